What follows belongs to an exercise in optimizing a design on an open flow for small area, a short achievable clock period and few clock cycles; a production flow would make more cautious choices.
RTL that was checked went through simulation tests only; none was proved equivalent to the original.
Order is by start time. A run may have started before the one above it ended, and the first run may already hold edits.
Some runs may be left out. An edit can pass the tests and still lose a function that they never use.
Only the layout flow was run in runs 2 and 11 to 15; the RTL was not checked for function there.
Power is estimated from default activity; no workload was simulated.

==> design.v <==
module cvu_ctx (
    input  wire        clk,
    input  wire        rst,
    input  wire        wr,
    input  wire [6:0]  off,
    input  wire [31:0] wdata,
    output wire        can_accept,
    input  wire [6:0]  roff,
    output reg  [31:0] rdata,
    output wire        idle,
    output wire        bad_write,
    output wire        half_feed
);
    localparam [6:0] O_CTL     = 7'h00, O_CFG     = 7'h04,
                     O_POLY_L  = 7'h08, O_POLY_H  = 7'h0C,
                     O_INIT_L  = 7'h10, O_INIT_H  = 7'h14,
                     O_XOR_L   = 7'h18, O_XOR_H   = 7'h1C,
                     O_FOLD_L  = 7'h20, O_FOLD_H  = 7'h24,
                     O_VAL_L   = 7'h28, O_VAL_H   = 7'h2C,
                     O_RES_L   = 7'h30, O_RES_H   = 7'h34,
                     O_COUNT   = 7'h38,
                     O_FEED8   = 7'h40, O_FEED16  = 7'h44,
                     O_FEED32  = 7'h48, O_F64_LO  = 7'h4C,
                     O_F64_HI  = 7'h50;
    localparam [1:0] K_FEED = 2'd0, K_START = 2'd1, K_SETV = 2'd2;
    function [63:0] width_mask(input [6:0] w);
        integer i;
        begin
            for (i = 0; i < 64; i = i + 1)
                width_mask[i] = (i < w);
        end
    endfunction
    function [63:0] crc_byte(input [63:0] v_in, input [7:0] b, input [6:0] w,
                             input refin, input [63:0] poly);
        integer i;
        reg [63:0] v;
        reg [63:0] m;
        reg bit_in, top;
        begin
            v = v_in;
            m = width_mask(w);
            for (i = 0; i < 8; i = i + 1) begin
                bit_in = refin ? b[i] : b[7 - i];
                top = v[w - 7'd1] ^ bit_in;
                v = (v << 1) & m;
                if (top)
                    v = v ^ poly;
            end
            crc_byte = v;
        end
    endfunction
    function [63:0] reflect_w(input [63:0] v, input [6:0] w);
        integer i;
        reg [63:0] r;
        begin
            for (i = 0; i < 64; i = i + 1)
                r[i] = v[63 - i];
            reflect_w = r >> (7'd64 - w);
        end
    endfunction
    reg        cfg_refin, cfg_refout;
    reg [3:0]  cfg_foldlen;
    reg [6:0]  cfg_width;
    reg [63:0] poly, init, xorout, fold;
    reg [31:0] f64_lo;
    reg        f64_lo_valid;
    reg [31:0] val_lo;
    reg        l_refin, l_refout;
    reg [3:0]  l_foldlen;
    reg [6:0]  l_width;
    reg [63:0] l_poly, l_xorout, l_fold;
    reg [63:0] v;
    reg [31:0] count;
    reg [1:0]  q_kind [0:7];
    reg [1:0]  q_len  [0:7];    
    reg [63:0] q_data [0:7];
    reg [2:0]  wp, rp;
    reg [3:0]  level;
    reg [3:0]  starts;          
    reg [3:0]  pos;             
    wire [63:0] cfg_mask = width_mask(cfg_width);
    wire [63:0] l_mask   = width_mask(l_width);
    wire is_start = (off == O_CTL) && wdata[31];
    wire is_setv  = (off == O_VAL_H);
    wire is_feed  = (off == O_FEED8) || (off == O_FEED16) ||
                    (off == O_FEED32) || (off == O_F64_HI);
    wire is_qwrite = is_start || is_setv || is_feed;
    wire is_cfgwrite = (off >= O_CFG) && (off <= O_FOLD_H);
    wire full = (level == 4'd8);
    assign can_accept = !(is_qwrite && full) && !(is_cfgwrite && starts != 4'd0);
    assign idle = (level == 4'd0);
    wire [6:0] new_width   = wdata[6:0];
    wire [3:0] new_foldlen = wdata[19:16];
    wire bad_width   = (new_width == 7'd0) || (new_width > 7'd64);
    wire bad_foldlen = (new_foldlen > 4'd8);
    assign bad_write = wr && (off == O_CFG) && (bad_width || bad_foldlen);
    assign half_feed = wr && (off == O_F64_HI) && !f64_lo_valid;
    reg [1:0]  e_kind, e_len;
    reg [63:0] e_data;
    always @(*) begin
        e_kind = K_FEED;
        e_len  = 2'd0;
        e_data = 64'd0;
        case (off)
            O_CTL:    e_kind = K_START;
            O_VAL_H:  begin e_kind = K_SETV; e_data = {wdata, val_lo}; end
            O_FEED8:  begin e_len = 2'd0; e_data = {56'd0, wdata[7:0]}; end
            O_FEED16: begin e_len = 2'd1; e_data = {48'd0, wdata[15:0]}; end
            O_FEED32: begin e_len = 2'd2; e_data = {32'd0, wdata}; end
            O_F64_HI: begin e_len = 2'd3; e_data = {wdata, f64_lo_valid ? f64_lo : 32'd0}; end
            default:  ;
        endcase
    end
    wire [1:0]  h_kind = q_kind[rp];
    wire [1:0]  h_len  = q_len[rp];
    wire [63:0] h_data = q_data[rp];
    wire [3:0]  h_bytes = 4'd1 << h_len;
    wire active = (level != 4'd0);
    reg        pop;
    wire push = wr && is_qwrite;
    wire [2:0]  fold_idx  = pos[2:0] - 3'd1;
    wire [7:0]  feed_byte = h_data[pos[2:0]*8 +: 8];
    wire [7:0]  fold_byte = l_fold[fold_idx*8 +: 8];
    wire [7:0]  in_byte   = (h_kind == K_START) ? fold_byte : feed_byte;
    wire [63:0] v_next    = crc_byte(v, in_byte, l_width, l_refin, l_poly);
    always @(*) begin
        pop = 1'b0;
        if (active) begin
            case (h_kind)
                K_FEED:  pop = (pos == h_bytes - 4'd1);
                K_START: pop = (pos == 4'd0) ? (cfg_foldlen == 4'd0) : (pos == l_foldlen);
                default: pop = 1'b1;
            endcase
        end
    end
    always @(posedge clk) begin
        if (rst) begin
            cfg_refin    <= 1'b1;
            cfg_refout   <= 1'b1;
            cfg_foldlen  <= 4'd0;
            cfg_width    <= 7'd32;
            poly         <= 64'h0000_0000_04C1_1DB7;
            init         <= 64'h0000_0000_FFFF_FFFF;
            xorout       <= 64'h0000_0000_FFFF_FFFF;
            fold         <= 64'd0;
            f64_lo       <= 32'd0;
            f64_lo_valid <= 1'b0;
            val_lo       <= 32'd0;
            l_refin      <= 1'b1;
            l_refout     <= 1'b1;
            l_foldlen    <= 4'd0;
            l_width      <= 7'd32;
            l_poly       <= 64'h0000_0000_04C1_1DB7;
            l_xorout     <= 64'h0000_0000_FFFF_FFFF;
            l_fold       <= 64'd0;
            v            <= 64'h0000_0000_FFFF_FFFF;
            count        <= 32'd0;
            wp           <= 3'd0;
            rp           <= 3'd0;
            level        <= 4'd0;
            starts       <= 4'd0;
            pos          <= 4'd0;
        end else begin
            if (wr) begin
                case (off)
                    O_CFG: begin
                        cfg_refin  <= wdata[31];
                        cfg_refout <= wdata[30];
                        if (!bad_width)   cfg_width   <= new_width;
                        if (!bad_foldlen) cfg_foldlen <= new_foldlen;
                    end
                    O_POLY_L: poly[31:0]    <= wdata & cfg_mask[31:0];
                    O_POLY_H: poly[63:32]   <= wdata & cfg_mask[63:32];
                    O_INIT_L: init[31:0]    <= wdata & cfg_mask[31:0];
                    O_INIT_H: init[63:32]   <= wdata & cfg_mask[63:32];
                    O_XOR_L:  xorout[31:0]  <= wdata & cfg_mask[31:0];
                    O_XOR_H:  xorout[63:32] <= wdata & cfg_mask[63:32];
                    O_FOLD_L: fold[31:0]    <= wdata;
                    O_FOLD_H: fold[63:32]   <= wdata;
                    O_VAL_L:  val_lo        <= wdata;
                    O_F64_LO: begin f64_lo <= wdata; f64_lo_valid <= 1'b1; end
                    O_F64_HI: f64_lo_valid  <= 1'b0;
                    default: ;
                endcase
            end
            if (push) begin
                q_kind[wp] <= e_kind;
                q_len[wp]  <= e_len;
                q_data[wp] <= e_data;
                wp <= wp + 3'd1;
            end
            if (pop)
                rp <= rp + 3'd1;
            level  <= level + {3'd0, push} - {3'd0, pop};
            starts <= starts + {3'd0, push && is_start} - {3'd0, pop && h_kind == K_START};
            if (active) begin
                pos <= pop ? 4'd0 : pos + 4'd1;
                case (h_kind)
                    K_FEED: begin
                        v <= v_next;
                        if (count != 32'hFFFF_FFFF)
                            count <= count + 32'd1;
                    end
                    K_START: begin
                        if (pos == 4'd0) begin
                            l_refin   <= cfg_refin;
                            l_refout  <= cfg_refout;
                            l_foldlen <= cfg_foldlen;
                            l_width   <= cfg_width;
                            l_poly    <= poly & cfg_mask;
                            l_xorout  <= xorout & cfg_mask;
                            l_fold    <= fold;
                            v         <= init & cfg_mask;
                            count     <= 32'd0;
                        end else begin
                            v <= v_next;
                        end
                    end
                    default: v <= h_data & l_mask;
                endcase
            end
        end
    end
    wire [63:0] result = (l_refout ? reflect_w(v, l_width) : v) ^ l_xorout;
    wire [63:0] poly_r = poly & cfg_mask;
    wire [63:0] init_r = init & cfg_mask;
    wire [63:0] xor_r  = xorout & cfg_mask;
    always @(*) begin
        case (roff)
            O_CFG:    rdata = {cfg_refin, cfg_refout, 10'd0, cfg_foldlen, 9'd0, cfg_width};
            O_POLY_L: rdata = poly_r[31:0];
            O_POLY_H: rdata = poly_r[63:32];
            O_INIT_L: rdata = init_r[31:0];
            O_INIT_H: rdata = init_r[63:32];
            O_XOR_L:  rdata = xor_r[31:0];
            O_XOR_H:  rdata = xor_r[63:32];
            O_FOLD_L: rdata = fold[31:0];
            O_FOLD_H: rdata = fold[63:32];
            O_VAL_L:  rdata = v[31:0];
            O_VAL_H:  rdata = v[63:32];
            O_RES_L:  rdata = result[31:0];
            O_RES_H:  rdata = result[63:32];
            O_COUNT:  rdata = count;
            default:  rdata = 32'd0;
        endcase
    end
endmodule
module cvu (
    input  wire        clk,
    input  wire        rst,
    input  wire        req_valid,
    output wire        req_ready,
    input  wire        req_write,
    input  wire [11:0] req_addr,
    input  wire [31:0] req_wdata,
    output reg         rsp_valid,
    output reg  [31:0] rsp_rdata,
    output wire        alert
);
    localparam NCTX = 2;
    localparam [11:0] A_STICKY   = 12'h000,
                      A_ALERT_EN = 12'h004,
                      A_CNT_BADW = 12'h008;
    reg [1:0]  sticky;       
    reg [1:0]  alert_en;
    reg [31:0] cnt_badw;
    assign alert = |(sticky & alert_en);
    wire        req_ctx_hit = (req_addr >= 12'h100) && (req_addr < 12'h100 + 12'h080 * NCTX);
    wire [11:0] req_rel     = req_addr - 12'h100;
    wire [3:0]  req_ctx     = req_rel[10:7];
    wire [6:0]  req_off     = {req_addr[6:2], 2'b00};
    reg         rd_pending;
    reg [11:0]  rd_addr;
    wire        rd_ctx_hit = (rd_addr >= 12'h100) && (rd_addr < 12'h100 + 12'h080 * NCTX);
    wire [11:0] rd_rel     = rd_addr - 12'h100;
    wire [3:0]  rd_ctx     = rd_rel[10:7];
    wire [6:0]  rd_off     = {rd_addr[6:2], 2'b00};
    wire        rd_waits   = rd_ctx_hit && (rd_off >= 7'h28) && (rd_off <= 7'h38);
    wire [NCTX-1:0] ctx_can_accept;
    wire [NCTX-1:0] ctx_idle;
    wire [NCTX-1:0] ctx_bad_write;
    wire [NCTX-1:0] ctx_half_feed;
    wire [31:0]     ctx_rdata [0:NCTX-1];
    wire req_blocked = req_write && req_ctx_hit && !ctx_can_accept[req_ctx];
    assign req_ready = !rd_pending && !req_blocked;
    wire accept = req_valid && req_ready;
    wire wr_acc = accept && req_write;
    genvar c;
    generate
        for (c = 0; c < NCTX; c = c + 1) begin : g_ctx
            cvu_ctx u_ctx (
                .clk        (clk),
                .rst        (rst),
                .wr         (wr_acc && req_ctx_hit && req_ctx == c),
                .off        (req_off),
                .wdata      (req_wdata),
                .can_accept (ctx_can_accept[c]),
                .roff       (rd_off),
                .rdata      (ctx_rdata[c]),
                .idle       (ctx_idle[c]),
                .bad_write  (ctx_bad_write[c]),
                .half_feed  (ctx_half_feed[c])
            );
        end
    endgenerate
    wire any_bad  = |ctx_bad_write;
    wire any_half = |ctx_half_feed;
    reg [31:0] rd_data;
    always @(*) begin
        rd_data = 32'd0;
        if (rd_ctx_hit)
            rd_data = ctx_rdata[rd_ctx];
        else if (rd_addr == A_STICKY)
            rd_data = {30'd0, sticky};
        else if (rd_addr == A_ALERT_EN)
            rd_data = {30'd0, alert_en};
        else if (rd_addr == A_CNT_BADW)
            rd_data = cnt_badw;
    end
    wire rd_done = rd_pending && (!rd_waits || ctx_idle[rd_ctx]);
    always @(posedge clk) begin
        if (rst) begin
            sticky     <= 2'b00;
            alert_en   <= 2'b11;
            cnt_badw   <= 32'd0;
            rd_pending <= 1'b0;
            rd_addr    <= 12'd0;
            rsp_valid  <= 1'b0;
            rsp_rdata  <= 32'd0;
        end else begin
            if (wr_acc && {req_addr[11:2], 2'b00} == A_STICKY)
                sticky <= sticky & ~req_wdata[1:0];
            else
                sticky <= sticky | {any_half, any_bad};
            if (wr_acc && {req_addr[11:2], 2'b00} == A_ALERT_EN)
                alert_en <= req_wdata[1:0];
            if (wr_acc && {req_addr[11:2], 2'b00} == A_CNT_BADW) begin
                if (req_wdata == 32'd0)
                    cnt_badw <= 32'd0;
            end else if (any_bad && cnt_badw != 32'hFFFF_FFFF) begin
                cnt_badw <= cnt_badw + 32'd1;
            end
            if (accept && !req_write) begin
                rd_pending <= 1'b1;
                rd_addr    <= {req_addr[11:2], 2'b00};
            end else if (rd_done) begin
                rd_pending <= 1'b0;
            end
            rsp_valid <= rd_done;
            if (rd_done)
                rsp_rdata <= rd_data;
        end
    end
endmodule
==> run.sh <==
#!/bin/bash
# synth_recipe.tcl (not shown) runs the flow's synth.tcl, then flattens the netlist and writes it again
# the make line also repeats each setting of config.mk as NAME=value (left out here)
make -C /OpenROAD-flow-scripts/flow DESIGN_CONFIG=/design/flow/config.mk WORK_HOME=/design/flow/orfs CLKGATE_MAP_FILE= SYNTH_SCRIPT=/design/flow/synth_recipe.tcl finish
==> config.mk <==
export PLATFORM = sky130hd
export DESIGN_NAME = cvu
export DESIGN_NICKNAME = cvu
export VERILOG_FILES = /design/flow/design.v
export SDC_FILE = /design/flow/constraint.sdc
export NUM_CORES = 8
export LEC_CHECK = 0
export CAP_MARGIN = 30
export CORE_MARGIN = 2
export CORE_UTILIZATION = 30
export PLACE_DENSITY = 0.45
export SLEW_MARGIN = 30
==> constraint.sdc <==
create_clock -name core_clock -period 24.0 [get_ports {clk}]
set_input_delay 4.8000 -clock core_clock [delete_from_list [all_inputs] [get_ports {clk}]]
set_output_delay 4.8000 -clock core_clock [all_outputs]
set_load 0.01 [all_outputs]
==> flow_summary.json, run 1 <==
{
  "setup.worst_path.start": "g_ctx[1].u_ctx.l_width[1]$_SDFFE_PP0P_",
  "crit_path_max_fanout": 50,
  "ioPinCount": 83,
  "hold_viol": 0,
  "placement.io_buffers": 82,
  "fin_setup_tns_ps": 0,
  "clock_sinks": 2480,
  "drt_first_iter_violations": 27800,
  "fraction_of_synthesized_area_in_multiplexers": 0.08715,
  "synth_edf_count": 1088,
  "drc": 0,
  "grt.overflow.total": 0,
  "flow.area_growth_from_synthesis_pct": 13.77,
  "worstHoldPathType": "flop to flop",
  "std_cell_rows": 264,
  "synth.top_cells.by_area": "sky130_fd_sc_hd__edfxtp_1 21%, sky130_fd_sc_hd__dfxtp_1 18%, sky130_fd_sc_hd__nand2_1 7.2%",
  "gr-usage-all-layers": 0.3418,
  "timing.max_cap.violations": 0,
  "grt_antenna_before_repair": 105,
  "final.setup_skew_ps": 86.59,
  "cellPowerDensity_nw_per_um2": 134.9,
  "hp-start": "g_ctx[0].u_ctx.xorout[62]$_SDFFE_PP0P_",
  "postSynth.asyncResetShare": 0,
  "synthFlopType": "sky130_fd_sc_hd__dfxtp_1",
  "floorplan.core_area_um2": 516300,
  "run_status": "complete, no violations",
  "synth-warning-count": 2,
  "syn_area_per_cell_um2": 8.680,
  "synth.distinct_cells": 162,
  "seq_area_frac_synth": 0.3898,
  "timing.critical_path.required_ps": 24790,
  "worst_r2r_startpoint": "g_ctx[1].u_ctx.l_width[1]$_SDFFE_PP0P_",
  "syn_nets": 17980,
  "synthDominantCellAreaShare": 0.2104,
  "synth_adder_area_share": 0.003900,
  "final_nets": 17880,
  "timing.final.crit_share": 0.9685,
  "cts_resized": 0,
  "detail_route.wirelength_mm": 937.3,
  "grt_setup_unrepaired": "no",
  "wl_per_cell_um": 37.50,
  "maximum_number_of_pins_on_one_net_before_global_route_repair": 171,
  "slew_violations": 0,
  "critPathMostFrequentCell": "sky130_fd_sc_hd__buf_4",
  "static-leakage-power_nw": 56.27,
  "r2r_slack_ps": 760,
  "dieHeight_um": 723.5,
  "min_delay_path_depth": 2,
  "vias": 158200,
  "yosys.area_share.simple": 0.1954,
  "worstReg2RegEnd": "g_ctx[1].u_ctx.v[52]$_SDFFE_PP0N_",
  "worstMarginPinSlew_ps": 1154,
  "design.die.area_um2": 523400,
  "cts-htree-levels": 5,
  "post_route_cells_drive_above_1_share": 0.1445,
  "postCtsSetupBuffers": 0,
  "dpl_cell_area_um2": 166700,
  "number_of_global_route_vias_before_repair": 141100,
  "half_perimeter_wire_length_after_placement_mm": 690.0,
  "netlist_instances": 17890,
  "worst-r2r-cell-count": 57,
  "number_of_storage_elements_in_the_synthesis_netlist": 2480,
  "synth_top_cell_by_area": "sky130_fd_sc_hd__edfxtp_1",
  "timing.critical_path.slowest_stage_cell": "sky130_fd_sc_hd__a41oi_1",
  "hold_crit_endpoint": "g_ctx[0].u_ctx.l_xorout[62]$_SDFFE_PP0P_",
  "max_stage_delay_ps": 920,
  "cts_bufs_inserted": 287,
  "worst_ir_drop_on_vdd_uv": 129.6,
  "worstSkewPairLatency_ps": 1020,
  "initial_utilization": 0.3008,
  "postLayoutCellArea_um2": 176700,
  "drt-vias-per-instance": 6.330,
  "worstSetupPathType": "flop to flop",
  "post_synth_xor_area_fraction": 0.06186,
  "layout_min_cycle_time_ps": 23240,
  "clock.fmax_mhz": 43.02,
  "cts.root.buffer_cell": "sky130_fd_sc_hd__clkbuf_16",
  "cp_launch_type": "flop",
  "synth_comb_area_leader": "compound AO/OA/AOI/OAI gates",
  "cts_hold_buf": 0,
  "floorplan.die.width_um": 723.5,
  "clock_slew_at_reported_path_ffs_ps": 60,
  "gp_congestion": 1.053,
  "tritoncts": "done",
  "grt_pass1_wl_mm": 1250,
  "netlist_area_before_placement_um2": 155300,
  "post_synthesis_compound_gate_area_fraction": 0.2044,
  "ant_nets": 0,
  "critical_path.endpoint_type": "flop",
  "setup_viol": 0,
  "slew_headroom": 0.2233,
  "detail_route.first_pass.iterations": 10,
  "total_power_w": 0.02384,
  "timing.critical_path.arrival_ps": 24030,
  "clock_tree.buffer_depth": 4
}
-- where the power goes --
group | switching (W) | internal, W
Clock | 0.00196 | 0.00253
Combinational | 0.00979 | 0.00482
Sequential | 0.000235 | 0.00450
-- cell usage after synthesis (all sizes together), types with 115 or more instances --
library cell,instances
a21oi,1550
mux4,407
nor3,215
a31oi,370
a211oi,139
a211o,281
mux2i,320
xnor2,640
buf,386
edfxtp,1088
nor2,1910
and3,250
and2,181
o22ai,157
nand4,171
dfxtp,1392
o21ai,693
nand2,2990
inv,247
o211ai,115
a22oi,124
o221ai,122
clkbuf,1194
nand3,596
xor2,452
-- layout by cell type (no fill, tap or decap), types with 72 or more instances in the layout --
cell and n:
sky130_fd_sc_hd__nor2_1 1853, sky130_fd_sc_hd__nand2_1 2955, sky130_fd_sc_hd__nand3_1 581, sky130_fd_sc_hd__or3_1 81, sky130_fd_sc_hd__buf_4 1063, sky130_fd_sc_hd__a31oi_1 362
sky130_fd_sc_hd__a222oi_1 108, sky130_fd_sc_hd__a311oi_1 86, sky130_fd_sc_hd__a21oi_1 1534, sky130_fd_sc_hd__a221oi_1 82, sky130_fd_sc_hd__a22oi_1 123, sky130_fd_sc_hd__nand4_1 170
sky130_fd_sc_hd__dfxtp_1 1372, sky130_fd_sc_hd__o21ai_1 75, sky130_fd_sc_hd__xnor2_1 624, sky130_fd_sc_hd__mux2i_1 297, sky130_fd_sc_hd__mux2_2 98, sky130_fd_sc_hd__and3_1 234
sky130_fd_sc_hd__o211ai_1 110, sky130_fd_sc_hd__o221ai_1 122, sky130_fd_sc_hd__nor4_1 97, sky130_fd_sc_hd__edfxtp_1 1088, sky130_fd_sc_hd__o21ai_0 607, sky130_fd_sc_hd__nor3_1 187
sky130_fd_sc_hd__mux4_2 399, sky130_fd_sc_hd__xor2_1 442, sky130_fd_sc_hd__a211o_1 278, sky130_fd_sc_hd__a211oi_1 134, sky130_fd_sc_hd__a221o_1 72, sky130_fd_sc_hd__o22ai_1 156
sky130_fd_sc_hd__clkbuf_16 289, sky130_fd_sc_hd__and2_1 166, sky130_fd_sc_hd__inv_1 242
-- routing by layer --
layer | wire length [um] | vias up | global-route usage
met5 | 1857 | - | 0.006869
met4 | 44490 | 90 | 0.1324
met3 | 140900 | 2118 | 0.1479
met2 | 370000 | 11490 | 0.4710
met1 | 380200 | 79180 | 0.4650
li1 | - | 65320 | -
-- registers in the layout, summed over array words and instances, names as in the netlist, 128 cells and up, named ones only --
register              count
g_ctx.u_ctx.v           128
g_ctx.u_ctx.l_fold      128
g_ctx.u_ctx.xorout      128
g_ctx.u_ctx.l_xorout    128
g_ctx.u_ctx.fold        128
g_ctx.u_ctx.q_data     1024
g_ctx.u_ctx.init        128
g_ctx.u_ctx.l_poly      128
g_ctx.u_ctx.poly        128
-- how the worst max path moves through the flow --
stage | endpoint
finish | g_ctx[1].u_ctx.v[52]$_SDFFE_PP0N_
floorplan | g_ctx[0].u_ctx.v[27]$_SDFFE_PP1N_
global route | g_ctx[1].u_ctx.v[50]$_SDFFE_PP0N_
global placement | g_ctx[1].u_ctx.v[43]$_SDFFE_PP0N_
CTS | g_ctx[1].u_ctx.v[43]$_SDFFE_PP0N_
detailed placement | g_ctx[1].u_ctx.v[13]$_SDFFE_PP1N_
-- logic make-up after synthesis --
logic type	after synthesis
DFF	2480
xor gates and xnor gates	1092
buffers and inverters	1847
and+or+nand+nor	6868
muxes	828
adders and majority gates	46
AOI/OAI and AO/OA	4729
-- metrics by stage --
stage / setup slack (ps) / hold slack, ps / cells / util
2_1_floorplan: 6859 / 431.8 / 17890 / -
3_3_place_gp: 2214 / 438.2 / 24390 / 0.3224
3_5_place_dp: 2273 / 443.8 / 24400 / 0.3230
4_1_cts: 2220 / 452.4 / 24920 / 0.3412
5_1_grt: 935.5 / 466.1 / 24950 / 0.3420
6_report: 756.4 / 445.6 / 24990 / 0.3422
-- worst max-delay path: cells and delay by family, from the launching register on --
kind / cells / cell delay, ps
buffers and inverters: 8 / 2410
adder cells (fa/ha/maj): 1 / 900
multiplexers: 3 / 1780
AO/OA/AOI/OAI: 25 / 10010
XOR/XNOR: 4 / 780
flip-flops: 1 / 680
AND/OR/NAND/NOR: 16 / 6280
-- cell type report --
type / instances / area, um2
diodes: 57 / 142.6
clock buffers: 391 / 8005
clock inverters: 129 / 1423
fillers: 53790 / 339600
inverters: 252 / 948.4
multi-input cells: 13560 / 87130
flip-flops and latches: 2480 / 60590
well taps: 6916 / 8653
repair buffers: 1205 / 9776
Testbench counts, summed over its fixed seeds: cycles 75,291.
==> run 2, diff against run 1 <==
==> design.v (replaced) <==
module cvu (
    input  wire        clk,
    input  wire        rst,
    input  wire        req_valid,
    output wire        req_ready,
    input  wire        req_write,
    input  wire [11:0] req_addr,
    input  wire [31:0] req_wdata,
    output reg         rsp_valid,
    output reg  [31:0] rsp_rdata,
    output wire        alert
);
    localparam [4:0] O_CTL = 5'd0,  O_CFG = 5'd1,
                     O_POLY_L = 5'd2, O_POLY_H = 5'd3,
                     O_INIT_L = 5'd4, O_INIT_H = 5'd5,
                     O_XOR_L = 5'd6,  O_XOR_H = 5'd7,
                     O_FOLD_L = 5'd8, O_FOLD_H = 5'd9,
                     O_VAL_L = 5'd10, O_VAL_H = 5'd11,
                     O_RES_L = 5'd12, O_RES_H = 5'd13,
                     O_COUNT = 5'd14,
                     O_FEED8 = 5'd16, O_FEED16 = 5'd17, O_FEED32 = 5'd18,
                     O_F64_LO = 5'd19, O_F64_HI = 5'd20;
    localparam [2:0] P_DONE = 3'd0, P_SF = 3'd1, P_MU1 = 3'd2, P_MU2 = 3'd3, P_VF = 3'd4;
    localparam [1:0] K_DATA = 2'd0, K_START = 2'd1, K_VSET = 2'd2;
    localparam NF = 5;    
    function [63:0] width_mask(input [6:0] w);
        integer i;
        begin
            for (i = 0; i < 64; i = i + 1)
                width_mask[i] = (i < w);
        end
    endfunction
    function [63:0] refl(input [63:0] x, input [6:0] w);
        reg [63:0] r;
        integer i;
        begin
            for (i = 0; i < 64; i = i + 1)
                r[i] = x[63 - i];
            refl = r >> (7'd64 - w);
        end
    endfunction
    function [7:0] rev8(input [7:0] b);
        integer i;
        begin
            for (i = 0; i < 8; i = i + 1)
                rev8[i] = b[7 - i];
        end
    endfunction
    function [31:0] bord(input [31:0] d, input refin);
        begin
            bord = refin ? d : {rev8(d[31:24]), rev8(d[23:16]), rev8(d[15:8]), rev8(d[7:0])};
        end
    endfunction
    function [31:0] place(input [31:0] d, input [1:0] nm1);
        begin
            case (nm1)
                2'd0: place = {d[7:0], 24'd0};
                2'd1: place = {d[15:0], 16'd0};
                2'd2: place = {d[23:0], 8'd0};
                default: place = d;
            endcase
        end
    endfunction
    function [7:0] q8(input [6:0] p);
        reg [7:0] q;
        integer m, k;
        begin
            q = 8'd1;
            for (m = 1; m < 8; m = m + 1)
                for (k = 1; k <= m; k = k + 1)
                    q[m] = q[m] ^ (p[k - 1] & q[m - k]);
            q8 = q;
        end
    endfunction
    reg [1:0]  sticky;
    reg [1:0]  alert_en;
    reg [31:0] cnt_badw;
    assign alert = |(sticky & alert_en);
    reg        cfg_refin  [0:1];
    reg        cfg_refout [0:1];
    reg [3:0]  cfg_fl     [0:1];
    reg [6:0]  cfg_w      [0:1];
    reg [63:0] poly   [0:1];
    reg [63:0] init   [0:1];
    reg [63:0] xorout [0:1];
    reg [63:0] fold   [0:1];
    reg [31:0] f64_lo [0:1];
    reg        f64_v  [0:1];
    reg [31:0] val_lo [0:1];
    reg        l_refin  [0:1];
    reg        l_refout [0:1];
    reg [6:0]  l_w      [0:1];
    reg [63:0] l_xor    [0:1];
    reg [63:0] pr   [0:1];
    reg [31:1] mu   [0:1];
    reg [63:0] vr   [0:1];
    reg [31:0] count [0:1];
    reg [2:0]  phase [0:1];
    reg          fv    [0:NF-1];
    reg          fctx  [0:NF-1];
    reg [1:0]    fkind [0:NF-1];
    reg [1:0]    fn    [0:NF-1];
    reg [31:0]   fdata [0:NF-1];
    reg [2:0]    wp, rp;
    reg [2:0]    fcnt;
    reg        ready_q;
    reg        blk;
    reg        rd_pend;
    reg        rd_glob;      
    reg        rd_ctx;
    reg [4:0]  rd_off;       
    assign req_ready = ready_q;
    wire       acc    = req_valid && ready_q;
    wire       wacc   = acc && req_write;
    wire       g_hit  = (req_addr[11:5] == 7'd0);           
    wire       c_hit  = (req_addr[11:8] == 4'd1);
    wire       c      = req_addr[7];
    wire [4:0] off    = req_addr[6:2];
    wire [4:0] ga     = req_addr[6:2];
    integer i;
    reg [NF-1:0] has0_v, has1_v;
    always @(*) begin
        for (i = 0; i < NF; i = i + 1) begin
            has0_v[i] = fv[i] && !fctx[i];
            has1_v[i] = fv[i] && fctx[i];
        end
    end
    wire idle0 = !(|has0_v) && phase[0] == P_DONE;
    wire idle1 = !(|has1_v) && phase[1] == P_DONE;
    wire idle_c = c ? idle1 : idle0;
    wire [63:0] cmask0 = width_mask(cfg_w[0]);
    wire [63:0] cmask1 = width_mask(cfg_w[1]);
    wire [63:0] cmask_c = c ? cmask1 : cmask0;
    wire        h_v    = fv[rp];
    wire        h_ctx  = fctx[rp];
    wire [1:0]  h_kind = fkind[rp];
    wire [1:0]  h_n    = fn[rp];
    wire [31:0] h_data = fdata[rp];
    wire        h_ready = h_v && (phase[h_ctx] == P_DONE);
    wire mu0 = (phase[0] == P_MU1) || (phase[0] == P_MU2);
    wire mu1 = (phase[1] == P_MU1) || (phase[1] == P_MU2);
    wire mu_go  = mu0 || mu1;
    wire mu_ctx = !mu0;
    wire h_exec = h_ready && (h_kind != K_DATA || !mu_go);
    wire d_go   = h_exec && h_kind == K_DATA;
    wire        e_ctx = mu_go ? mu_ctx : h_ctx;
    wire [63:0] e_vr  = vr[e_ctx];
    wire [63:0] e_pr  = pr[e_ctx];
    wire [31:0] e_mu  = {mu[e_ctx], 1'b1};
    wire        e_mu2 = (phase[e_ctx] == P_MU2);
    reg [31:0] a_low;
    reg [63:0] e_hi;
    always @(*) begin
        case (h_n)
            2'd0: begin a_low = {e_vr[7:0],  24'd0}; e_hi = e_vr >> 8;  end
            2'd1: begin a_low = {e_vr[15:0], 16'd0}; e_hi = e_vr >> 16; end
            2'd2: begin a_low = {e_vr[23:0], 8'd0};  e_hi = e_vr >> 24; end
            default: begin a_low = e_vr[31:0];       e_hi = e_vr >> 32; end
        endcase
        a_low = a_low ^ h_data;
    end
    wire [7:0]  e_q8 = q8(e_pr[6:0]);
    wire [15:0] e_q  = e_mu2 ? e_mu[15:0] : {8'd0, e_q8};
    reg  [31:0] sp_q;
    always @(*) begin
        for (i = 0; i < 16; i = i + 1) begin
            sp_q[2*i]   = e_q[i];
            sp_q[2*i+1] = 1'b0;
        end
    end
    wire [31:0] t_m = mu_go ? {e_pr[30:0], 1'b1} : e_mu;
    wire [31:0] t_a = mu_go ? sp_q : a_low;
    reg [31:0] tops;
    integer j;
    always @(*) begin
        for (i = 0; i < 32; i = i + 1) begin
            tops[i] = 1'b0;
            for (j = 0; j <= i; j = j + 1)
                tops[i] = tops[i] ^ (t_m[i - j] & t_a[j]);
        end
    end
    reg [63:0] e_out;
    always @(*) begin
        e_out = e_hi;
        for (j = 0; j < 32; j = j + 1)
            if (tops[j])
                e_out = e_out ^ (e_pr >> (31 - j));
    end
    wire        sf0 = (phase[0] == P_SF);
    wire        sf1 = (phase[1] == P_SF);
    wire        vf0 = (phase[0] == P_VF);
    wire        vf1 = (phase[1] == P_VF);
    wire        fp_ctx = sf1;
    wire        fv_ctx = (sf1 || vf1) ? 1'b1 : (sf0 || vf0) ? 1'b0 : rd_ctx;
    wire [63:0] fp_out = refl(pr[fp_ctx], l_w[fp_ctx]);
    wire [63:0] fv_out = refl(vr[fv_ctx], l_w[fv_ctx]);
    wire req_start = wacc && c_hit && off == O_CTL && req_wdata[31];
    wire st_now    = req_start && idle_c;
    wire st_head   = h_exec && h_kind == K_START;
    wire st_go     = st_now || st_head;
    wire st_ctx    = st_head ? h_ctx : c;
    wire [3:0]  st_fl  = cfg_fl[st_ctx];
    wire [63:0] st_fold = fold[st_ctx];
    wire        st_refin = cfg_refin[st_ctx];
    wire        st_f1 = st_go && st_fl != 4'd0;
    wire        st_f2 = st_go && st_fl > 4'd4;
    wire [1:0]  st_n1 = (st_fl >= 4'd4) ? 2'd3 : st_fl[1:0] - 2'd1;
    wire [1:0]  st_n2 = st_fl[1:0] - 2'd1;    
    wire [31:0] st_d1 = place(bord(st_fold[31:0], st_refin), st_n1);
    wire [31:0] st_d2 = place(bord(st_fold[63:32], st_refin), st_n2);
    wire        l_refin_c = l_refin[c];
    wire        req_feed  = wacc && c_hit && (off == O_FEED8 || off == O_FEED16 ||
                                              off == O_FEED32 || off == O_F64_HI);
    wire        req_f64h  = wacc && c_hit && off == O_F64_HI;
    wire        req_vseth = wacc && c_hit && off == O_VAL_H;
    wire [31:0] f_lo      = f64_v[c] ? f64_lo[c] : 32'd0;
    reg  [1:0]  fd_n;
    reg  [31:0] fd_d1;
    always @(*) begin
        case (off)
            O_FEED8:  fd_n = 2'd0;
            O_FEED16: fd_n = 2'd1;
            default:  fd_n = 2'd3;
        endcase
        fd_d1 = place(bord(req_f64h ? f_lo : req_wdata, l_refin_c), fd_n);
    end
    wire [31:0] fd_d2 = bord(req_wdata, l_refin_c);
    wire        req_defer = (req_start && !idle_c) || req_vseth;
    wire        push1 = st_f1 || req_feed || req_defer;
    wire        push2 = st_f2 || req_f64h;
    reg         p1_ctx, p2_ctx;
    reg  [1:0]  p1_kind, p1_n, p2_n;
    reg  [31:0] p1_d, p2_d;
    always @(*) begin
        if (st_go) begin
            p1_ctx = st_ctx; p1_kind = K_DATA; p1_n = st_n1; p1_d = st_d1;
            p2_ctx = st_ctx; p2_n = st_n2; p2_d = st_d2;
        end else begin
            p1_ctx = c;
            p1_kind = req_start ? K_START : req_vseth ? K_VSET : K_DATA;
            p1_n = fd_n;
            p1_d = req_vseth ? req_wdata : fd_d1;
            p2_ctx = c; p2_n = 2'd3; p2_d = fd_d2;
        end
    end
    wire [2:0] wp1 = (wp == NF - 1) ? 3'd0 : wp + 3'd1;
    wire [2:0] wp2 = (wp1 == NF - 1) ? 3'd0 : wp1 + 3'd1;
    wire [2:0] rp1 = (rp == NF - 1) ? 3'd0 : rp + 3'd1;
    wire       pop = h_exec;
    wire [2:0] fcnt_n = fcnt + {2'd0, push1} + {2'd0, push2} - {2'd0, pop};
    wire       rd_wait_reg = !rd_glob && (rd_off == O_VAL_L || rd_off == O_VAL_H ||
                                          rd_off == O_RES_L || rd_off == O_RES_H);
    wire       rd_idle = rd_ctx ? idle1 : idle0;
    wire       rd_done = rd_pend && (!rd_wait_reg || rd_idle) && !(rd_wait_reg && (sf0 || sf1 || vf0 || vf1));
    wire [63:0] r_res = (l_refout[rd_ctx] ? vr[rd_ctx] : fv_out) ^ l_xor[rd_ctx];
    wire [63:0] r_mask = rd_ctx ? cmask1 : cmask0;
    reg  [31:0] rdata;
    always @(*) begin
        rdata = 32'd0;
        if (rd_glob) begin
            case (rd_off)
                5'd0: rdata = {30'd0, sticky};
                5'd1: rdata = {30'd0, alert_en};
                5'd2: rdata = cnt_badw;
                default: rdata = 32'd0;
            endcase
        end else begin
            case (rd_off)
                O_CFG:    rdata = {cfg_refin[rd_ctx], cfg_refout[rd_ctx], 10'd0, cfg_fl[rd_ctx], 9'd0, cfg_w[rd_ctx]};
                O_POLY_L: rdata = poly[rd_ctx][31:0]    & r_mask[31:0];
                O_POLY_H: rdata = poly[rd_ctx][63:32]   & r_mask[63:32];
                O_INIT_L: rdata = init[rd_ctx][31:0]    & r_mask[31:0];
                O_INIT_H: rdata = init[rd_ctx][63:32]   & r_mask[63:32];
                O_XOR_L:  rdata = xorout[rd_ctx][31:0]  & r_mask[31:0];
                O_XOR_H:  rdata = xorout[rd_ctx][63:32] & r_mask[63:32];
                O_FOLD_L: rdata = fold[rd_ctx][31:0];
                O_FOLD_H: rdata = fold[rd_ctx][63:32];
                O_VAL_L:  rdata = fv_out[31:0];
                O_VAL_H:  rdata = fv_out[63:32];
                O_RES_L:  rdata = r_res[31:0];
                O_RES_H:  rdata = r_res[63:32];
                O_COUNT:  rdata = count[rd_ctx];
                default:  rdata = 32'd0;
            endcase
        end
    end
    wire [6:0] new_w  = req_wdata[6:0];
    wire [3:0] new_fl = req_wdata[19:16];
    wire bad_w  = (new_w == 7'd0) || (new_w > 7'd64);
    wire bad_fl = (new_fl > 4'd8);
    wire ev_bad  = wacc && c_hit && off == O_CFG && (bad_w || bad_fl);
    wire ev_half = req_f64h && !f64_v[c];
    wire rd_acc     = acc && !req_write;
    wire rd_pend_n  = rd_acc || (rd_pend && !rd_done);
    wire blk_n      = (blk && !(st_head || (h_exec && h_kind == K_VSET))) || (wacc && req_defer);
    wire ready_n    = !rd_pend_n && !blk_n && (fcnt_n <= 3'd3);
    integer k;
    always @(posedge clk) begin
        if (rst) begin
            sticky   <= 2'b00;
            alert_en <= 2'b11;
            cnt_badw <= 32'd0;
            ready_q  <= 1'b1;
            blk      <= 1'b0;
            rd_pend  <= 1'b0;
            rd_glob  <= 1'b0;
            rd_ctx   <= 1'b0;
            rd_off   <= 5'd0;
            rsp_valid <= 1'b0;
            wp <= 3'd0; rp <= 3'd0; fcnt <= 3'd0;
            for (k = 0; k < NF; k = k + 1)
                fv[k] <= 1'b0;
            for (k = 0; k < 2; k = k + 1) begin
                cfg_refin[k]  <= 1'b1;
                cfg_refout[k] <= 1'b1;
                cfg_fl[k]     <= 4'd0;
                cfg_w[k]      <= 7'd32;
                poly[k]       <= 64'h0000_0000_04C1_1DB7;
                init[k]       <= 64'h0000_0000_FFFF_FFFF;
                xorout[k]     <= 64'h0000_0000_FFFF_FFFF;
                fold[k]       <= 64'd0;
                f64_lo[k]     <= 32'd0;
                f64_v[k]      <= 1'b0;
                val_lo[k]     <= 32'd0;
                l_refin[k]    <= 1'b1;
                l_refout[k]   <= 1'b1;
                l_w[k]        <= 7'd32;
                l_xor[k]      <= 64'h0000_0000_FFFF_FFFF;
                pr[k]         <= 64'h0000_0000_EDB8_8320;
                mu[k]         <= 31'h7B80_8B20;    
                vr[k]         <= 64'h0000_0000_FFFF_FFFF;
                count[k]      <= 32'd0;
                phase[k]      <= P_DONE;
            end
        end else begin
            ready_q <= ready_n;
            blk     <= blk_n;
            rd_pend <= rd_pend_n;
            if (rd_acc) begin
                rd_glob <= !c_hit;
                rd_ctx  <= c;
                rd_off  <= g_hit ? ga : c_hit ? off : 5'd31;
            end
            rsp_valid <= rd_done;
            if (rd_done)
                rsp_rdata <= rdata;
            if (wacc && g_hit && ga == 5'd0)
                sticky <= sticky & ~req_wdata[1:0];
            else
                sticky <= sticky | {ev_half, ev_bad};
            if (wacc && g_hit && ga == 5'd1)
                alert_en <= req_wdata[1:0];
            if (wacc && g_hit && ga == 5'd2) begin
                if (req_wdata == 32'd0)
                    cnt_badw <= 32'd0;
            end else if (ev_bad && cnt_badw != 32'hFFFF_FFFF) begin
                cnt_badw <= cnt_badw + 32'd1;
            end
            if (wacc && c_hit) begin
                case (off)
                    O_CFG: begin
                        cfg_refin[c]  <= req_wdata[31];
                        cfg_refout[c] <= req_wdata[30];
                        if (!bad_w)  cfg_w[c]  <= new_w;
                        if (!bad_fl) cfg_fl[c] <= new_fl;
                    end
                    O_POLY_L: poly[c][31:0]    <= req_wdata & cmask_c[31:0];
                    O_POLY_H: poly[c][63:32]   <= req_wdata & cmask_c[63:32];
                    O_INIT_L: init[c][31:0]    <= req_wdata & cmask_c[31:0];
                    O_INIT_H: init[c][63:32]   <= req_wdata & cmask_c[63:32];
                    O_XOR_L:  xorout[c][31:0]  <= req_wdata & cmask_c[31:0];
                    O_XOR_H:  xorout[c][63:32] <= req_wdata & cmask_c[63:32];
                    O_FOLD_L: fold[c][31:0]    <= req_wdata;
                    O_FOLD_H: fold[c][63:32]   <= req_wdata;
                    O_VAL_L:  val_lo[c]        <= req_wdata;
                    O_F64_LO: begin f64_lo[c] <= req_wdata; f64_v[c] <= 1'b1; end
                    O_F64_HI: f64_v[c] <= 1'b0;
                    default: ;
                endcase
            end
            if (req_feed) begin : cnt_upd
                reg [32:0] s;
                case (off)
                    O_FEED8:  s = {1'b0, count[c]} + 33'd1;
                    O_FEED16: s = {1'b0, count[c]} + 33'd2;
                    O_FEED32: s = {1'b0, count[c]} + 33'd4;
                    default:  s = {1'b0, count[c]} + 33'd8;
                endcase
                count[c] <= s[32] ? 32'hFFFF_FFFF : s[31:0];
            end
            for (k = 0; k < 2; k = k + 1) begin
                case (phase[k])
                    P_SF: begin
                        pr[k] <= fp_out;
                        vr[k] <= fv_out;
                        phase[k] <= P_MU1;
                    end
                    P_VF: begin
                        vr[k] <= fv_out;
                        phase[k] <= P_DONE;
                    end
                    P_MU1: if (mu_ctx == k) begin
                        mu[k] <= tops[31:1];
                        phase[k] <= P_MU2;
                    end
                    P_MU2: if (mu_ctx == k) begin
                        mu[k] <= tops[31:1];
                        phase[k] <= P_DONE;
                    end
                    default: ;
                endcase
            end
            if (d_go)
                vr[h_ctx] <= e_out;
            if (h_exec && h_kind == K_VSET) begin
                vr[h_ctx] <= {h_data, val_lo[h_ctx]};
                phase[h_ctx] <= P_VF;
            end
            if (st_go) begin
                l_refin[st_ctx]  <= cfg_refin[st_ctx];
                l_refout[st_ctx] <= cfg_refout[st_ctx];
                l_w[st_ctx]      <= cfg_w[st_ctx];
                l_xor[st_ctx]    <= xorout[st_ctx] & (st_ctx ? cmask1 : cmask0);
                pr[st_ctx]       <= poly[st_ctx];
                vr[st_ctx]       <= init[st_ctx];
                count[st_ctx]    <= 32'd0;
                phase[st_ctx]    <= P_SF;
            end
            if (pop) begin
                fv[rp] <= 1'b0;
                rp <= rp1;
            end
            if (push1) begin
                fv[wp] <= 1'b1; fctx[wp] <= p1_ctx; fkind[wp] <= p1_kind;
                fn[wp] <= p1_n; fdata[wp] <= p1_d;
            end
            if (push2) begin
                fv[wp1] <= 1'b1; fctx[wp1] <= p2_ctx; fkind[wp1] <= K_DATA;
                fn[wp1] <= p2_n; fdata[wp1] <= p2_d;
            end
            wp <= push2 ? wp2 : push1 ? wp1 : wp;
            fcnt <= fcnt_n;
        end
    end
endmodule
==> run 2 against run 1 <==
Net effect: still clean on timing, DRC and antenna; die area shrank 19%; flip-flop and latch count shrank 990; via count shrank 24%; synthesized cell count shrank 16%; clock-buffer cell count shrank 146; area after synthesis shrank 19%; utilization shrank 0.53 points; critical path type unchanged; largest cell class unchanged.
==> flow_summary.json, run 2 <==
{
  "postSynth.asyncResetShare": 0,
  "initial_utilization": 0.3014,
  "largest_register_ff_count": 160,
  "cp_launch_type": "flop",
  "flow.area_growth_from_synthesis_pct": 11.77,
  "cts.root.buffer_cell": "sky130_fd_sc_hd__clkbuf_16",
  "netlist_instances": 14960,
  "final_nets": 14580,
  "cts-htree-levels": 4,
  "placement.io_buffers": 80,
  "gr-usage-all-layers": 0.3343,
  "top_library_cells_by_usage_in_the_layout_fill_and_taps_aside": "2884 x sky130_fd_sc_hd__nor2_1, 1784 x sky130_fd_sc_hd__nand2_1, 1314 x sky130_fd_sc_hd__xnor2_1, 1272 x sky130_fd_sc_hd__edfxtp_1, 921 x sky130_fd_sc_hd__mux2i_1",
  "synth_edf_count": 1272,
  "vias": 120800,
  "drt-vias-per-instance": 5.978,
  "final.setup_skew_ps": 101.1,
  "clock.fmax_mhz": 85.04,
  "timing.critical_path.slowest_stage_cell": "sky130_fd_sc_hd__o21ai_4",
  "synth.distinct_cells": 105,
  "timing.critical_path.required_ps": 24580,
  "pre_cts_slack_ps": 12590,
  "netlist_area_before_placement_um2": 125700,
  "detail_route.wirelength_mm": 738.4,
  "dpl_cell_area_um2": 134300,
  "cts_bufs_inserted": 184,
  "critical_path.endpoint_type": "flop",
  "slew_violations": 0,
  "worstSkewPairLatency_ps": 940,
  "layout_setup_ws_ps": 12240,
  "number_of_storage_elements_in_the_synthesis_netlist": 1490,
  "fin_setup_tns_ps": 0,
  "grt.overflow.total": 0,
  "syn_nets": 15030,
  "cts_hold_buf": 0,
  "wl_per_cell_um": 36.55,
  "worst-path-buf-inv": 7,
  "cts_resized": 0,
  "clock_tree.buffer_depth": 4,
  "yosysMostFrequentCell": "sky130_fd_sc_hd__nor2_1",
  "max_stage_delay_ps": 790,
  "ant_nets": 0,
  "critPathMostFrequentCell": "sky130_fd_sc_hd__buf_4",
  "postLayoutCellArea_um2": 140400,
  "drt_first_iter_violations": 18170,
  "worstHoldPathType": "flop to flop",
  "drc": 0,
  "layout_commonest_cell": "sky130_fd_sc_hd__nor2_1",
  "detail_route.first_pass.iterations": 10,
  "synth-warning-count": 2,
  "clock_sinks": 1490,
  "worstMarginPinSlew_ps": 1196,
  "design.die.area_um2": 424000,
  "std_cell_rows": 237,
  "slew_headroom": 0.1975,
  "timing.final.crit_share": 0.4900,
  "setup_viol": 0,
  "seq_area_frac_synth": 0.3387,
  "timing.critical_path.arrival_ps": 12340,
  "layout_min_cycle_time_ps": 11760,
  "grt_antenna_before_repair": 90,
  "fin_worst_hold_slack_ps": 455.5,
  "ys_top_cells_by_count": "2921 x sky130_fd_sc_hd__nor2_1, 1799 x sky130_fd_sc_hd__nand2_1, 1332 x sky130_fd_sc_hd__xnor2_1, 1272 x sky130_fd_sc_hd__edfxtp_1, 985 x sky130_fd_sc_hd__mux2i_1",
  "post_route_cells_drive_above_1_share": 0.09916,
  "synthFlopType": "sky130_fd_sc_hd__edfxtp_1",
  "grt_setup_unrepaired": "no",
  "crit_path_max_fanout": 44,
  "timing.max_cap.violations": 0,
  "floorplan.die.width_um": 651.2,
  "number_of_global_route_vias_before_repair": 110200,
  "maximum_number_of_pins_on_one_net_before_global_route_repair": 141,
  "ioPinCount": 83,
  "run_status": "complete, no violations",
  "worstSetupPathType": "flop to flop",
  "clock_slew_at_reported_path_ffs_ps": 60,
  "grt_pass1_wl_mm": 985.7,
  "postCtsSetupBuffers": 0,
  "hold_viol": 0,
  "top_register": "fdata",
  "synth_top_cell_by_area": "sky130_fd_sc_hd__edfxtp_1",
  "syn_area_per_cell_um2": 8.401,
  "half_perimeter_wire_length_after_placement_mm": 522.8,
  "dieHeight_um": 651.2,
  "tritoncts": "done",
  "gp_congestion": 1.061,
  "floorplan.core_area_um2": 416900,
  "top_family_by_delay_on_critical_path": "XOR/XNOR gates",
  "synth.top_cells.by_area": "sky130_fd_sc_hd__edfxtp_1 30%, sky130_fd_sc_hd__xnor2_1 9.3%, sky130_fd_sc_hd__nor2_1 8.7%",
  "layout.filler_cells": 43780,
  "synthDominantCellAreaShare": 0.3040
}
-- run 2: cell count changes after synthesis, moves of 266 or more --
cell                      delta
sky130_fd_sc_hd__xnor2_1   +695
sky130_fd_sc_hd__nor2_1   +1019
sky130_fd_sc_hd__a21oi_1   -748
sky130_fd_sc_hd__dfxtp_1  -1174
sky130_fd_sc_hd__mux2i_1   +665
sky130_fd_sc_hd__a211o_1   -266
sky130_fd_sc_hd__mux4_2    -362
sky130_fd_sc_hd__nand2_1  -1172
-- run 2: kinds of logic (layout without fill, tap and decap cells) --
family | Yosys count | in the layout | share of synthesized area
flip-flops | 1490 | 1490 | 0.3387
AND/OR/NAND/NOR | 6119 | 6119 | 0.2066
adder cells (fa/ha/maj) | 22 | 22 | 0.002310
AO/OA/AOI/OAI | 2792 | 2792 | 0.1424
other | 0 | 53 | 0
multiplexers | 1247 | 1247 | 0.1053
XOR/XNOR | 1929 | 1929 | 0.1613
buffers and inverters | 1358 | 1054 | 0.04344
-- run 2: final cells by class --
| class | count | area, um2 | share of cell area |
|---|---|---|---|
| inverters | 80 | 311.5 | 0.002218 |
| flip-flops and latches | 1490 | 42590 | 0.3032 |
| multi-input cells | 12110 | 79510 | 0.5661 |
| diodes | 53 | 132.6 | 0.0009443 |
| clock inverters | 88 | 782.0 | 0.005568 |
| well taps | 5497 | 6878 | 0.04897 |
| repair buffers | 641 | 5156 | 0.03671 |
| clock buffers | 245 | 5089 | 0.03623 |
-- run 2: worst reg2reg max path: cells and delay by family, from the launching register on --
| family | cells | cell delay (ps) |
|---|---|---|
| mux | 1 | 390 |
| xor+xnor | 9 | 3030 |
| fa+ha+maj | 1 | 420 |
| compound gates | 6 | 3040 |
| buf+inv | 7 | 2390 |
| flops | 1 | 310 |
| simple gates | 9 | 1880 |
-- run 2: metrics by stage --
stage	std cells	util
after floorplan	14960	-
after global placement	19800	0.3215
after detailed placement	19810	0.3220
after CTS	20140	0.3361
after global routing	20170	0.3366
final	20200	0.3369
-- run 2: metal layers --
layer  vias up  global-route usage  part of all wire
met4        20              0.2241             0.081
met1     59950              0.4253              0.39
met5         -                   0           0.00018
li1      51340                   -                 -
met2      7802              0.4881              0.42
met3      1672             0.09817              0.12
-- run 2: final timing paths --
path | start | to | slack [ps] | cells past startpoint
min | fv[7]$_DFF_P_ | fv[7]$_DFF_P_ | 460 | 1
min reg2reg | fv[7]$_DFF_P_ | fv[7]$_DFF_P_ | 460 | 1
max | flop | vr[1][9]$_DFFE_PP_ | 12240 | 33
max reg2reg | flop | vr[1][9]$_DFFE_PP_ | 12240 | 33
Power of run 2 is not shown: the default activity estimate is doubtful for this run.
==> run 3, diff against run 2 <==
==> design.v (replaced) <==
module cvu (
    input  wire        clk,
    input  wire        rst,
    input  wire        req_valid,
    output wire        req_ready,
    input  wire        req_write,
    input  wire [11:0] req_addr,
    input  wire [31:0] req_wdata,
    output reg         rsp_valid,
    output reg  [31:0] rsp_rdata,
    output reg         alert
);
    localparam [4:0] O_CTL = 5'd0,  O_CFG = 5'd1,
                     O_POLY_L = 5'd2, O_POLY_H = 5'd3,
                     O_INIT_L = 5'd4, O_INIT_H = 5'd5,
                     O_XOR_L = 5'd6,  O_XOR_H = 5'd7,
                     O_FOLD_L = 5'd8, O_FOLD_H = 5'd9,
                     O_VAL_L = 5'd10, O_VAL_H = 5'd11,
                     O_RES_L = 5'd12, O_RES_H = 5'd13,
                     O_COUNT = 5'd14,
                     O_FEED8 = 5'd16, O_FEED16 = 5'd17, O_FEED32 = 5'd18,
                     O_F64_LO = 5'd19, O_F64_HI = 5'd20;
    localparam [2:0] P_DONE = 3'd0, P_SF = 3'd1, P_MQ = 3'd2, P_MU = 3'd3,
                     P_VF = 3'd4, P_RS = 3'd5, P_RW = 3'd6;
    localparam [1:0] K_DATA = 2'd0, K_START = 2'd1, K_VSET = 2'd2;
    localparam NF = 5;    
    integer i, j, k;
    function [63:0] width_mask(input [6:0] w);
        integer b;
        begin
            for (b = 0; b < 64; b = b + 1)
                width_mask[b] = (b < w);
        end
    endfunction
    function [63:0] refl(input [63:0] x, input [5:0] s);
        reg [63:0] r;
        integer b;
        begin
            for (b = 0; b < 64; b = b + 1)
                r[b] = x[63 - b];
            refl = r >> s;
        end
    endfunction
    function [7:0] rev8(input [7:0] v);
        integer b;
        begin
            for (b = 0; b < 8; b = b + 1)
                rev8[b] = v[7 - b];
        end
    endfunction
    function [31:0] bord(input [31:0] d, input refin);
        begin
            bord = refin ? d : {rev8(d[31:24]), rev8(d[23:16]), rev8(d[15:8]), rev8(d[7:0])};
        end
    endfunction
    function [15:1] q16(input [14:0] p);
        reg [15:0] q, s, r, cc;
        integer m, n;
        begin
            cc = {p, 1'b1};
            q = 16'd1;
            for (m = 1; m < 8; m = m + 1)
                for (n = 1; n <= m; n = n + 1)
                    q[m] = q[m] ^ (cc[n] & q[m - n]);
            s = 16'd0;
            for (m = 0; m < 8; m = m + 1)
                s[2*m] = q[m];
            r = 16'd0;
            for (m = 0; m < 16; m = m + 1)
                for (n = 0; n <= m; n = n + 1)
                    r[m] = r[m] ^ (cc[m - n] & s[n]);
            q16 = r[15:1];
        end
    endfunction
    reg [1:0]  sticky;
    reg [1:0]  alert_en;
    reg [31:0] cnt_badw;
    reg        cfg_refin  [0:1];
    reg        cfg_refout [0:1];
    reg [3:0]  cfg_fl     [0:1];
    reg [6:0]  cfg_w      [0:1];
    reg [63:0] poly   [0:1];
    reg [63:0] init   [0:1];
    reg [63:0] xorout [0:1];
    reg [63:0] fold   [0:1];
    reg [31:0] f64_lo [0:1];
    reg        f64_v  [0:1];
    reg [31:0] val_lo [0:1];
    reg        l_refout [0:1];
    reg [5:0]  l_s      [0:1];     
    reg [63:0] l_xor    [0:1];
    reg [63:0] vA, vB, pA, pB;
    reg [31:1] mA, mB;
    reg        riA, riB;
    reg [31:0] count [0:1];
    reg [2:0]  phase [0:1];
    reg          fv    [0:NF-1];
    reg          fctx  [0:NF-1];
    reg [1:0]    fkind [0:NF-1];
    reg [1:0]    fn    [0:NF-1];    
    reg [31:0]   fdata [0:NF-1];    
    reg [2:0]    fcnt;
    reg        eng_mu;      
    reg        eng_ctx;     
    reg        f_pr;        
    reg        f_mu;        
    reg        f_vf;        
    reg        f_rd;        
    reg        f_ctx;
    wire [63:0] vr0 = eng_ctx ? vB : vA;
    wire [63:0] vr1 = eng_ctx ? vA : vB;
    reg        ready_q;
    reg        blk;
    reg        rv, rw, rlov;
    reg        r_start_q, r_feed_q, r_f64h_q, r_vseth_q, r_rdv_q;
    reg        room1_q, room2_q, idle0_q, idle1_q;
    reg [9:0]  ra;
    reg [31:0] rdw;
    assign req_ready = ready_q;
    wire       r_g     = (ra[9:3] == 7'd0);
    wire       r_c_hit = (ra[9:6] == 4'd1);
    wire       r_c     = ra[5];
    wire [4:0] r_off   = ra[4:0];
    wire       acc   = req_valid && ready_q;
    wire       wacc  = acc && req_write;
    wire       i_g   = (req_addr[11:5] == 7'd0);
    wire       i_c_hit = (req_addr[11:8] == 4'd1);
    wire       i_c   = req_addr[7];
    wire [4:0] i_off = req_addr[6:2];
    wire r_idle = r_c ? idle1_q : idle0_q;
    wire [63:0] cmask0 = width_mask(cfg_w[0]);
    wire [63:0] cmask1 = width_mask(cfg_w[1]);
    wire [63:0] r_mask = r_c ? cmask1 : cmask0;
    wire        h_v    = fv[0];
    wire        h_ctx  = fctx[0];
    wire [1:0]  h_kind = fkind[0];
    wire        h_ready = h_v && (phase[h_ctx] == P_DONE);
    wire        h_exec  = h_ready && (h_kind != K_DATA || !eng_mu);
    wire        d_go    = h_exec && h_kind == K_DATA;
    wire [63:0] e_vr = vA;
    wire [63:0] e_pr = pA;
    wire [31:0] e_mu = {mA, 1'b1};
    wire [31:0] e_d  = bord(fdata[0], riA) ^ e_vr[31:0];
    reg [31:0] a_low;
    reg [63:0] e_hi;
    always @(*) begin
        case (fn[0])
            2'd0: begin a_low = {e_d[7:0],  24'd0}; e_hi = e_vr >> 8;  end
            2'd1: begin a_low = {e_d[15:0], 16'd0}; e_hi = e_vr >> 16; end
            2'd2: begin a_low = {e_d[23:0], 8'd0};  e_hi = e_vr >> 24; end
            default: begin a_low = e_d;             e_hi = e_vr >> 32; end
        endcase
    end
    reg [31:0] sp_q;
    always @(*) begin
        for (i = 0; i < 16; i = i + 1) begin
            sp_q[2*i]   = e_mu[i];
            sp_q[2*i+1] = 1'b0;
        end
    end
    wire [31:0] t_m = eng_mu ? {e_pr[30:0], 1'b1} : e_mu;
    wire [31:0] t_a = eng_mu ? sp_q : a_low;
    reg [31:0] tops;
    always @(*) begin
        for (i = 0; i < 32; i = i + 1) begin
            tops[i] = 1'b0;
            for (j = 0; j <= i; j = j + 1)
                tops[i] = tops[i] ^ (t_m[i - j] & t_a[j]);
        end
    end
    reg [63:0] e_out;
    always @(*) begin
        e_out = e_hi;
        for (j = 0; j < 32; j = j + 1)
            if (tops[j])
                e_out = e_out ^ (e_pr >> (31 - j));
    end
    wire        f_a   = (f_ctx == eng_ctx);
    wire [63:0] f_in  = f_pr ? (f_a ? pA : pB) : (f_a ? vA : vB);
    wire [63:0] f_out = refl(f_in, l_s[f_ctx]);
    wire        mq_ctx = (phase[1] == P_MQ);
    wire [15:1] mq_q   = q16(mq_ctx == eng_ctx ? pA[14:0] : pB[14:0]);
    wire r_start  = rv && r_start_q;
    wire r_feed   = rv && r_feed_q;
    wire r_f64h   = rv && r_f64h_q;
    wire r_vseth  = rv && r_vseth_q;
    wire r_room   = (r_start_q || r_f64h_q) ? room2_q : (r_feed_q || r_vseth_q) ? room1_q : 1'b1;
    wire r_rd_ok  = !r_rdv_q || (r_idle && f_rd);
    wire r_exec   = rv && !blk && (rw ? r_room : r_rd_ok);
    wire wx       = r_exec && rw;           
    wire rdone    = r_exec && !rw;          
    wire st_now   = wx && r_start && r_idle;
    wire st_head  = h_exec && h_kind == K_START;
    wire rs0      = (phase[0] == P_RS);
    wire rs1      = (phase[1] == P_RS);
    wire st_go    = st_now || st_head || rs0 || rs1;
    wire st_ctx   = st_head ? h_ctx : rs0 ? 1'b0 : rs1 ? 1'b1 : r_c;
    wire [3:0]  st_fl = cfg_fl[st_ctx];
    wire        st_f1 = st_go && st_fl != 4'd0;
    wire        st_f2 = st_go && st_fl > 4'd4;
    wire [1:0]  st_n1 = (st_fl >= 4'd4) ? 2'd3 : st_fl[1:0] - 2'd1;
    wire [1:0]  st_n2 = st_fl[1:0] - 2'd1;    
    wire [6:0]  st_w  = cfg_w[st_ctx];
    wire        r_defer = wx && ((r_start && !r_idle) || r_vseth);
    wire        push1 = st_f1 || (wx && r_feed) || r_defer;
    wire        push2 = st_f2 || (wx && r_f64h);
    wire        p1_ctx  = st_go ? st_ctx : r_c;
    wire [1:0]  p1_kind = st_go ? K_DATA : r_start ? K_START : r_vseth ? K_VSET : K_DATA;
    wire [1:0]  p1_n    = st_go ? st_n1 :
                          (r_off == O_FEED8) ? 2'd0 : (r_off == O_FEED16) ? 2'd1 : 2'd3;
    wire [31:0] p1_d    = st_go ? fold[st_ctx][31:0] :
                          r_f64h ? (rlov ? f64_lo[r_c] : 32'd0) : rdw;
    wire [1:0]  p2_n    = st_go ? st_n2 : 2'd3;
    wire [31:0] p2_d    = st_go ? fold[st_ctx][63:32] : rdw;
    wire        pop     = h_exec;
    wire [2:0]  base    = fcnt - {2'd0, pop};
    wire [2:0]  fcnt_n  = base + {2'd0, push1} + {2'd0, push2};
    reg          fctx_n  [0:NF-1];
    reg [1:0]    fkind_n [0:NF-1];
    reg [1:0]    fn_n    [0:NF-1];
    reg [31:0]   fdata_n [0:NF-1];
    always @(*) begin
        for (i = 0; i < NF; i = i + 1) begin
            if (push1 && base == i) begin
                fctx_n[i] = p1_ctx; fkind_n[i] = p1_kind; fn_n[i] = p1_n; fdata_n[i] = p1_d;
            end else if (push2 && base + 3'd1 == i) begin
                fctx_n[i] = p1_ctx; fkind_n[i] = K_DATA; fn_n[i] = p2_n; fdata_n[i] = p2_d;
            end else if (pop && i < NF - 1) begin
                fctx_n[i] = fctx[i+1]; fkind_n[i] = fkind[i+1]; fn_n[i] = fn[i+1]; fdata_n[i] = fdata[i+1];
            end else begin
                fctx_n[i] = fctx[i]; fkind_n[i] = fkind[i]; fn_n[i] = fn[i]; fdata_n[i] = fdata[i];
            end
        end
    end
    reg [2:0] phase_n [0:1];
    always @(*) begin
        for (k = 0; k < 2; k = k + 1) begin
            phase_n[k] = phase[k];
            case (phase[k])
                P_RW: phase_n[k] = P_RS;
                P_SF: phase_n[k] = P_MQ;
                P_MQ: phase_n[k] = P_MU;
                P_MU: if (eng_mu && eng_ctx == k) phase_n[k] = P_DONE;
                P_VF: if (f_vf && f_ctx == k) phase_n[k] = P_DONE;
                default: ;
            endcase
            if (st_go && st_ctx == k)
                phase_n[k] = P_SF;
            if (h_exec && h_kind == K_VSET && h_ctx == k)
                phase_n[k] = P_VF;
        end
    end
    reg [NF-1:0] has0_n, has1_n;
    always @(*) begin
        for (i = 0; i < NF; i = i + 1) begin
            has0_n[i] = (i < fcnt_n) && !fctx_n[i];
            has1_n[i] = (i < fcnt_n) && fctx_n[i];
        end
    end
    wire idle0_n = !(|has0_n) && phase_n[0] == P_DONE;
    wire idle1_n = !(|has1_n) && phase_n[1] == P_DONE;
    wire        x_v    = acc || (rv && !r_exec);
    wire        x_w    = acc ? req_write : rw;
    wire        x_c    = acc ? i_c : r_c;
    wire sf_n0 = (phase_n[0] == P_SF), sf_n1 = (phase_n[1] == P_SF);
    wire mu_n0 = (phase_n[0] == P_MU), mu_n1 = (phase_n[1] == P_MU);
    wire vf_n0 = (phase_n[0] == P_VF), vf_n1 = (phase_n[1] == P_VF);
    wire g_sf  = sf_n0 || sf_n1;
    wire g_mu  = !g_sf && (mu_n0 || mu_n1);
    wire g_vf  = !g_sf && !(mu_n0 || mu_n1) && (vf_n0 || vf_n1);
    wire g_rd  = !g_sf && !(mu_n0 || mu_n1) && !(vf_n0 || vf_n1);
    wire g_ctx = g_sf ? sf_n1 : g_mu ? !mu_n0 : g_vf ? !vf_n0 : x_c;
    wire eng_ctx_n = g_mu ? !mu_n0 : fctx_n[0];
    wire swap = (eng_ctx_n != eng_ctx);
    wire [63:0] r_res = (l_refout[r_c] ? (r_c ? vr1 : vr0) : f_out) ^ l_xor[r_c];
    reg  [31:0] rdata;
    always @(*) begin
        rdata = 32'd0;
        if (r_g) begin
            case (r_off)
                5'd0: rdata = {30'd0, sticky};
                5'd1: rdata = {30'd0, alert_en};
                5'd2: rdata = cnt_badw;
                default: rdata = 32'd0;
            endcase
        end else if (r_c_hit) begin
            case (r_off)
                O_CFG:    rdata = {cfg_refin[r_c], cfg_refout[r_c], 10'd0, cfg_fl[r_c], 9'd0, cfg_w[r_c]};
                O_POLY_L: rdata = poly[r_c][31:0]    & r_mask[31:0];
                O_POLY_H: rdata = poly[r_c][63:32]   & r_mask[63:32];
                O_INIT_L: rdata = init[r_c][31:0]    & r_mask[31:0];
                O_INIT_H: rdata = init[r_c][63:32]   & r_mask[63:32];
                O_XOR_L:  rdata = xorout[r_c][31:0]  & r_mask[31:0];
                O_XOR_H:  rdata = xorout[r_c][63:32] & r_mask[63:32];
                O_FOLD_L: rdata = fold[r_c][31:0];
                O_FOLD_H: rdata = fold[r_c][63:32];
                O_VAL_L:  rdata = f_out[31:0];
                O_VAL_H:  rdata = f_out[63:32];
                O_RES_L:  rdata = r_res[31:0];
                O_RES_H:  rdata = r_res[63:32];
                O_COUNT:  rdata = count[r_c];
                default:  rdata = 32'd0;
            endcase
        end
    end
    wire [6:0] r_nw   = rdw[6:0];
    wire [3:0] r_nfl  = rdw[19:16];
    wire r_bad_w  = (r_nw == 7'd0) || (r_nw > 7'd64);
    wire r_bad_fl = (r_nfl > 4'd8);
    wire [6:0] i_nw  = req_wdata[6:0];
    wire [3:0] i_nfl = req_wdata[19:16];
    wire i_bad  = wacc && i_c_hit && i_off == O_CFG &&
                  ((i_nw == 7'd0) || (i_nw > 7'd64) || (i_nfl > 4'd8));
    wire i_half = wacc && i_c_hit && i_off == O_F64_HI && !f64_v[i_c];
    wire i_start = req_write && i_c_hit && i_off == O_CTL && req_wdata[31];
    wire i_feed  = req_write && i_c_hit && (i_off == O_FEED8 || i_off == O_FEED16 ||
                                            i_off == O_FEED32 || i_off == O_F64_HI);
    wire i_f64h  = req_write && i_c_hit && i_off == O_F64_HI;
    wire i_vseth = req_write && i_c_hit && i_off == O_VAL_H;
    wire i_rdv   = !req_write && i_c_hit && (i_off == O_VAL_L || i_off == O_VAL_H ||
                                             i_off == O_RES_L || i_off == O_RES_H);
    wire [1:0] sticky_n   = (wacc && i_g && i_off == 5'd0) ? (sticky & ~req_wdata[1:0])
                                                          : (sticky | {i_half, i_bad});
    wire [1:0] alert_en_n = (wacc && i_g && i_off == 5'd1) ? req_wdata[1:0] : alert_en;
    wire blk_n   = (blk && !(st_head || (h_exec && h_kind == K_VSET))) || r_defer;
    wire rs_pend = rs0 || rs1 || (phase[1] == P_RW);
    wire ready_n = !rs_pend && (!x_v || (x_w && !blk_n && fcnt_n <= NF - 2));
    reg [32:0] cnt_sum;
    always @(*) begin
        case (r_off)
            O_FEED8:  cnt_sum = {1'b0, count[r_c]} + 33'd1;
            O_FEED16: cnt_sum = {1'b0, count[r_c]} + 33'd2;
            O_FEED32: cnt_sum = {1'b0, count[r_c]} + 33'd4;
            default:  cnt_sum = {1'b0, count[r_c]} + 33'd8;
        endcase
    end
    wire        ctxA = eng_ctx, ctxB = !eng_ctx;
    wire        stA  = st_go && st_ctx == ctxA, stB = st_go && st_ctx == ctxB;
    wire        vsA  = h_exec && h_kind == K_VSET && h_ctx == ctxA;
    wire        vsB  = h_exec && h_kind == K_VSET && h_ctx == ctxB;
    wire        fvA  = (f_mu || f_vf) && f_ctx == ctxA, fvB = (f_mu || f_vf) && f_ctx == ctxB;
    wire        fpA  = f_pr && f_ctx == ctxA, fpB = f_pr && f_ctx == ctxB;
    wire        mqA  = phase[ctxA] == P_MQ, mqB = phase[ctxB] == P_MQ;
    wire [63:0] vA_r = stA ? init[ctxA] : vsA ? {fdata[0], val_lo[ctxA]} : fvA ? f_out : vA;
    wire [63:0] vB_n = stB ? init[ctxB] : vsB ? {fdata[0], val_lo[ctxB]} : fvB ? f_out : vB;
    wire [63:0] pA_n = stA ? poly[ctxA] : fpA ? f_out : pA;
    wire [63:0] pB_n = stB ? poly[ctxB] : fpB ? f_out : pB;
    wire [31:1] mA_n = eng_mu ? tops[31:1] : mqA ? {mA[31:16], mq_q} : mA;
    wire [31:1] mB_n = mqB ? {mB[31:16], mq_q} : mB;
    wire        riA_n = stA ? cfg_refin[ctxA] : riA;
    wire        riB_n = stB ? cfg_refin[ctxB] : riB;
    always @(posedge clk) begin
        if (rst) begin
            sticky    <= 2'b00;
            alert_en  <= 2'b11;
            alert     <= 1'b0;
            cnt_badw  <= 32'd0;
            ready_q   <= 1'b0;
            blk       <= 1'b0;
            rv        <= 1'b0;
            rsp_valid <= 1'b0;
            fcnt      <= 3'd0;
            eng_mu    <= 1'b0;
            eng_ctx   <= 1'b0;
            room1_q   <= 1'b1;
            room2_q   <= 1'b1;
            idle0_q   <= 1'b0;
            idle1_q   <= 1'b0;
            f_pr      <= 1'b0;
            f_mu      <= 1'b0;
            f_vf      <= 1'b0;
            f_rd      <= 1'b0;
            f_ctx     <= 1'b0;
            for (i = 0; i < NF; i = i + 1)
                fv[i] <= 1'b0;
            for (k = 0; k < 2; k = k + 1) begin
                cfg_refin[k]  <= 1'b1;
                cfg_refout[k] <= 1'b1;
                cfg_fl[k]     <= 4'd0;
                cfg_w[k]      <= 7'd32;
                poly[k]       <= 64'h0000_0000_04C1_1DB7;
                init[k]       <= 64'h0000_0000_FFFF_FFFF;
                xorout[k]     <= 64'h0000_0000_FFFF_FFFF;
                fold[k]       <= 64'd0;
                f64_v[k]      <= 1'b0;
                val_lo[k]     <= 32'd0;
            end
            phase[0] <= P_RS;
            phase[1] <= P_RW;
        end else begin
            ready_q   <= ready_n;
            blk       <= blk_n;
            rv        <= x_v;
            rsp_valid <= rdone;
            sticky    <= sticky_n;
            alert_en  <= alert_en_n;
            alert     <= |(sticky_n & alert_en_n);
            fcnt      <= fcnt_n;
            eng_mu    <= g_mu;
            eng_ctx   <= eng_ctx_n;
            room1_q   <= fcnt_n <= NF - 1;
            room2_q   <= fcnt_n <= NF - 2;
            idle0_q   <= idle0_n;
            idle1_q   <= idle1_n;
            f_pr      <= g_sf;
            f_mu      <= g_mu;
            f_vf      <= g_vf;
            f_rd      <= g_rd;
            f_ctx     <= g_ctx;
            for (i = 0; i < NF; i = i + 1)
                fv[i] <= (i < fcnt_n);
            for (k = 0; k < 2; k = k + 1)
                phase[k] <= phase_n[k];
            if (wacc && i_c_hit && i_off == O_F64_LO)
                f64_v[i_c] <= 1'b1;
            if (wacc && i_c_hit && i_off == O_F64_HI)
                f64_v[i_c] <= 1'b0;
            if (wx && r_g && r_off == 5'd2) begin
                if (rdw == 32'd0)
                    cnt_badw <= 32'd0;
            end else if (wx && r_c_hit && r_off == O_CFG && (r_bad_w || r_bad_fl) &&
                         cnt_badw != 32'hFFFF_FFFF) begin
                cnt_badw <= cnt_badw + 32'd1;
            end
            if (wx && r_c_hit) begin
                case (r_off)
                    O_CFG: begin
                        cfg_refin[r_c]  <= rdw[31];
                        cfg_refout[r_c] <= rdw[30];
                        if (!r_bad_w)  cfg_w[r_c]  <= r_nw;
                        if (!r_bad_fl) cfg_fl[r_c] <= r_nfl;
                    end
                    O_POLY_L: poly[r_c][31:0]    <= rdw & r_mask[31:0];
                    O_POLY_H: poly[r_c][63:32]   <= rdw & r_mask[63:32];
                    O_INIT_L: init[r_c][31:0]    <= rdw & r_mask[31:0];
                    O_INIT_H: init[r_c][63:32]   <= rdw & r_mask[63:32];
                    O_XOR_L:  xorout[r_c][31:0]  <= rdw & r_mask[31:0];
                    O_XOR_H:  xorout[r_c][63:32] <= rdw & r_mask[63:32];
                    O_FOLD_L: fold[r_c][31:0]    <= rdw;
                    O_FOLD_H: fold[r_c][63:32]   <= rdw;
                    O_VAL_L:  val_lo[r_c]        <= rdw;
                    default: ;
                endcase
            end
        end
    end
    always @(posedge clk) begin
        rsp_rdata <= rdata;
        if (acc) begin
            rw   <= req_write;
            ra   <= req_addr[11:2];
            rdw  <= req_wdata;
            rlov <= f64_v[i_c];
            r_start_q <= i_start;
            r_feed_q  <= i_feed;
            r_f64h_q  <= i_f64h;
            r_vseth_q <= i_vseth;
            r_rdv_q   <= i_rdv;
        end
        if (wx && r_c_hit && r_off == O_F64_LO)
            f64_lo[r_c] <= rdw;
        for (i = 0; i < NF; i = i + 1) begin
            fctx[i]  <= fctx_n[i];
            fkind[i] <= fkind_n[i];
            fn[i]    <= fn_n[i];
            fdata[i] <= fdata_n[i];
        end
        if (!rst) begin
            if (wx && r_feed)
                count[r_c] <= cnt_sum[32] ? 32'hFFFF_FFFF : cnt_sum[31:0];
            vA  <= (d_go && !swap) ? e_out : swap ? vB_n : vA_r;
            vB  <= (d_go && swap)  ? e_out : swap ? vA_r : vB_n;
            pA  <= swap ? pB_n : pA_n;
            pB  <= swap ? pA_n : pB_n;
            mA  <= swap ? mB_n : mA_n;
            mB  <= swap ? mA_n : mB_n;
            riA <= swap ? riB_n : riA_n;
            riB <= swap ? riA_n : riB_n;
            if (st_go) begin
                l_refout[st_ctx] <= cfg_refout[st_ctx];
                l_s[st_ctx]      <= 6'd0 - st_w[5:0];
                l_xor[st_ctx]    <= xorout[st_ctx] & (st_ctx ? cmask1 : cmask0);
                count[st_ctx]    <= 32'd0;
            end
        end
    end
endmodule
==> flow/run.sh (new file) <==
#!/bin/bash
set -euo pipefail
bash standard.sh SETUP_SLACK_MARGIN=17.5 finish > standard.log 2>&1
==> standard.sh (new file) <==
#!/bin/bash
# synth_recipe.tcl (not shown) runs the flow's synth.tcl, then flattens the netlist and writes it again
# the make line also repeats each setting of config.mk as NAME=value (left out here)
make -C /OpenROAD-flow-scripts/flow DESIGN_CONFIG=/design/flow/config.mk WORK_HOME=/design/flow/orfs CLKGATE_MAP_FILE= SYNTH_SCRIPT=/design/flow/synth_recipe.tcl "${@:-finish}"
removed: run.sh
==> run 3 against run 2 <==
Net effect: still clean; via count down 4.2%; cell count down 3.0%; register-to-register slack better by 5100 ps; clock skew down 2.9 ps; critical path type unchanged; highest routed layer unchanged.
==> flow_summary.json, run 3 <==
{
  "setup_viol": 0,
  "floorplan.die.width_um": 644.6,
  "syn_area_per_cell_um2": 8.561,
  "hold_crit_endpoint": "count[0][31]$_SDFFE_PP0P_",
  "initial_utilization": 0.3008,
  "layout_setup_ws_ps": 17380,
  "top_register": "fdata",
  "seq_area_frac_synth": 0.3575,
  "synthFlopType": "sky130_fd_sc_hd__edfxtp_1",
  "cts_bufs_inserted": 184,
  "min_delay_path_depth": 2,
  "vias": 115700,
  "worst_r2r_startpoint": "eng_ctx$_SDFF_PP0_",
  "postSynth.asyncResetShare": 0,
  "half_perimeter_wire_length_after_placement_mm": 460.8,
  "cts-htree-levels": 4,
  "timing.final.crit_share": 0.2760,
  "ys_top_cells_by_count": "2980 x sky130_fd_sc_hd__nand2_1, 1483 x sky130_fd_sc_hd__xnor2_1, 1440 x sky130_fd_sc_hd__nor2_1, 1354 x sky130_fd_sc_hd__edfxtp_1, 1045 x sky130_fd_sc_hd__a21oi_1",
  "netlist_instances": 14380,
  "synthDominantCellAreaShare": 0.3302,
  "timing.critical_path.required_ps": 24790,
  "top_library_cells_by_usage_in_the_layout_fill_and_taps_aside": "2956 x sky130_fd_sc_hd__nand2_1, 1443 x sky130_fd_sc_hd__xnor2_1, 1412 x sky130_fd_sc_hd__nor2_1, 1354 x sky130_fd_sc_hd__edfxtp_1, 1022 x sky130_fd_sc_hd__a21oi_1",
  "wl_per_cell_um": 34.60,
  "final.setup_skew_ps": 98.25,
  "final_nets": 14030,
  "max_stage_delay_ps": 730,
  "worstReg2RegEnd": "rsp_rdata[1]$_DFF_P_",
  "grt_pass1_wl_mm": 907.2,
  "drt-vias-per-instance": 5.902,
  "worstSetupPathType": "flop to flop",
  "drc": 0,
  "yosysMostFrequentCell": "sky130_fd_sc_hd__nand2_1",
  "largest_register_ff_count": 160,
  "crit_path_max_fanout": 88,
  "flow.area_growth_from_synthesis_pct": 12.83,
  "synth.top_cells.by_area": "sky130_fd_sc_hd__edfxtp_1 33%, sky130_fd_sc_hd__xnor2_1 11%, sky130_fd_sc_hd__nand2_1 9.1%",
  "clock_tree.buffer_depth": 4,
  "timing.critical_path.arrival_ps": 7410,
  "std_cell_rows": 235,
  "detail_route.first_pass.iterations": 9,
  "worstSkewPairLatency_ps": 940,
  "postLayoutCellArea_um2": 138900,
  "post_route_cells_drive_above_1_share": 0.1013,
  "fin_setup_tns_ps": 0,
  "critical_path.endpoint_type": "flop",
  "worstPathCellList": "buf_16 -> xnor2_2 -> clkbuf_16 -> mux4_2 -> nand2_1 -> o22ai_1 -> a211oi_2 -> mux2_2 -> nor2_1 -> a21oi_1 -> a211oi_4 -> buf_4 -> a21oi_1 -> xor2_1 -> a21oi_1 -> o22ai_2",
  "detail_route.wirelength_mm": 678.0,
  "ant_nets": 0,
  "r2r_slack_ps": 17380,
  "layout_commonest_cell": "sky130_fd_sc_hd__nand2_1",
  "cts.root.buffer_cell": "sky130_fd_sc_hd__clkbuf_16",
  "maximum_number_of_pins_on_one_net_before_global_route_repair": 107,
  "drt_first_iter_violations": 18150,
  "number_of_global_route_vias_before_repair": 103100,
  "tritoncts": "done",
  "multi_input_area_um2": 75410,
  "slew_violations": 0,
  "floorplan.core_area_um2": 409300,
  "worstHoldPathType": "flop to flop",
  "synth_edf_count": 1354,
  "slew_headroom": 0.1745,
  "netlist_area_before_placement_um2": 123100,
  "worst-r2r-cell-count": 16,
  "critPathMostFrequentCell": "sky130_fd_sc_hd__a21oi_1",
  "timing.max_cap.violations": 0,
  "gp_congestion": 1.001,
  "grt_antenna_before_repair": 68,
  "timing.critical_path.slowest_stage_cell": "sky130_fd_sc_hd__mux4_2",
  "hp-start": "count[0][31]$_SDFFE_PP0P_",
  "placement.io_buffers": 80,
  "dpl_cell_area_um2": 130600,
  "clock.fmax_mhz": 151.0,
  "pre_cts_slack_ps": 15710,
  "worstMarginPinSlew_ps": 1231,
  "regArea_um2": 44040,
  "synth.distinct_cells": 92,
  "grt.overflow.total": 0,
  "cp_launch_type": "flop",
  "number_of_storage_elements_in_the_synthesis_netlist": 1522,
  "design.die.area_um2": 415600,
  "synth_top_cell_by_area": "sky130_fd_sc_hd__edfxtp_1",
  "gr-usage-all-layers": 0.3118,
  "layout.filler_cells": 42750,
  "hold_viol": 0,
  "dieHeight_um": 644.6,
  "run_status": "complete, no violations",
  "clock_sinks": 1522,
  "layout_min_cycle_time_ps": 6623,
  "grt_setup_unrepaired": "yes",
  "synth-warning-count": 12,
  "ioPinCount": 83,
  "clock_slew_at_reported_path_ffs_ps": 60,
  "syn_nets": 14450
}
-- run 3: changes by cell type in the layout (fill, tap and decap cells not counted), moves of 58 or more --
cell / delta
sky130_fd_sc_hd__mux2i_1: -79
sky130_fd_sc_hd__nor2_1: -1472
sky130_fd_sc_hd__nor3_1: -74
sky130_fd_sc_hd__and2_1: -294
sky130_fd_sc_hd__edfxtp_1: +82
sky130_fd_sc_hd__xnor2_1: +129
sky130_fd_sc_hd__a22oi_1: +61
sky130_fd_sc_hd__a221oi_1: -78
sky130_fd_sc_hd__buf_4: -58
sky130_fd_sc_hd__nand2_1: +1172
sky130_fd_sc_hd__and3_1: +122
sky130_fd_sc_hd__nand3_1: -73
sky130_fd_sc_hd__mux2_2: -67
sky130_fd_sc_hd__a21oi_1: +237
-- run 3: how the worst max path moves through the flow --
stage | slack [ps] | cells past startpoint | end | start
after floorplan | 16850 | 4 | fold[1][0]$_SDFFCE_PN0P_ | rst
after global placement | 15640 | 18 | vB[38]$_DFFE_PN_ | fctx[0]$_DFF_P_
after detailed placement | 15710 | 5 | mA[10]$_DFFE_PN_ | rst
after CTS | 17370 | 16 | rsp_rdata[1]$_DFF_P_ | eng_ctx$_SDFF_PP0_
after global routing | 17430 | 19 | vB[36]$_DFFE_PN_ | riA$_DFFE_PN_
final | 17380 | 16 | rsp_rdata[1]$_DFF_P_ | eng_ctx$_SDFF_PP0_
-- run 3: kinds of logic (layout without fill, tap and decap cells) --
family,after synthesis,after routing,synth area share
flip-flops,1522,1522,0.3575
AO/OA/AOI/OAI,2917,2917,0.1437
AND/OR/NAND/NOR,5418,5420,0.1834
multiplexers,1134,1135,0.1027
XOR/XNOR,2026,2028,0.1656
other,0,39,0
buffers and inverters,1341,1061,0.04458
adder cells (fa/ha/maj),24,24,0.002439
-- run 3: cell type report --
| cell class | count | share of cell area |
|---|---|---|
| diodes | 39 | 0.0007025 |
| clock buffers | 253 | 0.03662 |
| clock inverters | 79 | 0.005170 |
| inverters | 58 | 0.001648 |
| multi-input cells | 11520 | 0.5428 |
| flip-flops and latches | 1522 | 0.3170 |
| well taps | 5451 | 0.04910 |
| repair buffers | 671 | 0.04693 |
-- run 3: repair_timing --
item                                    CTS  global route
gates cloned                              7             5
endpoints found under the setup margin  864           337
hold buffers                              0             0
setup buffers                            60            27
gates resized for setup                 181           106
pin swaps                                 6            11
-- run 3: stage by stage --
stage | hold slack [ps] | cells | util
final | 455.7 | 19600 | 0.3394
after global routing | 478.5 | 19560 | 0.3392
after CTS | 456.2 | 19530 | 0.3370
after detailed placement | 447.9 | 19130 | 0.3191
after global placement | 445.7 | 19110 | 0.3182
after floorplan | 435.7 | 14380 | -
-- run 3: worst max-delay path, delay by kind of cell, from the launching register on --
| family | cells | cell delay [ps] |
|---|---|---|
| buffers and inverters | 3 | 1170 |
| flip-flops | 1 | 650 |
| XOR/XNOR | 2 | 800 |
| AND/OR/NAND/NOR | 2 | 310 |
| multiplexers | 2 | 1070 |
| AO/OA/AOI/OAI | 7 | 2140 |
-- run 3: routing by layer --
| layer | part of all wire | wire [um] | up-vias | global-route usage |
|---|---|---|---|---|
| met5 | 0.00038 | 261 | - | 0 |
| met4 | 0.068 | 45940 | 30 | 0.1735 |
| met3 | 0.12 | 81300 | 1349 | 0.08355 |
| met2 | 0.41 | 278800 | 7611 | 0.4517 |
| met1 | 0.40 | 271700 | 57310 | 0.4184 |
| li1 | - | - | 49360 | - |
Testbench counts for the RTL of run 3, summed over its fixed seeds: cycles 36,108.
Power of run 3 is left out: the tool's default activity adds up to more than one toggle a clock period on the data nets, which glitch-free logic cannot reach.
==> run 4, diff against run 3 <==
==> flow/run.sh (replaced) <==
#!/bin/bash
set -euo pipefail
bash standard.sh SETUP_SLACK_MARGIN=18 finish > standard.log 2>&1
==> run 4 against run 3 <==
Net effect: still clean; worst hold slack got worse by 89 ps; via count rose by 1.2%; critical path depth fell by 1; final area rose by 3.2%; critical path type unchanged; highest routed layer unchanged.
==> flow_summary.json, run 4 <==
{
  "timing.max_cap.violations": 0,
  "top_register": "fdata",
  "slew_headroom": 0.2015,
  "top_library_cells_by_usage_in_the_layout_fill_and_taps_aside": "2948 x sky130_fd_sc_hd__nand2_1, 1410 x sky130_fd_sc_hd__nor2_1, 1407 x sky130_fd_sc_hd__xnor2_1, 1354 x sky130_fd_sc_hd__edfxtp_1, 1008 x sky130_fd_sc_hd__a21oi_1",
  "synth-warning-count": 12,
  "number_of_storage_elements_in_the_synthesis_netlist": 1522,
  "critPathMostFrequentCell": "sky130_fd_sc_hd__mux2i_1",
  "ys_top_cells_by_count": "2980 x sky130_fd_sc_hd__nand2_1, 1483 x sky130_fd_sc_hd__xnor2_1, 1440 x sky130_fd_sc_hd__nor2_1, 1354 x sky130_fd_sc_hd__edfxtp_1, 1045 x sky130_fd_sc_hd__a21oi_1",
  "run_status": "complete, no violations",
  "hold_viol": 0,
  "synthDominantCellAreaShare": 0.3302,
  "layout_commonest_cell": "sky130_fd_sc_hd__nand2_1",
  "gr-usage-all-layers": 0.3205,
  "floorplan.die.width_um": 644.6,
  "grt_setup_unrepaired": "yes",
  "vias": 117100,
  "layout_min_cycle_time_ps": 6218,
  "synth.top_cells.by_area": "sky130_fd_sc_hd__edfxtp_1 33%, sky130_fd_sc_hd__xnor2_1 11%, sky130_fd_sc_hd__nand2_1 9.1%",
  "std_cell_rows": 235,
  "max_stage_delay_ps": 770,
  "netlist_area_before_placement_um2": 123100,
  "worstSetupPathType": "flop to flop",
  "regArea_um2": 44070,
  "worst_r2r_startpoint": "eng_ctx$_SDFF_PP0_",
  "post_route_cells_drive_above_1_share": 0.1259,
  "largest_register_ff_count": 160,
  "top_family_by_delay_on_critical_path": "compound AO/OA/AOI/OAI gates",
  "detail_route.first_pass.iterations": 7,
  "worstPathCellList": "buf_12 -> xnor2_2 -> buf_12 -> mux2i_1 -> mux2i_1 -> o21ai_0 -> a32oi_1 -> nand2_1 -> a21boi_0 -> mux2i_1 -> o22a_1 -> a21oi_1 -> xnor2_1 -> a21oi_1 -> o21ai_0",
  "timing.critical_path.slowest_stage_cell": "sky130_fd_sc_hd__o22a_1",
  "slew_violations": 0,
  "cts.root.buffer_cell": "sky130_fd_sc_hd__clkbuf_16",
  "number_of_global_route_vias_before_repair": 103600,
  "clock_slew_at_reported_path_ffs_ps": 60,
  "cts_bufs_inserted": 190,
  "synth_edf_count": 1354,
  "clock_sinks": 1522,
  "critical_path.endpoint_type": "flop",
  "floorplan.core_area_um2": 409300,
  "worstHoldPathType": "flop to flop",
  "dieHeight_um": 644.6,
  "drt-vias-per-instance": 5.924,
  "worstMarginPinSlew_ps": 1185,
  "clock.fmax_mhz": 160.8,
  "maximum_number_of_pins_on_one_net_before_global_route_repair": 116,
  "tritoncts": "done",
  "cts-htree-levels": 4,
  "grt.overflow.total": 0,
  "half_perimeter_wire_length_after_placement_mm": 463.7,
  "worstSkewPairLatency_ps": 980,
  "layout.filler_cells": 42280,
  "grt_pass1_wl_mm": 929.0,
  "wl_per_cell_um": 35.82,
  "timing.final.crit_share": 0.2591,
  "seq_area_frac_synth": 0.3575,
  "final_nets": 14210,
  "worst-path-buf-inv": 2,
  "ant_nets": 0,
  "setup.worst_path.start": "eng_ctx$_SDFF_PP0_",
  "timing.critical_path.arrival_ps": 7100,
  "netlist_instances": 14380,
  "timing.critical_path.required_ps": 24880,
  "final.setup_skew_ps": 160.6,
  "drt_first_iter_violations": 19430,
  "synthFlopType": "sky130_fd_sc_hd__edfxtp_1",
  "synth_top_cell_by_area": "sky130_fd_sc_hd__edfxtp_1",
  "fin_setup_tns_ps": 0,
  "syn_area_per_cell_um2": 8.561,
  "hp-start": "cnt_badw[22]$_SDFFE_PP0P_",
  "cts_hold_buf": 0,
  "design.die.area_um2": 415600,
  "initial_utilization": 0.3008,
  "multi_input_area_um2": 76620,
  "fin_worst_hold_slack_ps": 366.7,
  "flow.area_growth_from_synthesis_pct": 16.48,
  "gp_congestion": 0.9904,
  "detail_route.wirelength_mm": 708.0,
  "ioPinCount": 83,
  "drc": 0,
  "postSynth.asyncResetShare": 0,
  "crit_path_max_fanout": 49,
  "syn_nets": 14450,
  "placement.io_buffers": 80,
  "grt_antenna_before_repair": 72,
  "synth.distinct_cells": 92,
  "setup_viol": 0,
  "clock_tree.buffer_depth": 4,
  "yosysMostFrequentCell": "sky130_fd_sc_hd__nand2_1",
  "cp_launch_type": "flop"
}
## run 4: path summary, 6_finish.rpt
check                          end  slack [ps]  cells after the start
max          rsp_rdata[17]$_DFF_P_       17780                     15
min reg2reg  rsp_rdata[22]$_DFF_P_         370                      2
min          rsp_rdata[22]$_DFF_P_         370                      2
max reg2reg  rsp_rdata[17]$_DFF_P_       17780                     15
## run 4: layer usage
metal	routed length [um]	share of wire	GRT usage
met2	288600	0.41	0.4596
met1	274500	0.39	0.4211
met5	131	0.00019	0
met3	90650	0.13	0.09823
met4	54160	0.076	0.1916
## run 4: worst min-delay path, stage by stage, from the launching register on
cell and delay [ps]:
sky130_fd_sc_hd__dfxtp_1 340, sky130_fd_sc_hd__nand2_1 60, sky130_fd_sc_hd__o21ai_0 60
## run 4: cells by family (layout without fill, tap and decap cells)
| logic type | count (synthesis) | count (layout) | synth area share |
|---|---|---|---|
| compound gates | 2917 | 2917 | 0.1437 |
| xor+xnor | 2026 | 2030 | 0.1656 |
| fa+ha+maj | 24 | 24 | 0.002439 |
| buf+inv | 1341 | 1242 | 0.04458 |
| flops | 1522 | 1522 | 0.3575 |
| mux | 1134 | 1135 | 0.1027 |
| other cells | 0 | 20 | 0 |
| simple gates | 5418 | 5425 | 0.1834 |
## run 4: cell type report
cell class / instances / share of cell area
multi-input combinational: 11530 / 0.5343
sequential: 1522 / 0.3073
timing repair buffer: 837 / 0.06659
tap: 5451 / 0.04756
clock buffer: 249 / 0.03650
clock inverter: 98 / 0.005802
inverter: 58 / 0.001658
antenna: 20 / 0.0003490
## run 4: through the flow
stage                     area (um2)    util  std cells  worst slack, ps
after detailed placement      130700  0.3193      19140            15380
after floorplan               123600       -      14380            17360
after global placement        130400  0.3185      19120            14940
final                         143400  0.3504      19770            17780
after global routing          143400  0.3503      19750            17770
after CTS                     140500  0.3434      19610            17750
## run 4: timing repair
action | 4_1_cts | 5_1_grt
pin swaps | 34 | 94
setup buffers | 98 | 100
cloned | 33 | 33
setup endpoints to repair | 1366 | 446
resized for setup | 550 | 238
Power of run 4 is left out for the same reason.
==> run 5, diff against run 4 <==
--- a/design.v
+++ b/design.v
@@ -22,5 +22,4 @@
                      O_F64_LO = 5'd19, O_F64_HI = 5'd20;
-    localparam [2:0] P_DONE = 3'd0, P_SF = 3'd1, P_MQ = 3'd2, P_MU = 3'd3,
+    localparam [2:0] P_DONE = 3'd0, P_MQ = 3'd2, P_MU = 3'd3,
                      P_VF = 3'd4, P_RS = 3'd5, P_RW = 3'd6;
-    localparam [1:0] K_DATA = 2'd0, K_START = 2'd1, K_VSET = 2'd2;
     localparam NF = 5;    
@@ -74,2 +73,17 @@
     endfunction
+    function [31:16] q32(input [30:0] p, input [15:0] q);
+        reg [31:0] s, r, cc;
+        integer m, n;
+        begin
+            cc = {p, 1'b1};
+            s = 32'd0;
+            for (m = 0; m < 16; m = m + 1)
+                s[2*m] = q[m];
+            r = 32'd0;
+            for (m = 16; m < 32; m = m + 1)
+                for (n = 0; n <= m; n = n + 2)
+                    r[m] = r[m] ^ (cc[m - n] & s[n]);
+            q32 = r[31:16];
+        end
+    endfunction
     reg [1:0]  sticky;
@@ -91,10 +105,10 @@
     reg [63:0] l_xor    [0:1];
-    reg [63:0] vA, vB, pA, pB;
-    reg [31:1] mA, mB;
-    reg        riA, riB;
+    reg [63:0] pr   [0:1];
     reg [31:0] count [0:1];
     reg [2:0]  phase [0:1];
+    reg [63:0] vA, vB;
+    reg [31:1] mA, mB;
+    reg        riA, riB;
     reg          fv    [0:NF-1];
     reg          fctx  [0:NF-1];
-    reg [1:0]    fkind [0:NF-1];
     reg [1:0]    fn    [0:NF-1];    
@@ -102,5 +116,4 @@
     reg [2:0]    fcnt;
-    reg        eng_mu;      
     reg        eng_ctx;     
-    reg        f_pr;        
+    reg        f_st;        
     reg        f_mu;        
@@ -112,8 +125,7 @@
     reg        ready_q;
-    reg        blk;
     reg        rv, rw, rlov;
-    reg        r_start_q, r_feed_q, r_f64h_q, r_vseth_q, r_rdv_q;
-    reg        room1_q, room2_q, idle0_q, idle1_q;
     reg [9:0]  ra;
     reg [31:0] rdw;
+    reg        r_start_q, r_feed_q, r_f64h_q, r_vseth_q, r_rdv_q;
+    reg        room1_q, room2_q, idle0_q, idle1_q;
     assign req_ready = ready_q;
@@ -135,10 +147,7 @@
     wire        h_ctx  = fctx[0];
-    wire [1:0]  h_kind = fkind[0];
-    wire        h_ready = h_v && (phase[h_ctx] == P_DONE);
-    wire        h_exec  = h_ready && (h_kind != K_DATA || !eng_mu);
-    wire        d_go    = h_exec && h_kind == K_DATA;
-    wire [63:0] e_vr = vA;
-    wire [63:0] e_pr = pA;
+    wire        h_exec = h_v && (phase[h_ctx] == P_DONE);
+    wire        d_go   = h_exec;
+    wire [63:0] e_pr = pr[eng_ctx];
     wire [31:0] e_mu = {mA, 1'b1};
-    wire [31:0] e_d  = bord(fdata[0], riA) ^ e_vr[31:0];
+    wire [31:0] e_d  = bord(fdata[0], riA) ^ vA[31:0];
     reg [31:0] a_low;
@@ -147,17 +156,8 @@
         case (fn[0])
-            2'd0: begin a_low = {e_d[7:0],  24'd0}; e_hi = e_vr >> 8;  end
-            2'd1: begin a_low = {e_d[15:0], 16'd0}; e_hi = e_vr >> 16; end
-            2'd2: begin a_low = {e_d[23:0], 8'd0};  e_hi = e_vr >> 24; end
-            default: begin a_low = e_d;             e_hi = e_vr >> 32; end
+            2'd0: begin a_low = {e_d[7:0],  24'd0}; e_hi = vA >> 8;  end
+            2'd1: begin a_low = {e_d[15:0], 16'd0}; e_hi = vA >> 16; end
+            2'd2: begin a_low = {e_d[23:0], 8'd0};  e_hi = vA >> 24; end
+            default: begin a_low = e_d;             e_hi = vA >> 32; end
         endcase
     end
-    reg [31:0] sp_q;
-    always @(*) begin
-        for (i = 0; i < 16; i = i + 1) begin
-            sp_q[2*i]   = e_mu[i];
-            sp_q[2*i+1] = 1'b0;
-        end
-    end
-    wire [31:0] t_m = eng_mu ? {e_pr[30:0], 1'b1} : e_mu;
-    wire [31:0] t_a = eng_mu ? sp_q : a_low;
     reg [31:0] tops;
@@ -167,3 +167,3 @@
             for (j = 0; j <= i; j = j + 1)
-                tops[i] = tops[i] ^ (t_m[i - j] & t_a[j]);
+                tops[i] = tops[i] ^ (e_mu[i - j] & a_low[j]);
         end
@@ -178,6 +178,9 @@
     wire        f_a   = (f_ctx == eng_ctx);
-    wire [63:0] f_in  = f_pr ? (f_a ? pA : pB) : (f_a ? vA : vB);
-    wire [63:0] f_out = refl(f_in, l_s[f_ctx]);
+    wire [63:0] f_in  = f_st ? poly[f_ctx] : (f_a ? vA : vB);
+    wire [5:0]  f_s   = f_st ? 6'd0 - cfg_w[f_ctx][5:0] : l_s[f_ctx];
+    wire [63:0] f_out = refl(f_in, f_s);
     wire        mq_ctx = (phase[1] == P_MQ);
-    wire [15:1] mq_q   = q16(mq_ctx == eng_ctx ? pA[14:0] : pB[14:0]);
+    wire [15:1] mq_q   = q16(pr[mq_ctx][14:0]);
+    wire        mu_ctx = f_ctx;
+    wire [31:16] mu_q  = q32(pr[mu_ctx][30:0], mu_ctx == eng_ctx ? {mA[15:1], 1'b1} : {mB[15:1], 1'b1});
     wire r_start  = rv && r_start_q;
@@ -186,13 +189,14 @@
     wire r_vseth  = rv && r_vseth_q;
-    wire r_room   = (r_start_q || r_f64h_q) ? room2_q : (r_feed_q || r_vseth_q) ? room1_q : 1'b1;
+    wire r_room   = (r_start_q || r_f64h_q) ? room2_q : r_feed_q ? room1_q : 1'b1;
+    wire r_stv    = r_start_q || r_vseth_q;
     wire r_rd_ok  = !r_rdv_q || (r_idle && f_rd);
-    wire r_exec   = rv && !blk && (rw ? r_room : r_rd_ok);
+    wire r_exec   = rv && (rw ? (r_room && (!r_stv || r_idle)) : r_rd_ok);
     wire wx       = r_exec && rw;           
     wire rdone    = r_exec && !rw;          
-    wire st_now   = wx && r_start && r_idle;
-    wire st_head  = h_exec && h_kind == K_START;
+    wire st_now   = wx && r_start;
+    wire vs_now   = wx && r_vseth;
     wire rs0      = (phase[0] == P_RS);
     wire rs1      = (phase[1] == P_RS);
-    wire st_go    = st_now || st_head || rs0 || rs1;
-    wire st_ctx   = st_head ? h_ctx : rs0 ? 1'b0 : rs1 ? 1'b1 : r_c;
+    wire st_go    = st_now || rs0 || rs1;
+    wire st_ctx   = rs0 ? 1'b0 : rs1 ? 1'b1 : r_c;
     wire [3:0]  st_fl = cfg_fl[st_ctx];
@@ -203,7 +207,5 @@
     wire [6:0]  st_w  = cfg_w[st_ctx];
-    wire        r_defer = wx && ((r_start && !r_idle) || r_vseth);
-    wire        push1 = st_f1 || (wx && r_feed) || r_defer;
+    wire        push1 = st_f1 || (wx && r_feed);
     wire        push2 = st_f2 || (wx && r_f64h);
     wire        p1_ctx  = st_go ? st_ctx : r_c;
-    wire [1:0]  p1_kind = st_go ? K_DATA : r_start ? K_START : r_vseth ? K_VSET : K_DATA;
     wire [1:0]  p1_n    = st_go ? st_n1 :
@@ -218,3 +220,2 @@
     reg          fctx_n  [0:NF-1];
-    reg [1:0]    fkind_n [0:NF-1];
     reg [1:0]    fn_n    [0:NF-1];
@@ -224,9 +225,9 @@
             if (push1 && base == i) begin
-                fctx_n[i] = p1_ctx; fkind_n[i] = p1_kind; fn_n[i] = p1_n; fdata_n[i] = p1_d;
+                fctx_n[i] = p1_ctx; fn_n[i] = p1_n; fdata_n[i] = p1_d;
             end else if (push2 && base + 3'd1 == i) begin
-                fctx_n[i] = p1_ctx; fkind_n[i] = K_DATA; fn_n[i] = p2_n; fdata_n[i] = p2_d;
+                fctx_n[i] = p1_ctx; fn_n[i] = p2_n; fdata_n[i] = p2_d;
             end else if (pop && i < NF - 1) begin
-                fctx_n[i] = fctx[i+1]; fkind_n[i] = fkind[i+1]; fn_n[i] = fn[i+1]; fdata_n[i] = fdata[i+1];
+                fctx_n[i] = fctx[i+1]; fn_n[i] = fn[i+1]; fdata_n[i] = fdata[i+1];
             end else begin
-                fctx_n[i] = fctx[i]; fkind_n[i] = fkind[i]; fn_n[i] = fn[i]; fdata_n[i] = fdata[i];
+                fctx_n[i] = fctx[i]; fn_n[i] = fn[i]; fdata_n[i] = fdata[i];
             end
@@ -240,5 +241,4 @@
                 P_RW: phase_n[k] = P_RS;
-                P_SF: phase_n[k] = P_MQ;
                 P_MQ: phase_n[k] = P_MU;
-                P_MU: if (eng_mu && eng_ctx == k) phase_n[k] = P_DONE;
+                P_MU: if (f_mu && f_ctx == k) phase_n[k] = P_DONE;
                 P_VF: if (f_vf && f_ctx == k) phase_n[k] = P_DONE;
@@ -247,4 +247,4 @@
             if (st_go && st_ctx == k)
-                phase_n[k] = P_SF;
-            if (h_exec && h_kind == K_VSET && h_ctx == k)
+                phase_n[k] = P_MQ;
+            if (vs_now && r_c == k)
                 phase_n[k] = P_VF;
@@ -264,6 +264,16 @@
     wire        x_c    = acc ? i_c : r_c;
-    wire sf_n0 = (phase_n[0] == P_SF), sf_n1 = (phase_n[1] == P_SF);
+    wire i_start = req_write && i_c_hit && i_off == O_CTL && req_wdata[31];
+    wire i_feed  = req_write && i_c_hit && (i_off == O_FEED8 || i_off == O_FEED16 ||
+                                            i_off == O_FEED32 || i_off == O_F64_HI);
+    wire i_f64h  = req_write && i_c_hit && i_off == O_F64_HI;
+    wire i_vseth = req_write && i_c_hit && i_off == O_VAL_H;
+    wire i_rdv   = !req_write && i_c_hit && (i_off == O_VAL_L || i_off == O_VAL_H ||
+                                             i_off == O_RES_L || i_off == O_RES_H);
+    wire x_start = acc ? i_start : r_start_q;
+    wire x_stv   = acc ? (i_start || i_vseth) : r_stv;
+    wire x_idle  = x_c ? idle1_n : idle0_n;
+    wire rs_n0 = (phase_n[0] == P_RS), rs_n1 = (phase_n[1] == P_RS);
     wire mu_n0 = (phase_n[0] == P_MU), mu_n1 = (phase_n[1] == P_MU);
     wire vf_n0 = (phase_n[0] == P_VF), vf_n1 = (phase_n[1] == P_VF);
-    wire g_sf  = sf_n0 || sf_n1;
+    wire g_sf  = (x_v && x_start && x_idle) || rs_n0 || rs_n1;
     wire g_mu  = !g_sf && (mu_n0 || mu_n1);
@@ -271,4 +281,5 @@
     wire g_rd  = !g_sf && !(mu_n0 || mu_n1) && !(vf_n0 || vf_n1);
-    wire g_ctx = g_sf ? sf_n1 : g_mu ? !mu_n0 : g_vf ? !vf_n0 : x_c;
-    wire eng_ctx_n = g_mu ? !mu_n0 : fctx_n[0];
+    wire g_ctx = g_sf ? (rs_n0 ? 1'b0 : rs_n1 ? 1'b1 : x_c) :
+                 g_mu ? !mu_n0 : g_vf ? !vf_n0 : x_c;
+    wire eng_ctx_n = (fcnt_n != 3'd0) ? fctx_n[0] : eng_ctx;
     wire swap = (eng_ctx_n != eng_ctx);
@@ -314,9 +325,2 @@
     wire i_half = wacc && i_c_hit && i_off == O_F64_HI && !f64_v[i_c];
-    wire i_start = req_write && i_c_hit && i_off == O_CTL && req_wdata[31];
-    wire i_feed  = req_write && i_c_hit && (i_off == O_FEED8 || i_off == O_FEED16 ||
-                                            i_off == O_FEED32 || i_off == O_F64_HI);
-    wire i_f64h  = req_write && i_c_hit && i_off == O_F64_HI;
-    wire i_vseth = req_write && i_c_hit && i_off == O_VAL_H;
-    wire i_rdv   = !req_write && i_c_hit && (i_off == O_VAL_L || i_off == O_VAL_H ||
-                                             i_off == O_RES_L || i_off == O_RES_H);
     wire [1:0] sticky_n   = (wacc && i_g && i_off == 5'd0) ? (sticky & ~req_wdata[1:0])
@@ -324,5 +328,4 @@
     wire [1:0] alert_en_n = (wacc && i_g && i_off == 5'd1) ? req_wdata[1:0] : alert_en;
-    wire blk_n   = (blk && !(st_head || (h_exec && h_kind == K_VSET))) || r_defer;
     wire rs_pend = rs0 || rs1 || (phase[1] == P_RW);
-    wire ready_n = !rs_pend && (!x_v || (x_w && !blk_n && fcnt_n <= NF - 2));
+    wire ready_n = !rs_pend && (!x_v || (x_w && fcnt_n <= NF - 2 && (!x_stv || x_idle)));
     reg [32:0] cnt_sum;
@@ -338,13 +341,11 @@
     wire        stA  = st_go && st_ctx == ctxA, stB = st_go && st_ctx == ctxB;
-    wire        vsA  = h_exec && h_kind == K_VSET && h_ctx == ctxA;
-    wire        vsB  = h_exec && h_kind == K_VSET && h_ctx == ctxB;
+    wire        vsA  = vs_now && r_c == ctxA;
+    wire        vsB  = vs_now && r_c == ctxB;
     wire        fvA  = (f_mu || f_vf) && f_ctx == ctxA, fvB = (f_mu || f_vf) && f_ctx == ctxB;
-    wire        fpA  = f_pr && f_ctx == ctxA, fpB = f_pr && f_ctx == ctxB;
     wire        mqA  = phase[ctxA] == P_MQ, mqB = phase[ctxB] == P_MQ;
-    wire [63:0] vA_r = stA ? init[ctxA] : vsA ? {fdata[0], val_lo[ctxA]} : fvA ? f_out : vA;
-    wire [63:0] vB_n = stB ? init[ctxB] : vsB ? {fdata[0], val_lo[ctxB]} : fvB ? f_out : vB;
-    wire [63:0] pA_n = stA ? poly[ctxA] : fpA ? f_out : pA;
-    wire [63:0] pB_n = stB ? poly[ctxB] : fpB ? f_out : pB;
-    wire [31:1] mA_n = eng_mu ? tops[31:1] : mqA ? {mA[31:16], mq_q} : mA;
-    wire [31:1] mB_n = mqB ? {mB[31:16], mq_q} : mB;
+    wire        muA  = f_mu && f_ctx == ctxA, muB = f_mu && f_ctx == ctxB;
+    wire [63:0] vA_r = stA ? init[ctxA] : vsA ? {rdw, val_lo[ctxA]} : fvA ? f_out : vA;
+    wire [63:0] vB_n = stB ? init[ctxB] : vsB ? {rdw, val_lo[ctxB]} : fvB ? f_out : vB;
+    wire [31:1] mA_n = mqA ? {mA[31:16], mq_q} : muA ? {mu_q, mA[15:1]} : mA;
+    wire [31:1] mB_n = mqB ? {mB[31:16], mq_q} : muB ? {mu_q, mB[15:1]} : mB;
     wire        riA_n = stA ? cfg_refin[ctxA] : riA;
@@ -358,3 +359,2 @@
             ready_q   <= 1'b0;
-            blk       <= 1'b0;
             rv        <= 1'b0;
@@ -362,3 +362,2 @@
             fcnt      <= 3'd0;
-            eng_mu    <= 1'b0;
             eng_ctx   <= 1'b0;
@@ -368,3 +367,3 @@
             idle1_q   <= 1'b0;
-            f_pr      <= 1'b0;
+            f_st      <= 1'b1;      
             f_mu      <= 1'b0;
@@ -391,3 +390,2 @@
             ready_q   <= ready_n;
-            blk       <= blk_n;
             rv        <= x_v;
@@ -398,3 +396,2 @@
             fcnt      <= fcnt_n;
-            eng_mu    <= g_mu;
             eng_ctx   <= eng_ctx_n;
@@ -404,3 +401,3 @@
             idle1_q   <= idle1_n;
-            f_pr      <= g_sf;
+            f_st      <= g_sf;
             f_mu      <= g_mu;
@@ -463,3 +460,2 @@
             fctx[i]  <= fctx_n[i];
-            fkind[i] <= fkind_n[i];
             fn[i]    <= fn_n[i];
@@ -472,4 +468,2 @@
             vB  <= (d_go && swap)  ? e_out : swap ? vA_r : vB_n;
-            pA  <= swap ? pB_n : pA_n;
-            pB  <= swap ? pA_n : pB_n;
             mA  <= swap ? mB_n : mA_n;
@@ -482,2 +476,3 @@
                 l_xor[st_ctx]    <= xorout[st_ctx] & (st_ctx ? cmask1 : cmask0);
+                pr[st_ctx]       <= f_out;
                 count[st_ctx]    <= 32'd0;
==> flow/run.sh (replaced) <==
#!/bin/bash
set -euo pipefail
bash standard.sh SETUP_SLACK_MARGIN=18 CORE_UTILIZATION=50 PLACE_DENSITY=0.6 finish > standard.log 2>&1
==> run 5 against run 4 <==
Net effect: utilization is 21 points higher; critical path type is now flop to output pin; die area is 41% lower; critical endpoint is now req_ready; wire length is 18% lower; non-clock buffer count is 219 lower; clock-buffer cell count is 22 lower; register-to-register slack worse by 30 ps; critical path depth is 14 lower; worst hold slack better by 130 ps; synthesized cell count is 6.1% lower; area after synthesis is 1.4% lower.
==> flow_summary.json, run 5 <==
{
  "run_status": "complete, no violations",
  "number_of_storage_elements_in_the_synthesis_netlist": 1511,
  "number_of_global_route_vias_before_repair": 103300,
  "synth.distinct_cells": 96,
  "ys_top_cells_by_count": "2464 x sky130_fd_sc_hd__nor2_1, 1554 x sky130_fd_sc_hd__nand2_1, 1500 x sky130_fd_sc_hd__xnor2_1, 1343 x sky130_fd_sc_hd__edfxtp_1, 891 x sky130_fd_sc_hd__mux2i_1",
  "grt_antenna_before_repair": 60,
  "grt.overflow.total": 0,
  "seq_area_frac_synth": 0.3599,
  "timing.max_cap.violations": 0,
  "fin_setup_tns_ps": 0,
  "maximum_number_of_pins_on_one_net_before_global_route_repair": 129,
  "tritoncts": "done",
  "detail_route.first_pass.iterations": 9,
  "post_route_cells_drive_above_1_share": 0.1340,
  "synth_edf_count": 1343,
  "ioPinCount": 83,
  "grt_pass1_wl_mm": 800.9,
  "netlist_instances": 13510,
  "fraction_of_synthesized_area_in_multiplexers": 0.1322,
  "cts_hold_buf": 0,
  "drt_first_iter_violations": 20710,
  "top_library_cells_by_usage_in_the_layout_fill_and_taps_aside": "2428 x sky130_fd_sc_hd__nor2_1, 1530 x sky130_fd_sc_hd__nand2_1, 1436 x sky130_fd_sc_hd__xnor2_1, 1343 x sky130_fd_sc_hd__edfxtp_1, 802 x sky130_fd_sc_hd__mux2i_1",
  "crit_path_max_fanout": 2,
  "clock_sinks": 1511,
  "clock_slew_at_reported_path_ffs_ps": 60,
  "clock_tree.buffer_depth": 3,
  "worstMarginPinSlew_ps": 1181,
  "yosysMostFrequentCell": "sky130_fd_sc_hd__nor2_1",
  "synth.top_cells.by_area": "sky130_fd_sc_hd__edfxtp_1 33%, sky130_fd_sc_hd__xnor2_1 11%, sky130_fd_sc_hd__nor2_1 7.6%",
  "post_synth_xor_area_fraction": 0.1802,
  "flow.area_growth_from_synthesis_pct": 11.72,
  "std_cell_rows": 180,
  "slew_headroom": 0.2118,
  "cts_bufs_inserted": 170,
  "synth_comb_area_leader": "XOR/XNOR gates",
  "synth_adder_area_share": 0.002494,
  "hold_viol": 0,
  "drt-vias-per-instance": 6.849,
  "top_family_by_delay_on_critical_path": "flip-flops",
  "worstPathCellList": "buf_8",
  "synth-warning-count": 10,
  "grt_setup_unrepaired": "yes",
  "netlist_area_before_placement_um2": 121400,
  "initial_utilization": 0.5037,
  "post_synthesis_compound_gate_area_fraction": 0.1164,
  "timing.critical_path.arrival_ps": 1460,
  "ant_nets": 0,
  "final_nets": 13250,
  "worst-path-buf-inv": 1,
  "worstSkewPairLatency_ps": 880,
  "syn_nets": 13580,
  "yosys.area_share.simple": 0.1675,
  "cp_launch_type": "flop",
  "vias": 113300,
  "worstSetupPathType": "flop to output pin",
  "timing.final.crit_share": 0.2606,
  "clock.fmax_mhz": 159.9,
  "synth_top_cell_by_area": "sky130_fd_sc_hd__edfxtp_1",
  "slew_violations": 0,
  "setup_viol": 0,
  "postSynth.asyncResetShare": 0,
  "detail_route.wirelength_mm": 583.1,
  "worstHoldPathType": "flop to flop",
  "layout_commonest_cell": "sky130_fd_sc_hd__nor2_1",
  "gr-usage-all-layers": 0.4570,
  "half_perimeter_wire_length_after_placement_mm": 386.3,
  "drc": 0,
  "critical_path.endpoint_type": "output pin",
  "synthFlopType": "sky130_fd_sc_hd__edfxtp_1",
  "timing.critical_path.required_ps": 19200,
  "wl_per_cell_um": 35.25,
  "floorplan.core_area_um2": 241000,
  "synthDominantCellAreaShare": 0.3322,
  "cts.root.buffer_cell": "sky130_fd_sc_hd__clkbuf_16",
  "top_register": "fdata",
  "final.setup_skew_ps": 79.97,
  "floorplan.die.width_um": 496.7,
  "max_stage_delay_ps": 420,
  "placement.io_buffers": 80,
  "dieHeight_um": 496.7,
  "design.die.area_um2": 246700,
  "gp_congestion": 1.073,
  "syn_area_per_cell_um2": 8.989,
  "cts-htree-levels": 4,
  "layout_min_cycle_time_ps": 6255,
  "largest_register_ff_count": 160,
  "timing.critical_path.slowest_stage_cell": "sky130_fd_sc_hd__dfxtp_4"
}
-- run 5: cell types whose count changed after synthesis, sizes merged, moves of 55 or more --
cell,change
a211oi,-96
mux4,+61
a21oi,-380
clkbuf,-109
nor2b,-55
a22oi,-120
o211ai,-114
nand2,-1426
nand3,-75
nor2,+1031
xor2,+114
mux2,+168
-- run 5: routing by layer --
metal / global-route usage / vias up / part of all wire / routed length [um]
met5: 0.01699 / - / 0.0012 / 725
met4: 0.3048 / 44 / 0.086 / 50160
met3: 0.2026 / 2197 / 0.16 / 92070
met2: 0.6474 / 9349 / 0.41 / 238100
met1: 0.5573 / 55100 / 0.35 / 202000
li1: - / 46610 / - / -
-- run 5: through the flow --
step / area (um2) / setup WS (ps) / std cells / hold WS (ps) / utilization
3_3_place_gp: 126400 / 15870 / 16070 / 472.6 / 0.5247
5_1_grt: 135500 / 17760 / 16500 / 517.1 / 0.5624
3_5_place_dp: 126800 / 15970 / 16090 / 488.4 / 0.5262
6_report: 135600 / 17740 / 16540 / 496.5 / 0.5628
2_1_floorplan: 121900 / 17540 / 13510 / 443.0 / -
4_1_cts: 134100 / 17680 / 16440 / 496.4 / 0.5563
-- run 5: cells by family after synthesis --
group,count (synthesis)
AOI/OAI and AO/OA,2312
xor gates and xnor gates,2171
adders and majority gates,24
buffers and inverters,1226
DFF,1511
muxes,1373
and+or+nand+nor,4888
-- run 5: final timing paths --
| path | from | endpoint | slack (ps) | depth (start not counted) |
|---|---|---|---|---|
| min | count[1][29]$_SDFFE_PP0P_ | count[1][29]$_SDFFE_PP0P_ | 500 | 2 |
| max reg2reg | f_ctx$_SDFF_PP0_ | rsp_rdata[21]$_DFF_P_ | 17750 | 19 |
| max | ready_q$_SDFF_PP0_ | req_ready | 17740 | 1 |
| min reg2reg | count[1][29]$_SDFFE_PP0P_ | count[1][29]$_SDFFE_PP0P_ | 500 | 2 |
-- run 5: cell type report --
type	count	area (um2)
Fill cell	21230	105400
Multi-Input combinational cell	10780	75800
Sequential cell	1511	43730
Timing Repair Buffer	618	6041
Clock buffer	227	4643
Tap cell	3185	3985
Clock inverter	79	855.8
Inverter	98	424.2
Antenna cell	40	100.1
Timing Repair inverter	3	38.79
-- run 5: what timing repair did --
action                                   CTS  global route
hold endpoints to repair                   0             0
pin swaps                                 19            27
resized for setup                        417           177
gates cloned                              17             7
endpoints found under the setup margin  1665           758
setup buffers                             28            45
Testbench counts for the RTL of run 5, summed over its fixed seeds: cycles 35,877.
Power of run 5 is left out for the same reason.
==> run 6, diff against run 5 <==
==> flow/run.sh (replaced) <==
#!/bin/bash
set -euo pipefail
bash standard.sh SETUP_SLACK_MARGIN=18 finish > standard.log 2>&1
==> run 6 against run 5 <==
Net effect: fmax rose by 1.0%; area after synthesis unchanged; first-iteration DRC count decreased by 27%; clock-buffer cell count increased by 12; synthesized cell count is the same; non-clock buffer count rose by 132; wire length rose by 8.5%; critical path depth did not move; worst setup slack better by 64 ps; via count fell by 3.8%; critical path type unchanged; critical endpoint is now rsp_rdata[9]; highest routed layer unchanged.
==> flow_summary.json, run 6 <==
{
  "ys_top_cells_by_count": "2464 x sky130_fd_sc_hd__nor2_1, 1554 x sky130_fd_sc_hd__nand2_1, 1500 x sky130_fd_sc_hd__xnor2_1, 1343 x sky130_fd_sc_hd__edfxtp_1, 891 x sky130_fd_sc_hd__mux2i_1",
  "layout_setup_ws_ps": 17810,
  "final_nets": 13390,
  "synthFlopType": "sky130_fd_sc_hd__edfxtp_1",
  "grt_antenna_before_repair": 58,
  "wl_per_cell_um": 33.47,
  "timing.critical_path.arrival_ps": 1390,
  "detail_route.first_pass.iterations": 6,
  "r2r_slack_ps": 17820,
  "crit_path_max_fanout": 1,
  "syn_area_per_cell_um2": 8.989,
  "syn_nets": 13580,
  "critical_path.endpoint_type": "output pin",
  "initial_utilization": 0.3013,
  "drt-vias-per-instance": 5.765,
  "slew_headroom": 0.2181,
  "half_perimeter_wire_length_after_placement_mm": 419.5,
  "final.setup_skew_ps": 163.3,
  "clock_slew_at_reported_path_ffs_ps": 60,
  "drc": 0,
  "vias": 108900,
  "floorplan.core_area_um2": 402900,
  "number_of_storage_elements_in_the_synthesis_netlist": 1511,
  "slew_violations": 0,
  "worstMarginPinSlew_ps": 1173,
  "worstSetupPathType": "flop to output pin",
  "maximum_number_of_pins_on_one_net_before_global_route_repair": 110,
  "synthDominantCellAreaShare": 0.3322,
  "setup_viol": 0,
  "synth.top_cells.by_area": "sky130_fd_sc_hd__edfxtp_1 33%, sky130_fd_sc_hd__xnor2_1 11%, sky130_fd_sc_hd__nor2_1 7.6%",
  "timing.final.crit_share": 0.2580,
  "clock_tree.buffer_depth": 4,
  "number_of_global_route_vias_before_repair": 99820,
  "flow.area_growth_from_synthesis_pct": 15.41,
  "ioPinCount": 83,
  "postSynth.asyncResetShare": 0,
  "synth.distinct_cells": 96,
  "ant_nets": 0,
  "cts_hold_buf": 0,
  "run_status": "complete, no violations",
  "detail_route.wirelength_mm": 632.5,
  "cts_bufs_inserted": 186,
  "cts.root.buffer_cell": "sky130_fd_sc_hd__clkbuf_16",
  "floorplan.die.width_um": 640.1,
  "top_family_by_delay_on_critical_path": "flip-flops",
  "grt_setup_unrepaired": "yes",
  "netlist_instances": 13510,
  "worstHoldPathType": "flop to flop",
  "drt_first_iter_violations": 15080,
  "multi_input_area_um2": 75870,
  "layout_min_cycle_time_ps": 6192,
  "worstPathCellList": "buf_6",
  "seq_area_frac_synth": 0.3599,
  "timing.critical_path.slowest_stage_cell": "sky130_fd_sc_hd__dfxtp_4",
  "placement.io_buffers": 80,
  "grt.overflow.total": 0,
  "regArea_um2": 43740,
  "pre_cts_slack_ps": 15910,
  "layout.filler_cells": 41410,
  "top_register": "fdata",
  "dieHeight_um": 640.1,
  "tritoncts": "done",
  "synth-warning-count": 10,
  "timing.critical_path.required_ps": 19200,
  "max_stage_delay_ps": 360,
  "gp_congestion": 1.005,
  "layout_commonest_cell": "sky130_fd_sc_hd__nor2_1",
  "clock_sinks": 1511,
  "cp_launch_type": "flop",
  "worst-path-buf-inv": 1,
  "hold_viol": 0,
  "yosysMostFrequentCell": "sky130_fd_sc_hd__nor2_1",
  "clock.fmax_mhz": 161.5,
  "worstSkewPairLatency_ps": 950,
  "top_library_cells_by_usage_in_the_layout_fill_and_taps_aside": "2425 x sky130_fd_sc_hd__nor2_1, 1533 x sky130_fd_sc_hd__nand2_1, 1432 x sky130_fd_sc_hd__xnor2_1, 1343 x sky130_fd_sc_hd__edfxtp_1, 794 x sky130_fd_sc_hd__mux2i_1",
  "gr-usage-all-layers": 0.2953,
  "netlist_area_before_placement_um2": 121400,
  "cts-htree-levels": 4,
  "std_cell_rows": 233,
  "synth_edf_count": 1343,
  "synth_top_cell_by_area": "sky130_fd_sc_hd__edfxtp_1",
  "grt_pass1_wl_mm": 851.0,
  "timing.max_cap.violations": 0,
  "post_route_cells_drive_above_1_share": 0.1450,
  "design.die.area_um2": 409700,
  "fin_setup_tns_ps": 0,
  "largest_register_ff_count": 160
}
run 6: cell counts after synthesis:
Identical to the previous run, type by type.
run 6: worst paths after layout:
kind | to | start | cells after the start
worst max-delay path | rsp_rdata[9] | rsp_rdata[9]$_DFF_P_ | 1
worst min-delay path | count[0][17]$_SDFFE_PP0P_ | count[0][17]$_SDFFE_PP0P_ | 2
worst max register to register | rsp_rdata[10]$_DFF_P_ | f_ctx$_SDFF_PP0_ | 14
worst min register to register | count[0][17]$_SDFFE_PP0P_ | count[0][17]$_SDFFE_PP0P_ | 2
run 6: per-stage QoR:
| step | hold WS [ps] | cells | area [um2] | util |
|---|---|---|---|---|
| 6_report | 490.0 | 18900 | 140100 | 0.3477 |
| 5_1_grt | 511.8 | 18870 | 140000 | 0.3475 |
| 4_1_cts | 494.6 | 18790 | 138400 | 0.3436 |
| 3_5_place_dp | 489.0 | 18390 | 130300 | 0.3234 |
| 3_3_place_gp | 480.7 | 18380 | 130000 | 0.3226 |
| 2_1_floorplan | 443.0 | 13510 | 121900 | - |
run 6: kinds of logic (layout without fill, tap and decap cells):
logic type | count (synthesis) | count (layout) | synth area share
mux | 1373 | 1375 | 0.1322
compound gates | 2312 | 2312 | 0.1164
simple gates | 4888 | 4889 | 0.1675
fa+ha+maj | 24 | 24 | 0.002494
other cells | 0 | 31 | 0
buf+inv | 1226 | 1177 | 0.04129
flops | 1511 | 1511 | 0.3599
xor+xnor | 2171 | 2174 | 0.1802
run 6: area by class of cell:
cell class / instances / share of cell area
repair buffers: 750 / 0.05126
clock buffers: 239 / 0.03633
clock inverters: 88 / 0.006573
flip-flops and latches: 1511 / 0.3122
multi-input cells: 10770 / 0.5416
inverters: 98 / 0.002983
repair inverters: 2 / 0.0001786
well taps: 5405 / 0.04827
diodes: 31 / 0.0005537
run 6: repair_timing:
action | CTS | global route
setup buffers | 61 | 67
pin swaps | 25 | 33
setup endpoints to repair | 1349 | 313
cloned | 10 | 9
gates resized for setup | 456 | 146
run 6: metal layers:
layer / routed length (um) / track usage
met1: 251300 / 0.3838
met2: 264000 / 0.4319
met3: 75430 / 0.09780
met4: 41220 / 0.1559
met5: 600 / 0.006617
Power of run 6 is left out for the same reason.
==> run 7, diff against run 6 <==
==> flow/run.sh (replaced) <==
#!/bin/bash
set -euo pipefail
bash standard.sh SETUP_SLACK_MARGIN=18 CTS_CLUSTER_SIZE=25 CTS_CLUSTER_DIAMETER=80 finish > standard.log 2>&1
==> run 7 against run 6 <==
Net effect: via count about the same; cell count decreased by 0.61%; final area decreased by 1.2%; critical path depth increased by 14; worst setup slack got worse by 73 ps; clock-buffer cell count decreased by 129; wire length about the same; global-route usage about the same; critical path type is now flop to flop; critical endpoint is now rsp_rdata[3]$_DFF_P_.
==> flow_summary.json, run 7 <==
{
  "run_status": "complete, no violations",
  "floorplan.core_area_um2": 402900,
  "vias": 108900,
  "drt_first_iter_violations": 15370,
  "cts.root.buffer_cell": "sky130_fd_sc_hd__clkbuf_16",
  "top_register": "fdata",
  "maximum_number_of_pins_on_one_net_before_global_route_repair": 110,
  "synth-warning-count": 10,
  "worst-path-buf-inv": 3,
  "crit_path_max_fanout": 31,
  "detail_route.wirelength_mm": 632.3,
  "ys_top_cells_by_count": "2464 x sky130_fd_sc_hd__nor2_1, 1554 x sky130_fd_sc_hd__nand2_1, 1500 x sky130_fd_sc_hd__xnor2_1, 1343 x sky130_fd_sc_hd__edfxtp_1, 891 x sky130_fd_sc_hd__mux2i_1",
  "netlist_instances": 13510,
  "post_layout_nonfiller_instances": 18780,
  "ioPinCount": 83,
  "cts-htree-levels": 3,
  "clock.fmax_mhz": 159.6,
  "seq_area_frac_synth": 0.3599,
  "timing.max_cap.violations": 0,
  "wl_per_cell_um": 33.67,
  "worstReg2RegEnd": "rsp_rdata[3]$_DFF_P_",
  "postSynth.asyncResetShare": 0,
  "worstSkewPairLatency_ps": 890,
  "top_library_cells_by_usage_in_the_layout_fill_and_taps_aside": "2425 x sky130_fd_sc_hd__nor2_1, 1532 x sky130_fd_sc_hd__nand2_1, 1423 x sky130_fd_sc_hd__xnor2_1, 1343 x sky130_fd_sc_hd__edfxtp_1, 791 x sky130_fd_sc_hd__mux2i_1",
  "number_of_global_route_vias_before_repair": 99070,
  "critical_path.endpoint_type": "flop",
  "synth_edf_count": 1343,
  "timing.critical_path.required_ps": 24760,
  "grt_pass1_wl_mm": 848.9,
  "worstMarginPinSlew_ps": 1191,
  "synth.distinct_cells": 96,
  "grt_antenna_before_repair": 65,
  "worst_r2r_startpoint": "f_ctx$_SDFF_PP0_",
  "clock_sinks": 1511,
  "top_family_by_delay_on_critical_path": "compound AO/OA/AOI/OAI gates",
  "cts_bufs_inserted": 105,
  "detail_route.first_pass.iterations": 6,
  "placement.io_buffers": 80,
  "slew_violations": 0,
  "timing.final.crit_share": 0.2610,
  "fin_setup_tns_ps": 0,
  "hold_crit_endpoint": "count[0][17]$_SDFFE_PP0P_",
  "final.setup_skew_ps": 137.6,
  "ant_nets": 0,
  "syn_area_per_cell_um2": 8.989,
  "hp-start": "count[0][17]$_SDFFE_PP0P_",
  "worstSetupPathType": "flop to flop",
  "syn_nets": 13580,
  "max_stage_delay_ps": 690,
  "grt.overflow.total": 0,
  "r2r_slack_ps": 17740,
  "gp_congestion": 1.005,
  "worstPathCellList": "buf_6 -> xnor2_4 -> buf_6 -> mux2i_1 -> mux4_2 -> and2_1 -> o32ai_1 -> mux2_2 -> a21oi_1 -> a21oi_1 -> buf_4 -> a21oi_1 -> xnor2_2 -> o221ai_1 -> a22o_1",
  "largest_register_ff_count": 160,
  "cts_hold_buf": 0,
  "half_perimeter_wire_length_after_placement_mm": 419.5,
  "layout_commonest_cell": "sky130_fd_sc_hd__nor2_1",
  "final_nets": 13320,
  "dieHeight_um": 640.1,
  "min_delay_path_depth": 2,
  "synth.top_cells.by_area": "sky130_fd_sc_hd__edfxtp_1 33%, sky130_fd_sc_hd__xnor2_1 11%, sky130_fd_sc_hd__nor2_1 7.6%",
  "hold_viol": 0,
  "timing.critical_path.arrival_ps": 7030,
  "number_of_storage_elements_in_the_synthesis_netlist": 1511,
  "yosysMostFrequentCell": "sky130_fd_sc_hd__nor2_1",
  "tritoncts": "done",
  "post_route_cells_drive_above_1_share": 0.1428,
  "gr-usage-all-layers": 0.2948,
  "setup_viol": 0,
  "layout_min_cycle_time_ps": 6265,
  "initial_utilization": 0.3013,
  "drt-vias-per-instance": 5.799,
  "cp_launch_type": "flop",
  "clock_tree.buffer_depth": 3,
  "slew_headroom": 0.2029,
  "numPlacedInstances": 18390,
  "critPathMostFrequentCell": "sky130_fd_sc_hd__a21oi_1",
  "setup.worst_path.start": "f_ctx$_SDFF_PP0_",
  "worstHoldPathType": "flop to flop",
  "drc": 0,
  "design.die.area_um2": 409700,
  "std_cell_rows": 233,
  "floorplan.die.width_um": 640.1,
  "synth_top_cell_by_area": "sky130_fd_sc_hd__edfxtp_1",
  "worst-r2r-cell-count": 15,
  "synthDominantCellAreaShare": 0.3322,
  "flow.area_growth_from_synthesis_pct": 14.01,
  "grt_setup_unrepaired": "yes",
  "clock_slew_at_reported_path_ffs_ps": 100,
  "synthFlopType": "sky130_fd_sc_hd__edfxtp_1",
  "timing.critical_path.slowest_stage_cell": "sky130_fd_sc_hd__mux4_2",
  "netlist_area_before_placement_um2": 121400
}
## run 7: cell counts after synthesis
No cell type changed its count.
## run 7: final cells by class
cell class	instances	area, um2
inverters	98	417.9
repair inverters	2	25.02
multi-input cells	10780	76080
diodes	40	100.1
flip-flops and latches	1511	43740
fillers	41520	264500
clock buffers	110	2646
well taps	5405	6763
clock inverters	89	1287
repair buffers	752	7332
## run 7: what timing repair did
item | in CTS | in global routing
cloned | 13 | 10
endpoints found under the setup margin | 1400 | 271
resized for setup | 481 | 162
hold endpoints to repair | 0 | 0
pin swaps | 34 | 41
setup buffers | 64 | 64
## run 7: per-stage QoR
stage | setup slack, ps | hold WS, ps | area [um2] | utilization
6_report | 17740 | 495.5 | 138400 | 0.3435
5_1_grt | 17820 | 518.6 | 138300 | 0.3433
4_1_cts | 17770 | 500.6 | 136700 | 0.3392
3_5_place_dp | 15910 | 489.0 | 130300 | 0.3234
3_3_place_gp | 15900 | 480.7 | 130000 | 0.3226
2_1_floorplan | 17540 | 443.0 | 121900 | -
## run 7: routing by layer
metal / vias up / GRT usage / routed length, um
met1: 54680 / 0.3850 / 253800
met5: - / 0.007444 / 682
met2: 6310 / 0.4338 / 266400
met4: 34 / 0.1517 / 38800
met3: 1247 / 0.09357 / 72690
li1: 46660 / - / -
## run 7: worst max-delay path by stage
stage,cells after the start,slack (ps),endpoint
after global routing,1,17820,req_ready
after global placement,5,15900,mB[30]$_DFFE_PN_
after CTS,1,17770,req_ready
after floorplan,4,17540,fold[0][0]$_SDFFCE_PN0P_
after detailed placement,5,15910,mB[24]$_DFFE_PN_
final,15,17740,rsp_rdata[3]$_DFF_P_
## run 7: kinds of logic after synthesis
group,Yosys count,synth area share
AND/OR/NAND/NOR,4888,0.1675
multiplexers,1373,0.1322
adder cells (fa/ha/maj),24,0.002494
flip-flops,1511,0.3599
buffers and inverters,1226,0.04129
XOR/XNOR,2171,0.1802
AO/OA/AOI/OAI,2312,0.1164
## run 7: worst reg2reg max path, cell delays in order, from the launching register on
cell and delay, ps:
sky130_fd_sc_hd__dfxtp_4 440, sky130_fd_sc_hd__buf_6 430, sky130_fd_sc_hd__xnor2_4 330, sky130_fd_sc_hd__buf_6 460, sky130_fd_sc_hd__mux2i_1 300, sky130_fd_sc_hd__mux4_2 690, sky130_fd_sc_hd__and2_1 280, sky130_fd_sc_hd__o32ai_1 640
sky130_fd_sc_hd__mux2_2 320, sky130_fd_sc_hd__a21oi_1 90, sky130_fd_sc_hd__a21oi_1 190, sky130_fd_sc_hd__buf_4 420, sky130_fd_sc_hd__a21oi_1 210, sky130_fd_sc_hd__xnor2_2 580, sky130_fd_sc_hd__o221ai_1 470, sky130_fd_sc_hd__a22o_1 320
Power of run 7 is left out for the same reason.
==> run 8, diff against run 7 <==
--- a/design.v
+++ b/design.v
@@ -95,2 +95,3 @@
     reg [6:0]  cfg_w      [0:1];
+    reg [5:0]  cfg_s      [0:1];     
     reg [63:0] poly   [0:1];
@@ -122,2 +123,4 @@
     reg        f_ctx;
+    reg        f_sA;        
+    reg        st_exec;     
     wire [63:0] vr0 = eng_ctx ? vB : vA;
@@ -129,2 +132,3 @@
     reg        r_start_q, r_feed_q, r_f64h_q, r_vseth_q, r_rdv_q;
+    reg [10:0] r_wsel;    
     reg        room1_q, room2_q, idle0_q, idle1_q;
@@ -177,5 +181,4 @@
     end
-    wire        f_a   = (f_ctx == eng_ctx);
-    wire [63:0] f_in  = f_st ? poly[f_ctx] : (f_a ? vA : vB);
-    wire [5:0]  f_s   = f_st ? 6'd0 - cfg_w[f_ctx][5:0] : l_s[f_ctx];
+    wire [63:0] f_in  = f_st ? poly[f_ctx] : f_sA ? vA : vB;
+    wire [5:0]  f_s   = f_st ? cfg_s[f_ctx] : l_s[f_ctx];    
     wire [63:0] f_out = refl(f_in, f_s);
@@ -195,3 +198,3 @@
     wire rdone    = r_exec && !rw;          
-    wire st_now   = wx && r_start;
+    wire st_now   = st_exec;    
     wire vs_now   = wx && r_vseth;
@@ -206,3 +209,2 @@
     wire [1:0]  st_n2 = st_fl[1:0] - 2'd1;    
-    wire [6:0]  st_w  = cfg_w[st_ctx];
     wire        push1 = st_f1 || (wx && r_feed);
@@ -271,2 +273,14 @@
                                              i_off == O_RES_L || i_off == O_RES_H);
+    wire [10:0] i_wsel;
+    assign i_wsel[0]  = req_write && i_c_hit && i_off == O_CFG;
+    assign i_wsel[1]  = req_write && i_c_hit && i_off == O_POLY_L;
+    assign i_wsel[2]  = req_write && i_c_hit && i_off == O_POLY_H;
+    assign i_wsel[3]  = req_write && i_c_hit && i_off == O_INIT_L;
+    assign i_wsel[4]  = req_write && i_c_hit && i_off == O_INIT_H;
+    assign i_wsel[5]  = req_write && i_c_hit && i_off == O_XOR_L;
+    assign i_wsel[6]  = req_write && i_c_hit && i_off == O_XOR_H;
+    assign i_wsel[7]  = req_write && i_c_hit && i_off == O_FOLD_L;
+    assign i_wsel[8]  = req_write && i_c_hit && i_off == O_FOLD_H;
+    assign i_wsel[9]  = req_write && i_c_hit && i_off == O_VAL_L;
+    assign i_wsel[10] = req_write && i_c_hit && i_off == O_F64_LO;
     wire x_start = acc ? i_start : r_start_q;
@@ -284,2 +298,3 @@
     wire eng_ctx_n = (fcnt_n != 3'd0) ? fctx_n[0] : eng_ctx;
+    wire        g_vctx = (mu_n0 || mu_n1) ? !mu_n0 : (vf_n0 || vf_n1) ? !vf_n0 : x_c;
     wire swap = (eng_ctx_n != eng_ctx);
@@ -368,2 +383,4 @@
             f_st      <= 1'b1;      
+            f_sA      <= 1'b0;
+            st_exec   <= 1'b0;
             f_mu      <= 1'b0;
@@ -379,2 +396,3 @@
                 cfg_w[k]      <= 7'd32;
+                cfg_s[k]      <= 6'd32;
                 poly[k]       <= 64'h0000_0000_04C1_1DB7;
@@ -402,2 +420,4 @@
             f_st      <= g_sf;
+            f_sA      <= (g_vctx == eng_ctx_n);
+            st_exec   <= x_v && x_start && x_idle && (fcnt_n <= NF - 2);
             f_mu      <= g_mu;
@@ -417,3 +437,3 @@
                     cnt_badw <= 32'd0;
-            end else if (wx && r_c_hit && r_off == O_CFG && (r_bad_w || r_bad_fl) &&
+            end else if (rv && r_wsel[0] && (r_bad_w || r_bad_fl) &&
                          cnt_badw != 32'hFFFF_FFFF) begin
@@ -421,21 +441,18 @@
             end
-            if (wx && r_c_hit) begin
-                case (r_off)
-                    O_CFG: begin
-                        cfg_refin[r_c]  <= rdw[31];
-                        cfg_refout[r_c] <= rdw[30];
-                        if (!r_bad_w)  cfg_w[r_c]  <= r_nw;
-                        if (!r_bad_fl) cfg_fl[r_c] <= r_nfl;
-                    end
-                    O_POLY_L: poly[r_c][31:0]    <= rdw & r_mask[31:0];
-                    O_POLY_H: poly[r_c][63:32]   <= rdw & r_mask[63:32];
-                    O_INIT_L: init[r_c][31:0]    <= rdw & r_mask[31:0];
-                    O_INIT_H: init[r_c][63:32]   <= rdw & r_mask[63:32];
-                    O_XOR_L:  xorout[r_c][31:0]  <= rdw & r_mask[31:0];
-                    O_XOR_H:  xorout[r_c][63:32] <= rdw & r_mask[63:32];
-                    O_FOLD_L: fold[r_c][31:0]    <= rdw;
-                    O_FOLD_H: fold[r_c][63:32]   <= rdw;
-                    O_VAL_L:  val_lo[r_c]        <= rdw;
-                    default: ;
-                endcase
+            if (rv) begin
+                if (r_wsel[0]) begin
+                    cfg_refin[r_c]  <= rdw[31];
+                    cfg_refout[r_c] <= rdw[30];
+                    if (!r_bad_w)  begin cfg_w[r_c] <= r_nw; cfg_s[r_c] <= 6'd0 - r_nw[5:0]; end
+                    if (!r_bad_fl) cfg_fl[r_c] <= r_nfl;
+                end
+                if (r_wsel[1])  poly[r_c][31:0]    <= rdw & r_mask[31:0];
+                if (r_wsel[2])  poly[r_c][63:32]   <= rdw & r_mask[63:32];
+                if (r_wsel[3])  init[r_c][31:0]    <= rdw & r_mask[31:0];
+                if (r_wsel[4])  init[r_c][63:32]   <= rdw & r_mask[63:32];
+                if (r_wsel[5])  xorout[r_c][31:0]  <= rdw & r_mask[31:0];
+                if (r_wsel[6])  xorout[r_c][63:32] <= rdw & r_mask[63:32];
+                if (r_wsel[7])  fold[r_c][31:0]    <= rdw;
+                if (r_wsel[8])  fold[r_c][63:32]   <= rdw;
+                if (r_wsel[9])  val_lo[r_c]        <= rdw;
             end
@@ -455,4 +472,5 @@
             r_rdv_q   <= i_rdv;
+            r_wsel    <= i_wsel;
         end
-        if (wx && r_c_hit && r_off == O_F64_LO)
+        if (rv && r_wsel[10])
             f64_lo[r_c] <= rdw;
@@ -463,18 +481,16 @@
         end
-        if (!rst) begin
-            if (wx && r_feed)
-                count[r_c] <= cnt_sum[32] ? 32'hFFFF_FFFF : cnt_sum[31:0];
-            vA  <= (d_go && !swap) ? e_out : swap ? vB_n : vA_r;
-            vB  <= (d_go && swap)  ? e_out : swap ? vA_r : vB_n;
-            mA  <= swap ? mB_n : mA_n;
-            mB  <= swap ? mA_n : mB_n;
-            riA <= swap ? riB_n : riA_n;
-            riB <= swap ? riA_n : riB_n;
-            if (st_go) begin
-                l_refout[st_ctx] <= cfg_refout[st_ctx];
-                l_s[st_ctx]      <= 6'd0 - st_w[5:0];
-                l_xor[st_ctx]    <= xorout[st_ctx] & (st_ctx ? cmask1 : cmask0);
-                pr[st_ctx]       <= f_out;
-                count[st_ctx]    <= 32'd0;
-            end
+        if (wx && r_feed)
+            count[r_c] <= cnt_sum[32] ? 32'hFFFF_FFFF : cnt_sum[31:0];
+        vA  <= (d_go && !swap) ? e_out : swap ? vB_n : vA_r;
+        vB  <= (d_go && swap)  ? e_out : swap ? vA_r : vB_n;
+        mA  <= swap ? mB_n : mA_n;
+        mB  <= swap ? mA_n : mB_n;
+        riA <= swap ? riB_n : riA_n;
+        riB <= swap ? riA_n : riB_n;
+        if (st_go) begin
+            l_refout[st_ctx] <= cfg_refout[st_ctx];
+            l_s[st_ctx]      <= cfg_s[st_ctx];
+            l_xor[st_ctx]    <= xorout[st_ctx] & (st_ctx ? cmask1 : cmask0);
+            pr[st_ctx]       <= f_out;
+            count[st_ctx]    <= 32'd0;
         end
==> run 8 against run 7 <==
Net effect: fmax about the same; register-to-register slack better by 90 ps; critical endpoint is now req_ready; area after synthesis decreased by 1.4%; via count grew 0.92%; clock skew shrank 44 ps; die area decreased by 1.4%; wire length rose by 0.32%; worst setup slack improved by 5.3 ps; synthesized cell count grew 3.6%; clock-buffer cell count rose by 15; worst hold slack got worse by 32 ps.
==> flow_summary.json, run 8 <==
{
  "critical_path_cell_count": 1,
  "grt_pass1_wl_mm": 853.8,
  "fraction_of_synthesized_area_in_multiplexers": 0.1191,
  "drt_first_iter_violations": 15110,
  "post_route_cells_drive_above_1_share": 0.1150,
  "worst-r2r-cell-count": 14,
  "flow.area_growth_from_synthesis_pct": 12.96,
  "clock_sinks": 1534,
  "post_synthesis_compound_gate_area_fraction": 0.1224,
  "max_stage_delay_ps": 400,
  "tritoncts": "done",
  "worstSkewPairLatency_ps": 960,
  "timing.final.crit_share": 0.2608,
  "synth_edf_count": 1172,
  "vias": 109900,
  "wl_per_cell_um": 33.45,
  "grt_setup_unrepaired": "yes",
  "maximum_number_of_pins_on_one_net_before_global_route_repair": 129,
  "setup.worst_path.start": "ready_q$_SDFF_PP0_",
  "slew_violations": 0,
  "number_of_storage_elements_in_the_synthesis_netlist": 1534,
  "number_of_global_route_vias_before_repair": 99170,
  "ys_top_cells_by_count": "2684 x sky130_fd_sc_hd__nor2_1, 1737 x sky130_fd_sc_hd__xnor2_1, 1523 x sky130_fd_sc_hd__nand2_1, 1172 x sky130_fd_sc_hd__edfxtp_1, 1030 x sky130_fd_sc_hd__mux2i_1",
  "worstPathCellList": "buf_6",
  "r2r_slack_ps": 17830,
  "ant_nets": 0,
  "placement.io_buffers": 80,
  "yosys.area_share.simple": 0.1807,
  "synth.distinct_cells": 93,
  "clock_slew_at_reported_path_ffs_ps": 100,
  "worstMarginPinSlew_ps": 1214,
  "layout_min_cycle_time_ps": 6260,
  "timing.critical_path.slowest_stage_cell": "sky130_fd_sc_hd__dfxtp_4",
  "synth_top_cell_by_area": "sky130_fd_sc_hd__edfxtp_1",
  "synthDominantCellAreaShare": 0.2942,
  "crit_path_max_fanout": 2,
  "synth.top_cells.by_area": "sky130_fd_sc_hd__edfxtp_1 29%, sky130_fd_sc_hd__xnor2_1 13%, sky130_fd_sc_hd__mux2i_1 8.6%",
  "top_library_cells_by_usage_in_the_layout_fill_and_taps_aside": "2659 x sky130_fd_sc_hd__nor2_1, 1687 x sky130_fd_sc_hd__xnor2_1, 1477 x sky130_fd_sc_hd__nand2_1, 1172 x sky130_fd_sc_hd__edfxtp_1, 950 x sky130_fd_sc_hd__mux2i_1",
  "gp_congestion": 0.9965,
  "top_family_by_delay_on_critical_path": "flip-flops",
  "layout_commonest_cell": "sky130_fd_sc_hd__nor2_1",
  "ioPinCount": 83,
  "synth_comb_area_leader": "simple AND/OR/NAND/NOR gates",
  "worstHoldPathType": "flop to flop",
  "final_nets": 13670,
  "seq_area_frac_synth": 0.3547,
  "final.setup_skew_ps": 93.47,
  "fin_setup_tns_ps": 0,
  "postSynth.asyncResetShare": 0,
  "hold_viol": 0,
  "dieHeight_um": 635.5,
  "detail_route.wirelength_mm": 634.4,
  "worst_r2r_startpoint": "f_ctx$_SDFF_PP0_",
  "cts_bufs_inserted": 117,
  "half_perimeter_wire_length_after_placement_mm": 416.3,
  "synthFlopType": "sky130_fd_sc_hd__edfxtp_1",
  "netlist_instances": 13990,
  "largest_register_ff_count": 160,
  "post_synth_xor_area_fraction": 0.1772,
  "clock_tree.buffer_depth": 4,
  "initial_utilization": 0.3017,
  "floorplan.core_area_um2": 396500,
  "worst-path-buf-inv": 1,
  "cts.root.buffer_cell": "sky130_fd_sc_hd__clkbuf_16",
  "top_register": "fdata",
  "syn_area_per_cell_um2": 8.554,
  "worstSetupPathType": "flop to output pin",
  "std_cell_rows": 231,
  "grt_antenna_before_repair": 60,
  "clock.fmax_mhz": 159.8,
  "critical_path.endpoint_type": "output pin",
  "netlist_area_before_placement_um2": 119600,
  "timing.max_cap.violations": 0,
  "design.die.area_um2": 403900,
  "cp_launch_type": "flop",
  "run_status": "complete, no violations",
  "drt-vias-per-instance": 5.795,
  "synth_adder_area_share": 0.002426,
  "cts-htree-levels": 3,
  "timing.critical_path.arrival_ps": 1460,
  "slew_headroom": 0.1893,
  "synth-warning-count": 10,
  "detail_route.first_pass.iterations": 7,
  "syn_nets": 14060,
  "grt.overflow.total": 0,
  "floorplan.die.width_um": 635.5,
  "gr-usage-all-layers": 0.2991,
  "worstReg2RegEnd": "rsp_rdata[26]$_DFF_P_",
  "timing.critical_path.required_ps": 19200,
  "setup_viol": 0,
  "critPathCapture": "req_ready",
  "yosysMostFrequentCell": "sky130_fd_sc_hd__nor2_1",
  "drc": 0
}
==> run 8: cells by family (layout without fill, tap and decap cells) <==
group	Yosys count	count (layout)
fa+ha+maj	23	23
other cells	0	27
mux	1323	1325
xor+xnor	2278	2280
simple gates	5185	5202
flops	1534	1534
buf+inv	1290	982
compound gates	2353	2353
==> run 8: worst min path at each step <==
stage                                   start                   endpoint  depth (start not counted)
floorplan           count[0][28]$_SDFFE_PP0P_  count[0][28]$_SDFFE_PP0P_                          2
global placement    count[0][28]$_SDFFE_PP0P_  count[0][28]$_SDFFE_PP0P_                          2
detailed placement  count[0][28]$_SDFFE_PP0P_  count[0][28]$_SDFFE_PP0P_                          2
CTS                 count[0][28]$_SDFFE_PP0P_  count[0][28]$_SDFFE_PP0P_                          2
global route        count[0][28]$_SDFFE_PP0P_  count[0][28]$_SDFFE_PP0P_                          2
finish              count[0][28]$_SDFFE_PP0P_  count[0][28]$_SDFFE_PP0P_                          2
==> run 8: final cells by class <==
type | instances | area, um2
tap | 5242 | 6559
inverter | 90 | 372.9
antenna | 27 | 67.56
timing repair inverter | 1 | 8.758
multi-input combinational | 11180 | 75040
fill | 41220 | 261400
clock buffer | 125 | 2999
sequential | 1534 | 42500
clock inverter | 91 | 1171
timing repair buffer | 675 | 6437
==> run 8: what timing repair did <==
| action | in CTS | in global routing |
|---|---|---|
| setup buffers | 53 | 33 |
| gates cloned | 27 | 5 |
| endpoints found under the setup margin | 1443 | 379 |
| gates resized for setup | 393 | 106 |
| pin swaps | 26 | 13 |
| hold buffers | 0 | 0 |
==> run 8: per-layer routing <==
metal | part of all wire | global-route usage | up-vias
met4 | 0.064 | 0.1522 | 20
met2 | 0.42 | 0.4416 | 6431
met1 | 0.40 | 0.3927 | 54650
met3 | 0.12 | 0.09076 | 1301
li1 | - | - | 47530
met5 | 0.00021 | 0 | -
==> run 8: stage by stage <==
stage | hold WS, ps | setup WS (ps) | instances | area, um2 | utilization
finish | 463.4 | 17740 | 18970 | 135200 | 0.3408
CTS | 463.8 | 17640 | 18900 | 134100 | 0.3381
global placement | 443.7 | 15290 | 18600 | 127600 | 0.3218
detailed placement | 450.1 | 15310 | 18610 | 127800 | 0.3224
floorplan | 435.7 | 17190 | 13990 | 120700 | -
global route | 500.2 | 17710 | 18940 | 135100 | 0.3407
Testbench counts for the RTL of run 8, summed over its fixed seeds: cycles 35,877.
Power of run 8 is left out for the same reason.
==> run 9, diff against run 8 <==
==> flow/run.sh (replaced) <==
#!/bin/bash
set -euo pipefail
bash standard.sh SETUP_SLACK_MARGIN=18 CTS_CLUSTER_SIZE=25 CTS_CLUSTER_DIAMETER=80 CORE_UTILIZATION=45 PLACE_DENSITY=0.55 finish > standard.log 2>&1
==> run 9 against run 8 <==
Net effect: still clean on timing, DRC and antenna; critical path type is now flop to flop; non-clock buffer count down 50; flip-flop and latch count unchanged; final area fell by 2.3%; worst hold slack improved by 5.3 ps; register-to-register slack worse by 190 ps; clock-buffer cell count shrank 9; synthesized cell count stayed put.
==> flow_summary.json, run 9 <==
{
  "run_status": "complete, no violations",
  "number_of_storage_elements_in_the_synthesis_netlist": 1534,
  "cts.root.buffer_cell": "sky130_fd_sc_hd__clkbuf_16",
  "clock_tree.buffer_depth": 3,
  "final.setup_skew_ps": 72.29,
  "synthFlopType": "sky130_fd_sc_hd__edfxtp_1",
  "fin_setup_tns_ps": 0,
  "grt_setup_unrepaired": "yes",
  "hold_viol": 0,
  "timing.critical_path.slowest_stage_cell": "sky130_fd_sc_hd__mux2i_1",
  "gp_congestion": 1.036,
  "maximum_number_of_pins_on_one_net_before_global_route_repair": 175,
  "timing.critical_path.arrival_ps": 7020,
  "crit_path_max_fanout": 55,
  "flow.area_growth_from_synthesis_pct": 10.39,
  "syn_area_per_cell_um2": 8.554,
  "worstSetupPathType": "flop to flop",
  "top_library_cells_by_usage_in_the_layout_fill_and_taps_aside": "2659 x sky130_fd_sc_hd__nor2_1, 1684 x sky130_fd_sc_hd__xnor2_1, 1476 x sky130_fd_sc_hd__nand2_1, 1172 x sky130_fd_sc_hd__edfxtp_1, 945 x sky130_fd_sc_hd__mux2i_1",
  "timing.max_cap.violations": 0,
  "syn_nets": 14060,
  "synthDominantCellAreaShare": 0.2942,
  "clock_slew_at_reported_path_ffs_ps": 100,
  "dieHeight_um": 519.6,
  "setup_viol": 0,
  "floorplan.die.width_um": 519.6,
  "slew_headroom": 0.2067,
  "timing.critical_path.required_ps": 24660,
  "netlist_area_before_placement_um2": 119600,
  "number_of_global_route_vias_before_repair": 103100,
  "wl_per_cell_um": 35.47,
  "ys_top_cells_by_count": "2684 x sky130_fd_sc_hd__nor2_1, 1737 x sky130_fd_sc_hd__xnor2_1, 1523 x sky130_fd_sc_hd__nand2_1, 1172 x sky130_fd_sc_hd__edfxtp_1, 1030 x sky130_fd_sc_hd__mux2i_1",
  "seq_area_frac_synth": 0.3547,
  "largest_register_ff_count": 160,
  "yosysMostFrequentCell": "sky130_fd_sc_hd__nor2_1",
  "slew_violations": 0,
  "clock_sinks": 1534,
  "synth.top_cells.by_area": "sky130_fd_sc_hd__edfxtp_1 29%, sky130_fd_sc_hd__xnor2_1 13%, sky130_fd_sc_hd__mux2i_1 8.6%",
  "netlist_instances": 13990,
  "post_route_cells_drive_above_1_share": 0.1122,
  "design.die.area_um2": 270000,
  "cts_bufs_inserted": 101,
  "cts-htree-levels": 3,
  "grt_pass1_wl_mm": 835.2,
  "ant_nets": 0,
  "half_perimeter_wire_length_after_placement_mm": 396.3,
  "grt.overflow.total": 0,
  "tritoncts": "done",
  "layout_min_cycle_time_ps": 6357,
  "dr_wl_met2_mm": 243.3,
  "initial_utilization": 0.4517,
  "ioPinCount": 83,
  "wirelength_met1_mm": 222.2,
  "timing.final.crit_share": 0.2649,
  "postSynth.asyncResetShare": 0,
  "worstHoldPathType": "flop to flop",
  "placement.io_buffers": 80,
  "critical_path.endpoint_type": "flop",
  "synth-warning-count": 10,
  "top_register": "fdata",
  "synth_top_cell_by_area": "sky130_fd_sc_hd__edfxtp_1",
  "synth.distinct_cells": 93,
  "gr-usage-all-layers": 0.4353,
  "detail_route.first_pass.iterations": 12,
  "vias": 114400,
  "drt-vias-per-instance": 6.639,
  "drc": 0,
  "max_stage_delay_ps": 910,
  "grt_antenna_before_repair": 75,
  "worstMarginPinSlew_ps": 1181,
  "worstSkewPairLatency_ps": 850,
  "detail_route.wirelength_mm": 611.1,
  "clock.fmax_mhz": 157.3,
  "floorplan.core_area_um2": 264900,
  "synth_edf_count": 1172,
  "worstPathCellList": "buf_12 -> mux2i_1 -> mux2i_1 -> mux2_2 -> nor2_1 -> a211oi_1 -> a211oi_1 -> a211o_1 -> o211ai_1 -> o21a_2 -> buf_4 -> a21oi_1 -> xnor2_1 -> o221ai_1 -> a22o_1",
  "routed-wl-met3_mm": 89.49,
  "final_nets": 13610,
  "std_cell_rows": 189,
  "cp_launch_type": "flop",
  "route.top_layer_used": "met5",
  "layout_commonest_cell": "sky130_fd_sc_hd__nor2_1",
  "drt_first_iter_violations": 19160
}
[run 9: cell counts after synthesis]
Identical to the previous run, type by type.
[run 9: final timing paths]
path | start | endpoint | slack [ps] | cells past startpoint
min | count[1][28]$_SDFFE_PP0P_ | count[1][28]$_SDFFE_PP0P_ | 470 | 2
max reg2reg | f_ctx$_SDFF_PP0_ | rsp_rdata[2]$_DFF_P_ | 17640 | 15
min reg2reg | count[1][28]$_SDFFE_PP0P_ | count[1][28]$_SDFFE_PP0P_ | 470 | 2
max | f_ctx$_SDFF_PP0_ | rsp_rdata[2]$_DFF_P_ | 17640 | 15
[run 9: through the flow]
step	cell area [um2]	hold WS, ps	std cells	setup slack [ps]	util
floorplan	120700	435.7	13990	17190	-
global placement	125000	442.3	16840	15200	0.4721
detailed placement	125400	454.6	16850	15180	0.4733
CTS	131000	468.4	17130	17840	0.4946
global route	131900	495.0	17170	17850	0.4981
finish	132100	468.8	17230	17640	0.4986
[run 9: cell type report]
| type | instances | area (um2) |
|---|---|---|
| antenna | 67 | 167.7 |
| clock buffer | 116 | 2636 |
| clock inverter | 74 | 1065 |
| fill | 24880 | 132800 |
| inverter | 90 | 360.3 |
| multi-input combinational | 11190 | 75170 |
| sequential | 1534 | 42490 |
| tap | 3533 | 4420 |
| timing repair buffer | 625 | 5747 |
| timing repair inverter | 1 | 8.758 |
[run 9: layer usage]
metal,track usage,up-vias
met5,0.01281,-
met4,0.3090,40
met3,0.1830,2197
met2,0.6048,9049
met1,0.5392,55620
li1,-,47500
[run 9: worst max-delay path: cells and delay by family (launching register included)]
family                 cells  cell delay, ps
buffers and inverters      2             760
AO/OA/AOI/OAI              8            2380
AND/OR/NAND/NOR            1              50
flip-flops                 1             720
multiplexers               3            1470
XOR/XNOR                   1             600
[run 9: logic make-up (layout without fill, tap and decap cells)]
group / Yosys count / after routing / synth area share
and+or+nand+nor: 5185 / 5211 / 0.1807
AOI/OAI and AO/OA: 2353 / 2353 / 0.1224
xor gates and xnor gates: 2278 / 2281 / 0.1772
DFF: 1534 / 1534 / 0.3547
muxes: 1323 / 1323 / 0.1191
buffers and inverters: 1290 / 906 / 0.04347
adders and majority gates: 23 / 23 / 0.002426
other: 0 / 67 / 0
[run 9: repair_timing]
item	in CTS	in global routing
resized for setup	362	105
hold buffers	0	0
pin swaps	32	17
gates cloned	34	3
setup buffers	61	24
setup endpoints to repair	1512	177
Power of run 9 is left out for the same reason.
==> run 10, diff against run 9 <==
==> flow/run.sh (replaced) <==
#!/bin/bash
set -euo pipefail
bash standard.sh SETUP_SLACK_MARGIN=18 "CTS_ARGS=-sink_clustering_enable -repair_clock_nets -sink_clustering_size 25 -sink_clustering_max_diameter 80 -apply_ndr full" finish > standard.log 2>&1
==> run 10 against run 9 <==
Net effect: clock skew is 22 ps higher; still clean; critical path depth is 14 lower; critical path type is now flop to output pin; critical endpoint is now req_ready; fmax is 1.6% higher.
==> flow_summary.json, run 10 <==
{
  "hold_viol": 0,
  "half_perimeter_wire_length_after_placement_mm": 416.3,
  "cp_launch_type": "flop",
  "drt_first_iter_violations": 15240,
  "slew_violations": 0,
  "placement.io_buffers": 80,
  "tritoncts": "done",
  "max_stage_delay_ps": 400,
  "syn_area_per_cell_um2": 8.554,
  "synth_edf_count": 1172,
  "detail_route.wirelength_mm": 634.8,
  "worst-path-buf-inv": 1,
  "worstPathCellList": "buf_6",
  "synth-warning-count": 10,
  "clock_slew_at_reported_path_ffs_ps": 100,
  "top_library_cells_by_usage_in_the_layout_fill_and_taps_aside": "2658 x sky130_fd_sc_hd__nor2_1, 1683 x sky130_fd_sc_hd__xnor2_1, 1476 x sky130_fd_sc_hd__nand2_1, 1172 x sky130_fd_sc_hd__edfxtp_1, 952 x sky130_fd_sc_hd__mux2i_1",
  "synthDominantCellAreaShare": 0.2942,
  "pre_cts_slack_ps": 15310,
  "layout_min_cycle_time_ps": 6256,
  "finish.utilization": 0.3410,
  "slew_headroom": 0.1932,
  "critical_path_cell_count": 1,
  "layout_commonest_cell": "sky130_fd_sc_hd__nor2_1",
  "clock_tree.buffer_depth": 4,
  "dpl_cell_area_um2": 127800,
  "final_nets": 13670,
  "grt.overflow.total": 0,
  "cts-htree-levels": 3,
  "worstReg2RegEnd": "rsp_rdata[24]$_DFF_P_",
  "timing.final.crit_share": 0.2607,
  "min_delay_path_depth": 2,
  "worstSkewPairLatency_ps": 950,
  "initial_utilization": 0.3017,
  "postLayoutCellArea_um2": 135200,
  "drt-vias-per-instance": 5.802,
  "top_register": "fdata",
  "r2r_slack_ps": 17770,
  "std_cell_rows": 231,
  "gr-usage-all-layers": 0.2995,
  "synthFlopType": "sky130_fd_sc_hd__edfxtp_1",
  "worstSetupPathType": "flop to output pin",
  "netlist_area_before_placement_um2": 119600,
  "grt_pass1_wl_mm": 854.0,
  "yosysMostFrequentCell": "sky130_fd_sc_hd__nor2_1",
  "synth_top_cell_by_area": "sky130_fd_sc_hd__edfxtp_1",
  "worstHoldPathType": "flop to flop",
  "drc": 0,
  "ant_nets": 0,
  "grt_antenna_before_repair": 56,
  "postSynth.asyncResetShare": 0,
  "number_of_global_route_vias_before_repair": 99130,
  "hp-start": "count[0][28]$_SDFFE_PP0P_",
  "cts.root.buffer_cell": "sky130_fd_sc_hd__clkbuf_16",
  "fin_setup_tns_ps": 0,
  "layout_setup_ws_ps": 17740,
  "post_route_cells_drive_above_1_share": 0.1155,
  "synth.distinct_cells": 93,
  "ioPinCount": 83,
  "dieHeight_um": 635.5,
  "hold_crit_endpoint": "count[0][28]$_SDFFE_PP0P_",
  "flow.area_growth_from_synthesis_pct": 13.03,
  "detail_route.first_pass.iterations": 8,
  "ys_top_cells_by_count": "2684 x sky130_fd_sc_hd__nor2_1, 1737 x sky130_fd_sc_hd__xnor2_1, 1523 x sky130_fd_sc_hd__nand2_1, 1172 x sky130_fd_sc_hd__edfxtp_1, 1030 x sky130_fd_sc_hd__mux2i_1",
  "maximum_number_of_pins_on_one_net_before_global_route_repair": 129,
  "clock.fmax_mhz": 159.8,
  "seq_area_frac_synth": 0.3547,
  "run_status": "complete, no violations",
  "worst_r2r_startpoint": "f_ctx$_SDFF_PP0_",
  "gp_congestion": 0.9965,
  "grt_setup_unrepaired": "yes",
  "layout.filler_cells": 41200,
  "netlist_instances": 13990,
  "design.die.area_um2": 403900,
  "timing.critical_path.arrival_ps": 1460,
  "cts_bufs_inserted": 117,
  "syn_nets": 14060,
  "number_of_storage_elements_in_the_synthesis_netlist": 1534,
  "wl_per_cell_um": 33.46,
  "worstMarginPinSlew_ps": 1176,
  "timing.max_cap.violations": 0,
  "synth.top_cells.by_area": "sky130_fd_sc_hd__edfxtp_1 29%, sky130_fd_sc_hd__xnor2_1 13%, sky130_fd_sc_hd__mux2i_1 8.6%",
  "largest_register_ff_count": 160,
  "cts_hold_buf": 0,
  "floorplan.core_area_um2": 396500,
  "crit_path_max_fanout": 2,
  "final.setup_skew_ps": 94.25,
  "vias": 110100,
  "clock_sinks": 1534,
  "worst-r2r-cell-count": 15,
  "critical_path.endpoint_type": "output pin",
  "floorplan.die.width_um": 635.5,
  "setup_viol": 0,
  "top_family_by_delay_on_critical_path": "flip-flops",
  "timing.critical_path.slowest_stage_cell": "sky130_fd_sc_hd__dfxtp_4",
  "timing.critical_path.required_ps": 19200
}
run 10: per-layer routing:
layer / GRT usage / routed length, um / part of all wire / up-vias
li1: - / - / - / 47550
met1: 0.3923 / 254000 / 0.40 / 54810
met2: 0.4403 / 265900 / 0.42 / 6445
met3: 0.09354 / 75370 / 0.12 / 1259
met4: 0.1550 / 39170 / 0.062 / 22
met5: 0 / 398 / 0.00063 / -
run 10: stage by stage:
stage	hold slack (ps)	cells
final	461.9	18970
after global routing	500.2	18940
after CTS	463.8	18900
after detailed placement	450.1	18610
after global placement	443.7	18600
after floorplan	435.7	13990
run 10: cell families after synthesis:
kind of cell	after synthesis	share of synthesized area
mux	1323	0.1191
compound gates	2353	0.1224
simple gates	5185	0.1807
xor+xnor	2278	0.1772
flops	1534	0.3547
fa+ha+maj	23	0.002426
buf+inv	1290	0.04347
run 10: final cells by class:
type,count,area (um2),area share
Clock buffer,125,2999,0.02218
Multi-Input combinational cell,11180,75090,0.5553
Antenna cell,34,85.08,0.0006292
Inverter,90,372.9,0.002757
Timing Repair inverter,1,8.758,0.00006477
Sequential cell,1534,42500,0.3143
Timing Repair Buffer,674,6437,0.04760
Tap cell,5242,6559,0.04850
Clock inverter,91,1171,0.008660
run 10: worst max path at each step:
stage,endpoint,from
after floorplan,f_rd$_SDFF_PP0_,req_valid
after global placement,poly[1][14]$_SDFFCE_PN0P_,rst
after detailed placement,poly[1][12]$_SDFFCE_PN1P_,rst
after CTS,req_ready,ready_q$_SDFF_PP0_
after global routing,req_ready,ready_q$_SDFF_PP0_
final,req_ready,ready_q$_SDFF_PP0_
run 10: repair_timing:
item / 4_1_cts / 5_1_grt
setup endpoints to repair: 1443 / 427
resized for setup: 393 / 112
endpoints found under the hold margin: 0 / 0
setup buffers: 53 / 31
gates cloned: 27 / 6
pin swaps: 26 / 15
Power of run 10 is left out for the same reason.
==> run 11, diff against run 10 <==
--- a/design.v
+++ b/design.v
@@ -132,3 +132,4 @@
     reg        r_start_q, r_feed_q, r_f64h_q, r_vseth_q, r_rdv_q;
-    reg [10:0] r_wsel;    
+    reg [10:0] r_wsel;
+    reg [16:0] r_rsel;    
     reg        room1_q, room2_q, idle0_q, idle1_q;
@@ -273,2 +274,12 @@
                                              i_off == O_RES_L || i_off == O_RES_H);
+    wire [16:0] i_rsel;
+    assign i_rsel[0]  = !req_write && i_g && i_off == 5'd0;
+    assign i_rsel[1]  = !req_write && i_g && i_off == 5'd1;
+    assign i_rsel[2]  = !req_write && i_g && i_off == 5'd2;
+    genvar gi;
+    generate
+        for (gi = 3; gi <= 16; gi = gi + 1) begin : g_rsel
+            assign i_rsel[gi] = !req_write && i_c_hit && i_off == gi - 2;
+        end
+    endgenerate
     wire [10:0] i_wsel;
@@ -301,32 +312,19 @@
     wire [63:0] r_res = (l_refout[r_c] ? (r_c ? vr1 : vr0) : f_out) ^ l_xor[r_c];
-    reg  [31:0] rdata;
-    always @(*) begin
-        rdata = 32'd0;
-        if (r_g) begin
-            case (r_off)
-                5'd0: rdata = {30'd0, sticky};
-                5'd1: rdata = {30'd0, alert_en};
-                5'd2: rdata = cnt_badw;
-                default: rdata = 32'd0;
-            endcase
-        end else if (r_c_hit) begin
-            case (r_off)
-                O_CFG:    rdata = {cfg_refin[r_c], cfg_refout[r_c], 10'd0, cfg_fl[r_c], 9'd0, cfg_w[r_c]};
-                O_POLY_L: rdata = poly[r_c][31:0]    & r_mask[31:0];
-                O_POLY_H: rdata = poly[r_c][63:32]   & r_mask[63:32];
-                O_INIT_L: rdata = init[r_c][31:0]    & r_mask[31:0];
-                O_INIT_H: rdata = init[r_c][63:32]   & r_mask[63:32];
-                O_XOR_L:  rdata = xorout[r_c][31:0]  & r_mask[31:0];
-                O_XOR_H:  rdata = xorout[r_c][63:32] & r_mask[63:32];
-                O_FOLD_L: rdata = fold[r_c][31:0];
-                O_FOLD_H: rdata = fold[r_c][63:32];
-                O_VAL_L:  rdata = f_out[31:0];
-                O_VAL_H:  rdata = f_out[63:32];
-                O_RES_L:  rdata = r_res[31:0];
-                O_RES_H:  rdata = r_res[63:32];
-                O_COUNT:  rdata = count[r_c];
-                default:  rdata = 32'd0;
-            endcase
-        end
-    end
+    wire [63:0] r_poly = poly[r_c], r_init = init[r_c], r_xor = xorout[r_c];
+    wire [31:0] r_mlo = ({32{r_rsel[4]}} & r_poly[31:0])  | ({32{r_rsel[6]}} & r_init[31:0]) |
+                        ({32{r_rsel[8]}} & r_xor[31:0]);
+    wire [31:0] r_mhi = ({32{r_rsel[5]}} & r_poly[63:32]) | ({32{r_rsel[7]}} & r_init[63:32]) |
+                        ({32{r_rsel[9]}} & r_xor[63:32]);
+    wire [31:0] rdata = ({32{r_rsel[0]}}  & {30'd0, sticky}) |
+                        ({32{r_rsel[1]}}  & {30'd0, alert_en}) |
+                        ({32{r_rsel[2]}}  & cnt_badw) |
+                        ({32{r_rsel[3]}}  & {cfg_refin[r_c], cfg_refout[r_c], 10'd0, cfg_fl[r_c], 9'd0, cfg_w[r_c]}) |
+                        (r_mlo & r_mask[31:0]) | (r_mhi & r_mask[63:32]) |
+                        ({32{r_rsel[10]}} & fold[r_c][31:0]) |
+                        ({32{r_rsel[11]}} & fold[r_c][63:32]) |
+                        ({32{r_rsel[12]}} & f_out[31:0]) |
+                        ({32{r_rsel[13]}} & f_out[63:32]) |
+                        ({32{r_rsel[14]}} & r_res[31:0]) |
+                        ({32{r_rsel[15]}} & r_res[63:32]) |
+                        ({32{r_rsel[16]}} & count[r_c]);
     wire [6:0] r_nw   = rdw[6:0];
@@ -473,2 +471,3 @@
             r_wsel    <= i_wsel;
+            r_rsel    <= i_rsel;
         end
==> flow/run.sh (replaced) <==
#!/bin/bash
set -euo pipefail
bash standard.sh SETUP_SLACK_MARGIN=18 CTS_CLUSTER_SIZE=25 CTS_CLUSTER_DIAMETER=80 finish > standard.log 2>&1
==> run 11 against run 10 <==
Net effect: wire length is 2.6% lower; utilization fell by 0.31 points; synthesized cell count shrank 4.0%; area after synthesis down 0.28%; non-clock buffer count fell by 56; global-route usage fell by 0.50 points; flip-flop and latch count is 17 higher; worst setup slack got worse by 130 ps; critical path type unchanged; highest routed layer unchanged.
==> flow_summary.json, run 11 <==
{
  "run_status": "complete, no violations",
  "design.die.area_um2": 402700,
  "floorplan.core_area_um2": 396000,
  "seq_area_frac_synth": 0.3600,
  "top_family_by_delay_on_critical_path": "flip-flops",
  "timing.critical_path.required_ps": 19200,
  "synthFlopType": "sky130_fd_sc_hd__edfxtp_1",
  "final.setup_skew_ps": 150.4,
  "placement.io_buffers": 80,
  "synth.distinct_cells": 97,
  "worstMarginPinSlew_ps": 1183,
  "flow.area_growth_from_synthesis_pct": 12.15,
  "yosysMostFrequentCell": "sky130_fd_sc_hd__nor2_1",
  "layout_commonest_cell": "sky130_fd_sc_hd__nor2_1",
  "max_stage_delay_ps": 450,
  "gr-usage-all-layers": 0.2945,
  "tritoncts": "done",
  "post_synth_xor_area_fraction": 0.1835,
  "worstHoldPathType": "flop to flop",
  "synthDominantCellAreaShare": 0.2993,
  "pre_cts_slack_ps": 15700,
  "slew_violations": 0,
  "timing.max_cap.violations": 0,
  "postSynth.asyncResetShare": 0,
  "slew_headroom": 0.1884,
  "clock.fmax_mhz": 156.7,
  "timing.critical_path.slowest_stage_cell": "sky130_fd_sc_hd__dfxtp_4",
  "post_layout_nonfiller_instances": 18360,
  "detail_route.first_pass.iterations": 15,
  "largest_register_ff_count": 160,
  "post_synthesis_compound_gate_area_fraction": 0.1286,
  "layout.filler_cells": 40970,
  "clock_sinks": 1551,
  "worstSkewPairLatency_ps": 990,
  "number_of_global_route_vias_before_repair": 95820,
  "drt-vias-per-instance": 5.821,
  "cts-htree-levels": 3,
  "final_nets": 13060,
  "cts_hold_buf": 0,
  "cts_bufs_inserted": 112,
  "ys_top_cells_by_count": "2750 x sky130_fd_sc_hd__nor2_1, 1483 x sky130_fd_sc_hd__xnor2_1, 1245 x sky130_fd_sc_hd__nand2_1, 1189 x sky130_fd_sc_hd__edfxtp_1, 1050 x sky130_fd_sc_hd__mux2i_1",
  "worstSetupPathType": "flop to output pin",
  "ant_nets": 0,
  "synth_adder_area_share": 0.002349,
  "netlist_instances": 13430,
  "post_route_cells_drive_above_1_share": 0.1108,
  "clock_slew_at_reported_path_ffs_ps": 100,
  "initial_utilization": 0.3013,
  "wl_per_cell_um": 33.66,
  "setup_viol": 0,
  "fraction_of_synthesized_area_in_multiplexers": 0.1142,
  "timing.final.crit_share": 0.2660,
  "cts.root.buffer_cell": "sky130_fd_sc_hd__clkbuf_16",
  "drt_first_iter_violations": 15650,
  "top_register": "fdata",
  "yosys.area_share.simple": 0.1681,
  "timing.critical_path.arrival_ps": 1580,
  "synth_comb_area_leader": "XOR/XNOR gates",
  "synth.top_cells.by_area": "sky130_fd_sc_hd__edfxtp_1 30%, sky130_fd_sc_hd__xnor2_1 11%, sky130_fd_sc_hd__mux2i_1 8.8%",
  "hold_viol": 0,
  "number_of_storage_elements_in_the_synthesis_netlist": 1551,
  "fin_worst_hold_slack_ps": 499.6,
  "netlist_area_before_placement_um2": 119300,
  "synth_edf_count": 1189,
  "cp_launch_type": "flop",
  "grt_pass1_wl_mm": 833.1,
  "vias": 106900,
  "synth-warning-count": 10,
  "critical_path.endpoint_type": "output pin",
  "gp_congestion": 0.9951,
  "grt.overflow.total": 0,
  "half_perimeter_wire_length_after_placement_mm": 409.7,
  "worst-path-buf-inv": 1,
  "worstPathCellList": "buf_6",
  "r2r_slack_ps": 17970,
  "synth_top_cell_by_area": "sky130_fd_sc_hd__edfxtp_1",
  "crit_path_max_fanout": 3,
  "fin_setup_tns_ps": 0,
  "numPlacedInstances": 18030,
  "syn_area_per_cell_um2": 8.886,
  "std_cell_rows": 231,
  "clock_tree.buffer_depth": 4,
  "grt_setup_unrepaired": "yes",
  "grt_antenna_before_repair": 63,
  "layout_setup_ws_ps": 17620,
  "drc": 0,
  "maximum_number_of_pins_on_one_net_before_global_route_repair": 129,
  "syn_nets": 13500,
  "top_library_cells_by_usage_in_the_layout_fill_and_taps_aside": "2732 x sky130_fd_sc_hd__nor2_1, 1440 x sky130_fd_sc_hd__xnor2_1, 1211 x sky130_fd_sc_hd__nand2_1, 1189 x sky130_fd_sc_hd__edfxtp_1, 957 x sky130_fd_sc_hd__mux2i_1",
  "layout_min_cycle_time_ps": 6383,
  "dieHeight_um": 634.6,
  "ioPinCount": 83,
  "detail_route.wirelength_mm": 618.1,
  "floorplan.die.width_um": 634.6
}
-- run 11: cell types whose count changed after synthesis, moves of 43 or more --
cell and delta:
sky130_fd_sc_hd__nand2_1 -278, sky130_fd_sc_hd__xnor3_1 +126, sky130_fd_sc_hd__a222oi_1 +147, sky130_fd_sc_hd__a21oi_1 -94, sky130_fd_sc_hd__mux2_2 -46, sky130_fd_sc_hd__a211oi_1 +43
sky130_fd_sc_hd__o21ai_0 -85, sky130_fd_sc_hd__a221o_1 +87, sky130_fd_sc_hd__nand3_1 -78, sky130_fd_sc_hd__nor2_1 +66, sky130_fd_sc_hd__xnor2_1 -254
-- run 11: per-layer routing --
layer	global-route usage	up-vias	routed length (um)
li1	-	46100	-
met1	0.3962	53490	251800
met2	0.4317	6179	258000
met3	0.07107	1092	67380
met4	0.1623	28	40700
met5	0	-	194
-- run 11: stage by stage --
| stage | util | cell area [um2] |
|---|---|---|
| after floorplan | - | 119800 |
| after global placement | 0.3203 | 126800 |
| after detailed placement | 0.3210 | 127100 |
| after CTS | 0.3350 | 132700 |
| after global routing | 0.3378 | 133700 |
| final | 0.3379 | 133800 |
-- run 11: cell families (layout without fill, tap and decap cells) --
kind of cell	Yosys count	after routing
other	0	40
AO/OA/AOI/OAI	2315	2315
flip-flops	1551	1551
multiplexers	1283	1283
XOR/XNOR	2155	2159
buffers and inverters	1268	906
AND/OR/NAND/NOR	4832	4843
adder cells (fa/ha/maj)	22	22
-- run 11: final cells by class --
class	count	area [um2]	share of cell area
Inverter	80	319.1	0.002385
Clock inverter	88	1211	0.009052
Sequential cell	1551	43010	0.3215
Antenna cell	40	100.1	0.0007481
Multi-Input combinational cell	10620	73910	0.5524
Timing Repair Buffer	618	5833	0.04359
Clock buffer	119	2849	0.02129
Tap cell	5242	6559	0.04902
Timing Repair inverter	1	5.005	0.00003740
-- run 11: timing repair --
| item | in CTS | in global routing |
|---|---|---|
| setup buffers | 26 | 25 |
| gates cloned | 20 | 7 |
| endpoints found under the setup margin | 1058 | 286 |
| gates resized for setup | 383 | 121 |
| pin swaps | 19 | 19 |
-- run 11: final timing paths --
path / from / end / cells after the start
setup / recovery: ready_q$_SDFF_PP0_ / req_ready / 1
hold / removal: count[0][31]$_SDFFE_PP0P_ / count[0][31]$_SDFFE_PP0P_ / 2
setup reg to reg: f_ctx$_SDFF_PP0_ / rsp_rdata[16]$_DFF_P_ / 13
hold reg to reg: count[0][31]$_SDFFE_PP0P_ / count[0][31]$_SDFFE_PP0P_ / 2
Power of run 11 is left out for the same reason.
==> run 12, diff against run 11 <==
--- a/design.v
+++ b/design.v
@@ -124,2 +124,3 @@
     reg        f_sA;        
+    reg [5:0]  f_cs, f_ls;  
     reg        st_exec;     
@@ -127,3 +128,4 @@
     wire [63:0] vr1 = eng_ctx ? vA : vB;
-    reg        ready_q;
+    reg        ready_q;     
+    reg        busy;        
     reg        rv, rw, rlov;
@@ -140,3 +142,3 @@
     wire [4:0] r_off   = ra[4:0];
-    wire       acc   = req_valid && ready_q;
+    wire       acc   = req_valid && !busy;
     wire       wacc  = acc && req_write;
@@ -183,3 +185,3 @@
     wire [63:0] f_in  = f_st ? poly[f_ctx] : f_sA ? vA : vB;
-    wire [5:0]  f_s   = f_st ? cfg_s[f_ctx] : l_s[f_ctx];    
+    wire [5:0]  f_s   = f_st ? f_cs : f_ls;    
     wire [63:0] f_out = refl(f_in, f_s);
@@ -310,2 +312,8 @@
     wire        g_vctx = (mu_n0 || mu_n1) ? !mu_n0 : (vf_n0 || vf_n1) ? !vf_n0 : x_c;
+    wire        g_sctx = rs_n0 ? 1'b0 : rs_n1 ? 1'b1 : x_c;
+    wire        cfgw_wr  = rv && r_wsel[0] && !r_bad_w;
+    wire [5:0]  cfg_s_n0 = (cfgw_wr && !r_c) ? 6'd0 - r_nw[5:0] : cfg_s[0];
+    wire [5:0]  cfg_s_n1 = (cfgw_wr && r_c)  ? 6'd0 - r_nw[5:0] : cfg_s[1];
+    wire [5:0]  l_s_n0   = (st_go && !st_ctx) ? cfg_s[0] : l_s[0];
+    wire [5:0]  l_s_n1   = (st_go && st_ctx)  ? cfg_s[1] : l_s[1];
     wire swap = (eng_ctx_n != eng_ctx);
@@ -372,2 +380,3 @@
             ready_q   <= 1'b0;
+            busy      <= 1'b1;
             rv        <= 1'b0;
@@ -382,2 +391,4 @@
             f_sA      <= 1'b0;
+            f_cs      <= 6'd32;
+            f_ls      <= 6'd32;
             st_exec   <= 1'b0;
@@ -406,2 +417,3 @@
             ready_q   <= ready_n;
+            busy      <= !ready_n;
             rv        <= x_v;
@@ -419,2 +431,4 @@
             f_sA      <= (g_vctx == eng_ctx_n);
+            f_cs      <= g_sctx ? cfg_s_n1 : cfg_s_n0;
+            f_ls      <= g_vctx ? l_s_n1 : l_s_n0;
             st_exec   <= x_v && x_start && x_idle && (fcnt_n <= NF - 2);
@@ -460,3 +474,3 @@
         rsp_rdata <= rdata;
-        if (acc) begin
+        if (!(rv && !r_exec)) begin
             rw   <= req_write;
==> run 12 against run 11 <==
Net effect: critical path depth rose by 10; via count rose by 1.2%; worst setup slack gained 170 ps; register-to-register slack worse by 180 ps; non-clock buffer count up 17; sequential share of layout area shrank 0.29 points; cell count rose by 1.3%; critical endpoint is now rsp_rdata[20]$_DFF_P_.
==> flow_summary.json, run 12 <==
{
  "top_library_cells_by_usage_in_the_layout_fill_and_taps_aside": "2642 x sky130_fd_sc_hd__nor2_1, 1259 x sky130_fd_sc_hd__xnor2_1, 1191 x sky130_fd_sc_hd__edfxtp_1, 1176 x sky130_fd_sc_hd__nand2_1, 810 x sky130_fd_sc_hd__mux2i_1",
  "maximum_number_of_pins_on_one_net_before_global_route_repair": 126,
  "layout_min_cycle_time_ps": 6212,
  "half_perimeter_wire_length_after_placement_mm": 423.3,
  "placement.io_buffers": 80,
  "run_status": "complete, no violations",
  "vias": 108200,
  "grt_setup_unrepaired": "yes",
  "final.setup_skew_ps": 118.0,
  "worstPathCellList": "buf_6 -> buf_4 -> mux2i_1 -> mux4_2 -> a221oi_1 -> mux2i_1 -> o2bb2ai_1 -> buf_4 -> a21oi_1 -> xor2_1 -> a221o_1",
  "timing.final.crit_share": 0.2588,
  "syn_area_per_cell_um2": 8.983,
  "synthDominantCellAreaShare": 0.2948,
  "worst-r2r-cell-count": 11,
  "slew_violations": 0,
  "largest_register_ff_count": 160,
  "fin_setup_tns_ps": 0,
  "syn_nets": 13570,
  "synth_top_cell_by_area": "sky130_fd_sc_hd__edfxtp_1",
  "worstMarginPinSlew_ps": 1178,
  "timing.max_cap.violations": 0,
  "synthFlopType": "sky130_fd_sc_hd__edfxtp_1",
  "worst_r2r_startpoint": "f_ctx$_SDFF_PP0_",
  "synth-warning-count": 10,
  "number_of_global_route_vias_before_repair": 98090,
  "flow.area_growth_from_synthesis_pct": 12.00,
  "setup.worst_path.start": "f_ctx$_SDFF_PP0_",
  "drt_first_iter_violations": 15590,
  "max_stage_delay_ps": 830,
  "cts_bufs_inserted": 105,
  "synth_edf_count": 1191,
  "netlist_area_before_placement_um2": 121300,
  "gp_congestion": 1.021,
  "slew_headroom": 0.1922,
  "clock_tree.buffer_depth": 4,
  "netlist_instances": 13510,
  "detail_route.first_pass.iterations": 13,
  "timing.critical_path.required_ps": 24710,
  "wl_per_cell_um": 33.69,
  "design.die.area_um2": 409500,
  "post_route_cells_drive_above_1_share": 0.1216,
  "crit_path_max_fanout": 35,
  "ys_top_cells_by_count": "2662 x sky130_fd_sc_hd__nor2_1, 1288 x sky130_fd_sc_hd__xnor2_1, 1214 x sky130_fd_sc_hd__nand2_1, 1191 x sky130_fd_sc_hd__edfxtp_1, 907 x sky130_fd_sc_hd__mux2i_1",
  "std_cell_rows": 233,
  "gr-usage-all-layers": 0.2941,
  "timing.critical_path.arrival_ps": 6920,
  "finish.utilization": 0.3375,
  "clock_slew_at_reported_path_ffs_ps": 90,
  "dieHeight_um": 639.9,
  "grt_antenna_before_repair": 58,
  "worstSetupPathType": "flop to flop",
  "floorplan.core_area_um2": 402600,
  "worstReg2RegEnd": "rsp_rdata[20]$_DFF_P_",
  "cp_launch_type": "flop",
  "critPathCapture": "rsp_rdata[20]$_DFF_P_",
  "synth.top_cells.by_area": "sky130_fd_sc_hd__edfxtp_1 29%, sky130_fd_sc_hd__xnor2_1 9.3%, sky130_fd_sc_hd__nor2_1 8.2%",
  "timing.critical_path.slowest_stage_cell": "sky130_fd_sc_hd__a221oi_1",
  "initial_utilization": 0.3013,
  "cts.root.buffer_cell": "sky130_fd_sc_hd__clkbuf_16",
  "cts-htree-levels": 3,
  "hold_viol": 0,
  "top_register": "fdata",
  "floorplan.die.width_um": 639.9,
  "detail_route.wirelength_mm": 626.6,
  "yosysMostFrequentCell": "sky130_fd_sc_hd__nor2_1",
  "r2r_slack_ps": 17790,
  "drc": 0,
  "postSynth.asyncResetShare": 0,
  "clock_sinks": 1564,
  "grt.overflow.total": 0,
  "tritoncts": "done",
  "clock.fmax_mhz": 161.0,
  "worstHoldPathType": "flop to flop",
  "ioPinCount": 83,
  "grt_pass1_wl_mm": 847.9,
  "layout_commonest_cell": "sky130_fd_sc_hd__nor2_1",
  "seq_area_frac_synth": 0.3563,
  "drt-vias-per-instance": 5.815,
  "ant_nets": 0,
  "synth.distinct_cells": 95,
  "setup_viol": 0,
  "critical_path.endpoint_type": "flop",
  "final_nets": 13130,
  "worstSkewPairLatency_ps": 960,
  "number_of_storage_elements_in_the_synthesis_netlist": 1564
}
run 12: cell types whose count changed after synthesis, sizes merged, moves of 45 or more:
cell | previous run | this run
o21ai | 569 | 674
a21oi | 653 | 743
o221ai | 55 | 10
nor2 | 2757 | 2663
mux2i | 1062 | 912
mux2 | 185 | 292
xnor2 | 1484 | 1292
mux4 | 36 | 85
a221o | 122 | 62
xnor3 | 213 | 306
run 12: cell families after synthesis:
kind of cell | count (synthesis) | share of synthesized area
buffers and inverters | 1301 | 0.04259
AND/OR/NAND/NOR | 4778 | 0.1641
AO/OA/AOI/OAI | 2509 | 0.1323
flip-flops | 1564 | 0.3563
multiplexers | 1289 | 0.1185
XOR/XNOR | 2042 | 0.1838
adder cells (fa/ha/maj) | 22 | 0.002310
run 12: timing repair:
item | in CTS | in global routing
gates cloned | 22 | 5
setup buffers | 50 | 14
resized for setup | 377 | 128
hold buffers | 0 | 0
pin swaps | 30 | 15
endpoints found under the setup margin | 1199 | 330
run 12: area by class of cell:
| type | count | area, um2 |
|---|---|---|
| inverter | 88 | 367.9 |
| multi-input combinational | 10660 | 75770 |
| fill | 41510 | 266700 |
| clock buffer | 124 | 2858 |
| clock inverter | 68 | 875.8 |
| tap | 5405 | 6763 |
| sequential | 1564 | 43290 |
| timing repair buffer | 635 | 5821 |
| antenna | 54 | 135.1 |
run 12: worst max-delay path, delay by kind of cell, from the launching register on:
kind / cells / cell delay [ps]
AO/OA/AOI/OAI: 4 / 2020
XOR/XNOR: 1 / 530
buffers and inverters: 3 / 1430
flip-flops: 1 / 540
multiplexers: 3 / 1330
run 12: how the worst min path moves through the flow:
stage | endpoint | depth (start not counted) | slack (ps) | from
after floorplan | f64_lo[0][19]$_DFFE_PP_ | 0 | 440 | rdw[19]$_DFFE_PN_
after global placement | count[0][31]$_SDFFE_PP0P_ | 2 | 460 | count[0][31]$_SDFFE_PP0P_
after detailed placement | count[0][31]$_SDFFE_PP0P_ | 2 | 460 | count[0][31]$_SDFFE_PP0P_
after CTS | count[0][31]$_SDFFE_PP0P_ | 2 | 480 | count[0][31]$_SDFFE_PP0P_
after global routing | count[0][31]$_SDFFE_PP0P_ | 2 | 510 | count[0][31]$_SDFFE_PP0P_
final | count[0][31]$_SDFFE_PP0P_ | 2 | 480 | count[0][31]$_SDFFE_PP0P_
run 12: routing by layer:
layer / vias to the layer above / track usage / share of wire
li1: 46680 / - / -
met1: 54080 / 0.3943 / 0.41
met2: 6324 / 0.4384 / 0.43
met3: 1036 / 0.06023 / 0.10
met4: 28 / 0.1675 / 0.066
met5: - / 0 / 0.00038
run 12: stage by stage:
step           instances  hold WS (ps)  setup slack [ps]  instance area (um2)
4_1_cts            18520         479.9             17780               134900
5_1_grt            18550         511.5             17770               135800
3_3_place_gp       18250         460.4             15590               129300
3_5_place_dp       18260         464.2             15600               129600
6_report           18600         481.7             17790               135900
2_1_floorplan      13510         443.0             17730               122300
Power of run 12 is left out for the same reason.
==> run 13, diff against run 12 <==
--- a/design.v
+++ b/design.v
@@ -124,2 +124,3 @@
     reg        f_sA;        
+    reg        f_pctx;      
     reg [5:0]  f_cs, f_ls;  
@@ -184,3 +185,3 @@
     end
-    wire [63:0] f_in  = f_st ? poly[f_ctx] : f_sA ? vA : vB;
+    wire [63:0] f_in  = f_st ? (f_pctx ? poly[1] : poly[0]) : f_sA ? vA : vB;
     wire [5:0]  f_s   = f_st ? f_cs : f_ls;    
@@ -391,2 +392,3 @@
             f_sA      <= 1'b0;
+            f_pctx    <= 1'b0;
             f_cs      <= 6'd32;
@@ -431,2 +433,3 @@
             f_sA      <= (g_vctx == eng_ctx_n);
+            f_pctx    <= g_sctx;
             f_cs      <= g_sctx ? cfg_s_n1 : cfg_s_n0;
==> run 13 against run 12 <==
Net effect: sequential share of layout area grew 0.18 points; synthesized cell count up 0.85%; critical path type is now flop to output pin; non-clock buffer count is 13 lower; register-to-register slack got worse by 40 ps; final area fell by 0.53%; via count hardly changed; first-iteration DRC count fell by 0.17%; largest cell class unchanged; still clean on timing, DRC and antenna; utilization down 0.11 points; die area fell by 0.42%; clock-buffer cell count is 4 higher; worst hold slack improved by 12 ps.
==> flow_summary.json, run 13 <==
{
  "synth-warning-count": 10,
  "top_library_cells_by_usage_in_the_layout_fill_and_taps_aside": "2668 x sky130_fd_sc_hd__nor2_1, 1529 x sky130_fd_sc_hd__xnor2_1, 1286 x sky130_fd_sc_hd__nand2_1, 1191 x sky130_fd_sc_hd__edfxtp_1, 854 x sky130_fd_sc_hd__mux2i_1",
  "cts-htree-levels": 3,
  "synth.top_cells.by_area": "sky130_fd_sc_hd__edfxtp_1 30%, sky130_fd_sc_hd__xnor2_1 11%, sky130_fd_sc_hd__nor2_1 8.4%",
  "flow.area_growth_from_synthesis_pct": 11.89,
  "worstSetupPathType": "flop to output pin",
  "number_of_global_route_vias_before_repair": 98200,
  "vias": 108100,
  "synth_edf_count": 1191,
  "maximum_number_of_pins_on_one_net_before_global_route_repair": 81,
  "multi_input_area_um2": 74990,
  "worst-r2r-cell-count": 13,
  "setup.worst_path.start": "ready_q$_SDFF_PP0_",
  "worstPathCellList": "buf_6",
  "timing.critical_path.slowest_stage_cell": "sky130_fd_sc_hd__dfxtp_4",
  "grt_antenna_before_repair": 42,
  "hp-start": "count[1][26]$_SDFFE_PP0P_",
  "slew_violations": 0,
  "cts_bufs_inserted": 116,
  "synthDominantCellAreaShare": 0.2961,
  "worstReg2RegEnd": "rsp_rdata[20]$_DFF_P_",
  "drc": 0,
  "clock.fmax_mhz": 159.4,
  "post_layout_nonfiller_instances": 18570,
  "timing.final.crit_share": 0.2614,
  "floorplan.core_area_um2": 401700,
  "drt-vias-per-instance": 5.820,
  "r2r_slack_ps": 17750,
  "gp_congestion": 1.029,
  "critical_path.endpoint_type": "output pin",
  "ant_nets": 0,
  "largest_register_ff_count": 160,
  "placement.io_buffers": 80,
  "hold_viol": 0,
  "dieHeight_um": 638.6,
  "crit_path_max_fanout": 1,
  "gr-usage-all-layers": 0.2938,
  "syn_nets": 13690,
  "cts_hold_buf": 0,
  "synthFlopType": "sky130_fd_sc_hd__edfxtp_1",
  "syn_area_per_cell_um2": 8.870,
  "grt_pass1_wl_mm": 846.3,
  "postSynth.asyncResetShare": 0,
  "top_register": "fdata",
  "numPlacedInstances": 18240,
  "worst-path-buf-inv": 1,
  "std_cell_rows": 233,
  "grt_setup_unrepaired": "yes",
  "slew_headroom": 0.1661,
  "cts.root.buffer_cell": "sky130_fd_sc_hd__clkbuf_16",
  "hold_crit_endpoint": "count[1][26]$_SDFFE_PP0P_",
  "layout_min_cycle_time_ps": 6274,
  "cp_launch_type": "flop",
  "netlist_instances": 13620,
  "wl_per_cell_um": 33.61,
  "ioPinCount": 83,
  "number_of_storage_elements_in_the_synthesis_netlist": 1565,
  "initial_utilization": 0.3007,
  "top_family_by_delay_on_critical_path": "flip-flops",
  "clock_sinks": 1565,
  "seq_area_frac_synth": 0.3580,
  "worstHoldPathType": "flop to flop",
  "worstSkewPairLatency_ps": 990,
  "timing.critical_path.required_ps": 19200,
  "half_perimeter_wire_length_after_placement_mm": 426.0,
  "ys_top_cells_by_count": "2691 x sky130_fd_sc_hd__nor2_1, 1568 x sky130_fd_sc_hd__xnor2_1, 1319 x sky130_fd_sc_hd__nand2_1, 1191 x sky130_fd_sc_hd__edfxtp_1, 938 x sky130_fd_sc_hd__mux2i_1",
  "layout.filler_cells": 41530,
  "synth.distinct_cells": 98,
  "clock_tree.buffer_depth": 4,
  "yosysMostFrequentCell": "sky130_fd_sc_hd__nor2_1",
  "floorplan.die.width_um": 638.6,
  "run_status": "complete, no violations",
  "timing.critical_path.arrival_ps": 1470,
  "synth_top_cell_by_area": "sky130_fd_sc_hd__edfxtp_1",
  "detail_route.first_pass.iterations": 14,
  "detail_route.wirelength_mm": 624.0,
  "tritoncts": "done",
  "layout_commonest_cell": "sky130_fd_sc_hd__nor2_1",
  "timing.max_cap.violations": 0,
  "setup_viol": 0,
  "worstMarginPinSlew_ps": 1216,
  "post_route_cells_drive_above_1_share": 0.1141,
  "min_delay_path_depth": 2,
  "final_nets": 13220,
  "drt_first_iter_violations": 15560,
  "netlist_area_before_placement_um2": 120800,
  "max_stage_delay_ps": 380,
  "final.setup_skew_ps": 176.2,
  "fin_worst_hold_slack_ps": 493.9,
  "regArea_um2": 43310,
  "worst_r2r_startpoint": "f_st$_SDFF_PP1_",
  "grt.overflow.total": 0,
  "design.die.area_um2": 407800,
  "fin_setup_tns_ps": 0,
  "clock_slew_at_reported_path_ffs_ps": 90
}
## run 13: cell families after synthesis
kind of cell / after synthesis / share of synthesized area
compound gates: 2354 / 0.1287
fa+ha+maj: 23 / 0.002403
buf+inv: 1311 / 0.04411
mux: 1231 / 0.1129
flops: 1565 / 0.3580
simple gates: 4964 / 0.1719
xor+xnor: 2172 / 0.1819
## run 13: worst max path at each step
stage               cells past startpoint  slack, ps              end
finish                                  1      17730        req_ready
global route                            1      17670        req_ready
CTS                                     1      17640        req_ready
detailed placement                     17      15760   vB[33]$_DFF_P_
global placement                        8      15830  f_rd$_SDFF_PP0_
floorplan                               8      17580  f_rd$_SDFF_PP0_
## run 13: cell type report
class | instances | share of cell area
clock buffers | 128 | 0.02204
well taps | 5287 | 0.04894
repair buffers | 622 | 0.04271
multi-input cells | 10750 | 0.5548
diodes | 34 | 0.0006295
inverters | 92 | 0.002675
flip-flops and latches | 1565 | 0.3204
clock inverters | 87 | 0.007804
## run 13: routing by layer
metal / GRT usage / wire length (um) / vias up
li1: - / - / 46750
met1: 0.3985 / 257800 / 54160
met2: 0.4237 / 257800 / 6036
met3: 0.07034 / 65490 / 1092
met4: 0.1698 / 42760 / 30
met5: 0 / 218 / -
## run 13: per-stage QoR
stage	setup WS (ps)	cell area [um2]	util
detailed placement	15760	128700	0.3204
global route	17670	135100	0.3363
CTS	17640	134100	0.3338
finish	17730	135200	0.3365
floorplan	17580	121400	-
global placement	15830	128400	0.3197
## run 13: timing repair
action                                 CTS  global route
setup endpoints to repair              887           206
setup buffers                           28            36
gates resized for setup                381           116
pin swaps                               17            24
gates cloned                            13             2
endpoints found under the hold margin    0             0
Power of run 13 is left out for the same reason.
==> run 14, diff against run 13 <==
==> flow/run.sh (replaced) <==
#!/bin/bash
set -euo pipefail
bash standard.sh SETUP_SLACK_MARGIN=18 "CTS_ARGS=-sink_clustering_enable -repair_clock_nets -sink_clustering_size 25 -sink_clustering_max_diameter 80 -distance_between_buffers 300" finish > standard.log 2>&1
==> run 14 against run 13 <==
Net effect: flip-flop and latch count is the same; global-route usage is essentially flat; cell count grew 0.16%; utilization is essentially flat; clock-buffer cell count shrank 5; critical path type is now flop to flop; synthesized cell count is the same; worst setup slack gained 13 ps; clock skew shrank 42 ps; sequential share of layout area is essentially flat.
==> flow_summary.json, run 14 <==
{
  "design.die.area_um2": 407800,
  "clock.fmax_mhz": 159.7,
  "syn_nets": 13690,
  "drc": 0,
  "largest_register_ff_count": 160,
  "synthDominantCellAreaShare": 0.2961,
  "worstMarginPinSlew_ps": 1179,
  "cts_hold_buf": 0,
  "floorplan.core_area_um2": 401700,
  "initial_utilization": 0.3007,
  "final.setup_skew_ps": 134.4,
  "synth-warning-count": 10,
  "postSynth.asyncResetShare": 0,
  "number_of_global_route_vias_before_repair": 98120,
  "timing.critical_path.arrival_ps": 7020,
  "ioPinCount": 83,
  "crit_path_max_fanout": 32,
  "layout.filler_cells": 41540,
  "ys_top_cells_by_count": "2691 x sky130_fd_sc_hd__nor2_1, 1568 x sky130_fd_sc_hd__xnor2_1, 1319 x sky130_fd_sc_hd__nand2_1, 1191 x sky130_fd_sc_hd__edfxtp_1, 938 x sky130_fd_sc_hd__mux2i_1",
  "netlist_area_before_placement_um2": 120800,
  "r2r_slack_ps": 17740,
  "fin_setup_tns_ps": 0,
  "synth_top_cell_by_area": "sky130_fd_sc_hd__edfxtp_1",
  "vias": 108300,
  "postLayoutCellArea_um2": 135200,
  "regArea_um2": 43310,
  "dpl_cell_area_um2": 128700,
  "placement.io_buffers": 80,
  "layout_setup_ws_ps": 17740,
  "synth.top_cells.by_area": "sky130_fd_sc_hd__edfxtp_1 30%, sky130_fd_sc_hd__xnor2_1 11%, sky130_fd_sc_hd__nor2_1 8.4%",
  "detail_route.wirelength_mm": 625.5,
  "syn_area_per_cell_um2": 8.870,
  "worst_r2r_startpoint": "f_st$_SDFF_PP1_",
  "layout_min_cycle_time_ps": 6261,
  "worstSetupPathType": "flop to flop",
  "maximum_number_of_pins_on_one_net_before_global_route_repair": 81,
  "gr-usage-all-layers": 0.2939,
  "run_status": "complete, no violations",
  "grt_antenna_before_repair": 48,
  "synthFlopType": "sky130_fd_sc_hd__edfxtp_1",
  "clock_sinks": 1565,
  "hold_crit_endpoint": "count[1][26]$_SDFFE_PP0P_",
  "top_library_cells_by_usage_in_the_layout_fill_and_taps_aside": "2668 x sky130_fd_sc_hd__nor2_1, 1532 x sky130_fd_sc_hd__xnor2_1, 1287 x sky130_fd_sc_hd__nand2_1, 1191 x sky130_fd_sc_hd__edfxtp_1, 854 x sky130_fd_sc_hd__mux2i_1",
  "slew_violations": 0,
  "std_cell_rows": 233,
  "drt-vias-per-instance": 5.823,
  "worst-r2r-cell-count": 13,
  "timing.max_cap.violations": 0,
  "floorplan.die.width_um": 638.6,
  "min_delay_path_depth": 2,
  "final_nets": 13220,
  "slew_headroom": 0.1914,
  "worstSkewPairLatency_ps": 900,
  "cts_bufs_inserted": 112,
  "yosysMostFrequentCell": "sky130_fd_sc_hd__nor2_1",
  "ant_nets": 0,
  "timing.final.crit_share": 0.2609,
  "setup_viol": 0,
  "pre_cts_slack_ps": 15760,
  "layout_commonest_cell": "sky130_fd_sc_hd__nor2_1",
  "wl_per_cell_um": 33.64,
  "clock_tree.buffer_depth": 3,
  "worstHoldPathType": "flop to flop",
  "multi_input_area_um2": 74940,
  "cp_launch_type": "flop",
  "worstReg2RegEnd": "rsp_rdata[20]$_DFF_P_",
  "cts.root.buffer_cell": "sky130_fd_sc_hd__clkbuf_16",
  "gp_congestion": 1.029,
  "half_perimeter_wire_length_after_placement_mm": 426.0,
  "timing.critical_path.required_ps": 24760,
  "flow.area_growth_from_synthesis_pct": 11.91,
  "dieHeight_um": 638.6,
  "grt_pass1_wl_mm": 846.1,
  "top_register": "fdata",
  "cts-htree-levels": 3,
  "clock_slew_at_reported_path_ffs_ps": 100,
  "number_of_storage_elements_in_the_synthesis_netlist": 1565,
  "post_route_cells_drive_above_1_share": 0.1140,
  "grt.overflow.total": 0,
  "hp-start": "count[1][26]$_SDFFE_PP0P_",
  "drt_first_iter_violations": 15920,
  "synth_edf_count": 1191,
  "tritoncts": "done",
  "critical_path.endpoint_type": "flop",
  "grt_setup_unrepaired": "yes",
  "synth.distinct_cells": 98,
  "hold_viol": 0,
  "netlist_instances": 13620,
  "seq_area_frac_synth": 0.3580,
  "detail_route.first_pass.iterations": 14
}
==> run 14: cell types whose count changed in the layout (fill, tap and decap cells not counted), moves of 3 or more <==
cell                            delta
sky130_fd_sc_hd__dlygate4sd2_1     -3
sky130_fd_sc_hd__nand2_4           +3
sky130_fd_sc_hd__clkbuf_16         -4
sky130_fd_sc_hd__buf_6             +3
sky130_fd_sc_hd__clkinv_16         +5
sky130_fd_sc_hd__xnor2_2           -3
sky130_fd_sc_hd__xnor2_1           +3
sky130_fd_sc_hd__diode_2          +28
==> run 14: per-layer routing <==
| metal | part of all wire | vias to the layer above | track usage | routed length, um |
|---|---|---|---|---|
| li1 | - | 46780 | - | - |
| met1 | 0.41 | 54080 | 0.4007 | 259300 |
| met2 | 0.42 | 6318 | 0.4257 | 260400 |
| met3 | 0.10 | 1093 | 0.06602 | 65060 |
| met4 | 0.065 | 22 | 0.1676 | 40620 |
| met5 | 0.00023 | - | 0 | 144 |
==> run 14: worst max-delay path by stage <==
stage,depth (start not counted),slack [ps],to,start
finish,13,17740,rsp_rdata[20]$_DFF_P_,f_st$_SDFF_PP1_
global route,1,17760,req_ready,ready_q$_SDFF_PP0_
CTS,1,17730,req_ready,ready_q$_SDFF_PP0_
detailed placement,17,15760,vB[33]$_DFF_P_,fn[0][1]$_DFFE_PP_
global placement,8,15830,f_rd$_SDFF_PP0_,req_valid
floorplan,8,17580,f_rd$_SDFF_PP0_,req_valid
==> run 14: area by class of cell <==
cell class,instances,area share
clock buffers,123,0.02111
repair buffers,623,0.04262
inverters,92,0.002675
well taps,5287,0.04893
multi-input cells,10750,0.5543
diodes,62,0.001148
flip-flops and latches,1565,0.3203
clock inverters,91,0.008848
==> run 14: what timing repair did <==
| item | 4_1_cts | 5_1_grt |
|---|---|---|
| resized for setup | 394 | 109 |
| pin swaps | 25 | 18 |
| setup buffers | 32 | 31 |
| gates cloned | 13 | 5 |
| setup endpoints to repair | 994 | 187 |
==> run 14: cells by family after synthesis <==
group / count (synthesis) / synth area share
simple gates: 4964 / 0.1719
fa+ha+maj: 23 / 0.002403
xor+xnor: 2172 / 0.1819
compound gates: 2354 / 0.1287
buf+inv: 1311 / 0.04411
flops: 1565 / 0.3580
mux: 1231 / 0.1129
==> run 14: critical path: stages (launching register included) <==
cell and delay (ps):
sky130_fd_sc_hd__dfxtp_4 740, sky130_fd_sc_hd__mux2i_4 310, sky130_fd_sc_hd__buf_4 450, sky130_fd_sc_hd__buf_4 580
sky130_fd_sc_hd__mux2i_1 360, sky130_fd_sc_hd__mux4_2 600, sky130_fd_sc_hd__mux2i_1 260, sky130_fd_sc_hd__a22oi_1 170
sky130_fd_sc_hd__nor2_1 480, sky130_fd_sc_hd__buf_4 280, sky130_fd_sc_hd__a21oi_1 130, sky130_fd_sc_hd__xor2_1 980
sky130_fd_sc_hd__a221o_1 300, sky130_fd_sc_hd__a221o_1 410
==> run 14: per-stage QoR <==
| step | utilization | hold WS, ps | cells |
|---|---|---|---|
| floorplan | - | 443.0 | 13620 |
| global placement | 0.3197 | 474.2 | 18230 |
| detailed placement | 0.3204 | 479.5 | 18240 |
| CTS | 0.3340 | 503.3 | 18500 |
| global route | 0.3363 | 522.6 | 18560 |
| finish | 0.3365 | 496.1 | 18600 |
Power of run 14 is left out for the same reason.
==> run 15, diff against run 14 <==
==> flow/run.sh (replaced) <==
#!/bin/bash
set -euo pipefail
bash standard.sh SETUP_SLACK_MARGIN=17.75 CTS_CLUSTER_SIZE=25 CTS_CLUSTER_DIAMETER=80 finish > standard.log 2>&1
==> run 15 against run 14 <==
Net effect: flip-flop and latch count did not move; area after synthesis did not move; sequential share of layout area rose by 0.13 points; global-route usage barely moved; die area did not move; critical path depth fell by 8; synthesized cell count did not move; register-to-register slack got worse by 20 ps; cell count barely moved; clock-buffer cell count fell by 1; worst setup slack got worse by 75 ps; utilization fell by 0.14 points; critical path type is now primary input to flop; critical endpoint is now init[0][20]$_SDFFCE_PN1P_; highest routed layer unchanged.
==> flow_summary.json, run 15 <==
{
  "yosysMostFrequentCell": "sky130_fd_sc_hd__nor2_1",
  "synth_comb_area_leader": "XOR/XNOR gates",
  "clock.fmax_mhz": 157.8,
  "post_layout_nonfiller_instances": 18610,
  "final.setup_skew_ps": 160.7,
  "floorplan.die.width_um": 638.6,
  "half_perimeter_wire_length_after_placement_mm": 426.0,
  "timing.critical_path.required_ps": 24590,
  "syn_nets": 13690,
  "worstSetupPathType": "primary input to flop",
  "ant_nets": 0,
  "slew_violations": 0,
  "ys_top_cells_by_count": "2691 x sky130_fd_sc_hd__nor2_1, 1568 x sky130_fd_sc_hd__xnor2_1, 1319 x sky130_fd_sc_hd__nand2_1, 1191 x sky130_fd_sc_hd__edfxtp_1, 938 x sky130_fd_sc_hd__mux2i_1",
  "run_status": "complete, no violations",
  "placement.io_buffers": 80,
  "worstSkewPairLatency_ps": 1000,
  "ioPinCount": 83,
  "design.die.area_um2": 407800,
  "crit_path_max_fanout": 34,
  "detail_route.first_pass.iterations": 14,
  "hold_viol": 0,
  "synth.distinct_cells": 98,
  "grt_setup_unrepaired": "yes",
  "cts_bufs_inserted": 111,
  "std_cell_rows": 233,
  "timing.max_cap.violations": 0,
  "top_library_cells_by_usage_in_the_layout_fill_and_taps_aside": "2667 x sky130_fd_sc_hd__nor2_1, 1522 x sky130_fd_sc_hd__xnor2_1, 1295 x sky130_fd_sc_hd__nand2_1, 1191 x sky130_fd_sc_hd__edfxtp_1, 850 x sky130_fd_sc_hd__mux2i_1",
  "clock_tree.buffer_depth": 4,
  "post_synth_xor_area_fraction": 0.1819,
  "floorplan.core_area_um2": 401700,
  "slew_headroom": 0.2013,
  "gr-usage-all-layers": 0.2940,
  "initial_utilization": 0.3007,
  "synthFlopType": "sky130_fd_sc_hd__edfxtp_1",
  "final_nets": 13200,
  "clock_sinks": 1565,
  "largest_register_ff_count": 160,
  "grt.met2_usage": 0.4356,
  "cts-htree-levels": 3,
  "grt.overflow.total": 0,
  "worstHoldPathType": "flop to flop",
  "netlist_area_before_placement_um2": 120800,
  "drt_first_iter_violations": 16620,
  "post_synthesis_compound_gate_area_fraction": 0.1287,
  "grt_pass1_wl_mm": 847.2,
  "cp_launch_type": "primary input",
  "clock_slew_at_reported_path_ffs_ps": 90,
  "netlist_instances": 13620,
  "numPlacedInstances": 18240,
  "dieHeight_um": 638.6,
  "syn_area_per_cell_um2": 8.870,
  "tritoncts": "done",
  "vias": 108200,
  "fin_worst_hold_slack_ps": 500.5,
  "synthDominantCellAreaShare": 0.2961,
  "cts.root.buffer_cell": "sky130_fd_sc_hd__clkbuf_16",
  "layout_commonest_cell": "sky130_fd_sc_hd__nor2_1",
  "setup_viol": 0,
  "grtUsageMet3": 0.06825,
  "drc": 0,
  "yosys.area_share.simple": 0.1719,
  "layout_min_cycle_time_ps": 6336,
  "grtUsageMet1": 0.3934,
  "synth-warning-count": 10,
  "postSynth.asyncResetShare": 0,
  "worstMarginPinSlew_ps": 1198,
  "flow.area_growth_from_synthesis_pct": 11.43,
  "number_of_storage_elements_in_the_synthesis_netlist": 1565,
  "cts_hold_buf": 0,
  "synth_edf_count": 1191,
  "critical_path.endpoint_type": "flop",
  "detail_route.wirelength_mm": 624.7,
  "fin_setup_tns_ps": 0,
  "timing.critical_path.arrival_ps": 6920,
  "gr-max-usage-layer": "met2",
  "gp_congestion": 1.076,
  "seq_area_frac_synth": 0.3580,
  "fraction_of_synthesized_area_in_multiplexers": 0.1129,
  "top_register": "fdata",
  "number_of_global_route_vias_before_repair": 98500,
  "synth_adder_area_share": 0.002403,
  "wl_per_cell_um": 33.56,
  "maximum_number_of_pins_on_one_net_before_global_route_repair": 120,
  "drt-vias-per-instance": 5.814,
  "layout.filler_cells": 41450,
  "post_route_cells_drive_above_1_share": 0.1101,
  "synth_top_cell_by_area": "sky130_fd_sc_hd__edfxtp_1",
  "timing.final.crit_share": 0.2640,
  "synth.top_cells.by_area": "sky130_fd_sc_hd__edfxtp_1 30%, sky130_fd_sc_hd__xnor2_1 11%, sky130_fd_sc_hd__nor2_1 8.4%",
  "grt_antenna_before_repair": 64
}
==> run 15: cell counts after synthesis <==
No cell type changed its count.
==> run 15: timing repair <==
| action | in CTS | in global routing |
|---|---|---|
| cloned | 11 | 5 |
| setup buffers | 27 | 22 |
| pin swaps | 15 | 9 |
| gates resized for setup | 326 | 81 |
| setup endpoints to repair | 1054 | 292 |
| hold endpoints to repair | 0 | 0 |
==> run 15: logic make-up (layout without fill, tap and decap cells) <==
family                   count (synthesis)  in the layout
XOR/XNOR                              2172           2174
buffers and inverters                 1311            906
adder cells (fa/ha/maj)                 23             23
flip-flops                            1565           1565
other                                    0             99
AND/OR/NAND/NOR                       4964           4974
multiplexers                          1231           1231
AO/OA/AOI/OAI                         2354           2354
==> run 15: cell type report <==
cell class | count | area, um2 | area share
timing repair buffer | 609 | 5371 | 0.03990
antenna | 99 | 247.7 | 0.001840
clock inverter | 83 | 1104 | 0.008198
inverter | 92 | 356.6 | 0.002649
sequential | 1565 | 43290 | 0.3216
tap | 5287 | 6615 | 0.04914
clock buffer | 122 | 2893 | 0.02149
multi-input combinational | 10760 | 74730 | 0.5552
==> run 15: through the flow <==
step / instance area, um2 / setup slack, ps / utilization
floorplan: 121000 / 17570 / -
global placement: 128300 / 15690 / 0.3192
detailed placement: 128500 / 15680 / 0.3198
CTS: 133700 / 17690 / 0.3327
global route: 134500 / 17730 / 0.3349
finish: 134600 / 17660 / 0.3351
==> run 15: routing by layer <==
layer / vias to the layer above / wire length, um
met5: - / 127
met4: 22 / 40340
met3: 1059 / 66150
met2: 6191 / 264300
met1: 54170 / 253700
li1: 46770 / -
==> run 15: critical path, stage by stage <==
cell and delay [ps]:
sky130_fd_sc_hd__buf_4 220, sky130_fd_sc_hd__nor2_4 300, sky130_fd_sc_hd__and2_1 170, sky130_fd_sc_hd__buf_4 570
sky130_fd_sc_hd__or2_2 790
==> run 15: path summary, 6_finish.rpt <==
check / endpoint / cells after the start / startpoint / slack (ps)
setup / recovery: init[0][20]$_SDFFCE_PN1P_ / 5 / rst / 17660
hold / removal: count[0][26]$_SDFFE_PP0P_ / 2 / count[0][26]$_SDFFE_PP0P_ / 500
setup reg to reg: rsp_rdata[3]$_DFF_P_ / 14 / f_pctx$_SDFF_PP0_ / 17720
hold reg to reg: count[0][26]$_SDFFE_PP0P_ / 2 / count[0][26]$_SDFFE_PP0P_ / 500
Power of run 15 is left out for the same reason.
==> run 16, diff against run 15 <==
--- a/design.v
+++ b/design.v
@@ -95,3 +95,2 @@
     reg [6:0]  cfg_w      [0:1];
-    reg [5:0]  cfg_s      [0:1];     
     reg [63:0] poly   [0:1];
@@ -315,6 +314,8 @@
     wire        cfgw_wr  = rv && r_wsel[0] && !r_bad_w;
-    wire [5:0]  cfg_s_n0 = (cfgw_wr && !r_c) ? 6'd0 - r_nw[5:0] : cfg_s[0];
-    wire [5:0]  cfg_s_n1 = (cfgw_wr && r_c)  ? 6'd0 - r_nw[5:0] : cfg_s[1];
-    wire [5:0]  l_s_n0   = (st_go && !st_ctx) ? cfg_s[0] : l_s[0];
-    wire [5:0]  l_s_n1   = (st_go && st_ctx)  ? cfg_s[1] : l_s[1];
+    wire [5:0]  cfg_s0   = 6'd0 - cfg_w[0][5:0];
+    wire [5:0]  cfg_s1   = 6'd0 - cfg_w[1][5:0];
+    wire [5:0]  cfg_s_n0 = (cfgw_wr && !r_c) ? 6'd0 - r_nw[5:0] : cfg_s0;
+    wire [5:0]  cfg_s_n1 = (cfgw_wr && r_c)  ? 6'd0 - r_nw[5:0] : cfg_s1;
+    wire [5:0]  l_s_n0   = (st_go && !st_ctx) ? cfg_s0 : l_s[0];
+    wire [5:0]  l_s_n1   = (st_go && st_ctx)  ? cfg_s1 : l_s[1];
     wire swap = (eng_ctx_n != eng_ctx);
@@ -407,3 +408,2 @@
                 cfg_w[k]      <= 7'd32;
-                cfg_s[k]      <= 6'd32;
                 poly[k]       <= 64'h0000_0000_04C1_1DB7;
@@ -460,3 +460,3 @@
                     cfg_refout[r_c] <= rdw[30];
-                    if (!r_bad_w)  begin cfg_w[r_c] <= r_nw; cfg_s[r_c] <= 6'd0 - r_nw[5:0]; end
+                    if (!r_bad_w)  cfg_w[r_c]  <= r_nw;
                     if (!r_bad_fl) cfg_fl[r_c] <= r_nfl;
@@ -507,3 +507,3 @@
             l_refout[st_ctx] <= cfg_refout[st_ctx];
-            l_s[st_ctx]      <= cfg_s[st_ctx];
+            l_s[st_ctx]      <= st_ctx ? cfg_s1 : cfg_s0;
             l_xor[st_ctx]    <= xorout[st_ctx] & (st_ctx ? cmask1 : cmask0);
==> flow/run.sh (replaced) <==
#!/bin/bash
set -euo pipefail
bash standard.sh SETUP_SLACK_MARGIN=18 CTS_CLUSTER_SIZE=25 CTS_CLUSTER_DIAMETER=80 finish > standard.log 2>&1
==> run 16 against run 15 <==
Net effect: synthesized cell count increased by 1.5%; still clean on timing, DRC and antenna; fmax increased by 1.5%; cell count increased by 1.5%; worst setup slack improved by 94 ps; utilization increased by 0.18 points; via count increased by 0.80%; critical path depth decreased by 4; worst hold slack got worse by 4.5 ps; largest cell class unchanged; critical path type is now flop to output pin.
==> flow_summary.json, run 16 <==
{
  "run_status": "complete, no violations",
  "grt.overflow.total": 0,
  "synth_edf_count": 1181,
  "synth.distinct_cells": 94,
  "design.die.area_um2": 409300,
  "floorplan.core_area_um2": 402600,
  "number_of_global_route_vias_before_repair": 97930,
  "top_family_by_delay_on_critical_path": "flip-flops",
  "half_perimeter_wire_length_after_placement_mm": 428.1,
  "maximum_number_of_pins_on_one_net_before_global_route_repair": 102,
  "postSynth.asyncResetShare": 0,
  "worstSkewPairLatency_ps": 970,
  "seq_area_frac_synth": 0.3542,
  "std_cell_rows": 233,
  "floorplan.die.width_um": 639.8,
  "drc": 0,
  "synth-warning-count": 10,
  "timing.critical_path.required_ps": 19200,
  "final_nets": 13430,
  "timing.critical_path.arrival_ps": 1440,
  "worstPathCellList": "buf_6",
  "drt_first_iter_violations": 16120,
  "clock.fmax_mhz": 160.2,
  "clock_slew_at_reported_path_ffs_ps": 90,
  "ys_top_cells_by_count": "2552 x sky130_fd_sc_hd__nor2_1, 1592 x sky130_fd_sc_hd__xnor2_1, 1530 x sky130_fd_sc_hd__nand2_1, 1181 x sky130_fd_sc_hd__edfxtp_1, 982 x sky130_fd_sc_hd__mux2i_1",
  "worstMarginPinSlew_ps": 1184,
  "top_library_cells_by_usage_in_the_layout_fill_and_taps_aside": "2533 x sky130_fd_sc_hd__nor2_1, 1565 x sky130_fd_sc_hd__xnor2_1, 1503 x sky130_fd_sc_hd__nand2_1, 1181 x sky130_fd_sc_hd__edfxtp_1, 901 x sky130_fd_sc_hd__mux2i_1",
  "layout_min_cycle_time_ps": 6242,
  "cts_bufs_inserted": 110,
  "synthFlopType": "sky130_fd_sc_hd__edfxtp_1",
  "timing.critical_path.slowest_stage_cell": "sky130_fd_sc_hd__dfxtp_4",
  "gp_congestion": 1.026,
  "slew_violations": 0,
  "tritoncts": "done",
  "timing.max_cap.violations": 0,
  "setup_viol": 0,
  "drt-vias-per-instance": 5.774,
  "wl_per_cell_um": 33.46,
  "clock_sinks": 1555,
  "crit_path_max_fanout": 1,
  "ant_nets": 0,
  "synth.top_cells.by_area": "sky130_fd_sc_hd__edfxtp_1 29%, sky130_fd_sc_hd__xnor2_1 11%, sky130_fd_sc_hd__mux2i_1 8.1%",
  "critical_path.endpoint_type": "output pin",
  "placement.io_buffers": 80,
  "grt_setup_unrepaired": "yes",
  "layout_commonest_cell": "sky130_fd_sc_hd__nor2_1",
  "dieHeight_um": 639.8,
  "cp_launch_type": "flop",
  "grt_pass1_wl_mm": 849.8,
  "clock_tree.buffer_depth": 4,
  "cts-htree-levels": 3,
  "syn_nets": 13890,
  "synthDominantCellAreaShare": 0.2925,
  "largest_register_ff_count": 160,
  "detail_route.wirelength_mm": 632.2,
  "worstSetupPathType": "flop to output pin",
  "hold_viol": 0,
  "final.setup_skew_ps": 158.9,
  "grt_antenna_before_repair": 55,
  "netlist_area_before_placement_um2": 121300,
  "layout.filler_cells": 41540,
  "syn_area_per_cell_um2": 8.774,
  "post_route_cells_drive_above_1_share": 0.1092,
  "timing.final.crit_share": 0.2601,
  "ioPinCount": 83,
  "fin_setup_tns_ps": 0,
  "yosysMostFrequentCell": "sky130_fd_sc_hd__nor2_1",
  "worstHoldPathType": "flop to flop",
  "initial_utilization": 0.3012,
  "gr-usage-all-layers": 0.2956,
  "cts.root.buffer_cell": "sky130_fd_sc_hd__clkbuf_16",
  "synth_top_cell_by_area": "sky130_fd_sc_hd__edfxtp_1",
  "vias": 109100,
  "netlist_instances": 13820,
  "flow.area_growth_from_synthesis_pct": 11.84,
  "slew_headroom": 0.1882,
  "number_of_storage_elements_in_the_synthesis_netlist": 1555,
  "top_register": "fdata",
  "detail_route.first_pass.iterations": 14,
  "max_stage_delay_ps": 370,
  "worst-path-buf-inv": 1
}
[run 16: cell types whose count changed after synthesis, moves of 46 or more]
cell                       delta
sky130_fd_sc_hd__o21ai_0    +261
sky130_fd_sc_hd__nand2_1    +211
sky130_fd_sc_hd__nor2_1     -139
sky130_fd_sc_hd__a211oi_1   -100
sky130_fd_sc_hd__a21oi_1     -77
sky130_fd_sc_hd__nand3_1     +53
sky130_fd_sc_hd__nor3_1      -52
sky130_fd_sc_hd__mux2_2      -46
[run 16: worst paths after layout]
kind / end / slack, ps / cells after the start / start
worst max register to register: rsp_rdata[28]$_DFF_P_ / 17890 / 13 / f_pctx$_SDFF_PP0_
worst min register to register: count[1][30]$_SDFFE_PP0P_ / 500 / 2 / count[1][30]$_SDFFE_PP0P_
worst max-delay path: req_ready / 17760 / 1 / ready_q$_SDFF_PP0_
worst min-delay path: count[1][30]$_SDFFE_PP0P_ / 500 / 2 / count[1][30]$_SDFFE_PP0P_
[run 16: timing repair]
action / CTS / global route
gates resized for setup: 385 / 103
pin swaps: 20 / 18
gates cloned: 15 / 11
setup buffers: 29 / 29
hold buffers: 0 / 0
endpoints found under the setup margin: 930 / 234
[run 16: layout make-up]
class	instances	area, um2	area share
antenna	38	95.09	0.0007012
clock buffer	117	2820	0.02080
clock inverter	85	1206	0.008894
inverter	90	360.3	0.002657
multi-input combinational	10960	75400	0.5560
sequential	1555	43010	0.3171
tap	5405	6763	0.04987
timing repair buffer	641	5962	0.04396
[run 16: per-layer routing]
| metal | routed length [um] | vias to the layer above | global-route usage |
|---|---|---|---|
| met4 | 43530 | 22 | 0.1722 |
| met1 | 256400 | 54420 | 0.3960 |
| met3 | 68100 | 1082 | 0.06896 |
| li1 | - | 47270 | - |
| met2 | 264000 | 6289 | 0.4328 |
| met5 | 161 | - | 0 |
[run 16: logic make-up (layout without fill, tap and decap cells)]
family,Yosys count,count (layout),synth area share
adders and majority gates,24,24,0.002518
other,0,38,0
buffers and inverters,1319,933,0.04444
muxes,1238,1238,0.1137
xor gates and xnor gates,2204,2209,0.1822
and+or+nand+nor,5073,5084,0.1757
DFF,1555,1555,0.3542
AOI/OAI and AO/OA,2406,2407,0.1272
[run 16: stage by stage]
step | std cells | cell area (um2) | setup WS, ps | hold slack, ps | utilization
after floorplan | 13820 | 121700 | 17680 | 443.0 | -
after global placement | 18540 | 128800 | 15830 | 469.6 | 0.3200
after detailed placement | 18560 | 129100 | 15770 | 481.3 | 0.3207
after CTS | 18800 | 134500 | 17670 | 499.8 | 0.3341
after global routing | 18860 | 135500 | 17710 | 514.2 | 0.3366
final | 18890 | 135600 | 17760 | 495.9 | 0.3368
Testbench counts for the RTL of run 16, summed over its fixed seeds: cycles 35,877.
Power of run 16 is left out for the same reason.
==> run 17, diff against run 16 <==
--- a/design.v
+++ b/design.v
@@ -23,3 +23,3 @@
     localparam [2:0] P_DONE = 3'd0, P_MQ = 3'd2, P_MU = 3'd3,
-                     P_VF = 3'd4, P_RS = 3'd5, P_RW = 3'd6;
+                     P_RS = 3'd5, P_RW = 3'd6;
     localparam NF = 5;    
@@ -109,4 +109,4 @@
     reg [63:0] vA, vB;
-    reg [31:1] mA, mB;
-    reg        riA, riB;
+    reg [31:1] mu0, mu1;           
+    reg        l_refin0, l_refin1;
     reg          fv    [0:NF-1];
@@ -118,4 +118,4 @@
     reg        f_st;        
+    reg        f_vs;        
     reg        f_mu;        
-    reg        f_vf;        
     reg        f_rd;        
@@ -124,2 +124,3 @@
     reg        f_pctx;      
+    reg        ib0, ib1;    
     reg [5:0]  f_cs, f_ls;  
@@ -157,4 +158,4 @@
     wire [63:0] e_pr = pr[eng_ctx];
-    wire [31:0] e_mu = {mA, 1'b1};
-    wire [31:0] e_d  = bord(fdata[0], riA) ^ vA[31:0];
+    wire [31:0] e_mu = {eng_ctx ? mu1 : mu0, 1'b1};
+    wire [31:0] e_d  = bord(fdata[0], eng_ctx ? l_refin1 : l_refin0) ^ vA[31:0];
     reg [31:0] a_low;
@@ -184,3 +185,5 @@
     end
-    wire [63:0] f_in  = f_st ? (f_pctx ? poly[1] : poly[0]) : f_sA ? vA : vB;
+    wire [63:0] f_in  = f_rd ? (f_sA ? vA : vB) :
+                        f_st ? (f_pctx ? poly[1] : poly[0]) :
+                        f_vs ? {rdw, val_lo[r_c]} : init[f_ctx];
     wire [5:0]  f_s   = f_st ? f_cs : f_ls;    
@@ -190,3 +193,3 @@
     wire        mu_ctx = f_ctx;
-    wire [31:16] mu_q  = q32(pr[mu_ctx][30:0], mu_ctx == eng_ctx ? {mA[15:1], 1'b1} : {mB[15:1], 1'b1});
+    wire [31:16] mu_q  = q32(pr[mu_ctx][30:0], {mu_ctx ? mu1[15:1] : mu0[15:1], 1'b1});
     wire r_start  = rv && r_start_q;
@@ -198,3 +201,4 @@
     wire r_rd_ok  = !r_rdv_q || (r_idle && f_rd);
-    wire r_exec   = rv && (rw ? (r_room && (!r_stv || r_idle)) : r_rd_ok);
+    wire r_iblk   = (r_wsel[3] || r_wsel[4]) && (r_c ? ib1 : ib0);
+    wire r_exec   = rv && (rw ? (r_room && (!r_stv || r_idle) && !r_iblk) : r_rd_ok);
     wire wx       = r_exec && rw;           
@@ -248,3 +252,2 @@
                 P_MU: if (f_mu && f_ctx == k) phase_n[k] = P_DONE;
-                P_VF: if (f_vf && f_ctx == k) phase_n[k] = P_DONE;
                 default: ;
@@ -253,4 +256,2 @@
                 phase_n[k] = P_MQ;
-            if (vs_now && r_c == k)
-                phase_n[k] = P_VF;
         end
@@ -303,11 +304,11 @@
     wire mu_n0 = (phase_n[0] == P_MU), mu_n1 = (phase_n[1] == P_MU);
-    wire vf_n0 = (phase_n[0] == P_VF), vf_n1 = (phase_n[1] == P_VF);
+    wire x_vs  = acc ? i_vseth : r_vseth_q;
     wire g_sf  = (x_v && x_start && x_idle) || rs_n0 || rs_n1;
-    wire g_mu  = !g_sf && (mu_n0 || mu_n1);
-    wire g_vf  = !g_sf && !(mu_n0 || mu_n1) && (vf_n0 || vf_n1);
-    wire g_rd  = !g_sf && !(mu_n0 || mu_n1) && !(vf_n0 || vf_n1);
+    wire g_vs  = x_v && x_vs && x_idle;
+    wire g_mu  = !g_sf && !g_vs && (mu_n0 || mu_n1);
+    wire g_rd  = !g_sf && !g_vs && !(mu_n0 || mu_n1);
     wire g_ctx = g_sf ? (rs_n0 ? 1'b0 : rs_n1 ? 1'b1 : x_c) :
-                 g_mu ? !mu_n0 : g_vf ? !vf_n0 : x_c;
+                 g_mu ? !mu_n0 : x_c;
     wire eng_ctx_n = (fcnt_n != 3'd0) ? fctx_n[0] : eng_ctx;
-    wire        g_vctx = (mu_n0 || mu_n1) ? !mu_n0 : (vf_n0 || vf_n1) ? !vf_n0 : x_c;
+    wire        g_vctx = (!g_vs && (mu_n0 || mu_n1)) ? !mu_n0 : x_c;
     wire        g_sctx = rs_n0 ? 1'b0 : rs_n1 ? 1'b1 : x_c;
@@ -352,3 +353,7 @@
     wire rs_pend = rs0 || rs1 || (phase[1] == P_RW);
-    wire ready_n = !rs_pend && (!x_v || (x_w && fcnt_n <= NF - 2 && (!x_stv || x_idle)));
+    wire x_winit = acc ? (i_wsel[3] || i_wsel[4]) : (r_wsel[3] || r_wsel[4]);
+    wire x_ib    = x_c ? ((phase_n[1] == P_MQ) || (phase_n[1] == P_MU))
+                       : ((phase_n[0] == P_MQ) || (phase_n[0] == P_MU));
+    wire ready_n = !rs_pend && (!x_v || (x_w && fcnt_n <= NF - 2 && (!x_stv || x_idle) &&
+                                         !(x_winit && x_ib)));
     reg [32:0] cnt_sum;
@@ -363,14 +368,6 @@
     wire        ctxA = eng_ctx, ctxB = !eng_ctx;
-    wire        stA  = st_go && st_ctx == ctxA, stB = st_go && st_ctx == ctxB;
-    wire        vsA  = vs_now && r_c == ctxA;
-    wire        vsB  = vs_now && r_c == ctxB;
-    wire        fvA  = (f_mu || f_vf) && f_ctx == ctxA, fvB = (f_mu || f_vf) && f_ctx == ctxB;
-    wire        mqA  = phase[ctxA] == P_MQ, mqB = phase[ctxB] == P_MQ;
-    wire        muA  = f_mu && f_ctx == ctxA, muB = f_mu && f_ctx == ctxB;
-    wire [63:0] vA_r = stA ? init[ctxA] : vsA ? {rdw, val_lo[ctxA]} : fvA ? f_out : vA;
-    wire [63:0] vB_n = stB ? init[ctxB] : vsB ? {rdw, val_lo[ctxB]} : fvB ? f_out : vB;
-    wire [31:1] mA_n = mqA ? {mA[31:16], mq_q} : muA ? {mu_q, mA[15:1]} : mA;
-    wire [31:1] mB_n = mqB ? {mB[31:16], mq_q} : muB ? {mu_q, mB[15:1]} : mB;
-    wire        riA_n = stA ? cfg_refin[ctxA] : riA;
-    wire        riB_n = stB ? cfg_refin[ctxB] : riB;
+    wire        fvA  = (f_mu && f_ctx == ctxA) || (vs_now && r_c == ctxA);
+    wire        fvB  = (f_mu && f_ctx == ctxB) || (vs_now && r_c == ctxB);
+    wire [63:0] vA_r = fvA ? f_out : vA;
+    wire [63:0] vB_n = fvB ? f_out : vB;
     always @(posedge clk) begin
@@ -398,4 +395,6 @@
             f_mu      <= 1'b0;
-            f_vf      <= 1'b0;
+            f_vs      <= 1'b0;
             f_rd      <= 1'b0;
+            ib0       <= 1'b1;
+            ib1       <= 1'b1;
             f_ctx     <= 1'b0;
@@ -432,3 +431,3 @@
             f_st      <= g_sf;
-            f_sA      <= (g_vctx == eng_ctx_n);
+            f_sA      <= (x_c == eng_ctx_n);
             f_pctx    <= g_sctx;
@@ -438,4 +437,7 @@
             f_mu      <= g_mu;
-            f_vf      <= g_vf;
+            f_vs      <= g_vs;
             f_rd      <= g_rd;
+            ib0       <= (phase_n[0] == P_MQ) || (phase_n[0] == P_MU) || (phase_n[0] == P_RS);
+            ib1       <= (phase_n[1] == P_MQ) || (phase_n[1] == P_MU) || (phase_n[1] == P_RS) ||
+                         (phase_n[1] == P_RW);
             f_ctx     <= g_ctx;
@@ -465,4 +467,4 @@
                 if (r_wsel[2])  poly[r_c][63:32]   <= rdw & r_mask[63:32];
-                if (r_wsel[3])  init[r_c][31:0]    <= rdw & r_mask[31:0];
-                if (r_wsel[4])  init[r_c][63:32]   <= rdw & r_mask[63:32];
+                if (r_wsel[3] && !r_iblk) init[r_c][31:0]  <= rdw & r_mask[31:0];
+                if (r_wsel[4] && !r_iblk) init[r_c][63:32] <= rdw & r_mask[63:32];
                 if (r_wsel[5])  xorout[r_c][31:0]  <= rdw & r_mask[31:0];
@@ -501,7 +503,8 @@
         vB  <= (d_go && swap)  ? e_out : swap ? vA_r : vB_n;
-        mA  <= swap ? mB_n : mA_n;
-        mB  <= swap ? mA_n : mB_n;
-        riA <= swap ? riB_n : riA_n;
-        riB <= swap ? riA_n : riB_n;
+        if (phase[0] == P_MQ)   mu0[15:1]  <= mq_q;
+        if (phase[1] == P_MQ)   mu1[15:1]  <= mq_q;
+        if (f_mu && !f_ctx)     mu0[31:16] <= mu_q;
+        if (f_mu && f_ctx)      mu1[31:16] <= mu_q;
         if (st_go) begin
+            if (st_ctx) l_refin1 <= cfg_refin[1]; else l_refin0 <= cfg_refin[0];
             l_refout[st_ctx] <= cfg_refout[st_ctx];
==> run 17 against run 16 <==
Net effect: area after synthesis is 3.8% lower; clock skew is 79 ps lower; still clean; worst setup slack better by 19 ps; sequential share of layout area up 1.3 points; via count decreased by 5.5%; fmax rose by 0.31%.
==> flow_summary.json, run 17 <==
{
  "run_status": "complete, no violations",
  "slew_violations": 0,
  "grt.overflow.total": 0,
  "slew_headroom": 0.1764,
  "top_register": "fdata",
  "netlist_instances": 13390,
  "clock_slew_at_reported_path_ffs_ps": 100,
  "worstSkewPairLatency_ps": 830,
  "tritoncts": "done",
  "yosysMostFrequentCell": "sky130_fd_sc_hd__nor2_1",
  "drc": 0,
  "design.die.area_um2": 393900,
  "floorplan.core_area_um2": 386300,
  "hp-start": "count[1][31]$_SDFFE_PP0P_",
  "ioPinCount": 83,
  "worst-r2r-cell-count": 15,
  "post_layout_nonfiller_instances": 18400,
  "detail_route.first_pass.iterations": 10,
  "worst-path-buf-inv": 1,
  "synth_edf_count": 1245,
  "drt_first_iter_violations": 13790,
  "postSynth.asyncResetShare": 0,
  "syn_nets": 13460,
  "number_of_global_route_vias_before_repair": 94060,
  "clock.fmax_mhz": 160.7,
  "cts_bufs_inserted": 99,
  "number_of_storage_elements_in_the_synthesis_netlist": 1557,
  "hold_viol": 0,
  "worst_r2r_startpoint": "f_pctx$_SDFF_PP0_",
  "flow.area_growth_from_synthesis_pct": 13.53,
  "final.setup_skew_ps": 79.97,
  "initial_utilization": 0.3020,
  "layout_min_cycle_time_ps": 6223,
  "grt_setup_unrepaired": "yes",
  "numPlacedInstances": 17970,
  "post_route_cells_drive_above_1_share": 0.1152,
  "setup_viol": 0,
  "pre_cts_slack_ps": 15980,
  "layout_setup_ws_ps": 17780,
  "final_nets": 13150,
  "drt-vias-per-instance": 5.600,
  "cts-htree-levels": 3,
  "gp_congestion": 1.005,
  "timing.critical_path.arrival_ps": 6920,
  "min_delay_path_depth": 2,
  "synth.distinct_cells": 95,
  "timing.critical_path.required_ps": 24690,
  "maximum_number_of_pins_on_one_net_before_global_route_repair": 135,
  "layout_commonest_cell": "sky130_fd_sc_hd__nor2_1",
  "fin_setup_tns_ps": 0,
  "crit_path_max_fanout": 6,
  "wl_per_cell_um": 30.71,
  "critical_path_cell_count": 10,
  "worstSetupPathType": "primary input to flop",
  "ant_nets": 0,
  "synth_top_cell_by_area": "sky130_fd_sc_hd__edfxtp_1",
  "grt_antenna_before_repair": 36,
  "setup.worst_path.start": "req_valid",
  "syn_area_per_cell_um2": 8.715,
  "cp_launch_type": "primary input",
  "worstPathCellList": "buf_8 -> nand2b_4 -> nor2_4 -> a21oi_4 -> mux2_4 -> nand3_4 -> nand3_2 -> a22o_4 -> mux2i_4 -> or2_4",
  "clock_tree.buffer_depth": 3,
  "grtUsageMet1": 0.3737,
  "gr-usage-all-layers": 0.2751,
  "top_library_cells_by_usage_in_the_layout_fill_and_taps_aside": "2894 x sky130_fd_sc_hd__nor2_1, 1682 x sky130_fd_sc_hd__xnor2_1, 1245 x sky130_fd_sc_hd__edfxtp_1, 1236 x sky130_fd_sc_hd__nand2_1, 835 x sky130_fd_sc_hd__a21oi_1",
  "detail_route.wirelength_mm": 565.1,
  "top_family_by_delay_on_critical_path": "simple AND/OR/NAND/NOR gates",
  "netlist_area_before_placement_um2": 116700,
  "seq_area_frac_synth": 0.3740,
  "dieHeight_um": 627.6,
  "max_stage_delay_ps": 360,
  "timing.final.crit_share": 0.2593,
  "critical_path.endpoint_type": "flop",
  "worstHoldPathType": "flop to flop",
  "synthDominantCellAreaShare": 0.3205,
  "clock_sinks": 1557,
  "worstMarginPinSlew_ps": 1223,
  "half_perimeter_wire_length_after_placement_mm": 376.7,
  "placement.io_buffers": 80,
  "grt_pass1_wl_mm": 774.2,
  "grtUsageMet3": 0.03887,
  "cts_hold_buf": 0,
  "floorplan.die.width_um": 627.6,
  "largest_register_ff_count": 160,
  "cts.root.buffer_cell": "sky130_fd_sc_hd__clkbuf_16",
  "std_cell_rows": 228,
  "grt.met2_usage": 0.4218,
  "vias": 103000,
  "synth.top_cells.by_area": "sky130_fd_sc_hd__edfxtp_1 32%, sky130_fd_sc_hd__xnor2_1 13%, sky130_fd_sc_hd__nor2_1 9.4%",
  "gr-max-usage-layer": "met2",
  "timing.max_cap.violations": 0,
  "synthFlopType": "sky130_fd_sc_hd__edfxtp_1",
  "ys_top_cells_by_count": "2911 x sky130_fd_sc_hd__nor2_1, 1730 x sky130_fd_sc_hd__xnor2_1, 1252 x sky130_fd_sc_hd__nand2_1, 1245 x sky130_fd_sc_hd__edfxtp_1, 857 x sky130_fd_sc_hd__a21oi_1",
  "timing.critical_path.slowest_stage_cell": "sky130_fd_sc_hd__mux2_4",
  "synth-warning-count": 10
}
run 17: cell count changes after synthesis, moves of 90 or more:
cell,change
sky130_fd_sc_hd__nand2_1,-278
sky130_fd_sc_hd__a211oi_1,+90
sky130_fd_sc_hd__nor2_1,+359
sky130_fd_sc_hd__o21ai_0,-405
sky130_fd_sc_hd__a21oi_1,+292
sky130_fd_sc_hd__mux2i_1,-209
sky130_fd_sc_hd__xnor2_1,+138
run 17: tightest hold or removal path: cells and delay by family, from the launching register on:
kind	cells	cell delay, ps
flops	1	320
compound gates	1	50
simple gates	1	50
run 17: logic make-up after synthesis:
group / count (synthesis) / share of synthesized area
xor gates and xnor gates: 2290 / 0.1874
DFF: 1557 / 0.3740
adders and majority gates: 24 / 0.002617
and+or+nand+nor: 5040 / 0.1792
buffers and inverters: 1192 / 0.04107
AOI/OAI and AO/OA: 2313 / 0.1285
muxes: 971 / 0.08721
run 17: routing by layer:
metal  vias up  share of wire
met3       951          0.081
met4         8          0.063
met1     51120           0.42
li1      45730              -
met5         -       0.000088
met2      5229           0.44
run 17: worst paths after layout:
path / endpoint / slack [ps]
max: f_ls[5]$_SDFF_PP1_ / 17780
min: count[1][31]$_SDFFE_PP0P_ / 460
max reg2reg: rsp_rdata[7]$_DFF_P_ / 17900
min reg2reg: count[1][31]$_SDFFE_PP0P_ / 460
run 17: final cells by class:
| class | instances | area (um2) |
|---|---|---|
| inverters | 56 | 234.0 |
| fillers | 39920 | 253800 |
| clock inverters | 73 | 1074 |
| multi-input cells | 10660 | 71200 |
| clock buffers | 112 | 2569 |
| well taps | 5175 | 6475 |
| flip-flops and latches | 1557 | 43690 |
| diodes | 61 | 152.6 |
| repair buffers | 709 | 7056 |
run 17: repair_timing:
action	in CTS	in global routing
gates cloned	24	11
gates resized for setup	468	172
pin swaps	34	34
endpoints found under the setup margin	979	330
setup buffers	93	55
run 17: metrics by stage:
stage / hold WS [ps] / util / instance area [um2]
6_report: 463.4 / 0.3429 / 132500
5_1_grt: 507.0 / 0.3427 / 132400
4_1_cts: 465.1 / 0.3386 / 130800
3_5_place_dp: 450.4 / 0.3224 / 124500
3_3_place_gp: 444.4 / 0.3220 / 124400
2_1_floorplan: 425.6 / - / 117200
Testbench counts for the RTL of run 17, summed over its fixed seeds: cycles 35,877.
Power of run 17 is left out for the same reason.
==> run 18, diff against run 17 <==
==> flow/run.sh (replaced) <==
#!/bin/bash
set -euo pipefail
bash standard.sh SETUP_SLACK_MARGIN=18 CTS_CLUSTER_SIZE=25 CTS_CLUSTER_DIAMETER=80 CORE_UTILIZATION=40 PLACE_DENSITY=0.5 finish > standard.log 2>&1
==> run 18 against run 17 <==
Net effect: still clean; clock-buffer cell count decreased by 4; cell count fell by 7.4%; final area is 2.3% lower; via count rose by 1.7%; worst hold slack better by 11 ps; critical endpoint is now rsp_rdata[8]$_DFF_P_.
==> flow_summary.json, run 18 <==
{
  "run_status": "complete, no violations",
  "ioPinCount": 83,
  "worst-r2r-cell-count": 14,
  "final.setup_skew_ps": 63.99,
  "netlist_instances": 13390,
  "synthFlopType": "sky130_fd_sc_hd__edfxtp_1",
  "grt_pass1_wl_mm": 776.8,
  "layout_commonest_cell": "sky130_fd_sc_hd__nor2_1",
  "layout.filler_cells": 28110,
  "worstSkewPairLatency_ps": 800,
  "ant_nets": 0,
  "final_nets": 13090,
  "grt_antenna_before_repair": 50,
  "clock.fmax_mhz": 163.7,
  "setup_viol": 0,
  "top_library_cells_by_usage_in_the_layout_fill_and_taps_aside": "2892 x sky130_fd_sc_hd__nor2_1, 1702 x sky130_fd_sc_hd__xnor2_1, 1245 x sky130_fd_sc_hd__edfxtp_1, 1234 x sky130_fd_sc_hd__nand2_1, 842 x sky130_fd_sc_hd__a21oi_1",
  "hold_crit_endpoint": "count[1][31]$_SDFFE_PP0P_",
  "cts-htree-levels": 3,
  "gr-usage-all-layers": 0.3675,
  "worst-path-buf-inv": 2,
  "worstPathCellList": "buf_6 -> a211oi_1 -> a211oi_1 -> a21oi_2 -> a211oi_1 -> a31o_2 -> mux2i_1 -> o21ai_0 -> a21oi_1 -> nor2_1 -> buf_4 -> a21oi_1 -> xor2_1 -> a221o_1",
  "timing.critical_path.arrival_ps": 6770,
  "drc": 0,
  "timing.critical_path.slowest_stage_cell": "sky130_fd_sc_hd__o21ai_0",
  "synth.top_cells.by_area": "sky130_fd_sc_hd__edfxtp_1 32%, sky130_fd_sc_hd__xnor2_1 13%, sky130_fd_sc_hd__nor2_1 9.4%",
  "fin_setup_tns_ps": 0,
  "synth.distinct_cells": 95,
  "grt_setup_unrepaired": "yes",
  "crit_path_max_fanout": 48,
  "post_layout_nonfiller_instances": 17040,
  "top_family_by_delay_on_critical_path": "compound AO/OA/AOI/OAI gates",
  "worstMarginPinSlew_ps": 1167,
  "slew_violations": 0,
  "fin_worst_hold_slack_ps": 473.9,
  "half_perimeter_wire_length_after_placement_mm": 375.0,
  "critical_path.endpoint_type": "flop",
  "layout_min_cycle_time_ps": 6108,
  "tritoncts": "done",
  "min_delay_path_depth": 2,
  "worstHoldPathType": "flop to flop",
  "detail_route.first_pass.iterations": 14,
  "postSynth.asyncResetShare": 0,
  "regArea_um2": 43700,
  "syn_nets": 13460,
  "netlist_area_before_placement_um2": 116700,
  "hold_viol": 0,
  "drt_first_iter_violations": 14950,
  "cts_hold_buf": 0,
  "gp_congestion": 1.009,
  "timing.max_cap.violations": 0,
  "synth_top_cell_by_area": "sky130_fd_sc_hd__edfxtp_1",
  "largest_register_ff_count": 160,
  "syn_area_per_cell_um2": 8.715,
  "synth-warning-count": 10,
  "maximum_number_of_pins_on_one_net_before_global_route_repair": 114,
  "clock_tree.buffer_depth": 3,
  "multi_input_area_um2": 70900,
  "worstReg2RegEnd": "rsp_rdata[8]$_DFF_P_",
  "worstSetupPathType": "flop to flop",
  "cts.root.buffer_cell": "sky130_fd_sc_hd__clkbuf_16",
  "synthDominantCellAreaShare": 0.3205,
  "top_register": "fdata",
  "clock_sinks": 1557,
  "wl_per_cell_um": 33.10,
  "clock_slew_at_reported_path_ffs_ps": 100,
  "cts_bufs_inserted": 94,
  "dieHeight_um": 544.1,
  "r2r_slack_ps": 17890,
  "slew_headroom": 0.2138,
  "floorplan.core_area_um2": 290600,
  "worst_r2r_startpoint": "f_ctx$_SDFF_PP0_",
  "number_of_global_route_vias_before_repair": 96970,
  "critPathMostFrequentCell": "sky130_fd_sc_hd__a211oi_1",
  "hp-start": "count[1][31]$_SDFFE_PP0P_",
  "number_of_storage_elements_in_the_synthesis_netlist": 1557,
  "flow.area_growth_from_synthesis_pct": 10.95,
  "cp_launch_type": "flop",
  "initial_utilization": 0.4015,
  "max_stage_delay_ps": 890,
  "numPlacedInstances": 16670,
  "yosysMostFrequentCell": "sky130_fd_sc_hd__nor2_1",
  "drt-vias-per-instance": 6.153,
  "timing.critical_path.required_ps": 24660,
  "detail_route.wirelength_mm": 563.9,
  "seq_area_frac_synth": 0.3740,
  "ys_top_cells_by_count": "2911 x sky130_fd_sc_hd__nor2_1, 1730 x sky130_fd_sc_hd__xnor2_1, 1252 x sky130_fd_sc_hd__nand2_1, 1245 x sky130_fd_sc_hd__edfxtp_1, 857 x sky130_fd_sc_hd__a21oi_1",
  "post_route_cells_drive_above_1_share": 0.1091,
  "grt.overflow.total": 0,
  "timing.final.crit_share": 0.2545,
  "synth_edf_count": 1245,
  "placement.io_buffers": 80,
  "floorplan.die.width_um": 544.1,
  "vias": 104800,
  "std_cell_rows": 198,
  "design.die.area_um2": 296000
}
[run 18: cell type report]
type                            instances  area share
Sequential cell                      1557      0.3376
Tap cell                             3900     0.03770
Clock inverter                         64    0.006689
Multi-Input combinational cell      10660      0.5478
Timing Repair inverter                  1  0.00006767
Clock buffer                          108     0.01866
Timing Repair Buffer                  648     0.04864
Antenna cell                           42   0.0008120
Inverter                               56    0.002011
[run 18: kinds of logic after synthesis]
kind of cell    share of synthesized area
flops                              0.3740
buf+inv                           0.04107
xor+xnor                           0.1874
compound gates                     0.1285
fa+ha+maj                        0.002617
mux                               0.08721
simple gates                       0.1792
[run 18: how the worst max path moves through the flow]
stage	startpoint	endpoint	slack [ps]	cells after the start
2_1_floorplan	req_addr[10]	alert$_SDFF_PP0_	17430	8
3_3_place_gp	rst	xorout[1][57]$_SDFFCE_PN0P_	15960	5
3_5_place_dp	req_valid	f_ls[0]$_SDFF_PP0_	16040	8
4_1_cts	ready_q$_SDFF_PP0_	req_ready	17850	1
5_1_grt	ready_q$_SDFF_PP0_	req_ready	17880	1
6_report	f_ctx$_SDFF_PP0_	rsp_rdata[8]$_DFF_P_	17890	14
[run 18: worst reg2reg max path: cells and delay by family (launching register included)]
family / cells / cell delay, ps
muxes: 1 / 120
AOI/OAI and AO/OA: 9 / 3380
buffers and inverters: 2 / 890
DFF: 1 / 480
and+or+nand+nor: 1 / 520
xor gates and xnor gates: 1 / 600
[run 18: metal layers]
| metal | track usage | part of all wire | vias to the layer above |
|---|---|---|---|
| met3 | 0.06454 | 0.095 | 1135 |
| met2 | 0.5573 | 0.43 | 6268 |
| met1 | 0.4843 | 0.40 | 51810 |
| li1 | - | - | 45570 |
| met5 | 0 | 0.00038 | - |
| met4 | 0.2307 | 0.075 | 34 |
[run 18: timing repair]
item / in CTS / in global routing
resized for setup: 440 / 130
endpoints found under the setup margin: 1183 / 367
setup buffers: 74 / 28
hold endpoints to repair: 0 / 0
pin swaps: 27 / 25
gates cloned: 30 / 8
[run 18: metrics by stage]
| stage | util | cell area [um2] | worst slack [ps] |
|---|---|---|---|
| after global routing | 0.4452 | 129400 | 17880 |
| after detailed placement | 0.4225 | 122800 | 16040 |
| final | 0.4454 | 129400 | 17890 |
| after global placement | 0.4216 | 122500 | 15960 |
| after CTS | 0.4414 | 128300 | 17850 |
| after floorplan | - | 117200 | 17430 |
Power of run 18 is left out for the same reason.
==> run 19, diff against run 18 <==
--- a/design.v
+++ b/design.v
@@ -23,3 +23,3 @@
     localparam [2:0] P_DONE = 3'd0, P_MQ = 3'd2, P_MU = 3'd3,
-                     P_RS = 3'd5, P_RW = 3'd6;
+                     P_RS = 3'd5, P_RW = 3'd6, P_RW2 = 3'd7;
     localparam NF = 5;    
@@ -88,2 +88,3 @@
     endfunction
+    reg        rst_q;       
     reg [1:0]  sticky;
@@ -122,4 +123,3 @@
     reg        f_ctx;
-    reg        f_sA;        
-    reg        f_pctx;      
+    reg        f_iA, f_iB, f_ip0, f_ip1, f_ii0, f_ii1, f_iv;
     reg        ib0, ib1;    
@@ -185,5 +185,6 @@
     end
-    wire [63:0] f_in  = f_rd ? (f_sA ? vA : vB) :
-                        f_st ? (f_pctx ? poly[1] : poly[0]) :
-                        f_vs ? {rdw, val_lo[r_c]} : init[f_ctx];
+    wire [63:0] f_in  = ({64{f_iA}}  & vA)      | ({64{f_iB}}  & vB) |
+                        ({64{f_ip0}} & poly[0]) | ({64{f_ip1}} & poly[1]) |
+                        ({64{f_ii0}} & init[0]) | ({64{f_ii1}} & init[1]) |
+                        ({64{f_iv}}  & {rdw, val_lo[r_c]});
     wire [5:0]  f_s   = f_st ? f_cs : f_ls;    
@@ -202,3 +203,4 @@
     wire r_iblk   = (r_wsel[3] || r_wsel[4]) && (r_c ? ib1 : ib0);
-    wire r_exec   = rv && (rw ? (r_room && (!r_stv || r_idle) && !r_iblk) : r_rd_ok);
+    wire r_exec   = rv && (rw ? (r_room && (!r_stv || r_idle) && !r_iblk && (!r_vseth_q || f_vs))
+                              : r_rd_ok);
     wire wx       = r_exec && rw;           
@@ -249,2 +251,3 @@
             case (phase[k])
+                P_RW2: phase_n[k] = P_RW;
                 P_RW: phase_n[k] = P_RS;
@@ -306,4 +309,4 @@
     wire g_sf  = (x_v && x_start && x_idle) || rs_n0 || rs_n1;
-    wire g_vs  = x_v && x_vs && x_idle;
-    wire g_mu  = !g_sf && !g_vs && (mu_n0 || mu_n1);
+    wire g_mu  = !g_sf && (mu_n0 || mu_n1);
+    wire g_vs  = x_v && x_vs && x_idle && !(mu_n0 || mu_n1);
     wire g_rd  = !g_sf && !g_vs && !(mu_n0 || mu_n1);
@@ -312,3 +315,3 @@
     wire eng_ctx_n = (fcnt_n != 3'd0) ? fctx_n[0] : eng_ctx;
-    wire        g_vctx = (!g_vs && (mu_n0 || mu_n1)) ? !mu_n0 : x_c;
+    wire        g_vctx = (mu_n0 || mu_n1) ? !mu_n0 : x_c;
     wire        g_sctx = rs_n0 ? 1'b0 : rs_n1 ? 1'b1 : x_c;
@@ -317,4 +320,4 @@
     wire [5:0]  cfg_s1   = 6'd0 - cfg_w[1][5:0];
-    wire [5:0]  cfg_s_n0 = (cfgw_wr && !r_c) ? 6'd0 - r_nw[5:0] : cfg_s0;
-    wire [5:0]  cfg_s_n1 = (cfgw_wr && r_c)  ? 6'd0 - r_nw[5:0] : cfg_s1;
+    wire [5:0]  cfg_s_n0 = rst_q ? 6'd32 : (cfgw_wr && !r_c) ? 6'd0 - r_nw[5:0] : cfg_s0;
+    wire [5:0]  cfg_s_n1 = rst_q ? 6'd32 : (cfgw_wr && r_c)  ? 6'd0 - r_nw[5:0] : cfg_s1;
     wire [5:0]  l_s_n0   = (st_go && !st_ctx) ? cfg_s0 : l_s[0];
@@ -352,3 +355,3 @@
     wire [1:0] alert_en_n = (wacc && i_g && i_off == 5'd1) ? req_wdata[1:0] : alert_en;
-    wire rs_pend = rs0 || rs1 || (phase[1] == P_RW);
+    wire rs_pend = rs0 || rs1 || (phase[0] == P_RW) || (phase[1] == P_RW) || (phase[1] == P_RW2);
     wire x_winit = acc ? (i_wsel[3] || i_wsel[4]) : (r_wsel[3] || r_wsel[4]);
@@ -357,3 +360,3 @@
     wire ready_n = !rs_pend && (!x_v || (x_w && fcnt_n <= NF - 2 && (!x_stv || x_idle) &&
-                                         !(x_winit && x_ib)));
+                                         !(x_winit && x_ib) && !(x_vs && (mu_n0 || mu_n1))));
     reg [32:0] cnt_sum;
@@ -377,3 +380,2 @@
             alert     <= 1'b0;
-            cnt_badw  <= 32'd0;
             ready_q   <= 1'b0;
@@ -388,5 +390,10 @@
             idle1_q   <= 1'b0;
-            f_st      <= 1'b1;      
-            f_sA      <= 1'b0;
-            f_pctx    <= 1'b0;
+            f_st      <= 1'b0;
+            f_iA      <= 1'b0;
+            f_iB      <= 1'b0;
+            f_ip0     <= 1'b0;
+            f_ip1     <= 1'b0;
+            f_ii0     <= 1'b0;
+            f_ii1     <= 1'b0;
+            f_iv      <= 1'b0;
             f_cs      <= 6'd32;
@@ -402,16 +409,4 @@
                 fv[i] <= 1'b0;
-            for (k = 0; k < 2; k = k + 1) begin
-                cfg_refin[k]  <= 1'b1;
-                cfg_refout[k] <= 1'b1;
-                cfg_fl[k]     <= 4'd0;
-                cfg_w[k]      <= 7'd32;
-                poly[k]       <= 64'h0000_0000_04C1_1DB7;
-                init[k]       <= 64'h0000_0000_FFFF_FFFF;
-                xorout[k]     <= 64'h0000_0000_FFFF_FFFF;
-                fold[k]       <= 64'd0;
-                f64_v[k]      <= 1'b0;
-                val_lo[k]     <= 32'd0;
-            end
-            phase[0] <= P_RS;
-            phase[1] <= P_RW;
+            phase[0] <= P_RW;
+            phase[1] <= P_RW2;
         end else begin
@@ -431,4 +426,9 @@
             f_st      <= g_sf;
-            f_sA      <= (x_c == eng_ctx_n);
-            f_pctx    <= g_sctx;
+            f_iA      <= g_rd && (x_c == eng_ctx_n);
+            f_iB      <= g_rd && (x_c != eng_ctx_n);
+            f_ip0     <= g_sf && !g_sctx;
+            f_ip1     <= g_sf && g_sctx;
+            f_ii0     <= g_mu && mu_n0;
+            f_ii1     <= g_mu && !mu_n0;
+            f_iv      <= g_vs;
             f_cs      <= g_sctx ? cfg_s_n1 : cfg_s_n0;
@@ -439,5 +439,6 @@
             f_rd      <= g_rd;
-            ib0       <= (phase_n[0] == P_MQ) || (phase_n[0] == P_MU) || (phase_n[0] == P_RS);
+            ib0       <= (phase_n[0] == P_MQ) || (phase_n[0] == P_MU) || (phase_n[0] == P_RS) ||
+                         (phase_n[0] == P_RW);
             ib1       <= (phase_n[1] == P_MQ) || (phase_n[1] == P_MU) || (phase_n[1] == P_RS) ||
-                         (phase_n[1] == P_RW);
+                         (phase_n[1] == P_RW) || (phase_n[1] == P_RW2);
             f_ctx     <= g_ctx;
@@ -447,2 +448,22 @@
                 phase[k] <= phase_n[k];
+        end
+    end
+    always @(posedge clk)
+        rst_q <= rst;
+    always @(posedge clk) begin
+        if (rst_q) begin
+            cnt_badw <= 32'd0;
+            for (k = 0; k < 2; k = k + 1) begin
+                cfg_refin[k]  <= 1'b1;
+                cfg_refout[k] <= 1'b1;
+                cfg_fl[k]     <= 4'd0;
+                cfg_w[k]      <= 7'd32;
+                poly[k]       <= 64'h0000_0000_04C1_1DB7;
+                init[k]       <= 64'h0000_0000_FFFF_FFFF;
+                xorout[k]     <= 64'h0000_0000_FFFF_FFFF;
+                fold[k]       <= 64'd0;
+                f64_v[k]      <= 1'b0;
+                val_lo[k]     <= 32'd0;
+            end
+        end else begin
             if (wacc && i_c_hit && i_off == O_F64_LO)
==> flow/run.sh (replaced) <==
#!/bin/bash
set -euo pipefail
bash standard.sh SETUP_SLACK_MARGIN=18 CTS_CLUSTER_SIZE=25 CTS_CLUSTER_DIAMETER=80 finish > standard.log 2>&1
==> run 19 against run 18 <==
Net effect: flip-flop and latch count rose by 5; clock skew rose by 58 ps; non-clock buffer count rose by 25; cell count rose by 5.4%; area after synthesis fell by 0.71%; die area rose by 32%; final area rose by 0.43%; register-to-register slack improved by 30 ps; utilization fell by 11 points; sequential share of layout area fell by 0.080 points; still clean on timing, DRC and antenna; clock-buffer cell count rose by 9.
==> flow_summary.json, run 19 <==
{
  "run_status": "complete, no violations",
  "synth_adder_area_share": 0.002636,
  "synth.top_cells.by_area": "sky130_fd_sc_hd__edfxtp_1 32%, sky130_fd_sc_hd__xnor2_1 11%, sky130_fd_sc_hd__nor2_1 8.1%",
  "netlist_instances": 13140,
  "syn_area_per_cell_um2": 8.812,
  "ioPinCount": 83,
  "gr-usage-all-layers": 0.2843,
  "synth.distinct_cells": 89,
  "final_nets": 12850,
  "worst-r2r-cell-count": 18,
  "top_family_by_delay_on_critical_path": "flip-flops",
  "initial_utilization": 0.3008,
  "half_perimeter_wire_length_after_placement_mm": 390.4,
  "seq_area_frac_synth": 0.3776,
  "maximum_number_of_pins_on_one_net_before_global_route_repair": 121,
  "cts.root.buffer_cell": "sky130_fd_sc_hd__clkbuf_16",
  "top_register": "fdata",
  "slew_headroom": 0.1865,
  "worst-path-buf-inv": 1,
  "grt_pass1_wl_mm": 789.9,
  "clock_tree.buffer_depth": 4,
  "clock_sinks": 1562,
  "number_of_storage_elements_in_the_synthesis_netlist": 1562,
  "syn_nets": 13220,
  "tritoncts": "done",
  "synthDominantCellAreaShare": 0.3228,
  "final.setup_skew_ps": 121.5,
  "setup_viol": 0,
  "critical_path.endpoint_type": "output pin",
  "timing.critical_path.slowest_stage_cell": "sky130_fd_sc_hd__dfxtp_2",
  "multi_input_area_um2": 69180,
  "placement.io_buffers": 80,
  "timing.critical_path.required_ps": 19200,
  "postSynth.asyncResetShare": 0,
  "cts_bufs_inserted": 108,
  "timing.critical_path.arrival_ps": 1360,
  "post_route_cells_drive_above_1_share": 0.1115,
  "cts_hold_buf": 0,
  "slew_violations": 0,
  "vias": 102600,
  "hp-start": "count[0][31]$_SDFFE_PP0P_",
  "floorplan.die.width_um": 625.4,
  "fraction_of_synthesized_area_in_multiplexers": 0.07726,
  "layout.filler_cells": 39820,
  "gp_congestion": 1.004,
  "largest_register_ff_count": 160,
  "grt.overflow.total": 0,
  "layout_commonest_cell": "sky130_fd_sc_hd__nor2_1",
  "finish.utilization": 0.3375,
  "fin_worst_hold_slack_ps": 496.3,
  "yosysMostFrequentCell": "sky130_fd_sc_hd__nor2_1",
  "top_library_cells_by_usage_in_the_layout_fill_and_taps_aside": "2501 x sky130_fd_sc_hd__nor2_1, 1441 x sky130_fd_sc_hd__xnor2_1, 1380 x sky130_fd_sc_hd__nand2_1, 1245 x sky130_fd_sc_hd__edfxtp_1, 696 x sky130_fd_sc_hd__a21oi_1",
  "timing.final.crit_share": 0.2566,
  "worstMarginPinSlew_ps": 1186,
  "drt-vias-per-instance": 5.717,
  "post_synth_xor_area_fraction": 0.1936,
  "post_synthesis_compound_gate_area_fraction": 0.1315,
  "detail_route.wirelength_mm": 581.6,
  "crit_path_max_fanout": 1,
  "synth_top_cell_by_area": "sky130_fd_sc_hd__edfxtp_1",
  "worst_r2r_startpoint": "f_iB$_SDFF_PP0_",
  "drc": 0,
  "regArea_um2": 43780,
  "drt_first_iter_violations": 15400,
  "max_stage_delay_ps": 340,
  "flow.area_growth_from_synthesis_pct": 12.23,
  "dieHeight_um": 625.4,
  "grt_setup_unrepaired": "yes",
  "yosys.area_share.simple": 0.1736,
  "worstSetupPathType": "flop to output pin",
  "critical_path_cell_count": 1,
  "layout_min_cycle_time_ps": 6158,
  "netlist_area_before_placement_um2": 115800,
  "hold_viol": 0,
  "floorplan.core_area_um2": 385100,
  "clock_slew_at_reported_path_ffs_ps": 90,
  "detail_route.first_pass.iterations": 11,
  "timing.max_cap.violations": 0,
  "design.die.area_um2": 391100,
  "fin_setup_tns_ps": 0,
  "ant_nets": 0,
  "synth_edf_count": 1245,
  "worstHoldPathType": "flop to flop",
  "clock.fmax_mhz": 162.4,
  "ys_top_cells_by_count": "2512 x sky130_fd_sc_hd__nor2_1, 1475 x sky130_fd_sc_hd__xnor2_1, 1388 x sky130_fd_sc_hd__nand2_1, 1245 x sky130_fd_sc_hd__edfxtp_1, 818 x sky130_fd_sc_hd__clkbuf_1",
  "std_cell_rows": 228,
  "min_delay_path_depth": 2,
  "synth-warning-count": 10,
  "setup.worst_path.start": "alert$_SDFF_PP0_",
  "cp_launch_type": "flop",
  "worstPathCellList": "buf_6",
  "cts-htree-levels": 3,
  "synth_comb_area_leader": "XOR/XNOR gates",
  "number_of_global_route_vias_before_repair": 93770,
  "worstSkewPairLatency_ps": 930,
  "grt_antenna_before_repair": 38,
  "synthFlopType": "sky130_fd_sc_hd__edfxtp_1",
  "wl_per_cell_um": 32.40
}
-- run 19: cell types whose count changed in the layout (fill, tap and decap cells not counted), moves of 146 or more --
cell	before	now
sky130_fd_sc_hd__nor2_1	2892	2501
sky130_fd_sc_hd__o21ai_0	406	675
sky130_fd_sc_hd__xnor2_1	1702	1441
sky130_fd_sc_hd__a22oi_1	52	216
sky130_fd_sc_hd__a21oi_1	842	696
sky130_fd_sc_hd__nand2_1	1234	1380
-- run 19: per-stage QoR --
stage                     instance area, um2  instances  setup WS [ps]
after CTS                             128700      17880          17790
after global routing                  130000      17940          17800
after detailed placement              123400      17630          15450
final                                 130000      17950          17840
after global placement                123200      17630          15430
after floorplan                       115900      13140          17580
-- run 19: cell families after synthesis --
kind of cell	Yosys count
and+or+nand+nor	4833
AOI/OAI and AO/OA	2389
xor gates and xnor gates	2218
DFF	1562
buffers and inverters	1261
muxes	857
adders and majority gates	24
-- run 19: metal layers --
layer	share of wire	track usage	vias to the layer above
met5	0.00040	0	-
met2	0.42	0.4176	5862
li1	-	-	44930
met3	0.10	0.06413	1095
met1	0.40	0.3805	50730
met4	0.074	0.1679	22
-- run 19: worst paths after layout --
check / slack [ps] / endpoint
worst max-delay path: 17840 / alert
worst min register to register: 500 / count[0][31]$_SDFFE_PP0P_
worst max register to register: 17920 / rsp_rdata[19]$_DFF_P_
worst min-delay path: 500 / count[0][31]$_SDFFE_PP0P_
-- run 19: cell type report --
cell class | instances | share of cell area
Clock buffer | 117 | 0.02159
Inverter | 112 | 0.003484
Timing Repair Buffer | 673 | 0.04965
Tap cell | 5060 | 0.04870
Sequential cell | 1562 | 0.3368
Clock inverter | 79 | 0.007132
Antenna cell | 23 | 0.0004428
Multi-Input combinational cell | 10330 | 0.5322
-- run 19: repair_timing --
action	4_1_cts	5_1_grt
setup buffers	42	29
endpoints found under the setup margin	202	198
cloned	10	12
gates resized for setup	413	152
pin swaps	19	22
Testbench counts for the RTL of run 19, summed over its fixed seeds: cycles 35,885.
Power of run 19 is left out for the same reason.
==> run 20, diff against run 19 <==
==> flow/run.sh (replaced) <==
#!/bin/bash
set -euo pipefail
bash standard.sh SETUP_SLACK_MARGIN=18 CTS_CLUSTER_SIZE=25 CTS_CLUSTER_DIAMETER=80 CORE_UTILIZATION=40 PLACE_DENSITY=0.5 finish > standard.log 2>&1
==> run 20 against run 19 <==
Net effect: die area is 25% lower; utilization increased by 10 points; clock-buffer cell count down 2; critical path depth unchanged; worst hold slack improved by 5.3 ps; cell count shrank 7.4%; critical endpoint is now req_ready; highest routed layer unchanged.
==> flow_summary.json, run 20 <==
{
  "syn_nets": 13220,
  "hold_viol": 0,
  "worstPathCellList": "buf_6",
  "cp_launch_type": "flop",
  "critical_path.endpoint_type": "output pin",
  "slew_violations": 0,
  "placement.io_buffers": 80,
  "seq_area_frac_synth": 0.3776,
  "yosysMostFrequentCell": "sky130_fd_sc_hd__nor2_1",
  "maximum_number_of_pins_on_one_net_before_global_route_repair": 118,
  "synth.top_cells.by_area": "sky130_fd_sc_hd__edfxtp_1 32%, sky130_fd_sc_hd__xnor2_1 11%, sky130_fd_sc_hd__nor2_1 8.1%",
  "post_route_cells_drive_above_1_share": 0.1073,
  "layout_min_cycle_time_ps": 6161,
  "cts-htree-levels": 3,
  "synth-warning-count": 10,
  "std_cell_rows": 197,
  "final.setup_skew_ps": 58.02,
  "cts_hold_buf": 0,
  "drt_first_iter_violations": 16180,
  "synth_top_cell_by_area": "sky130_fd_sc_hd__edfxtp_1",
  "worstSkewPairLatency_ps": 820,
  "number_of_global_route_vias_before_repair": 96730,
  "largest_register_ff_count": 160,
  "layout_commonest_cell": "sky130_fd_sc_hd__nor2_1",
  "clock.fmax_mhz": 162.3,
  "grt.overflow.total": 0,
  "top_register": "fdata",
  "grt_setup_unrepaired": "yes",
  "fin_setup_tns_ps": 0,
  "worstMarginPinSlew_ps": 1216,
  "tritoncts": "done",
  "timing.critical_path.required_ps": 19200,
  "dieHeight_um": 542.1,
  "vias": 104700,
  "detail_route.first_pass.iterations": 11,
  "timing.critical_path.slowest_stage_cell": "sky130_fd_sc_hd__dfxtp_4",
  "grt_antenna_before_repair": 29,
  "half_perimeter_wire_length_after_placement_mm": 393.1,
  "timing.critical_path.arrival_ps": 1360,
  "top_library_cells_by_usage_in_the_layout_fill_and_taps_aside": "2496 x sky130_fd_sc_hd__nor2_1, 1450 x sky130_fd_sc_hd__xnor2_1, 1377 x sky130_fd_sc_hd__nand2_1, 1245 x sky130_fd_sc_hd__edfxtp_1, 692 x sky130_fd_sc_hd__a21oi_1",
  "grt_pass1_wl_mm": 790.1,
  "ys_top_cells_by_count": "2512 x sky130_fd_sc_hd__nor2_1, 1475 x sky130_fd_sc_hd__xnor2_1, 1388 x sky130_fd_sc_hd__nand2_1, 1245 x sky130_fd_sc_hd__edfxtp_1, 818 x sky130_fd_sc_hd__clkbuf_1",
  "worst-path-buf-inv": 1,
  "synth.distinct_cells": 89,
  "cts_bufs_inserted": 98,
  "syn_area_per_cell_um2": 8.812,
  "wl_per_cell_um": 34.84,
  "finish.utilization": 0.4413,
  "synthDominantCellAreaShare": 0.3228,
  "final_nets": 12800,
  "netlist_instances": 13140,
  "netlist_area_before_placement_um2": 115800,
  "cts.root.buffer_cell": "sky130_fd_sc_hd__clkbuf_16",
  "ant_nets": 0,
  "detail_route.wirelength_mm": 579.1,
  "drc": 0,
  "clock_sinks": 1562,
  "synth_edf_count": 1245,
  "crit_path_max_fanout": 1,
  "timing.final.crit_share": 0.2567,
  "clock_tree.buffer_depth": 3,
  "setup_viol": 0,
  "run_status": "complete, no violations",
  "floorplan.die.width_um": 542.1,
  "postSynth.asyncResetShare": 0,
  "clock_slew_at_reported_path_ffs_ps": 90,
  "gp_congestion": 1.018,
  "design.die.area_um2": 293900,
  "synthFlopType": "sky130_fd_sc_hd__edfxtp_1",
  "floorplan.core_area_um2": 288100,
  "ioPinCount": 83,
  "top_family_by_delay_on_critical_path": "flip-flops",
  "max_stage_delay_ps": 440,
  "worstHoldPathType": "flop to flop",
  "layout.filler_cells": 27810,
  "timing.max_cap.violations": 0,
  "flow.area_growth_from_synthesis_pct": 9.777,
  "initial_utilization": 0.4020,
  "gr-usage-all-layers": 0.3790,
  "number_of_storage_elements_in_the_synthesis_netlist": 1562,
  "drt-vias-per-instance": 6.302,
  "slew_headroom": 0.1896,
  "worstSetupPathType": "flop to output pin"
}
[run 20: cell types whose count changed in the layout (fill, tap and decap cells not counted), sizes merged]
cell,delta
dlymetal6s2s,-1
a21oi,+1
clkinv,-12
buf,-29
clkdlybuf4s50,-4
diode,+11
bufbuf,-5
inv,-7
clkinvlp,+2
xnor3,+3
bufinv,+4
o221a,-1
mux2,-1
clkbuf,-12
[run 20: what timing repair did]
item,in CTS,in global routing
pin swaps,15,19
setup endpoints to repair,200,167
cloned,6,3
endpoints found under the hold margin,0,0
setup buffers,25,21
gates resized for setup,365,145
[run 20: worst reg2reg max path, cell delays in order (launching register included)]
cell,delay (ps)
sky130_fd_sc_hd__dfxtp_4,770
sky130_fd_sc_hd__buf_4,680
sky130_fd_sc_hd__mux2_2,460
sky130_fd_sc_hd__a21oi_2,570
sky130_fd_sc_hd__mux2i_1,250
sky130_fd_sc_hd__mux2i_1,810
sky130_fd_sc_hd__mux2i_1,230
sky130_fd_sc_hd__nand2_1,120
sky130_fd_sc_hd__o21ai_0,170
sky130_fd_sc_hd__o21ai_0,280
sky130_fd_sc_hd__o22ai_1,180
sky130_fd_sc_hd__buf_4,260
sky130_fd_sc_hd__a21oi_1,180
sky130_fd_sc_hd__xor2_1,750
sky130_fd_sc_hd__nand2_1,160
sky130_fd_sc_hd__nand3_1,150
[run 20: final timing paths]
check                           cells past startpoint                   endpoint  slack (ps)                 startpoint
worst max-delay path                                1                  req_ready       17840         ready_q$_SDFF_PP0_
worst min-delay path                                2  count[1][21]$_SDFFE_PP0P_         500  count[1][21]$_SDFFE_PP0P_
worst max register to register                     15      rsp_rdata[19]$_DFF_P_       17930                       flop
worst min register to register                      2  count[1][21]$_SDFFE_PP0P_         500  count[1][21]$_SDFFE_PP0P_
[run 20: metrics by stage]
stage	hold WS (ps)	setup WS, ps	instance area, um2	std cells
2_1_floorplan	425.6	17580	115900	13140
3_3_place_gp	477.1	16250	121400	16340
3_5_place_dp	484.2	16200	121600	16350
4_1_cts	503.1	17800	126200	16560
5_1_grt	523.2	17830	127100	16610
6_report	501.5	17840	127200	16620
[run 20: cell type report]
cell class                 instances  area (um2)  area share
sequential                      1562       43810      0.3445
multi-input combinational      10330       69120      0.5436
antenna                           34       85.08   0.0006691
inverter                         112       449.2    0.003533
tap                             3781        4731     0.03721
timing repair buffer             624        5416     0.04260
clock inverter                    66       939.7    0.007390
clock buffer                     115        2611     0.02054
[run 20: metal layers]
layer  track usage  wire length (um)  vias up
met2        0.5546            242300     6578
li1              -                 -    44780
met5             0                81        -
met1        0.4972            226900    52120
met4        0.2536             47380       14
met3       0.08779             62430     1255
[run 20: kinds of logic (layout without fill, tap and decap cells)]
group | Yosys count | after routing | share of synthesized area
AND/OR/NAND/NOR | 4833 | 4834 | 0.1736
AO/OA/AOI/OAI | 2389 | 2390 | 0.1315
XOR/XNOR | 2218 | 2221 | 0.1936
flip-flops | 1562 | 1562 | 0.3776
buffers and inverters | 1261 | 917 | 0.04384
multiplexers | 857 | 858 | 0.07726
adder cells (fa/ha/maj) | 24 | 24 | 0.002636
other | 0 | 34 | 0
Power of run 20 is left out for the same reason.
==> run 21, diff against run 20 <==
==> flow/run.sh (replaced) <==
#!/bin/bash
set -euo pipefail
bash standard.sh SETUP_SLACK_MARGIN=18 CTS_CLUSTER_SIZE=25 CTS_CLUSTER_DIAMETER=80 CORE_UTILIZATION=50 PLACE_DENSITY=0.6 finish > standard.log 2>&1
==> run 21 against run 20 <==
Net effect: still clean; worst hold slack about the same; critical path depth unchanged; wire length down 2.0%; register-to-register slack better by 90 ps; worst setup slack better by 140 ps; highest routed layer unchanged.
==> flow_summary.json, run 21 <==
{
  "run_status": "complete, no violations",
  "crit_path_max_fanout": 1,
  "cp_launch_type": "flop",
  "floorplan.core_area_um2": 230100,
  "max_stage_delay_ps": 360,
  "cts-htree-levels": 3,
  "drt_first_iter_violations": 18810,
  "drc": 0,
  "top_register": "fdata",
  "timing.critical_path.required_ps": 19200,
  "maximum_number_of_pins_on_one_net_before_global_route_repair": 107,
  "ant_nets": 0,
  "timing.max_cap.violations": 0,
  "worstMarginPinSlew_ps": 1210,
  "synth.distinct_cells": 89,
  "synthDominantCellAreaShare": 0.3228,
  "critical_path_cell_count": 1,
  "half_perimeter_wire_length_after_placement_mm": 380.4,
  "gp_congestion": 1.042,
  "flow.area_growth_from_synthesis_pct": 8.438,
  "worstSkewPairLatency_ps": 800,
  "final_nets": 12810,
  "seq_area_frac_synth": 0.3776,
  "hold_viol": 0,
  "ys_top_cells_by_count": "2512 x sky130_fd_sc_hd__nor2_1, 1475 x sky130_fd_sc_hd__xnor2_1, 1388 x sky130_fd_sc_hd__nand2_1, 1245 x sky130_fd_sc_hd__edfxtp_1, 818 x sky130_fd_sc_hd__clkbuf_1",
  "worstPathCellList": "buf_6",
  "top_family_by_delay_on_critical_path": "flip-flops",
  "worstSetupPathType": "flop to output pin",
  "synth-warning-count": 10,
  "timing.critical_path.slowest_stage_cell": "sky130_fd_sc_hd__dfxtp_2",
  "cts.root.buffer_cell": "sky130_fd_sc_hd__clkbuf_16",
  "largest_register_ff_count": 160,
  "netlist_instances": 13140,
  "layout_min_cycle_time_ps": 6022,
  "clock.fmax_mhz": 166.1,
  "wl_per_cell_um": 35.80,
  "dieHeight_um": 485.3,
  "std_cell_rows": 176,
  "postSynth.asyncResetShare": 0,
  "worstHoldPathType": "flop to flop",
  "design.die.area_um2": 235500,
  "min_delay_path_depth": 2,
  "cts_bufs_inserted": 80,
  "final.setup_skew_ps": 45.57,
  "synth_top_cell_by_area": "sky130_fd_sc_hd__edfxtp_1",
  "slew_headroom": 0.1704,
  "detail_route.wirelength_mm": 567.4,
  "layout_commonest_cell": "sky130_fd_sc_hd__nor2_1",
  "placement.io_buffers": 80,
  "synthFlopType": "sky130_fd_sc_hd__edfxtp_1",
  "drt-vias-per-instance": 6.772,
  "worst-path-buf-inv": 1,
  "top_library_cells_by_usage_in_the_layout_fill_and_taps_aside": "2495 x sky130_fd_sc_hd__nor2_1, 1456 x sky130_fd_sc_hd__xnor2_1, 1378 x sky130_fd_sc_hd__nand2_1, 1245 x sky130_fd_sc_hd__edfxtp_1, 699 x sky130_fd_sc_hd__a21oi_1",
  "number_of_global_route_vias_before_repair": 97970,
  "grt.overflow.total": 0,
  "critical_path.endpoint_type": "output pin",
  "synth_edf_count": 1245,
  "netlist_area_before_placement_um2": 115800,
  "grt_pass1_wl_mm": 779.7,
  "clock_slew_at_reported_path_ffs_ps": 90,
  "timing.critical_path.arrival_ps": 1220,
  "grt_setup_unrepaired": "yes",
  "layout.filler_cells": 20800,
  "number_of_storage_elements_in_the_synthesis_netlist": 1562,
  "fin_setup_tns_ps": 0,
  "worst_r2r_startpoint": "vA[14]$_DFF_P_",
  "ioPinCount": 83,
  "clock_sinks": 1562,
  "hp-start": "count[0][1]$_SDFFE_PP0P_",
  "detail_route.first_pass.iterations": 15,
  "syn_area_per_cell_um2": 8.812,
  "floorplan.die.width_um": 485.3,
  "setup.worst_path.start": "rsp_rdata[28]$_DFF_P_",
  "yosysMostFrequentCell": "sky130_fd_sc_hd__nor2_1",
  "vias": 107300,
  "post_route_cells_drive_above_1_share": 0.1052,
  "synth.top_cells.by_area": "sky130_fd_sc_hd__edfxtp_1 32%, sky130_fd_sc_hd__xnor2_1 11%, sky130_fd_sc_hd__nor2_1 8.1%",
  "initial_utilization": 0.5033,
  "worst-r2r-cell-count": 18,
  "gr-usage-all-layers": 0.4649,
  "setup_viol": 0,
  "grt_antenna_before_repair": 36,
  "clock_tree.buffer_depth": 3,
  "timing.final.crit_share": 0.2509,
  "tritoncts": "done",
  "slew_violations": 0,
  "syn_nets": 13220
}
run 21: cell counts after synthesis:
No cell type changed its count.
run 21: cell type report:
cell class | instances | area, um2 | area share
timing repair buffer | 656 | 5782 | 0.04603
tap | 3026 | 3786 | 0.03014
multi-input combinational | 10330 | 69060 | 0.5498
inverter | 112 | 449.2 | 0.003576
antenna | 23 | 57.56 | 0.0004582
clock buffer | 111 | 2265 | 0.01803
clock inverter | 31 | 405.4 | 0.003228
sequential | 1562 | 43800 | 0.3487
run 21: path summary, 6_finish.rpt:
check,to,slack (ps)
hold reg to reg,count[0][1]$_SDFFE_PP0P_,500
setup / recovery,rsp_rdata[28],17980
setup reg to reg,vB[37]$_DFF_P_,18020
hold / removal,count[0][1]$_SDFFE_PP0P_,500
run 21: repair_timing:
| item | 4_1_cts | 5_1_grt |
|---|---|---|
| setup endpoints to repair | 196 | 159 |
| setup buffers | 57 | 18 |
| pin swaps | 39 | 34 |
| cloned | 7 | 3 |
| hold endpoints to repair | 0 | 0 |
| hold buffers | 0 | 0 |
| resized for setup | 372 | 127 |
run 21: stage by stage:
stage	worst slack (ps)	utilization	std cells	cell area (um2)	hold slack, ps
detailed placement	16210	0.5244	15590	120700	480.5
finish	17980	0.5458	15850	125600	501.7
CTS	17960	0.5414	15790	124600	502.9
floorplan	17580	-	13140	115900	425.6
global placement	16040	0.5232	15570	120400	473.0
global route	17970	0.5456	15830	125600	522.4
run 21: cells by family (layout without fill, tap and decap cells):
| logic type | after synthesis | count (layout) | synth area share |
|---|---|---|---|
| flops | 1562 | 1562 | 0.3776 |
| simple gates | 4833 | 4834 | 0.1736 |
| buf+inv | 1261 | 910 | 0.04384 |
| xor+xnor | 2218 | 2221 | 0.1936 |
| compound gates | 2389 | 2390 | 0.1315 |
| other cells | 0 | 23 | 0 |
| mux | 857 | 859 | 0.07726 |
| fa+ha+maj | 24 | 24 | 0.002636 |
run 21: routing by layer:
layer	share of wire	GRT usage	vias to the layer above
met2	0.41	0.6589	8534
met1	0.36	0.5973	52170
met4	0.092	0.3381	24
met5	0.00054	0.004695	-
met3	0.14	0.1434	1819
li1	-	-	44790
Power of run 21 is left out for the same reason.
==> run 22, diff against run 21 <==
==> flow/run.sh (replaced) <==
#!/bin/bash
set -euo pipefail
bash standard.sh SETUP_SLACK_MARGIN=18 CTS_CLUSTER_SIZE=25 CTS_CLUSTER_DIAMETER=80 CORE_UTILIZATION=60 PLACE_DENSITY=0.7 finish > standard.log 2>&1
==> run 22 against run 21 <==
Net effect: synthesized cell count did not move; register-to-register slack worse by 120 ps; still clean; fmax fell by 1.2%; highest routed layer unchanged; wire length down 7.7%.
==> flow_summary.json, run 22 <==
{
  "synthDominantCellAreaShare": 0.3228,
  "grt_antenna_before_repair": 45,
  "number_of_global_route_vias_before_repair": 98940,
  "detail_route.wirelength_mm": 523.7,
  "initial_utilization": 0.6027,
  "drt_first_iter_violations": 21120,
  "post_synthesis_compound_gate_area_fraction": 0.1315,
  "timing.final.crit_share": 0.2540,
  "flow.area_growth_from_synthesis_pct": 7.253,
  "clock_slew_at_reported_path_ffs_ps": 100,
  "gr-usage-all-layers": 0.5142,
  "yosys.area_share.simple": 0.1736,
  "netlist_instances": 13140,
  "clock_sinks": 1562,
  "ant_nets": 0,
  "fraction_of_synthesized_area_in_multiplexers": 0.07726,
  "floorplan.die.width_um": 443.4,
  "critical_path.endpoint_type": "flop",
  "floorplan.core_area_um2": 192200,
  "layout_commonest_cell": "sky130_fd_sc_hd__nor2_1",
  "grt.overflow.total": 0,
  "clock_tree.buffer_depth": 3,
  "grt_pass1_wl_mm": 730.9,
  "worstHoldPathType": "flop to flop",
  "synth_top_cell_by_area": "sky130_fd_sc_hd__edfxtp_1",
  "dpl_cell_area_um2": 119600,
  "synth_comb_area_leader": "XOR/XNOR gates",
  "postSynth.asyncResetShare": 0,
  "post_layout_nonfiller_instances": 15300,
  "top_library_cells_by_usage_in_the_layout_fill_and_taps_aside": "2501 x sky130_fd_sc_hd__nor2_1, 1456 x sky130_fd_sc_hd__xnor2_1, 1377 x sky130_fd_sc_hd__nand2_1, 1245 x sky130_fd_sc_hd__edfxtp_1, 697 x sky130_fd_sc_hd__a21oi_1",
  "synth_edf_count": 1245,
  "grt_setup_unrepaired": "yes",
  "clock.fmax_mhz": 164.0,
  "synthFlopType": "sky130_fd_sc_hd__edfxtp_1",
  "timing.max_cap.violations": 0,
  "ioPinCount": 83,
  "seq_area_frac_synth": 0.3776,
  "placement.io_buffers": 80,
  "layout_min_cycle_time_ps": 6097,
  "syn_area_per_cell_um2": 8.812,
  "regArea_um2": 43800,
  "timing.critical_path.required_ps": 24640,
  "worstSetupPathType": "flop to flop",
  "half_perimeter_wire_length_after_placement_mm": 348.9,
  "synth.top_cells.by_area": "sky130_fd_sc_hd__edfxtp_1 32%, sky130_fd_sc_hd__xnor2_1 11%, sky130_fd_sc_hd__nor2_1 8.1%",
  "synth_adder_area_share": 0.002636,
  "netlist_area_before_placement_um2": 115800,
  "worstSkewPairLatency_ps": 800,
  "fin_setup_tns_ps": 0,
  "largest_register_ff_count": 160,
  "crit_path_max_fanout": 49,
  "finish.utilization": 0.6464,
  "tritoncts": "done",
  "std_cell_rows": 161,
  "gp_congestion": 1.103,
  "vias": 108400,
  "synth.distinct_cells": 89,
  "final.setup_skew_ps": 58.08,
  "postLayoutCellArea_um2": 124200,
  "timing.critical_path.arrival_ps": 6740,
  "post_synth_xor_area_fraction": 0.1936,
  "setup_viol": 0,
  "numPlacedInstances": 15040,
  "final_nets": 12740,
  "drt-vias-per-instance": 7.085,
  "worstMarginPinSlew_ps": 1233,
  "slew_headroom": 0.1783,
  "cts-htree-levels": 3,
  "run_status": "complete, no violations",
  "synth-warning-count": 10,
  "wl_per_cell_um": 34.23,
  "cts_bufs_inserted": 85,
  "dieHeight_um": 443.4,
  "post_route_cells_drive_above_1_share": 0.09870,
  "cp_launch_type": "flop",
  "top_register": "fdata",
  "yosysMostFrequentCell": "sky130_fd_sc_hd__nor2_1",
  "cts.root.buffer_cell": "sky130_fd_sc_hd__clkbuf_16",
  "slew_violations": 0,
  "hold_viol": 0,
  "detail_route.first_pass.iterations": 15,
  "number_of_storage_elements_in_the_synthesis_netlist": 1562,
  "maximum_number_of_pins_on_one_net_before_global_route_repair": 124,
  "design.die.area_um2": 196600,
  "ys_top_cells_by_count": "2512 x sky130_fd_sc_hd__nor2_1, 1475 x sky130_fd_sc_hd__xnor2_1, 1388 x sky130_fd_sc_hd__nand2_1, 1245 x sky130_fd_sc_hd__edfxtp_1, 818 x sky130_fd_sc_hd__clkbuf_1",
  "drc": 0,
  "layout.filler_cells": 15720,
  "multi_input_area_um2": 68810,
  "syn_nets": 13220
}
[run 22: metal layers]
layer / vias up / track usage / part of all wire
li1: 44670 / - / -
met1: 51600 / 0.6351 / 0.33
met2: 9760 / 0.7113 / 0.40
met3: 2342 / 0.1993 / 0.16
met4: 32 / 0.4132 / 0.10
met5: - / 0.009035 / 0.00077
[run 22: worst paths after layout]
check / slack [ps] / endpoint / start / cells past startpoint
max: 17900 / rsp_rdata[17]$_DFF_P_ / f_vs$_SDFF_PP0_ / 13
min: 490 / l_refin1$_DFFE_PP_ / cfg_refin[1]$_DFF_P_ / 0
max reg2reg: 17900 / rsp_rdata[17]$_DFF_P_ / f_vs$_SDFF_PP0_ / 13
min reg2reg: 490 / l_refin1$_DFFE_PP_ / cfg_refin[1]$_DFF_P_ / 0
[run 22: through the flow]
stage          setup WS, ps  hold WS (ps)
2_1_floorplan         17580         425.6
3_3_place_gp          16100         450.1
3_5_place_dp          16020         461.1
4_1_cts               17950         484.8
5_1_grt               17950         515.6
6_report              17900         492.8
[run 22: what timing repair did]
action | 4_1_cts | 5_1_grt
resized for setup | 346 | 125
setup buffers | 24 | 23
gates cloned | 3 | 3
pin swaps | 19 | 12
endpoints found under the setup margin | 199 | 169
hold buffers | 0 | 0
[run 22: layout make-up]
class / count / area share
Antenna cell: 37 / 0.0007453
Clock buffer: 106 / 0.01801
Clock inverter: 50 / 0.004975
Inverter: 112 / 0.003616
Multi-Input combinational cell: 10330 / 0.5539
Sequential cell: 1562 / 0.3525
Tap cell: 2526 / 0.02544
Timing Repair Buffer: 581 / 0.04075
[run 22: critical path, cell delays in order, from the launching register on]
cell and delay, ps:
sky130_fd_sc_hd__dfxtp_2 770, sky130_fd_sc_hd__buf_4 820, sky130_fd_sc_hd__a21oi_1 580, sky130_fd_sc_hd__mux2i_1 540, sky130_fd_sc_hd__mux2i_1 280, sky130_fd_sc_hd__nand2_1 130, sky130_fd_sc_hd__nand2_1 100, sky130_fd_sc_hd__o21ai_0 380
sky130_fd_sc_hd__o21ai_0 300, sky130_fd_sc_hd__o21ai_1 570, sky130_fd_sc_hd__buf_4 340, sky130_fd_sc_hd__a21oi_1 110, sky130_fd_sc_hd__xor2_1 530, sky130_fd_sc_hd__a221o_1 460
[run 22: cells by family (layout without fill, tap and decap cells)]
logic type / Yosys count / in the layout
compound gates: 2389 / 2392
xor+xnor: 2218 / 2218
fa+ha+maj: 24 / 24
buf+inv: 1261 / 849
flops: 1562 / 1562
mux: 857 / 858
other cells: 0 / 37
simple gates: 4833 / 4833
Power of run 22 is left out for the same reason.
==> run 23, diff against run 22 <==
--- a/design.v
+++ b/design.v
@@ -125,3 +125,3 @@
     reg        ib0, ib1;    
-    reg [5:0]  f_cs, f_ls;  
+    reg [5:0]  f_s;         
     reg        st_exec;     
@@ -189,3 +189,2 @@
                         ({64{f_iv}}  & {rdw, val_lo[r_c]});
-    wire [5:0]  f_s   = f_st ? f_cs : f_ls;    
     wire [63:0] f_out = refl(f_in, f_s);
@@ -398,4 +397,3 @@
             f_iv      <= 1'b0;
-            f_cs      <= 6'd32;
-            f_ls      <= 6'd32;
+            f_s       <= 6'd32;
             st_exec   <= 1'b0;
@@ -433,4 +431,3 @@
             f_iv      <= g_vs;
-            f_cs      <= g_sctx ? cfg_s_n1 : cfg_s_n0;
-            f_ls      <= g_vctx ? l_s_n1 : l_s_n0;
+            f_s       <= g_sf ? (g_sctx ? cfg_s_n1 : cfg_s_n0) : (g_vctx ? l_s_n1 : l_s_n0);
             st_exec   <= x_v && x_start && x_idle && (fcnt_n <= NF - 2);
==> flow/run.sh (replaced) <==
#!/bin/bash
set -euo pipefail
bash standard.sh SETUP_SLACK_MARGIN=18 CTS_CLUSTER_SIZE=25 CTS_CLUSTER_DIAMETER=80 CORE_UTILIZATION=50 PLACE_DENSITY=0.6 finish > standard.log 2>&1
==> run 23 against run 22 <==
Net effect: still clean; highest routed layer unchanged; critical path type unchanged; non-clock buffer count up 41; clock skew grew 59 ps; worst hold slack better by 4.6 ps; synthesized cell count increased by 0.87%; cell count rose by 4.7%; sequential share of layout area shrank 0.76 points.
==> flow_summary.json, run 23 <==
{
  "setup_viol": 0,
  "detail_route.wirelength_mm": 558.6,
  "dieHeight_um": 485.3,
  "critical_path.endpoint_type": "flop",
  "timing.critical_path.slowest_stage_cell": "sky130_fd_sc_hd__a221oi_1",
  "worstHoldPathType": "flop to flop",
  "routed-wl-met3_mm": 81.52,
  "vias": 108000,
  "wl_per_cell_um": 34.87,
  "layout_min_cycle_time_ps": 6222,
  "worstSetupPathType": "flop to flop",
  "crit_path_max_fanout": 53,
  "worstMarginPinSlew_ps": 1250,
  "final.setup_skew_ps": 117.0,
  "floorplan.die.width_um": 485.3,
  "ant_nets": 0,
  "hold_viol": 0,
  "netlist_area_before_placement_um2": 115800,
  "multi_input_area_um2": 69690,
  "largest_register_ff_count": 160,
  "final_nets": 12940,
  "timing.final.crit_share": 0.2593,
  "numPlacedInstances": 15690,
  "grt_antenna_before_repair": 44,
  "top_library_cells_by_usage_in_the_layout_fill_and_taps_aside": "2674 x sky130_fd_sc_hd__nor2_1, 1631 x sky130_fd_sc_hd__xnor2_1, 1327 x sky130_fd_sc_hd__nand2_1, 1245 x sky130_fd_sc_hd__edfxtp_1, 830 x sky130_fd_sc_hd__a21oi_1",
  "synthDominantCellAreaShare": 0.3228,
  "synth-warning-count": 10,
  "timing.max_cap.violations": 0,
  "route.top_layer_used": "met5",
  "cts.root.buffer_cell": "sky130_fd_sc_hd__clkbuf_16",
  "ioPinCount": 83,
  "postSynth.asyncResetShare": 0,
  "synth.distinct_cells": 94,
  "netlist_instances": 13260,
  "placement.io_buffers": 80,
  "synthFlopType": "sky130_fd_sc_hd__edfxtp_1",
  "cts_hold_buf": 0,
  "slew_violations": 0,
  "cp_launch_type": "flop",
  "clock.fmax_mhz": 160.7,
  "yosysMostFrequentCell": "sky130_fd_sc_hd__nor2_1",
  "gr-usage-all-layers": 0.4540,
  "clock_tree.buffer_depth": 3,
  "regArea_um2": 43670,
  "ys_top_cells_by_count": "2692 x sky130_fd_sc_hd__nor2_1, 1670 x sky130_fd_sc_hd__xnor2_1, 1344 x sky130_fd_sc_hd__nand2_1, 1245 x sky130_fd_sc_hd__edfxtp_1, 845 x sky130_fd_sc_hd__a21oi_1",
  "maximum_number_of_pins_on_one_net_before_global_route_repair": 129,
  "floorplan.core_area_um2": 230100,
  "design.die.area_um2": 235500,
  "grt.overflow.total": 0,
  "synth_edf_count": 1245,
  "number_of_storage_elements_in_the_synthesis_netlist": 1555,
  "cts-htree-levels": 3,
  "initial_utilization": 0.5033,
  "worstSkewPairLatency_ps": 850,
  "slew_headroom": 0.1667,
  "synth_top_cell_by_area": "sky130_fd_sc_hd__edfxtp_1",
  "worstPathCellList": "buf_8 -> buf_6 -> mux2_2 -> a21oi_1 -> mux2_2 -> o22ai_1 -> mux2i_1 -> nor2_1 -> a21oi_1 -> and2_1 -> a211oi_1 -> buf_4 -> a221oi_1 -> o21ai_0 -> a221o_1",
  "drt_first_iter_violations": 19070,
  "fin_setup_tns_ps": 0,
  "grt_pass1_wl_mm": 765.1,
  "cts_bufs_inserted": 98,
  "drc": 0,
  "top_register": "fdata",
  "clock_slew_at_reported_path_ffs_ps": 100,
  "dr_wl_met2_mm": 225.5,
  "top_family_by_delay_on_critical_path": "compound AO/OA/AOI/OAI gates",
  "clock_sinks": 1555,
  "seq_area_frac_synth": 0.3764,
  "max_stage_delay_ps": 970,
  "post_layout_nonfiller_instances": 16020,
  "number_of_global_route_vias_before_repair": 98380,
  "gp_congestion": 1.049,
  "std_cell_rows": 176,
  "syn_area_per_cell_um2": 8.736,
  "flow.area_growth_from_synthesis_pct": 9.284,
  "tritoncts": "done",
  "half_perimeter_wire_length_after_placement_mm": 370.6,
  "wirelength_met1_mm": 199.1,
  "run_status": "complete, no violations",
  "post_route_cells_drive_above_1_share": 0.1088,
  "timing.critical_path.arrival_ps": 6910,
  "layout.filler_cells": 20600,
  "drt-vias-per-instance": 6.742,
  "worst-path-buf-inv": 3,
  "syn_nets": 13330,
  "timing.critical_path.required_ps": 24690,
  "grt_setup_unrepaired": "yes",
  "detail_route.first_pass.iterations": 13,
  "layout_commonest_cell": "sky130_fd_sc_hd__nor2_1",
  "synth.top_cells.by_area": "sky130_fd_sc_hd__edfxtp_1 32%, sky130_fd_sc_hd__xnor2_1 13%, sky130_fd_sc_hd__nor2_1 8.7%",
  "fin_worst_hold_slack_ps": 497.4
}
==> run 23: area by class of cell <==
class / count / area share
sequential: 1555 / 0.3450
multi-input combinational: 10520 / 0.5505
tap: 3026 / 0.02991
clock buffer: 109 / 0.01978
inverter: 72 / 0.002254
timing repair buffer: 622 / 0.04358
clock inverter: 74 / 0.008165
antenna: 39 / 0.0007710
==> run 23: worst paths after layout <==
| path | cells past startpoint | slack [ps] | from | end |
|---|---|---|---|---|
| setup / recovery | 15 | 17780 | flop | rsp_rdata[5]$_DFF_P_ |
| hold / removal | 2 | 500 | count[1][29]$_SDFFE_PP0P_ | count[1][29]$_SDFFE_PP0P_ |
| setup reg to reg | 15 | 17780 | flop | rsp_rdata[5]$_DFF_P_ |
| hold reg to reg | 2 | 500 | count[1][29]$_SDFFE_PP0P_ | count[1][29]$_SDFFE_PP0P_ |
==> run 23: logic make-up (layout without fill, tap and decap cells) <==
family,count (synthesis),in the layout,share of synthesized area
AND/OR/NAND/NOR,4996,4998,0.1799
other,0,39,0
XOR/XNOR,2260,2263,0.1879
multiplexers,886,889,0.08047
AO/OA/AOI/OAI,2347,2348,0.1318
adder cells (fa/ha/maj),23,23,0.002549
flip-flops,1555,1555,0.3764
buffers and inverters,1192,877,0.04106
==> run 23: routing by layer <==
layer | vias up | track usage
li1 | 45310 | -
met1 | 52190 | 0.5768
met2 | 8715 | 0.6400
met3 | 1754 | 0.1519
met4 | 22 | 0.3343
met5 | - | 0
==> run 23: worst min-delay path: stages, from the launching register on <==
cell                      delay [ps]
sky130_fd_sc_hd__dfxtp_1         330
sky130_fd_sc_hd__mux2i_1          60
sky130_fd_sc_hd__nor2_1           70
==> run 23: repair_timing <==
item / 4_1_cts / 5_1_grt
pin swaps: 21 / 33
resized for setup: 395 / 130
endpoints found under the setup margin: 205 / 168
setup buffers: 46 / 42
cloned: 9 / 8
==> run 23: through the flow <==
step	area, um2	setup WS, ps	utilization
2_1_floorplan	116100	17480	-
3_5_place_dp	120600	15870	0.5242
5_1_grt	126500	17870	0.5497
4_1_cts	125400	17860	0.5449
3_3_place_gp	120400	15950	0.5233
6_report	126600	17780	0.5500
Testbench counts for the RTL of run 23, summed over its fixed seeds: cycles 35,885.
Power of run 23 is left out for the same reason.
==> run 24, diff against run 23 <==
--- a/design.v
+++ b/design.v
@@ -125,3 +125,3 @@
     reg        ib0, ib1;    
-    reg [5:0]  f_s;         
+    reg [5:0]  f_cs, f_ls;  
     reg        st_exec;     
@@ -189,2 +189,3 @@
                         ({64{f_iv}}  & {rdw, val_lo[r_c]});
+    wire [5:0]  f_s   = f_st ? f_cs : f_ls;    
     wire [63:0] f_out = refl(f_in, f_s);
@@ -397,3 +398,4 @@
             f_iv      <= 1'b0;
-            f_s       <= 6'd32;
+            f_cs      <= 6'd32;
+            f_ls      <= 6'd32;
             st_exec   <= 1'b0;
@@ -431,3 +433,4 @@
             f_iv      <= g_vs;
-            f_s       <= g_sf ? (g_sctx ? cfg_s_n1 : cfg_s_n0) : (g_vctx ? l_s_n1 : l_s_n0);
+            f_cs      <= g_sctx ? cfg_s_n1 : cfg_s_n0;
+            f_ls      <= g_vctx ? l_s_n1 : l_s_n0;
             st_exec   <= x_v && x_start && x_idle && (fcnt_n <= NF - 2);
==> flow/run.sh (replaced) <==
#!/bin/bash
set -euo pipefail
bash standard.sh SETUP_SLACK_MARGIN=18 CTS_CLUSTER_SIZE=25 CTS_CLUSTER_DIAMETER=80 CORE_UTILIZATION=55 PLACE_DENSITY=0.65 finish > standard.log 2>&1
==> run 24 against run 23 <==
Net effect: highest routed layer unchanged; flip-flop and latch count increased by 7; first-iteration DRC count rose by 6.1%; cell count shrank 2.5%; utilization increased by 4.7 points; worst setup slack gained 56 ps.
==> flow_summary.json, run 24 <==
{
  "netlist_area_before_placement_um2": 115800,
  "gr-usage-all-layers": 0.4860,
  "worstMarginPinSlew_ps": 1169,
  "maximum_number_of_pins_on_one_net_before_global_route_repair": 132,
  "synthFlopType": "sky130_fd_sc_hd__edfxtp_1",
  "worstSkewPairLatency_ps": 810,
  "worstHoldPathType": "flop to flop",
  "post_route_cells_drive_above_1_share": 0.1017,
  "cp_launch_type": "flop",
  "worst-r2r-cell-count": 15,
  "cts-htree-levels": 3,
  "clock.fmax_mhz": 162.2,
  "wl_per_cell_um": 34.78,
  "vias": 108000,
  "floorplan.core_area_um2": 209400,
  "critPathCapture": "rsp_rdata[3]$_DFF_P_",
  "drt-vias-per-instance": 6.918,
  "critPathMostFrequentCell": "sky130_fd_sc_hd__a21oi_1",
  "design.die.area_um2": 214300,
  "synth_edf_count": 1245,
  "hp-start": "count[0][1]$_SDFFE_PP0P_",
  "run_status": "complete, no violations",
  "final.setup_skew_ps": 71.12,
  "half_perimeter_wire_length_after_placement_mm": 364.8,
  "slew_violations": 0,
  "grt_setup_unrepaired": "yes",
  "top_register": "fdata",
  "timing.critical_path.arrival_ps": 6830,
  "syn_area_per_cell_um2": 8.812,
  "postLayoutCellArea_um2": 124900,
  "ant_nets": 0,
  "ys_top_cells_by_count": "2512 x sky130_fd_sc_hd__nor2_1, 1475 x sky130_fd_sc_hd__xnor2_1, 1388 x sky130_fd_sc_hd__nand2_1, 1245 x sky130_fd_sc_hd__edfxtp_1, 818 x sky130_fd_sc_hd__clkbuf_1",
  "number_of_global_route_vias_before_repair": 97970,
  "detail_route.first_pass.iterations": 14,
  "timing.critical_path.slowest_stage_cell": "sky130_fd_sc_hd__a21oi_1",
  "timing.critical_path.required_ps": 24660,
  "dieHeight_um": 462.9,
  "timing.max_cap.violations": 0,
  "gp_congestion": 1.080,
  "synthDominantCellAreaShare": 0.3228,
  "syn_nets": 13220,
  "detail_route.wirelength_mm": 543.1,
  "clock_tree.buffer_depth": 3,
  "postSynth.asyncResetShare": 0,
  "number_of_storage_elements_in_the_synthesis_netlist": 1562,
  "drc": 0,
  "seq_area_frac_synth": 0.3776,
  "yosysMostFrequentCell": "sky130_fd_sc_hd__nor2_1",
  "min_delay_path_depth": 2,
  "drt_first_iter_violations": 20230,
  "floorplan.die.width_um": 462.9,
  "synth.top_cells.by_area": "sky130_fd_sc_hd__edfxtp_1 32%, sky130_fd_sc_hd__xnor2_1 11%, sky130_fd_sc_hd__nor2_1 8.1%",
  "dpl_cell_area_um2": 120200,
  "cts_bufs_inserted": 85,
  "hold_viol": 0,
  "clock_slew_at_reported_path_ffs_ps": 100,
  "top_library_cells_by_usage_in_the_layout_fill_and_taps_aside": "2502 x sky130_fd_sc_hd__nor2_1, 1461 x sky130_fd_sc_hd__xnor2_1, 1375 x sky130_fd_sc_hd__nand2_1, 1245 x sky130_fd_sc_hd__edfxtp_1, 697 x sky130_fd_sc_hd__a21oi_1",
  "final_nets": 12780,
  "ioPinCount": 83,
  "slew_headroom": 0.1987,
  "critical_path.endpoint_type": "flop",
  "placement.io_buffers": 80,
  "tritoncts": "done",
  "synth_top_cell_by_area": "sky130_fd_sc_hd__edfxtp_1",
  "clock_sinks": 1562,
  "initial_utilization": 0.5532,
  "worstSetupPathType": "flop to flop",
  "worstPathCellList": "buf_12 -> mux2_2 -> a21oi_1 -> mux2i_1 -> mux2i_1 -> nor2_1 -> a21oi_1 -> o21ai_0 -> buf_4 -> o21ai_0 -> o21ai_1 -> buf_4 -> a21oi_1 -> xor2_1 -> a221o_1",
  "worstReg2RegEnd": "rsp_rdata[3]$_DFF_P_",
  "netlist_instances": 13140,
  "setup_viol": 0,
  "timing.final.crit_share": 0.2569,
  "grt_pass1_wl_mm": 750.6,
  "synth-warning-count": 10,
  "cts.root.buffer_cell": "sky130_fd_sc_hd__clkbuf_16",
  "synth.distinct_cells": 89,
  "largest_register_ff_count": 160,
  "std_cell_rows": 168,
  "grt.overflow.total": 0,
  "r2r_slack_ps": 17830,
  "crit_path_max_fanout": 90,
  "fin_setup_tns_ps": 0,
  "grt_antenna_before_repair": 36,
  "layout_min_cycle_time_ps": 6167,
  "max_stage_delay_ps": 830,
  "layout_commonest_cell": "sky130_fd_sc_hd__nor2_1",
  "flow.area_growth_from_synthesis_pct": 7.854
}
run 24: cell types whose count changed after synthesis, sizes merged, moves of 69 or more:
cell,previous run,this run
nor2,2695,2514
xnor2,1672,1476
a21oi,845,707
o21ai,439,722
xnor3,139,208
xor2,446,526
run 24: cell families (layout without fill, tap and decap cells):
| logic type | after synthesis | after routing | synth area share |
|---|---|---|---|
| DFF | 1562 | 1562 | 0.3776 |
| muxes | 857 | 859 | 0.07726 |
| AOI/OAI and AO/OA | 2389 | 2392 | 0.1315 |
| xor gates and xnor gates | 2218 | 2221 | 0.1936 |
| other | 0 | 32 | 0 |
| and+or+nand+nor | 4833 | 4834 | 0.1736 |
| buffers and inverters | 1261 | 886 | 0.04384 |
| adders and majority gates | 24 | 24 | 0.002636 |
run 24: per-stage QoR:
stage	util	hold WS [ps]	setup slack, ps	cells
after floorplan	-	425.6	17580	13140
after global placement	0.5732	473.7	16340	15340
after detailed placement	0.5742	485.3	16300	15350
after CTS	0.5918	503.8	17930	15540
after global routing	0.5964	525.9	17940	15590
final	0.5967	502.7	17830	15620
run 24: repair_timing:
action | in CTS | in global routing
setup endpoints to repair | 191 | 176
hold endpoints to repair | 0 | 0
gates resized for setup | 320 | 133
setup buffers | 30 | 28
gates cloned | 7 | 4
hold buffers | 0 | 0
pin swaps | 20 | 26
run 24: per-layer routing:
| layer | vias to the layer above | wire length, um | GRT usage |
|---|---|---|---|
| met5 | - | 310 | 0 |
| met4 | 14 | 54670 | 0.3818 |
| met3 | 2045 | 81220 | 0.1615 |
| met2 | 9406 | 218000 | 0.6799 |
| met1 | 51830 | 188900 | 0.6150 |
| li1 | 44740 | - | - |
run 24: how the worst min path moves through the flow:
| stage | endpoint | slack (ps) |
|---|---|---|
| 3_3_place_gp | count[0][2]$_SDFFE_PP0P_ | 470 |
| 5_1_grt | count[0][28]$_SDFFE_PP0P_ | 530 |
| 4_1_cts | count[0][1]$_SDFFE_PP0P_ | 500 |
| 3_5_place_dp | count[0][31]$_SDFFE_PP0P_ | 490 |
| 2_1_floorplan | l_refin1$_DFFE_PP_ | 430 |
| 6_report | count[0][1]$_SDFFE_PP0P_ | 500 |
run 24: cell type report:
type	count	area, um2
diodes	32	80.08
clock buffers	115	2275
clock inverters	39	565.5
fillers	18350	84430
inverters	112	462.9
multi-input cells	10330	68970
flip-flops and latches	1562	43790
well taps	2805	3510
repair buffers	620	5274
run 24: worst max-delay path: cells and delay by family (launching register included):
kind,cells,cell delay (ps)
AO/OA/AOI/OAI,7,2100
XOR/XNOR,1,720
buffers and inverters,3,980
flip-flops,1,760
multiplexers,3,1230
AND/OR/NAND/NOR,1,90
Testbench counts for the RTL of run 24, summed over its fixed seeds: cycles 35,885.
Power of run 24 is left out for the same reason.

[afterwards: timing with drivers on the ports]
Ports are ideal in the flow. The routed layouts listed here were re-timed in OpenROAD. Step 1, drivers: a clkbuf_16 drives clk and a buf_2 each remaining input, both assumed. Step 2 times the ports against the registers' clock, not the clock port: input delays grow and output delays shrink by t, the midpoint of the rising clock arrivals with the driver on. Three values: no drivers, after step 1, after step 2; two values: the first two.
run | shift t [ns] | slack for setup (ns) | worst hold slack (ns) | clock arrival spread, ns | worst slew at a driven data input, ns
run 1 | 1.094 | 0.756 / 0.756 / 0.756 | 0.446 / 0.446 / 0.446 | 0.087 / 0.086 | 0.08
run 2 | 0.999 | 12.240 / 12.240 / 12.240 | 0.455 / 0.455 / 0.455 | 0.102 / 0.102 | 0.07
run 3 | 1.003 | 17.377 / 17.377 / 16.561 | 0.456 / 0.456 / 0.456 | 0.099 / 0.100 | 0.05
run 4 | 1.003 | 17.782 / 17.688 / 16.939 | 0.367 / 0.367 / 0.367 | 0.162 / 0.162 | 0.09
run 5 | 0.953 | 17.745 / 17.637 / 17.046 | 0.497 / 0.497 / 0.497 | 0.083 / 0.082 | 0.16
run 6 | 0.974 | 17.808 / 17.703 / 17.056 | 0.490 / 0.490 / 0.490 | 0.165 / 0.166 | 0.14
run 7 | 0.936 | 17.735 / 17.733 / 17.083 | 0.496 / 0.496 / 0.496 | 0.140 / 0.140 | 0.12
run 8 | 1.026 | 17.740 / 17.624 / 16.945 | 0.463 / 0.463 / 0.463 | 0.095 / 0.095 | 0.09
run 9 | 0.927 | 17.643 / 17.643 / 17.145 | 0.469 / 0.469 / 0.469 | 0.073 / 0.072 | 0.14
run 10 | 1.006 | 17.744 / 17.640 / 16.940 | 0.462 / 0.462 / 0.462 | 0.095 / 0.095 | 0.09
run 11 | 1.026 | 17.617 / 17.511 / 17.011 | 0.500 / 0.500 / 0.500 | 0.154 / 0.153 | 0.05
run 12 | 0.995 | 17.788 / 17.708 / 16.986 | 0.482 / 0.482 / 0.482 | 0.131 / 0.131 | 0.04
run 13 | 1.009 | 17.726 / 17.617 / 17.012 | 0.494 / 0.494 / 0.494 | 0.186 / 0.186 | 0.11
run 14 | 0.948 | 17.739 / 17.697 / 17.103 | 0.496 / 0.496 / 0.496 | 0.141 / 0.140 | 0.11
run 15 | 1.026 | 17.664 / 17.672 / 16.697 | 0.500 / 0.500 / 0.500 | 0.163 / 0.162 | 0.06
run 16 | 1.002 | 17.758 / 17.648 / 16.986 | 0.496 / 0.496 / 0.496 | 0.172 / 0.172 | 0.11
run 17 | 0.893 | 17.777 / 17.833 / 16.952 | 0.463 / 0.463 / 0.463 | 0.080 / 0.080 | 0.07
run 18 | 0.861 | 17.892 / 17.820 / 17.079 | 0.474 / 0.474 / 0.474 | 0.066 / 0.065 | 0.14
run 19 | 0.970 | 17.842 / 17.746 / 17.190 | 0.496 / 0.496 / 0.496 | 0.122 / 0.123 | 0.09
run 20 | 0.875 | 17.839 / 17.751 / 17.216 | 0.502 / 0.502 / 0.502 | 0.058 / 0.058 | 0.09
run 21 | 0.876 | 17.978 / 17.878 / 17.199 | 0.502 / 0.502 / 0.502 | 0.054 / 0.054 | 0.09
run 22 | 0.869 | 17.903 / 17.866 / 17.237 | 0.493 / 0.493 / 0.493 | 0.065 / 0.065 | 0.07
run 23 | 0.892 | 17.778 / 17.773 / 17.176 | 0.497 / 0.497 / 0.497 | 0.117 / 0.117 | 0.09
run 24 | 0.875 | 17.833 / 17.833 / 17.216 | 0.503 / 0.503 / 0.503 | 0.073 / 0.073 | 0.07
After both steps setup and hold are still met in every run listed. The setup slack of run 15, which loses most, moves by +0.008 ns with the drivers and by -0.967 ns with both steps.
